This design comes from an exercise in tuning for small area on the open sky130 flow, not from production work.
RTL that was checked went through simulation tests only; none was proved equivalent to the original.
Runs are listed by start time; runs that overlapped did not see each other's results, and the first one shown may already differ from the original design.
Some runs may be left out. An edit can pass the tests and still lose a function that they never use.
The RTL of runs 1, 2 and 11 was laid out without a check of its function. The flow treats the clock pin as an ideal source, which a real chip does not have.

==> flow/design.v <==
module chervil_gain_rom (
    input  wire [7:0]  code,
    output reg  [16:0] factor
);
    always @(*) begin
        case (code)
            8'd0: factor = 17'd65536;
            8'd1: factor = 17'd61870;
            8'd2: factor = 17'd58409;
            8'd3: factor = 17'd55142;
            8'd4: factor = 17'd52057;
            8'd5: factor = 17'd49145;
            8'd6: factor = 17'd46396;
            8'd7: factor = 17'd43801;
            8'd8: factor = 17'd41350;
            8'd9: factor = 17'd39037;
            8'd10: factor = 17'd36854;
            8'd11: factor = 17'd34792;
            8'd12: factor = 17'd32846;
            8'd13: factor = 17'd31008;
            8'd14: factor = 17'd29274;
            8'd15: factor = 17'd27636;
            8'd16: factor = 17'd26090;
            8'd17: factor = 17'd24631;
            8'd18: factor = 17'd23253;
            8'd19: factor = 17'd21952;
            8'd20: factor = 17'd20724;
            8'd21: factor = 17'd19565;
            8'd22: factor = 17'd18471;
            8'd23: factor = 17'd17437;
            8'd24: factor = 17'd16462;
            8'd25: factor = 17'd15541;
            8'd26: factor = 17'd14672;
            8'd27: factor = 17'd13851;
            8'd28: factor = 17'd13076;
            8'd29: factor = 17'd12345;
            8'd30: factor = 17'd11654;
            8'd31: factor = 17'd11002;
            8'd32: factor = 17'd10387;
            8'd33: factor = 17'd9806;
            8'd34: factor = 17'd9257;
            8'd35: factor = 17'd8739;
            8'd36: factor = 17'd8250;
            8'd37: factor = 17'd7789;
            8'd38: factor = 17'd7353;
            8'd39: factor = 17'd6942;
            8'd40: factor = 17'd6554;
            8'd41: factor = 17'd6187;
            8'd42: factor = 17'd5841;
            8'd43: factor = 17'd5514;
            8'd44: factor = 17'd5206;
            8'd45: factor = 17'd4915;
            8'd46: factor = 17'd4640;
            8'd47: factor = 17'd4380;
            8'd48: factor = 17'd4135;
            8'd49: factor = 17'd3904;
            8'd50: factor = 17'd3685;
            8'd51: factor = 17'd3479;
            8'd52: factor = 17'd3285;
            8'd53: factor = 17'd3101;
            8'd54: factor = 17'd2927;
            8'd55: factor = 17'd2764;
            8'd56: factor = 17'd2609;
            8'd57: factor = 17'd2463;
            8'd58: factor = 17'd2325;
            8'd59: factor = 17'd2195;
            8'd60: factor = 17'd2072;
            8'd61: factor = 17'd1957;
            8'd62: factor = 17'd1847;
            8'd63: factor = 17'd1744;
            8'd64: factor = 17'd1646;
            8'd65: factor = 17'd1554;
            8'd66: factor = 17'd1467;
            8'd67: factor = 17'd1385;
            8'd68: factor = 17'd1308;
            8'd69: factor = 17'd1234;
            8'd70: factor = 17'd1165;
            8'd71: factor = 17'd1100;
            8'd72: factor = 17'd1039;
            8'd73: factor = 17'd981;
            8'd74: factor = 17'd926;
            8'd75: factor = 17'd874;
            8'd76: factor = 17'd825;
            8'd77: factor = 17'd779;
            8'd78: factor = 17'd735;
            8'd79: factor = 17'd694;
            8'd80: factor = 17'd655;
            8'd81: factor = 17'd619;
            8'd82: factor = 17'd584;
            8'd83: factor = 17'd551;
            8'd84: factor = 17'd521;
            8'd85: factor = 17'd491;
            8'd86: factor = 17'd464;
            8'd87: factor = 17'd438;
            8'd88: factor = 17'd414;
            8'd89: factor = 17'd390;
            8'd90: factor = 17'd369;
            8'd91: factor = 17'd348;
            8'd92: factor = 17'd328;
            8'd93: factor = 17'd310;
            8'd94: factor = 17'd293;
            8'd95: factor = 17'd276;
            8'd96: factor = 17'd261;
            8'd97: factor = 17'd246;
            8'd98: factor = 17'd233;
            8'd99: factor = 17'd220;
            8'd100: factor = 17'd207;
            8'd101: factor = 17'd196;
            8'd102: factor = 17'd185;
            8'd103: factor = 17'd174;
            8'd104: factor = 17'd165;
            8'd105: factor = 17'd155;
            8'd106: factor = 17'd147;
            8'd107: factor = 17'd139;
            8'd108: factor = 17'd131;
            8'd109: factor = 17'd123;
            8'd110: factor = 17'd117;
            8'd111: factor = 17'd110;
            8'd112: factor = 17'd104;
            8'd113: factor = 17'd98;
            8'd114: factor = 17'd93;
            8'd115: factor = 17'd87;
            8'd116: factor = 17'd83;
            8'd117: factor = 17'd78;
            8'd118: factor = 17'd74;
            8'd119: factor = 17'd69;
            8'd120: factor = 17'd66;
            8'd121: factor = 17'd62;
            8'd122: factor = 17'd58;
            8'd123: factor = 17'd55;
            8'd124: factor = 17'd52;
            8'd125: factor = 17'd49;
            8'd126: factor = 17'd46;
            8'd127: factor = 17'd44;
            8'd128: factor = 17'd41;
            8'd129: factor = 17'd39;
            8'd130: factor = 17'd37;
            8'd131: factor = 17'd35;
            8'd132: factor = 17'd33;
            8'd133: factor = 17'd31;
            8'd134: factor = 17'd29;
            8'd135: factor = 17'd28;
            8'd136: factor = 17'd26;
            8'd137: factor = 17'd25;
            8'd138: factor = 17'd23;
            8'd139: factor = 17'd22;
            8'd140: factor = 17'd21;
            8'd141: factor = 17'd20;
            8'd142: factor = 17'd18;
            8'd143: factor = 17'd17;
            8'd144: factor = 17'd16;
            8'd145: factor = 17'd16;
            8'd146: factor = 17'd15;
            8'd147: factor = 17'd14;
            8'd148: factor = 17'd13;
            8'd149: factor = 17'd12;
            8'd150: factor = 17'd12;
            8'd151: factor = 17'd11;
            8'd152: factor = 17'd10;
            8'd153: factor = 17'd10;
            8'd154: factor = 17'd9;
            8'd155: factor = 17'd9;
            8'd156: factor = 17'd8;
            8'd157: factor = 17'd8;
            8'd158: factor = 17'd7;
            8'd159: factor = 17'd7;
            8'd160: factor = 17'd7;
            8'd161: factor = 17'd6;
            8'd162: factor = 17'd6;
            8'd163: factor = 17'd6;
            8'd164: factor = 17'd5;
            8'd165: factor = 17'd5;
            8'd166: factor = 17'd5;
            8'd167: factor = 17'd4;
            8'd168: factor = 17'd4;
            8'd169: factor = 17'd4;
            8'd170: factor = 17'd4;
            8'd171: factor = 17'd3;
            8'd172: factor = 17'd3;
            8'd173: factor = 17'd3;
            8'd174: factor = 17'd3;
            8'd175: factor = 17'd3;
            8'd176: factor = 17'd3;
            8'd177: factor = 17'd2;
            8'd178: factor = 17'd2;
            8'd179: factor = 17'd2;
            8'd180: factor = 17'd2;
            8'd181: factor = 17'd2;
            8'd182: factor = 17'd2;
            8'd183: factor = 17'd2;
            8'd184: factor = 17'd2;
            8'd185: factor = 17'd2;
            8'd186: factor = 17'd1;
            8'd187: factor = 17'd1;
            8'd188: factor = 17'd1;
            8'd189: factor = 17'd1;
            8'd190: factor = 17'd1;
            8'd191: factor = 17'd1;
            8'd192: factor = 17'd1;
            8'd193: factor = 17'd1;
            8'd194: factor = 17'd1;
            8'd195: factor = 17'd1;
            8'd196: factor = 17'd1;
            8'd197: factor = 17'd1;
            8'd198: factor = 17'd1;
            8'd199: factor = 17'd1;
            8'd200: factor = 17'd1;
            8'd201: factor = 17'd1;
            8'd202: factor = 17'd1;
            8'd203: factor = 17'd1;
            8'd204: factor = 17'd1;
            8'd205: factor = 17'd0;
            8'd206: factor = 17'd0;
            8'd207: factor = 17'd0;
            8'd208: factor = 17'd0;
            8'd209: factor = 17'd0;
            8'd210: factor = 17'd0;
            8'd211: factor = 17'd0;
            8'd212: factor = 17'd0;
            8'd213: factor = 17'd0;
            8'd214: factor = 17'd0;
            8'd215: factor = 17'd0;
            8'd216: factor = 17'd0;
            8'd217: factor = 17'd0;
            8'd218: factor = 17'd0;
            8'd219: factor = 17'd0;
            8'd220: factor = 17'd0;
            8'd221: factor = 17'd0;
            8'd222: factor = 17'd0;
            8'd223: factor = 17'd0;
            8'd224: factor = 17'd0;
            8'd225: factor = 17'd0;
            8'd226: factor = 17'd0;
            8'd227: factor = 17'd0;
            8'd228: factor = 17'd0;
            8'd229: factor = 17'd0;
            8'd230: factor = 17'd0;
            8'd231: factor = 17'd0;
            8'd232: factor = 17'd0;
            8'd233: factor = 17'd0;
            8'd234: factor = 17'd0;
            8'd235: factor = 17'd0;
            8'd236: factor = 17'd0;
            8'd237: factor = 17'd0;
            8'd238: factor = 17'd0;
            8'd239: factor = 17'd0;
            8'd240: factor = 17'd0;
            8'd241: factor = 17'd0;
            8'd242: factor = 17'd0;
            8'd243: factor = 17'd0;
            8'd244: factor = 17'd0;
            8'd245: factor = 17'd0;
            8'd246: factor = 17'd0;
            8'd247: factor = 17'd0;
            8'd248: factor = 17'd0;
            8'd249: factor = 17'd0;
            8'd250: factor = 17'd0;
            8'd251: factor = 17'd0;
            8'd252: factor = 17'd0;
            8'd253: factor = 17'd0;
            8'd254: factor = 17'd0;
            8'd255: factor = 17'd0;
            default: factor = 17'd0;
        endcase
    end
endmodule
module chervil_voice_start (
    input  wire [1:0]  key,         
    input  wire [23:0] acc,
    input  wire [14:0] lfsr,
    input  wire [2:0]  phase,
    input  wire [23:0] inc,
    input  wire [3:0]  duty,
    input  wire        short_mode,
    input  wire [1:0]  kind,
    output reg  [15:0] gen,         
    output wire [23:0] next_acc,
    output wire [14:0] next_lfsr,
    output reg  [2:0]  cur_phase
);
    localparam [2:0] P_IDLE = 3'd0, P_ATTACK = 3'd1, P_RELEASE = 3'd4;
    wire key_on  = key[0];
    wire key_off = (key == 2'b10);
    wire [23:0] cur_acc  = (key == 2'b01) ? 24'd0 : acc;
    wire [14:0] cur_lfsr = key_on ? 15'h7FFF : lfsr;
    always @(*) begin
        cur_phase = phase;
        if (key_on)
            cur_phase = P_ATTACK;
        else if (key_off && phase != P_IDLE)
            cur_phase = P_RELEASE;
    end
    wire [15:0] t = cur_acc[23:8];
    always @(*) begin
        case (kind)
            2'd0:    gen = (cur_acc[23:20] <= duty) ? 16'h7FFF : 16'h8001;
            2'd1:    gen = t[15] ? {t[14], ~t[13:0], 1'b1} : {~t[14], t[13:0], 1'b0};
            2'd2:    gen = cur_lfsr[0] ? 16'h8001 : 16'h7FFF;
            default: gen = 16'h0000;
        endcase
    end
    wire [24:0] acc_sum  = {1'b0, cur_acc} + {1'b0, inc};
    wire        lfsr_tap = short_mode ? (cur_lfsr[0] ^ cur_lfsr[6]) : (cur_lfsr[0] ^ cur_lfsr[1]);
    assign next_acc  = acc_sum[23:0];
    assign next_lfsr = acc_sum[24] ? {lfsr_tap, cur_lfsr[14:1]} : cur_lfsr;
endmodule
module chervil_voice_env (
    input  wire [2:0]  phase,
    input  wire [15:0] level,
    input  wire [31:0] env,         
    output reg  [15:0] next_level,
    output reg  [2:0]  next_phase,
    output reg         set_ended
);
    localparam [2:0] P_IDLE = 3'd0, P_ATTACK = 3'd1, P_DECAY = 3'd2,
                     P_SUSTAIN = 3'd3, P_RELEASE = 3'd4;
    reg [7:0] step_code;
    always @(*) begin
        case (phase)
            P_ATTACK: step_code = env[7:0];
            P_DECAY:  step_code = env[15:8];
            default:  step_code = env[31:24];
        endcase
    end
    reg [10:0] step;
    always @(*) begin
        case (step_code)
            8'd0: step = 11'd0;
            8'd1: step = 11'd1024;
            8'd2: step = 11'd512;
            8'd3: step = 11'd341;
            8'd4: step = 11'd256;
            8'd5: step = 11'd204;
            8'd6: step = 11'd170;
            8'd7: step = 11'd146;
            8'd8: step = 11'd128;
            8'd9: step = 11'd113;
            8'd10: step = 11'd102;
            8'd11: step = 11'd93;
            8'd12: step = 11'd85;
            8'd13: step = 11'd78;
            8'd14: step = 11'd73;
            8'd15: step = 11'd68;
            8'd16: step = 11'd64;
            8'd17: step = 11'd60;
            8'd18: step = 11'd56;
            8'd19: step = 11'd53;
            8'd20: step = 11'd51;
            8'd21: step = 11'd48;
            8'd22: step = 11'd46;
            8'd23: step = 11'd44;
            8'd24: step = 11'd42;
            8'd25: step = 11'd40;
            8'd26: step = 11'd39;
            8'd27: step = 11'd37;
            8'd28: step = 11'd36;
            8'd29: step = 11'd35;
            8'd30: step = 11'd34;
            8'd31: step = 11'd33;
            8'd32: step = 11'd32;
            8'd33: step = 11'd31;
            8'd34: step = 11'd30;
            8'd35: step = 11'd29;
            8'd36: step = 11'd28;
            8'd37: step = 11'd27;
            8'd38: step = 11'd26;
            8'd39: step = 11'd26;
            8'd40: step = 11'd25;
            8'd41: step = 11'd24;
            8'd42: step = 11'd24;
            8'd43: step = 11'd23;
            8'd44: step = 11'd23;
            8'd45: step = 11'd22;
            8'd46: step = 11'd22;
            8'd47: step = 11'd21;
            8'd48: step = 11'd21;
            8'd49: step = 11'd20;
            8'd50: step = 11'd20;
            8'd51: step = 11'd20;
            8'd52: step = 11'd19;
            8'd53: step = 11'd19;
            8'd54: step = 11'd18;
            8'd55: step = 11'd18;
            8'd56: step = 11'd18;
            8'd57: step = 11'd17;
            8'd58: step = 11'd17;
            8'd59: step = 11'd17;
            8'd60: step = 11'd17;
            8'd61: step = 11'd16;
            8'd62: step = 11'd16;
            8'd63: step = 11'd16;
            8'd64: step = 11'd16;
            8'd65: step = 11'd15;
            8'd66: step = 11'd15;
            8'd67: step = 11'd15;
            8'd68: step = 11'd15;
            8'd69: step = 11'd14;
            8'd70: step = 11'd14;
            8'd71: step = 11'd14;
            8'd72: step = 11'd14;
            8'd73: step = 11'd14;
            8'd74: step = 11'd13;
            8'd75: step = 11'd13;
            8'd76: step = 11'd13;
            8'd77: step = 11'd13;
            8'd78: step = 11'd13;
            8'd79: step = 11'd12;
            8'd80: step = 11'd12;
            8'd81: step = 11'd12;
            8'd82: step = 11'd12;
            8'd83: step = 11'd12;
            8'd84: step = 11'd12;
            8'd85: step = 11'd12;
            8'd86: step = 11'd11;
            8'd87: step = 11'd11;
            8'd88: step = 11'd11;
            8'd89: step = 11'd11;
            8'd90: step = 11'd11;
            8'd91: step = 11'd11;
            8'd92: step = 11'd11;
            8'd93: step = 11'd11;
            8'd94: step = 11'd10;
            8'd95: step = 11'd10;
            8'd96: step = 11'd10;
            8'd97: step = 11'd10;
            8'd98: step = 11'd10;
            8'd99: step = 11'd10;
            8'd100: step = 11'd10;
            8'd101: step = 11'd10;
            8'd102: step = 11'd10;
            8'd103: step = 11'd9;
            8'd104: step = 11'd9;
            8'd105: step = 11'd9;
            8'd106: step = 11'd9;
            8'd107: step = 11'd9;
            8'd108: step = 11'd9;
            8'd109: step = 11'd9;
            8'd110: step = 11'd9;
            8'd111: step = 11'd9;
            8'd112: step = 11'd9;
            8'd113: step = 11'd9;
            8'd114: step = 11'd8;
            8'd115: step = 11'd8;
            8'd116: step = 11'd8;
            8'd117: step = 11'd8;
            8'd118: step = 11'd8;
            8'd119: step = 11'd8;
            8'd120: step = 11'd8;
            8'd121: step = 11'd8;
            8'd122: step = 11'd8;
            8'd123: step = 11'd8;
            8'd124: step = 11'd8;
            8'd125: step = 11'd8;
            8'd126: step = 11'd8;
            8'd127: step = 11'd8;
            8'd128: step = 11'd8;
            8'd129: step = 11'd7;
            8'd130: step = 11'd7;
            8'd131: step = 11'd7;
            8'd132: step = 11'd7;
            8'd133: step = 11'd7;
            8'd134: step = 11'd7;
            8'd135: step = 11'd7;
            8'd136: step = 11'd7;
            8'd137: step = 11'd7;
            8'd138: step = 11'd7;
            8'd139: step = 11'd7;
            8'd140: step = 11'd7;
            8'd141: step = 11'd7;
            8'd142: step = 11'd7;
            8'd143: step = 11'd7;
            8'd144: step = 11'd7;
            8'd145: step = 11'd7;
            8'd146: step = 11'd7;
            8'd147: step = 11'd6;
            8'd148: step = 11'd6;
            8'd149: step = 11'd6;
            8'd150: step = 11'd6;
            8'd151: step = 11'd6;
            8'd152: step = 11'd6;
            8'd153: step = 11'd6;
            8'd154: step = 11'd6;
            8'd155: step = 11'd6;
            8'd156: step = 11'd6;
            8'd157: step = 11'd6;
            8'd158: step = 11'd6;
            8'd159: step = 11'd6;
            8'd160: step = 11'd6;
            8'd161: step = 11'd6;
            8'd162: step = 11'd6;
            8'd163: step = 11'd6;
            8'd164: step = 11'd6;
            8'd165: step = 11'd6;
            8'd166: step = 11'd6;
            8'd167: step = 11'd6;
            8'd168: step = 11'd6;
            8'd169: step = 11'd6;
            8'd170: step = 11'd6;
            8'd171: step = 11'd5;
            8'd172: step = 11'd5;
            8'd173: step = 11'd5;
            8'd174: step = 11'd5;
            8'd175: step = 11'd5;
            8'd176: step = 11'd5;
            8'd177: step = 11'd5;
            8'd178: step = 11'd5;
            8'd179: step = 11'd5;
            8'd180: step = 11'd5;
            8'd181: step = 11'd5;
            8'd182: step = 11'd5;
            8'd183: step = 11'd5;
            8'd184: step = 11'd5;
            8'd185: step = 11'd5;
            8'd186: step = 11'd5;
            8'd187: step = 11'd5;
            8'd188: step = 11'd5;
            8'd189: step = 11'd5;
            8'd190: step = 11'd5;
            8'd191: step = 11'd5;
            8'd192: step = 11'd5;
            8'd193: step = 11'd5;
            8'd194: step = 11'd5;
            8'd195: step = 11'd5;
            8'd196: step = 11'd5;
            8'd197: step = 11'd5;
            8'd198: step = 11'd5;
            8'd199: step = 11'd5;
            8'd200: step = 11'd5;
            8'd201: step = 11'd5;
            8'd202: step = 11'd5;
            8'd203: step = 11'd5;
            8'd204: step = 11'd5;
            8'd205: step = 11'd4;
            8'd206: step = 11'd4;
            8'd207: step = 11'd4;
            8'd208: step = 11'd4;
            8'd209: step = 11'd4;
            8'd210: step = 11'd4;
            8'd211: step = 11'd4;
            8'd212: step = 11'd4;
            8'd213: step = 11'd4;
            8'd214: step = 11'd4;
            8'd215: step = 11'd4;
            8'd216: step = 11'd4;
            8'd217: step = 11'd4;
            8'd218: step = 11'd4;
            8'd219: step = 11'd4;
            8'd220: step = 11'd4;
            8'd221: step = 11'd4;
            8'd222: step = 11'd4;
            8'd223: step = 11'd4;
            8'd224: step = 11'd4;
            8'd225: step = 11'd4;
            8'd226: step = 11'd4;
            8'd227: step = 11'd4;
            8'd228: step = 11'd4;
            8'd229: step = 11'd4;
            8'd230: step = 11'd4;
            8'd231: step = 11'd4;
            8'd232: step = 11'd4;
            8'd233: step = 11'd4;
            8'd234: step = 11'd4;
            8'd235: step = 11'd4;
            8'd236: step = 11'd4;
            8'd237: step = 11'd4;
            8'd238: step = 11'd4;
            8'd239: step = 11'd4;
            8'd240: step = 11'd4;
            8'd241: step = 11'd4;
            8'd242: step = 11'd4;
            8'd243: step = 11'd4;
            8'd244: step = 11'd4;
            8'd245: step = 11'd4;
            8'd246: step = 11'd4;
            8'd247: step = 11'd4;
            8'd248: step = 11'd4;
            8'd249: step = 11'd4;
            8'd250: step = 11'd4;
            8'd251: step = 11'd4;
            8'd252: step = 11'd4;
            8'd253: step = 11'd4;
            8'd254: step = 11'd4;
            8'd255: step = 11'd4;
        endcase
    end
    wire [15:0] sustain_target = {env[23:16], env[23:16]};    
    wire [16:0] level_up   = {1'b0, level} + {6'd0, step};
    wire [16:0] level_down = {1'b0, level} - {6'd0, step};
    always @(*) begin
        next_level = level;
        next_phase = phase;
        set_ended  = 1'b0;
        case (phase)
            P_ATTACK: begin
                if (step_code == 8'd0 || level_up[16])
                    next_level = 16'hFFFF;
                else
                    next_level = level_up[15:0];
                if (next_level == 16'hFFFF)
                    next_phase = P_DECAY;
            end
            P_DECAY: begin
                if (step_code == 8'd0 || level_down[16] || level_down[15:0] < sustain_target)
                    next_level = sustain_target;
                else
                    next_level = level_down[15:0];
                if (next_level == sustain_target)
                    next_phase = P_SUSTAIN;
            end
            P_RELEASE: begin
                if (step_code == 8'd0 || level_down[16])
                    next_level = 16'd0;
                else
                    next_level = level_down[15:0];
                if (next_level == 16'd0) begin
                    next_phase = P_IDLE;
                    set_ended  = 1'b1;
                end
            end
            default: ;
        endcase
    end
endmodule
module chervil_mixer (
    input  wire        clk,
    input  wire        rst,
    input  wire        tick,
    input  wire        wr_en,
    input  wire        rd_en,
    input  wire [6:0]  addr,
    input  wire [31:0] wr_data,
    output wire        ready,
    output reg  [31:0] rd_data,
    output reg         out_valid,
    output wire [15:0] out_sample
);
    localparam [2:0] P_IDLE = 3'd0;
    integer s, p;
    reg [2:0]      rot;
    reg [8*24-1:0] inc_r;
    reg [8*4-1:0]  duty_r;
    reg [7:0]      short_r;
    reg [8*2-1:0]  kind_r;
    reg [8*16-1:0] amp_r;
    reg [8*32-1:0] env_r;
    reg [7:0]      ren_r;
    reg [8*8-1:0]  rgain_r;
    reg [8*2-1:0]  key_r;        
    reg [7:0]      ended_r;
    reg [7:0]      flag_r;       
    reg [8*24-1:0] acc_r;
    reg [8*15-1:0] lfsr_r;
    reg [8*16-1:0] level_r;
    reg [8*3-1:0]  phase_r;
    reg [7:0]  mix_gain;
    reg [15:0] peak;
    reg [15:0] clips;
    reg        busy;
    reg [2:0]  k;
    reg [3:0]  w;
    wire proc  = busy & ~w[3];
    wire k0    = proc & (k == 3'd0);
    wire k4    = proc & (k == 3'd4);
    wire k6    = proc & (k == 3'd6);
    wire lo    = k[0] ^ w[3];                  
    assign ready = ~busy;
    wire [2:0] wslot = addr[5:3] + rot + 3'd1;       
    wire       wvoice = wr_en & ~addr[6];
    wire [7:0] wsel  = wvoice ? (8'd1 << wslot) : 8'd0;
    wire [1:0] key_op = wr_data[1:0];
    wire       key_valid = (key_op == 2'd1) || (key_op == 2'd2);
    wire [23:0] wd_inc   = rst ? 24'd0 : wr_data[23:0];
    wire [3:0]  wd_duty  = rst ? 4'd7  : wr_data[3:0];
    wire        wd_short = ~rst & wr_data[4];
    wire [1:0]  wd_kind  = rst ? 2'd0  : wr_data[6:5];
    wire [15:0] wd_amp   = rst ? 16'd0 : wr_data[15:0];
    wire [31:0] wd_env   = rst ? 32'h00FF_0000 : wr_data;
    wire        wd_ren   = ~rst & wr_data[11];
    wire [7:0]  wd_rgain = rst ? 8'd0  : wr_data[23:16];
    wire [1:0]  wd_key   = rst ? 2'd0  : (key_op == 2'd1) ? {wr_data[2], 1'b1} : 2'b10;
    reg [7:0] we_key, we_freq, we_shape, we_amp, we_env, we_route, clr_ended;
    always @(*) begin
        for (s = 0; s < 8; s = s + 1) begin
            we_key[s]    = rst | (wsel[s] & (addr[2:0] == 3'd0) & key_valid);
            we_freq[s]   = rst | (wsel[s] & (addr[2:0] == 3'd1));
            we_shape[s]  = rst | (wsel[s] & (addr[2:0] == 3'd2));
            we_amp[s]    = rst | (wsel[s] & (addr[2:0] == 3'd3));
            we_env[s]    = rst | (wsel[s] & (addr[2:0] == 3'd4));
            clr_ended[s] = rst | (wsel[s] & (addr[2:0] == 3'd6) & wr_data[5]);
            we_route[s]  = rst | (wsel[s] & (addr[2:0] == 3'd7));
        end
    end
    wire        f0     = flag_r[0];
    wire [23:0] acc0   = f0 ? 24'd0     : acc_r[23:0];
    wire [14:0] lfsr0  = f0 ? 15'h7FFF  : lfsr_r[14:0];
    wire [15:0] level0 = f0 ? 16'd0     : level_r[15:0];
    wire [2:0]  phase0 = f0 ? P_IDLE    : phase_r[2:0];
    wire [15:0] gen;
    wire [23:0] next_acc;
    wire [14:0] next_lfsr;
    wire [2:0]  cur_phase;
    chervil_voice_start u_start (
        .key        (key_r[1:0]),
        .acc        (acc0),
        .lfsr       (lfsr0),
        .phase      (phase0),
        .inc        (inc_r[23:0]),
        .duty       (duty_r[3:0]),
        .short_mode (short_r[0]),
        .kind       (kind_r[1:0]),
        .gen        (gen),
        .next_acc   (next_acc),
        .next_lfsr  (next_lfsr),
        .cur_phase  (cur_phase)
    );
    wire [15:0] env_level;
    wire [2:0]  env_phase;
    wire        env_ended;
    chervil_voice_env u_env (
        .phase      (phase_r[4*3 +: 3]),
        .level      (level_r[4*16 +: 16]),
        .env        (env_r[4*32 +: 32]),
        .next_level (env_level),
        .next_phase (env_phase),
        .set_ended  (env_ended)
    );
    always @(posedge clk) begin
        rot <= rst ? 3'd0 : rot + 3'd1;
        for (s = 0; s < 8; s = s + 1) begin
            p = (s + 7) % 8;
            inc_r[s*24 +: 24]  <= we_freq[s]  ? wd_inc   : inc_r[p*24 +: 24];
            duty_r[s*4 +: 4]   <= we_shape[s] ? wd_duty  : duty_r[p*4 +: 4];
            short_r[s]         <= we_shape[s] ? wd_short : short_r[p];
            kind_r[s*2 +: 2]   <= we_shape[s] ? wd_kind  : kind_r[p*2 +: 2];
            amp_r[s*16 +: 16]  <= we_amp[s]   ? wd_amp   : amp_r[p*16 +: 16];
            env_r[s*32 +: 32]  <= we_env[s]   ? wd_env   : env_r[p*32 +: 32];
            ren_r[s]           <= we_route[s] ? wd_ren   : ren_r[p];
            rgain_r[s*8 +: 8]  <= we_route[s] ? wd_rgain : rgain_r[p*8 +: 8];
            flag_r[s]          <= rst | ((s != 1) && flag_r[p]);
            if (s == 1) begin
                key_r[s*2 +: 2]    <= we_key[s] ? wd_key : (k0 ? 2'b00 : key_r[1:0]);
                ended_r[s]         <= ~clr_ended[s] & ended_r[p];
                acc_r[s*24 +: 24]  <= k0 ? next_acc  : acc0;
                lfsr_r[s*15 +: 15] <= k0 ? next_lfsr : lfsr0;
                level_r[s*16 +: 16] <= level0;
                phase_r[s*3 +: 3]  <= k0 ? cur_phase : phase0;
            end else if (s == 5) begin
                key_r[s*2 +: 2]    <= we_key[s] ? wd_key : key_r[p*2 +: 2];
                ended_r[s]         <= ~clr_ended[s] & (ended_r[p] | (k4 & env_ended));
                acc_r[s*24 +: 24]  <= acc_r[p*24 +: 24];
                lfsr_r[s*15 +: 15] <= lfsr_r[p*15 +: 15];
                level_r[s*16 +: 16] <= k4 ? env_level : level_r[p*16 +: 16];
                phase_r[s*3 +: 3]  <= k4 ? env_phase : phase_r[p*3 +: 3];
            end else begin
                key_r[s*2 +: 2]    <= we_key[s] ? wd_key : key_r[p*2 +: 2];
                ended_r[s]         <= ~clr_ended[s] & ended_r[p];
                acc_r[s*24 +: 24]  <= acc_r[p*24 +: 24];
                lfsr_r[s*15 +: 15] <= lfsr_r[p*15 +: 15];
                level_r[s*16 +: 16] <= level_r[p*16 +: 16];
                phase_r[s*3 +: 3]  <= phase_r[p*3 +: 3];
            end
        end
    end
    reg  signed [18:0] chain;
    reg  signed [18:0] tpart;
    reg  signed [18:0] acc;
    wire [7:0] rom_code = (k == 3'd5) ? rgain_r[5*8 +: 8] :
                          (k == 3'd6) ? rgain_r[6*8 +: 8] : mix_gain;
    wire [16:0] gain_factor;
    chervil_gain_rom u_rom (.code(rom_code), .factor(gain_factor));
    reg [7:0] digit;
    always @(*) begin
        if (w[3])
            digit = k[0] ? gain_factor[15:8] : gain_factor[7:0];
        else begin
            case (k)
                3'd1:    digit = amp_r[1*16 +: 8];
                3'd2:    digit = amp_r[2*16 + 8 +: 8];
                3'd3:    digit = level_r[3*16 +: 8];
                3'd4:    digit = level_r[4*16 + 8 +: 8];
                3'd5:    digit = ren_r[5] ? gain_factor[7:0]  : 8'd0;
                3'd6:    digit = ren_r[6] ? gain_factor[15:8] : 8'd0;
                default: digit = 8'd0;
            endcase
        end
    end
    wire bypass = w[3] ? (k[0] & (mix_gain == 8'd0))
                       : ((k == 3'd6) & ren_r[6] & (rgain_r[6*8 +: 8] == 8'd0));
    wire signed [18:0] tin  = lo ? 19'sd0 : tpart;
    wire signed [27:0] psum = chain * $signed({1'b0, digit}) + tin;
    wire signed [18:0] res  = bypass ? chain : psum[26:8];
    wire signed [18:0] acc_next = (w[2:0] == 3'd0 ? 19'sd0 : acc) + res;
    always @(posedge clk) begin
        tpart <= res;
        if (k0)
            chain <= {{3{gen[15]}}, gen};
        else if (proc & ((k == 3'd2) | (k == 3'd4)))
            chain <= res;
        else if (k6 & (w[2:0] == 3'd7))
            chain <= acc_next;
        if (k6)
            acc <= acc_next;
    end
    always @(posedge clk) begin
        if (rst) begin
            busy      <= 1'b0;
            out_valid <= 1'b0;
        end else begin
            out_valid <= busy & w[3] & k[0];
            if (tick & ~busy) begin
                busy <= 1'b1;
                k    <= 3'd0;
                w    <= 4'd0;
            end else if (busy) begin
                if (w[3] & k[0])
                    busy <= 1'b0;
                if (k == 3'd6) begin
                    k <= 3'd0;
                    w <= w + 4'd1;
                end else
                    k <= k + 3'd1;
            end
        end
    end
    wire clip_hi = (tpart > 19'sd32767);
    wire clip_lo = (tpart < -19'sd32768);
    assign out_sample = clip_hi ? 16'h7FFF : clip_lo ? 16'h8000 : tpart[15:0];
    wire [15:0] magnitude = out_sample[15] ? (~out_sample + 16'd1) : out_sample;
    reg [6:0] addr_q;
    reg       peak_rd;    
    always @(posedge clk) begin
        addr_q  <= addr;
        peak_rd <= ~rst & rd_en & (addr == 7'h43);
        if (rst | peak_rd) begin
            peak  <= 16'd0;
            clips <= 16'd0;
        end else if (out_valid) begin
            if (magnitude > peak)
                peak <= magnitude;
            if ((clip_hi | clip_lo) && clips != 16'hFFFF)
                clips <= clips + 16'd1;
        end
        if (rst)
            mix_gain <= 8'd0;
        else if (wr_en && addr == 7'h40)
            mix_gain <= wr_data[7:0];
    end
    wire [2:0] rslot = addr_q[5:3] + rot;
    reg [31:0] vreg;
    always @(*) begin
        vreg = 32'd0;
        for (s = 0; s < 8; s = s + 1) begin
            if (rslot == s) begin
                case (addr_q[2:0])
                    3'd1: vreg = {8'd0, inc_r[s*24 +: 24]};
                    3'd2: vreg = {25'd0, kind_r[s*2 +: 2], short_r[s], duty_r[s*4 +: 4]};
                    3'd3: vreg = {16'd0, amp_r[s*16 +: 16]};
                    3'd4: vreg = env_r[s*32 +: 32];
                    3'd6: vreg = {flag_r[s] ? 16'd0 : level_r[s*16 +: 16], 9'd0, 1'b0,
                                  ended_r[s], kind_r[s*2 +: 2],
                                  flag_r[s] ? P_IDLE : phase_r[s*3 +: 3]};
                    3'd7: vreg = {8'd0, rgain_r[s*8 +: 8], 4'd0, ren_r[s], 11'd0};
                    default: vreg = 32'd0;
                endcase
            end
        end
    end
    always @(*) begin
        if (!addr_q[6])
            rd_data = vreg;
        else if (addr_q[5:0] == 6'h00)
            rd_data = {24'd0, mix_gain};
        else if (addr_q[5:0] == 6'h03)
            rd_data = {clips, peak};
        else
            rd_data = 32'd0;
    end
endmodule
==> flow/run.sh <==
#!/bin/bash
# synth_recipe.tcl (not shown) runs the flow's synth.tcl, then flattens the netlist and writes it again
# the make line also repeats each setting of config.mk as NAME=value (left out here)
make -C /OpenROAD-flow-scripts/flow DESIGN_CONFIG=/design/flow/config.mk WORK_HOME=/design/flow/orfs CLKGATE_MAP_FILE= SYNTH_SCRIPT=/design/flow/synth_recipe.tcl finish
==> flow/config.mk <==
export PLATFORM = sky130hd
export DESIGN_NAME = chervil_mixer
export DESIGN_NICKNAME = chervil_mixer
export VERILOG_FILES = /design/flow/design.v
export SDC_FILE = /design/flow/constraint.sdc
export NUM_CORES = 8
export LEC_CHECK = 0
export ABC_AREA = 1
export CAP_MARGIN = 20
export CORE_MARGIN = 2
export CORE_UTILIZATION = 40
export SLEW_MARGIN = 20
export SYNTH_MEMORY_MAX_BITS = 16384
==> flow/constraint.sdc <==
create_clock -name core_clock -period 50.0 [get_ports {clk}]
set_input_delay 10.0000 -clock core_clock [delete_from_list [all_inputs] [get_ports {clk}]]
set_output_delay 10.0000 -clock core_clock [all_outputs]
set_load 0.01 [all_outputs]
==> summary.txt, run 1 <==
Outcome
The run finished with no timing, DRC or antenna violations.

CTS
The clock tree from TritonCTS is built. Counting along the longest clock path gives a buffer depth of 3. In this run the clock root is driven by a clkbuf_16. The quantity of hold-fixing buffers added after cts is 0.

The number of setup buffers added after CTS is 0. After clock tree synthesis, the repair step resized 0 gates. The worst-skew pair later-pin latency is 770 ps. The tree built by TritonCTS fans out to 1317 sinks. The H-tree was split into 4 levels.

The clock edge transition at the registers on the reported setup and hold paths is 60 ps. TritonCTS created 139 clock buffers.

Logic synthesis
After synthesis the netlist holds a flip-flop and latch count of 1317. Synthesis produced a netlist with a net count of 8172. The mapped netlist covers 60640 sq um. For this run, the leading register cell type out of synthesis is dfxtp_1. The count of mapped cells out of synthesis is 7788. The average size of a mapped cell is 7.786 sq um. The share of flip-flops with an asynchronous set or reset after synthesis is 0%. The unique cell type count in the Yosys netlist is 69. The Yosys warning count is 4.

Sequential elements use 44.22% of the synthesized area. Counting flops with a built-in enable in the synthesized netlist gives 45.

Cells and area
The post-route netlist has 5.477% of its cells at a drive strength greater than 1. Cells fill 45.33% of the core in the end. The layout net count is 8128. The final non-filler cell area is 68050 sq um. From synthesis to final layout, the design area changed by 12.23%.

Floorplanning
In this run the vertical extent of the chip is 393.3 um. In this run the count of I/O pins placed on the die edge is 94. The total area inside the core boundary comes to 150100 sq um. The die outline area is 154700 sq um. The floorplan row count is 142. Measured along the x axis, the die boundary spans 393.3 um.

The initial core utilization is 40.39%.

GRT
The via count of the first global-routing pass came to 52420. The first global-routing pass estimated 354.3 mm of wire. The maximum number of pins on one net before global-route repair is 166. The remaining global-route overflow is 0. The initial antenna violation count is 9. Global routing consumed, over all layers together, 30.54% of the routing resources.

STA
The clock skew after layout is 28.58 ps. Setup violations remaining at the end of the flow were counted as 0. Setup repair after global routing left no endpoint under its margin.

The slew at the pin closest to its max-slew limit is 1269 ps. Subtracting the final worst setup slack from the clock period gives 16180 ps. The worst slew margin relative to its limit is 14.86%. In the finished design, the share of the clock period the worst path needs comes to 32.35%. Timing would allow up to 0.06182 GHz. The number of pins with negative max-slew slack in the final report was 0. The total count of hold-check failures in the final report came to 0. The setup TNS is 0 ps.

Drt
After detailed routing, the number of remaining DRC violations is 0. The first-pass detailed-route iteration total is 9. The wire length after detailed routing is 244.1 mm. The number of routed nets with antenna violations is 0. The total number of vias is 56520. The routed length per instance is 24.72 um. The initial detailed-routing violation count is 7686.

The via density per instance is 5.724.

Min path
Along the worst hold path, the cell count comes to 0. The class of the most critical hold timing path is reg -> reg.

Worst setup path
In this run the worst path has a maximum fanout of 17. The start-to-end type of the worst setup path is reg -> out. The data arrival time of the critical path is 6180 ps. STA classifies the critical path startpoint as a register.

For the worst flop-to-flop path, the logic depth is 54. The required time of the critical path is 40000 ps. The kind of capture point of the worst setup path is a primary output.

Placed design
The number of buffer cells added on primary ports is 93. The final estimated routing congestion in global placement is 0.9831. The post-detailed-placement half-perimeter wirelength is 174.7 mm. The area of placed instances is 63440 sq um.

Job
The number of max-cap violations is 0.
-- state kept, by name, summed over array words and instances (netlist names), 24 cells and up --
register	count
inc_r	192
rgain_r	64
lfsr_r	120
amp_r	128
duty_r	32
phase_r	24
env_r	256
level_r	128
acc_r	192
-- kinds of logic (layout without fill, tap and decap cells) --
group | Yosys count | in the layout | synth area share (%)
muxes | 1 | 1 | 0.01857
and+or+nand+nor | 2788 | 2788 | 18.49
AOI/OAI and AO/OA | 1952 | 1952 | 18.95
DFF | 1317 | 1317 | 44.22
buffers and inverters | 1301 | 1364 | 8.223
adders and majority gates | 340 | 340 | 8.811
xor gates and xnor gates | 89 | 89 | 1.286
other | 0 | 7 | 0
-- synthesized netlist by cell type (45+ instances only) --
cell | number | area [sq um]
o2111ai_1 | 53 | 464.2
o211ai_1 | 57 | 427.9
a21oi_1 | 277 | 1386
nor3_1 | 76 | 380.4
dfxtp_1 | 1272 | 25460
a221oi_1 | 82 | 718.2
a22oi_1 | 97 | 728.2
fa_1 | 145 | 2903
xor2_1 | 63 | 551.8
a31oi_1 | 69 | 431.7
o21ai_0 | 1049 | 5250
nand3_1 | 216 | 1081
clkbuf_1 | 311 | 1167
edfxtp_1 | 45 | 1351
nor2_1 | 442 | 1659
nand2_1 | 1932 | 7252
o22ai_1 | 54 | 337.8
inv_1 | 871 | 3269
ha_1 | 195 | 2440
-- layer usage --
| metal | share of wire (%) | global-route usage (%) | up-vias |
|---|---|---|---|
| met3 | 11 | 7.019 | 685 |
| met4 | 6.1 | 16.02 | 8 |
| met5 | 0.022 | 0 | - |
| met2 | 41 | 44.38 | 3358 |
| met1 | 42 | 42.00 | 26800 |
| li1 | - | - | 25670 |
-- cells in the final DEF (no fill, tap or decap), types with 18 or more instances in the layout --
master           synthesis  final
nand2_1               1932   1929
dfxtp_1               1272   1271
o21ai_0               1049   1049
inv_1                  871    864
nor2_1                 442    425
a21oi_1                277    277
nand3_1                216    216
ha_1                   195    195
fa_1                   145    145
clkbuf_16                0    145
buf_4                    8     98
a22oi_1                 97     97
clkdlybuf4s50_1          0     92
a221oi_1                82     82
nor3_1                  76     73
a31oi_1                 69     69
xor2_1                  63     63
o211ai_1                57     57
o22ai_1                 54     54
o2111ai_1               53     53
edfxtp_1                45     45
clkbuf_1               311     37
o221ai_1                34     34
clkinv_1                26     28
nand4_1                 28     28
xnor2_1                 26     26
clkbuf_8                 0     25
nor4_1                  26     24
inv_2                   18     22
a22o_1                  22     22
clkinv_2                 1     22
o21ai_1                 21     21
nand2_2                 16     19
a211oi_1                19     19
o31ai_1                 18     18
-- critical path, stage by stage, from the launching register on --
cell and delay, ps:
dfxtp_1 340, ha_1 220, fa_1 390, or2_2 310
nand2_1 260, clkinv_1 520, nor2_1 290, clkinv_1 1020
o221ai_1 600, nor2_1 90, o221ai_1 80, nor3_1 70
o22ai_1 520, clkdlybuf4s50_1 700
-- stage by stage --
| step | cells | setup WS [ps] | hold slack [ps] |
|---|---|---|---|
| after global placement | 9614 | 34920 | 310.0 |
| final | 9874 | 33820 | 314.2 |
| after CTS | 9862 | 34070 | 305.6 |
| after floorplan | 7788 | 37240 | 309.6 |
| after global routing | 9867 | 33800 | 318.4 |
| after detailed placement | 9614 | 34880 | 312.1 |
-- worst paths after layout --
check	from	to	slack, ps
min reg2reg	lfsr_r[60]$_DFF_P_	lfsr_r[75]$_DFF_P_	310
max	rot[0]$_SDFF_PP0_	rd_data[11]	33820
max reg2reg	k[0]$_SDFFCE_PN0P_	chain[18]$_DFFE_PP_	36790
min	lfsr_r[60]$_DFF_P_	lfsr_r[75]$_DFF_P_	310
-- layout make-up --
class,count,area [sq um]
diodes,7,17.52
clock buffers,207,4111
clock inverters,41,397.9
fillers,14980,82080
inverters,920,3467
multi-input cells,5170,28970
flip-flops and latches,1317,26820
well taps,2016,2522
repair buffers,196,1744
Power of run 1 is not shown: the default activity estimate is doubtful for this run.
==> run 2: changes to the inputs <==
--- a/flow/config.mk
+++ b/flow/config.mk
@@ -8,6 +8,7 @@
 export ABC_AREA = 1
 export CAP_MARGIN = 20
 export CORE_MARGIN = 2
-export CORE_UTILIZATION = 40
+export CORE_UTILIZATION = 60
+export CTS_BUF_LIST = sky130_fd_sc_hd__clkbuf_8
 export SLEW_MARGIN = 20
 export SYNTH_MEMORY_MAX_BITS = 16384
==> summary.txt, run 2 <==
Outcome
The run finished with no timing, DRC or antenna violations.

Drt
The via density per instance is 6.158. The first detailed-routing pass ran for 6 iterations. The total number of vias is 57060. In the routed design, unresolved DRC markers number 0.

The initial detailed-routing violation count is 8420. After detailed routing, the average wire length per cell comes to 24.76 um. The number of routed nets with antenna violations is 0. The wire length after detailed routing is 229.4 mm.

GRT
The highest-utilization routing layer at the global route stage is met2. The fraction of met1 tracks used by global routing is 59.28%. The initial antenna violation count is 13. In the global route stage, met3 resource usage came out at 12.38%. Global routing consumed, over all layers together, 43.54% of the routing resources. The global-route wire length before repair is 335.2 mm. Global routing consumed, on the met2 layer, 61.33% of the routing resources. The via count of the first global-routing pass is 52600.

Global routing finished with a remaining overflow of 0. Entering global routing, the biggest net connects 97 pins.

CTS
Buffers inserted to repair hold after CTS numbered 0. In this run the post-CTS setup repair buffer count came out at 0. The clock sink count is 1317. The number of clock buffers inserted by TritonCTS is 199. The clock root buffer master is clkbuf_8.

Clock-pin slew was measured on the worst setup and hold paths at 70 ps. In this run, post-CTS repair resized a total of 0 instances. The number of levels the H-tree was split into is 4.

The worst-skew pair later-pin latency is 950 ps. The clock tree from TritonCTS is built. The largest buffer count on any clock path is 3.

Min path
The number of instances on the worst hold path is 0. The worst hold path terminates at acc_r[151]$_DFF_P_. In this run the worst hold path is classified as reg -> reg.

The hold path startpoint is acc_r[127]$_DFF_P_.

Logic synthesis
For this run, asynchronously set or reset flops after synthesis account for 0%. In the synthesized netlist the dominant register cell turns out to be dfxtp_1. Synthesis inferred 1317 register bits. The Yosys warning count is 4. Sequential cells were found to cover 44.22% of the synthesized design area. The count of mapped cells out of synthesis is 7788. In this run, distinct cell masters in the synthesized netlist total 69. The number of flops mapped to enable cells by yosys is 45. The area of the mapped netlist is 60640 sq um. The library cell occupying the most area in the post-synthesis netlist is dfxtp_1. Counting instances in the post-synthesis netlist gives the leading cell types as nand2_1, dfxtp_1, o21ai_0, inv_1, nor2_1. Ranked by total cell area, the synthesized netlist is headed by dfxtp_1, nand2_1, o21ai_0. The average size of a mapped cell is 7.786 sq um. In the post-synthesis netlist, the cell with the most instances is nand2_1.

The area share of the largest cell type after synthesis is 42.00%. Counting every net in the synthesized netlist gives 8172.

Cells and area
The layout net count is 8186. The register containing the most flip-flops in the final layout is env_r. Cells with a size suffix above 1 make up 6.417% of the layout. The library cells used most frequently in the layout, excluding fill and tap cells, are nand2_1, dfxtp_1, o21ai_0. Leaving out fill and tap cells, the most frequent cell in the layout is nand2_1. The largest registers in the layout are env_r: 256 flops, acc_r: 192 flops, inc_r: 192 flops. The area growth from synthesis to layout is 10.10%. The register with the most flip-flops in the layout has 256 of them.

Cells fill 66.67% of the core in the end. The final non-filler cell area is 66760 sq um.

Worst setup path
The critical path is of the reg -> out type. The startpoint kind of the worst setup timing path is a register. STA puts the critical path data arrival time at 6720 ps. The critical-path maximum fanout is 17.

The worst-case reg-to-reg path depth is 57. Across all register-to-register paths, the minimum setup slack is 37200 ps. The reg-to-reg critical path endpoint is chain[18]$_DFFE_PP_. STA classifies the critical path endpoint as a primary output.

The worst reg2reg path startpoint is k[0]$_SDFFCE_PN0P_. At the worst endpoint, the required time is 40000 ps.

Floorplanning
The initial core utilization is 60.55%. The die outline area is 103600 sq um. The total area inside the core boundary comes to 100100 sq um. The overall die width is 321.9 um.

The floorplan has 116 rows. The vertical extent of the die is 321.9 um. The total I/O pin count is 94.

Placed design
Port buffering added 93 buffers. The final estimated routing congestion in global placement is 1.014. The post-detailed-placement half-perimeter wirelength is 162.6 mm. The area of placed instances is 62510 sq um.

STA
The number of pins with negative max-slew slack in the final report is 0. The total count of hold-check failures in the final report is 0. Static timing analysis puts the maximum clock frequency at 0.05983 GHz. The part of the cycle the worst path needs is 33.43%.

Headroom to the max-slew limit came out at 19.74%. After layout, the minimum clock period comes to 16720 ps. After routing, the total negative slack on setup checks comes to 0 ps.

For the pin with the worst max-slew slack, the measured transition is 1188 ps. The count of endpoints failing setup in the final report is 0. The clock skew after layout is 81.51 ps. Setup repair after global routing left no endpoint under its margin.

Job
The number of max-cap violations is 0.
==> run 2: cell counts after synthesis <==
Identical to the previous run, type by type.
==> run 2: through the flow <==
step           setup WS (ps)  instances  hold WS, ps
4_1_cts                33490       9260        306.2
2_1_floorplan          37240       7788        309.6
3_5_place_dp           34440       8898        312.1
5_1_grt                33080       9262        320.3
3_3_place_gp           34490       8898        309.6
6_report               33280       9266        295.4
==> run 2: area by class of cell <==
class	instances	area, sq um
multi-input combinational	5170	28940
fill	8553	33380
timing repair buffer	194	1704
tap	1298	1624
antenna	5	12.51
inverter	920	3466
clock inverter	121	884.6
sequential	1317	26820
clock buffer	241	3317
==> run 2: worst max path at each step <==
stage                                  from          end  slack, ps  depth (start not counted)
after floorplan           rot[0]$_SDFF_PP0_  rd_data[27]      37240                         15
after global placement    rot[0]$_SDFF_PP0_  rd_data[10]      34490                         16
after detailed placement  rot[0]$_SDFF_PP0_  rd_data[10]      34440                         16
after CTS                 rot[0]$_SDFF_PP0_  rd_data[10]      33490                         16
after global routing      rot[0]$_SDFF_PP0_  rd_data[10]      33080                         16
final                     rot[0]$_SDFF_PP0_  rd_data[14]      33280                         14
==> run 2: logic make-up after synthesis <==
logic type      count (synthesis)  share of synthesized area, %
flops                        1317                         44.22
fa+ha+maj                     340                         8.811
mux                             1                       0.01857
buf+inv                      1301                         8.223
simple gates                 2788                         18.49
xor+xnor                       89                         1.286
compound gates               1952                         18.95
==> run 2: routing by layer <==
| layer | share of wire, % | routed length [um] |
|---|---|---|
| met1 | 39 | 89530 |
| met2 | 40 | 92010 |
| met3 | 14 | 32270 |
| met4 | 6.8 | 15540 |
| met5 | 0.038 | 88 |
==> run 2: worst max-delay path: stages (launching register included) <==
cell             delay [ps]
dfxtp_1                 340
ha_1                    230
fa_1                    380
or2_2                   300
nand2_1                 220
clkinv_1                450
nor2_1                  590
buf_4                   370
clkinv_1                930
a31oi_1                 460
nor3_1                  140
o2111ai_1                90
o21ai_0                 400
o21ai_0                 290
clkdlybuf4s50_1         600
Power of run 2 is not shown: the default activity estimate is doubtful for this run.
==> run 3: changes to the inputs <==
--- a/flow/design.v
+++ b/flow/design.v
@@ -299,32 +299,33 @@
             default: gen = 16'h0000;
         endcase
     end
-    wire [24:0] acc_sum  = {1'b0, cur_acc} + {1'b0, inc};
-    wire        lfsr_tap = short_mode ? (cur_lfsr[0] ^ cur_lfsr[6]) : (cur_lfsr[0] ^ cur_lfsr[1]);
-    assign next_acc  = acc_sum[23:0];
-    assign next_lfsr = acc_sum[24] ? {lfsr_tap, cur_lfsr[14:1]} : cur_lfsr;
+    wire [24:0] c;
+    assign c[0] = 1'b0;
+    genvar i;
+    generate
+        for (i = 0; i < 24; i = i + 1) begin : g_add
+            assign next_acc[i] = cur_acc[i] ^ inc[i] ^ c[i];
+            assign c[i+1] = (cur_acc[i] & inc[i]) | (c[i] & (cur_acc[i] ^ inc[i]));
+        end
+    endgenerate
+    wire lfsr_tap = short_mode ? (cur_lfsr[0] ^ cur_lfsr[6]) : (cur_lfsr[0] ^ cur_lfsr[1]);
+    assign next_lfsr = c[24] ? {lfsr_tap, cur_lfsr[14:1]} : cur_lfsr;
 endmodule
 module chervil_voice_env (
     input  wire [2:0]  phase,
     input  wire [15:0] level,
     input  wire [31:0] env,         
-    output reg  [15:0] next_level,
-    output reg  [2:0]  next_phase,
-    output reg         set_ended
+    output wire [15:0] next_level,
+    output wire [2:0]  next_phase,
+    output wire        set_ended
 );
-    localparam [2:0] P_IDLE = 3'd0, P_ATTACK = 3'd1, P_DECAY = 3'd2,
-                     P_SUSTAIN = 3'd3, P_RELEASE = 3'd4;
-    reg [7:0] step_code;
-    always @(*) begin
-        case (phase)
-            P_ATTACK: step_code = env[7:0];
-            P_DECAY:  step_code = env[15:8];
-            default:  step_code = env[31:24];
-        endcase
-    end
+    wire att = (phase == 3'd1);
+    wire dec = (phase == 3'd2);
+    wire rel = (phase == 3'd4);
+    wire [7:0] code = att ? env[7:0] : dec ? env[15:8] : env[31:24];
     reg [10:0] step;
     always @(*) begin
-        case (step_code)
+        case (code)
             8'd0: step = 11'd0;
             8'd1: step = 11'd1024;
             8'd2: step = 11'd512;
@@ -583,43 +584,64 @@
             8'd255: step = 11'd4;
         endcase
     end
-    wire [15:0] sustain_target = {env[23:16], env[23:16]};    
-    wire [16:0] level_up   = {1'b0, level} + {6'd0, step};
-    wire [16:0] level_down = {1'b0, level} - {6'd0, step};
-    always @(*) begin
-        next_level = level;
-        next_phase = phase;
-        set_ended  = 1'b0;
-        case (phase)
-            P_ATTACK: begin
-                if (step_code == 8'd0 || level_up[16])
-                    next_level = 16'hFFFF;
-                else
-                    next_level = level_up[15:0];
-                if (next_level == 16'hFFFF)
-                    next_phase = P_DECAY;
+    wire [15:0] target = dec ? {env[23:16], env[23:16]} : 16'd0;
+    wire [15:0] b = att ? {5'd0, step} : ~{5'd0, step};
+    wire [16:0] c;
+    wire [15:0] sum;
+    assign c[0] = ~att;
+    genvar i;
+    generate
+        for (i = 0; i < 16; i = i + 1) begin : g_add
+            assign sum[i] = level[i] ^ b[i] ^ c[i];
+            assign c[i+1] = (level[i] & b[i]) | (c[i] & (level[i] ^ b[i]));
+        end
+    endgenerate
+    wire over = att ? c[16] : ~c[16];
+    wire [15:0] cmp = att ? ~sum : sum;
+    wire [16:0] le;
+    assign le[0] = 1'b1;
+    generate
+        for (i = 0; i < 16; i = i + 1) begin : g_cmp
+            assign le[i+1] = (~cmp[i] & target[i]) | (~(cmp[i] ^ target[i]) & le[i]);
+        end
+    endgenerate
+    wire clamp  = (code == 8'd0) | over | le[16];
+    wire active = att | dec | rel;
+    assign next_level = ~active ? level : clamp ? (att ? 16'hFFFF : target) : sum;
+    assign next_phase = (active & clamp) ? (att ? 3'd2 : dec ? 3'd3 : 3'd0) : phase;
+    assign set_ended  = rel & clamp;
+endmodule
+module chervil_mul (
+    input  wire [18:0] a,
+    input  wire [7:0]  d,
+    input  wire [18:0] t,
+    output wire [18:0] res
+);
+    wire [27:0] s [0:8];
+    assign s[0] = {9'd0, ~t[18], t[17:0]};
+    genvar j, i;
+    generate
+        for (j = 0; j < 8; j = j + 1) begin : g_row
+            wire [18:0] pp = {~(a[18] & d[j]), a[17:0] & {18{d[j]}}};
+            wire [19:0] c;
+            assign c[0] = 1'b0;
+            for (i = 0; i < 19; i = i + 1) begin : g_bit
+                wire x = s[j][i+j];
+                assign s[j+1][i+j] = x ^ pp[i] ^ c[i];
+                assign c[i+1] = (x & pp[i]) | (c[i] & (x ^ pp[i]));
             end
-            P_DECAY: begin
-                if (step_code == 8'd0 || level_down[16] || level_down[15:0] < sustain_target)
-                    next_level = sustain_target;
-                else
-                    next_level = level_down[15:0];
-                if (next_level == sustain_target)
-                    next_phase = P_SUSTAIN;
+            if (j > 0) begin : g_low
+                assign s[j+1][j-1:0] = s[j][j-1:0];
             end
-            P_RELEASE: begin
-                if (step_code == 8'd0 || level_down[16])
-                    next_level = 16'd0;
-                else
-                    next_level = level_down[15:0];
-                if (next_level == 16'd0) begin
-                    next_phase = P_IDLE;
-                    set_ended  = 1'b1;
-                end
+            wire [9:0] hc;
+            assign hc[0] = c[19];
+            for (i = 19 + j; i < 28; i = i + 1) begin : g_inc
+                assign s[j+1][i] = s[j][i] ^ hc[i-19-j];
+                assign hc[i-19-j+1] = s[j][i] & hc[i-19-j];
             end
-            default: ;
-        endcase
-    end
+        end
+    endgenerate
+    assign res = {~s[8][26], s[8][25:8]};
 endmodule
 module chervil_mixer (
     input  wire        clk,
@@ -787,9 +809,20 @@
     wire bypass = w[3] ? (k[0] & (mix_gain == 8'd0))
                        : ((k == 3'd6) & ren_r[6] & (rgain_r[6*8 +: 8] == 8'd0));
     wire signed [18:0] tin  = lo ? 19'sd0 : tpart;
-    wire signed [27:0] psum = chain * $signed({1'b0, digit}) + tin;
-    wire signed [18:0] res  = bypass ? chain : psum[26:8];
-    wire signed [18:0] acc_next = (w[2:0] == 3'd0 ? 19'sd0 : acc) + res;
+    wire        [18:0] prod;
+    chervil_mul u_mul (.a(chain), .d(digit), .t(tin), .res(prod));
+    wire signed [18:0] res  = bypass ? chain : prod;
+    wire [18:0] acc_in = (w[2:0] == 3'd0) ? 19'd0 : acc;
+    wire [18:0] acc_next;
+    wire [19:0] acc_c;
+    assign acc_c[0] = 1'b0;
+    genvar i;
+    generate
+        for (i = 0; i < 19; i = i + 1) begin : g_acc
+            assign acc_next[i] = acc_in[i] ^ res[i] ^ acc_c[i];
+            assign acc_c[i+1] = (acc_in[i] & res[i]) | (acc_c[i] & (acc_in[i] ^ res[i]));
+        end
+    endgenerate
     always @(posedge clk) begin
         tpart <= res;
         if (k0)
@@ -822,10 +855,36 @@
             end
         end
     end
-    wire clip_hi = (tpart > 19'sd32767);
-    wire clip_lo = (tpart < -19'sd32768);
-    assign out_sample = clip_hi ? 16'h7FFF : clip_lo ? 16'h8000 : tpart[15:0];
-    wire [15:0] magnitude = out_sample[15] ? (~out_sample + 16'd1) : out_sample;
+    wire in_range = (tpart[18:15] == 4'b0000) | (tpart[18:15] == 4'b1111);
+    wire clip     = ~in_range;
+    assign out_sample = in_range ? tpart[15:0] : {tpart[18], {15{~tpart[18]}}};
+    wire        neg = out_sample[15];
+    wire [15:0] mx  = out_sample ^ {16{neg}};
+    wire [15:0] magnitude;
+    wire [16:0] mc;
+    assign mc[0] = neg;
+    generate
+        for (i = 0; i < 16; i = i + 1) begin : g_mag
+            assign magnitude[i] = mx[i] ^ mc[i];
+            assign mc[i+1] = mx[i] & mc[i];
+        end
+    endgenerate
+    wire [16:0] gt;
+    assign gt[0] = 1'b0;
+    generate
+        for (i = 0; i < 16; i = i + 1) begin : g_gt
+            assign gt[i+1] = (magnitude[i] & ~peak[i]) | (~(magnitude[i] ^ peak[i]) & gt[i]);
+        end
+    endgenerate
+    wire [15:0] clips_inc;
+    wire [16:0] cc;
+    assign cc[0] = 1'b1;
+    generate
+        for (i = 0; i < 16; i = i + 1) begin : g_clip
+            assign clips_inc[i] = clips[i] ^ cc[i];
+            assign cc[i+1] = clips[i] & cc[i];
+        end
+    endgenerate
     reg [6:0] addr_q;
     reg       peak_rd;    
     always @(posedge clk) begin
@@ -835,10 +894,10 @@
             peak  <= 16'd0;
             clips <= 16'd0;
         end else if (out_valid) begin
-            if (magnitude > peak)
+            if (gt[16])
                 peak <= magnitude;
-            if ((clip_hi | clip_lo) && clips != 16'hFFFF)
-                clips <= clips + 16'd1;
+            if (clip & ~cc[16])
+                clips <= clips_inc;
         end
         if (rst)
             mix_gain <= 8'd0;
--- a/flow/config.mk
+++ b/flow/config.mk
@@ -8,7 +8,6 @@
 export ABC_AREA = 1
 export CAP_MARGIN = 20
 export CORE_MARGIN = 2
-export CORE_UTILIZATION = 60
-export CTS_BUF_LIST = sky130_fd_sc_hd__clkbuf_8
+export CORE_UTILIZATION = 40
 export SLEW_MARGIN = 20
 export SYNTH_MEMORY_MAX_BITS = 16384
==> summary.txt, run 3 <==
CTS
The clock passes through at most 3 buffers. After clock tree synthesis, the repair step resized 0 gates. The number of levels the H-tree was split into is 4.

The tree is rooted in a clkbuf_16. Clock latency on the worst-skew pair, taken at its later pin, is 780 ps. The quantity of hold-fixing buffers added after cts is 0. The number of clock buffers inserted by TritonCTS is 135. Buffers added to address setup during post-CTS repair amount to 0. The clock edge transition at the registers on the reported setup and hold paths is 70 ps. The clock tree from TritonCTS is built. The clock sink count is 1317.

Min path
The class of the most critical hold timing path is reg -> reg. Along the worst hold path, the cell count comes to 0. The path with the worst hold slack has its endpoint at lfsr_r[65]$_DFF_P_. In this run the most critical hold path is launched from lfsr_r[50]$_DFF_P_.

Worst setup path
For the worst setup path, the data arrival time is 22200 ps. STA classifies the critical path endpoint as a register. The critical path is of the reg -> reg type. The startpoint kind of the worst setup timing path is a register. The worst reg2reg path startpoint is k[0]$_SDFFCE_PN0P_.

The cell that appears most often on the critical path is fa_1. In this run the critical register-to-register path is captured at chain[18]$_DFFE_PP_. The critical-path maximum fanout is 27.

The worst-case reg-to-reg path depth is 63. On the critical path, the stage with the largest delay is an instance of nor2_1. The longest individual stage delay on the worst path is 710 ps.

The worst reg-to-reg setup slack is 28280 ps. At the worst endpoint, the required time is 50480 ps.

Drt
The total number of vias is 49990. The routed design has 221.7 mm of wire. The routed design uses 23.63 mm of met3 wire. The detailed router used layers up to and including met5. The number of routed nets with antenna violations is 0. In this run, the number of DRC markers left after iteration 0 of detailed routing was 6597. The detailed router put a total of 86.28 mm of wire on met1. The routed length per instance is 25.30 um. The wire length on met2 is 96.26 mm. The first-pass detailed-route iteration total is 7.

The via density per instance is 5.703. After detailed routing, the number of remaining DRC violations is 0.

Logic synthesis
Synthesis produced a netlist with a net count of 7175. Counting flops and latches in the post-synthesis netlist gives 1317. The cell count after synthesis came out at 6832.

The number of flops mapped to enable cells by yosys is 45. The most used standard cell by instance count after synthesis is nand2_1. The library cell occupying the most area in the post-synthesis netlist is dfxtp_1.

The area of the mapped netlist is 56240 sq um. The part of the Yosys area used for sequential elements is 47.68%. After synthesis, the most frequently instantiated cells are nand2_1, dfxtp_1, o21ai_0, inv_1, nor2_1. Of all flip-flops after synthesis, the portion carrying an async set or reset was 0%. Yosys mapped the design onto 61 distinct sky130hd cell types.

During synthesis, Yosys emitted a total of 5 warnings. The area share of the largest cell type after synthesis is 45.28%. The flip-flop cell with the highest count after synthesis is dfxtp_1. Sorting the synthesized cells by area gives the leading types as dfxtp_1, nand2_1, o21ai_0.

The average size of a mapped cell is 8.232 sq um.

Cells and area
The commonest non-fill, non-tap cell in the layout is nand2_1. In the final layout, the registers with the most flip-flops are env_r: 256 flops, acc_r: 192 flops, inc_r: 192 flops. The layout net count is 7126. Cells fill 45.48% of the core in the end. The register with the most flip-flops in the layout has 256 of them. The area growth from synthesis to layout is 12.83%.

The combined flip-flop and latch cell area is 26820 sq um. The register with the most flip-flops in the final layout is env_r. After filler insertion, the fill cell instance count of the layout stands at 13640. In the layout the commonest cells are nand2_1, dfxtp_1, o21ai_0. Summing all multi-input logic gate instances after layout gives 25430 sq um. The fraction of final layout cells with drive strength greater than 1 is 6.231%.

Floorplanning
The core region is 139500 sq um. The floorplan row count is 137. The initial core utilization is 40.30%. The die outline area is 143600 sq um. The floorplan step set the die height to 379.0 um. The total I/O pin count is 94. The overall die width is 379.0 um.

Outcome
The run finished with no timing, DRC or antenna violations.

Job
Across the run, the number of max-cap violations was 0.

STA
Setup violations remaining at the end of the flow were counted as 0. The slew at the pin closest to its max-slew limit is 1275 ps. Setup repair after global routing left no endpoint under its margin.

The part of the cycle the worst path needs is 43.44%. The worst slew margin relative to its limit is 14.32%. After routing, the total negative slack on setup checks comes to 0 ps.

The number of pins with negative max-slew slack in the final report is 0. After layout, the minimum clock period comes to 21720 ps. The total count of hold-check failures in the final report came to 0. Derived from the worst setup path, the maximum achievable clock frequency is 0.04604 GHz. The clock skew after layout is 23.70 ps.

GRT
For this run, the total global-route usage over all layers was measured as 30.41%. The first global-routing pass estimated 319.4 mm of wire. The remaining global-route overflow is 0. The via count of the first global-routing pass is 46690.

The maximum number of pins on one net before global-route repair is 110. The initial antenna violation count is 12.

Placed design
The final estimated routing congestion in global placement is 0.9597. The post-detailed-placement half-perimeter wirelength is 153.4 mm. The number of buffer cells added on primary ports is 93.
## run 3: cell types whose count changed in the layout (fill, tap and decap cells not counted), moves of 35 or more
cell / previous run / this run
nand3_1: 216 / 138
o22ai_1: 54 / 89
nor3_1: 74 / 31
inv_1: 931 / 627
clkbuf_16: 0 / 136
nand2_1: 1930 / 1741
fa_1: 145 / 201
o21ai_0: 1048 / 980
clkbuf_8: 241 / 31
xor2_1: 63 / 28
nor2_1: 426 / 351
ha_1: 195 / 98
a21oi_1: 277 / 162
## run 3: logic make-up (layout without fill, tap and decap cells)
kind of cell | after synthesis | in the layout | share of synthesized area (%)
buf+inv | 1076 | 1129 | 7.338
other cells | 0 | 4 | 0
simple gates | 2387 | 2387 | 17.02
xor+xnor | 34 | 34 | 0.5295
compound gates | 1719 | 1719 | 18.10
flops | 1317 | 1317 | 47.68
fa+ha+maj | 299 | 299 | 9.335
## run 3: how the worst max path moves through the flow
stage / endpoint / slack [ps] / startpoint / depth (start not counted)
finish: chain[18]$_DFFE_PP_ / 28280 / k[0]$_SDFFCE_PN0P_ / 63
global route: chain[18]$_DFFE_PP_ / 27120 / k[0]$_SDFFCE_PN0P_ / 61
CTS: chain[18]$_DFFE_PP_ / 28290 / k[0]$_SDFFCE_PN0P_ / 63
detailed placement: chain[18]$_DFFE_PP_ / 28340 / k[0]$_SDFFCE_PN0P_ / 61
global placement: chain[18]$_DFFE_PP_ / 28600 / k[0]$_SDFFCE_PN0P_ / 61
floorplan: chain[18]$_DFFE_PP_ / 30290 / k[1]$_SDFFCE_PN0P_ / 62
## run 3: through the flow
stage,hold slack [ps],cell area (sq um),setup WS [ps],instances
finish,312.0,63450,28280,8765
global route,317.2,63440,27120,8761
CTS,312.9,63440,28290,8761
detailed placement,312.1,58950,28340,8522
global placement,309.5,58940,28600,8522
floorplan,309.6,56240,30290,6832
## run 3: layout make-up
cell class / count / share of cell area (%)
sequential: 1317 / 42.26
multi-input combinational: 4439 / 40.07
clock buffer: 189 / 6.166
inverter: 690 / 4.100
tap: 1876 / 3.699
timing repair buffer: 200 / 2.765
clock inverter: 50 / 0.9169
antenna: 4 / 0.01578
## run 3: critical path, delay by kind of cell, from the launching register on
family          cells  cell delay, ps
flops               1             500
fa+ha+maj          33           14550
buf+inv            11            2180
xor+xnor            2             420
compound gates      8            1700
simple gates        9            2020
## run 3: metal layers
metal / GRT usage (%) / vias to the layer above
met5: 0 / -
met4: 18.07 / 14
met3: 6.524 / 687
met2: 46.55 / 2954
met1: 39.39 / 23820
li1: - / 22510
Power of run 3 is not shown: default switching activity piles up to over one toggle a cycle in this logic, so the estimate is an artifact.
==> run 4: changes to the inputs <==
==> flow/flow/run.sh (new file) <==
#!/bin/bash
# Standard ORFS layout, with an area-oriented ABC mapping script in place
# of ORFS's abc_area.script. Everything else is the standard flow.
set -euo pipefail
W=$PWD
mkdir -p "$W/scripts_abc"
cp -r "$FLOW_HOME/scripts/." "$W/scripts_abc/"
cp "$W/flow/abc_area.script" "$W/scripts_abc/abc_area.script"
bash "$W/standard.sh" SCRIPTS_DIR="$W/scripts_abc" finish > "$W/run_make.log" 2>&1
==> flow/flow/abc_area.script (new file) <==
strash
&get -n
&st
&dch
&nf -a -R 20
&put
==> flow/standard.sh (new file) <==
#!/bin/bash
# synth_recipe.tcl (not shown) runs the flow's synth.tcl, then flattens the netlist and writes it again
# the make line also repeats each setting of config.mk as NAME=value (left out here)
make -C /OpenROAD-flow-scripts/flow DESIGN_CONFIG=/design/flow/config.mk WORK_HOME=/design/flow/orfs CLKGATE_MAP_FILE= SYNTH_SCRIPT=/design/flow/synth_recipe.tcl "${@:-finish}"
removed: flow/run.sh
==> summary.txt, run 4 <==
Outcome
The run finished with no timing, DRC or antenna violations.

Logic synthesis
The commonest cells after synthesis are dfxtp_1, nand2_1, o21ai_0, nor2_1, a21oi_1. The area of the mapped netlist is 52590 sq um. Yosys instantiated no cell more often than dfxtp_1. The area share of the largest cell type after synthesis is 48.42%. The number of flops mapped to enable cells by yosys is 45.

dfxtp_1 takes more of the synthesized area than any other cell. The number of synthesized register bits is 1317. The number of nets in the synthesized netlist is 5895.

Synthesis produced 5552 cells. The Yosys warning count is 5. By area the synthesized netlist is led by dfxtp_1, o21ai_0, nand2_1.

The share of flip-flops with an asynchronous set or reset after synthesis is 0%. The part of the Yosys area used for sequential elements is 50.99%. In the synthesized netlist the dominant register cell turns out to be dfxtp_1.

Averaged over all synthesized cells, the footprint is 9.472 sq um. In this run, distinct cell masters in the synthesized netlist total 64.

CTS
Clock-pin slew was measured on the worst setup and hold paths at 60 ps. Once the clock tree was built, the resizer swapped 0 gates to a different size. In this run the post-CTS setup repair buffer count came out at 0. TritonCTS built the clock tree. The worst-skew pair later-pin latency is 800 ps. The number of clock buffers added by TritonCTS is 138. The number of levels the H-tree was split into is 4. The clock sink count is 1317.

In this run the clock root is driven by a clkbuf_16. After clock tree synthesis, the flow added hold-fix buffers numbering 0. In this run the deepest clock path goes through 3 buffers.

Placed design
The count of buffers added on input and output ports is 93. After legalization and detailed placement, the total HPWL measured 133.4 mm. The final estimated routing congestion in global placement is 0.9799. The placed instances occupy a cell area of 57190 sq um.

Worst setup path
The worst setup path is captured at a register. Among the stages of the critical path, the cell type that occurs most often is fa_1. The start-to-end type of the worst setup path is reg -> reg. Data on the critical path arrives at its endpoint at 22810 ps. STA puts the critical path data required time at 50480 ps. In this run the critical register-to-register path is captured at chain[18]$_DFFE_PP_. The longest individual stage delay on the worst path is 730 ps.

The worst reg-to-reg setup slack is 27670 ps. The slowest stage of the critical path belongs to the cell ha_1. The worst reg2reg path startpoint is k[0]$_SDFFCE_PN0P_. The startpoint kind of the worst setup timing path is a register. The worst-case reg-to-reg path depth is 61.

The critical-path maximum fanout is 19.

STA
The clock skew after layout is 39.61 ps. In this run the tightest slew margin relative to its limit is 23.82%. After routing, the total negative slack on setup checks comes to 0 ps. The slew at the pin closest to its max-slew limit is 1143 ps. The time the worst path needs with I/O delays and setup is 22330 ps. The count of endpoints failing setup in the final report is 0. Based on the critical path, the design can be clocked at up to 0.04479 GHz. Setup repair after global routing left no endpoint under its margin.

The number of pins with negative max-slew slack in the final report came to 0. Of the available clock period, the critical path in the final layout requires 44.66%. The total count of hold-check failures in the final report is 0.

Floorplanning
The die is 366.6 um wide. Pin placement for this block handled 94 I/O pins. The floorplan row count is 133. The initial core utilization is 40.16%. The vertical extent of the die is 366.6 um.

The die covers 134400 sq um. The total area inside the core boundary comes to 131000 sq um.

Cells and area
Leaving out fill and tap cells, the most frequent cells in the layout are dfxtp_1, nand2_1, o21ai_0. The largest registers in the layout are env_r: 256 flops, acc_r: 192 flops, inc_r: 192 flops. The fraction of final layout cells with drive strength greater than 1 is 6.909%. The commonest non-fill, non-tap cell in the layout is dfxtp_1. The flip-flop count of the largest register after layout is 256.

From synthesis to final layout, the design area changed by 17.69%. Cells fill 47.26% of the core in the end. More flip-flops sit in one register than any other, and that register is env_r.

The final non-filler cell area is 61890 sq um. The net count of the finished layout is 6260.

GRT
In the global route stage, overall resource usage came out at 29.15%. For met3 alone, demand over resource in global routing was 6.415%. The total overflow left after global routing is 0. The met2 global-route usage is 44.44%. The via count of the first global-routing pass came to 43650.

Global routing used 38.01% of the available met1 tracks. Entering global routing, the biggest net connects 161 pins. The first global-routing pass estimated 292.7 mm of wire. The initial antenna violation count is 10. After global routing, the most crowded layer is met2.

Drt
The first-pass detailed-route iteration total is 10. After detailed routing, the average wire length per cell comes to 25.67 um. For this block, the via count after detailed routing is 45530. In this run, the number of DRC markers left after iteration 0 of detailed routing was 6062.

The detailed-route DRC error count is 0. In the routed layout, each cell is associated on average with a via count of 5.852. The wire length after detailed routing is 199.7 mm. The number of routed nets with antenna violations is 0.

Min path
The number of instances on the worst hold path is 0. The worst-case hold path end point is lfsr_r[5]$_DFF_P_. The worst hold path belongs to the class reg -> reg. The hold path startpoint is lfsr_r[110]$_DFF_P_.

Job
The number of max-cap violations is 0.
## run 4: changes by cell type in the layout (fill, tap and decap cells not counted), moves of 57 or more
cell,delta
a21oi_1,+92
a221oi_1,-57
a222oi_1,+147
clkinv_1,+104
inv_1,-627
nand2_1,-556
nand2b_1,+63
nand3_1,-112
o21ai_0,-66
## run 4: worst max path at each step
stage	from	end	slack, ps
3_3_place_gp	k[0]$_SDFFCE_PN0P_	chain[18]$_DFFE_PP_	28140
5_1_grt	k[0]$_SDFFCE_PN0P_	chain[18]$_DFFE_PP_	26620
3_5_place_dp	k[0]$_SDFFCE_PN0P_	chain[18]$_DFFE_PP_	27810
4_1_cts	k[0]$_SDFFCE_PN0P_	chain[18]$_DFFE_PP_	27770
2_1_floorplan	addr_q[2]$_DFF_P_	rd_data[16]	23100
6_report	k[0]$_SDFFCE_PN0P_	chain[18]$_DFFE_PP_	27670
## run 4: cells by family after synthesis
kind of cell    synth area share, %
simple gates                  15.14
mux                          0.7114
buf+inv                       1.042
flops                         50.99
xor+xnor                     0.9993
fa+ha+maj                     9.983
compound gates                21.14
## run 4: metrics by stage
stage / std cells / worst slack [ps] / hold WS (ps)
3_3_place_gp: 7530 / 28140 / 309.7
5_1_grt: 7779 / 26620 / 324.7
4_1_cts: 7776 / 27770 / 322.2
2_1_floorplan: 5552 / 23100 / 309.6
6_report: 7780 / 27670 / 317.1
3_5_place_dp: 7532 / 27810 / 312.1
## run 4: layout make-up
cell class | instances | area [sq um]
Fill cell | 12580 | 69070
Timing Repair Buffer | 228 | 1998
Antenna cell | 4 | 10.01
Clock buffer | 192 | 3929
Multi-Input combinational cell | 4091 | 25660
Sequential cell | 1317 | 26820
Inverter | 141 | 529.3
Clock inverter | 52 | 754.5
Tap cell | 1755 | 2196
## run 4: worst max-delay path, delay by kind of cell (launching register included)
kind	cells	cell delay [ps]
fa+ha+maj	35	15970
compound gates	9	2080
simple gates	7	1720
buf+inv	7	1290
flops	1	500
xor+xnor	2	320
mux	1	120
## run 4: metal layers
metal	wire length, um	part of all wire (%)	vias up
met5	62	0.031	-
met4	12900	6.5	8
met3	18700	9.4	524
met2	87500	44	2318
met1	80560	40	21940
li1	-	-	20740
Power of run 4 is left out for the same reason.
==> run 5: changes to the inputs <==
==> flow/run.sh (new file) <==
#!/bin/bash
# synth_recipe.tcl (not shown) runs the flow's synth.tcl, then flattens the netlist and writes it again
# the make line also repeats each setting of config.mk as NAME=value (left out here)
make -C /OpenROAD-flow-scripts/flow DESIGN_CONFIG=/design/flow/config.mk WORK_HOME=/design/flow/orfs CLKGATE_MAP_FILE= SYNTH_SCRIPT=/design/flow/synth_recipe.tcl finish
--- a/flow/config.mk
+++ b/flow/config.mk
@@ -8,6 +8,8 @@
 export ABC_AREA = 1
 export CAP_MARGIN = 20
 export CORE_MARGIN = 2
-export CORE_UTILIZATION = 40
+export CORE_UTILIZATION = 60
+export CTS_CLUSTER_DIAMETER = 80
+export CTS_CLUSTER_SIZE = 25
 export SLEW_MARGIN = 20
 export SYNTH_MEMORY_MAX_BITS = 16384
removed: flow/flow/run.sh
removed: flow/flow/abc_area.script
removed: flow/standard.sh
==> summary.txt, run 5 <==
Min path
The tightest min-delay check is of the reg -> reg type.

STA
The count of endpoints failing setup in the final report is 0. The fmax is 0.04627 GHz. The worst slew margin relative to its limit is 17.42%. The total count of hold-check failures in the final report was 0. For the finished layout, the period the worst path requires is 21610 ps. After layout, the worst path uses 43.22% of the clock period. The slew at the pin closest to its max-slew limit is 1236 ps. The clock skew after layout is 27.10 ps. The setup TNS is 0 ps.

The number of pins with negative max-slew slack in the final report is 0. Setup repair after global routing left no endpoint under its margin.

Worst setup path
STA classifies the critical path endpoint as a register. The worst setup path is launched from a register. The data arrival time of the critical path is 22000 ps.

The longest individual stage delay on the worst path is 590 ps. The required time of the critical path is 50390 ps. The master of the slowest instance on the critical path is fa_1. Of all nets on the critical path, the largest fanout is 45. The start-to-end type of the worst setup path is reg -> reg. The most used cell along the critical path is fa_1.

Cells and area
In the final layout, the registers with the most flip-flops are env_r: 256 flops, acc_r: 192 flops, inc_r: 192 flops. The final layout contains 7058 nets. The register with the most flip-flops in the layout has 256 of them.

The fraction of final layout cells with drive strength greater than 1 is 4.437%. The final instance count without filler cells is 7997. The library cell used most frequently in the layout, excluding fill and tap cells, is nand2_1.

The layout overhead on the synthesized area is 7.071%. The library cells used most frequently in the layout, excluding fill and tap cells, are nand2_1, dfxtp_1, o21ai_0. The register with the most flip-flops in the final layout is env_r.

CTS
The clock root buffer master is clkbuf_16. The clock reaches the later pin of the worst-skew pair after 680 ps. The post-CTS setup buffer count is 0.

The largest buffer count on any clock path is 3. The number of clock buffers inserted by TritonCTS is 66. Gates resized during post-CTS repair numbered 0.

The clock edge transition at the registers on the reported setup and hold paths is 90 ps. The quantity of hold-fixing buffers added after cts is 0. The number of levels the H-tree was split into is 3. TritonCTS built the clock tree. Counting every sink on the clock net gives 1317.

Logic synthesis
In this run the cell area of the synthesized design comes to 56240 sq um. The average size of a mapped cell is 8.232 sq um. Counting distinct cell types in the post-synthesis netlist gives 61. Counting instances in the post-synthesis netlist gives the leading cell types as nand2_1, dfxtp_1, o21ai_0, inv_1, nor2_1. When the netlist entered floorplanning its net count stood at 7175.

The flip-flop cell with the highest count after synthesis is dfxtp_1. The area share of the largest cell type after synthesis is 45.28%. For this run, the register share of the synthesized area comes to 47.68%.

Ranked by total cell area, the synthesized netlist is headed by dfxtp_1, nand2_1, o21ai_0. The share of flip-flops with an asynchronous set or reset after synthesis is 0%. The number of flops mapped to enable cells by yosys is 45. In this run, synthesis produced a sequential element count of 1317. The library cell occupying the most area in the post-synthesis netlist is dfxtp_1. The most used standard cell by instance count after synthesis is nand2_1. The count of mapped cells out of synthesis is 6832. The Yosys warning count is 5.

GRT
The first global-routing pass estimated 300.3 mm of wire. The maximum number of pins on one net before global-route repair is 120. The global-route usage over all layers is 42.44%. The remaining global-route overflow is 0. The via count of the first global-routing pass is 45690. The initial antenna violation count is 15.

Drt
Before antenna repair, the detailed router went through 9 iterations. For this block, the initial DRC count from the detailed router was 7220. For this run, design rule violations remaining after detail routing come to 0. The total number of vias is 49830. The via density per instance is 6.231. The detail route stage leaves a number of antenna-violating nets equal to 0. The routed length per instance is 25.81 um. For this block, the routed nets add up to 206.4 mm of wire.

Job
The number of max-cap violations is 0.

Floorplanning
The total I/O pin count is 94. The vertical extent of the die is 310.2 um. The initial core utilization is 60.44%. The floorplan has 112 rows. The die outline area is 96190 sq um.

The core region area is 93050 sq um. The overall die width is 310.2 um.

Placed design
Counting tap cells, the placed design contains a total of 7899 instances. The number of buffer cells added on primary ports is 93. Detailed placement ended at an HPWL of 144.2 mm. The final estimated routing congestion in global placement is 1.009.

Outcome
The run finished with no timing, DRC or antenna violations.
[run 5: cell count changes in the layout (fill, tap and decap cells not counted), sizes merged, moves of 51 or more]
cell	delta
and2	-53
nand3	+123
clkinv	-125
nand2b	-65
inv	+652
clkbuf	-117
a222oi	-147
a221oi	+51
a21oi	-93
nand2	+569
o21ai	+71
[run 5: worst paths after layout]
path              cells past startpoint                   to                from  slack, ps
hold / removal                        0    acc_r[95]$_DFF_P_   acc_r[71]$_DFF_P_        320
setup / recovery                     62  chain[18]$_DFFE_PP_  k[0]$_SDFFCE_PN0P_      28390
hold reg to reg                       0    acc_r[95]$_DFF_P_   acc_r[71]$_DFF_P_        320
setup reg to reg                     62  chain[18]$_DFFE_PP_  k[0]$_SDFFCE_PN0P_      28390
[run 5: stage by stage]
stage	instance area [sq um]	utilization, %	worst slack [ps]	hold slack [ps]
floorplan	56240	-	30290	309.6
global placement	58170	62.51	28880	309.7
detailed placement	58190	62.54	28550	312.1
CTS	60150	64.64	28510	325.2
global route	60200	64.70	27410	328.3
finish	60210	64.71	28390	322.9
[run 5: worst max-delay path: cells and delay by family, from the launching register on]
kind	cells	cell delay, ps
AOI/OAI and AO/OA	10	1770
xor gates and xnor gates	2	400
adders and majority gates	34	15470
buffers and inverters	8	1790
DFF	1	500
and+or+nand+nor	8	1320
[run 5: kinds of logic after synthesis]
group	synth area share, %
buffers and inverters	7.338
adder cells (fa/ha/maj)	9.335
AND/OR/NAND/NOR	17.02
flip-flops	47.68
XOR/XNOR	0.5295
AO/OA/AOI/OAI	18.10
[run 5: metal layers]
layer / routed length [um] / vias up / track usage (%) / part of all wire, %
met1: 79080 / 23430 / 57.14 / 38
li1: - / 22270 / - / -
met3: 28360 / 736 / 12.06 / 14
met5: 111 / - / 0 / 0.054
met4: 14190 / 18 / 24.67 / 6.9
met2: 84640 / 3378 / 60.96 / 41
[run 5: layout make-up]
class	count	area (sq um)
antenna	4	10.01
clock buffer	75	1705
clock inverter	17	246.5
fill	8124	32840
inverter	690	2603
multi-input combinational	4439	25460
sequential	1317	26820
tap	1254	1569
timing repair buffer	201	1805
Power of run 5 is left out for the same reason.
==> run 6: changes to the inputs <==
==> flow/flow/run.sh (new file) <==
#!/bin/bash
# Standard ORFS layout with two changes: an area-oriented ABC mapping script
# in place of ORFS's abc_area.script, and clock tree synthesis without
# dummy loads. Everything else is the standard flow.
set -euo pipefail
W=$PWD
mkdir -p "$W/scripts_abc"
cp -r "$FLOW_HOME/scripts/." "$W/scripts_abc/"
cp "$W/flow/abc_area.script" "$W/scripts_abc/abc_area.script"
CTS="-sink_clustering_enable -repair_clock_nets -sink_clustering_size 25 -sink_clustering_max_diameter 80 -dont_use_dummy_load"
bash "$W/standard.sh" SCRIPTS_DIR="$W/scripts_abc" CTS_ARGS="$CTS" finish > "$W/run_make.log" 2>&1
==> flow/flow/abc_area.script (new file) <==
strash
&get -n
&st
&dch
&nf -a -R 20
&put
==> flow/standard.sh (new file) <==
#!/bin/bash
# synth_recipe.tcl (not shown) runs the flow's synth.tcl, then flattens the netlist and writes it again
# the make line also repeats each setting of config.mk as NAME=value (left out here)
make -C /OpenROAD-flow-scripts/flow DESIGN_CONFIG=/design/flow/config.mk WORK_HOME=/design/flow/orfs CLKGATE_MAP_FILE= SYNTH_SCRIPT=/design/flow/synth_recipe.tcl "${@:-finish}"
removed: flow/run.sh
==> summary.txt, run 6 <==
GRT
Entering global routing, the biggest net connects 124 pins. The initial antenna violation count was 11. The first global-routing pass estimated 275.3 mm of wire. Summed over all layers, the global routing overflow is 0. Global routing used 40.73% of the available tracks. The via count of the first global-routing pass is 43290.

Logic synthesis
The Yosys step of the flow raised 5 warnings. Summed over its instances, the top area cell type makes up 48.42% of the synthesized netlist area. The flip-flop cell with the highest count after synthesis is dfxtp_1.

Sorting the synthesized cells by area gives the leading types as dfxtp_1, o21ai_0, nand2_1. By count the netlist is led by dfxtp_1, nand2_1, o21ai_0, nor2_1, a21oi_1. The number of flops mapped to enable cells by yosys is 45.

After synthesis the netlist holds a flip-flop and latch count of 1317. The mux cell area share after synthesis is 0.7114%. The library cell occupying the most area in the post-synthesis netlist is dfxtp_1.

The part of the Yosys area used for sequential elements is 50.99%. The average size of a mapped cell is 9.472 sq um. The mapped netlist covers 52590 sq um.

After Yosys synthesis, XOR and XNOR cells account for 0.9992% of the synthesized area. The net count of the mapped netlist is 5895. The most used standard cell by instance count after synthesis is dfxtp_1. Synthesis handed over a netlist of 5552 instances.

The area share of and/or/nand/nor cells after synthesis is 15.14%. Synthesis instantiated 64 different standard cells from the library. By area, the combinational part of the netlist is dominated by compound AO/OA/AOI/OAI gates. The share of flip-flops with an asynchronous set or reset after synthesis is 0%. The area fraction in compound gates after synthesis is 21.14%. The adder-cell area share of the yosys netlist is 9.983%.

Cells and area
The library cell used most frequently in the layout, excluding fill and tap cells, is dfxtp_1. The layout net count is 6167. The flip-flop count of the largest register after layout is 256. The largest registers in the layout are env_r: 256 flops, acc_r: 192 flops, inc_r: 192 flops. The library cells used most frequently in the layout, excluding fill and tap cells, are dfxtp_1, nand2_1, o21ai_0.

The total of fill cells in the finished design is 7092. The register with the most flip-flops in the final layout is env_r. The total area of multi-input combinational cells is 25730 sq um. Of the cells placed in the final design, the portion with a size suffix greater than 1 is 4.260%. Compared with the post-synthesis result, the final layout area differs by 10.29%.

The combined flip-flop and latch cell area is 26820 sq um.

Worst setup path
The worst-case reg-to-reg path depth is 60. The critical-path maximum fanout is 41. The master of the slowest instance on the critical path is clkinv_1.

By startpoint and endpoint, the worst setup path is classified as reg -> reg. The required time of the critical path is 50380 ps. The cell that appears most often on the critical path is fa_1. The startpoint kind of the worst setup timing path is a register.

The data arrival time of the critical path is 22400 ps. STA classifies the critical path endpoint as a register. The largest single stage delay on the critical path is 760 ps.

CTS
The tree built by TritonCTS fans out to 1317 sinks. The clock root buffer master is clkbuf_16. After clock tree synthesis, the clock-pin slew on the worst setup and hold paths is 90 ps. Post-CTS repair changed the size of 0 cells.

The clock tree from TritonCTS is built. Buffers added to address setup during post-CTS repair amount to 0. For this design, the CTS-stage hold fixing added 0 buffers. The number of clock buffers added by TritonCTS is 67.

CTS built an H-tree with a depth of 3. Clock latency on the worst-skew pair, taken at its later pin, is 670 ps. The largest buffer count on any clock path is 3.

STA
The total count of hold-check failures in the final report was 0. The number of pins with negative max-slew slack in the final report is 0. Timing would allow up to 0.04542 GHz. Counting I/O delays and the setup requirement, the final critical path takes 22020 ps. Headroom to the max-slew limit came out at 20.42%.

Between clock sinks in the finished design, the worst skew comes to 74.47 ps. At the pin with the least slew margin, the transition time is 1190 ps. After layout, the worst path uses 44.03% of the clock period.

For the final routed database, the setup TNS stands at 0 ps. Setup repair after global routing left no endpoint under its margin. The count of endpoints failing setup in the final report is 0.

Drt
After detailed routing, the total wire length is 185.9 mm. The total number of vias is 45920. In the routed layout, each cell is associated on average with a via count of 6.577. The number of routed nets with antenna violations is 0. After detailed routing, the average wire length per cell comes to 26.63 um. In the routed design, unresolved DRC markers number 0. The first-pass detailed-route iteration total is 10. In this run, the number of DRC markers left after iteration 0 of detailed routing was 7039.

Min path
In this run the worst hold path is classified as reg -> reg. The number of instances on the worst hold path is 0.

Floorplanning
The floorplan step set the die width to 300.1 um. Measured along the y axis, the die boundary spans 300.1 um. The initial utilization of the core area, before any placement, comes to 60.62%. The total I/O pin count is 94.

After floorplanning, the core was divided into 108 placement rows. The die outline area is 90040 sq um. The floorplan step defined a core boundary enclosing 86750 sq um.

Placed design
The congestion estimate from routability-driven global placement came to 1.006. The number of buffer cells added on primary ports is 93. The post-detailed-placement half-perimeter wirelength is 125.6 mm.

Outcome
The flow ran to the end and the layout has no timing, DRC or antenna violations.

Job
The tool flagged a number of max-cap violations equal to 0.
run 6: cell count changes after synthesis, moves of 53 or more:
cell      before   now
and2_0         0    53
nand3_1      138    26
buf_1         59     1
clkinv_1      38   141
nand2_1     1741  1187
nand2b_1       0    65
inv_1        640     0
clkbuf_1     307     0
o21ai_0      981   919
a222oi_1       0   147
a21oi_1      162   255
run 6: final timing paths:
check	startpoint	endpoint	slack, ps
max	k[0]$_SDFFCE_PN0P_	chain[18]$_DFFE_PP_	27980
min	lfsr_r[99]$_DFF_P_	lfsr_r[114]$_DFF_P_	300
max reg2reg	k[0]$_SDFFCE_PN0P_	chain[18]$_DFFE_PP_	27980
min reg2reg	lfsr_r[99]$_DFF_P_	lfsr_r[114]$_DFF_P_	300
run 6: layer usage:
metal / routed length, um / global-route usage, % / up-vias
met4: 11670 / 21.17 / 10
met1: 73390 / 56.98 / 21990
li1: - / - / 20450
met5: 68 / 0 / -
met3: 23600 / 9.401 / 574
met2: 77180 / 59.06 / 2891
run 6: logic make-up after synthesis:
family                   after synthesis
buffers and inverters                144
flip-flops                          1317
multiplexers                          37
AO/OA/AOI/OAI                       1809
AND/OR/NAND/NOR                     1886
adder cells (fa/ha/maj)              299
XOR/XNOR                              60
run 6: stage by stage:
stage | utilization, % | std cells | hold slack [ps] | instance area [sq um] | setup WS (ps)
after CTS | 66.80 | 6976 | 301.5 | 57950 | 28120
final | 66.86 | 6981 | 300.1 | 58000 | 27980
after global placement | 64.87 | 6909 | 309.8 | 56270 | 28490
after detailed placement | 64.87 | 6909 | 312.1 | 56270 | 28250
after global routing | 66.85 | 6978 | 307.6 | 57990 | 27000
after floorplan | - | 5552 | 309.6 | 52590 | 23100
run 6: final cells by class:
type	count	area share (%)
antenna	4	0.01726
inverter	141	0.9125
timing repair buffer	206	3.091
clock buffer	67	2.891
tap	1155	2.492
multi-input combinational	4091	44.36
sequential	1317	46.24
run 6: worst max-delay path, delay by kind of cell, from the launching register on:
kind / cells / cell delay (ps)
AOI/OAI and AO/OA: 8 / 1730
xor gates and xnor gates: 2 / 320
muxes: 1 / 110
buffers and inverters: 8 / 1920
DFF: 1 / 520
adders and majority gates: 34 / 15340
and+or+nand+nor: 7 / 1760
Power of run 6 is left out for the same reason.
==> run 7: changes to the inputs <==
==> flow/flow/run.sh (replaced) <==
#!/bin/bash
# Standard ORFS layout (standard.sh) with three changes:
#  - an area-oriented ABC mapping script replaces ORFS's abc_area.script
#    (flow/abc_area.script; flip-flops are mapped before ABC and untouched);
#  - clock tree synthesis without dummy loads;
#  - the port buffers that global placement inserts use buf_1.
# make's full output goes to run_make.log; ORFS writes each step's log
# under orfs/logs.
set -euo pipefail
W=$PWD
mkdir -p "$W/scripts_abc"
cp -r "$FLOW_HOME/scripts/." "$W/scripts_abc/"
cp "$W/flow/abc_area.script" "$W/scripts_abc/abc_area.script"
CTS="-sink_clustering_enable -repair_clock_nets -sink_clustering_size 25 -sink_clustering_max_diameter 80 -dont_use_dummy_load"
bash "$W/standard.sh" SCRIPTS_DIR="$W/scripts_abc" CTS_ARGS="$CTS" \
    BUFFER_PORTS_ARGS="-buffer_cell sky130_fd_sc_hd__buf_1" finish > "$W/run_make.log" 2>&1
==> flow/flow/abc_area.script (replaced) <==
strash
ifraig
&get -n
&st
&dch
&nf -a -R 20
&put
--- a/flow/config.mk
+++ b/flow/config.mk
@@ -8,7 +8,7 @@
 export ABC_AREA = 1
 export CAP_MARGIN = 20
 export CORE_MARGIN = 2
-export CORE_UTILIZATION = 60
+export CORE_UTILIZATION = 65
 export CTS_CLUSTER_DIAMETER = 80
 export CTS_CLUSTER_SIZE = 25
 export SLEW_MARGIN = 20
==> summary.txt, run 7 <==
Min path
The class of the most critical hold timing path is reg -> reg. The path with the worst hold slack has its endpoint at acc_r[57]$_DFF_P_. The number of instances on the worst hold path is 0. In this run the most critical hold path is launched from acc_r[33]$_DFF_P_.

STA
Measured against its own limit, the worst slew margin works out to 19.89%. Derived from the worst setup path, the maximum achievable clock frequency is 0.04587 GHz. The setup TNS is 0 ps. The clock period could shrink to 21800 ps. The slew at the pin closest to its max-slew limit is 1200 ps. The part of the cycle the worst path needs is 43.61%. The worst-case setup margin in the final layout is 28200 ps.

Setup repair after global routing left no endpoint under its margin. The total count of hold-check failures in the final report was 0. The count of endpoints failing setup in the final report is 0.

For the final database, setup skew stands at 142.9 ps. The number of pins with negative max-slew slack in the final report is 0.

Logic synthesis
The biggest area contributor in the post-synthesis netlist is dfxtp_1. During synthesis, Yosys emitted a total of 5 warnings. The count of mapped cells out of synthesis is 5550.

Sequential cells were found to cover 51.21% of the synthesized design area. The share of flip-flops with an asynchronous set or reset after synthesis is 0%. In this run, synthesis produced a sequential element count of 1317. The area of the mapped netlist is 52370 sq um. The most used standard cell by instance count after synthesis is dfxtp_1. Ranked by total cell area, the synthesized netlist is headed by dfxtp_1, o21ai_0, nand2_1. In the synthesized netlist, the cells that appear most often are dfxtp_1, nand2_1, o21ai_0, a21oi_1, nor2_1.

The flip-flop cell with the highest count after synthesis is dfxtp_1. Synthesis instantiated 59 different standard cells from the library. The average size of a mapped cell is 9.435 sq um.

When the netlist entered floorplanning its net count stood at 5893. The area share of the largest cell type after synthesis is 48.63%. The number of flops mapped to enable cells by yosys is 45.

Drt
For this run, the detailed router's first-pass iteration total came to 13. The total number of vias is 46300. The detailed router finished its first iteration with 7712 violations. Wires add up to 182.1 mm.

The detailed-route DRC error count is 0. The via density per instance is 6.741. The number of routed nets with antenna violations is 0. Dividing the detail-routed wire length by the instance count gives 26.51 um.

CTS
The clock root buffer master is clkbuf_16. In this run, post-CTS hold repair placed 0 buffers. The number of levels the H-tree was split into is 2.

The clock drives 1317 sinks. The clock edge transition at the registers on the reported setup and hold paths is 100 ps. Buffers added to address setup during post-CTS repair amount to 0. TritonCTS created 60 clock buffers. Counting along the longest clock path gives a buffer depth of 3. The worst-skew pair later-pin latency is 720 ps.

TritonCTS built the clock tree. The post-cts repair resize count is 0.

Worst setup path
The master of the slowest instance on the critical path is ha_1. For the worst setup path, the data arrival time is 22220 ps. The startpoint kind of the worst setup timing path is a register. The worst reg-to-reg setup slack is 28200 ps. In this design, the critical path's most frequently occurring cell is fa_1. At the worst endpoint, the required time is 50420 ps. The critical-path maximum fanout is 19. The worst register-to-register path begins at k[0]$_SDFFCE_PN0P_.

The worst-case reg-to-reg path depth is 62. The reg-to-reg critical path endpoint is chain[17]$_DFFE_PP_. For this run, the slowest stage of the critical path takes 750 ps.

The start-to-end type of the worst setup path is reg -> reg. The kind of capture point of the worst setup path is a register.

Cells and area
The register with the most flip-flops in the layout has 256 of them. The commonest non-fill, non-tap cell in the layout is dfxtp_1. Compared with the post-synthesis result, the final layout area differs by 8.518%.

The layout net count is 6150. In the final layout, the registers with the most flip-flops are env_r: 256 flops, acc_r: 192 flops, inc_r: 192 flops. The fraction of final layout cells with drive strength greater than 1 is 4.169%. The register containing the most flip-flops in the final layout is env_r. The top cell types in the final layout, fill and taps aside, are dfxtp_1, nand2_1, o21ai_0. The total of fill cells in the finished design is 6226. The final instance count without filler cells is 6869.

Placed design
The total placed cells including tap cells is 6803. The final estimated routing congestion in global placement is 0.9636. The post-detailed-placement half-perimeter wirelength is 120.4 mm. Prior to clock tree synthesis, the placed netlist has a worst setup slack of 28320 ps. Buffers placed on the I/O ports in this run total 93.

Floorplanning
The vertical extent of the die is 287.8 um. The die outline area is 82850 sq um. The overall die width is 287.8 um. The initial core utilization is 65.33%. The total I/O pin count is 94. The floorplan step defined a core boundary enclosing 80160 sq um. After floorplanning, the core was divided into 104 placement rows.

GRT
The maximum number of pins on one net before global-route repair is 169. The global-route wire length before repair is 271.9 mm. The via count of the first global-routing pass is 44350.

In the global route stage, overall resource usage came out at 43.49%. The initial antenna violation count came to 7. Global routing finished with a remaining overflow of 0.

Job
Max-cap violations in this run came to 0.

Outcome
The flow ran to the end and the layout has no timing, DRC or antenna violations.
run 7: worst max path at each step:
stage                             startpoint                  end  slack [ps]  depth (start not counted)
after floorplan            addr_q[2]$_DFF_P_           rd_data[7]       23550                          6
after global placement    k[0]$_SDFFCE_PN0P_  chain[17]$_DFFE_PP_       28680                         61
after detailed placement  k[0]$_SDFFCE_PN0P_  chain[17]$_DFFE_PP_       28320                         62
after CTS                 k[0]$_SDFFCE_PN0P_  chain[17]$_DFFE_PP_       28300                         62
after global routing      k[0]$_SDFFCE_PN0P_  chain[17]$_DFFE_PP_       27200                         61
final                     k[0]$_SDFFCE_PN0P_  chain[17]$_DFFE_PP_       28200                         62
run 7: kinds of logic (layout without fill, tap and decap cells):
family | Yosys count | after routing | share of synthesized area (%)
and+or+nand+nor | 1857 | 1857 | 15.04
DFF | 1317 | 1317 | 51.21
muxes | 19 | 19 | 0.3799
AOI/OAI and AO/OA | 1857 | 1857 | 21.30
other | 0 | 4 | 0
buffers and inverters | 139 | 394 | 1.011
adders and majority gates | 299 | 299 | 10.03
xor gates and xnor gates | 62 | 62 | 1.037
run 7: per-layer routing:
metal / share of wire, % / vias up / routed length [um] / track usage, %
met3: 14 / 699 / 25370 / 12.39
met1: 37 / 22110 / 68100 / 58.14
met2: 42 / 3094 / 76270 / 63.68
met5: 0.079 / - / 144 / 0
li1: - / 20400 / - / -
met4: 6.7 / 8 / 12210 / 24.15
run 7: metrics by stage:
step                utilization, %  area [sq um]  hold slack [ps]
CTS                          70.82         56770            291.1
floorplan                        -         52370            309.6
global placement             68.94         55260            309.5
detailed placement           68.95         55270            312.1
finish                       70.89         56830            285.4
global route                 70.88         56820            310.6
run 7: layout make-up:
class	count	area (sq um)	area share [%]
Inverter	136	510.5	0.8983
Tap cell	1060	1326	2.334
Timing Repair Buffer	198	1154	2.030
Antenna cell	4	10.01	0.01761
Multi-Input combinational cell	4094	25500	44.88
Clock buffer	60	1501	2.642
Sequential cell	1317	26820	47.20
run 7: critical path, delay by kind of cell (launching register included):
family / cells / cell delay [ps]
AO/OA/AOI/OAI: 10 / 1960
AND/OR/NAND/NOR: 6 / 1260
multiplexers: 1 / 200
adder cells (fa/ha/maj): 35 / 16000
buffers and inverters: 10 / 1640
flip-flops: 1 / 530
Power of run 7 is left out for the same reason.
==> run 8: changes to the inputs <==
--- a/flow/flow/run.sh
+++ b/flow/flow/run.sh
@@ -11,6 +11,6 @@
 mkdir -p "$W/scripts_abc"
 cp -r "$FLOW_HOME/scripts/." "$W/scripts_abc/"
 cp "$W/flow/abc_area.script" "$W/scripts_abc/abc_area.script"
-CTS="-sink_clustering_enable -repair_clock_nets -sink_clustering_size 25 -sink_clustering_max_diameter 80 -dont_use_dummy_load"
+CTS="-sink_clustering_enable -repair_clock_nets -sink_clustering_size 35 -sink_clustering_max_diameter 60 -dont_use_dummy_load"
 bash "$W/standard.sh" SCRIPTS_DIR="$W/scripts_abc" CTS_ARGS="$CTS" \
     BUFFER_PORTS_ARGS="-buffer_cell sky130_fd_sc_hd__buf_1" finish > "$W/run_make.log" 2>&1
==> summary.txt, run 8 <==
Outcome
The flow ran to the end and the layout has no timing, DRC or antenna violations.

Placed design
The post-detailed-placement half-perimeter wirelength is 120.4 mm. The number of buffer cells added on primary ports is 93. The final estimated routing congestion in global placement is 0.9636.

GRT
After global routing, the most crowded layer is met2. The via count of the first global-routing pass is 44300. The first global-routing pass estimated 272.2 mm of wire. Global routing consumed, on the met1 layer, 58.13% of the routing resources. The met2 global-route usage is 63.72%.

In the global route stage, overall resource usage came out at 43.62%. The total overflow left after global routing is 0. The maximum number of pins on one net before global-route repair is 169. The global routing usage on met3 is 12.73%. The initial antenna violation count was 7.

Worst setup path
At the worst endpoint, the arrival time is 22160 ps. STA classifies the critical path endpoint as a register. The worst-case reg-to-reg path depth is 62.

STA classifies the critical path startpoint as a register. The reg-to-reg critical path endpoint is chain[17]$_DFFE_PP_. The worst setup path is of the reg -> reg kind. The critical-path maximum fanout is 19.

The worst reg2reg path startpoint is k[0]$_SDFFCE_PN0P_. In this design, the stage delay of the slowest critical-path cell is 750 ps. Data on the critical path is required at its endpoint by 50390 ps.

The most used cell along the critical path is fa_1. The slowest stage of the critical path belongs to the cell ha_1. The worst reg-to-reg setup slack is 28220 ps.

Cells and area
The top cell types in the final layout, fill and taps aside, are dfxtp_1, nand2_1, o21ai_0. The library cell used most frequently in the layout, excluding fill and tap cells, is dfxtp_1. The layout net count is 6168. In the final layout, the registers with the most flip-flops are env_r: 256 flops, acc_r: 192 flops, inc_r: 192 flops.

The register containing the most flip-flops in the final layout is env_r. The post-route netlist has 4.448% of its cells at a drive strength greater than 1. The register with the most flip-flops in the layout has 256 of them.

The total of fill cells in the finished design is 6193. The area growth from synthesis to layout is 9.340%.

CTS
TritonCTS built the clock tree. The post-CTS setup buffer count is 0. The largest buffer count on any clock path is 3. The quantity of hold-fixing buffers added after cts is 0. CTS built an H-tree with a depth of 3. The clock reaches the later pin of the worst-skew pair after 690 ps.

In this run, CTS created clock tree buffers numbering 77. The clock net in this run drives a total of 1317 sinks. The clock root buffer master is clkbuf_16. In this run, post-CTS repair resized a total of 0 instances. After clock tree synthesis, the clock-pin slew on the worst setup and hold paths is 120 ps.

Drt
The first-pass detailed-route iteration total is 15. The number of routed nets with antenna violations is 0. After detailed routing, the number of remaining DRC violations is 0.

The final route contains 46640 vias. The initial detailed-routing violation count is 7328. After detailed routing, the average wire length per cell comes to 26.54 um. The wire length after detailed routing is 182.7 mm. The via density per instance is 6.772.

Logic synthesis
The net count of the mapped netlist is 5893. In this run the cell area of the synthesized design comes to 52370 sq um. dfxtp_1 takes more of the synthesized area than any other cell. The area share of the largest cell type after synthesis is 48.63%. In the post-synthesis netlist, the biggest area contributors are dfxtp_1, o21ai_0, nand2_1.

The most used standard cell by instance count after synthesis is dfxtp_1. By count the netlist is led by dfxtp_1, nand2_1, o21ai_0, a21oi_1, nor2_1. The Yosys warning count is 5.

Averaged over all synthesized cells, the footprint is 9.435 sq um. The unique cell type count in the Yosys netlist is 59. Of all flip-flops after synthesis, the portion carrying an async set or reset was 0%. The number of synthesized register bits is 1317. The number of flops mapped to enable cells by yosys is 45.

Among all flip-flop cells after synthesis, the most frequent one is dfxtp_1. The count of mapped cells out of synthesis is 5550. After synthesis, flip-flops and latches occupy 51.21% of the total area.

Min path
The hold path startpoint is lfsr_r[116]$_DFF_P_. The worst-case hold path end point is lfsr_r[11]$_DFF_P_. The tightest min-delay check is of the reg -> reg type.

Counting instances, the worst hold path has a depth of 0.

STA
The minimum hold slack is 286.7 ps. Counting I/O delays and the setup requirement, the final critical path takes 21780 ps. The slew at the pin closest to its max-slew limit is 1195 ps. Between clock sinks in the finished design, the worst skew comes to 113.6 ps.

The total count of hold-check failures in the final report is 0. Setup repair after global routing left no endpoint under its margin. Setup violations remaining at the end of the flow were counted as 0. The setup TNS is 0 ps. The number of pins with negative max-slew slack in the final report is 0.

The fmax is 0.04592 GHz. Measured against its own limit, the worst slew margin works out to 20.28%. The part of the cycle the worst path needs is 43.56%.

Job
The number of max-cap violations is 0.

Floorplanning
The die outline area is 82850 sq um. Pin placement for this block handled 94 I/O pins. Once the floorplan was initialized, standard cells occupied 65.33% of the core. The overall die width is 287.8 um. The floorplan has 104 rows. The core region area is 80160 sq um. The die is 287.8 um tall.
-- run 8: cell counts after synthesis --
Identical to the previous run, type by type.
-- run 8: how the worst max path moves through the flow --
| stage | to | start | slack (ps) |
|---|---|---|---|
| 2_1_floorplan | rd_data[7] | addr_q[2]$_DFF_P_ | 23550 |
| 3_3_place_gp | chain[17]$_DFFE_PP_ | k[0]$_SDFFCE_PN0P_ | 28680 |
| 3_5_place_dp | chain[17]$_DFFE_PP_ | k[0]$_SDFFCE_PN0P_ | 28320 |
| 4_1_cts | chain[17]$_DFFE_PP_ | k[0]$_SDFFCE_PN0P_ | 28270 |
| 5_1_grt | chain[17]$_DFFE_PP_ | k[0]$_SDFFCE_PN0P_ | 27190 |
| 6_report | chain[17]$_DFFE_PP_ | k[0]$_SDFFCE_PN0P_ | 28220 |
-- run 8: stage by stage --
stage	util (%)	setup WS, ps	area [sq um]	cells
6_report	71.43	28220	57260	6887
5_1_grt	71.42	27190	57250	6883
4_1_cts	71.36	28270	57200	6880
3_5_place_dp	68.95	28320	55270	6803
3_3_place_gp	68.94	28680	55260	6803
2_1_floorplan	-	23550	52370	5550
-- run 8: cell families after synthesis --
kind of cell / Yosys count / synth area share [%]
simple gates: 1857 / 15.04
fa+ha+maj: 299 / 10.03
buf+inv: 139 / 1.011
xor+xnor: 62 / 1.037
mux: 19 / 0.3799
compound gates: 1857 / 21.30
flops: 1317 / 51.21
-- run 8: final cells by class --
class	instances	area (sq um)	area share, %
repair buffers	199	1161	2.028
diodes	4	10.01	0.01748
clock buffers	77	1927	3.365
flip-flops and latches	1317	26820	46.84
inverters	136	510.5	0.8916
well taps	1060	1326	2.316
multi-input cells	4094	25500	44.54
-- run 8: worst max-delay path, delay by kind of cell, from the launching register on --
| family | cells | cell delay (ps) |
|---|---|---|
| buf+inv | 10 | 1640 |
| flops | 1 | 520 |
| compound gates | 10 | 1950 |
| fa+ha+maj | 35 | 15980 |
| simple gates | 6 | 1280 |
| mux | 1 | 180 |
-- run 8: routing by layer --
metal | up-vias | part of all wire (%)
met3 | 716 | 14
met4 | 8 | 6.8
li1 | 20420 | -
met2 | 3167 | 42
met1 | 22330 | 37
met5 | - | 0.027
Power of run 8 is left out for the same reason.
==> run 9: changes to the inputs <==
--- a/flow/flow/run.sh
+++ b/flow/flow/run.sh
@@ -11,6 +11,6 @@
 mkdir -p "$W/scripts_abc"
 cp -r "$FLOW_HOME/scripts/." "$W/scripts_abc/"
 cp "$W/flow/abc_area.script" "$W/scripts_abc/abc_area.script"
-CTS="-sink_clustering_enable -repair_clock_nets -sink_clustering_size 35 -sink_clustering_max_diameter 60 -dont_use_dummy_load"
+CTS="-sink_clustering_enable -repair_clock_nets -sink_clustering_size 25 -sink_clustering_max_diameter 80 -dont_use_dummy_load"
 bash "$W/standard.sh" SCRIPTS_DIR="$W/scripts_abc" CTS_ARGS="$CTS" \
     BUFFER_PORTS_ARGS="-buffer_cell sky130_fd_sc_hd__buf_1" finish > "$W/run_make.log" 2>&1
--- a/flow/config.mk
+++ b/flow/config.mk
@@ -8,7 +8,7 @@
 export ABC_AREA = 1
 export CAP_MARGIN = 20
 export CORE_MARGIN = 2
-export CORE_UTILIZATION = 65
+export CORE_UTILIZATION = 72
 export CTS_CLUSTER_DIAMETER = 80
 export CTS_CLUSTER_SIZE = 25
 export SLEW_MARGIN = 20
==> summary.txt, run 9 <==
Placed design
Detailed placement ended at an HPWL of 121.6 mm. Buffers placed on the I/O ports in this run total 93. The congestion estimate from routability-driven global placement came to 1.042.

Logic synthesis
For this run, asynchronously set or reset flops after synthesis account for 0%. In the synthesized netlist the dominant register cell turns out to be dfxtp_1. The count of mapped cells out of synthesis is 5550. Of the synthesized area, sequential elements account for 51.21%. Yosys mapped a number of flops with a built-in enable equal to 45.

Averaged over all synthesized cells, the footprint is 9.435 sq um. The net count of the mapped netlist is 5893. The unique cell type count in the Yosys netlist is 59. The library cell occupying the most area in the post-synthesis netlist is dfxtp_1. Yosys printed 5 warnings. In this run, synthesis produced a sequential element count of 1317. By count the netlist is led by dfxtp_1, nand2_1, o21ai_0, a21oi_1, nor2_1.

In the post-synthesis netlist, the biggest area contributors are dfxtp_1, o21ai_0, nand2_1. Yosys instantiated no cell more often than dfxtp_1. In this run the biggest area consumer among cell types represents 48.63% of the synthesized area. The area of the mapped netlist is 52370 sq um.

STA
Based on the critical path, the design can be clocked at up to 0.04542 GHz. Clock skew on the completed layout was measured at 111.7 ps. The time the worst path needs with I/O delays and setup is 22020 ps. The number of pins with negative max-slew slack in the final report is 0. The total count of hold-check failures in the final report is 0. Setup repair after global routing left no endpoint under its margin. The part of the cycle the worst path needs is 44.04%. The slew at the pin closest to its max-slew limit is 1288 ps. The minimum hold slack is 272.9 ps. Setup total negative slack on the finished layout was measured at 0 ps. In this run the tightest slew margin relative to its limit is 14.14%. Setup violations remaining at the end of the flow were counted as 0.

Min path
The startpoint identified for the worst hold timing path is acc_r[57]$_DFF_P_. The class of the most critical hold timing path is reg -> reg. The worst-case hold path end point is acc_r[81]$_DFF_P_. The number of instances on the worst hold path is 0.

Drt
The total number of vias is 48060. The routed length per instance is 27.58 um. In the routed design, unresolved DRC markers number 0. The wire length after detailed routing is 186.5 mm. The via density per instance is 7.107. The first detailed-routing pass took 14 iterations. The number of routed nets with antenna violations is 0. The initial detailed-routing violation count is 9528.

CTS
The clock sink count is 1317. The post-CTS setup buffer count is 0. The later pin in the worst-skew pair is clocked with a latency of 750 ps. The H-tree generated during clock tree synthesis spans 2 levels. The cell sitting at the root of the clock tree is a clkbuf_16. The longest clock path from root to sink contains 3 buffers. The number of clock buffers added by TritonCTS is 61. The quantity of hold-fixing buffers added after cts is 0.

The clock edge transition at the registers on the reported setup and hold paths is 100 ps. The post-cts repair resize count is 0. The clock tree from TritonCTS is built.

Worst setup path
The data arrival time of the critical path is 22460 ps. In this run the worst path has a maximum fanout of 19. The endpoint identified for the worst register-to-register timing path is chain[17]$_DFFE_PP_. The master of the slowest instance on the critical path is fa_1. The start-to-end type of the worst setup path is reg -> reg.

The worst reg2reg path startpoint is k[0]$_SDFFCE_PN0P_. On the worst path, the slowest cell contributes a delay of 590 ps. The startpoint kind of the worst setup timing path is a register. Across all register-to-register paths, the minimum setup slack is 27980 ps. The number of cells on the worst reg-to-reg path is 63. STA classifies the critical path endpoint as a register. The required time of the critical path is 50440 ps. Among the stages of the critical path, the cell type that occurs most often is fa_1.

GRT
Entering global routing, the biggest net connects 100 pins. The initial antenna violation count was 9. The via count of the first global-routing pass was 45810. Global routing used 48.95% of the available tracks. The global-route wire length before repair is 275.9 mm. For this run the aggregate overflow at the end of global routing stands at 0.

Cells and area
The register with the most flip-flops in the layout has 256 of them. Relative to the synthesized area, the layout overhead comes to 8.408%. Leaving out fill and tap cells, the most frequent cells in the layout are dfxtp_1, nand2_1, o21ai_0.

The register containing the most flip-flops in the final layout is env_r. Cells with a size suffix above 1 make up 4.048% of the layout. In the final layout, the registers with the most flip-flops are env_r: 256 flops, acc_r: 192 flops, inc_r: 192 flops. In the final design database the tool counted 6151 nets. The commonest non-fill, non-tap cell in the layout is dfxtp_1.

Floorplanning
Row generation in the floorplan step produced 98 rows. After floorplanning, the core was sized to cover 71730 sq um. The vertical extent of the die is 273.7 um.

The die is 273.7 um wide. The die outline area is 74900 sq um. The total I/O pin count is 94. For this configuration, the core starts out at a cell density of 73.00%.

Outcome
The run finished with no timing, DRC or antenna violations.

Job
Across the run, the number of max-cap violations was 0.
## run 9: worst max-delay path, delay by kind of cell, from the launching register on
family          cells  cell delay [ps]
mux                 1              220
buf+inv            11             1680
compound gates     11             2260
simple gates        5             1300
flops               1              540
fa+ha+maj          35            15760
## run 9: layout make-up
| class | count | area (sq um) |
|---|---|---|
| Antenna cell | 6 | 15.01 |
| Clock buffer | 61 | 1526 |
| Fill cell | 4662 | 14960 |
| Inverter | 136 | 510.5 |
| Multi-Input combinational cell | 4094 | 25510 |
| Sequential cell | 1317 | 26820 |
| Tap cell | 950 | 1189 |
| Timing Repair Buffer | 198 | 1201 |
## run 9: through the flow
| stage | instances | util (%) | area, sq um | worst slack, ps |
|---|---|---|---|---|
| 6_report | 6762 | 79.14 | 56770 | 27980 |
| 5_1_grt | 6756 | 79.12 | 56750 | 27160 |
| 4_1_cts | 6753 | 78.97 | 56640 | 28210 |
| 3_5_place_dp | 6692 | 76.84 | 55120 | 28470 |
| 3_3_place_gp | 6692 | 76.84 | 55120 | 28930 |
| 2_1_floorplan | 5550 | - | 52370 | 23550 |
## run 9: cells by family after synthesis
logic type      count (synthesis)  share of synthesized area [%]
xor+xnor                       62                          1.037
compound gates               1857                          21.30
simple gates                 1857                          15.04
buf+inv                       139                          1.011
mux                            19                         0.3799
fa+ha+maj                     299                          10.03
flops                        1317                          51.21
## run 9: how the worst max path moves through the flow
stage	slack, ps	from	depth (start not counted)	to
finish	27980	k[0]$_SDFFCE_PN0P_	63	chain[17]$_DFFE_PP_
detailed placement	28470	k[0]$_SDFFCE_PN0P_	63	chain[17]$_DFFE_PP_
global route	27160	k[0]$_SDFFCE_PN0P_	61	chain[17]$_DFFE_PP_
floorplan	23550	addr_q[2]$_DFF_P_	6	rd_data[7]
global placement	28930	k[0]$_SDFFCE_PN0P_	62	chain[17]$_DFFE_PP_
CTS	28210	k[0]$_SDFFCE_PN0P_	63	chain[17]$_DFFE_PP_
## run 9: routing by layer
| layer | GRT usage, % | vias to the layer above | routed length (um) |
|---|---|---|---|
| met2 | 69.62 | 4106 | 75540 |
| met4 | 30.66 | 6 | 15240 |
| met1 | 63.92 | 22520 | 63870 |
| met5 | 0 | - | 39 |
| li1 | - | 20410 | - |
| met3 | 17.02 | 1014 | 31790 |
Power of run 9 is left out for the same reason.
==> run 10: changes to the inputs <==
--- a/flow/design.v
+++ b/flow/design.v
@@ -652,7 +652,7 @@
     input  wire [6:0]  addr,
     input  wire [31:0] wr_data,
     output wire        ready,
-    output reg  [31:0] rd_data,
+    output wire [31:0] rd_data,
     output reg         out_valid,
     output wire [15:0] out_sample
 );
@@ -904,34 +904,780 @@
         else if (wr_en && addr == 7'h40)
             mix_gain <= wr_data[7:0];
     end
+    chervil_rdmux u_rd (
+        .addr_q   (addr_q),
+        .rot      (rot),
+        .inc_r    (inc_r),
+        .duty_r   (duty_r),
+        .short_r  (short_r),
+        .kind_r   (kind_r),
+        .amp_r    (amp_r),
+        .env_r    (env_r),
+        .ren_r    (ren_r),
+        .rgain_r  (rgain_r),
+        .ended_r  (ended_r),
+        .flag_r   (flag_r),
+        .level_r  (level_r),
+        .phase_r  (phase_r),
+        .mix_gain (mix_gain),
+        .peak     (peak),
+        .clips    (clips),
+        .rd_data  (rd_data)
+    );
+endmodule
+module chervil_rdmux (
+    input  wire [6:0]      addr_q,
+    input  wire [2:0]      rot,
+    input  wire [8*24-1:0] inc_r,
+    input  wire [8*4-1:0]  duty_r,
+    input  wire [7:0]      short_r,
+    input  wire [8*2-1:0]  kind_r,
+    input  wire [8*16-1:0] amp_r,
+    input  wire [8*32-1:0] env_r,
+    input  wire [7:0]      ren_r,
+    input  wire [8*8-1:0]  rgain_r,
+    input  wire [7:0]      ended_r,
+    input  wire [7:0]      flag_r,
+    input  wire [8*16-1:0] level_r,
+    input  wire [8*3-1:0]  phase_r,
+    input  wire [7:0]      mix_gain,
+    input  wire [15:0]     peak,
+    input  wire [15:0]     clips,
+    output wire [31:0]     rd_data
+);
     wire [2:0] rslot = addr_q[5:3] + rot;
-    reg [31:0] vreg;
-    always @(*) begin
-        vreg = 32'd0;
-        for (s = 0; s < 8; s = s + 1) begin
-            if (rslot == s) begin
-                case (addr_q[2:0])
-                    3'd1: vreg = {8'd0, inc_r[s*24 +: 24]};
-                    3'd2: vreg = {25'd0, kind_r[s*2 +: 2], short_r[s], duty_r[s*4 +: 4]};
-                    3'd3: vreg = {16'd0, amp_r[s*16 +: 16]};
-                    3'd4: vreg = env_r[s*32 +: 32];
-                    3'd6: vreg = {flag_r[s] ? 16'd0 : level_r[s*16 +: 16], 9'd0, 1'b0,
-                                  ended_r[s], kind_r[s*2 +: 2],
-                                  flag_r[s] ? P_IDLE : phase_r[s*3 +: 3]};
-                    3'd7: vreg = {8'd0, rgain_r[s*8 +: 8], 4'd0, ren_r[s], 11'd0};
-                    default: vreg = 32'd0;
-                endcase
-            end
-        end
-    end
-    always @(*) begin
-        if (!addr_q[6])
-            rd_data = vreg;
-        else if (addr_q[5:0] == 6'h00)
-            rd_data = {24'd0, mix_gain};
-        else if (addr_q[5:0] == 6'h03)
-            rd_data = {clips, peak};
-        else
-            rd_data = 32'd0;
-    end
+    wire [7:0] slot_sel = addr_q[6] ? 8'd0 : (8'd1 << rslot);
+    wire [7:0] reg_sel  = 8'd1 << addr_q[2:0];
+    wire       sel_mix  = (addr_q == 7'h40);
+    wire       sel_peak = (addr_q == 7'h43);
+    wire sel_0_1 = slot_sel[0] & reg_sel[1];
+    wire sel_0_2 = slot_sel[0] & reg_sel[2];
+    wire sel_0_3 = slot_sel[0] & reg_sel[3];
+    wire sel_0_4 = slot_sel[0] & reg_sel[4];
+    wire sel_0_6 = slot_sel[0] & reg_sel[6];
+    wire sel_0_7 = slot_sel[0] & reg_sel[7];
+    wire sel_0_6l = sel_0_6 & ~flag_r[0];    
+    wire sel_1_1 = slot_sel[1] & reg_sel[1];
+    wire sel_1_2 = slot_sel[1] & reg_sel[2];
+    wire sel_1_3 = slot_sel[1] & reg_sel[3];
+    wire sel_1_4 = slot_sel[1] & reg_sel[4];
+    wire sel_1_6 = slot_sel[1] & reg_sel[6];
+    wire sel_1_7 = slot_sel[1] & reg_sel[7];
+    wire sel_1_6l = sel_1_6 & ~flag_r[1];    
+    wire sel_2_1 = slot_sel[2] & reg_sel[1];
+    wire sel_2_2 = slot_sel[2] & reg_sel[2];
+    wire sel_2_3 = slot_sel[2] & reg_sel[3];
+    wire sel_2_4 = slot_sel[2] & reg_sel[4];
+    wire sel_2_6 = slot_sel[2] & reg_sel[6];
+    wire sel_2_7 = slot_sel[2] & reg_sel[7];
+    wire sel_2_6l = sel_2_6 & ~flag_r[2];    
+    wire sel_3_1 = slot_sel[3] & reg_sel[1];
+    wire sel_3_2 = slot_sel[3] & reg_sel[2];
+    wire sel_3_3 = slot_sel[3] & reg_sel[3];
+    wire sel_3_4 = slot_sel[3] & reg_sel[4];
+    wire sel_3_6 = slot_sel[3] & reg_sel[6];
+    wire sel_3_7 = slot_sel[3] & reg_sel[7];
+    wire sel_3_6l = sel_3_6 & ~flag_r[3];    
+    wire sel_4_1 = slot_sel[4] & reg_sel[1];
+    wire sel_4_2 = slot_sel[4] & reg_sel[2];
+    wire sel_4_3 = slot_sel[4] & reg_sel[3];
+    wire sel_4_4 = slot_sel[4] & reg_sel[4];
+    wire sel_4_6 = slot_sel[4] & reg_sel[6];
+    wire sel_4_7 = slot_sel[4] & reg_sel[7];
+    wire sel_4_6l = sel_4_6 & ~flag_r[4];    
+    wire sel_5_1 = slot_sel[5] & reg_sel[1];
+    wire sel_5_2 = slot_sel[5] & reg_sel[2];
+    wire sel_5_3 = slot_sel[5] & reg_sel[3];
+    wire sel_5_4 = slot_sel[5] & reg_sel[4];
+    wire sel_5_6 = slot_sel[5] & reg_sel[6];
+    wire sel_5_7 = slot_sel[5] & reg_sel[7];
+    wire sel_5_6l = sel_5_6 & ~flag_r[5];    
+    wire sel_6_1 = slot_sel[6] & reg_sel[1];
+    wire sel_6_2 = slot_sel[6] & reg_sel[2];
+    wire sel_6_3 = slot_sel[6] & reg_sel[3];
+    wire sel_6_4 = slot_sel[6] & reg_sel[4];
+    wire sel_6_6 = slot_sel[6] & reg_sel[6];
+    wire sel_6_7 = slot_sel[6] & reg_sel[7];
+    wire sel_6_6l = sel_6_6 & ~flag_r[6];    
+    wire sel_7_1 = slot_sel[7] & reg_sel[1];
+    wire sel_7_2 = slot_sel[7] & reg_sel[2];
+    wire sel_7_3 = slot_sel[7] & reg_sel[3];
+    wire sel_7_4 = slot_sel[7] & reg_sel[4];
+    wire sel_7_6 = slot_sel[7] & reg_sel[6];
+    wire sel_7_7 = slot_sel[7] & reg_sel[7];
+    wire sel_7_6l = sel_7_6 & ~flag_r[7];    
+    wire n0;
+    chervil_ao222n u_g0 (.a1(sel_0_1), .a2(inc_r[0]), .b1(sel_1_1), .b2(inc_r[24]), .c1(sel_2_1), .c2(inc_r[48]), .y(n0));
+    wire n1;
+    chervil_ao222n u_g1 (.a1(sel_3_1), .a2(inc_r[72]), .b1(sel_4_1), .b2(inc_r[96]), .c1(sel_5_1), .c2(inc_r[120]), .y(n1));
+    wire n2;
+    chervil_ao222n u_g2 (.a1(sel_6_1), .a2(inc_r[144]), .b1(sel_7_1), .b2(inc_r[168]), .c1(sel_0_2), .c2(duty_r[0]), .y(n2));
+    wire n3;
+    chervil_ao222n u_g3 (.a1(sel_1_2), .a2(duty_r[4]), .b1(sel_2_2), .b2(duty_r[8]), .c1(sel_3_2), .c2(duty_r[12]), .y(n3));
+    wire n4;
+    chervil_ao222n u_g4 (.a1(sel_4_2), .a2(duty_r[16]), .b1(sel_5_2), .b2(duty_r[20]), .c1(sel_6_2), .c2(duty_r[24]), .y(n4));
+    wire n5;
+    chervil_ao222n u_g5 (.a1(sel_7_2), .a2(duty_r[28]), .b1(sel_0_3), .b2(amp_r[0]), .c1(sel_1_3), .c2(amp_r[16]), .y(n5));
+    wire n6;
+    chervil_ao222n u_g6 (.a1(sel_2_3), .a2(amp_r[32]), .b1(sel_3_3), .b2(amp_r[48]), .c1(sel_4_3), .c2(amp_r[64]), .y(n6));
+    wire n7;
+    chervil_ao222n u_g7 (.a1(sel_5_3), .a2(amp_r[80]), .b1(sel_6_3), .b2(amp_r[96]), .c1(sel_7_3), .c2(amp_r[112]), .y(n7));
+    wire n8;
+    chervil_ao222n u_g8 (.a1(sel_0_4), .a2(env_r[0]), .b1(sel_1_4), .b2(env_r[32]), .c1(sel_2_4), .c2(env_r[64]), .y(n8));
+    wire n9;
+    chervil_ao222n u_g9 (.a1(sel_3_4), .a2(env_r[96]), .b1(sel_4_4), .b2(env_r[128]), .c1(sel_5_4), .c2(env_r[160]), .y(n9));
+    wire n10;
+    chervil_ao222n u_g10 (.a1(sel_6_4), .a2(env_r[192]), .b1(sel_7_4), .b2(env_r[224]), .c1(sel_0_6l), .c2(phase_r[0]), .y(n10));
+    wire n11;
+    chervil_ao222n u_g11 (.a1(sel_1_6l), .a2(phase_r[3]), .b1(sel_2_6l), .b2(phase_r[6]), .c1(sel_3_6l), .c2(phase_r[9]), .y(n11));
+    wire n12;
+    chervil_ao222n u_g12 (.a1(sel_4_6l), .a2(phase_r[12]), .b1(sel_5_6l), .b2(phase_r[15]), .c1(sel_6_6l), .c2(phase_r[18]), .y(n12));
+    wire n13;
+    chervil_ao222n u_g13 (.a1(sel_7_6l), .a2(phase_r[21]), .b1(sel_mix), .b2(mix_gain[0]), .c1(sel_peak), .c2(peak[0]), .y(n13));
+    assign rd_data[0] = ~&{n0, n1, n2, n3, n4, n5, n6, n7, n8, n9, n10, n11, n12, n13};
+    wire n14;
+    chervil_ao222n u_g14 (.a1(sel_0_1), .a2(inc_r[1]), .b1(sel_1_1), .b2(inc_r[25]), .c1(sel_2_1), .c2(inc_r[49]), .y(n14));
+    wire n15;
+    chervil_ao222n u_g15 (.a1(sel_3_1), .a2(inc_r[73]), .b1(sel_4_1), .b2(inc_r[97]), .c1(sel_5_1), .c2(inc_r[121]), .y(n15));
+    wire n16;
+    chervil_ao222n u_g16 (.a1(sel_6_1), .a2(inc_r[145]), .b1(sel_7_1), .b2(inc_r[169]), .c1(sel_0_2), .c2(duty_r[1]), .y(n16));
+    wire n17;
+    chervil_ao222n u_g17 (.a1(sel_1_2), .a2(duty_r[5]), .b1(sel_2_2), .b2(duty_r[9]), .c1(sel_3_2), .c2(duty_r[13]), .y(n17));
+    wire n18;
+    chervil_ao222n u_g18 (.a1(sel_4_2), .a2(duty_r[17]), .b1(sel_5_2), .b2(duty_r[21]), .c1(sel_6_2), .c2(duty_r[25]), .y(n18));
+    wire n19;
+    chervil_ao222n u_g19 (.a1(sel_7_2), .a2(duty_r[29]), .b1(sel_0_3), .b2(amp_r[1]), .c1(sel_1_3), .c2(amp_r[17]), .y(n19));
+    wire n20;
+    chervil_ao222n u_g20 (.a1(sel_2_3), .a2(amp_r[33]), .b1(sel_3_3), .b2(amp_r[49]), .c1(sel_4_3), .c2(amp_r[65]), .y(n20));
+    wire n21;
+    chervil_ao222n u_g21 (.a1(sel_5_3), .a2(amp_r[81]), .b1(sel_6_3), .b2(amp_r[97]), .c1(sel_7_3), .c2(amp_r[113]), .y(n21));
+    wire n22;
+    chervil_ao222n u_g22 (.a1(sel_0_4), .a2(env_r[1]), .b1(sel_1_4), .b2(env_r[33]), .c1(sel_2_4), .c2(env_r[65]), .y(n22));
+    wire n23;
+    chervil_ao222n u_g23 (.a1(sel_3_4), .a2(env_r[97]), .b1(sel_4_4), .b2(env_r[129]), .c1(sel_5_4), .c2(env_r[161]), .y(n23));
+    wire n24;
+    chervil_ao222n u_g24 (.a1(sel_6_4), .a2(env_r[193]), .b1(sel_7_4), .b2(env_r[225]), .c1(sel_0_6l), .c2(phase_r[1]), .y(n24));
+    wire n25;
+    chervil_ao222n u_g25 (.a1(sel_1_6l), .a2(phase_r[4]), .b1(sel_2_6l), .b2(phase_r[7]), .c1(sel_3_6l), .c2(phase_r[10]), .y(n25));
+    wire n26;
+    chervil_ao222n u_g26 (.a1(sel_4_6l), .a2(phase_r[13]), .b1(sel_5_6l), .b2(phase_r[16]), .c1(sel_6_6l), .c2(phase_r[19]), .y(n26));
+    wire n27;
+    chervil_ao222n u_g27 (.a1(sel_7_6l), .a2(phase_r[22]), .b1(sel_mix), .b2(mix_gain[1]), .c1(sel_peak), .c2(peak[1]), .y(n27));
+    assign rd_data[1] = ~&{n14, n15, n16, n17, n18, n19, n20, n21, n22, n23, n24, n25, n26, n27};
+    wire n28;
+    chervil_ao222n u_g28 (.a1(sel_0_1), .a2(inc_r[2]), .b1(sel_1_1), .b2(inc_r[26]), .c1(sel_2_1), .c2(inc_r[50]), .y(n28));
+    wire n29;
+    chervil_ao222n u_g29 (.a1(sel_3_1), .a2(inc_r[74]), .b1(sel_4_1), .b2(inc_r[98]), .c1(sel_5_1), .c2(inc_r[122]), .y(n29));
+    wire n30;
+    chervil_ao222n u_g30 (.a1(sel_6_1), .a2(inc_r[146]), .b1(sel_7_1), .b2(inc_r[170]), .c1(sel_0_2), .c2(duty_r[2]), .y(n30));
+    wire n31;
+    chervil_ao222n u_g31 (.a1(sel_1_2), .a2(duty_r[6]), .b1(sel_2_2), .b2(duty_r[10]), .c1(sel_3_2), .c2(duty_r[14]), .y(n31));
+    wire n32;
+    chervil_ao222n u_g32 (.a1(sel_4_2), .a2(duty_r[18]), .b1(sel_5_2), .b2(duty_r[22]), .c1(sel_6_2), .c2(duty_r[26]), .y(n32));
+    wire n33;
+    chervil_ao222n u_g33 (.a1(sel_7_2), .a2(duty_r[30]), .b1(sel_0_3), .b2(amp_r[2]), .c1(sel_1_3), .c2(amp_r[18]), .y(n33));
+    wire n34;
+    chervil_ao222n u_g34 (.a1(sel_2_3), .a2(amp_r[34]), .b1(sel_3_3), .b2(amp_r[50]), .c1(sel_4_3), .c2(amp_r[66]), .y(n34));
+    wire n35;
+    chervil_ao222n u_g35 (.a1(sel_5_3), .a2(amp_r[82]), .b1(sel_6_3), .b2(amp_r[98]), .c1(sel_7_3), .c2(amp_r[114]), .y(n35));
+    wire n36;
+    chervil_ao222n u_g36 (.a1(sel_0_4), .a2(env_r[2]), .b1(sel_1_4), .b2(env_r[34]), .c1(sel_2_4), .c2(env_r[66]), .y(n36));
+    wire n37;
+    chervil_ao222n u_g37 (.a1(sel_3_4), .a2(env_r[98]), .b1(sel_4_4), .b2(env_r[130]), .c1(sel_5_4), .c2(env_r[162]), .y(n37));
+    wire n38;
+    chervil_ao222n u_g38 (.a1(sel_6_4), .a2(env_r[194]), .b1(sel_7_4), .b2(env_r[226]), .c1(sel_0_6l), .c2(phase_r[2]), .y(n38));
+    wire n39;
+    chervil_ao222n u_g39 (.a1(sel_1_6l), .a2(phase_r[5]), .b1(sel_2_6l), .b2(phase_r[8]), .c1(sel_3_6l), .c2(phase_r[11]), .y(n39));
+    wire n40;
+    chervil_ao222n u_g40 (.a1(sel_4_6l), .a2(phase_r[14]), .b1(sel_5_6l), .b2(phase_r[17]), .c1(sel_6_6l), .c2(phase_r[20]), .y(n40));
+    wire n41;
+    chervil_ao222n u_g41 (.a1(sel_7_6l), .a2(phase_r[23]), .b1(sel_mix), .b2(mix_gain[2]), .c1(sel_peak), .c2(peak[2]), .y(n41));
+    assign rd_data[2] = ~&{n28, n29, n30, n31, n32, n33, n34, n35, n36, n37, n38, n39, n40, n41};
+    wire n42;
+    chervil_ao222n u_g42 (.a1(sel_0_1), .a2(inc_r[3]), .b1(sel_1_1), .b2(inc_r[27]), .c1(sel_2_1), .c2(inc_r[51]), .y(n42));
+    wire n43;
+    chervil_ao222n u_g43 (.a1(sel_3_1), .a2(inc_r[75]), .b1(sel_4_1), .b2(inc_r[99]), .c1(sel_5_1), .c2(inc_r[123]), .y(n43));
+    wire n44;
+    chervil_ao222n u_g44 (.a1(sel_6_1), .a2(inc_r[147]), .b1(sel_7_1), .b2(inc_r[171]), .c1(sel_0_2), .c2(duty_r[3]), .y(n44));
+    wire n45;
+    chervil_ao222n u_g45 (.a1(sel_1_2), .a2(duty_r[7]), .b1(sel_2_2), .b2(duty_r[11]), .c1(sel_3_2), .c2(duty_r[15]), .y(n45));
+    wire n46;
+    chervil_ao222n u_g46 (.a1(sel_4_2), .a2(duty_r[19]), .b1(sel_5_2), .b2(duty_r[23]), .c1(sel_6_2), .c2(duty_r[27]), .y(n46));
+    wire n47;
+    chervil_ao222n u_g47 (.a1(sel_7_2), .a2(duty_r[31]), .b1(sel_0_3), .b2(amp_r[3]), .c1(sel_1_3), .c2(amp_r[19]), .y(n47));
+    wire n48;
+    chervil_ao222n u_g48 (.a1(sel_2_3), .a2(amp_r[35]), .b1(sel_3_3), .b2(amp_r[51]), .c1(sel_4_3), .c2(amp_r[67]), .y(n48));
+    wire n49;
+    chervil_ao222n u_g49 (.a1(sel_5_3), .a2(amp_r[83]), .b1(sel_6_3), .b2(amp_r[99]), .c1(sel_7_3), .c2(amp_r[115]), .y(n49));
+    wire n50;
+    chervil_ao222n u_g50 (.a1(sel_0_4), .a2(env_r[3]), .b1(sel_1_4), .b2(env_r[35]), .c1(sel_2_4), .c2(env_r[67]), .y(n50));
+    wire n51;
+    chervil_ao222n u_g51 (.a1(sel_3_4), .a2(env_r[99]), .b1(sel_4_4), .b2(env_r[131]), .c1(sel_5_4), .c2(env_r[163]), .y(n51));
+    wire n52;
+    chervil_ao222n u_g52 (.a1(sel_6_4), .a2(env_r[195]), .b1(sel_7_4), .b2(env_r[227]), .c1(sel_0_6), .c2(kind_r[0]), .y(n52));
+    wire n53;
+    chervil_ao222n u_g53 (.a1(sel_1_6), .a2(kind_r[2]), .b1(sel_2_6), .b2(kind_r[4]), .c1(sel_3_6), .c2(kind_r[6]), .y(n53));
+    wire n54;
+    chervil_ao222n u_g54 (.a1(sel_4_6), .a2(kind_r[8]), .b1(sel_5_6), .b2(kind_r[10]), .c1(sel_6_6), .c2(kind_r[12]), .y(n54));
+    wire n55;
+    chervil_ao222n u_g55 (.a1(sel_7_6), .a2(kind_r[14]), .b1(sel_mix), .b2(mix_gain[3]), .c1(sel_peak), .c2(peak[3]), .y(n55));
+    assign rd_data[3] = ~&{n42, n43, n44, n45, n46, n47, n48, n49, n50, n51, n52, n53, n54, n55};
+    wire n56;
+    chervil_ao222n u_g56 (.a1(sel_0_1), .a2(inc_r[4]), .b1(sel_1_1), .b2(inc_r[28]), .c1(sel_2_1), .c2(inc_r[52]), .y(n56));
+    wire n57;
+    chervil_ao222n u_g57 (.a1(sel_3_1), .a2(inc_r[76]), .b1(sel_4_1), .b2(inc_r[100]), .c1(sel_5_1), .c2(inc_r[124]), .y(n57));
+    wire n58;
+    chervil_ao222n u_g58 (.a1(sel_6_1), .a2(inc_r[148]), .b1(sel_7_1), .b2(inc_r[172]), .c1(sel_0_2), .c2(short_r[0]), .y(n58));
+    wire n59;
+    chervil_ao222n u_g59 (.a1(sel_1_2), .a2(short_r[1]), .b1(sel_2_2), .b2(short_r[2]), .c1(sel_3_2), .c2(short_r[3]), .y(n59));
+    wire n60;
+    chervil_ao222n u_g60 (.a1(sel_4_2), .a2(short_r[4]), .b1(sel_5_2), .b2(short_r[5]), .c1(sel_6_2), .c2(short_r[6]), .y(n60));
+    wire n61;
+    chervil_ao222n u_g61 (.a1(sel_7_2), .a2(short_r[7]), .b1(sel_0_3), .b2(amp_r[4]), .c1(sel_1_3), .c2(amp_r[20]), .y(n61));
+    wire n62;
+    chervil_ao222n u_g62 (.a1(sel_2_3), .a2(amp_r[36]), .b1(sel_3_3), .b2(amp_r[52]), .c1(sel_4_3), .c2(amp_r[68]), .y(n62));
+    wire n63;
+    chervil_ao222n u_g63 (.a1(sel_5_3), .a2(amp_r[84]), .b1(sel_6_3), .b2(amp_r[100]), .c1(sel_7_3), .c2(amp_r[116]), .y(n63));
+    wire n64;
+    chervil_ao222n u_g64 (.a1(sel_0_4), .a2(env_r[4]), .b1(sel_1_4), .b2(env_r[36]), .c1(sel_2_4), .c2(env_r[68]), .y(n64));
+    wire n65;
+    chervil_ao222n u_g65 (.a1(sel_3_4), .a2(env_r[100]), .b1(sel_4_4), .b2(env_r[132]), .c1(sel_5_4), .c2(env_r[164]), .y(n65));
+    wire n66;
+    chervil_ao222n u_g66 (.a1(sel_6_4), .a2(env_r[196]), .b1(sel_7_4), .b2(env_r[228]), .c1(sel_0_6), .c2(kind_r[1]), .y(n66));
+    wire n67;
+    chervil_ao222n u_g67 (.a1(sel_1_6), .a2(kind_r[3]), .b1(sel_2_6), .b2(kind_r[5]), .c1(sel_3_6), .c2(kind_r[7]), .y(n67));
+    wire n68;
+    chervil_ao222n u_g68 (.a1(sel_4_6), .a2(kind_r[9]), .b1(sel_5_6), .b2(kind_r[11]), .c1(sel_6_6), .c2(kind_r[13]), .y(n68));
+    wire n69;
+    chervil_ao222n u_g69 (.a1(sel_7_6), .a2(kind_r[15]), .b1(sel_mix), .b2(mix_gain[4]), .c1(sel_peak), .c2(peak[4]), .y(n69));
+    assign rd_data[4] = ~&{n56, n57, n58, n59, n60, n61, n62, n63, n64, n65, n66, n67, n68, n69};
+    wire n70;
+    chervil_ao222n u_g70 (.a1(sel_0_1), .a2(inc_r[5]), .b1(sel_1_1), .b2(inc_r[29]), .c1(sel_2_1), .c2(inc_r[53]), .y(n70));
+    wire n71;
+    chervil_ao222n u_g71 (.a1(sel_3_1), .a2(inc_r[77]), .b1(sel_4_1), .b2(inc_r[101]), .c1(sel_5_1), .c2(inc_r[125]), .y(n71));
+    wire n72;
+    chervil_ao222n u_g72 (.a1(sel_6_1), .a2(inc_r[149]), .b1(sel_7_1), .b2(inc_r[173]), .c1(sel_0_2), .c2(kind_r[0]), .y(n72));
+    wire n73;
+    chervil_ao222n u_g73 (.a1(sel_1_2), .a2(kind_r[2]), .b1(sel_2_2), .b2(kind_r[4]), .c1(sel_3_2), .c2(kind_r[6]), .y(n73));
+    wire n74;
+    chervil_ao222n u_g74 (.a1(sel_4_2), .a2(kind_r[8]), .b1(sel_5_2), .b2(kind_r[10]), .c1(sel_6_2), .c2(kind_r[12]), .y(n74));
+    wire n75;
+    chervil_ao222n u_g75 (.a1(sel_7_2), .a2(kind_r[14]), .b1(sel_0_3), .b2(amp_r[5]), .c1(sel_1_3), .c2(amp_r[21]), .y(n75));
+    wire n76;
+    chervil_ao222n u_g76 (.a1(sel_2_3), .a2(amp_r[37]), .b1(sel_3_3), .b2(amp_r[53]), .c1(sel_4_3), .c2(amp_r[69]), .y(n76));
+    wire n77;
+    chervil_ao222n u_g77 (.a1(sel_5_3), .a2(amp_r[85]), .b1(sel_6_3), .b2(amp_r[101]), .c1(sel_7_3), .c2(amp_r[117]), .y(n77));
+    wire n78;
+    chervil_ao222n u_g78 (.a1(sel_0_4), .a2(env_r[5]), .b1(sel_1_4), .b2(env_r[37]), .c1(sel_2_4), .c2(env_r[69]), .y(n78));
+    wire n79;
+    chervil_ao222n u_g79 (.a1(sel_3_4), .a2(env_r[101]), .b1(sel_4_4), .b2(env_r[133]), .c1(sel_5_4), .c2(env_r[165]), .y(n79));
+    wire n80;
+    chervil_ao222n u_g80 (.a1(sel_6_4), .a2(env_r[197]), .b1(sel_7_4), .b2(env_r[229]), .c1(sel_0_6), .c2(ended_r[0]), .y(n80));
+    wire n81;
+    chervil_ao222n u_g81 (.a1(sel_1_6), .a2(ended_r[1]), .b1(sel_2_6), .b2(ended_r[2]), .c1(sel_3_6), .c2(ended_r[3]), .y(n81));
+    wire n82;
+    chervil_ao222n u_g82 (.a1(sel_4_6), .a2(ended_r[4]), .b1(sel_5_6), .b2(ended_r[5]), .c1(sel_6_6), .c2(ended_r[6]), .y(n82));
+    wire n83;
+    chervil_ao222n u_g83 (.a1(sel_7_6), .a2(ended_r[7]), .b1(sel_mix), .b2(mix_gain[5]), .c1(sel_peak), .c2(peak[5]), .y(n83));
+    assign rd_data[5] = ~&{n70, n71, n72, n73, n74, n75, n76, n77, n78, n79, n80, n81, n82, n83};
+    wire n84;
+    chervil_ao222n u_g84 (.a1(sel_0_1), .a2(inc_r[6]), .b1(sel_1_1), .b2(inc_r[30]), .c1(sel_2_1), .c2(inc_r[54]), .y(n84));
+    wire n85;
+    chervil_ao222n u_g85 (.a1(sel_3_1), .a2(inc_r[78]), .b1(sel_4_1), .b2(inc_r[102]), .c1(sel_5_1), .c2(inc_r[126]), .y(n85));
+    wire n86;
+    chervil_ao222n u_g86 (.a1(sel_6_1), .a2(inc_r[150]), .b1(sel_7_1), .b2(inc_r[174]), .c1(sel_0_2), .c2(kind_r[1]), .y(n86));
+    wire n87;
+    chervil_ao222n u_g87 (.a1(sel_1_2), .a2(kind_r[3]), .b1(sel_2_2), .b2(kind_r[5]), .c1(sel_3_2), .c2(kind_r[7]), .y(n87));
+    wire n88;
+    chervil_ao222n u_g88 (.a1(sel_4_2), .a2(kind_r[9]), .b1(sel_5_2), .b2(kind_r[11]), .c1(sel_6_2), .c2(kind_r[13]), .y(n88));
+    wire n89;
+    chervil_ao222n u_g89 (.a1(sel_7_2), .a2(kind_r[15]), .b1(sel_0_3), .b2(amp_r[6]), .c1(sel_1_3), .c2(amp_r[22]), .y(n89));
+    wire n90;
+    chervil_ao222n u_g90 (.a1(sel_2_3), .a2(amp_r[38]), .b1(sel_3_3), .b2(amp_r[54]), .c1(sel_4_3), .c2(amp_r[70]), .y(n90));
+    wire n91;
+    chervil_ao222n u_g91 (.a1(sel_5_3), .a2(amp_r[86]), .b1(sel_6_3), .b2(amp_r[102]), .c1(sel_7_3), .c2(amp_r[118]), .y(n91));
+    wire n92;
+    chervil_ao222n u_g92 (.a1(sel_0_4), .a2(env_r[6]), .b1(sel_1_4), .b2(env_r[38]), .c1(sel_2_4), .c2(env_r[70]), .y(n92));
+    wire n93;
+    chervil_ao222n u_g93 (.a1(sel_3_4), .a2(env_r[102]), .b1(sel_4_4), .b2(env_r[134]), .c1(sel_5_4), .c2(env_r[166]), .y(n93));
+    wire n94;
+    chervil_ao222n u_g94 (.a1(sel_6_4), .a2(env_r[198]), .b1(sel_7_4), .b2(env_r[230]), .c1(sel_mix), .c2(mix_gain[6]), .y(n94));
+    wire n95;
+    assign n95 = ~(sel_peak & peak[6]);
+    assign rd_data[6] = ~&{n84, n85, n86, n87, n88, n89, n90, n91, n92, n93, n94, n95};
+    wire n96;
+    chervil_ao222n u_g96 (.a1(sel_0_1), .a2(inc_r[7]), .b1(sel_1_1), .b2(inc_r[31]), .c1(sel_2_1), .c2(inc_r[55]), .y(n96));
+    wire n97;
+    chervil_ao222n u_g97 (.a1(sel_3_1), .a2(inc_r[79]), .b1(sel_4_1), .b2(inc_r[103]), .c1(sel_5_1), .c2(inc_r[127]), .y(n97));
+    wire n98;
+    chervil_ao222n u_g98 (.a1(sel_6_1), .a2(inc_r[151]), .b1(sel_7_1), .b2(inc_r[175]), .c1(sel_0_3), .c2(amp_r[7]), .y(n98));
+    wire n99;
+    chervil_ao222n u_g99 (.a1(sel_1_3), .a2(amp_r[23]), .b1(sel_2_3), .b2(amp_r[39]), .c1(sel_3_3), .c2(amp_r[55]), .y(n99));
+    wire n100;
+    chervil_ao222n u_g100 (.a1(sel_4_3), .a2(amp_r[71]), .b1(sel_5_3), .b2(amp_r[87]), .c1(sel_6_3), .c2(amp_r[103]), .y(n100));
+    wire n101;
+    chervil_ao222n u_g101 (.a1(sel_7_3), .a2(amp_r[119]), .b1(sel_0_4), .b2(env_r[7]), .c1(sel_1_4), .c2(env_r[39]), .y(n101));
+    wire n102;
+    chervil_ao222n u_g102 (.a1(sel_2_4), .a2(env_r[71]), .b1(sel_3_4), .b2(env_r[103]), .c1(sel_4_4), .c2(env_r[135]), .y(n102));
+    wire n103;
+    chervil_ao222n u_g103 (.a1(sel_5_4), .a2(env_r[167]), .b1(sel_6_4), .b2(env_r[199]), .c1(sel_7_4), .c2(env_r[231]), .y(n103));
+    wire n104;
+    chervil_ao22n u_g104 (.a1(sel_mix), .a2(mix_gain[7]), .b1(sel_peak), .b2(peak[7]), .y(n104));
+    assign rd_data[7] = ~&{n96, n97, n98, n99, n100, n101, n102, n103, n104};
+    wire n105;
+    chervil_ao222n u_g105 (.a1(sel_0_1), .a2(inc_r[8]), .b1(sel_1_1), .b2(inc_r[32]), .c1(sel_2_1), .c2(inc_r[56]), .y(n105));
+    wire n106;
+    chervil_ao222n u_g106 (.a1(sel_3_1), .a2(inc_r[80]), .b1(sel_4_1), .b2(inc_r[104]), .c1(sel_5_1), .c2(inc_r[128]), .y(n106));
+    wire n107;
+    chervil_ao222n u_g107 (.a1(sel_6_1), .a2(inc_r[152]), .b1(sel_7_1), .b2(inc_r[176]), .c1(sel_0_3), .c2(amp_r[8]), .y(n107));
+    wire n108;
+    chervil_ao222n u_g108 (.a1(sel_1_3), .a2(amp_r[24]), .b1(sel_2_3), .b2(amp_r[40]), .c1(sel_3_3), .c2(amp_r[56]), .y(n108));
+    wire n109;
+    chervil_ao222n u_g109 (.a1(sel_4_3), .a2(amp_r[72]), .b1(sel_5_3), .b2(amp_r[88]), .c1(sel_6_3), .c2(amp_r[104]), .y(n109));
+    wire n110;
+    chervil_ao222n u_g110 (.a1(sel_7_3), .a2(amp_r[120]), .b1(sel_0_4), .b2(env_r[8]), .c1(sel_1_4), .c2(env_r[40]), .y(n110));
+    wire n111;
+    chervil_ao222n u_g111 (.a1(sel_2_4), .a2(env_r[72]), .b1(sel_3_4), .b2(env_r[104]), .c1(sel_4_4), .c2(env_r[136]), .y(n111));
+    wire n112;
+    chervil_ao222n u_g112 (.a1(sel_5_4), .a2(env_r[168]), .b1(sel_6_4), .b2(env_r[200]), .c1(sel_7_4), .c2(env_r[232]), .y(n112));
+    wire n113;
+    assign n113 = ~(sel_peak & peak[8]);
+    assign rd_data[8] = ~&{n105, n106, n107, n108, n109, n110, n111, n112, n113};
+    wire n114;
+    chervil_ao222n u_g114 (.a1(sel_0_1), .a2(inc_r[9]), .b1(sel_1_1), .b2(inc_r[33]), .c1(sel_2_1), .c2(inc_r[57]), .y(n114));
+    wire n115;
+    chervil_ao222n u_g115 (.a1(sel_3_1), .a2(inc_r[81]), .b1(sel_4_1), .b2(inc_r[105]), .c1(sel_5_1), .c2(inc_r[129]), .y(n115));
+    wire n116;
+    chervil_ao222n u_g116 (.a1(sel_6_1), .a2(inc_r[153]), .b1(sel_7_1), .b2(inc_r[177]), .c1(sel_0_3), .c2(amp_r[9]), .y(n116));
+    wire n117;
+    chervil_ao222n u_g117 (.a1(sel_1_3), .a2(amp_r[25]), .b1(sel_2_3), .b2(amp_r[41]), .c1(sel_3_3), .c2(amp_r[57]), .y(n117));
+    wire n118;
+    chervil_ao222n u_g118 (.a1(sel_4_3), .a2(amp_r[73]), .b1(sel_5_3), .b2(amp_r[89]), .c1(sel_6_3), .c2(amp_r[105]), .y(n118));
+    wire n119;
+    chervil_ao222n u_g119 (.a1(sel_7_3), .a2(amp_r[121]), .b1(sel_0_4), .b2(env_r[9]), .c1(sel_1_4), .c2(env_r[41]), .y(n119));
+    wire n120;
+    chervil_ao222n u_g120 (.a1(sel_2_4), .a2(env_r[73]), .b1(sel_3_4), .b2(env_r[105]), .c1(sel_4_4), .c2(env_r[137]), .y(n120));
+    wire n121;
+    chervil_ao222n u_g121 (.a1(sel_5_4), .a2(env_r[169]), .b1(sel_6_4), .b2(env_r[201]), .c1(sel_7_4), .c2(env_r[233]), .y(n121));
+    wire n122;
+    assign n122 = ~(sel_peak & peak[9]);
+    assign rd_data[9] = ~&{n114, n115, n116, n117, n118, n119, n120, n121, n122};
+    wire n123;
+    chervil_ao222n u_g123 (.a1(sel_0_1), .a2(inc_r[10]), .b1(sel_1_1), .b2(inc_r[34]), .c1(sel_2_1), .c2(inc_r[58]), .y(n123));
+    wire n124;
+    chervil_ao222n u_g124 (.a1(sel_3_1), .a2(inc_r[82]), .b1(sel_4_1), .b2(inc_r[106]), .c1(sel_5_1), .c2(inc_r[130]), .y(n124));
+    wire n125;
+    chervil_ao222n u_g125 (.a1(sel_6_1), .a2(inc_r[154]), .b1(sel_7_1), .b2(inc_r[178]), .c1(sel_0_3), .c2(amp_r[10]), .y(n125));
+    wire n126;
+    chervil_ao222n u_g126 (.a1(sel_1_3), .a2(amp_r[26]), .b1(sel_2_3), .b2(amp_r[42]), .c1(sel_3_3), .c2(amp_r[58]), .y(n126));
+    wire n127;
+    chervil_ao222n u_g127 (.a1(sel_4_3), .a2(amp_r[74]), .b1(sel_5_3), .b2(amp_r[90]), .c1(sel_6_3), .c2(amp_r[106]), .y(n127));
+    wire n128;
+    chervil_ao222n u_g128 (.a1(sel_7_3), .a2(amp_r[122]), .b1(sel_0_4), .b2(env_r[10]), .c1(sel_1_4), .c2(env_r[42]), .y(n128));
+    wire n129;
+    chervil_ao222n u_g129 (.a1(sel_2_4), .a2(env_r[74]), .b1(sel_3_4), .b2(env_r[106]), .c1(sel_4_4), .c2(env_r[138]), .y(n129));
+    wire n130;
+    chervil_ao222n u_g130 (.a1(sel_5_4), .a2(env_r[170]), .b1(sel_6_4), .b2(env_r[202]), .c1(sel_7_4), .c2(env_r[234]), .y(n130));
+    wire n131;
+    assign n131 = ~(sel_peak & peak[10]);
+    assign rd_data[10] = ~&{n123, n124, n125, n126, n127, n128, n129, n130, n131};
+    wire n132;
+    chervil_ao222n u_g132 (.a1(sel_0_1), .a2(inc_r[11]), .b1(sel_1_1), .b2(inc_r[35]), .c1(sel_2_1), .c2(inc_r[59]), .y(n132));
+    wire n133;
+    chervil_ao222n u_g133 (.a1(sel_3_1), .a2(inc_r[83]), .b1(sel_4_1), .b2(inc_r[107]), .c1(sel_5_1), .c2(inc_r[131]), .y(n133));
+    wire n134;
+    chervil_ao222n u_g134 (.a1(sel_6_1), .a2(inc_r[155]), .b1(sel_7_1), .b2(inc_r[179]), .c1(sel_0_3), .c2(amp_r[11]), .y(n134));
+    wire n135;
+    chervil_ao222n u_g135 (.a1(sel_1_3), .a2(amp_r[27]), .b1(sel_2_3), .b2(amp_r[43]), .c1(sel_3_3), .c2(amp_r[59]), .y(n135));
+    wire n136;
+    chervil_ao222n u_g136 (.a1(sel_4_3), .a2(amp_r[75]), .b1(sel_5_3), .b2(amp_r[91]), .c1(sel_6_3), .c2(amp_r[107]), .y(n136));
+    wire n137;
+    chervil_ao222n u_g137 (.a1(sel_7_3), .a2(amp_r[123]), .b1(sel_0_4), .b2(env_r[11]), .c1(sel_1_4), .c2(env_r[43]), .y(n137));
+    wire n138;
+    chervil_ao222n u_g138 (.a1(sel_2_4), .a2(env_r[75]), .b1(sel_3_4), .b2(env_r[107]), .c1(sel_4_4), .c2(env_r[139]), .y(n138));
+    wire n139;
+    chervil_ao222n u_g139 (.a1(sel_5_4), .a2(env_r[171]), .b1(sel_6_4), .b2(env_r[203]), .c1(sel_7_4), .c2(env_r[235]), .y(n139));
+    wire n140;
+    chervil_ao222n u_g140 (.a1(sel_0_7), .a2(ren_r[0]), .b1(sel_1_7), .b2(ren_r[1]), .c1(sel_2_7), .c2(ren_r[2]), .y(n140));
+    wire n141;
+    chervil_ao222n u_g141 (.a1(sel_3_7), .a2(ren_r[3]), .b1(sel_4_7), .b2(ren_r[4]), .c1(sel_5_7), .c2(ren_r[5]), .y(n141));
+    wire n142;
+    chervil_ao222n u_g142 (.a1(sel_6_7), .a2(ren_r[6]), .b1(sel_7_7), .b2(ren_r[7]), .c1(sel_peak), .c2(peak[11]), .y(n142));
+    assign rd_data[11] = ~&{n132, n133, n134, n135, n136, n137, n138, n139, n140, n141, n142};
+    wire n143;
+    chervil_ao222n u_g143 (.a1(sel_0_1), .a2(inc_r[12]), .b1(sel_1_1), .b2(inc_r[36]), .c1(sel_2_1), .c2(inc_r[60]), .y(n143));
+    wire n144;
+    chervil_ao222n u_g144 (.a1(sel_3_1), .a2(inc_r[84]), .b1(sel_4_1), .b2(inc_r[108]), .c1(sel_5_1), .c2(inc_r[132]), .y(n144));
+    wire n145;
+    chervil_ao222n u_g145 (.a1(sel_6_1), .a2(inc_r[156]), .b1(sel_7_1), .b2(inc_r[180]), .c1(sel_0_3), .c2(amp_r[12]), .y(n145));
+    wire n146;
+    chervil_ao222n u_g146 (.a1(sel_1_3), .a2(amp_r[28]), .b1(sel_2_3), .b2(amp_r[44]), .c1(sel_3_3), .c2(amp_r[60]), .y(n146));
+    wire n147;
+    chervil_ao222n u_g147 (.a1(sel_4_3), .a2(amp_r[76]), .b1(sel_5_3), .b2(amp_r[92]), .c1(sel_6_3), .c2(amp_r[108]), .y(n147));
+    wire n148;
+    chervil_ao222n u_g148 (.a1(sel_7_3), .a2(amp_r[124]), .b1(sel_0_4), .b2(env_r[12]), .c1(sel_1_4), .c2(env_r[44]), .y(n148));
+    wire n149;
+    chervil_ao222n u_g149 (.a1(sel_2_4), .a2(env_r[76]), .b1(sel_3_4), .b2(env_r[108]), .c1(sel_4_4), .c2(env_r[140]), .y(n149));
+    wire n150;
+    chervil_ao222n u_g150 (.a1(sel_5_4), .a2(env_r[172]), .b1(sel_6_4), .b2(env_r[204]), .c1(sel_7_4), .c2(env_r[236]), .y(n150));
+    wire n151;
+    assign n151 = ~(sel_peak & peak[12]);
+    assign rd_data[12] = ~&{n143, n144, n145, n146, n147, n148, n149, n150, n151};
+    wire n152;
+    chervil_ao222n u_g152 (.a1(sel_0_1), .a2(inc_r[13]), .b1(sel_1_1), .b2(inc_r[37]), .c1(sel_2_1), .c2(inc_r[61]), .y(n152));
+    wire n153;
+    chervil_ao222n u_g153 (.a1(sel_3_1), .a2(inc_r[85]), .b1(sel_4_1), .b2(inc_r[109]), .c1(sel_5_1), .c2(inc_r[133]), .y(n153));
+    wire n154;
+    chervil_ao222n u_g154 (.a1(sel_6_1), .a2(inc_r[157]), .b1(sel_7_1), .b2(inc_r[181]), .c1(sel_0_3), .c2(amp_r[13]), .y(n154));
+    wire n155;
+    chervil_ao222n u_g155 (.a1(sel_1_3), .a2(amp_r[29]), .b1(sel_2_3), .b2(amp_r[45]), .c1(sel_3_3), .c2(amp_r[61]), .y(n155));
+    wire n156;
+    chervil_ao222n u_g156 (.a1(sel_4_3), .a2(amp_r[77]), .b1(sel_5_3), .b2(amp_r[93]), .c1(sel_6_3), .c2(amp_r[109]), .y(n156));
+    wire n157;
+    chervil_ao222n u_g157 (.a1(sel_7_3), .a2(amp_r[125]), .b1(sel_0_4), .b2(env_r[13]), .c1(sel_1_4), .c2(env_r[45]), .y(n157));
+    wire n158;
+    chervil_ao222n u_g158 (.a1(sel_2_4), .a2(env_r[77]), .b1(sel_3_4), .b2(env_r[109]), .c1(sel_4_4), .c2(env_r[141]), .y(n158));
+    wire n159;
+    chervil_ao222n u_g159 (.a1(sel_5_4), .a2(env_r[173]), .b1(sel_6_4), .b2(env_r[205]), .c1(sel_7_4), .c2(env_r[237]), .y(n159));
+    wire n160;
+    assign n160 = ~(sel_peak & peak[13]);
+    assign rd_data[13] = ~&{n152, n153, n154, n155, n156, n157, n158, n159, n160};
+    wire n161;
+    chervil_ao222n u_g161 (.a1(sel_0_1), .a2(inc_r[14]), .b1(sel_1_1), .b2(inc_r[38]), .c1(sel_2_1), .c2(inc_r[62]), .y(n161));
+    wire n162;
+    chervil_ao222n u_g162 (.a1(sel_3_1), .a2(inc_r[86]), .b1(sel_4_1), .b2(inc_r[110]), .c1(sel_5_1), .c2(inc_r[134]), .y(n162));
+    wire n163;
+    chervil_ao222n u_g163 (.a1(sel_6_1), .a2(inc_r[158]), .b1(sel_7_1), .b2(inc_r[182]), .c1(sel_0_3), .c2(amp_r[14]), .y(n163));
+    wire n164;
+    chervil_ao222n u_g164 (.a1(sel_1_3), .a2(amp_r[30]), .b1(sel_2_3), .b2(amp_r[46]), .c1(sel_3_3), .c2(amp_r[62]), .y(n164));
+    wire n165;
+    chervil_ao222n u_g165 (.a1(sel_4_3), .a2(amp_r[78]), .b1(sel_5_3), .b2(amp_r[94]), .c1(sel_6_3), .c2(amp_r[110]), .y(n165));
+    wire n166;
+    chervil_ao222n u_g166 (.a1(sel_7_3), .a2(amp_r[126]), .b1(sel_0_4), .b2(env_r[14]), .c1(sel_1_4), .c2(env_r[46]), .y(n166));
+    wire n167;
+    chervil_ao222n u_g167 (.a1(sel_2_4), .a2(env_r[78]), .b1(sel_3_4), .b2(env_r[110]), .c1(sel_4_4), .c2(env_r[142]), .y(n167));
+    wire n168;
+    chervil_ao222n u_g168 (.a1(sel_5_4), .a2(env_r[174]), .b1(sel_6_4), .b2(env_r[206]), .c1(sel_7_4), .c2(env_r[238]), .y(n168));
+    wire n169;
+    assign n169 = ~(sel_peak & peak[14]);
+    assign rd_data[14] = ~&{n161, n162, n163, n164, n165, n166, n167, n168, n169};
+    wire n170;
+    chervil_ao222n u_g170 (.a1(sel_0_1), .a2(inc_r[15]), .b1(sel_1_1), .b2(inc_r[39]), .c1(sel_2_1), .c2(inc_r[63]), .y(n170));
+    wire n171;
+    chervil_ao222n u_g171 (.a1(sel_3_1), .a2(inc_r[87]), .b1(sel_4_1), .b2(inc_r[111]), .c1(sel_5_1), .c2(inc_r[135]), .y(n171));
+    wire n172;
+    chervil_ao222n u_g172 (.a1(sel_6_1), .a2(inc_r[159]), .b1(sel_7_1), .b2(inc_r[183]), .c1(sel_0_3), .c2(amp_r[15]), .y(n172));
+    wire n173;
+    chervil_ao222n u_g173 (.a1(sel_1_3), .a2(amp_r[31]), .b1(sel_2_3), .b2(amp_r[47]), .c1(sel_3_3), .c2(amp_r[63]), .y(n173));
+    wire n174;
+    chervil_ao222n u_g174 (.a1(sel_4_3), .a2(amp_r[79]), .b1(sel_5_3), .b2(amp_r[95]), .c1(sel_6_3), .c2(amp_r[111]), .y(n174));
+    wire n175;
+    chervil_ao222n u_g175 (.a1(sel_7_3), .a2(amp_r[127]), .b1(sel_0_4), .b2(env_r[15]), .c1(sel_1_4), .c2(env_r[47]), .y(n175));
+    wire n176;
+    chervil_ao222n u_g176 (.a1(sel_2_4), .a2(env_r[79]), .b1(sel_3_4), .b2(env_r[111]), .c1(sel_4_4), .c2(env_r[143]), .y(n176));
+    wire n177;
+    chervil_ao222n u_g177 (.a1(sel_5_4), .a2(env_r[175]), .b1(sel_6_4), .b2(env_r[207]), .c1(sel_7_4), .c2(env_r[239]), .y(n177));
+    wire n178;
+    assign n178 = ~(sel_peak & peak[15]);
+    assign rd_data[15] = ~&{n170, n171, n172, n173, n174, n175, n176, n177, n178};
+    wire n179;
+    chervil_ao222n u_g179 (.a1(sel_0_1), .a2(inc_r[16]), .b1(sel_1_1), .b2(inc_r[40]), .c1(sel_2_1), .c2(inc_r[64]), .y(n179));
+    wire n180;
+    chervil_ao222n u_g180 (.a1(sel_3_1), .a2(inc_r[88]), .b1(sel_4_1), .b2(inc_r[112]), .c1(sel_5_1), .c2(inc_r[136]), .y(n180));
+    wire n181;
+    chervil_ao222n u_g181 (.a1(sel_6_1), .a2(inc_r[160]), .b1(sel_7_1), .b2(inc_r[184]), .c1(sel_0_4), .c2(env_r[16]), .y(n181));
+    wire n182;
+    chervil_ao222n u_g182 (.a1(sel_1_4), .a2(env_r[48]), .b1(sel_2_4), .b2(env_r[80]), .c1(sel_3_4), .c2(env_r[112]), .y(n182));
+    wire n183;
+    chervil_ao222n u_g183 (.a1(sel_4_4), .a2(env_r[144]), .b1(sel_5_4), .b2(env_r[176]), .c1(sel_6_4), .c2(env_r[208]), .y(n183));
+    wire n184;
+    chervil_ao222n u_g184 (.a1(sel_7_4), .a2(env_r[240]), .b1(sel_0_6l), .b2(level_r[0]), .c1(sel_1_6l), .c2(level_r[16]), .y(n184));
+    wire n185;
+    chervil_ao222n u_g185 (.a1(sel_2_6l), .a2(level_r[32]), .b1(sel_3_6l), .b2(level_r[48]), .c1(sel_4_6l), .c2(level_r[64]), .y(n185));
+    wire n186;
+    chervil_ao222n u_g186 (.a1(sel_5_6l), .a2(level_r[80]), .b1(sel_6_6l), .b2(level_r[96]), .c1(sel_7_6l), .c2(level_r[112]), .y(n186));
+    wire n187;
+    chervil_ao222n u_g187 (.a1(sel_0_7), .a2(rgain_r[0]), .b1(sel_1_7), .b2(rgain_r[8]), .c1(sel_2_7), .c2(rgain_r[16]), .y(n187));
+    wire n188;
+    chervil_ao222n u_g188 (.a1(sel_3_7), .a2(rgain_r[24]), .b1(sel_4_7), .b2(rgain_r[32]), .c1(sel_5_7), .c2(rgain_r[40]), .y(n188));
+    wire n189;
+    chervil_ao222n u_g189 (.a1(sel_6_7), .a2(rgain_r[48]), .b1(sel_7_7), .b2(rgain_r[56]), .c1(sel_peak), .c2(clips[0]), .y(n189));
+    assign rd_data[16] = ~&{n179, n180, n181, n182, n183, n184, n185, n186, n187, n188, n189};
+    wire n190;
+    chervil_ao222n u_g190 (.a1(sel_0_1), .a2(inc_r[17]), .b1(sel_1_1), .b2(inc_r[41]), .c1(sel_2_1), .c2(inc_r[65]), .y(n190));
+    wire n191;
+    chervil_ao222n u_g191 (.a1(sel_3_1), .a2(inc_r[89]), .b1(sel_4_1), .b2(inc_r[113]), .c1(sel_5_1), .c2(inc_r[137]), .y(n191));
+    wire n192;
+    chervil_ao222n u_g192 (.a1(sel_6_1), .a2(inc_r[161]), .b1(sel_7_1), .b2(inc_r[185]), .c1(sel_0_4), .c2(env_r[17]), .y(n192));
+    wire n193;
+    chervil_ao222n u_g193 (.a1(sel_1_4), .a2(env_r[49]), .b1(sel_2_4), .b2(env_r[81]), .c1(sel_3_4), .c2(env_r[113]), .y(n193));
+    wire n194;
+    chervil_ao222n u_g194 (.a1(sel_4_4), .a2(env_r[145]), .b1(sel_5_4), .b2(env_r[177]), .c1(sel_6_4), .c2(env_r[209]), .y(n194));
+    wire n195;
+    chervil_ao222n u_g195 (.a1(sel_7_4), .a2(env_r[241]), .b1(sel_0_6l), .b2(level_r[1]), .c1(sel_1_6l), .c2(level_r[17]), .y(n195));
+    wire n196;
+    chervil_ao222n u_g196 (.a1(sel_2_6l), .a2(level_r[33]), .b1(sel_3_6l), .b2(level_r[49]), .c1(sel_4_6l), .c2(level_r[65]), .y(n196));
+    wire n197;
+    chervil_ao222n u_g197 (.a1(sel_5_6l), .a2(level_r[81]), .b1(sel_6_6l), .b2(level_r[97]), .c1(sel_7_6l), .c2(level_r[113]), .y(n197));
+    wire n198;
+    chervil_ao222n u_g198 (.a1(sel_0_7), .a2(rgain_r[1]), .b1(sel_1_7), .b2(rgain_r[9]), .c1(sel_2_7), .c2(rgain_r[17]), .y(n198));
+    wire n199;
+    chervil_ao222n u_g199 (.a1(sel_3_7), .a2(rgain_r[25]), .b1(sel_4_7), .b2(rgain_r[33]), .c1(sel_5_7), .c2(rgain_r[41]), .y(n199));
+    wire n200;
+    chervil_ao222n u_g200 (.a1(sel_6_7), .a2(rgain_r[49]), .b1(sel_7_7), .b2(rgain_r[57]), .c1(sel_peak), .c2(clips[1]), .y(n200));
+    assign rd_data[17] = ~&{n190, n191, n192, n193, n194, n195, n196, n197, n198, n199, n200};
+    wire n201;
+    chervil_ao222n u_g201 (.a1(sel_0_1), .a2(inc_r[18]), .b1(sel_1_1), .b2(inc_r[42]), .c1(sel_2_1), .c2(inc_r[66]), .y(n201));
+    wire n202;
+    chervil_ao222n u_g202 (.a1(sel_3_1), .a2(inc_r[90]), .b1(sel_4_1), .b2(inc_r[114]), .c1(sel_5_1), .c2(inc_r[138]), .y(n202));
+    wire n203;
+    chervil_ao222n u_g203 (.a1(sel_6_1), .a2(inc_r[162]), .b1(sel_7_1), .b2(inc_r[186]), .c1(sel_0_4), .c2(env_r[18]), .y(n203));
+    wire n204;
+    chervil_ao222n u_g204 (.a1(sel_1_4), .a2(env_r[50]), .b1(sel_2_4), .b2(env_r[82]), .c1(sel_3_4), .c2(env_r[114]), .y(n204));
+    wire n205;
+    chervil_ao222n u_g205 (.a1(sel_4_4), .a2(env_r[146]), .b1(sel_5_4), .b2(env_r[178]), .c1(sel_6_4), .c2(env_r[210]), .y(n205));
+    wire n206;
+    chervil_ao222n u_g206 (.a1(sel_7_4), .a2(env_r[242]), .b1(sel_0_6l), .b2(level_r[2]), .c1(sel_1_6l), .c2(level_r[18]), .y(n206));
+    wire n207;
+    chervil_ao222n u_g207 (.a1(sel_2_6l), .a2(level_r[34]), .b1(sel_3_6l), .b2(level_r[50]), .c1(sel_4_6l), .c2(level_r[66]), .y(n207));
+    wire n208;
+    chervil_ao222n u_g208 (.a1(sel_5_6l), .a2(level_r[82]), .b1(sel_6_6l), .b2(level_r[98]), .c1(sel_7_6l), .c2(level_r[114]), .y(n208));
+    wire n209;
+    chervil_ao222n u_g209 (.a1(sel_0_7), .a2(rgain_r[2]), .b1(sel_1_7), .b2(rgain_r[10]), .c1(sel_2_7), .c2(rgain_r[18]), .y(n209));
+    wire n210;
+    chervil_ao222n u_g210 (.a1(sel_3_7), .a2(rgain_r[26]), .b1(sel_4_7), .b2(rgain_r[34]), .c1(sel_5_7), .c2(rgain_r[42]), .y(n210));
+    wire n211;
+    chervil_ao222n u_g211 (.a1(sel_6_7), .a2(rgain_r[50]), .b1(sel_7_7), .b2(rgain_r[58]), .c1(sel_peak), .c2(clips[2]), .y(n211));
+    assign rd_data[18] = ~&{n201, n202, n203, n204, n205, n206, n207, n208, n209, n210, n211};
+    wire n212;
+    chervil_ao222n u_g212 (.a1(sel_0_1), .a2(inc_r[19]), .b1(sel_1_1), .b2(inc_r[43]), .c1(sel_2_1), .c2(inc_r[67]), .y(n212));
+    wire n213;
+    chervil_ao222n u_g213 (.a1(sel_3_1), .a2(inc_r[91]), .b1(sel_4_1), .b2(inc_r[115]), .c1(sel_5_1), .c2(inc_r[139]), .y(n213));
+    wire n214;
+    chervil_ao222n u_g214 (.a1(sel_6_1), .a2(inc_r[163]), .b1(sel_7_1), .b2(inc_r[187]), .c1(sel_0_4), .c2(env_r[19]), .y(n214));
+    wire n215;
+    chervil_ao222n u_g215 (.a1(sel_1_4), .a2(env_r[51]), .b1(sel_2_4), .b2(env_r[83]), .c1(sel_3_4), .c2(env_r[115]), .y(n215));
+    wire n216;
+    chervil_ao222n u_g216 (.a1(sel_4_4), .a2(env_r[147]), .b1(sel_5_4), .b2(env_r[179]), .c1(sel_6_4), .c2(env_r[211]), .y(n216));
+    wire n217;
+    chervil_ao222n u_g217 (.a1(sel_7_4), .a2(env_r[243]), .b1(sel_0_6l), .b2(level_r[3]), .c1(sel_1_6l), .c2(level_r[19]), .y(n217));
+    wire n218;
+    chervil_ao222n u_g218 (.a1(sel_2_6l), .a2(level_r[35]), .b1(sel_3_6l), .b2(level_r[51]), .c1(sel_4_6l), .c2(level_r[67]), .y(n218));
+    wire n219;
+    chervil_ao222n u_g219 (.a1(sel_5_6l), .a2(level_r[83]), .b1(sel_6_6l), .b2(level_r[99]), .c1(sel_7_6l), .c2(level_r[115]), .y(n219));
+    wire n220;
+    chervil_ao222n u_g220 (.a1(sel_0_7), .a2(rgain_r[3]), .b1(sel_1_7), .b2(rgain_r[11]), .c1(sel_2_7), .c2(rgain_r[19]), .y(n220));
+    wire n221;
+    chervil_ao222n u_g221 (.a1(sel_3_7), .a2(rgain_r[27]), .b1(sel_4_7), .b2(rgain_r[35]), .c1(sel_5_7), .c2(rgain_r[43]), .y(n221));
+    wire n222;
+    chervil_ao222n u_g222 (.a1(sel_6_7), .a2(rgain_r[51]), .b1(sel_7_7), .b2(rgain_r[59]), .c1(sel_peak), .c2(clips[3]), .y(n222));
+    assign rd_data[19] = ~&{n212, n213, n214, n215, n216, n217, n218, n219, n220, n221, n222};
+    wire n223;
+    chervil_ao222n u_g223 (.a1(sel_0_1), .a2(inc_r[20]), .b1(sel_1_1), .b2(inc_r[44]), .c1(sel_2_1), .c2(inc_r[68]), .y(n223));
+    wire n224;
+    chervil_ao222n u_g224 (.a1(sel_3_1), .a2(inc_r[92]), .b1(sel_4_1), .b2(inc_r[116]), .c1(sel_5_1), .c2(inc_r[140]), .y(n224));
+    wire n225;
+    chervil_ao222n u_g225 (.a1(sel_6_1), .a2(inc_r[164]), .b1(sel_7_1), .b2(inc_r[188]), .c1(sel_0_4), .c2(env_r[20]), .y(n225));
+    wire n226;
+    chervil_ao222n u_g226 (.a1(sel_1_4), .a2(env_r[52]), .b1(sel_2_4), .b2(env_r[84]), .c1(sel_3_4), .c2(env_r[116]), .y(n226));
+    wire n227;
+    chervil_ao222n u_g227 (.a1(sel_4_4), .a2(env_r[148]), .b1(sel_5_4), .b2(env_r[180]), .c1(sel_6_4), .c2(env_r[212]), .y(n227));
+    wire n228;
+    chervil_ao222n u_g228 (.a1(sel_7_4), .a2(env_r[244]), .b1(sel_0_6l), .b2(level_r[4]), .c1(sel_1_6l), .c2(level_r[20]), .y(n228));
+    wire n229;
+    chervil_ao222n u_g229 (.a1(sel_2_6l), .a2(level_r[36]), .b1(sel_3_6l), .b2(level_r[52]), .c1(sel_4_6l), .c2(level_r[68]), .y(n229));
+    wire n230;
+    chervil_ao222n u_g230 (.a1(sel_5_6l), .a2(level_r[84]), .b1(sel_6_6l), .b2(level_r[100]), .c1(sel_7_6l), .c2(level_r[116]), .y(n230));
+    wire n231;
+    chervil_ao222n u_g231 (.a1(sel_0_7), .a2(rgain_r[4]), .b1(sel_1_7), .b2(rgain_r[12]), .c1(sel_2_7), .c2(rgain_r[20]), .y(n231));
+    wire n232;
+    chervil_ao222n u_g232 (.a1(sel_3_7), .a2(rgain_r[28]), .b1(sel_4_7), .b2(rgain_r[36]), .c1(sel_5_7), .c2(rgain_r[44]), .y(n232));
+    wire n233;
+    chervil_ao222n u_g233 (.a1(sel_6_7), .a2(rgain_r[52]), .b1(sel_7_7), .b2(rgain_r[60]), .c1(sel_peak), .c2(clips[4]), .y(n233));
+    assign rd_data[20] = ~&{n223, n224, n225, n226, n227, n228, n229, n230, n231, n232, n233};
+    wire n234;
+    chervil_ao222n u_g234 (.a1(sel_0_1), .a2(inc_r[21]), .b1(sel_1_1), .b2(inc_r[45]), .c1(sel_2_1), .c2(inc_r[69]), .y(n234));
+    wire n235;
+    chervil_ao222n u_g235 (.a1(sel_3_1), .a2(inc_r[93]), .b1(sel_4_1), .b2(inc_r[117]), .c1(sel_5_1), .c2(inc_r[141]), .y(n235));
+    wire n236;
+    chervil_ao222n u_g236 (.a1(sel_6_1), .a2(inc_r[165]), .b1(sel_7_1), .b2(inc_r[189]), .c1(sel_0_4), .c2(env_r[21]), .y(n236));
+    wire n237;
+    chervil_ao222n u_g237 (.a1(sel_1_4), .a2(env_r[53]), .b1(sel_2_4), .b2(env_r[85]), .c1(sel_3_4), .c2(env_r[117]), .y(n237));
+    wire n238;
+    chervil_ao222n u_g238 (.a1(sel_4_4), .a2(env_r[149]), .b1(sel_5_4), .b2(env_r[181]), .c1(sel_6_4), .c2(env_r[213]), .y(n238));
+    wire n239;
+    chervil_ao222n u_g239 (.a1(sel_7_4), .a2(env_r[245]), .b1(sel_0_6l), .b2(level_r[5]), .c1(sel_1_6l), .c2(level_r[21]), .y(n239));
+    wire n240;
+    chervil_ao222n u_g240 (.a1(sel_2_6l), .a2(level_r[37]), .b1(sel_3_6l), .b2(level_r[53]), .c1(sel_4_6l), .c2(level_r[69]), .y(n240));
+    wire n241;
+    chervil_ao222n u_g241 (.a1(sel_5_6l), .a2(level_r[85]), .b1(sel_6_6l), .b2(level_r[101]), .c1(sel_7_6l), .c2(level_r[117]), .y(n241));
+    wire n242;
+    chervil_ao222n u_g242 (.a1(sel_0_7), .a2(rgain_r[5]), .b1(sel_1_7), .b2(rgain_r[13]), .c1(sel_2_7), .c2(rgain_r[21]), .y(n242));
+    wire n243;
+    chervil_ao222n u_g243 (.a1(sel_3_7), .a2(rgain_r[29]), .b1(sel_4_7), .b2(rgain_r[37]), .c1(sel_5_7), .c2(rgain_r[45]), .y(n243));
+    wire n244;
+    chervil_ao222n u_g244 (.a1(sel_6_7), .a2(rgain_r[53]), .b1(sel_7_7), .b2(rgain_r[61]), .c1(sel_peak), .c2(clips[5]), .y(n244));
+    assign rd_data[21] = ~&{n234, n235, n236, n237, n238, n239, n240, n241, n242, n243, n244};
+    wire n245;
+    chervil_ao222n u_g245 (.a1(sel_0_1), .a2(inc_r[22]), .b1(sel_1_1), .b2(inc_r[46]), .c1(sel_2_1), .c2(inc_r[70]), .y(n245));
+    wire n246;
+    chervil_ao222n u_g246 (.a1(sel_3_1), .a2(inc_r[94]), .b1(sel_4_1), .b2(inc_r[118]), .c1(sel_5_1), .c2(inc_r[142]), .y(n246));
+    wire n247;
+    chervil_ao222n u_g247 (.a1(sel_6_1), .a2(inc_r[166]), .b1(sel_7_1), .b2(inc_r[190]), .c1(sel_0_4), .c2(env_r[22]), .y(n247));
+    wire n248;
+    chervil_ao222n u_g248 (.a1(sel_1_4), .a2(env_r[54]), .b1(sel_2_4), .b2(env_r[86]), .c1(sel_3_4), .c2(env_r[118]), .y(n248));
+    wire n249;
+    chervil_ao222n u_g249 (.a1(sel_4_4), .a2(env_r[150]), .b1(sel_5_4), .b2(env_r[182]), .c1(sel_6_4), .c2(env_r[214]), .y(n249));
+    wire n250;
+    chervil_ao222n u_g250 (.a1(sel_7_4), .a2(env_r[246]), .b1(sel_0_6l), .b2(level_r[6]), .c1(sel_1_6l), .c2(level_r[22]), .y(n250));
+    wire n251;
+    chervil_ao222n u_g251 (.a1(sel_2_6l), .a2(level_r[38]), .b1(sel_3_6l), .b2(level_r[54]), .c1(sel_4_6l), .c2(level_r[70]), .y(n251));
+    wire n252;
+    chervil_ao222n u_g252 (.a1(sel_5_6l), .a2(level_r[86]), .b1(sel_6_6l), .b2(level_r[102]), .c1(sel_7_6l), .c2(level_r[118]), .y(n252));
+    wire n253;
+    chervil_ao222n u_g253 (.a1(sel_0_7), .a2(rgain_r[6]), .b1(sel_1_7), .b2(rgain_r[14]), .c1(sel_2_7), .c2(rgain_r[22]), .y(n253));
+    wire n254;
+    chervil_ao222n u_g254 (.a1(sel_3_7), .a2(rgain_r[30]), .b1(sel_4_7), .b2(rgain_r[38]), .c1(sel_5_7), .c2(rgain_r[46]), .y(n254));
+    wire n255;
+    chervil_ao222n u_g255 (.a1(sel_6_7), .a2(rgain_r[54]), .b1(sel_7_7), .b2(rgain_r[62]), .c1(sel_peak), .c2(clips[6]), .y(n255));
+    assign rd_data[22] = ~&{n245, n246, n247, n248, n249, n250, n251, n252, n253, n254, n255};
+    wire n256;
+    chervil_ao222n u_g256 (.a1(sel_0_1), .a2(inc_r[23]), .b1(sel_1_1), .b2(inc_r[47]), .c1(sel_2_1), .c2(inc_r[71]), .y(n256));
+    wire n257;
+    chervil_ao222n u_g257 (.a1(sel_3_1), .a2(inc_r[95]), .b1(sel_4_1), .b2(inc_r[119]), .c1(sel_5_1), .c2(inc_r[143]), .y(n257));
+    wire n258;
+    chervil_ao222n u_g258 (.a1(sel_6_1), .a2(inc_r[167]), .b1(sel_7_1), .b2(inc_r[191]), .c1(sel_0_4), .c2(env_r[23]), .y(n258));
+    wire n259;
+    chervil_ao222n u_g259 (.a1(sel_1_4), .a2(env_r[55]), .b1(sel_2_4), .b2(env_r[87]), .c1(sel_3_4), .c2(env_r[119]), .y(n259));
+    wire n260;
+    chervil_ao222n u_g260 (.a1(sel_4_4), .a2(env_r[151]), .b1(sel_5_4), .b2(env_r[183]), .c1(sel_6_4), .c2(env_r[215]), .y(n260));
+    wire n261;
+    chervil_ao222n u_g261 (.a1(sel_7_4), .a2(env_r[247]), .b1(sel_0_6l), .b2(level_r[7]), .c1(sel_1_6l), .c2(level_r[23]), .y(n261));
+    wire n262;
+    chervil_ao222n u_g262 (.a1(sel_2_6l), .a2(level_r[39]), .b1(sel_3_6l), .b2(level_r[55]), .c1(sel_4_6l), .c2(level_r[71]), .y(n262));
+    wire n263;
+    chervil_ao222n u_g263 (.a1(sel_5_6l), .a2(level_r[87]), .b1(sel_6_6l), .b2(level_r[103]), .c1(sel_7_6l), .c2(level_r[119]), .y(n263));
+    wire n264;
+    chervil_ao222n u_g264 (.a1(sel_0_7), .a2(rgain_r[7]), .b1(sel_1_7), .b2(rgain_r[15]), .c1(sel_2_7), .c2(rgain_r[23]), .y(n264));
+    wire n265;
+    chervil_ao222n u_g265 (.a1(sel_3_7), .a2(rgain_r[31]), .b1(sel_4_7), .b2(rgain_r[39]), .c1(sel_5_7), .c2(rgain_r[47]), .y(n265));
+    wire n266;
+    chervil_ao222n u_g266 (.a1(sel_6_7), .a2(rgain_r[55]), .b1(sel_7_7), .b2(rgain_r[63]), .c1(sel_peak), .c2(clips[7]), .y(n266));
+    assign rd_data[23] = ~&{n256, n257, n258, n259, n260, n261, n262, n263, n264, n265, n266};
+    wire n267;
+    chervil_ao222n u_g267 (.a1(sel_0_4), .a2(env_r[24]), .b1(sel_1_4), .b2(env_r[56]), .c1(sel_2_4), .c2(env_r[88]), .y(n267));
+    wire n268;
+    chervil_ao222n u_g268 (.a1(sel_3_4), .a2(env_r[120]), .b1(sel_4_4), .b2(env_r[152]), .c1(sel_5_4), .c2(env_r[184]), .y(n268));
+    wire n269;
+    chervil_ao222n u_g269 (.a1(sel_6_4), .a2(env_r[216]), .b1(sel_7_4), .b2(env_r[248]), .c1(sel_0_6l), .c2(level_r[8]), .y(n269));
+    wire n270;
+    chervil_ao222n u_g270 (.a1(sel_1_6l), .a2(level_r[24]), .b1(sel_2_6l), .b2(level_r[40]), .c1(sel_3_6l), .c2(level_r[56]), .y(n270));
+    wire n271;
+    chervil_ao222n u_g271 (.a1(sel_4_6l), .a2(level_r[72]), .b1(sel_5_6l), .b2(level_r[88]), .c1(sel_6_6l), .c2(level_r[104]), .y(n271));
+    wire n272;
+    chervil_ao22n u_g272 (.a1(sel_7_6l), .a2(level_r[120]), .b1(sel_peak), .b2(clips[8]), .y(n272));
+    assign rd_data[24] = ~&{n267, n268, n269, n270, n271, n272};
+    wire n273;
+    chervil_ao222n u_g273 (.a1(sel_0_4), .a2(env_r[25]), .b1(sel_1_4), .b2(env_r[57]), .c1(sel_2_4), .c2(env_r[89]), .y(n273));
+    wire n274;
+    chervil_ao222n u_g274 (.a1(sel_3_4), .a2(env_r[121]), .b1(sel_4_4), .b2(env_r[153]), .c1(sel_5_4), .c2(env_r[185]), .y(n274));
+    wire n275;
+    chervil_ao222n u_g275 (.a1(sel_6_4), .a2(env_r[217]), .b1(sel_7_4), .b2(env_r[249]), .c1(sel_0_6l), .c2(level_r[9]), .y(n275));
+    wire n276;
+    chervil_ao222n u_g276 (.a1(sel_1_6l), .a2(level_r[25]), .b1(sel_2_6l), .b2(level_r[41]), .c1(sel_3_6l), .c2(level_r[57]), .y(n276));
+    wire n277;
+    chervil_ao222n u_g277 (.a1(sel_4_6l), .a2(level_r[73]), .b1(sel_5_6l), .b2(level_r[89]), .c1(sel_6_6l), .c2(level_r[105]), .y(n277));
+    wire n278;
+    chervil_ao22n u_g278 (.a1(sel_7_6l), .a2(level_r[121]), .b1(sel_peak), .b2(clips[9]), .y(n278));
+    assign rd_data[25] = ~&{n273, n274, n275, n276, n277, n278};
+    wire n279;
+    chervil_ao222n u_g279 (.a1(sel_0_4), .a2(env_r[26]), .b1(sel_1_4), .b2(env_r[58]), .c1(sel_2_4), .c2(env_r[90]), .y(n279));
+    wire n280;
+    chervil_ao222n u_g280 (.a1(sel_3_4), .a2(env_r[122]), .b1(sel_4_4), .b2(env_r[154]), .c1(sel_5_4), .c2(env_r[186]), .y(n280));
+    wire n281;
+    chervil_ao222n u_g281 (.a1(sel_6_4), .a2(env_r[218]), .b1(sel_7_4), .b2(env_r[250]), .c1(sel_0_6l), .c2(level_r[10]), .y(n281));
+    wire n282;
+    chervil_ao222n u_g282 (.a1(sel_1_6l), .a2(level_r[26]), .b1(sel_2_6l), .b2(level_r[42]), .c1(sel_3_6l), .c2(level_r[58]), .y(n282));
+    wire n283;
+    chervil_ao222n u_g283 (.a1(sel_4_6l), .a2(level_r[74]), .b1(sel_5_6l), .b2(level_r[90]), .c1(sel_6_6l), .c2(level_r[106]), .y(n283));
+    wire n284;
+    chervil_ao22n u_g284 (.a1(sel_7_6l), .a2(level_r[122]), .b1(sel_peak), .b2(clips[10]), .y(n284));
+    assign rd_data[26] = ~&{n279, n280, n281, n282, n283, n284};
+    wire n285;
+    chervil_ao222n u_g285 (.a1(sel_0_4), .a2(env_r[27]), .b1(sel_1_4), .b2(env_r[59]), .c1(sel_2_4), .c2(env_r[91]), .y(n285));
+    wire n286;
+    chervil_ao222n u_g286 (.a1(sel_3_4), .a2(env_r[123]), .b1(sel_4_4), .b2(env_r[155]), .c1(sel_5_4), .c2(env_r[187]), .y(n286));
+    wire n287;
+    chervil_ao222n u_g287 (.a1(sel_6_4), .a2(env_r[219]), .b1(sel_7_4), .b2(env_r[251]), .c1(sel_0_6l), .c2(level_r[11]), .y(n287));
+    wire n288;
+    chervil_ao222n u_g288 (.a1(sel_1_6l), .a2(level_r[27]), .b1(sel_2_6l), .b2(level_r[43]), .c1(sel_3_6l), .c2(level_r[59]), .y(n288));
+    wire n289;
+    chervil_ao222n u_g289 (.a1(sel_4_6l), .a2(level_r[75]), .b1(sel_5_6l), .b2(level_r[91]), .c1(sel_6_6l), .c2(level_r[107]), .y(n289));
+    wire n290;
+    chervil_ao22n u_g290 (.a1(sel_7_6l), .a2(level_r[123]), .b1(sel_peak), .b2(clips[11]), .y(n290));
+    assign rd_data[27] = ~&{n285, n286, n287, n288, n289, n290};
+    wire n291;
+    chervil_ao222n u_g291 (.a1(sel_0_4), .a2(env_r[28]), .b1(sel_1_4), .b2(env_r[60]), .c1(sel_2_4), .c2(env_r[92]), .y(n291));
+    wire n292;
+    chervil_ao222n u_g292 (.a1(sel_3_4), .a2(env_r[124]), .b1(sel_4_4), .b2(env_r[156]), .c1(sel_5_4), .c2(env_r[188]), .y(n292));
+    wire n293;
+    chervil_ao222n u_g293 (.a1(sel_6_4), .a2(env_r[220]), .b1(sel_7_4), .b2(env_r[252]), .c1(sel_0_6l), .c2(level_r[12]), .y(n293));
+    wire n294;
+    chervil_ao222n u_g294 (.a1(sel_1_6l), .a2(level_r[28]), .b1(sel_2_6l), .b2(level_r[44]), .c1(sel_3_6l), .c2(level_r[60]), .y(n294));
+    wire n295;
+    chervil_ao222n u_g295 (.a1(sel_4_6l), .a2(level_r[76]), .b1(sel_5_6l), .b2(level_r[92]), .c1(sel_6_6l), .c2(level_r[108]), .y(n295));
+    wire n296;
+    chervil_ao22n u_g296 (.a1(sel_7_6l), .a2(level_r[124]), .b1(sel_peak), .b2(clips[12]), .y(n296));
+    assign rd_data[28] = ~&{n291, n292, n293, n294, n295, n296};
+    wire n297;
+    chervil_ao222n u_g297 (.a1(sel_0_4), .a2(env_r[29]), .b1(sel_1_4), .b2(env_r[61]), .c1(sel_2_4), .c2(env_r[93]), .y(n297));
+    wire n298;
+    chervil_ao222n u_g298 (.a1(sel_3_4), .a2(env_r[125]), .b1(sel_4_4), .b2(env_r[157]), .c1(sel_5_4), .c2(env_r[189]), .y(n298));
+    wire n299;
+    chervil_ao222n u_g299 (.a1(sel_6_4), .a2(env_r[221]), .b1(sel_7_4), .b2(env_r[253]), .c1(sel_0_6l), .c2(level_r[13]), .y(n299));
+    wire n300;
+    chervil_ao222n u_g300 (.a1(sel_1_6l), .a2(level_r[29]), .b1(sel_2_6l), .b2(level_r[45]), .c1(sel_3_6l), .c2(level_r[61]), .y(n300));
+    wire n301;
+    chervil_ao222n u_g301 (.a1(sel_4_6l), .a2(level_r[77]), .b1(sel_5_6l), .b2(level_r[93]), .c1(sel_6_6l), .c2(level_r[109]), .y(n301));
+    wire n302;
+    chervil_ao22n u_g302 (.a1(sel_7_6l), .a2(level_r[125]), .b1(sel_peak), .b2(clips[13]), .y(n302));
+    assign rd_data[29] = ~&{n297, n298, n299, n300, n301, n302};
+    wire n303;
+    chervil_ao222n u_g303 (.a1(sel_0_4), .a2(env_r[30]), .b1(sel_1_4), .b2(env_r[62]), .c1(sel_2_4), .c2(env_r[94]), .y(n303));
+    wire n304;
+    chervil_ao222n u_g304 (.a1(sel_3_4), .a2(env_r[126]), .b1(sel_4_4), .b2(env_r[158]), .c1(sel_5_4), .c2(env_r[190]), .y(n304));
+    wire n305;
+    chervil_ao222n u_g305 (.a1(sel_6_4), .a2(env_r[222]), .b1(sel_7_4), .b2(env_r[254]), .c1(sel_0_6l), .c2(level_r[14]), .y(n305));
+    wire n306;
+    chervil_ao222n u_g306 (.a1(sel_1_6l), .a2(level_r[30]), .b1(sel_2_6l), .b2(level_r[46]), .c1(sel_3_6l), .c2(level_r[62]), .y(n306));
+    wire n307;
+    chervil_ao222n u_g307 (.a1(sel_4_6l), .a2(level_r[78]), .b1(sel_5_6l), .b2(level_r[94]), .c1(sel_6_6l), .c2(level_r[110]), .y(n307));
+    wire n308;
+    chervil_ao22n u_g308 (.a1(sel_7_6l), .a2(level_r[126]), .b1(sel_peak), .b2(clips[14]), .y(n308));
+    assign rd_data[30] = ~&{n303, n304, n305, n306, n307, n308};
+    wire n309;
+    chervil_ao222n u_g309 (.a1(sel_0_4), .a2(env_r[31]), .b1(sel_1_4), .b2(env_r[63]), .c1(sel_2_4), .c2(env_r[95]), .y(n309));
+    wire n310;
+    chervil_ao222n u_g310 (.a1(sel_3_4), .a2(env_r[127]), .b1(sel_4_4), .b2(env_r[159]), .c1(sel_5_4), .c2(env_r[191]), .y(n310));
+    wire n311;
+    chervil_ao222n u_g311 (.a1(sel_6_4), .a2(env_r[223]), .b1(sel_7_4), .b2(env_r[255]), .c1(sel_0_6l), .c2(level_r[15]), .y(n311));
+    wire n312;
+    chervil_ao222n u_g312 (.a1(sel_1_6l), .a2(level_r[31]), .b1(sel_2_6l), .b2(level_r[47]), .c1(sel_3_6l), .c2(level_r[63]), .y(n312));
+    wire n313;
+    chervil_ao222n u_g313 (.a1(sel_4_6l), .a2(level_r[79]), .b1(sel_5_6l), .b2(level_r[95]), .c1(sel_6_6l), .c2(level_r[111]), .y(n313));
+    wire n314;
+    chervil_ao22n u_g314 (.a1(sel_7_6l), .a2(level_r[127]), .b1(sel_peak), .b2(clips[15]), .y(n314));
+    assign rd_data[31] = ~&{n309, n310, n311, n312, n313, n314};
+endmodule
+module chervil_ao222n (
+    input  wire a1, a2, b1, b2, c1, c2,
+    output wire y
+);
+    assign y = ~((a1 & a2) | (b1 & b2) | (c1 & c2));
+endmodule
+module chervil_ao22n (
+    input  wire a1, a2, b1, b2,
+    output wire y
+);
+    assign y = ~((a1 & a2) | (b1 & b2));
 endmodule
--- a/flow/config.mk
+++ b/flow/config.mk
@@ -8,7 +8,7 @@
 export ABC_AREA = 1
 export CAP_MARGIN = 20
 export CORE_MARGIN = 2
-export CORE_UTILIZATION = 72
+export CORE_UTILIZATION = 65
 export CTS_CLUSTER_DIAMETER = 80
 export CTS_CLUSTER_SIZE = 25
 export SLEW_MARGIN = 20
==> summary.txt, run 10 <==
Placed design
The area of placed instances is 54390 sq um. Input and output buffers added on the ports amount to 93. At the end of routability-driven placement, the weighted congestion stood at 1.017. Before CTS, the worst setup slack after placement is 29260 ps. The wire-length estimate of the detail-placed layout is 117.4 mm.

STA
The fmax is 0.04822 GHz. Measured against its own limit, the worst slew margin works out to 25.14%. The time the worst path needs with I/O delays and setup is 20740 ps. The count of endpoints failing setup in the final report is 0. The total count of hold-check failures in the final report is 0. The number of pins with negative max-slew slack in the final report was 0. Setup repair after global routing left no endpoint under its margin. The part of the cycle the worst path needs is 41.48%. For the final routed database, the setup TNS stands at 0 ps.

The worst path meets setup with 29260 ps of slack. Final hold analysis gives a worst-case slack of 305.7 ps. The clock arrives with 94.39 ps of skew. The slew at the pin closest to its max-slew limit is 1123 ps.

Worst setup path
The master of the slowest instance on the critical path is clkinv_1. The cell that appears most often on the critical path is fa_1. Data on the critical path arrives at its endpoint at 21180 ps. Data on the critical path is required at its endpoint by 50440 ps. The start-to-end type of the worst setup path is reg -> reg. The kind of capture point of the worst setup path is a register. The startpoint kind of the worst setup timing path is a register. Along the worst path, the maximum fanout reaches 37. The longest individual stage delay on the worst path is 700 ps.

Logic synthesis
The count of mapped cells out of synthesis is 5314. Summing the areas of all and, or, nand and nor instances in the mapped netlist gives 15.29% of the synthesized area. Counting flops with a built-in enable in the synthesized netlist gives 45. After synthesis, the largest family of logic cells by area is compound AO/OA/AOI/OAI gates. The most used flip-flop cell after synthesis is dfxtp_1.

The adder-cell area share of the yosys netlist is 10.20%. The synthesized netlist devotes 19.90% of its cell area to compound gates. In this run the mean area of a mapped cell was 9.685 sq um. The area share of the largest cell type after synthesis is 49.48%. Among all cell types in the netlist, the one instantiated most often is dfxtp_1. Sequential elements use 52.10% of the synthesized area.

The area of the mapped netlist is 51470 sq um. The Yosys warning count is 5. Measured against the total synthesized area, the mux share comes to 0.5640%. The post-synthesis xor/xnor area fraction is 0.9190%.

The unique cell type count in the Yosys netlist is 62. Of all flip-flops after synthesis, the portion carrying an async set or reset was 0%. The number of synthesized register bits is 1317. By area the synthesized netlist is led by dfxtp_1, o21ai_0, fa_1. Ranked by instance count, the synthesized netlist is headed by dfxtp_1, nand2_1, o21ai_0, nor2_1, a222oi_1. The net count of the mapped netlist is 5657.

The largest total area in the synthesized netlist belongs to dfxtp_1.

Floorplanning
94 I/O pins were placed. Once the floorplan was initialized, standard cells occupied 65.36% of the core. The floorplan has 103 rows. The vertical extent of the die is 285.4 um. The region available for standard cell placement spans 78740 sq um. The die is 285.4 um wide. The die covers 81440 sq um.

CTS
The number of levels the H-tree was split into is 2. Once the clock tree was built, the resizer swapped 0 gates to a different size. The quantity of hold-fixing buffers added after cts is 0. Clock latency on the worst-skew pair, taken at its later pin, is 710 ps. CTS saw 1317 sinks.

The clock passes through at most 3 buffers. The clock root buffer master is clkbuf_16. The number of clock buffers added by TritonCTS is 61. The post-CTS setup buffer count is 0.

TritonCTS built the clock tree. The clock edge transition at the registers on the reported setup and hold paths is 100 ps.

Min path
The tightest min-delay check is of the reg -> reg type.

Cells and area
The largest registers in the layout are env_r: 256 flops, acc_r: 192 flops, inc_r: 192 flops. The layout net count is 5920. The library cell used most frequently in the layout, excluding fill and tap cells, is dfxtp_1. env_r holds more flip-flops than any other register. The layout overhead on the synthesized area is 8.776%.

Once layout is done, the placed cells without fillers occupy 55980 sq um. The fraction of final layout cells with drive strength greater than 1 is 4.520%. After filler insertion, the fill cell instance count of the layout stands at 6026. The flip-flop count of the largest register after layout is 256. The library cells used most frequently in the layout, excluding fill and tap cells, are dfxtp_1, nand2_1, o21ai_0.

Drt
The detailed router finished its first iteration with 7207 violations. After detailed routing, the average wire length per cell comes to 25.48 um. The first detailed-routing pass ran for 13 iterations.

The routed design has 168.9 mm of wire. The detailed-route DRC error count is 0. Once detail routing completed, the nets flagged for antenna violations numbered 0.

The via density per instance is 6.682. The final route contains 44300 vias.

GRT
The maximum number of pins on one net before global-route repair is 91. The initial antenna violation count was 10. For this run, the total global-route usage over all layers was measured as 40.51%.

The via count of the first global-routing pass is 41690. The first global-routing pass estimated 252.5 mm of wire. For this run the aggregate overflow at the end of global routing stands at 0.

Outcome
The run finished with no timing, DRC or antenna violations.

Job
The number of max-cap violations is 0.
==> run 10: cell types whose count changed in the layout (fill, tap and decap cells not counted), moves of 22 or more <==
cell,delta
a21oi_1,-86
a222oi_1,+113
a22oi_1,-129
nand2_1,-120
nand2b_1,-28
nand3_1,+22
nand4_1,+62
nor2_1,+81
nor4_1,-35
o21ai_0,-41
o22ai_1,-67
==> run 10: cell type report <==
type                    count  area (sq um)  share of cell area [%]
repair buffers            203          1186                   2.119
diodes                      4         10.01                 0.01788
clock buffers              61          1526                   2.727
flip-flops and latches   1317         26820                   47.90
inverters                 135         506.7                  0.9052
well taps                1050          1314                   2.347
multi-input cells        3859         24620                   43.98
==> run 10: cells by family after synthesis <==
logic type | count (synthesis)
XOR/XNOR | 54
AND/OR/NAND/NOR | 1841
buffers and inverters | 138
AO/OA/AOI/OAI | 1639
flip-flops | 1317
adder cells (fa/ha/maj) | 299
multiplexers | 26
==> run 10: worst max-delay path, delay by kind of cell, from the launching register on <==
family | cells | cell delay, ps
flip-flops | 1 | 550
multiplexers | 1 | 120
adder cells (fa/ha/maj) | 34 | 14090
buffers and inverters | 9 | 1840
AND/OR/NAND/NOR | 9 | 2250
AO/OA/AOI/OAI | 8 | 1660
==> run 10: metrics by stage <==
stage	util, %	instances
after floorplan	-	5314
after global placement	69.06	6562
after detailed placement	69.07	6562
after CTS	71.01	6623
after global routing	71.09	6626
final	71.10	6629
==> run 10: worst paths after layout <==
check / cells past startpoint / slack, ps / start / endpoint
min reg2reg: 0 / 310 / acc_r[83]$_DFF_P_ / acc_r[107]$_DFF_P_
max reg2reg: 61 / 29260 / k[0]$_SDFFCE_PN0P_ / chain[17]$_DFFE_PP_
min: 0 / 310 / acc_r[83]$_DFF_P_ / acc_r[107]$_DFF_P_
max: 61 / 29260 / k[0]$_SDFFCE_PN0P_ / chain[17]$_DFFE_PP_
==> run 10: per-layer routing <==
| metal | share of wire [%] | track usage [%] | vias up |
|---|---|---|---|
| met1 | 38 | 54.14 | 21240 |
| met3 | 11 | 7.544 | 561 |
| met2 | 44 | 62.63 | 2772 |
| met5 | 0.034 | 0 | - |
| met4 | 6.4 | 22.15 | 10 |
| li1 | - | - | 19710 |
Power of run 10 is left out for the same reason.
==> run 11: too many edits to list; what changed since run 10 <==
flow/design.v: 1683 -> 1892 lines; modules unchanged: 6
  chervil_oai22v: new, 11 lines
  chervil_oai22: new, 6 lines
  chervil_mixer: edited, 282 -> 320 lines
  chervil_rdmux: edited, 744 -> 898 lines, shown in part
==> module chervil_oai22v as of run 11 <==
module chervil_oai22v #(parameter integer W = 1) (
    input  wire [W-1:0] a1, a2, b1, b2,
    output wire [W-1:0] y
);
    genvar i;
    generate
        for (i = 0; i < W; i = i + 1) begin : g_bit
            chervil_oai22 u_g (.a1(a1[i]), .a2(a2[i]), .b1(b1[i]), .b2(b2[i]), .y(y[i]));
        end
    endgenerate
endmodule
==> module chervil_oai22 as of run 11 <==
module chervil_oai22 (
    input  wire a1, a2, b1, b2,
    output wire y
);
    assign y = ~((a1 | a2) & (b1 | b2));
endmodule
==> module chervil_mixer, changes in run 11 <==
@@ -14,14 +14,22 @@
     localparam [2:0] P_IDLE = 3'd0;
     integer s, p;
     reg [2:0]      rot;
-    reg [8*24-1:0] inc_r;
-    reg [8*4-1:0]  duty_r;
-    reg [7:0]      short_r;
-    reg [8*2-1:0]  kind_r;
-    reg [8*16-1:0] amp_r;
-    reg [8*32-1:0] env_r;
-    reg [7:0]      ren_r;
-    reg [8*8-1:0]  rgain_r;
+    reg  [8*24-1:0] inc_q;    
+    wire [8*24-1:0] inc_r = inc_q ^ {4{{24'hFFFFFF, 24'h0}}};
+    reg  [8*4-1:0] duty_q;    
+    wire [8*4-1:0] duty_r = duty_q ^ {4{{4'hF, 4'h0}}};
+    reg  [8*1-1:0] short_q;    
+    wire [8*1-1:0] short_r = short_q ^ {4{{1'h1, 1'h0}}};
+    reg  [8*2-1:0] kind_q;    
+    wire [8*2-1:0] kind_r = kind_q ^ {4{{2'h3, 2'h0}}};
+    reg  [8*16-1:0] amp_q;    
+    wire [8*16-1:0] amp_r = amp_q ^ {4{{16'hFFFF, 16'h0}}};
+    reg  [8*32-1:0] env_q;    
+    wire [8*32-1:0] env_r = env_q ^ {4{{32'hFFFFFFFF, 32'h0}}};
+    reg  [8*1-1:0] ren_q;    
+    wire [8*1-1:0] ren_r = ren_q ^ {4{{1'h1, 1'h0}}};
+    reg  [8*8-1:0] rgain_q;    
+    wire [8*8-1:0] rgain_r = rgain_q ^ {4{{8'hFF, 8'h0}}};
     reg [8*2-1:0]  key_r;        
     reg [7:0]      ended_r;
     reg [7:0]      flag_r;       
@@ -67,6 +75,36 @@
             we_route[s]  = rst | (wsel[s] & (addr[2:0] == 3'd7));
         end
     end
+    wire [8*24-1:0] inc_d;
+    wire [8*4-1:0] duty_d;
+    wire [8*1-1:0] short_d;
+    wire [8*2-1:0] kind_d;
+    wire [8*16-1:0] amp_d;
+    wire [8*32-1:0] env_d;
+    wire [8*1-1:0] ren_d;
+    wire [8*8-1:0] rgain_d;
+    genvar gs;
+    generate
+        for (gs = 0; gs < 8; gs = gs + 1) begin : g_cfg
+            localparam integer PS = (gs + 7) % 8;
+            chervil_oai22v #(24) u_inc (.a1({24{we_freq[gs]}}), .a2(inc_q[PS*24 +: 24]),
+                .b1({24{~we_freq[gs]}}), .b2((gs % 2) ? wd_inc : ~wd_inc), .y(inc_d[gs*24 +: 24]));
+            chervil_oai22v #(4) u_duty (.a1({4{we_shape[gs]}}), .a2(duty_q[PS*4 +: 4]),
+                .b1({4{~we_shape[gs]}}), .b2((gs % 2) ? wd_duty : ~wd_duty), .y(duty_d[gs*4 +: 4]));
+            chervil_oai22v #(1) u_short (.a1({1{we_shape[gs]}}), .a2(short_q[PS*1 +: 1]),
+                .b1({1{~we_shape[gs]}}), .b2((gs % 2) ? wd_short : ~wd_short), .y(short_d[gs*1 +: 1]));
+            chervil_oai22v #(2) u_kind (.a1({2{we_shape[gs]}}), .a2(kind_q[PS*2 +: 2]),
+                .b1({2{~we_shape[gs]}}), .b2((gs % 2) ? wd_kind : ~wd_kind), .y(kind_d[gs*2 +: 2]));
+            chervil_oai22v #(16) u_amp (.a1({16{we_amp[gs]}}), .a2(amp_q[PS*16 +: 16]),
+                .b1({16{~we_amp[gs]}}), .b2((gs % 2) ? wd_amp : ~wd_amp), .y(amp_d[gs*16 +: 16]));
+            chervil_oai22v #(32) u_env (.a1({32{we_env[gs]}}), .a2(env_q[PS*32 +: 32]),
+                .b1({32{~we_env[gs]}}), .b2((gs % 2) ? wd_env : ~wd_env), .y(env_d[gs*32 +: 32]));
+            chervil_oai22v #(1) u_ren (.a1({1{we_route[gs]}}), .a2(ren_q[PS*1 +: 1]),
+                .b1({1{~we_route[gs]}}), .b2((gs % 2) ? wd_ren : ~wd_ren), .y(ren_d[gs*1 +: 1]));
+            chervil_oai22v #(8) u_rgain (.a1({8{we_route[gs]}}), .a2(rgain_q[PS*8 +: 8]),
+                .b1({8{~we_route[gs]}}), .b2((gs % 2) ? wd_rgain : ~wd_rgain), .y(rgain_d[gs*8 +: 8]));
+        end
+    endgenerate
     wire        f0     = flag_r[0];
     wire [23:0] acc0   = f0 ? 24'd0     : acc_r[23:0];
     wire [14:0] lfsr0  = f0 ? 15'h7FFF  : lfsr_r[14:0];
@@ -105,14 +143,14 @@
         rot <= rst ? 3'd0 : rot + 3'd1;
         for (s = 0; s < 8; s = s + 1) begin
             p = (s + 7) % 8;
-            inc_r[s*24 +: 24]  <= we_freq[s]  ? wd_inc   : inc_r[p*24 +: 24];
-            duty_r[s*4 +: 4]   <= we_shape[s] ? wd_duty  : duty_r[p*4 +: 4];
-            short_r[s]         <= we_shape[s] ? wd_short : short_r[p];
-            kind_r[s*2 +: 2]   <= we_shape[s] ? wd_kind  : kind_r[p*2 +: 2];
-            amp_r[s*16 +: 16]  <= we_amp[s]   ? wd_amp   : amp_r[p*16 +: 16];
-            env_r[s*32 +: 32]  <= we_env[s]   ? wd_env   : env_r[p*32 +: 32];
-            ren_r[s]           <= we_route[s] ? wd_ren   : ren_r[p];
-            rgain_r[s*8 +: 8]  <= we_route[s] ? wd_rgain : rgain_r[p*8 +: 8];
+            inc_q[s*24 +: 24]  <= inc_d[s*24 +: 24];
+            duty_q[s*4 +: 4]   <= duty_d[s*4 +: 4];
+            short_q[s]         <= short_d[s];
+            kind_q[s*2 +: 2]   <= kind_d[s*2 +: 2];
+            amp_q[s*16 +: 16]  <= amp_d[s*16 +: 16];
+            env_q[s*32 +: 32]  <= env_d[s*32 +: 32];
+            ren_q[s]           <= ren_d[s];
+            rgain_q[s*8 +: 8]  <= rgain_d[s*8 +: 8];
             flag_r[s]          <= rst | ((s != 1) && flag_r[p]);
             if (s == 1) begin
                 key_r[s*2 +: 2]    <= we_key[s] ? wd_key : (k0 ? 2'b00 : key_r[1:0]);
@@ -262,14 +300,14 @@
     chervil_rdmux u_rd (
         .addr_q   (addr_q),
         .rot      (rot),
-        .inc_r    (inc_r),
-        .duty_r   (duty_r),
-        .short_r  (short_r),
-        .kind_r   (kind_r),
-        .amp_r    (amp_r),
-        .env_r    (env_r),
-        .ren_r    (ren_r),
-        .rgain_r  (rgain_r),
+        .inc_q    (inc_q),
+        .duty_q   (duty_q),
+        .short_q  (short_q),
+        .kind_q   (kind_q),
+        .amp_q    (amp_q),
+        .env_q    (env_q),
+        .ren_q    (ren_q),
+        .rgain_q  (rgain_q),
         .ended_r  (ended_r),
         .flag_r   (flag_r),
         .level_r  (level_r),
==> module chervil_rdmux, changes in run 11, first 50 of 1374 lines <==
@@ -1,14 +1,14 @@
 module chervil_rdmux (
     input  wire [6:0]      addr_q,
     input  wire [2:0]      rot,
-    input  wire [8*24-1:0] inc_r,
-    input  wire [8*4-1:0]  duty_r,
-    input  wire [7:0]      short_r,
-    input  wire [8*2-1:0]  kind_r,
-    input  wire [8*16-1:0] amp_r,
-    input  wire [8*32-1:0] env_r,
-    input  wire [7:0]      ren_r,
-    input  wire [8*8-1:0]  rgain_r,
+    input  wire [8*24-1:0] inc_q,
+    input  wire [8*4-1:0]  duty_q,
+    input  wire [7:0]      short_q,
+    input  wire [8*2-1:0]  kind_q,
+    input  wire [8*16-1:0] amp_q,
+    input  wire [8*32-1:0] env_q,
+    input  wire [7:0]      ren_q,
+    input  wire [8*8-1:0]  rgain_q,
     input  wire [7:0]      ended_r,
     input  wire [7:0]      flag_r,
     input  wire [8*16-1:0] level_r,
@@ -37,6 +37,12 @@
     wire sel_1_6 = slot_sel[1] & reg_sel[6];
     wire sel_1_7 = slot_sel[1] & reg_sel[7];
     wire sel_1_6l = sel_1_6 & ~flag_r[1];    
+    wire seln_1_1 = ~sel_1_1;
+    wire seln_1_2 = ~sel_1_2;
+    wire seln_1_3 = ~sel_1_3;
+    wire seln_1_4 = ~sel_1_4;
+    wire seln_1_6 = ~sel_1_6;
+    wire seln_1_7 = ~sel_1_7;
     wire sel_2_1 = slot_sel[2] & reg_sel[1];
     wire sel_2_2 = slot_sel[2] & reg_sel[2];
     wire sel_2_3 = slot_sel[2] & reg_sel[3];
@@ -51,6 +57,12 @@
     wire sel_3_6 = slot_sel[3] & reg_sel[6];
     wire sel_3_7 = slot_sel[3] & reg_sel[7];
     wire sel_3_6l = sel_3_6 & ~flag_r[3];    
+    wire seln_3_1 = ~sel_3_1;
+    wire seln_3_2 = ~sel_3_2;
+    wire seln_3_3 = ~sel_3_3;
+    wire seln_3_4 = ~sel_3_4;
+    wire seln_3_6 = ~sel_3_6;
+    wire seln_3_7 = ~sel_3_7;
     wire sel_4_1 = slot_sel[4] & reg_sel[1];
     wire sel_4_2 = slot_sel[4] & reg_sel[2];
     wire sel_4_3 = slot_sel[4] & reg_sel[3];
@@ -65,6 +77,12 @@
==> flow/flow/run.sh (replaced) <==
#!/bin/bash
# Standard ORFS layout (standard.sh) with these changes:
#  - synthesis maps the design's chervil_oai22 gate onto the o22ai cell
#    (cellmap.tcl/cellmap.v, run as ORFS's SYNTH_CANONICALIZE_TCL hook);
#  - an area-oriented ABC script replaces ORFS's abc_area.script
#    (flow/abc_area.script; flip-flops are mapped before ABC and untouched);
#  - clock tree synthesis without dummy loads;
#  - the port buffers that global placement inserts use buf_1.
# make's full output goes to run_make.log; ORFS writes each step's log
# under orfs/logs.
set -euo pipefail
W=$PWD
mkdir -p "$W/scripts_abc"
cp -r "$FLOW_HOME/scripts/." "$W/scripts_abc/"
cp "$W/flow/abc_area.script" "$W/scripts_abc/abc_area.script"
CTS="-sink_clustering_enable -repair_clock_nets -sink_clustering_size 25 -sink_clustering_max_diameter 80 -dont_use_dummy_load"
bash "$W/standard.sh" SCRIPTS_DIR="$W/scripts_abc" CTS_ARGS="$CTS" \
    SYNTH_CANONICALIZE_TCL="$W/flow/cellmap.tcl" \
    BUFFER_PORTS_ARGS="-buffer_cell sky130_fd_sc_hd__buf_1" finish > "$W/run_make.log" 2>&1
==> flow/flow/cellmap.tcl (new file) <==
# Sourced by ORFS's synthesis canonicalize step (SYNTH_CANONICALIZE_TCL):
# replace chervil_oai22 by its cell-level version in cellmap.v.
read_verilog -overwrite [file join [file dirname $::env(SYNTH_CANONICALIZE_TCL)] cellmap.v]
hierarchy -check -top $::env(DESIGN_NAME)
==> flow/flow/cellmap.v (new file) <==
// Maps the design's chervil_oai22 gate onto the library's o22ai cell, so
// that the ring's slot-to-slot write gate is one cell per bit.
module chervil_oai22 (
    input  wire a1, a2, b1, b2,
    output wire y
);
    sky130_fd_sc_hd__o22ai_1 u_cell (.A1(a1), .A2(a2), .B1(b1), .B2(b2), .Y(y));
endmodule
==> summary.txt, run 11 <==
Worst setup path
The startpoint identified for the worst register-to-register timing path is k[0]$_SDFFCE_PN0P_. STA classifies the critical path startpoint as a register. The data arrival time of the critical path is 21250 ps. The most used cell along the critical path is fa_1. The worst register-to-register path ends at chain[17]$_DFFE_PP_. STA classifies the critical path endpoint as a register. The longest individual stage delay on the worst path is 630 ps. The critical path is of the reg -> reg type. In this run the worst path has a maximum fanout of 19. The buffer and inverter count on the worst path is 7. The worst reg-to-reg setup slack is 29130 ps.

Broken down by cell family, the worst path's largest delay share belongs to adder cells. Counting cells, the worst reg-to-reg path comes to 58. The required time of the critical path is 50380 ps.

Among all stages on the critical path, the largest delay is contributed by ha_1.

Drt
The initial detailed-routing violation count is 8020. In this run the remaining antenna-violating nets after routing total 0. Using the TritonRoute via totals, the vias-per-cell ratio works out to 7.440.

For this run, design rule violations remaining after detail routing come to 0. The pre-antenna-repair detailed-routing pass consisted of 13 iterations. The routed layout has 45170 vias. The routed length per instance is 30.78 um. The wire length after detailed routing is 186.9 mm.

STA
The slew at the pin closest to its max-slew limit is 1255 ps. The fmax is 0.04792 GHz. The total count of hold-check failures in the final report is 0. Counting I/O delays and the setup requirement, the final critical path takes 20870 ps. Setup violations remaining at the end of the flow were counted as 0.

The clock skew after layout is 154.0 ps. The worst slew margin relative to its limit is 15.83%. Setup repair after global routing left no endpoint under its margin. The part of the cycle the worst path needs is 41.73%. The setup TNS is 0 ps. The number of pins with negative max-slew slack in the final report came to 0.

Cells and area
The fraction of final layout cells with drive strength greater than 1 is 4.276%. For this run, the post-layout net count is 5373. The flip-flop count of the largest register after layout is 256. In the final layout, the multi-input gates occupy 22670 sq um.

The layout overhead on the synthesized area is 8.491%. The sequential cells in the finished layout cover a total of 26820 sq um. The library cells used most frequently in the layout, excluding fill and tap cells, are dfxtp_1, o22ai_1, nand2_1. The register containing the most flip-flops in the final layout is env_q. The commonest non-fill, non-tap cell in the layout is dfxtp_1. The largest registers in the layout are env_q: 256 flops, acc_r: 192 flops, inc_q: 192 flops. The total of fill cells in the finished design is 5697.

CTS
The clock edge transition at the registers on the reported setup and hold paths is 100 ps. The tree built by TritonCTS fans out to 1317 sinks. The largest buffer count on any clock path is 3. Once the clock tree was built, the resizer swapped 0 gates to a different size. The tree is rooted in a clkbuf_16. The clock tree from TritonCTS is built. In this run, CTS created clock tree buffers numbering 61.

The H-tree was split into 2 levels. For this design, the CTS-stage hold fixing added 0 buffers. At the later pin of the worst-skew pair, clock insertion delay measures 730 ps. The post-CTS setup buffer count is 0.

GRT
The global-route usage over all layers is 46.01%. The global-route wire length before repair is 270.3 mm. The initial antenna violation count is 19.

Entering global routing, the biggest net connects 66 pins. The remaining global-route overflow is 0. The via count of the first global-routing pass was 42560.

Logic synthesis
The Yosys warning count is 5. Synthesis produced a netlist whose cell count is 4760. The unique cell type count in the Yosys netlist is 60. After synthesis, the share of flip-flops with an asynchronous set or reset is 0%.

After synthesis, the cell types taking the most area are dfxtp_1, o22ai_1, fa_1. Sorting the synthesized cells by how often they occur yields dfxtp_1, o22ai_1, nand2_1, nor2_1, clkinv_1. The top cell type by area accounts for 50.78% of the synthesized area.

The net count of the mapped netlist is 5103. The synthesized design contains 45 enable-type register cells. After synthesis, flip-flops and latches occupy 53.47% of the total area.

Yosys instantiated no cell more often than dfxtp_1. The number of synthesized register bits is 1317. The library cell occupying the most area in the post-synthesis netlist is dfxtp_1. The most used flip-flop cell after synthesis is dfxtp_1. The area of the mapped netlist is 50150 sq um. Averaged over all synthesized cells, the footprint is 10.54 sq um.

Placed design
The number of buffer cells added on primary ports is 93. The post-detailed-placement half-perimeter wirelength is 125.7 mm. The final estimated routing congestion in global placement is 1.035.

Min path
The startpoint identified for the worst hold timing path is phase_r[22]$_DFF_P_. The worst hold path passes through 0 cells. The class of the most critical hold timing path is reg -> reg. The worst-case hold path end point is phase_r[1]$_DFF_P_.

Floorplanning
The die outline area is 79390 sq um. The core region area is 76200 sq um. The initialized floorplan defines 101 standard-cell rows. The initial utilization of the core area, before any placement, comes to 65.81%.

The vertical extent of the die is 281.8 um. The overall die width is 281.8 um. The total I/O pin count is 94.

Outcome
The flow ran to the end and the layout has no timing, DRC or antenna violations.

Job
Max-cap violations in this run came to 0.
[run 11: cell count changes after synthesis, sizes merged, moves of 24 or more]
cell    change
a21oi      -58
o21ai     -711
a222oi    -126
nor4       +24
o22ai     +880
a21o       +38
nand2     -613
nor2       -94
clkinv     +82
[run 11: cell type report]
type / instances / share of cell area, %
Antenna cell: 13 / 0.05979
Clock buffer: 61 / 2.806
Inverter: 217 / 1.497
Multi-Input combinational cell: 3223 / 41.68
Sequential cell: 1317 / 49.29
Tap cell: 1030 / 2.369
Timing Repair Buffer: 210 / 2.300
[run 11: how the worst max path moves through the flow]
| stage | slack (ps) | end | cells past startpoint | start |
|---|---|---|---|---|
| floorplan | 29760 | chain[17]$_DFFE_PP_ | 56 | k[0]$_SDFFCE_PN0P_ |
| global placement | 29420 | chain[17]$_DFFE_PP_ | 58 | k[0]$_SDFFCE_PN0P_ |
| detailed placement | 28920 | chain[17]$_DFFE_PP_ | 58 | k[0]$_SDFFCE_PN0P_ |
| CTS | 28890 | chain[17]$_DFFE_PP_ | 58 | k[0]$_SDFFCE_PN0P_ |
| global route | 28030 | chain[17]$_DFFE_PP_ | 58 | k[0]$_SDFFCE_PN0P_ |
| finish | 29130 | chain[17]$_DFFE_PP_ | 58 | k[0]$_SDFFCE_PN0P_ |
[run 11: cells by family (layout without fill, tap and decap cells)]
family	after synthesis	in the layout	synth area share, %
and+or+nand+nor	1163	1163	10.81
xor gates and xnor gates	53	53	0.9257
muxes	27	27	0.5614
AOI/OAI and AO/OA	1681	1681	22.09
buffers and inverters	220	488	1.662
DFF	1317	1317	53.47
other	0	13	0
adders and majority gates	299	299	10.47
[run 11: metal layers]
metal	GRT usage [%]	vias to the layer above	part of all wire [%]
met1	57.26	21400	35
met2	66.31	3922	41
met4	30.95	22	8.6
li1	-	18740	-
met3	17.68	1084	16
met5	0.4884	-	0.12
[run 11: metrics by stage]
stage | cell area (sq um) | hold WS, ps | setup WS, ps | instances | util, %
2_1_floorplan | 50150 | 309.6 | 29760 | 4760 | -
3_3_place_gp | 52770 | 309.7 | 29420 | 5996 | 69.25
3_5_place_dp | 52780 | 312.1 | 28920 | 5996 | 69.26
6_report | 54400 | 279.0 | 29130 | 6071 | 71.40
4_1_cts | 54300 | 307.3 | 28890 | 6057 | 71.26
5_1_grt | 54370 | 311.7 | 28030 | 6058 | 71.35
Power of run 11 is left out for the same reason.
==> run 12: changes to the inputs <==
--- a/flow/design.v
+++ b/flow/design.v
@@ -617,31 +617,37 @@
     input  wire [18:0] t,
     output wire [18:0] res
 );
-    wire [27:0] s [0:8];
-    assign s[0] = {9'd0, ~t[18], t[17:0]};
+    wire [27:0] sn [0:8];
+    assign sn[0] = {9'h1FF, t[18], ~t[17:0]};
     genvar j, i;
     generate
         for (j = 0; j < 8; j = j + 1) begin : g_row
-            wire [18:0] pp = {~(a[18] & d[j]), a[17:0] & {18{d[j]}}};
-            wire [19:0] c;
-            assign c[0] = 1'b0;
-            for (i = 0; i < 19; i = i + 1) begin : g_bit
-                wire x = s[j][i+j];
-                assign s[j+1][i+j] = x ^ pp[i] ^ c[i];
-                assign c[i+1] = (x & pp[i]) | (c[i] & (x ^ pp[i]));
+            wire [18:0] ppn = {a[18] & d[j], ~(a[17:0] & {18{d[j]}})};
+            wire [19:0] cn;
+            assign sn[j+1][j] = ~(sn[j][j] ^ ppn[0]);
+            assign cn[1] = sn[j][j] | ppn[0];
+            for (i = 1; i < 19; i = i + 1) begin : g_bit
+                chervil_fa u_fa (.a(sn[j][i+j]), .b(ppn[i]), .ci(cn[i]), .s(sn[j+1][i+j]), .co(cn[i+1]));
             end
+            assign sn[j+1][j+19] = cn[19];
             if (j > 0) begin : g_low
-                assign s[j+1][j-1:0] = s[j][j-1:0];
+                assign sn[j+1][j-1:0] = sn[j][j-1:0];
             end
-            wire [9:0] hc;
-            assign hc[0] = c[19];
-            for (i = 19 + j; i < 28; i = i + 1) begin : g_inc
-                assign s[j+1][i] = s[j][i] ^ hc[i-19-j];
-                assign hc[i-19-j+1] = s[j][i] & hc[i-19-j];
+            if (j < 7) begin : g_high
+                assign sn[j+1][27:j+20] = sn[j][27:j+20];
+            end else begin : g_top
+                assign sn[j+1][27] = 1'b1;
             end
         end
     endgenerate
-    assign res = {~s[8][26], s[8][25:8]};
+    assign res = {sn[8][26], ~sn[8][25:8]};
+endmodule
+module chervil_fa (
+    input  wire a, b, ci,
+    output wire s, co
+);
+    assign s  = a ^ b ^ ci;
+    assign co = (a & b) | (ci & (a ^ b));
 endmodule
 module chervil_oai22v #(parameter integer W = 1) (
     input  wire [W-1:0] a1, a2, b1, b2,
--- a/flow/flow/cellmap.v
+++ b/flow/flow/cellmap.v
@@ -6,3 +6,11 @@
 );
     sky130_fd_sc_hd__o22ai_1 u_cell (.A1(a1), .A2(a2), .B1(b1), .B2(b2), .Y(y));
 endmodule
+
+// The multiplier's full adder onto the library's full-adder cell.
+module chervil_fa (
+    input  wire a, b, ci,
+    output wire s, co
+);
+    sky130_fd_sc_hd__fa_1 u_cell (.A(a), .B(b), .CIN(ci), .SUM(s), .COUT(co));
+endmodule
==> summary.txt, run 12 <==
GRT
The initial antenna violation count came to 12. Entering global routing, the biggest net connects 68 pins. The global-route usage over all layers is 46.16%. The first global-routing pass estimated 271.7 mm of wire.

The via count of the first global-routing pass is 42960. For this run the aggregate overflow at the end of global routing stands at 0.

Min path
The worst hold path begins at phase_r[9]$_DFF_P_. The class of the most critical hold timing path is reg -> reg.

Worst setup path
For the worst setup path, the data required time is 50310 ps. The start-to-end type of the worst setup path is reg -> reg. For the worst setup path, the data arrival time is 21580 ps.

Tracing the worst setup path back leads to its startpoint at k[1]$_SDFFCE_PN0P_. The most used cell along the critical path is fa_1. The longest individual stage delay on the worst path is 720 ps. The worst setup path is captured at a register. The largest individual stage delay along the critical path comes from the cell clkinv_1. The critical-path maximum fanout is 35. The worst reg2reg path startpoint is k[1]$_SDFFCE_PN0P_. STA classifies the critical path startpoint as a register.

Logic synthesis
The number of synthesized register bits is 1317. Summing the areas of all compound-gate instances in the mapped netlist gives 22.46% of the synthesized area. The netlist uses 63 different library cells. In the synthesized netlist the async set-or-reset flop fraction comes to 0%. The biggest area contributor in the post-synthesis netlist is dfxtp_1.

The adder-cell area share of the yosys netlist is 10.56%. The post-synthesis xor/xnor area fraction is 0.9465%. The flip-flop cell with the highest count after synthesis is dfxtp_1. The mux cell area share after synthesis is 0.3831%. The mapped netlist covers 49970 sq um. The commonest cells after synthesis are dfxtp_1, o22ai_1, nand2_1, nor2_1, o21ai_0.

The part of the Yosys area used for sequential elements is 53.67%. By area the synthesized netlist is led by dfxtp_1, o22ai_1, fa_1. The count of mapped cells out of synthesis is 4726. During synthesis, Yosys emitted a total of 5 warnings. Yosys instantiated no cell more often than dfxtp_1. In this run the mean area of a mapped cell was 10.57 sq um.

In this run the biggest area consumer among cell types represents 50.96% of the synthesized area. Counting flops with a built-in enable in the synthesized netlist gives 45. The net count of the mapped netlist is 5071. After Yosys synthesis, and, or, nand and nor cells account for 10.65% of the synthesized area. After synthesis, the largest family of logic cells by area is compound AO/OA/AOI/OAI gates.

STA
The total count of hold-check failures in the final report is 0. Counting I/O delays and the setup requirement, the final critical path takes 21270 ps. The count of endpoints failing setup in the final report is 0. The number of pins with negative max-slew slack in the final report came to 0. The clock skew after layout is 155.7 ps. Setup repair after global routing left no endpoint under its margin. The fmax is 0.04702 GHz.

The worst slew margin relative to its limit is 8.059%. The setup TNS is 0 ps. The part of the cycle the worst path needs is 42.54%. The slew at the pin closest to its max-slew limit is 1378 ps.

CTS
The clock tree from TritonCTS is built. Buffers inserted during clock tree synthesis total 60. The number of levels the H-tree was split into is 2. In this run the deepest clock path goes through 3 buffers.

Once the clock tree was built, the setup fixing pass inserted 0 buffers. Clock-pin slew was measured on the worst setup and hold paths at 100 ps. The clock reaches the later pin of the worst-skew pair after 730 ps. For this design, the sink count on the clock tree is 1317. The number of hold buffers added after CTS was 0.

The clock root buffer master is clkbuf_16. The post-cts repair resize count is 0.

Floorplanning
The overall die width is 281.3 um. The core region area is 76080 sq um. The vertical extent of the die is 281.3 um. The total I/O pin count is 94. The die covers 79100 sq um. The floorplan has 101 rows. Once the floorplan was initialized, standard cells occupied 65.68% of the core.

Drt
The detail route stage leaves a number of antenna-violating nets equal to 0. The first-pass detailed-route iteration total is 14. Routed signal wires occupy layers up through met5. Across all layers, the routed design uses 45080 vias. The wire length on met2 is 77.03 mm.

Summed over all layers, the routed wires come to 187.0 mm. The total met3 wirelength after detailed routing is 30.03 mm. The routed length on met1 is 64.68 mm.

For this run, design rule violations remaining after detail routing come to 0. The initial detailed-routing violation count is 7905. In the routed layout, each cell is associated on average with a via count of 7.482. The routed length per instance is 31.04 um.

Cells and area
At the end of the flow the core is filled with cells to 71.22%. The fraction of final layout cells with drive strength greater than 1 is 4.407%. The largest registers in the layout are env_q: 256 flops, acc_r: 192 flops, inc_q: 192 flops. The total area of multi-input combinational cells is 22680 sq um.

From synthesis to final layout, the design area changed by 8.434%. The combined flip-flop and latch cell area is 26820 sq um. Fill cells in the final layout number 5760. The register with the most flip-flops in the layout has 256 of them.

env_q holds more flip-flops than any other register. For this run, the post-layout net count is 5339. In the layout the commonest cells are dfxtp_1, o22ai_1, nand2_1. Leaving out fill and tap cells, the most frequent cell in the layout is dfxtp_1.

Placed design
The number of buffer cells added on primary ports is 93. The post-detailed-placement half-perimeter wirelength is 126.5 mm. Routability-driven placement finished with a final weighted congestion of 1.037.

Job
The tool flagged a number of max-cap violations equal to 0.

Outcome
The flow ran to the end and the layout has no timing, DRC or antenna violations.
-- run 12: cell count changes after synthesis, moves of 20 or more --
cell      before  now
clkinv_1     217  174
a21oi_1      186  166
and2_0        48   27
nand2_1      436  459
o21ai_0      173  206
-- run 12: routing by layer --
layer	track usage, %	vias to the layer above
met3	17.09	1009
met2	67.27	4016
met1	57.81	21390
met5	0.5629	-
li1	-	18650
met4	29.36	18
-- run 12: cells by family (layout without fill, tap and decap cells) --
logic type | Yosys count | count (layout)
AO/OA/AOI/OAI | 1699 | 1699
flip-flops | 1317 | 1317
AND/OR/NAND/NOR | 1161 | 1161
adder cells (fa/ha/maj) | 301 | 301
buffers and inverters | 176 | 442
XOR/XNOR | 54 | 54
multiplexers | 18 | 18
other | 0 | 3
-- run 12: final timing paths --
path | to | slack, ps | depth (start not counted)
worst max-delay path | chain[18]$_DFFE_PP_ | 28730 | 57
worst min register to register | phase_r[12]$_DFF_P_ | 310 | 0
worst min-delay path | phase_r[12]$_DFF_P_ | 310 | 0
worst max register to register | chain[18]$_DFFE_PP_ | 28730 | 57
-- run 12: worst max-delay path, delay by kind of cell, from the launching register on --
family,cells,cell delay (ps)
XOR/XNOR,2,330
buffers and inverters,4,1360
adder cells (fa/ha/maj),35,14850
AND/OR/NAND/NOR,7,2080
flip-flops,1,400
AO/OA/AOI/OAI,9,1850
-- run 12: final cells by class --
cell class	count	share of cell area (%)
clock buffers	60	2.771
inverters	174	1.205
flip-flops and latches	1317	49.50
repair buffers	208	2.282
diodes	3	0.01386
well taps	1030	2.379
multi-input cells	3233	41.85
-- run 12: through the flow --
step / instances / hold slack (ps) / worst slack (ps) / area [sq um]
final: 6025 / 307.1 / 28730 / 54180
after CTS: 6021 / 313.0 / 28530 / 54110
after detailed placement: 5961 / 312.1 / 28630 / 52610
after global placement: 5961 / 309.7 / 29110 / 52610
after floorplan: 4726 / 309.6 / 28340 / 49970
after global routing: 6022 / 309.6 / 27840 / 54170
Power of run 12 is left out for the same reason.
==> run 13: changes to the inputs <==
--- a/flow/config.mk
+++ b/flow/config.mk
@@ -9,7 +9,6 @@
 export CAP_MARGIN = 20
 export CORE_MARGIN = 2
 export CORE_UTILIZATION = 65
-export CTS_CLUSTER_DIAMETER = 80
-export CTS_CLUSTER_SIZE = 25
+export GPL_TIMING_DRIVEN = 0
 export SLEW_MARGIN = 20
 export SYNTH_MEMORY_MAX_BITS = 16384
==> summary.txt, run 13 <==
Logic synthesis
The number of nets in the synthesized netlist is 5071. The most used standard cell by instance count after synthesis is dfxtp_1. By area the synthesized netlist is led by dfxtp_1, o22ai_1, fa_1. The flip-flop cell with the highest count after synthesis is dfxtp_1. The average size of a mapped cell is 10.57 sq um. The Yosys warning count is 5. The area of the mapped netlist is 49970 sq um. The library cell occupying the most area in the post-synthesis netlist is dfxtp_1.

The number of synthesized register bits is 1317. The unique cell type count in the Yosys netlist is 63. Counting flops with a built-in enable in the synthesized netlist gives 45.

The area share of the largest cell type after synthesis is 50.96%. Ranked by instance count, the synthesized netlist is headed by dfxtp_1, o22ai_1, nand2_1, nor2_1, o21ai_0. The share of flip-flops with an asynchronous set or reset after synthesis is 0%. The count of mapped cells out of synthesis is 4726. The part of the Yosys area used for sequential elements is 53.67%.

Outcome
The run finished with no timing, DRC or antenna violations.

Drt
The routed length per instance is 31.95 um. The first-pass detailed-route iteration total is 12. Wires add up to 191.6 mm. The number of routed nets with antenna violations is 0. The routed layout has 45170 vias. In this run, the number of DRC markers left after iteration 0 of detailed routing was 8266. For this run, design rule violations remaining after detail routing come to 0.

The via density per instance is 7.530.

CTS
The number of clock buffers inserted by TritonCTS is 60. The worst-skew pair later-pin latency is 700 ps. The clock tree from TritonCTS is built.

The post-CTS setup buffer count is 0. The clock sink count is 1317. The number of levels the H-tree was split into is 2. The clock passes through at most 3 buffers. After clock tree synthesis, the clock-pin slew on the worst setup and hold paths is 100 ps.

The post-cts repair resize count is 0. The clock root buffer master is clkbuf_16. The quantity of hold-fixing buffers added after cts is 0.

Cells and area
The final non-filler cell area is 54820 sq um. Of the cells placed in the final design, the portion with a size suffix greater than 1 is 4.722%. Cells fill 72.06% of the core in the end. The library cell used most frequently in the layout, excluding fill and tap cells, is dfxtp_1. The total of fill cells in the finished design is 5627. The layout overhead on the synthesized area is 9.711%. The layout net count is 5303. In the final layout, the registers with the most flip-flops are env_q: 256 flops, acc_r: 192 flops, inc_q: 192 flops. More flip-flops sit in one register than any other, and that register is env_q.

The flip-flop count of the largest register after layout is 256. The top cell types in the final layout, fill and taps aside, are dfxtp_1, o22ai_1, nand2_1.

GRT
The maximum number of pins on one net before global-route repair is 51. The via count of the first global-routing pass is 43100. The global-route usage over all layers is 47.29%. The initial antenna violation count is 16. The first global-routing pass estimated 275.9 mm of wire. Summed over all layers, the global routing overflow is 0.

Floorplanning
The die covers 79100 sq um. Row generation in the floorplan step produced 101 rows. The core region is 76080 sq um. The initial utilization of the core area, before any placement, comes to 65.68%. The die is 281.3 um wide. The total I/O pin count is 94. The vertical extent of the die is 281.3 um.

Min path
The path class of the tightest hold or removal check is reg -> reg.

Worst setup path
The startpoint kind of the worst setup timing path is a register. The most used cell along the critical path is fa_1. The critical-path maximum fanout is 29. The largest single stage delay on the critical path is 770 ps. The worst setup path is of the reg -> reg kind. At the worst endpoint, the required time is 50310 ps. The master of the slowest instance on the critical path is o22a_1. The kind of capture point of the worst setup path is a register. The data arrival time of the critical path is 22470 ps.

STA
Static timing analysis puts the maximum clock frequency at 0.04511 GHz. The number of pins with negative max-slew slack in the final report came to 0. The total count of hold-check failures in the final report was 0. Setup repair after global routing left no endpoint under its margin. The worst path uses 44.33% of the clock period.

The clock period could shrink to 22170 ps. The count of endpoints failing setup in the final report is 0. The slew at the pin closest to its max-slew limit is 1327 ps. The worst slew margin relative to its limit is 10.84%. Setup total negative slack on the finished layout was measured at 0 ps.

The clock skew after layout is 135.4 ps.

Placed design
Summing all placed instances gives a cell area of 53270 sq um. The final estimated routing congestion in global placement is 1.017. The post-detailed-placement half-perimeter wirelength is 130.2 mm. The number of buffer cells added on primary ports is 93.

Job
The tool flagged a number of max-cap violations equal to 0.
run 13: path summary, 6_finish.rpt:
check                   endpoint                start  cells after the start  slack, ps
max reg2reg  chain[18]$_DFFE_PP_   k[0]$_SDFFCE_PN0P_                     55      27830
max          chain[18]$_DFFE_PP_   k[0]$_SDFFCE_PN0P_                     55      27830
min reg2reg   phase_r[0]$_DFF_P_  phase_r[21]$_DFF_P_                      0        280
min           phase_r[0]$_DFF_P_  phase_r[21]$_DFF_P_                      0        280
run 13: stage by stage:
step           std cells  setup WS, ps  hold WS, ps
2_1_floorplan       4726         28340        309.6
3_3_place_gp        5849         23870        309.5
3_5_place_dp        5926         28120        312.1
4_1_cts             5986         28060        290.3
5_1_grt             5987         27040        297.7
6_report            5998         27830        284.8
run 13: layer usage:
metal	part of all wire, %	track usage [%]
met2	40	68.03
met5	0.21	1.376
met1	34	58.47
met4	9.0	32.31
met3	16	18.31
run 13: cells by family after synthesis:
family / after synthesis / synth area share (%)
AOI/OAI and AO/OA: 1699 / 22.46
DFF: 1317 / 53.67
and+or+nand+nor: 1161 / 10.65
adders and majority gates: 301 / 10.56
buffers and inverters: 176 / 1.330
xor gates and xnor gates: 54 / 0.9465
muxes: 18 / 0.3831
run 13: area by class of cell:
cell class	count	area, sq um	share of cell area [%]
multi-input cells	3233	22880	41.73
flip-flops and latches	1317	26820	48.93
clock buffers	60	1501	2.739
plain buffers	2	11.26	0.02054
well taps	1030	1289	2.351
diodes	12	30.03	0.05478
repair buffers	170	1622	2.958
inverters	174	669.4	1.221
run 13: critical path: cells and delay by family, from the launching register on:
kind            cells  cell delay, ps
compound gates     10            3060
fa+ha+maj          35           15090
simple gates        5            1820
buf+inv             3            1070
flops               1             500
xor+xnor            2             330
Power of run 13 is left out for the same reason.
==> run 14: changes to the inputs <==
--- a/flow/flow/run.sh
+++ b/flow/flow/run.sh
@@ -13,7 +13,7 @@
 mkdir -p "$W/scripts_abc"
 cp -r "$FLOW_HOME/scripts/." "$W/scripts_abc/"
 cp "$W/flow/abc_area.script" "$W/scripts_abc/abc_area.script"
-CTS="-sink_clustering_enable -repair_clock_nets -sink_clustering_size 25 -sink_clustering_max_diameter 80 -dont_use_dummy_load"
+CTS="-sink_clustering_enable -repair_clock_nets -sink_clustering_size 30 -sink_clustering_max_diameter 80 -dont_use_dummy_load"
 bash "$W/standard.sh" SCRIPTS_DIR="$W/scripts_abc" CTS_ARGS="$CTS" \
     SYNTH_CANONICALIZE_TCL="$W/flow/cellmap.tcl" \
     BUFFER_PORTS_ARGS="-buffer_cell sky130_fd_sc_hd__buf_1" finish > "$W/run_make.log" 2>&1
--- a/flow/config.mk
+++ b/flow/config.mk
@@ -9,6 +9,7 @@
 export CAP_MARGIN = 20
 export CORE_MARGIN = 2
 export CORE_UTILIZATION = 65
-export GPL_TIMING_DRIVEN = 0
+export CTS_CLUSTER_DIAMETER = 80
+export CTS_CLUSTER_SIZE = 25
 export SLEW_MARGIN = 20
 export SYNTH_MEMORY_MAX_BITS = 16384
==> summary.txt, run 14 <==
Worst setup path
The master of the slowest instance on the critical path is clkinv_1. The kind of capture point of the worst setup path is a register. For the worst setup path, the data arrival time is 21730 ps. The worst setup path is of the reg -> reg kind. The startpoint kind of the worst setup timing path is a register. The cell that appears most often on the critical path is fa_1.

Along the worst path, the maximum fanout reaches 35. At the worst endpoint, the required time is 50300 ps. For this run, the slowest stage of the critical path takes 740 ps.

Drt
The wire length after detailed routing is 187.3 mm. In the routed design, unresolved DRC markers number 0. In this run, the number of DRC markers left after iteration 0 of detailed routing was 7882. After detailed routing, the average wire length per cell comes to 31.12 um. The number of routed nets with antenna violations is 0. The first detailed-routing pass ran for 13 iterations. After detailed routing, the number of vias per cell comes to 7.506.

The total number of vias is 45170.

Job
The number of max-cap violations is 0.

Floorplanning
Pin placement for this block handled 94 I/O pins. The initial core utilization is 65.68%. The floorplan row count is 101. The vertical extent of the die is 281.3 um.

From left edge to right edge, the die measures 281.3 um. The die outline area is 79100 sq um. The region available for standard cell placement spans 76080 sq um.

Logic synthesis
In this run the cell area of the synthesized design comes to 49970 sq um. Sorting the synthesized cells by area gives the leading types as dfxtp_1, o22ai_1, fa_1. The share of flip-flops with an asynchronous set or reset after synthesis is 0%. The average size of a mapped cell is 10.57 sq um.

The number of flops mapped to enable cells by yosys is 45. Synthesis produced 4726 cells. The library cell occupying the most area in the post-synthesis netlist is dfxtp_1. The synthesized design contains 1317 register bits. The part of the Yosys area used for sequential elements is 53.67%. Sorting the synthesized cells by how often they occur yields dfxtp_1, o22ai_1, nand2_1, nor2_1, o21ai_0.

For this run, the leading register cell type out of synthesis is dfxtp_1. The net count of the mapped netlist is 5071. The most used standard cell by instance count after synthesis is dfxtp_1. For this run, the number of Yosys warnings is 5. The area share of the largest cell type after synthesis is 50.96%. Synthesis instantiated 63 different standard cells from the library.

Cells and area
More flip-flops sit in one register than any other, and that register is env_q. The largest registers in the layout are env_q: 256 flops, acc_r: 192 flops, inc_q: 192 flops. The combined flip-flop and latch cell area is 26820 sq um.

The fraction of final layout cells with drive strength greater than 1 is 4.234%. The register with the most flip-flops in the layout has 256 of them. The layout overhead on the synthesized area is 8.036%. The final layout contains 5331 nets. The multi-input combinational cells in the finished layout cover a total of 22680 sq um. The commonest non-fill, non-tap cell in the layout is dfxtp_1. In the layout the commonest cells are dfxtp_1, o22ai_1, nand2_1. For this run, the share of the core covered by cells in the final layout is 70.96%. The final instance count without filler cells is 6018. Counting the fill cells in the layout gives 5791.

CTS
The H-tree was split into 2 levels. The quantity of hold-fixing buffers added after cts is 0. The clock edge transition at the registers on the reported setup and hold paths is 100 ps. CTS placed an instance of clkbuf_16 at the clock tree root. Post-CTS repair changed the size of 0 cells. The post-CTS setup buffer count is 0. The largest buffer count on any clock path is 3. The clock sink count is 1317. For the worst-skew pair, the clock arrives at the later sink with an insertion delay of 680 ps. TritonCTS built the clock tree. TritonCTS created 52 clock buffers.

STA
For the pin with the worst max-slew slack, the measured transition is 1246 ps. The worst slew margin relative to its limit is 16.63%. Setup repair after global routing left no endpoint under its margin.

After layout, the worst path uses 42.85% of the clock period. The worst-case setup margin in the final layout is 28570 ps. The clock skew after layout is 99.05 ps. The number of pins with negative max-slew slack in the final report came to 0.

The time the worst path needs with I/O delays and setup is 21430 ps. The total count of hold-check failures in the final report is 0. The fmax is 0.04667 GHz. In the final timing run, aggregate negative setup slack is 0 ps.

Setup violations remaining at the end of the flow were counted as 0.

Placed design
The worst setup timing slack at the placement stage is 28630 ps. During placement, the flow inserted port buffers numbering 93. Including well taps, the total number of placed cells is 5961. After legalization and detailed placement, the total HPWL measured 126.5 mm. The final estimated routing congestion in global placement is 1.037.

GRT
The initial antenna violation count is 9. The via count of the first global-routing pass was 42830. For this run, the total global-route usage over all layers was measured as 46.07%. The maximum number of pins on one net before global-route repair is 68.

The first global-routing pass estimated 271.2 mm of wire. After global routing the overflow that remains totals 0.

Min path
The worst hold path belongs to the class reg -> reg.

Outcome
The run finished with no timing, DRC or antenna violations.
-- run 14: changes by cell type in the layout (fill, tap and decap cells not counted), moves of 8 or more --
cell	before	now
a21o_2	17	1
buf_6	8	0
clkinv_2	13	0
buf_12	21	0
clkbuf_16	60	52
diode_2	12	4
buf_4	23	114
buf_16	18	1
a21o_1	26	42
clkinv_1	161	169
nor2_4	11	2
-- run 14: path summary, 6_finish.rpt --
check                startpoint             endpoint  slack [ps]  cells past startpoint
max          k[0]$_SDFFCE_PN0P_  chain[18]$_DFFE_PP_       28570                     56
min          lfsr_r[60]$_DFF_P_   lfsr_r[75]$_DFF_P_         260                      0
max reg2reg  k[0]$_SDFFCE_PN0P_  chain[18]$_DFFE_PP_       28570                     56
min reg2reg  lfsr_r[60]$_DFF_P_   lfsr_r[75]$_DFF_P_         260                      0
-- run 14: worst max-delay path: cells and delay by family, from the launching register on --
family | cells | cell delay, ps
DFF | 1 | 510
adders and majority gates | 35 | 14990
and+or+nand+nor | 7 | 2120
AOI/OAI and AO/OA | 9 | 1900
buffers and inverters | 3 | 1260
xor gates and xnor gates | 2 | 330
-- run 14: stage by stage --
step,hold slack (ps),cell area [sq um]
2_1_floorplan,309.6,49970
3_3_place_gp,309.7,52610
3_5_place_dp,312.1,52610
4_1_cts,266.5,53910
5_1_grt,269.5,53970
6_report,261.7,53980
-- run 14: cell families after synthesis --
| kind of cell | Yosys count | synth area share (%) |
|---|---|---|
| simple gates | 1161 | 10.65 |
| compound gates | 1699 | 22.46 |
| buf+inv | 176 | 1.330 |
| mux | 18 | 0.3831 |
| xor+xnor | 54 | 0.9465 |
| fa+ha+maj | 301 | 10.56 |
| flops | 1317 | 53.67 |
-- run 14: per-layer routing --
layer / global-route usage (%) / up-vias / part of all wire [%]
met2: 67.03 / 3985 / 41
met3: 16.80 / 1079 / 16
met4: 29.68 / 8 / 8.3
met5: 0 / - / 0.026
li1: - / 18640 / -
met1: 57.85 / 21460 / 35
-- run 14: layout make-up --
type,count,share of cell area (%)
flip-flops and latches,1317,49.68
multi-input cells,3233,42.01
clock buffers,52,2.411
well taps,1030,2.387
repair buffers,208,2.290
inverters,174,1.210
diodes,4,0.01854
Power of run 14 is left out for the same reason.
==> run 15: changes to the inputs <==
--- a/flow/flow/run.sh
+++ b/flow/flow/run.sh
@@ -13,7 +13,7 @@
 mkdir -p "$W/scripts_abc"
 cp -r "$FLOW_HOME/scripts/." "$W/scripts_abc/"
 cp "$W/flow/abc_area.script" "$W/scripts_abc/abc_area.script"
-CTS="-sink_clustering_enable -repair_clock_nets -sink_clustering_size 30 -sink_clustering_max_diameter 80 -dont_use_dummy_load"
+CTS="-sink_clustering_enable -repair_clock_nets -sink_clustering_size 15 -sink_clustering_max_diameter 60 -buf_list sky130_fd_sc_hd__clkbuf_8 -dont_use_dummy_load"
 bash "$W/standard.sh" SCRIPTS_DIR="$W/scripts_abc" CTS_ARGS="$CTS" \
     SYNTH_CANONICALIZE_TCL="$W/flow/cellmap.tcl" \
     BUFFER_PORTS_ARGS="-buffer_cell sky130_fd_sc_hd__buf_1" finish > "$W/run_make.log" 2>&1
==> summary.txt, run 15 <==
Logic synthesis
Synthesis instantiated 63 different standard cells from the library. Counting instances in the post-synthesis netlist gives the leading cell types as dfxtp_1, o22ai_1, nand2_1, nor2_1, o21ai_0. Among all flip-flop cells after synthesis, the most frequent one is dfxtp_1. The share of flip-flops with an asynchronous set or reset after synthesis is 0%. The Yosys warning count is 5. The net count of the mapped netlist is 5071. The average size of a mapped cell is 10.57 sq um. The count of mapped cells out of synthesis is 4726. After synthesis, the cell types taking the most area are dfxtp_1, o22ai_1, fa_1.

The part of the Yosys area used for sequential elements is 53.67%. The area share of the largest cell type after synthesis is 50.96%. The mapped netlist covers 49970 sq um. The largest total area in the synthesized netlist belongs to dfxtp_1. The number of synthesized register bits is 1317. Yosys mapped a number of flops with a built-in enable equal to 45.

The most used standard cell by instance count after synthesis is dfxtp_1.

Cells and area
The final cell utilization of the core is 71.13%. In the layout the commonest cells are dfxtp_1, o22ai_1, nand2_1. The layout net count is 5382. Of the cells placed in the final design, the portion with a size suffix greater than 1 is 5.204%. The combined flip-flop and latch cell area is 26820 sq um. Summing all multi-input logic gate instances after layout gives 22680 sq um. The register containing the most flip-flops in the final layout is env_q.

The total of fill cells in the finished design is 5827. From synthesis to final layout, the design area changed by 8.304%. The flip-flop count of the largest register after layout is 256.

The commonest non-fill, non-tap cell in the layout is dfxtp_1. The largest registers in the layout are env_q: 256 flops, acc_r: 192 flops, inc_q: 192 flops.

Worst setup path
The worst register-to-register path has a setup slack of 28730 ps. The start-to-end type of the worst setup path is reg -> reg. STA classifies the critical path startpoint as a register. For this design, the slowest cell found on the critical path is clkinv_1.

In this run the worst setup path begins at k[0]$_SDFFCE_PN0P_. The worst-case reg-to-reg path depth is 56. Together, buffers and inverters on the worst path number 3.

For the worst setup path, the data required time is 50380 ps. The cell depth of the worst setup path is 56. The critical-path maximum fanout is 35. The category of cells accounting for the largest share of critical-path delay is adder cells. The longest individual stage delay on the worst path is 730 ps. The worst reg2reg path startpoint is k[0]$_SDFFCE_PN0P_. At the worst endpoint, the arrival time is 21660 ps.

The endpoint identified for the worst register-to-register timing path is chain[18]$_DFFE_PP_. The most used cell along the critical path is fa_1. The worst setup path is captured at a register.

Drt
The number of routed nets with antenna violations is 0. The total number of vias is 45310. The via density per instance is 7.457. Before antenna repair, the detailed router went through 17 iterations. For this block, the initial DRC count from the detailed router was 7972. After detailed routing, the number of remaining DRC violations is 0.

The routed design has 186.6 mm of wire. After detailed routing, the average wire length per cell comes to 30.70 um.

STA
The count of endpoints failing setup in the final report is 0. The total count of hold-check failures in the final report was 0. Summed over all failing endpoints, the final setup total negative slack is 0 ps. The clock skew after layout is 144.2 ps. Timing would allow up to 0.04701 GHz. The worst slew margin relative to its limit is 11.68%.

Subtracting the final worst setup slack from the clock period gives 21270 ps. For the pin with the worst max-slew slack, the measured transition is 1323 ps. Setup repair after global routing left no endpoint under its margin.

The number of pins with negative max-slew slack in the final report is 0. The final critical path takes up 42.55% of the cycle. Setup slack closes at 28730 ps.

GRT
Entering global routing, the biggest net connects 68 pins. The initial antenna violation count is 10. The via count of the first global-routing pass came to 43130.

The remaining global-route overflow is 0. For this run, the total global-route usage over all layers was measured as 46.08%. The global-route wire length before repair is 271.0 mm.

CTS
The number of clock buffers inserted by TritonCTS is 103. TritonCTS built the clock tree. The clock edge transition at the registers on the reported setup and hold paths is 90 ps. The worst-skew pair later-pin latency is 780 ps.

The clock sink count is 1317. The post-cts repair resize count is 0. The quantity of hold-fixing buffers added after cts is 0. The number of levels the H-tree was split into is 3.

The post-CTS setup buffer count is 0. In this run the deepest clock path goes through 3 buffers. In this run the clock root is driven by a clkbuf_8.

Min path
The hold path startpoint is lfsr_r[27]$_DFF_P_. The worst hold path terminates at lfsr_r[42]$_DFF_P_. The worst hold path passes through 0 cells. The class of the most critical hold timing path is reg -> reg.

Placed design
At the end of routability-driven placement, the weighted congestion stood at 1.037. The worst setup timing slack at the placement stage is 28630 ps. The post-detailed-placement half-perimeter wirelength is 126.5 mm. Buffers placed on the I/O ports in this run total 93.

Floorplanning
The core region is 76080 sq um. The initial utilization of the core area, before any placement, comes to 65.68%. Pin placement for this block handled 94 I/O pins. In this run the core area contains 101 standard-cell rows. The die outline area is 79100 sq um. Measured along the x axis, the die boundary spans 281.3 um.

Measured along the y axis, the die boundary spans 281.3 um.

Outcome
The flow ran to the end and the layout has no timing, DRC or antenna violations.

Job
Max-cap violations in this run came to 0.
[run 15: metal layers]
metal / global-route usage (%) / part of all wire (%) / up-vias
met2: 66.82 / 41 / 4000
met5: 1.438 / 0.12 / -
met3: 17.84 / 16 / 1039
met4: 29.28 / 8.1 / 12
met1: 57.43 / 35 / 21520
li1: - / - / 18740
[run 15: per-stage QoR]
stage | area, sq um | hold WS, ps | cells
2_1_floorplan | 49970 | 309.6 | 4726
3_3_place_gp | 52610 | 309.7 | 5961
3_5_place_dp | 52610 | 312.1 | 5961
4_1_cts | 54030 | 259.1 | 6064
5_1_grt | 54090 | 276.2 | 6066
6_report | 54120 | 266.2 | 6076
[run 15: cells by family after synthesis]
family	share of synthesized area, %
buffers and inverters	1.330
muxes	0.3831
AOI/OAI and AO/OA	22.46
adders and majority gates	10.56
and+or+nand+nor	10.65
xor gates and xnor gates	0.9465
DFF	53.67
[run 15: cell type report]
class | instances | area share, %
multi-input cells | 3233 | 41.90
clock buffers | 103 | 2.620
diodes | 11 | 0.05087
flip-flops and latches | 1317 | 49.55
well taps | 1030 | 2.381
inverters | 174 | 1.207
repair buffers | 208 | 2.284
[run 15: worst max path at each step]
stage | slack [ps] | end
floorplan | 28340 | chain[18]$_DFFE_PP_
global placement | 29110 | chain[18]$_DFFE_PP_
detailed placement | 28630 | chain[18]$_DFFE_PP_
CTS | 28520 | chain[18]$_DFFE_PP_
global route | 27810 | chain[18]$_DFFE_PP_
finish | 28730 | chain[18]$_DFFE_PP_
Power of run 15 is left out for the same reason.
==> run 16: changes to the inputs <==
==> flow/flow/run.sh (replaced) <==
#!/bin/bash
# Standard ORFS layout (standard.sh) with these changes:
#  - synthesis maps the design's chervil_oai22 gate onto the o22ai cell
#    (cellmap.tcl/cellmap.v, run as ORFS's SYNTH_CANONICALIZE_TCL hook);
#  - an area-oriented ABC script replaces ORFS's abc_area.script
#    (flow/abc_area.script; flip-flops are mapped before ABC and untouched);
#  - clock tree synthesis without dummy loads;
#  - the port buffers that global placement inserts use buf_1;
#  - clock buffers are clkbuf_8 with sinks clustered 15 at a time.
# make's full output goes to run_make.log; ORFS writes each step's log
# under orfs/logs.
set -euo pipefail
W=$PWD
mkdir -p "$W/scripts_abc"
cp -r "$FLOW_HOME/scripts/." "$W/scripts_abc/"
cp "$W/flow/abc_area.script" "$W/scripts_abc/abc_area.script"
CTS="-sink_clustering_enable -repair_clock_nets -sink_clustering_size 7 -sink_clustering_max_diameter 40 -buf_list sky130_fd_sc_hd__clkbuf_4 -dont_use_dummy_load"
bash "$W/standard.sh" SCRIPTS_DIR="$W/scripts_abc" CTS_ARGS="$CTS" \
    SYNTH_CANONICALIZE_TCL="$W/flow/cellmap.tcl" \
    BUFFER_PORTS_ARGS="-buffer_cell sky130_fd_sc_hd__buf_1" finish > "$W/run_make.log" 2>&1
==> flow/flow/abc_area.script (replaced) <==
strash
ifraig
&get -n
&st
&deepsyn -T 120
&dch
&nf -a -R 20
&put
==> summary.txt, run 16 <==
STA
The fmax is 0.04859 GHz. The final critical path takes up 41.16% of the cycle. The tightest hold path in the finished design has a slack of 260.2 ps. The count of endpoints failing setup in the final report is 0. Setup repair after global routing left no endpoint under its margin. For the final database, setup skew stands at 188.3 ps. The total count of hold-check failures in the final report was 0. The number of pins with negative max-slew slack in the final report came to 0. The slew at the pin closest to its max-slew limit is 1307 ps. Summed over all failing endpoints, the final setup total negative slack is 0 ps. The worst slew margin relative to its limit is 12.83%. The time the worst path needs with I/O delays and setup is 20580 ps.

CTS
The clock edge transition at the registers on the reported setup and hold paths is 80 ps. The root buffer cell chosen for the clock tree is clkbuf_4. The number of clock buffers inserted by TritonCTS is 211.

The largest buffer count on any clock path is 3. The clock tree synthesis step divided the H-tree into 4 levels. The clock sink count is 1317.

The post-cts repair resize count is 0. The post-CTS setup buffer count is 0. TritonCTS built the clock tree. The quantity of hold-fixing buffers added after cts is 0. The worst-skew pair later-pin latency is 1180 ps.

Floorplanning
The total I/O pin count is 94. The die outline area is 78180 sq um. The core region area is 75570 sq um. The overall die width is 279.6 um. Measured along the y axis, the die boundary spans 279.6 um.

For this configuration, the core starts out at a cell density of 65.34%. Row generation in the floorplan step produced 101 rows.

Job
The number of max-cap violations is 0.

Cells and area
In the layout the commonest cells are dfxtp_1, o22ai_1, nand2_1. The commonest non-fill, non-tap cell in the layout is dfxtp_1. In the final layout, the multi-input gates occupy 22180 sq um. After the last flow step, the layout net total stands at 5341. More flip-flops sit in one register than any other, and that register is env_q.

Summing all non-filler instances in the final layout gives an area of 53700 sq um. The layout overhead on the synthesized area is 8.753%. In the final layout, the registers with the most flip-flops are env_q: 256 flops, acc_r: 192 flops, inc_q: 192 flops.

The register with the most flip-flops in the layout has 256 of them. In the final layout, flip-flops and latches occupy 26820 sq um. The fraction of final layout cells with drive strength greater than 1 is 7.849%. The final cell utilization of the core is 71.06%. The total of fill cells in the finished design is 5754.

GRT
The initial antenna violation count came to 23. The global-route usage over all layers is 50.80%. The remaining global-route overflow is 0. The maximum number of pins on one net before global-route repair is 40.

The via count of the first global-routing pass came to 44750. The global-route wire length before repair is 290.9 mm.

Outcome
The run finished with no timing, DRC or antenna violations.

Min path
The number of instances on the worst hold path is 0. The worst-case hold path end point is level_r[127]$_DFF_P_. The startpoint identified for the worst hold timing path is level_r[111]$_DFF_P_. The worst hold path belongs to the class reg -> reg.

Logic synthesis
Synthesis inferred 1317 register bits. The flip-flop cell with the highest count after synthesis is dfxtp_1. The average size of a mapped cell is 10.78 sq um. Sorting the synthesized cells by how often they occur yields dfxtp_1, o22ai_1, nand2_1, nor2_1, fa_1. Ranked by total cell area, the synthesized netlist is headed by dfxtp_1, o22ai_1, fa_1.

Sequential elements use 54.31% of the synthesized area. The most used standard cell by instance count after synthesis is dfxtp_1. In this run the biggest area consumer among cell types represents 51.57% of the synthesized area. Counting distinct cell types in the post-synthesis netlist gives 63.

The library cell occupying the most area in the post-synthesis netlist is dfxtp_1. The synthesized design contains 45 enable-type register cells. The Yosys step of the flow raised 5 warnings. The share of flip-flops with an asynchronous set or reset after synthesis is 0%. Synthesis handed over a netlist of 4580 instances. The mapped netlist covers 49380 sq um.

The net count of the mapped netlist is 4925.

Worst setup path
The largest individual stage delay along the critical path comes from the cell nor2_1. The longest individual stage delay on the worst path is 800 ps. The start-to-end type of the worst setup path is reg -> reg. The startpoint kind of the worst setup timing path is a register. In this run the critical register-to-register path is launched from k[0]$_SDFFCE_PN0P_.

In this run the worst path has a maximum fanout of 22. In this run the register-to-register setup slack is 29420 ps. The worst setup path is captured at a register. In this run the critical register-to-register path is captured at chain[18]$_DFFE_PP_.

At the worst endpoint, the arrival time is 21440 ps. The required time of the critical path is 50860 ps. The most used cell along the critical path is fa_1. The worst-case reg-to-reg path depth is 56.

Placed design
The congestion estimate from routability-driven global placement came to 1.061. The number of buffer cells added on primary ports is 93. The area of placed instances is 52020 sq um. The HPWL after detailed placement is 128.4 mm.

Drt
The number of routed nets with antenna violations is 0. For this run, the detailed router's first-pass iteration total came to 14. After detailed routing, the number of remaining DRC violations is 0. The final layout contains routed wiring with a total length of 202.4 mm. For this block, the via count after detailed routing is 46450.

The routed length per instance is 33.81 um. The initial detailed-routing violation count is 9292. The via density per instance is 7.760.
-- run 16: cell types whose count changed in the layout (fill, tap and decap cells not counted), moves of 16 or more --
cell / before / now
nand3_1: 44 / 75
o21ai_0: 204 / 111
a22o_1: 19 / 87
nor2_1: 293 / 233
a221oi_1: 16 / 46
a222oi_1: 160 / 80
a21oi_1: 164 / 135
clkbuf_8: 103 / 0
xnor2_1: 35 / 19
nand2_1: 458 / 386
a22oi_1: 10 / 94
and2_0: 27 / 48
clkbuf_4: 1 / 212
-- run 16: final cells by class --
cell class | instances | area share (%)
Sequential cell | 1317 | 49.94
Clock buffer | 211 | 2.950
Antenna cell | 14 | 0.06524
Inverter | 179 | 1.251
Timing Repair Buffer | 205 | 2.218
Tap cell | 978 | 2.279
Multi-Input combinational cell | 3082 | 41.30
-- run 16: routing by layer --
metal / global-route usage (%) / up-vias / part of all wire [%]
li1: - / 18470 / -
met3: 26.48 / 1504 / 18
met1: 61.41 / 21900 / 34
met4: 34.50 / 32 / 9.5
met5: 2.627 / - / 0.24
met2: 69.64 / 4547 / 39
-- run 16: logic make-up (layout without fill, tap and decap cells) --
kind of cell | count (synthesis) | after routing | share of synthesized area, %
AO/OA/AOI/OAI | 1664 | 1664 | 22.75
XOR/XNOR | 25 | 25 | 0.4435
adder cells (fa/ha/maj) | 302 | 302 | 10.70
buffers and inverters | 181 | 595 | 1.384
flip-flops | 1317 | 1317 | 54.31
multiplexers | 6 | 6 | 0.1292
other | 0 | 14 | 0
AND/OR/NAND/NOR | 1085 | 1085 | 10.28
-- run 16: how the worst max path moves through the flow --
| stage | start | cells after the start | slack [ps] | end |
|---|---|---|---|---|
| 2_1_floorplan | k[0]$_SDFFCE_PN0P_ | 56 | 30400 | chain[18]$_DFFE_PP_ |
| 3_3_place_gp | k[0]$_SDFFCE_PN0P_ | 57 | 30070 | chain[18]$_DFFE_PP_ |
| 3_5_place_dp | k[0]$_SDFFCE_PN0P_ | 55 | 29560 | chain[18]$_DFFE_PP_ |
| 4_1_cts | k[0]$_SDFFCE_PN0P_ | 57 | 29630 | chain[18]$_DFFE_PP_ |
| 5_1_grt | k[0]$_SDFFCE_PN0P_ | 57 | 28500 | chain[18]$_DFFE_PP_ |
| 6_report | k[0]$_SDFFCE_PN0P_ | 56 | 29420 | chain[18]$_DFFE_PP_ |
-- run 16: critical path: cells and delay by family (launching register included) --
kind	cells	cell delay, ps
adders and majority gates	34	14200
and+or+nand+nor	7	2130
AOI/OAI and AO/OA	8	1880
buffers and inverters	5	1300
DFF	1	490
xor gates and xnor gates	2	400
-- run 16: through the flow --
step	worst slack (ps)	instances
finish	29420	5986
detailed placement	29560	5756
CTS	29630	5967
global route	28500	5981
floorplan	30400	4580
global placement	30070	5756
Power of run 16 is not shown: the default activity estimate is doubtful for this run.
==> run 17: changes to the inputs <==
--- a/flow/flow/run.sh
+++ b/flow/flow/run.sh
@@ -14,7 +14,7 @@
 mkdir -p "$W/scripts_abc"
 cp -r "$FLOW_HOME/scripts/." "$W/scripts_abc/"
 cp "$W/flow/abc_area.script" "$W/scripts_abc/abc_area.script"
-CTS="-sink_clustering_enable -repair_clock_nets -sink_clustering_size 7 -sink_clustering_max_diameter 40 -buf_list sky130_fd_sc_hd__clkbuf_4 -dont_use_dummy_load"
+CTS="-sink_clustering_enable -repair_clock_nets -sink_clustering_size 15 -sink_clustering_max_diameter 60 -buf_list sky130_fd_sc_hd__clkbuf_8 -dont_use_dummy_load"
 bash "$W/standard.sh" SCRIPTS_DIR="$W/scripts_abc" CTS_ARGS="$CTS" \
     SYNTH_CANONICALIZE_TCL="$W/flow/cellmap.tcl" \
     BUFFER_PORTS_ARGS="-buffer_cell sky130_fd_sc_hd__buf_1" finish > "$W/run_make.log" 2>&1
==> summary.txt, run 17 <==
Outcome
The flow ran to the end and the layout has no timing, DRC or antenna violations.

Drt
The routed length per instance is 34.07 um. The topmost layer with routed signal wires is met5. The total met3 wirelength after detailed routing is 33.92 mm.

The first-pass detailed-route iteration total is 14. The wire length after detailed routing is 200.3 mm. The number of routed nets with antenna violations is 0. The detailed-route DRC error count is 0. The routed length on met1 is 68.41 mm. Summed over all nets, wire length on met2 after detailed routing comes to 77.94 mm. After detailed routing, the number of vias per cell comes to 7.796. The detailed router finished its first iteration with 9132 violations. The total number of vias is 45850.

Logic synthesis
Ranked by total cell area, the synthesized netlist is headed by dfxtp_1, o22ai_1, fa_1. The count of mapped cells out of synthesis is 4580. The average size of a mapped cell is 10.78 sq um.

By count the netlist is led by dfxtp_1, o22ai_1, nand2_1, nor2_1, fa_1. dfxtp_1 is the most common cell in the netlist. After Yosys synthesis, and, or, nand and nor cells account for 10.28% of the synthesized area. The library cell occupying the most area in the post-synthesis netlist is dfxtp_1.

The post-synthesis xor/xnor area fraction is 0.4435%. After synthesis, the largest family of logic cells by area is compound AO/OA/AOI/OAI gates. The adder-cell area share of the yosys netlist is 10.70%.

The area of the mapped netlist is 49380 sq um. The area share of the largest cell type after synthesis is 51.57%. Summing the areas of all compound-gate instances in the mapped netlist gives 22.75% of the synthesized area.

The number of synthesized register bits is 1317. The net count of the mapped netlist is 4925. Yosys printed 5 warnings. The part of the Yosys area used for sequential elements is 54.31%. Yosys mapped a number of flops with a built-in enable equal to 45.

The unique cell type count in the Yosys netlist is 63. The flip-flop cell with the highest count after synthesis is dfxtp_1. The share of flip-flops with an asynchronous set or reset after synthesis is 0%. The portion of synthesized area spent on multiplexers is 0.1292%.

Worst setup path
Along the worst path, the maximum fanout reaches 22. The worst setup path is captured at a register. For flop-to-flop paths, the worst setup slack is 29370 ps. Data on the critical path is required at its endpoint by 50560 ps. The worst-case reg-to-reg path depth is 56.

The buffer and inverter count on the worst path is 5. The startpoint kind of the worst setup timing path is a register. The most used cell along the critical path is fa_1. The worst register-to-register path begins at k[0]$_SDFFCE_PN0P_. The master of the slowest instance on the critical path is nor2_1. The longest individual stage delay on the worst path is 800 ps.

The critical path is of the reg -> reg type. Data on the critical path arrives at its endpoint at 21200 ps. Among cell families on the critical path, the largest total delay comes from adder cells. In this run the critical register-to-register path is captured at chain[18]$_DFFE_PP_.

CTS
The clock root buffer master is clkbuf_8. The number of clock buffers inserted by TritonCTS is 102. The worst-skew pair later-pin latency is 860 ps.

The quantity of hold-fixing buffers added after cts is 0. Clock tree synthesis found a total of 1317 sinks. The number of levels the H-tree was split into is 3.

The clock edge transition at the registers on the reported setup and hold paths is 80 ps. Once the clock tree was built, the setup fixing pass inserted 0 buffers. The clock tree from TritonCTS is built. The post-cts repair resize count is 0.

The largest buffer count on any clock path is 3.

Min path
The hold path startpoint is lfsr_r[70]$_DFF_P_. The class of the most critical hold timing path is reg -> reg. The worst hold path was traced through 0 stages.

The worst-case hold path end point is lfsr_r[85]$_DFF_P_.

STA
Setup repair after global routing left no endpoint under its margin. The worst path uses 41.26% of the clock period. Setup total negative slack on the finished layout was measured at 0 ps. The number of pins with negative max-slew slack in the final report was 0. The clock skew after layout is 186.7 ps. The worst slew margin relative to its limit is 12.04%. The total count of hold-check failures in the final report is 0. Setup violations remaining at the end of the flow were counted as 0. The time the worst path needs with I/O delays and setup is 20630 ps. The slew at the pin closest to its max-slew limit is 1315 ps. For this run, the top clock speed supported by timing is 0.04847 GHz.

GRT
The initial antenna violation count is 25. The via count of the first global-routing pass is 43760. The global-route usage over all layers is 50.21%. The first global-routing pass estimated 288.3 mm of wire. Entering global routing, the biggest net connects 40 pins. The remaining global-route overflow is 0.

Floorplanning
The die covers 78180 sq um. After floorplanning, the core was divided into 101 placement rows. The vertical extent of the die is 279.6 um. From left edge to right edge, the die measures 279.6 um.

The core region area is 75570 sq um. The initial core utilization is 65.34%. During I/O placement, the number of pins put on the boundary was 94.

Cells and area
In the final layout, the share of cells above drive strength 1 is 5.733%. The layout overhead on the synthesized area is 8.400%. Fill cells in the final layout number 5699. The commonest non-fill, non-tap cell in the layout is dfxtp_1.

The register with the most flip-flops in the final layout is env_q. The register with the most flip-flops in the layout has 256 of them. Leaving out fill and tap cells, the most frequent cells in the layout are dfxtp_1, o22ai_1, nand2_1. The layout net count is 5231.

The largest registers in the layout are env_q: 256 flops, acc_r: 192 flops, inc_q: 192 flops.

Job
The number of max-cap violations is 0.

Placed design
The final estimated routing congestion in global placement is 1.061. The post-detailed-placement half-perimeter wirelength is 128.4 mm. The number of buffer cells added on primary ports is 93.
## run 17: cells by family after synthesis
kind of cell    Yosys count
xor+xnor                 25
fa+ha+maj               302
simple gates           1085
buf+inv                 181
compound gates         1664
flops                  1317
mux                       6
## run 17: area by class of cell
type	instances	area, sq um	share of cell area [%]
flip-flops and latches	1317	26820	50.10
well taps	978	1224	2.286
multi-input cells	3082	22160	41.41
repair buffers	204	1199	2.239
diodes	19	47.55	0.08883
clock buffers	102	1404	2.623
inverters	179	671.9	1.255
## run 17: per-stage QoR
stage,util [%],cells,hold slack [ps],area [sq um],setup slack (ps)
2_1_floorplan,-,4580,309.6,49380,30400
3_3_place_gp,68.83,5756,310.0,52020,30070
3_5_place_dp,68.83,5756,312.1,52020,29560
4_1_cts,70.69,5858,267.3,53420,29580
5_1_grt,70.78,5868,286.4,53490,28420
6_report,70.83,5881,268.6,53520,29370
## run 17: worst register-to-register path: cells and delay by family, from the launching register on
kind / cells / cell delay [ps]
adder cells (fa/ha/maj): 34 / 14250
AND/OR/NAND/NOR: 7 / 2170
AO/OA/AOI/OAI: 8 / 1900
buffers and inverters: 5 / 1300
flip-flops: 1 / 490
XOR/XNOR: 2 / 400
## run 17: worst max-delay path by stage
stage                             startpoint                   to  depth (start not counted)  slack (ps)
after floorplan           k[0]$_SDFFCE_PN0P_  chain[18]$_DFFE_PP_                         56       30400
after global placement    k[0]$_SDFFCE_PN0P_  chain[18]$_DFFE_PP_                         57       30070
after detailed placement  k[0]$_SDFFCE_PN0P_  chain[18]$_DFFE_PP_                         55       29560
after CTS                 k[0]$_SDFFCE_PN0P_  chain[18]$_DFFE_PP_                         57       29580
after global routing      k[0]$_SDFFCE_PN0P_  chain[18]$_DFFE_PP_                         57       28420
final                     k[0]$_SDFFCE_PN0P_  chain[18]$_DFFE_PP_                         56       29370
## run 17: layer usage
layer  GRT usage (%)  vias to the layer above
met5           2.251                        -
met4           33.85                       30
met3           25.15                     1439
met2           69.24                     4408
met1           61.14                    21760
li1                -                    18210
Power of run 17 is not shown: the default activity estimate is doubtful for this run.
==> run 18: changes to the inputs <==
--- a/flow/config.mk
+++ b/flow/config.mk
@@ -11,5 +11,6 @@
 export CORE_UTILIZATION = 65
 export CTS_CLUSTER_DIAMETER = 80
 export CTS_CLUSTER_SIZE = 25
+export PLACE_DENSITY = 0.8
 export SLEW_MARGIN = 20
 export SYNTH_MEMORY_MAX_BITS = 16384
==> summary.txt, run 18 <==
Logic synthesis
Sorting the synthesized cells by area gives the leading types as dfxtp_1, o22ai_1, fa_1. The Yosys warning count is 5. The most used standard cell by instance count after synthesis is dfxtp_1. The share of flip-flops with an asynchronous set or reset after synthesis is 0%.

Counting flops and latches in the post-synthesis netlist gives 1317. The unique cell type count in the Yosys netlist is 63. The commonest cells after synthesis are dfxtp_1, o22ai_1, nand2_1, nor2_1, fa_1.

The mapped netlist covers 49380 sq um. The part of the Yosys area used for sequential elements is 54.31%. The library cell occupying the most area in the post-synthesis netlist is dfxtp_1. Synthesis produced 4580 cells. Counting every net in the synthesized netlist gives 4925. The average size of a mapped cell is 10.78 sq um. In the synthesized netlist the dominant register cell turns out to be dfxtp_1. The number of flops mapped to enable cells by yosys is 45. The area share of the largest cell type after synthesis is 51.57%.

Worst setup path
The reg-to-reg critical path endpoint is chain[18]$_DFFE_PP_. Data on the critical path is required at its endpoint by 50550 ps. The worst reg2reg path startpoint is k[0]$_SDFFCE_PN0P_. Together, buffers and inverters on the worst path number 4.

The most used cell along the critical path is fa_1. The data arrival time of the critical path is 21140 ps. The largest individual stage delay along the critical path comes from the cell nor2_1.

The largest single stage delay on the critical path is 820 ps. In this design, the largest share of critical-path delay is due to adder cells. The startpoint kind of the worst setup timing path is a register. The worst-case reg-to-reg path depth is 56.

Across all register-to-register paths, the minimum setup slack is 29410 ps. The worst setup path is captured at a register. The startpoint of the worst setup timing path is k[0]$_SDFFCE_PN0P_. The start-to-end type of the worst setup path is reg -> reg. Along the worst path, the maximum fanout reaches 22. The cell depth of the worst setup path is 56. The critical path capture point is chain[18]$_DFFE_PP_.

Drt
Dividing the detail-routed wire length by the instance count gives 33.59 um. The first-pass detailed-route iteration total is 14. The number of routed nets with antenna violations is 0. In the routed layout, each cell is associated on average with a via count of 7.719. The initial detailed-routing violation count is 9105. For this block, the routed nets add up to 197.3 mm of wire. For this run, design rule violations remaining after detail routing come to 0. The total number of vias is 45330.

GRT
Summed over all layers, the global routing overflow is 0. The via count of the first global-routing pass is 42880. The initial antenna violation count was 17.

The first global-routing pass estimated 284.0 mm of wire. The global-route usage over all layers is 49.42%. Entering global routing, the biggest net connects 48 pins.

CTS
The number of levels the H-tree was split into is 3. The quantity of hold-fixing buffers added after cts is 0. The largest buffer count on any clock path is 3. The post-cts repair resize count is 0. The worst-skew pair later-pin latency is 820 ps. The clock drives 1317 sinks. The number of clock buffers inserted by TritonCTS is 101.

The clock tree from TritonCTS is built. The cell sitting at the root of the clock tree is a clkbuf_8. After clock tree synthesis, the setup repair step added 0 buffers. The clock edge transition at the registers on the reported setup and hold paths is 100 ps.

STA
Setup repair after global routing left no endpoint under its margin. The total count of hold-check failures in the final report is 0. The fmax is 0.04856 GHz. The part of the cycle the worst path needs is 41.18%. The worst path meets setup with 29410 ps of slack. Setup violations remaining at the end of the flow were counted as 0. The worst pin sits at a relative slew slack of 14.93%. The minimum hold slack is 294.9 ps.

The slew at the pin closest to its max-slew limit is 1274 ps. The time the worst path needs with I/O delays and setup is 20590 ps. Setup total negative slack on the finished layout was measured at 0 ps.

Between clock sinks in the finished design, the worst skew comes to 128.7 ps. The number of pins with negative max-slew slack in the final report is 0.

Cells and area
The register containing the most flip-flops in the final layout is env_q. The register with the most flip-flops in the layout has 256 of them. The final instance count without filler cells is 5872.

The library cells used most frequently in the layout, excluding fill and tap cells, are dfxtp_1, o22ai_1, nand2_1. In the final layout, the registers with the most flip-flops are env_q: 256 flops, acc_r: 192 flops, inc_q: 192 flops. The commonest non-fill, non-tap cell in the layout is dfxtp_1. The layout overhead on the synthesized area is 8.390%. The layout net count is 5231.

Of the cells placed in the final design, the portion with a size suffix greater than 1 is 5.815%.

Floorplanning
The core region area is 75570 sq um. The die is 279.6 um tall. The total I/O pin count is 94. The die outline area is 78180 sq um. The die is 279.6 um wide. The floorplan row count is 101. The initial utilization of the core area, before any placement, comes to 65.34%.

Placed design
The total placed cells including tap cells is 5752. The worst setup timing slack at the placement stage is 29550 ps. The wire-length estimate of the detail-placed layout is 125.6 mm.

The count of buffers added on input and output ports is 93. At the end of routability-driven placement, the weighted congestion stood at 1.045.

Min path
The class of the most critical hold timing path is reg -> reg.

Outcome
The flow ran to the end and the layout has no timing, DRC or antenna violations.

Job
The number of max-cap violations is 0.
[run 18: worst reg2reg max path, delay by kind of cell, from the launching register on]
family	cells	cell delay, ps
AO/OA/AOI/OAI	8	1590
XOR/XNOR	2	380
adder cells (fa/ha/maj)	34	14380
buffers and inverters	4	1230
flip-flops	1	490
AND/OR/NAND/NOR	8	2320
[run 18: metal layers]
metal | vias up | global-route usage (%) | routed length (um) | part of all wire (%)
li1 | 18200 | - | - | -
met1 | 21430 | 62.03 | 68660 | 35
met2 | 4289 | 67.16 | 76490 | 39
met3 | 1395 | 23.47 | 33150 | 17
met4 | 18 | 32.70 | 18710 | 9.5
met5 | - | 3.440 | 261 | 0.13
[run 18: cell type report]
cell class | count | area, sq um
inverters | 179 | 671.9
flip-flops and latches | 1317 | 26820
repair buffers | 205 | 1221
fillers | 5609 | 22050
clock buffers | 101 | 1390
well taps | 978 | 1224
diodes | 10 | 25.02
multi-input cells | 3082 | 22170
[run 18: kinds of logic after synthesis]
logic type	synth area share [%]
AOI/OAI and AO/OA	22.75
DFF	54.31
adders and majority gates	10.70
and+or+nand+nor	10.28
xor gates and xnor gates	0.4435
muxes	0.1292
buffers and inverters	1.384
[run 18: worst min-delay path by stage]
| stage | from | to | slack (ps) | cells after the start |
|---|---|---|---|---|
| 3_5_place_dp | acc_r[175]$_DFF_P_ | acc_r[7]$_DFF_P_ | 310 | 0 |
| 4_1_cts | level_r[118]$_DFF_P_ | level_r[6]$_DFF_P_ | 290 | 0 |
| 6_report | level_r[126]$_DFF_P_ | level_r[14]$_DFF_P_ | 290 | 0 |
| 3_3_place_gp | acc_r[38]$_DFF_P_ | acc_r[62]$_DFF_P_ | 310 | 0 |
| 5_1_grt | phase_r[21]$_DFF_P_ | phase_r[0]$_DFF_P_ | 300 | 0 |
| 2_1_floorplan | acc_r[168]$_DFF_P_ | acc_r[0]$_DFF_P_ | 310 | 0 |
[run 18: metrics by stage]
step	util, %	cell area (sq um)
final	70.82	53520
after global routing	70.81	53510
after CTS	70.63	53380
after detailed placement	68.79	51990
after global placement	68.79	51990
after floorplan	-	49380
Power of run 18 is not shown: the default activity estimate is doubtful for this run.
==> run 19: changes to the inputs <==
--- a/flow/config.mk
+++ b/flow/config.mk
@@ -8,9 +8,8 @@
 export ABC_AREA = 1
 export CAP_MARGIN = 20
 export CORE_MARGIN = 2
-export CORE_UTILIZATION = 65
+export CORE_UTILIZATION = 58
 export CTS_CLUSTER_DIAMETER = 80
 export CTS_CLUSTER_SIZE = 25
-export PLACE_DENSITY = 0.8
 export SLEW_MARGIN = 20
 export SYNTH_MEMORY_MAX_BITS = 16384
==> summary.txt, run 19 <==
Outcome
The run finished with no timing, DRC or antenna violations.

Drt
Across all layers, the routed design uses 44660 vias. The detailed-route DRC error count is 0. For this run, the detailed router's first-pass iteration total came to 12. The routed length per instance is 33.92 um. The initial detailed-routing violation count is 7223. Dividing the detail-routed via count by the number of cells gives 7.356. The wire length after detailed routing is 205.9 mm. The number of routed nets with antenna violations is 0.

Logic synthesis
The count of mapped cells out of synthesis is 4580. The Yosys warning count is 5. The library cell occupying the most area in the post-synthesis netlist is dfxtp_1. The unique cell type count in the Yosys netlist is 63.

By area the synthesized netlist is led by dfxtp_1, o22ai_1, fa_1. The most used standard cell by instance count after synthesis is dfxtp_1. The average instance in the mapped netlist occupies 10.78 sq um. The synthesized design devotes to its leading area cell type 51.57% of total area. The number of synthesized register bits is 1317. In the synthesized netlist, the cells that appear most often are dfxtp_1, o22ai_1, nand2_1, nor2_1, fa_1. Counting flops with a built-in enable in the synthesized netlist gives 45.

The area of the mapped netlist is 49380 sq um. The share of flip-flops with an asynchronous set or reset after synthesis is 0%. The net count of the mapped netlist is 4925. For this run, the register share of the synthesized area comes to 54.31%. The most used flip-flop cell after synthesis is dfxtp_1.

Floorplanning
The overall die width is 295.8 um. The core region area is 84750 sq um. The die outline area is 87480 sq um. Once the floorplan was initialized, standard cells occupied 58.26% of the core. 94 I/O pins were placed.

The vertical extent of the die is 295.8 um. The floorplan row count is 107.

STA
The number of pins with negative max-slew slack in the final report is 0. Setup repair after global routing left no endpoint under its margin. For the final routed database, the setup TNS stands at 0 ps. The total count of hold-check failures in the final report was 0. Based on the critical path, the design can be clocked at up to 0.04842 GHz. Setup violations remaining at the end of the flow were counted as 0. The worst slew margin relative to its limit is 10.21%. Subtracting the final worst setup slack from the clock period gives 20650 ps. Across the routed clock network, the largest skew measured is 149.0 ps. The tightest hold path in the finished design has a slack of 269.7 ps. The slew at the pin closest to its max-slew limit is 1347 ps. The part of the cycle the worst path needs is 41.31%.

Worst setup path
The data arrival time of the critical path is 21290 ps. The number of cells on the worst reg-to-reg path is 56. The startpoint kind of the worst setup timing path is a register. The start-to-end type of the worst setup path is reg -> reg. In this run the critical register-to-register path is captured at chain[18]$_DFFE_PP_. The worst reg-to-reg setup slack is 29350 ps. The most used cell along the critical path is fa_1. The kind of capture point of the worst setup path is a register. The critical-path maximum fanout is 22.

The worst register-to-register path begins at k[0]$_SDFFCE_PN0P_. For this run, the slowest stage of the critical path takes 840 ps. The largest individual stage delay along the critical path comes from the cell nor2_1. The required time of the critical path is 50640 ps.

GRT
The initial antenna violation count is 18. The via count of the first global-routing pass is 42320. For this run, the total global-route usage over all layers was measured as 46.18%. The global-route wire length before repair is 291.0 mm. The remaining global-route overflow is 0. The maximum number of pins on one net before global-route repair is 38.

Cells and area
The flip-flop count of the largest register after layout is 256. The post-route netlist has 6.162% of its cells at a drive strength greater than 1. Compared with the post-synthesis result, the final layout area differs by 9.249%.

Ranked by flip-flop count, first place goes to env_q. In the final layout, the registers with the most flip-flops are env_q: 256 flops, acc_r: 192 flops, inc_q: 192 flops. Leaving out fill and tap cells, the most frequent cells in the layout are dfxtp_1, o22ai_1, nand2_1. The commonest non-fill, non-tap cell in the layout is dfxtp_1.

The net count of the finished layout is 5264. The total of fill cells in the finished design is 7052.

CTS
The clock sink count is 1317. The clock edge transition at the registers on the reported setup and hold paths is 90 ps. The post-cts repair resize count is 0. TritonCTS built the clock tree.

CTS built an H-tree with a depth of 3. The worst-skew pair later-pin latency is 880 ps. The quantity of hold-fixing buffers added after cts is 0. The longest clock path from root to sink contains 3 buffers.

Counting the buffers created by CTS gives 105. Post-CTS timing repair inserted 0 buffers for setup. Clock tree synthesis selected as its root buffer the cell clkbuf_8.

Min path
The hold path startpoint is lfsr_r[106]$_DFF_P_. The class of the most critical hold timing path is reg -> reg. The worst-case hold path end point is lfsr_r[1]$_DFF_P_. The worst hold path was traced through 0 stages.

Placed design
The number of buffer cells added on primary ports is 93. The congestion estimate from routability-driven global placement came to 1.093. The post-detailed-placement half-perimeter wirelength is 136.3 mm.

Job
The number of max-cap violations is 0.
[run 19: cell types whose count changed in the layout (fill, tap and decap cells not counted), moves of 2 or more]
cell,change
nor2_4,-2
nor3_4,-2
clkinv_1,+14
nor2_1,-3
inv_2,-14
nand2_1,+4
buf_12,-2
nor3_2,+2
nand2_2,-4
clkbuf_8,+4
nor2_2,+5
buf_4,+35
[run 19: area by class of cell]
| cell class | count | area, sq um | share of cell area (%) |
|---|---|---|---|
| diodes | 10 | 25.02 | 0.04639 |
| clock buffers | 105 | 1445 | 2.679 |
| inverters | 179 | 671.9 | 1.246 |
| multi-input cells | 3082 | 22140 | 41.05 |
| flip-flops and latches | 1317 | 26820 | 49.71 |
| well taps | 1144 | 1431 | 2.653 |
| repair buffers | 234 | 1411 | 2.616 |
[run 19: critical path, delay by kind of cell, from the launching register on]
kind / cells / cell delay [ps]
buffers and inverters: 4 / 1300
AND/OR/NAND/NOR: 8 / 2250
adder cells (fa/ha/maj): 34 / 14310
XOR/XNOR: 2 / 390
AO/OA/AOI/OAI: 8 / 1700
flip-flops: 1 / 500
[run 19: worst max-delay path by stage]
stage | startpoint | to | cells after the start
final | k[0]$_SDFFCE_PN0P_ | chain[18]$_DFFE_PP_ | 56
after CTS | k[0]$_SDFFCE_PN0P_ | chain[18]$_DFFE_PP_ | 56
after floorplan | k[0]$_SDFFCE_PN0P_ | chain[18]$_DFFE_PP_ | 56
after detailed placement | k[0]$_SDFFCE_PN0P_ | chain[18]$_DFFE_PP_ | 56
after global routing | k[0]$_SDFFCE_PN0P_ | chain[18]$_DFFE_PP_ | 56
after global placement | k[0]$_SDFFCE_PN0P_ | chain[18]$_DFFE_PP_ | 56
[run 19: per-layer routing]
metal / track usage, % / vias up / part of all wire, %
met3: 20.81 / 1093 / 17
met4: 30.89 / 18 / 8.6
met2: 62.42 / 3895 / 39
met1: 58.96 / 21410 / 36
li1: - / 18250 / -
met5: 0.4989 / - / 0.12
[run 19: cell families (layout without fill, tap and decap cells)]
kind of cell	after synthesis	count (layout)	share of synthesized area (%)
AO/OA/AOI/OAI	1664	1664	22.75
flip-flops	1317	1317	54.31
AND/OR/NAND/NOR	1085	1085	10.28
adder cells (fa/ha/maj)	302	302	10.70
buffers and inverters	181	518	1.384
XOR/XNOR	25	25	0.4435
multiplexers	6	6	0.1292
other	0	10	0
[run 19: per-stage QoR]
| stage | cell area, sq um | std cells | setup WS, ps | util [%] |
|---|---|---|---|---|
| after floorplan | 49380 | 4580 | 30400 | - |
| after global placement | 52450 | 5955 | 29820 | 61.89 |
| after detailed placement | 52450 | 5955 | 29430 | 61.89 |
| after CTS | 53890 | 6060 | 29450 | 63.59 |
| after global routing | 53920 | 6063 | 28410 | 63.63 |
| final | 53940 | 6071 | 29350 | 63.65 |
Power of run 19 is not shown: the default activity estimate is doubtful for this run.

## what the ideal ports hide
In the flow no input, the clock included, has a driving cell. The finished layouts below were timed again as built, in two steps. Step 1, drivers: a clkbuf_16 drives clk and a buf_2 each remaining input, both assumed. Step 2 moves the port delays by t, midway between the first and last clock arrival at a register: inputs arrive t later, outputs are due t later. That takes back most of the time a late clock gives input paths. Slacks: no drivers / after step 1 / after step 2; pairs: no drivers / after step 1.
run	shift t [ns]	slack for setup (ns)	worst hold slack (ns)	latest minus earliest clock arrival (ns)	pins driven straight from the clock port
run 1	0.829	33.823 / 33.747 / 34.576	0.314 / 0.314 / 0.314	0.030 / 0.031	1
run 2	0.979	33.285 / 33.217 / 34.196	0.295 / 0.295 / 0.295	0.082 / 0.082	1
run 3	0.851	28.281 / 28.281 / 28.281	0.312 / 0.312 / 0.312	0.027 / 0.026	1
run 4	0.858	27.671 / 27.671 / 27.671	0.317 / 0.317 / 0.317	0.041 / 0.042	1
run 5	0.744	28.389 / 28.389 / 28.389	0.323 / 0.323 / 0.323	0.029 / 0.029	1
run 6	0.711	27.984 / 27.984 / 27.984	0.300 / 0.300 / 0.300	0.077 / 0.078	1
run 7	0.722	28.197 / 28.197 / 28.197	0.285 / 0.285 / 0.285	0.145 / 0.145	1
run 8	0.705	28.221 / 28.221 / 28.221	0.287 / 0.287 / 0.287	0.118 / 0.119	1
run 9	0.761	27.982 / 27.982 / 27.982	0.273 / 0.273 / 0.273	0.114 / 0.114	1
run 10	0.726	29.261 / 29.261 / 29.261	0.306 / 0.306 / 0.306	0.115 / 0.116	1
run 11	0.726	29.133 / 29.133 / 29.133	0.279 / 0.279 / 0.279	0.160 / 0.160	1
run 12	0.727	28.731 / 28.731 / 28.731	0.307 / 0.307 / 0.307	0.158 / 0.158	1
run 13	0.715	27.833 / 27.833 / 27.833	0.285 / 0.285 / 0.285	0.153 / 0.153	1
run 14	0.688	28.573 / 28.573 / 28.573	0.262 / 0.262 / 0.262	0.135 / 0.134	1
run 15	0.777	28.726 / 28.726 / 28.726	0.266 / 0.266 / 0.266	0.145 / 0.145	1
run 16	1.155	29.420 / 29.420 / 29.420	0.260 / 0.260 / 0.260	0.190 / 0.190	1
run 17	0.843	29.369 / 29.369 / 29.369	0.269 / 0.269 / 0.269	0.195 / 0.194	1
run 18	0.821	29.408 / 29.408 / 29.408	0.295 / 0.295 / 0.295	0.149 / 0.150	1
run 19	0.885	29.347 / 29.347 / 29.347	0.270 / 0.270 / 0.270	0.155 / 0.154	1
After both steps every run listed still meets setup and hold.
